This design comes from an exercise in tuning for small area, a short achievable clock period and few clock cycles per item on the open sky130 flow, not from production work.
At most, simulation tests tie the RTL to the original design; equivalence was not proved.
Runs are listed by start time; runs that overlapped did not see each other's results, and the first one shown may already differ from the original design.
Some runs may be left out. An edit can pass the tests and still lose a function that they never use.
Only the layout flow was run in runs 2, 6, 7, 9, 11, 16, 19 and 20; the RTL was not checked for function there.

File: design/flow/design.v
module pfu_interp (
    input  wire               clk,
    input  wire               rst,             
    input  wire signed [12:0] cfg_off_s,       
    input  wire signed [12:0] cfg_off_c,       
    input  wire        [14:0] cfg_gain,        
    input  wire signed [13:0] cfg_quad,        
    input  wire        [3:0]  cfg_k,           
    input  wire               cfg_invert,      
    input  wire        [47:0] cfg_pos_offset,  
    input  wire               in_valid,
    output wire               in_ready,
    input  wire signed [13:0] in_s,            
    input  wire signed [13:0] in_c,            
    output reg                out_valid,
    output reg         [15:0] out_phase,
    output reg         [15:0] out_amp,
    output reg         [47:0] out_pos,
    output reg                out_overspeed
);
    localparam S_IDLE = 2'd0,
               S_ITER = 2'd1,
               S_DONE = 2'd2;
    reg  [1:0]  state;
    reg  [3:0]  iter;
    wire signed [31:0] a     = in_s - cfg_off_s;
    wire signed [31:0] cdiff = in_c - cfg_off_c;
    wire signed [31:0] bgain = (cdiff * $signed({1'b0, cfg_gain})) >>> 14;
    wire signed [31:0] bquad = (a * cfg_quad) >>> 15;
    wire signed [31:0] b     = bgain + bquad;
    reg  signed [19:0] x, y;
    reg         [15:0] ph;
    reg [15:0] atan_tab;
    always @(*) begin
        case (iter)
            4'd0:  atan_tab = 16'd8192;
            4'd1:  atan_tab = 16'd4836;
            4'd2:  atan_tab = 16'd2555;
            4'd3:  atan_tab = 16'd1297;
            4'd4:  atan_tab = 16'd651;
            4'd5:  atan_tab = 16'd326;
            4'd6:  atan_tab = 16'd163;
            4'd7:  atan_tab = 16'd81;
            4'd8:  atan_tab = 16'd41;
            4'd9:  atan_tab = 16'd20;
            4'd10: atan_tab = 16'd10;
            4'd11: atan_tab = 16'd5;
            4'd12: atan_tab = 16'd3;
            default: atan_tab = 16'd1;
        endcase
    end
    wire signed [19:0] xs = x >>> iter;
    wire signed [19:0] ys = y >>> iter;
    reg  [3:0]  k_q;
    reg         inv_q;
    reg  [47:0] off_q;
    reg  [15:0] ph_last;
    reg  signed [63:0] fine;
    wire signed [31:0] amp_full = x * 32'sd19898;
    wire        [15:0] dp_raw   = ph - ph_last;
    wire signed [15:0] dp       = inv_q ? -dp_raw : dp_raw;
    wire signed [63:0] fine_n   = fine + {{48{dp[15]}}, dp};
    wire signed [63:0] fine_sh  = fine_n >>> (5'd16 - {1'b0, k_q});
    assign in_ready = (state == S_IDLE);
    always @(posedge clk) begin
        if (rst) begin
            state     <= S_IDLE;
            iter      <= 4'd0;
            ph_last   <= 16'd0;
            fine      <= 64'sd0;
            out_valid <= 1'b0;
        end else begin
            out_valid <= 1'b0;
            case (state)
                S_IDLE: if (in_valid) begin
                    k_q   <= cfg_k;
                    inv_q <= cfg_invert;
                    off_q <= cfg_pos_offset;
                    if (b < 0) begin
                        x  <= -b[19:0];
                        y  <= -a[19:0];
                        ph <= 16'h8000;
                    end else begin
                        x  <= b[19:0];
                        y  <= a[19:0];
                        ph <= 16'h0000;
                    end
                    iter  <= 4'd0;
                    state <= S_ITER;
                end
                S_ITER: begin
                    if (y > 0) begin
                        x  <= x + ys;
                        y  <= y - xs;
                        ph <= ph + atan_tab;
                    end else begin
                        x  <= x - ys;
                        y  <= y + xs;
                        ph <= ph - atan_tab;
                    end
                    iter <= iter + 4'd1;
                    if (iter == 4'd14)
                        state <= S_DONE;
                end
                S_DONE: begin
                    out_valid     <= 1'b1;
                    out_phase     <= ph;
                    out_amp       <= amp_full[30:15];
                    out_overspeed <= (dp > 16'sd16384) || (dp < -16'sd16384);
                    out_pos       <= fine_sh[47:0] + off_q;
                    fine          <= fine_n;
                    ph_last       <= ph;
                    state         <= S_IDLE;
                end
                default: state <= S_IDLE;
            endcase
        end
    end
endmodule
File: design/flow/run.sh
#!/bin/bash
# synth_recipe.tcl (not shown) runs the flow's synth.tcl, then flattens the netlist and writes it again
# the make line also repeats each setting of config.mk as NAME=value (left out here)
make -C /OpenROAD-flow-scripts/flow DESIGN_CONFIG=/design/flow/config.mk WORK_HOME=/design/flow/orfs CLKGATE_MAP_FILE= SYNTH_SCRIPT=/design/flow/synth_recipe.tcl finish
File: design/flow/config.mk
export PLATFORM = sky130hd
export DESIGN_NAME = pfu_interp
export DESIGN_NICKNAME = pfu_interp
export VERILOG_FILES = /design/flow/design.v
export SDC_FILE = /design/flow/constraint.sdc
export NUM_CORES = 4
export LEC_CHECK = 0
export CAP_MARGIN = 20
export CORE_MARGIN = 2
export CORE_UTILIZATION = 40
export PLACE_DENSITY = 0.6
export SLEW_MARGIN = 20
File: design/flow/constraint.sdc
create_clock -name core_clock -period 20.0 [get_ports {clk}]
set_input_delay 4.0000 -clock core_clock [delete_from_list [all_inputs] [get_ports {clk}]]
set_output_delay 4.0000 -clock core_clock [all_outputs]
set_load 0.01 [all_outputs]
==> flow_summary.json, run 1 <==
{
  "syn_inst": 5612,
  "synth.area.top_cells": "fa_1, ha_1, edfxtp_1",
  "cts_hold_buf": 0,
  "initial_utilization_pct": 40.5,
  "crit_slowest_cell": "a2111oi_0",
  "die_w_um": 353,
  "maxCapViolations": 0,
  "fin_crit_sh_pct": 75.4,
  "finalSetupViolCount": 0,
  "clock-root-buffer": "clkbuf_16",
  "crit_buf_inv": 6,
  "diodes": 0,
  "avgSynthCellArea_um2": 8.67,
  "first_pass_iters": 5,
  "fillCellCount": 11769,
  "met1_usage_pct": 29.1,
  "period_minus_slack_ns": 15.07,
  "cts_setup_buffers": 0,
  "yosysTopAreaCell": "fa_1",
  "finClkSkew_ns": 0.0235,
  "ys_types": 93,
  "htreeDepth": 2,
  "rsz0062_at_grt": "no",
  "crit_top_cell": "fa_1",
  "drtIter0Drc": 2593,
  "grt_overflow": 0,
  "worstSetupPathType": "input port to register",
  "worst_pin_slew_ns": 1.18,
  "die_h_um": 353,
  "grt_max_degree": 80,
  "setup.worst_path.start_class": "input port",
  "slew_headroom_pct": 20.9,
  "path_delay_family": "adder cells",
  "clock_latency_ns": 0.60,
  "rows": 127,
  "slew_viol_final": 0,
  "grt_pass1_vias": 39215,
  "finalNetCount": 6864,
  "ant_nets": 0,
  "required_ns": 20.30,
  "grt_usage_pct": 21.2,
  "cp_max_fo": 16,
  "hpwl_um": 106000,
  "post_cts_resized": 0,
  "yosys.area.top_type_share_pct": 20.9,
  "setup-tns-final_ns": 0,
  "seq_area_frac_synth_pct": 15.9,
  "ys_seq_elements": 291,
  "ys.flop_type": "edfxtp_1",
  "min_path_type": "register to register",
  "synth_common_cells": "inv_1, nand2_1, ha_1, fa_1, a21oi_1",
  "cts_tree": "done",
  "antenna_found_initial": 0,
  "drive_gt1_share_pct": 4.89,
  "remaining_drc_errors": 0,
  "top_usage_layer": "met2",
  "grt_pass1_wl_um": 215000,
  "use_met3_pct": 2.34,
  "vias": 39708,
  "async_reset_ff_share_pct": 0,
  "clkTransAtPathRegs_ns": 0.06,
  "met2_usage_pct": 35.5,
  "io_buffers": 221,
  "ys.warnings.count": 1,
  "wirelength_um": 134000,
  "cp-end-kind": "register",
  "slowest_delay_ns": 0.70,
  "status": "complete, no violations",
  "synthToLayoutAreaGrowth_pct": 10.4,
  "max_freq_mhz": 66.3,
  "synth-edff-count": 190,
  "num_io_pins": 222,
  "synth_most_common_cell": "inv_1",
  "clock-sinks": 291,
  "cts_buffers": 37,
  "wl_per_cell_um": 18.3,
  "core-area_um2": 120000,
  "via_per_inst": 5.41,
  "gp_congestion": 0.968,
  "synth_area_um2": 48700,
  "dieArea_um2": 124000,
  "cp_data_arrival_time_ns": 15.37,
  "clock_path_buffers": 3,
  "hold_viol_final": 0
}
-- worst paths after layout --
check / start / to / slack [ns] / depth (start not counted)
hold / removal: ph_last[4] / ph_last[4] / 0.45 / 2
hold reg to reg: ph_last[4] / ph_last[4] / 0.45 / 2
setup / recovery: cfg_off_s[1] / x[16] / 4.93 / 43
setup reg to reg: ph[0] / out_pos[45] / 7.24 / 39
-- final cells by class --
cell class,instances,area (µm²),area share [%]
tap,1612,2020,3.76
inverter,802,3010,5.61
clock inverter,25,240,0.447
clock buffer,42,945,1.76
sequential,291,7730,14.4
timing repair buffer,275,2620,4.87
multi-input combinational,4290,37100,69.2
-- per-layer routing --
metal,vias up,part of all wire (%)
met5,-,0
met4,0,2.8
met3,176,5.4
met2,1059,47
met1,19366,45
li1,19107,-
-- sequential cells by signal, summed over array words and instances, names as in the netlist, 14 cells and up --
name	flops
atan_tab	14
fine	64
off_q	48
out_amp	16
out_phase	16
out_pos	48
ph	16
ph_last	16
x	20
y	20
-- metrics by stage --
step	cell area [µm²]	utilization, %	hold WS, ns	worst slack, ns	instances
3_5_place_dp	52500	43.7	0.448	4.35	7270
3_3_place_gp	52500	43.7	0.443	4.60	7270
6_report	53700	44.6	0.454	4.93	7337
4_1_cts	53700	44.6	0.457	4.95	7337
2_1_floorplan	48700	-	0.436	5.93	5612
5_1_grt	53700	44.6	0.475	3.92	7337
-- worst register-to-register path: cells and delay by family, from the launching register on --
kind / cells / cell delay, ns
AO/OA/AOI/OAI: 17 / 5.65
AND/OR/NAND/NOR: 8 / 2.16
adder cells (fa/ha/maj): 4 / 1.57
XOR/XNOR: 3 / 1.11
buffers and inverters: 5 / 1.02
multiplexers: 2 / 0.51
flip-flops: 1 / 0.50
-- cells in the final DEF (no fill, tap or decap), types with 54 or more instances in the layout --
cell,synthesis,layout
o21ai_0,199,199
buf_4,0,55
fa_1,507,507
mux2i_1,112,112
nor2_1,370,368
nand2b_1,56,54
nand2_1,610,610
mux4_2,59,59
dfxtp_1,101,98
xor2_1,120,119
and2_1,178,177
clkdlybuf4s50_1,0,220
xnor2_1,203,200
inv_1,800,800
ha_1,521,520
a21o_1,101,101
nand3_1,68,68
a21oi_1,385,384
edfxtp_1,190,190
nor3_1,98,97
-- cell families after synthesis --
kind of cell	Yosys count	share of synthesized area (%)
buf+inv	1031	7.99
fa+ha+maj	1028	34.3
simple gates	1617	15.5
flops	291	15.9
mux	216	6.08
compound gates	1102	14.3
xor+xnor	327	5.98
Testbench counts, summed over its fixed seeds: cycles 217,608, samples 12,800.
Power of run 1 is not shown: default switching activity piles up to over one toggle a cycle in this logic, so the estimate is an artifact.
==> run 2, diff against run 1 <==
==> design/flow/design.v (replaced) <==
module pfu_interp (
    input  wire               clk,
    input  wire               rst,
    input  wire signed [12:0] cfg_off_s,
    input  wire signed [12:0] cfg_off_c,
    input  wire        [14:0] cfg_gain,
    input  wire signed [13:0] cfg_quad,
    input  wire        [3:0]  cfg_k,
    input  wire               cfg_invert,
    input  wire        [47:0] cfg_pos_offset,
    input  wire               in_valid,
    output reg                in_ready,
    input  wire signed [13:0] in_s,
    input  wire signed [13:0] in_c,
    output reg                out_valid,
    output reg         [15:0] out_phase,
    output reg         [15:0] out_amp,
    output reg         [47:0] out_pos,
    output reg                out_overspeed
);
    reg  [12:1] v;      
    reg  [12:1] tag;    
    reg         cur;    
    reg  [1:0]  svld;   
    reg  [52:0] slot0, slot1;
    wire [52:0] cfg_in = {cfg_k, cfg_invert, cfg_pos_offset};
    wire [52:0] slot_cur = cur ? slot1 : slot0;
    wire        eq  = (cur ? svld[1] : svld[0]) && (cfg_in == slot_cur);
    wire        xfer = in_valid && in_ready && !rst;
    wire        flip = xfer && !eq;
    wire        cur_n = cur ^ flip;
    wire        busy_if0 = |(v[10:1] & ~tag[10:1]);   
    wire        busy_if1 = |(v[10:1] &  tag[10:1]);
    always @(posedge clk) begin
        if (rst) begin
            v        <= 0;
            cur      <= 1'b0;
            svld     <= 2'b00;
            in_ready <= 1'b1;
        end else begin
            v        <= {v[11:1], xfer};
            cur      <= cur_n;
            if (flip) begin
                if (cur) svld[0] <= 1'b1; else svld[1] <= 1'b1;
            end
            in_ready <= !(cur_n ? busy_if0 : busy_if1);
        end
        tag <= {tag[11:1], cur_n};
        if (flip && cur)  slot0 <= cfg_in;
        if (flip && !cur) slot1 <= cfg_in;
    end
    reg signed [14:0] a1, cd1;
    reg        [14:0] g1;
    reg signed [13:0] q1;
    always @(posedge clk) begin
        a1  <= in_s - cfg_off_s;
        cd1 <= in_c - cfg_off_c;
        g1  <= cfg_gain;
        q1  <= cfg_quad;
    end
    wire signed [30:0] p1 = cd1 * $signed({1'b0, g1});
    wire signed [28:0] p2 = a1 * q1;
    wire signed [15:0] b1 = $signed(p1[30:14]) + $signed(p2[28:15]);
    reg  signed [15:0] b2;
    reg  signed [14:0] a2;
    always @(posedge clk) begin
        b2 <= b1;
        a2 <= a1;
    end
    wire        neg = b2[15];
    wire [15:0] x_0 = neg ? -b2 : b2;
    wire signed [14:0] y_0 = neg ? -a2 : a2;
    wire        d_0 = !y_0[14] && (|y_0);
    wire signed [17:0] ys_0 = y_0 >>> 0;
    wire        [17:0] xs_0 = {2'b0, x_0} >> 0;
    wire signed [17:0] xn_0 = d_0 ? $signed({2'b0, x_0}) + ys_0 : $signed({2'b0, x_0}) - ys_0;
    wire signed [17:0] yn_0 = d_0 ? y_0 - $signed(xs_0) : y_0 + $signed(xs_0);
    wire        [15:0] xw_0 = xn_0[15:0];
    wire signed [15:0] yw_0 = yn_0[15:0];
    wire        d_1 = !yw_0[15] && (|yw_0);
    wire signed [17:0] ys_1 = yw_0 >>> 1;
    wire        [17:0] xs_1 = {2'b0, xw_0} >> 1;
    wire signed [17:0] xn_1 = d_1 ? $signed({2'b0, xw_0}) + ys_1 : $signed({2'b0, xw_0}) - ys_1;
    wire signed [17:0] yn_1 = d_1 ? yw_0 - $signed(xs_1) : yw_0 + $signed(xs_1);
    reg        [15:0] xr3;
    reg signed [14:0] yr3;
    reg        [2:0] dr3;
    always @(posedge clk) begin
        xr3 <= xn_1[15:0];
        yr3 <= yn_1[14:0];
        dr3 <= {d_1, d_0, neg};
    end
    wire        d_2 = !yr3[14] && (|yr3);
    wire signed [17:0] ys_2 = yr3 >>> 2;
    wire        [17:0] xs_2 = {2'b0, xr3} >> 2;
    wire signed [17:0] xn_2 = d_2 ? $signed({2'b0, xr3}) + ys_2 : $signed({2'b0, xr3}) - ys_2;
    wire signed [17:0] yn_2 = d_2 ? yr3 - $signed(xs_2) : yr3 + $signed(xs_2);
    wire        [15:0] xw_2 = xn_2[15:0];
    wire signed [14:0] yw_2 = yn_2[14:0];
    wire        d_3 = !yw_2[14] && (|yw_2);
    wire signed [17:0] ys_3 = yw_2 >>> 3;
    wire        [17:0] xs_3 = {2'b0, xw_2} >> 3;
    wire signed [17:0] xn_3 = d_3 ? $signed({2'b0, xw_2}) + ys_3 : $signed({2'b0, xw_2}) - ys_3;
    wire signed [17:0] yn_3 = d_3 ? yw_2 - $signed(xs_3) : yw_2 + $signed(xs_3);
    reg        [15:0] xr4;
    reg signed [13:0] yr4;
    reg        [4:0] dr4;
    always @(posedge clk) begin
        xr4 <= xn_3[15:0];
        yr4 <= yn_3[13:0];
        dr4 <= {d_3, d_2, dr3[2], dr3[1], dr3[0]};
    end
    wire        d_4 = !yr4[13] && (|yr4);
    wire signed [17:0] ys_4 = yr4 >>> 4;
    wire        [17:0] xs_4 = {2'b0, xr4} >> 4;
    wire signed [17:0] xn_4 = d_4 ? $signed({2'b0, xr4}) + ys_4 : $signed({2'b0, xr4}) - ys_4;
    wire signed [17:0] yn_4 = d_4 ? yr4 - $signed(xs_4) : yr4 + $signed(xs_4);
    wire        [15:0] xw_4 = xn_4[15:0];
    wire signed [12:0] yw_4 = yn_4[12:0];
    wire        d_5 = !yw_4[12] && (|yw_4);
    wire signed [17:0] ys_5 = yw_4 >>> 5;
    wire        [17:0] xs_5 = {2'b0, xw_4} >> 5;
    wire signed [17:0] xn_5 = d_5 ? $signed({2'b0, xw_4}) + ys_5 : $signed({2'b0, xw_4}) - ys_5;
    wire signed [17:0] yn_5 = d_5 ? yw_4 - $signed(xs_5) : yw_4 + $signed(xs_5);
    reg        [15:0] xr5;
    reg signed [11:0] yr5;
    reg        [6:0] dr5;
    always @(posedge clk) begin
        xr5 <= xn_5[15:0];
        yr5 <= yn_5[11:0];
        dr5 <= {d_5, d_4, dr4[4], dr4[3], dr4[2], dr4[1], dr4[0]};
    end
    wire        d_6 = !yr5[11] && (|yr5);
    wire signed [17:0] ys_6 = yr5 >>> 6;
    wire        [17:0] xs_6 = {2'b0, xr5} >> 6;
    wire signed [17:0] xn_6 = d_6 ? $signed({2'b0, xr5}) + ys_6 : $signed({2'b0, xr5}) - ys_6;
    wire signed [17:0] yn_6 = d_6 ? yr5 - $signed(xs_6) : yr5 + $signed(xs_6);
    wire        [15:0] xw_6 = xn_6[15:0];
    wire signed [10:0] yw_6 = yn_6[10:0];
    wire        d_7 = !yw_6[10] && (|yw_6);
    wire signed [17:0] ys_7 = yw_6 >>> 7;
    wire        [17:0] xs_7 = {2'b0, xw_6} >> 7;
    wire signed [17:0] xn_7 = d_7 ? $signed({2'b0, xw_6}) + ys_7 : $signed({2'b0, xw_6}) - ys_7;
    wire signed [17:0] yn_7 = d_7 ? yw_6 - $signed(xs_7) : yw_6 + $signed(xs_7);
    reg        [15:0] xr6;
    reg signed [9:0] yr6;
    reg        [8:0] dr6;
    always @(posedge clk) begin
        xr6 <= xn_7[15:0];
        yr6 <= yn_7[9:0];
        dr6 <= {d_7, d_6, dr5[6], dr5[5], dr5[4], dr5[3], dr5[2], dr5[1], dr5[0]};
    end
    wire        d_8 = !yr6[9] && (|yr6);
    wire signed [17:0] ys_8 = yr6 >>> 8;
    wire        [17:0] xs_8 = {2'b0, xr6} >> 8;
    wire signed [17:0] xn_8 = d_8 ? $signed({2'b0, xr6}) + ys_8 : $signed({2'b0, xr6}) - ys_8;
    wire signed [17:0] yn_8 = d_8 ? yr6 - $signed(xs_8) : yr6 + $signed(xs_8);
    wire        [15:0] xw_8 = xn_8[15:0];
    wire signed [8:0] yw_8 = yn_8[8:0];
    wire        d_9 = !yw_8[8] && (|yw_8);
    wire signed [17:0] ys_9 = yw_8 >>> 9;
    wire        [17:0] xs_9 = {2'b0, xw_8} >> 9;
    wire signed [17:0] xn_9 = d_9 ? $signed({2'b0, xw_8}) + ys_9 : $signed({2'b0, xw_8}) - ys_9;
    wire signed [17:0] yn_9 = d_9 ? yw_8 - $signed(xs_9) : yw_8 + $signed(xs_9);
    reg        [15:0] xr7;
    reg signed [7:0] yr7;
    reg        [10:0] dr7;
    always @(posedge clk) begin
        xr7 <= xn_9[15:0];
        yr7 <= yn_9[7:0];
        dr7 <= {d_9, d_8, dr6[8], dr6[7], dr6[6], dr6[5], dr6[4], dr6[3], dr6[2], dr6[1], dr6[0]};
    end
    wire        d_10 = !yr7[7] && (|yr7);
    wire signed [17:0] ys_10 = yr7 >>> 10;
    wire        [17:0] xs_10 = {2'b0, xr7} >> 10;
    wire signed [17:0] xn_10 = d_10 ? $signed({2'b0, xr7}) + ys_10 : $signed({2'b0, xr7}) - ys_10;
    wire signed [17:0] yn_10 = d_10 ? yr7 - $signed(xs_10) : yr7 + $signed(xs_10);
    wire        [15:0] xw_10 = xn_10[15:0];
    wire signed [6:0] yw_10 = yn_10[6:0];
    wire        d_11 = !yw_10[6] && (|yw_10);
    wire signed [17:0] ys_11 = yw_10 >>> 11;
    wire        [17:0] xs_11 = {2'b0, xw_10} >> 11;
    wire signed [17:0] xn_11 = d_11 ? $signed({2'b0, xw_10}) + ys_11 : $signed({2'b0, xw_10}) - ys_11;
    wire signed [17:0] yn_11 = d_11 ? yw_10 - $signed(xs_11) : yw_10 + $signed(xs_11);
    reg        [15:0] xr8;
    reg signed [5:0] yr8;
    reg        [12:0] dr8;
    always @(posedge clk) begin
        xr8 <= xn_11[15:0];
        yr8 <= yn_11[5:0];
        dr8 <= {d_11, d_10, dr7[10], dr7[9], dr7[8], dr7[7], dr7[6], dr7[5], dr7[4], dr7[3], dr7[2], dr7[1], dr7[0]};
    end
    wire        d_12 = !yr8[5] && (|yr8);
    wire signed [17:0] ys_12 = yr8 >>> 12;
    wire        [17:0] xs_12 = {2'b0, xr8} >> 12;
    wire signed [17:0] xn_12 = d_12 ? $signed({2'b0, xr8}) + ys_12 : $signed({2'b0, xr8}) - ys_12;
    wire signed [17:0] yn_12 = d_12 ? yr8 - $signed(xs_12) : yr8 + $signed(xs_12);
    wire        [15:0] xw_12 = xn_12[15:0];
    wire signed [4:0] yw_12 = yn_12[4:0];
    wire        d_13 = !yw_12[4] && (|yw_12);
    wire signed [17:0] ys_13 = yw_12 >>> 13;
    wire        [17:0] xs_13 = {2'b0, xw_12} >> 13;
    wire signed [17:0] xn_13 = d_13 ? $signed({2'b0, xw_12}) + ys_13 : $signed({2'b0, xw_12}) - ys_13;
    wire signed [17:0] yn_13 = d_13 ? yw_12 - $signed(xs_13) : yw_12 + $signed(xs_13);
    reg        [15:0] xr9;
    reg signed [4:0] yr9;
    reg        [14:0] dr9;
    always @(posedge clk) begin
        xr9 <= xn_13[15:0];
        yr9 <= yn_13[4:0];
        dr9 <= {d_13, d_12, dr8[12], dr8[11], dr8[10], dr8[9], dr8[8], dr8[7], dr8[6], dr8[5], dr8[4], dr8[3], dr8[2], dr8[1], dr8[0]};
    end
    wire        d_14 = !yr9[4] && (|yr9);
    wire signed [17:0] ys_14 = yr9 >>> 14;
    wire        [17:0] xs_14 = {2'b0, xr9} >> 14;
    wire signed [17:0] xn_14 = d_14 ? $signed({2'b0, xr9}) + ys_14 : $signed({2'b0, xr9}) - ys_14;
    wire signed [17:0] yn_14 = d_14 ? yr9 - $signed(xs_14) : yr9 + $signed(xs_14);
    reg        [15:0] xr10;
    reg signed [4:0] yr10;
    reg        [15:0] dr10;
    always @(posedge clk) begin
        xr10 <= xn_14[15:0];
        yr10 <= yn_14[4:0];
        dr10 <= {d_14, dr9[14], dr9[13], dr9[12], dr9[11], dr9[10], dr9[9], dr9[8], dr9[7], dr9[6], dr9[5], dr9[4], dr9[3], dr9[2], dr9[1], dr9[0]};
    end
    wire [15:0] ph_c = {dr10[0], 15'd0} + 16'd47354 + (dr10[1] ? 16'd16384 : 16'd0) + (dr10[2] ? 16'd9672 : 16'd0) + (dr10[3] ? 16'd5110 : 16'd0) + (dr10[4] ? 16'd2594 : 16'd0) + (dr10[5] ? 16'd1302 : 16'd0) + (dr10[6] ? 16'd652 : 16'd0) + (dr10[7] ? 16'd326 : 16'd0) + (dr10[8] ? 16'd162 : 16'd0) + (dr10[9] ? 16'd82 : 16'd0) + (dr10[10] ? 16'd40 : 16'd0) + (dr10[11] ? 16'd20 : 16'd0) + (dr10[12] ? 16'd10 : 16'd0) + (dr10[13] ? 16'd6 : 16'd0) + (dr10[14] ? 16'd2 : 16'd0) + (dr10[15] ? 16'd2 : 16'd0);
    wire [31:0] amp_f = xr10 * 32'd19898;
    reg  [15:0] ph11, amp11;
    always @(posedge clk) begin
        ph11  <= ph_c;
        amp11 <= amp_f[30:15];
    end
    reg  [15:0] ph_last;
    reg  [63:0] fine;
    wire        inv_11 = tag[11] ? slot1[48] : slot0[48];
    wire [15:0] dp_raw = ph11 - ph_last;
    wire [15:0] dp = inv_11 ? ph_last - ph11 : dp_raw;
    wire        ovs = (dp_raw[15:14] == 2'b01 && dp_raw[13:0] != 14'd0) || (dp_raw[15:14] == 2'b10);
    wire [15:0] dpv = v[11] ? dp : 16'd0;
    reg  [15:0] ph12, amp12;
    reg         ovs12;
    always @(posedge clk) begin
        if (rst) begin
            ph_last <= 16'd0;
            fine    <= 64'd0;
        end else begin
            if (v[11]) ph_last <= ph11;
            fine <= fine + {{48{dpv[15]}}, dpv};
        end
        ph12  <= ph11;
        amp12 <= amp11;
        ovs12 <= ovs;
    end
    wire [52:0] cfg_12 = tag[12] ? slot1 : slot0;
    wire [62:0] fss = $signed(fine[63:1]) >>> (~cfg_12[52:49]);
    always @(posedge clk) begin
        if (rst) out_valid <= 1'b0;
        else     out_valid <= v[12];
        out_phase     <= ph12;
        out_amp       <= amp12;
        out_overspeed <= ovs12;
        out_pos       <= fss[47:0] + cfg_12[47:0];
    end
endmodule
==> run 2 against run 1 <==
Global-route usage is 2.6 points lower. Die area is 46% higher. Sequential cell count is 437 higher. Wire length is 26% higher. Worst setup slack better by 6.1 ns.
==> flow_summary.json, run 2 <==
{
  "synth_fa_ha_area_share_pct": 30.9,
  "ys_types": 89,
  "finClkSkew_ns": 0.0290,
  "dieArea_um2": 182000,
  "synth_comb_area_leader": "adder cells",
  "ff_latch_area_um2": 15600,
  "drive_gt1_share_pct": 3.87,
  "cp-end-kind": "register",
  "clock_path_buffers": 3,
  "final_common_cell": "inv_1",
  "cts_hold_buf": 0,
  "fillCellCount": 17234,
  "seq_area_frac_synth_pct": 21.9,
  "via_per_inst": 5.09,
  "core-area_um2": 176000,
  "post_cts_resized": 0,
  "crit_top_cell": "o21ai_0",
  "rows": 154,
  "fin_crit_sh_pct": 44.8,
  "hold_viol_final": 0,
  "antenna_found_initial": 6,
  "synth-edff-count": 106,
  "grt_pass1_vias": 54539,
  "final_cell_mix": "inv_1, ha_1, dfxtp_1",
  "io_buffers": 221,
  "finalSetupViolCount": 0,
  "first_pass_iters": 7,
  "synth_mux_area_share_pct": 5.23,
  "remaining_drc_errors": 0,
  "wl_per_cell_um": 16.1,
  "synth_xor_area_share_pct": 8.53,
  "synth.area.top_cells": "dfxtp_1, ha_1, fa_1",
  "clock-root-buffer": "clkbuf_16",
  "hpwl_um": 139000,
  "die_w_um": 426,
  "min_path_type": "register to register",
  "required_ns": 20.63,
  "slowest_delay_ns": 0.73,
  "setup.worst_path.start_class": "register",
  "crit_slowest_cell": "a311oi_1",
  "syn_inst": 7882,
  "clkTransAtPathRegs_ns": 0.05,
  "ys_seq_elements": 728,
  "grt_usage_pct": 18.6,
  "max_freq_mhz": 111,
  "cp_max_fo": 19,
  "htreeDepth": 3,
  "ys.flop_type": "dfxtp_1",
  "cts_tree": "done",
  "grt_pass1_wl_um": 278000,
  "cts_setup_buffers": 0,
  "slew_headroom_pct": 26.2,
  "die_h_um": 426,
  "worst_pin_slew_ns": 1.08,
  "worstSetupPathType": "register to register",
  "largest_reg_flops": 64,
  "grt_max_degree": 73,
  "fin_ws_ns": 11.03,
  "finalNetCount": 9732,
  "status": "complete, no violations",
  "yosys.area.top_type_share_pct": 17.5,
  "slew_viol_final": 0,
  "gp_congestion": 0.871,
  "period_minus_slack_ns": 8.97,
  "drtIter0Drc": 2584,
  "reg_top3": "fine x64, slot0 x53, slot1 x53",
  "yosysTopAreaCell": "dfxtp_1",
  "synthToLayoutAreaGrowth_pct": 11.6,
  "wirelength_um": 170000,
  "yosys.area_share.simple_pct": 13.4,
  "ant_nets": 0,
  "vias": 53832,
  "clock_latency_ns": 0.72,
  "ys.warnings.count": 1,
  "initial_utilization_pct": 40.4,
  "place_ws_ns": 11.03,
  "avgSynthCellArea_um2": 9.04,
  "synth_most_common_cell": "inv_1",
  "cts_buffers": 89,
  "grt_overflow": 0,
  "multiInputGateArea_um2": 51200,
  "num_io_pins": 222,
  "clock-sinks": 728,
  "maxCapViolations": 0,
  "synth_common_cells": "inv_1, ha_1, dfxtp_1, fa_1, nand2_1",
  "setup-tns-final_ns": 0,
  "rsz0062_at_grt": "no",
  "synth_area_um2": 71300,
  "cp_data_arrival_time_ns": 9.60,
  "largest_register": "fine",
  "synth_compound_area_share_pct": 13.2,
  "async_reset_ff_share_pct": 0
}
==> run 2: layout make-up <==
cell class	instances	area share, %
sequential	728	19.7
tap	2340	3.68
clock buffer	107	3.12
antenna	8	0.0252
inverter	1101	5.20
timing repair buffer	241	2.97
multi-input combinational	5983	64.4
clock inverter	58	0.909
==> run 2: path summary, 6_finish.rpt <==
check | slack, ns | cells past startpoint | end | start
max | 11.03 | 34 | xr4[14] | yr3[4]
min | 0.31 | 0 | dr9[11] | dr8[11]
max reg2reg | 11.03 | 34 | xr4[14] | yr3[4]
min reg2reg | 0.31 | 0 | dr9[11] | dr8[11]
==> run 2: cells by family (layout without fill, tap and decap cells) <==
kind of cell / count (synthesis) / after routing
multiplexers: 362 / 362
other: 2 / 122
buffers and inverters: 1283 / 1507
adder cells (fa/ha/maj): 1449 / 1449
AO/OA/AOI/OAI: 1438 / 1438
AND/OR/NAND/NOR: 1926 / 1926
XOR/XNOR: 694 / 694
flip-flops: 728 / 728
==> run 2: critical path: cells and delay by family, from the launching register on <==
kind	cells	cell delay, ns
compound gates	16	3.86
simple gates	11	3.11
fa+ha+maj	2	0.64
buf+inv	3	0.61
flops	1	0.37
xor+xnor	2	0.29
==> run 2: metrics by stage <==
step | util (%) | instances | cell area, µm² | hold WS [ns]
detailed placement | 43.2 | 10393 | 76300 | 0.312
finish | 45.1 | 10566 | 79500 | 0.312
global route | 45.1 | 10564 | 79500 | 0.318
floorplan | - | 7994 | 71700 | 0.310
CTS | 45.0 | 10558 | 79500 | 0.317
global placement | 43.2 | 10393 | 76300 | 0.311
==> run 2: routing by layer <==
layer | GRT usage, % | vias up | wire [µm]
li1 | - | 27030 | -
met4 | 4.93 | 0 | 4110
met1 | 23.4 | 25770 | 75700
met2 | 33.6 | 819 | 84900
met5 | 0 | - | 0
met3 | 2.06 | 213 | 4980
Power of run 2 is left out for the same reason.
--- run 3: outline of the changes from run 2 ---
design/flow/design.v: 264 -> 1426 lines; modules unchanged: 0
  pfu_interp: edited, 264 -> 1399 lines, shown in part
  ksadd: new, 27 lines
==> module pfu_interp, changes in run 3, first 39 of 1592 lines <==
@@ -20,15 +20,31 @@
 );
-    reg  [12:1] v;      
-    reg  [12:1] tag;    
-    reg         cur;    
-    reg  [1:0]  svld;   
-    reg  [52:0] slot0, slot1;
-    wire [52:0] cfg_in = {cfg_k, cfg_invert, cfg_pos_offset};
-    wire [52:0] slot_cur = cur ? slot1 : slot0;
-    wire        eq  = (cur ? svld[1] : svld[0]) && (cfg_in == slot_cur);
-    wire        xfer = in_valid && in_ready && !rst;
-    wire        flip = xfer && !eq;
-    wire        cur_n = cur ^ flip;
-    wire        busy_if0 = |(v[10:1] & ~tag[10:1]);   
-    wire        busy_if1 = |(v[10:1] &  tag[10:1]);
+    reg  [17:1] v;
+    reg  [17:1] tg0, tg1;   
+    reg  [1:0]  cur;         
+    reg  [1:0]  nxt;         
+    reg         cur_ok;      
+    reg  [2:0]  en;          
+    reg  [52:0] slot0, slot1, slot2;
+    wire [52:0] cfg_in   = {cfg_k, cfg_invert, cfg_pos_offset};
+    wire [52:0] slot_cur = cur[1] ? slot2 : cur[0] ? slot1 : slot0;
+    wire        xfer     = in_valid && in_ready && !rst;
+    wire        flip     = xfer && !(cur_ok && cfg_in == slot_cur);
+    wire [1:0]  cur_n    = flip ? nxt : cur;
+    wire        free0 = ~|(v[15:1] & ~tg1[15:1] & ~tg0[15:1]);
+    wire        free1 = ~|(v[15:1] & ~tg1[15:1] & tg0[15:1]);
+    wire        free2 = ~|(v[15:1] & tg1[15:1] & ~tg0[15:1]);
+    wire [1:0]  oa_s = (cur == 2'd0) ? 2'd1 : 2'd0;
+    wire [1:0]  ob_s = (cur == 2'd2) ? 2'd1 : 2'd2;
+    wire        fa_s = (cur == 2'd0) ? free1 : free0;
+    wire        fb_s = (cur == 2'd2) ? free1 : free2;
+    wire [1:0]  nx_s = fa_s ? oa_s : ob_s;
+    wire        rd_s = fa_s || fb_s;
+    wire [2:0]  en_s = rd_s ? (3'b001 << nx_s) : 3'b000;
+    wire [1:0]  oa_f = (nxt == 2'd0) ? 2'd1 : 2'd0;
+    wire [1:0]  ob_f = (nxt == 2'd2) ? 2'd1 : 2'd2;
==> module ksadd as of run 3 <==
module ksadd #(parameter W = 16, parameter L = 4) (
    input  wire [W-1:0] a,
    input  wire [W-1:0] b,
    input  wire         ci,
    output wire [W-1:0] s
);
    wire [W-1:0] p0 = a ^ b;
    wire [W-1:0] gg [0:L];
    wire [W-1:0] pp [0:L];
    assign gg[0] = {a[W-1:1] & b[W-1:1], (a[0] & b[0]) | (p0[0] & ci)};
    assign pp[0] = p0;
    genvar l, j;
    generate
        for (l = 0; l < L; l = l + 1) begin : lv
            for (j = 0; j < W; j = j + 1) begin : bt
                if (j >= (1 << l)) begin : m
                    assign gg[l+1][j] = gg[l][j] | (pp[l][j] & gg[l][j-(1<<l)]);
                    assign pp[l+1][j] = pp[l][j] & pp[l][j-(1<<l)];
                end else begin : c
                    assign gg[l+1][j] = gg[l][j];
                    assign pp[l+1][j] = pp[l][j];
                end
            end
        end
    endgenerate
    assign s = p0 ^ {gg[L][W-2:0], ci};
endmodule
==> run 3 against run 2 <==
Still clean on timing, DRC and antenna. Synthesized cell count grew 6.6%. Synthesized area up 6.6%. Sequential share of layout area grew 8.2 points. Count of clock-buffer cells in the layout is 58 higher. Worst setup slack improved by 2.5 ns. Die area up 6.6%. Global-route usage fell by 0.14 points. Final area increased by 6.5%. Worst hold slack lost 0.023 ns. Utilization is 0.055 points lower.
==> flow_summary.json, run 3 <==
{
  "status": "complete, no violations",
  "clock_path_buffers": 3,
  "grt_overflow": 0,
  "synth_most_common_cell": "dfxtp_1",
  "gp_congestion": 0.889,
  "io_buffers": 220,
  "remaining_drc_errors": 0,
  "cts_hold_buf": 0,
  "dieArea_um2": 193000,
  "worstSetupPathType": "register to register",
  "syn_inst": 8405,
  "fin_crit_sh_pct": 32.4,
  "layout.cells.non_filler": 11006,
  "htreeDepth": 3,
  "initial_utilization_pct": 40.4,
  "synth_common_cells": "dfxtp_1, inv_1, ha_1, nand2_1, a21oi_1",
  "async_reset_ff_share_pct": 0,
  "whs_path_depth": 0,
  "clock-root-buffer": "clkbuf_16",
  "hpwl_um": 139000,
  "ys_seq_elements": 1096,
  "required_ns": 20.64,
  "seq_area_frac_synth_pct": 31.0,
  "drive_gt1_share_pct": 5.48,
  "finClkSkew_ns": 0.0372,
  "cp-end-kind": "register",
  "die_h_um": 440,
  "synth.area.top_cells": "dfxtp_1, ha_1, fa_1",
  "clock_latency_ns": 0.77,
  "cts_tree": "done",
  "finalNetCount": 9570,
  "hold_start": "q1[1]",
  "cp_data_arrival_time_ns": 7.12,
  "ant_nets": 0,
  "clkTransAtPathRegs_ns": 0.06,
  "synth-edff-count": 159,
  "finalSetupViolCount": 0,
  "core-area_um2": 188000,
  "largest_register": "fine",
  "reg2reg_from": "g2[7]",
  "grt_pass1_wl_um": 294000,
  "antenna_found_initial": 0,
  "via_per_inst": 5.23,
  "ys.warnings.count": 13,
  "die_w_um": 440,
  "wirelength_um": 183000,
  "hold_viol_final": 0,
  "wl_per_cell_um": 16.6,
  "worst_pin_slew_ns": 1.09,
  "rows": 159,
  "ys.flop_type": "dfxtp_1",
  "ys_types": 104,
  "num_io_pins": 222,
  "slew_headroom_pct": 27.5,
  "synth_area_um2": 76000,
  "grt_max_degree": 84,
  "setup-tns-final_ns": 0,
  "yosys.area.top_type_share_pct": 24.7,
  "post_cts_resized": 0,
  "min_path_type": "register to register",
  "max_freq_mhz": 154,
  "cts_buffers": 121,
  "slew_viol_final": 0,
  "final_core_util_pct": 45.0,
  "final_cell_mix": "dfxtp_1, inv_1, ha_1",
  "vias": 57569,
  "dp.cells": 10779,
  "clock-sinks": 1096,
  "grt_usage_pct": 18.5,
  "cts_setup_buffers": 0,
  "maxCapViolations": 0,
  "drtIter0Drc": 3542,
  "avgSynthCellArea_um2": 9.04,
  "period_minus_slack_ns": 6.48,
  "cp_max_fo": 55,
  "hold_end": "q2[1]",
  "synthToLayoutAreaGrowth_pct": 11.5,
  "r2r_end": "hb3[1]",
  "grt_pass1_vias": 55858,
  "setup.worst_path.start_class": "register",
  "final_common_cell": "dfxtp_1",
  "reg2reg_slack_ns": 13.52,
  "diodes": 0,
  "largest_reg_flops": 63,
  "yosysTopAreaCell": "dfxtp_1",
  "worst-r2r-cell-count": 15,
  "first_pass_iters": 6,
  "rsz0062_at_grt": "no"
}
-- run 3: cell count changes after synthesis, sizes merged, moves of 71 or more --
cell	change
a21o	-73
a21oi	+157
and2	-200
buf	+71
clkbuf	+172
dfxtp	+315
fa	-245
ha	-180
inv	-247
maj3	+83
mux2i	-83
nand2	+88
o21ai	+269
xnor2	+84
-- run 3: how the worst max path moves through the flow --
stage	to	depth (start not counted)	slack, ns	from
after floorplan	hb3[1]	20	14.24	g2[1]
after detailed placement	en[1]	9	13.10	cfg_pos_offset[14]
final	hb3[1]	15	13.52	g2[7]
after global placement	en[1]	9	13.07	cfg_pos_offset[19]
after CTS	hb3[1]	15	13.54	g2[7]
after global routing	nd10	23	13.13	nd9
-- run 3: area by class of cell --
type / count / area (µm²)
Clock buffer: 165 / 3460
Clock inverter: 62 / 922
Fill cell: 18108 / 103000
Inverter: 856 / 3210
Multi-Input combinational cell: 6038 / 47700
Sequential cell: 1096 / 23600
Tap cell: 2495 / 3120
Timing Repair Buffer: 294 / 2760
-- run 3: through the flow --
stage | instance area (µm²) | worst slack, ns | hold slack [ns]
finish | 84700 | 13.52 | 0.289
global route | 84700 | 13.13 | 0.299
CTS | 84700 | 13.54 | 0.297
detailed placement | 80300 | 13.10 | 0.312
global placement | 80300 | 13.07 | 0.310
floorplan | 76000 | 14.24 | 0.310
-- run 3: logic make-up after synthesis --
family	Yosys count	share of synthesized area, %
DFF	1096	31.0
xor gates and xnor gates	841	9.73
buffers and inverters	1281	6.37
AOI/OAI and AO/OA	1961	16.0
muxes	302	5.08
other	1	0.00493
and+or+nand+nor	1816	11.2
adders and majority gates	1107	20.7
-- run 3: worst max-delay path, stage by stage (launching register included) --
cell and delay, ns:
dfxtp_2 0.94, clkinv_1 0.54, a221o_1 0.39, o21ai_0 0.08, o21ai_0 0.17, fa_1 0.58
inv_1 0.07, fa_1 0.51, fa_1 0.47, fa_1 0.55, inv_1 0.05, fa_1 0.54
fa_1 0.45, fa_1 0.49, fa_1 0.51, inv_1 0.04
-- run 3: per-layer routing --
layer	global-route usage (%)	wire length, µm	vias up
li1	-	-	28853
met1	24.0	82000	27347
met2	32.1	89200	1129
met3	2.02	7050	240
met4	5.63	4780	0
met5	0	0	-
Testbench counts for the RTL of run 3, summed over its fixed seeds: cycles 12,944, samples 12,800.
Power of run 3 is left out for the same reason.
==> run 4, diff against run 3 <==
==> design/flow/flow/run.sh (new file) <==
#!/bin/bash
cp standard.sh standard_sh.txt
export SETUP_SLACK_MARGIN=14
bash standard.sh > standard.log 2>&1
==> design/flow/standard.sh (new file) <==
#!/bin/bash
# synth_recipe.tcl (not shown) runs the flow's synth.tcl, then flattens the netlist and writes it again
# the make line also repeats each setting of config.mk as NAME=value (left out here)
make -C /OpenROAD-flow-scripts/flow DESIGN_CONFIG=/design/flow/config.mk WORK_HOME=/design/flow/orfs CLKGATE_MAP_FILE= SYNTH_SCRIPT=/design/flow/synth_recipe.tcl "${@:-finish}"
removed: design/flow/run.sh
==> run 4 against run 3 <==
Sequential cell count unchanged. Critical endpoint unchanged. Critical path depth grew 6. Wire length is 0.51% higher. Final area increased by 0.45%. Still clean. Non-clock buffer count grew 21. Maximum frequency rose by 10%. Register-to-register slack improved by 0.60 ns. Via count increased by 0.33%. Highest routed layer unchanged. Utilization grew 0.20 points.
==> flow_summary.json, run 4 <==
{
  "initial_utilization_pct": 40.4,
  "synth.area.top_cells": "dfxtp_1, ha_1, fa_1",
  "crit_buf_inv": 4,
  "slowest_delay_ns": 0.55,
  "synth_common_cells": "dfxtp_1, inv_1, ha_1, nand2_1, a21oi_1",
  "hold_viol_final": 0,
  "status": "complete, no violations",
  "drtIter0Drc": 3536,
  "crit_chain": "clkbuf_8 > inv_1 > nor3_1 > a21oi_1 > fa_1 > fa_1 > inv_1 > fa_1 > ha_1 > a21o_1 > a21oi_1 > nor2b_1 > o21ai_0 > nand2b_1 > a21oi_1 > a31oi_1 > or3_1 > nand2_1 > fa_1 > fa_1 > inv_1",
  "grt_max_degree": 84,
  "hold_start": "q1[1]",
  "worstSetupPathType": "register to register",
  "seq_area_frac_synth_pct": 31.0,
  "drive_gt1_share_pct": 6.08,
  "largest_register": "fine",
  "synth-edff-count": 159,
  "yosys.area.top_type_share_pct": 24.7,
  "ys_types": 104,
  "grt_usage_pct": 18.5,
  "grt_pass1_wl_um": 294000,
  "r2r_end": "hb3[1]",
  "max_freq_mhz": 170,
  "antenna_found_initial": 0,
  "hold_end": "q2[1]",
  "finClkSkew_ns": 0.0385,
  "ys.flop_type": "dfxtp_1",
  "required_ns": 20.64,
  "clkTransAtPathRegs_ns": 0.06,
  "maxCapViolations": 0,
  "final_cell_mix": "dfxtp_1, inv_1, ha_1",
  "crit_top_cell": "fa_1",
  "wl_per_cell_um": 16.7,
  "synth_area_um2": 76000,
  "hpwl_um": 139000,
  "ant_nets": 0,
  "synth_most_common_cell": "dfxtp_1",
  "rsz0062_at_grt": "yes",
  "clock-root-buffer": "clkbuf_16",
  "finalSetupViolCount": 0,
  "path_delay_family": "adder cells",
  "ys_seq_elements": 1096,
  "htreeDepth": 3,
  "syn_inst": 8405,
  "period_minus_slack_ns": 5.88,
  "synthToLayoutAreaGrowth_pct": 12.0,
  "wirelength_um": 184000,
  "die_w_um": 440,
  "clock_latency_ns": 0.77,
  "via_per_inst": 5.24,
  "async_reset_ff_share_pct": 0,
  "clock-sinks": 1096,
  "rows": 159,
  "cp_data_arrival_time_ns": 6.52,
  "vias": 57761,
  "worst-r2r-cell-count": 21,
  "grt_pass1_vias": 55894,
  "setup.worst_path.start_class": "register",
  "dieArea_um2": 193000,
  "slew_viol_final": 0,
  "finalNetCount": 9592,
  "reg2reg_from": "g2[1]",
  "io_buffers": 220,
  "gp_congestion": 0.889,
  "min_path_type": "register to register",
  "clock_path_buffers": 3,
  "final_common_cell": "dfxtp_1",
  "num_io_pins": 222,
  "ys.warnings.count": 13,
  "yosysTopAreaCell": "dfxtp_1",
  "cp-end-kind": "register",
  "setup-tns-final_ns": 0,
  "crit_slowest_cell": "fa_1",
  "first_pass_iters": 6,
  "cts_buffers": 121,
  "cts_hold_buf": 0,
  "cp_max_fo": 67,
  "avgSynthCellArea_um2": 9.04,
  "fillCellCount": 18088,
  "largest_reg_flops": 63,
  "cts_tree": "done",
  "die_h_um": 440,
  "grt_overflow": 0,
  "worst_pin_slew_ns": 1.10,
  "reg2reg_slack_ns": 14.12,
  "remaining_drc_errors": 0,
  "whs_path_depth": 0,
  "slew_headroom_pct": 26.4,
  "fin_crit_sh_pct": 29.4,
  "core-area_um2": 188000
}
==> run 4: changes by cell type in the layout (fill, tap and decap cells not counted), sizes merged <==
cell / before / now
clkinvlp: 8 / 12
clkinv: 32 / 31
clkbuf: 165 / 167
inv: 861 / 859
diode: 0 / 1
buf: 75 / 94
==> run 4: worst max path at each step <==
stage | startpoint | to | slack, ns | cells past startpoint
2_1_floorplan | g2[1] | hb3[1] | 14.24 | 20
3_3_place_gp | cfg_pos_offset[19] | en[1] | 13.07 | 9
3_5_place_dp | cfg_pos_offset[14] | en[1] | 13.10 | 9
4_1_cts | g2[1] | hb3[1] | 13.97 | 20
5_1_grt | cd2[6] | hb3[1] | 13.86 | 22
6_report | g2[1] | hb3[1] | 14.12 | 21
==> run 4: per-layer routing <==
layer	global-route usage (%)	share of wire [%]
met5	0	0
met4	5.64	2.6
met3	2.02	3.8
met2	32.1	49
met1	24.0	45
==> run 4: kinds of logic after synthesis <==
| group | share of synthesized area [%] |
|---|---|
| AO/OA/AOI/OAI | 16.0 |
| XOR/XNOR | 9.73 |
| adder cells (fa/ha/maj) | 20.7 |
| buffers and inverters | 6.37 |
| flip-flops | 31.0 |
| multiplexers | 5.08 |
| other | 0.00493 |
| AND/OR/NAND/NOR | 11.2 |
==> run 4: area by class of cell <==
cell class | instances | area (µm²) | share of cell area (%)
Timing Repair Buffer | 315 | 3000 | 3.52
Sequential cell | 1096 | 23600 | 27.7
Clock buffer | 165 | 3460 | 4.07
Timing Repair inverter | 1 | 5.00 | 0.00588
Inverter | 856 | 3230 | 3.79
Clock inverter | 62 | 922 | 1.08
Multi-Input combinational cell | 6038 | 47800 | 56.1
Antenna cell | 1 | 2.50 | 0.00294
Tap cell | 2495 | 3120 | 3.67
==> run 4: repair_timing <==
item / 4_1_cts / 5_1_grt
cloned: 0 / 2
setup buffers: 2 / 18
pin swaps: 0 / 10
resized for setup: 19 / 38
setup endpoints to repair: 17 / 28
==> run 4: through the flow <==
stage	hold WS (ns)	utilization [%]	cell area [µm²]	cells	setup slack, ns
finish	0.288	45.2	85100	11029	14.12
global route	0.299	45.2	85100	11028	13.86
CTS	0.297	45.0	84800	11008	13.97
detailed placement	0.312	42.7	80300	10779	13.10
global placement	0.310	42.7	80300	10779	13.07
floorplan	0.310	-	76000	8415	14.24
Power of run 4 is left out for the same reason.
==> run 5, diff against run 4 <==
==> design/flow/flow/run.sh (replaced) <==
#!/bin/bash
cp standard.sh standard_sh.txt
bash standard.sh SETUP_SLACK_MARGIN=${MARGIN:-14.6} MATCH_CELL_FOOTPRINT=0 \
    "BUFFER_PORTS_ARGS=-buffer_cell sky130_fd_sc_hd__buf_2" finish > standard.log 2>&1
==> run 5 against run 4 <==
Sequential cell count is the same. Wire length grew 5.6%. Worst setup slack gained 0.24 ns. Die area is the same. Clock skew grew 0.042 ns. Register-to-register slack gained 0.24 ns. Utilization grew 1.2 points. Non-clock buffer count grew 159. Count of clock-buffer cells in the layout shrank 20. Synthesized area is the same. Critical path depth is the same. Sequential share of layout area shrank 0.61 points.
==> flow_summary.json, run 5 <==
{
  "status": "complete, no violations",
  "synth_area_um2": 76000,
  "slew_viol_final": 0,
  "synth-edff-count": 159,
  "ys.flop_type": "dfxtp_1",
  "largest_reg_flops": 63,
  "synth.area.top_cells": "dfxtp_1, ha_1, fa_1",
  "wirelength_um": 194000,
  "synth_most_common_cell": "dfxtp_1",
  "core-area_um2": 188000,
  "async_reset_ff_share_pct": 0,
  "num_io_pins": 222,
  "ant_nets": 0,
  "crit_slowest_cell": "fa_1",
  "worstSetupPathType": "register to register",
  "first_pass_iters": 9,
  "crit_chain": "buf_12 > buf_4 > clkbuf_16 > maj3_1 > o21ai_2 > fa_1 > fa_1 > inv_1 > fa_1 > ha_4 > a21oi_4 > nor2b_4 > o21ai_2 > nand2b_1 > a21oi_4 > a31oi_4 > or3_4 > nand2_4 > fa_2 > fa_2 > inv_1",
  "antenna_found_initial": 1,
  "cp_data_arrival_time_ns": 6.26,
  "clock_latency_ns": 0.79,
  "final_cell_mix": "dfxtp_1, inv_1, ha_1",
  "grt_pass1_vias": 57285,
  "remaining_drc_errors": 0,
  "reg2reg_slack_ns": 14.36,
  "stdcell_area_um2": 87400,
  "yosys.area.top_type_share_pct": 24.7,
  "required_ns": 20.62,
  "gp_congestion": 0.904,
  "clock-root-buffer": "clkbuf_16",
  "final_common_cell": "dfxtp_1",
  "syn_inst": 8405,
  "ys_types": 104,
  "rsz0062_at_grt": "yes",
  "ys_seq_elements": 1096,
  "setup.worst_path.start_class": "register",
  "hpwl_um": 140000,
  "grt_pass1_wl_um": 307000,
  "reg2reg_from": "g2[1]",
  "setup-tns-final_ns": 0,
  "slew_headroom_pct": 24.2,
  "seq_area_frac_synth_pct": 31.0,
  "r2r_end": "hb3[1]",
  "hold_start": "q1[11]",
  "drtIter0Drc": 4141,
  "grt_usage_pct": 19.3,
  "cts_buffers": 121,
  "dpl-instance-area_um2": 79300,
  "die_w_um": 440,
  "slowest_delay_ns": 0.56,
  "finalNetCount": 9750,
  "avgSynthCellArea_um2": 9.04,
  "synthToLayoutAreaGrowth_pct": 15.0,
  "clock_path_buffers": 3,
  "crit_buf_inv": 5,
  "clock-sinks": 1096,
  "cp_max_fo": 17,
  "path_delay_family": "adder cells",
  "worst_pin_slew_ns": 1.12,
  "grt_max_degree": 76,
  "grt_overflow": 0,
  "fin_crit_sh_pct": 28.2,
  "initial_utilization_pct": 40.4,
  "vias": 59390,
  "via_per_inst": 5.30,
  "period_minus_slack_ns": 5.64,
  "rows": 159,
  "cp-end-kind": "register",
  "drive_gt1_share_pct": 12.9,
  "worst-r2r-cell-count": 21,
  "cts_tree": "done",
  "hold_viol_final": 0,
  "yosysTopAreaCell": "dfxtp_1",
  "largest_register": "fine",
  "finalSetupViolCount": 0,
  "wl_per_cell_um": 17.3,
  "hold_end": "q2[11]",
  "ys.warnings.count": 13,
  "io_buffers": 220,
  "max_freq_mhz": 177,
  "clkTransAtPathRegs_ns": 0.06,
  "synth_common_cells": "dfxtp_1, inv_1, ha_1, nand2_1, a21oi_1",
  "crit_top_cell": "fa_1",
  "maxCapViolations": 0,
  "htreeDepth": 3,
  "min_path_type": "register to register",
  "die_h_um": 440,
  "dieArea_um2": 193000,
  "whs_path_depth": 0,
  "finClkSkew_ns": 0.0803
}
[run 5: metal layers]
metal  global-route usage [%]  wire length [µm]
met1                     25.3             85600
met2                     33.2             93400
met3                     2.27              8710
met4                     6.22              6610
met5                        0                 0
[run 5: logic make-up after synthesis]
family	after synthesis	share of synthesized area, %
compound gates	1961	16.0
xor+xnor	841	9.73
fa+ha+maj	1107	20.7
buf+inv	1281	6.37
flops	1096	31.0
mux	302	5.08
other cells	1	0.00493
simple gates	1816	11.2
[run 5: how the worst max path moves through the flow]
stage / startpoint / end / depth (start not counted)
3_3_place_gp: cfg_pos_offset[1] / en[1] / 9
6_report: g2[1] / hb3[1] / 21
2_1_floorplan: cfg_k[2] / cur[0] / 7
3_5_place_dp: cfg_pos_offset[1] / en[1] / 9
5_1_grt: xr10[1] / nd11 / 29
4_1_cts: xr10[1] / nd11 / 29
[run 5: per-stage QoR]
step	std cells	hold slack [ns]	worst slack [ns]	utilization, %
global placement	10781	0.310	13.59	42.1
floorplan	8415	0.310	14.48	-
global route	11211	0.257	14.05	46.4
CTS	11129	0.242	14.43	45.6
finish	11212	0.249	14.36	46.4
detailed placement	10781	0.312	13.56	42.1
[run 5: repair_timing]
| item | 4_1_cts | 5_1_grt |
|---|---|---|
| setup endpoints to repair | 58 | 54 |
| hold buffers | 0 | 0 |
| cloned | 22 | 6 |
| setup buffers | 97 | 53 |
| resized for setup | 227 | 220 |
| pin swaps | 47 | 122 |
[run 5: area by class of cell]
type,instances,area [µm²]
fill,17710,101000
multi-input combinational,6038,48800
sequential,1096,23700
timing repair buffer,474,3910
clock buffer,145,3280
inverter,856,3260
tap,2495,3120
clock inverter,84,1220
antenna,24,60.1
Power of run 5 is left out for the same reason.
## Run 6: large edit since run 5, in outline
design/flow/design.v: 1426 -> 2993 lines; modules unchanged: 1
  pfu_interp: edited, 1399 -> 2966 lines, shown in part
==> module pfu_interp, changes in run 6, first 46 of 1629 lines <==
@@ -82,5 +82,183 @@
     reg signed [13:0] q2;
+    wire sua_p0 = s1[0] ^ ~os1[0];
+    wire sua_g0 = (s1[0] & ~os1[0]) | (sua_p0 & 1'b1);
+    wire sua_p1 = s1[1] ^ ~os1[1];
+    wire sua_g1 = s1[1] & ~os1[1];
+    wire sua_p2 = s1[2] ^ ~os1[2];
+    wire sua_g2 = s1[2] & ~os1[2];
+    wire sua_p3 = s1[3] ^ ~os1[3];
+    wire sua_g3 = s1[3] & ~os1[3];
+    wire sua_p4 = s1[4] ^ ~os1[4];
+    wire sua_g4 = s1[4] & ~os1[4];
+    wire sua_p5 = s1[5] ^ ~os1[5];
+    wire sua_g5 = s1[5] & ~os1[5];
+    wire sua_p6 = s1[6] ^ ~os1[6];
+    wire sua_g6 = s1[6] & ~os1[6];
+    wire sua_p7 = s1[7] ^ ~os1[7];
+    wire sua_g7 = s1[7] & ~os1[7];
+    wire sua_p8 = s1[8] ^ ~os1[8];
+    wire sua_g8 = s1[8] & ~os1[8];
+    wire sua_p9 = s1[9] ^ ~os1[9];
+    wire sua_g9 = s1[9] & ~os1[9];
+    wire sua_p10 = s1[10] ^ ~os1[10];
+    wire sua_g10 = s1[10] & ~os1[10];
+    wire sua_p11 = s1[11] ^ ~os1[11];
+    wire sua_g11 = s1[11] & ~os1[11];
+    wire sua_p12 = s1[12] ^ ~os1[12];
+    wire sua_g12 = s1[12] & ~os1[12];
+    wire sua_p13 = s1[13] ^ ~os1[12];
+    wire sua_g13 = s1[13] & ~os1[12];
+    wire sua_p14 = s1[13] ^ ~os1[12];
+    wire sua_g14 = s1[13] & ~os1[12];
+    wire sua_G1 = sua_g1 | (sua_p1 & sua_g0);
+    wire sua_P1 = sua_p1 & sua_p0;
+    wire sua_G2 = sua_g3 | (sua_p3 & sua_g2);
+    wire sua_P2 = sua_p3 & sua_p2;
+    wire sua_G3 = sua_g5 | (sua_p5 & sua_g4);
+    wire sua_P3 = sua_p5 & sua_p4;
+    wire sua_G4 = sua_g7 | (sua_p7 & sua_g6);
+    wire sua_P4 = sua_p7 & sua_p6;
+    wire sua_G5 = sua_g9 | (sua_p9 & sua_g8);
+    wire sua_P5 = sua_p9 & sua_p8;
+    wire sua_G6 = sua_g11 | (sua_p11 & sua_g10);
+    wire sua_P6 = sua_p11 & sua_p10;
+    wire sua_G7 = sua_g13 | (sua_p13 & sua_g12);
+    wire sua_P7 = sua_p13 & sua_p12;
==> run 6 against run 5 <==
Still clean. Clock skew down 0.017 ns. Final area fell by 1.7%. Count of clock-buffer cells in the layout increased by 3.
==> flow_summary.json, run 6 <==
{
  "status": "complete, no violations",
  "max_freq_mhz": 176,
  "grt_pass1_wl_um": 296000,
  "die_h_um": 436,
  "crit_top_cell": "fa_2",
  "slew_headroom_pct": 34.6,
  "first_pass_iters": 6,
  "rows": 158,
  "avgSynthCellArea_um2": 9.22,
  "place_ws_ns": 13.14,
  "period_minus_slack_ns": 5.68,
  "crit_chain": "buf_12 > maj3_1 > o22ai_1 > a21oi_1 > ha_1 > inv_1 > fa_1 > fa_2 > inv_1 > fa_2 > ha_1 > o21ai_0 > a21oi_1 > a221o_1 > fa_2 > xnor2_4 > fa_2 > fa_1 > inv_1",
  "clock-root-buffer": "clkbuf_16",
  "clock-sinks": 1096,
  "vias": 56621,
  "ys.flop_type": "dfxtp_1",
  "grt_overflow": 0,
  "remaining_drc_errors": 0,
  "slowest_delay_ns": 0.54,
  "syn_inst": 8081,
  "final_cell_mix": "dfxtp_1, inv_1, ha_1",
  "grt_usage_pct": 19.0,
  "cp_data_arrival_time_ns": 6.36,
  "hold_viol_final": 0,
  "synth_area_um2": 74500,
  "clock_path_buffers": 3,
  "ys_types": 93,
  "drtIter0Drc": 3697,
  "fin_ws_ns": 14.32,
  "cts_buffers": 118,
  "synth_most_common_cell": "dfxtp_1",
  "largest_reg_flops": 63,
  "synth_common_cells": "dfxtp_1, inv_1, ha_1, nand2_1, a21oi_1",
  "drive_gt1_share_pct": 13.5,
  "wirelength_um": 186000,
  "yosys.area.top_type_share_pct": 25.2,
  "synthToLayoutAreaGrowth_pct": 15.2,
  "antenna_found_initial": 6,
  "required_ns": 20.68,
  "cts_tree": "done",
  "finClkSkew_ns": 0.0634,
  "synth-edff-count": 159,
  "worstSetupPathType": "register to register",
  "die_w_um": 436,
  "grt_max_degree": 87,
  "whs_path_depth": 0,
  "ant_nets": 0,
  "ys.warnings.count": 13,
  "setup.worst_path.start_class": "register",
  "htreeDepth": 3,
  "grt_pass1_vias": 55199,
  "synth.area.top_cells": "dfxtp_1, ha_1, fa_1",
  "async_reset_ff_share_pct": 0,
  "clkTransAtPathRegs_ns": 0.06,
  "maxCapViolations": 0,
  "via_per_inst": 5.21,
  "crit_slowest_cell": "fa_2",
  "core-area_um2": 185000,
  "gp_congestion": 0.887,
  "worst-r2r-cell-count": 19,
  "rsz0062_at_grt": "yes",
  "io_buffers": 220,
  "initial_utilization_pct": 40.2,
  "cp-end-kind": "register",
  "hpwl_um": 132000,
  "num_io_pins": 222,
  "finalNetCount": 9482,
  "finalSetupViolCount": 0,
  "ys_seq_elements": 1096,
  "cp_max_fo": 8,
  "yosysTopAreaCell": "dfxtp_1",
  "seq_area_frac_synth_pct": 31.6,
  "wl_per_cell_um": 17.1,
  "setup-tns-final_ns": 0,
  "clock_latency_ns": 0.78,
  "worst_pin_slew_ns": 0.971,
  "dieArea_um2": 190000,
  "min_path_type": "register to register",
  "slew_viol_final": 0,
  "cts_hold_buf": 0,
  "final_common_cell": "dfxtp_1",
  "fin_crit_sh_pct": 28.4,
  "largest_register": "fine"
}
==> run 6: cell count changes after synthesis, moves of 17 or more <==
cell / previous run / this run
nand2b_1: 63 / 46
ha_1: 750 / 730
o21bai_1: 83 / 63
nor2_1: 515 / 476
o21ai_1: 24 / 6
clkbuf_1: 319 / 293
nand2_1: 581 / 630
nor2b_1: 115 / 84
nor3_1: 114 / 75
xnor2_1: 531 / 489
o22ai_1: 83 / 60
a21oi_1: 540 / 523
fa_1: 274 / 328
o21ai_0: 530 / 506
==> run 6: cell type report <==
type	instances	area, µm²
fillers	17377	99300
inverters	870	3330
clock buffers	148	3320
multi-input cells	5719	47600
clock inverters	75	1060
flip-flops and latches	1096	23600
repair inverters	3	15.0
diodes	5	12.5
repair buffers	477	3810
well taps	2480	3100
==> run 6: path summary, 6_finish.rpt <==
check         start  endpoint  slack [ns]
min reg2reg  dr6[2]    dr7[2]        0.28
max reg2reg   g2[2]    hb3[1]       14.32
min          dr6[2]    dr7[2]        0.28
max           g2[2]    hb3[1]       14.32
==> run 6: critical path, delay by kind of cell (launching register included) <==
kind | cells | cell delay, ns
adders and majority gates | 9 | 3.77
AOI/OAI and AO/OA | 5 | 0.92
DFF | 1 | 0.38
buffers and inverters | 4 | 0.31
xor gates and xnor gates | 1 | 0.18
==> run 6: kinds of logic after synthesis <==
group | count (synthesis) | share of synthesized area (%)
xor+xnor | 796 | 9.41
fa+ha+maj | 1144 | 22.2
simple gates | 1695 | 10.4
buf+inv | 1274 | 6.47
mux | 297 | 5.23
other cells | 1 | 0.00503
compound gates | 1778 | 14.7
flops | 1096 | 31.6
==> run 6: stage by stage <==
stage                     hold WS, ns  cells  area, µm²  utilization (%)
after global routing            0.282  10871      85900             46.4
after floorplan                 0.309   8089      74800                -
after global placement          0.310  10455      77900             42.1
after CTS                       0.279  10804      84300             45.5
final                           0.283  10873      85900             46.4
after detailed placement        0.312  10455      77900             42.1
==> run 6: metal layers <==
layer | routed length, µm | GRT usage [%] | up-vias
li1 | - | - | 27878
met1 | 83800 | 25.8 | 27117
met2 | 88000 | 31.8 | 1346
met3 | 9570 | 2.38 | 278
met4 | 4220 | 4.89 | 2
met5 | 8 | 0 | -
==> run 6: what timing repair did <==
action	in CTS	in global routing
gates cloned	18	7
pin swaps	68	144
setup endpoints to repair	103	99
setup buffers	108	57
resized for setup	200	236
Power of run 6 is left out for the same reason.
==> run 7, diff against run 6 <==
--- a/design/flow/design.v
+++ b/design/flow/design.v
@@ -1170,42 +1170,35 @@
     wire [18:0] l2sum = {l2ad_s18, l2ad_s17, l2ad_s16, l2ad_s15, l2ad_s14, l2ad_s13, l2ad_s12, l2ad_s11, l2ad_s10, l2ad_s9, l2ad_s8, l2ad_s7, l2ad_s6, l2ad_s5, l2ad_s4, l2ad_s3, l2ad_s2, l2ad_s1, l2ad_s0};
+    wire [4:0]  lcs = l1sum[17:14] + l2sum[18:15];
     wire hc_s0 = h_s85 ^ 1'b1;
     wire hc_c0 = h_s85 & 1'b1;
-    wire hc_s1 = h_c85 ^ h_s86 ^ l1sum[15];
-    wire hc_c1 = (h_c85 & h_s86) | (h_c85 & l1sum[15]) | (h_s86 & l1sum[15]);
-    wire hc_s2 = h_c86 ^ h_s87 ^ l1sum[16];
-    wire hc_c2 = (h_c86 & h_s87) | (h_c86 & l1sum[16]) | (h_s87 & l1sum[16]);
-    wire hc_s3 = h_c87 ^ h_s88 ^ l1sum[17];
-    wire hc_c3 = (h_c87 & h_s88) | (h_c87 & l1sum[17]) | (h_s88 & l1sum[17]);
-    wire hc_s4 = hc_s0 ^ l1sum[14];
-    wire hc_c4 = hc_s0 & l1sum[14];
-    wire hc_s5 = hc_c0 ^ hc_s1 ^ l2sum[16];
-    wire hc_c5 = (hc_c0 & hc_s1) | (hc_c0 & l2sum[16]) | (hc_s1 & l2sum[16]);
-    wire hc_s6 = hc_c1 ^ hc_s2 ^ l2sum[17];
-    wire hc_c6 = (hc_c1 & hc_s2) | (hc_c1 & l2sum[17]) | (hc_s2 & l2sum[17]);
-    wire hc_s7 = hc_c2 ^ hc_s3 ^ l2sum[18];
-    wire hc_c7 = (hc_c2 & hc_s3) | (hc_c2 & l2sum[18]) | (hc_s3 & l2sum[18]);
-    wire hc_s8 = hc_c3 ^ h_c88 ^ h_s89;
-    wire hc_c8 = (hc_c3 & h_c88) | (hc_c3 & h_s89) | (h_c88 & h_s89);
-    wire hc_s9 = h_c89 ^ h_s90;
-    wire hc_c9 = h_c89 & h_s90;
-    wire hc_s10 = h_c90 ^ h_s91;
-    wire hc_c10 = h_c90 & h_s91;
-    wire hc_s11 = h_c91 ^ h_s92;
-    wire hc_c11 = h_c91 & h_s92;
-    wire hc_s12 = h_c92 ^ h_s93;
-    wire hc_c12 = h_c92 & h_s93;
-    wire hc_s13 = h_c93 ^ h_s94;
-    wire hc_c13 = h_c93 & h_s94;
-    wire hc_s14 = h_c94 ^ h_s95;
-    wire hc_c14 = h_c94 & h_s95;
-    wire hc_s15 = h_c95 ^ h_s96;
-    wire hc_c15 = h_c95 & h_s96;
-    wire hc_s16 = h_c96 ^ h_s97;
-    wire hc_c16 = h_c96 & h_s97;
-    wire hc_s17 = h_c97 ^ h_s98;
-    wire hc_c17 = h_c97 & h_s98;
-    wire hc_s18 = h_c98 ^ h_s99;
-    wire hc_c18 = h_c98 & h_s99;
-    wire hc_s19 = h_c99 ^ ((~(p1_x7_15)));
-    wire hc_c19 = h_c99 & ((~(p1_x7_15)));
+    wire hc_s1 = h_c85 ^ h_s86 ^ lcs[1];
+    wire hc_c1 = (h_c85 & h_s86) | (h_c85 & lcs[1]) | (h_s86 & lcs[1]);
+    wire hc_s2 = h_c86 ^ h_s87 ^ lcs[2];
+    wire hc_c2 = (h_c86 & h_s87) | (h_c86 & lcs[2]) | (h_s87 & lcs[2]);
+    wire hc_s3 = h_c87 ^ h_s88 ^ lcs[3];
+    wire hc_c3 = (h_c87 & h_s88) | (h_c87 & lcs[3]) | (h_s88 & lcs[3]);
+    wire hc_s4 = h_c88 ^ h_s89 ^ lcs[4];
+    wire hc_c4 = (h_c88 & h_s89) | (h_c88 & lcs[4]) | (h_s89 & lcs[4]);
+    wire hc_s5 = h_c89 ^ h_s90;
+    wire hc_c5 = h_c89 & h_s90;
+    wire hc_s6 = h_c90 ^ h_s91;
+    wire hc_c6 = h_c90 & h_s91;
+    wire hc_s7 = h_c91 ^ h_s92;
+    wire hc_c7 = h_c91 & h_s92;
+    wire hc_s8 = h_c92 ^ h_s93;
+    wire hc_c8 = h_c92 & h_s93;
+    wire hc_s9 = h_c93 ^ h_s94;
+    wire hc_c9 = h_c93 & h_s94;
+    wire hc_s10 = h_c94 ^ h_s95;
+    wire hc_c10 = h_c94 & h_s95;
+    wire hc_s11 = h_c95 ^ h_s96;
+    wire hc_c11 = h_c95 & h_s96;
+    wire hc_s12 = h_c96 ^ h_s97;
+    wire hc_c12 = h_c96 & h_s97;
+    wire hc_s13 = h_c97 ^ h_s98;
+    wire hc_c13 = h_c97 & h_s98;
+    wire hc_s14 = h_c98 ^ h_s99;
+    wire hc_c14 = h_c98 & h_s99;
+    wire hc_s15 = h_c99 ^ ((~(p1_x7_15)));
+    wire hc_c15 = h_c99 & ((~(p1_x7_15)));
     reg  [15:0] ha3, hb3;
@@ -1213,4 +1206,4 @@
     always @(posedge clk) begin
-        ha3  <= {hc_c18, hc_c17, hc_c16, hc_c15, hc_c14, hc_c13, hc_c12, hc_c11, hc_c10, hc_c9, hc_c8, hc_c7, hc_c6, hc_c5, hc_c4, hc_s4};
-        hb3  <= {hc_s19, hc_s18, hc_s17, hc_s16, hc_s15, hc_s14, hc_s13, hc_s12, hc_s11, hc_s10, hc_s9, hc_s8, hc_s7, hc_s6, hc_s5, l2sum[15]};
+        ha3  <= {hc_c14, hc_c13, hc_c12, hc_c11, hc_c10, hc_c9, hc_c8, hc_c7, hc_c6, hc_c5, hc_c4, hc_c3, hc_c2, hc_c1, hc_c0, hc_s0};
+        hb3  <= {hc_s15, hc_s14, hc_s13, hc_s12, hc_s11, hc_s10, hc_s9, hc_s8, hc_s7, hc_s6, hc_s5, hc_s4, hc_s3, hc_s2, hc_s1, lcs[0]};
         a3   <= a2;
@@ -1404,35 +1397,35 @@
     wire               d_9 = !yn_8[8] && !z_8;
-    wire        [7:0] ya_9 = yn_8[7:0];
-    wire signed [8:0] ys_9 = yn_8 >>> 9;
-    wire        [9:0] xl_9 = {1'b0, xr10[8:0]} + D_9;
-    wire               c_9 = xl_9[9];
-    wire        [7:0] yb_9 = {1'd0, xr10[15:9]} ^ {8{d_9}};
-    wire               ci_9 = d_9 ^ c_9;
-    wire        [5:0] dl_9 = d_9 ? ys_9 : -ys_9;
-    wire        [5:0] D_10 = D_9 + dl_9;
-    wire signed [7:0] yn_9;
-    ksadd #(8, 3) ay_9 (.a(ya_9), .b(yb_9), .ci(ci_9), .s(yn_9));
-    wire        [7:0] yc_9 = {ya_9[6:0] | yb_9[6:0], ci_9};
-    wire               z_9 = &(~(ya_9 ^ yb_9 ^ yc_9));
-    wire               d_10 = !yn_9[7] && !z_9;
     reg        [15:0] xr11;
-    reg signed [7:0] yr11;
+    reg signed [8:0] yr11;
     reg               nd11;
     reg        [5:0] Dr11;
-    reg        [10:0] dr11;
+    reg        [9:0] dr11;
     always @(posedge clk) begin
         xr11 <= xr10;
-        yr11 <= yn_9;
-        nd11 <= d_10;
-        Dr11 <= D_10;
-        dr11 <= {d_9, nd10, dr10[8], dr10[7], dr10[6], dr10[5], dr10[4], dr10[3], dr10[2], dr10[1], dr10[0]};
+        yr11 <= yn_8;
+        nd11 <= d_9;
+        Dr11 <= D_9;
+        dr11 <= {nd10, dr10[8], dr10[7], dr10[6], dr10[5], dr10[4], dr10[3], dr10[2], dr10[1], dr10[0]};
     end
-    wire        [6:0] ya_10 = yr11[6:0];
-    wire signed [7:0] ys_10 = yr11 >>> 10;
-    wire        [10:0] xl_10 = {1'b0, xr11[9:0]} + Dr11;
+    wire        [7:0] ya_9 = yr11[7:0];
+    wire signed [8:0] ys_9 = yr11 >>> 9;
+    wire        [9:0] xl_9 = {1'b0, xr11[8:0]} + Dr11;
+    wire               c_9 = xl_9[9];
+    wire        [7:0] yb_9 = {1'd0, xr11[15:9]} ^ {8{nd11}};
+    wire               ci_9 = nd11 ^ c_9;
+    wire        [5:0] dl_9 = nd11 ? ys_9 : -ys_9;
+    wire        [5:0] D_10 = Dr11 + dl_9;
+    wire signed [7:0] yn_9;
+    ksadd #(8, 3) ay_9 (.a(ya_9), .b(yb_9), .ci(ci_9), .s(yn_9));
+    wire        [7:0] yc_9 = {ya_9[6:0] | yb_9[6:0], ci_9};
+    wire               z_9 = &(~(ya_9 ^ yb_9 ^ yc_9));
+    wire               d_10 = !yn_9[7] && !z_9;
+    wire        [6:0] ya_10 = yn_9[6:0];
+    wire signed [7:0] ys_10 = yn_9 >>> 10;
+    wire        [10:0] xl_10 = {1'b0, xr11[9:0]} + D_10;
     wire               c_10 = xl_10[10];
-    wire        [6:0] yb_10 = {1'd0, xr11[15:10]} ^ {7{nd11}};
-    wire               ci_10 = nd11 ^ c_10;
-    wire        [5:0] dl_10 = nd11 ? ys_10 : -ys_10;
-    wire        [5:0] D_11 = Dr11 + dl_10;
+    wire        [6:0] yb_10 = {1'd0, xr11[15:10]} ^ {7{d_10}};
+    wire               ci_10 = d_10 ^ c_10;
+    wire        [5:0] dl_10 = d_10 ? ys_10 : -ys_10;
+    wire        [5:0] D_11 = D_10 + dl_10;
     wire signed [6:0] yn_10;
@@ -1442,35 +1435,35 @@
     wire               d_11 = !yn_10[6] && !z_10;
-    wire        [5:0] ya_11 = yn_10[5:0];
-    wire signed [6:0] ys_11 = yn_10 >>> 11;
-    wire        [11:0] xl_11 = {1'b0, xr11[10:0]} + D_11;
-    wire               c_11 = xl_11[11];
-    wire        [5:0] yb_11 = {1'd0, xr11[15:11]} ^ {6{d_11}};
-    wire               ci_11 = d_11 ^ c_11;
-    wire        [5:0] dl_11 = d_11 ? ys_11 : -ys_11;
-    wire        [5:0] D_12 = D_11 + dl_11;
-    wire signed [5:0] yn_11;
-    ksadd #(6, 3) ay_11 (.a(ya_11), .b(yb_11), .ci(ci_11), .s(yn_11));
-    wire        [5:0] yc_11 = {ya_11[4:0] | yb_11[4:0], ci_11};
-    wire               z_11 = &(~(ya_11 ^ yb_11 ^ yc_11));
-    wire               d_12 = !yn_11[5] && !z_11;
     reg        [15:0] xr12;
-    reg signed [5:0] yr12;
+    reg signed [6:0] yr12;
     reg               nd12;
     reg        [5:0] Dr12;
-    reg        [12:0] dr12;
+    reg        [11:0] dr12;
     always @(posedge clk) begin
         xr12 <= xr11;
-        yr12 <= yn_11;
-        nd12 <= d_12;
-        Dr12 <= D_12;
-        dr12 <= {d_11, nd11, dr11[10], dr11[9], dr11[8], dr11[7], dr11[6], dr11[5], dr11[4], dr11[3], dr11[2], dr11[1], dr11[0]};
+        yr12 <= yn_10;
+        nd12 <= d_11;
+        Dr12 <= D_11;
+        dr12 <= {d_10, nd11, dr11[9], dr11[8], dr11[7], dr11[6], dr11[5], dr11[4], dr11[3], dr11[2], dr11[1], dr11[0]};
     end
-    wire        [4:0] ya_12 = yr12[4:0];
-    wire signed [5:0] ys_12 = yr12 >>> 12;
-    wire        [12:0] xl_12 = {1'b0, xr12[11:0]} + Dr12;
+    wire        [5:0] ya_11 = yr12[5:0];
+    wire signed [6:0] ys_11 = yr12 >>> 11;
+    wire        [11:0] xl_11 = {1'b0, xr12[10:0]} + Dr12;
+    wire               c_11 = xl_11[11];
+    wire        [5:0] yb_11 = {1'd0, xr12[15:11]} ^ {6{nd12}};
+    wire               ci_11 = nd12 ^ c_11;
+    wire        [5:0] dl_11 = nd12 ? ys_11 : -ys_11;
+    wire        [5:0] D_12 = Dr12 + dl_11;
+    wire signed [5:0] yn_11;
+    ksadd #(6, 3) ay_11 (.a(ya_11), .b(yb_11), .ci(ci_11), .s(yn_11));
+    wire        [5:0] yc_11 = {ya_11[4:0] | yb_11[4:0], ci_11};
+    wire               z_11 = &(~(ya_11 ^ yb_11 ^ yc_11));
+    wire               d_12 = !yn_11[5] && !z_11;
+    wire        [4:0] ya_12 = yn_11[4:0];
+    wire signed [5:0] ys_12 = yn_11 >>> 12;
+    wire        [12:0] xl_12 = {1'b0, xr12[11:0]} + D_12;
     wire               c_12 = xl_12[12];
-    wire        [4:0] yb_12 = {1'd0, xr12[15:12]} ^ {5{nd12}};
-    wire               ci_12 = nd12 ^ c_12;
-    wire        [5:0] dl_12 = nd12 ? ys_12 : -ys_12;
-    wire        [5:0] D_13 = Dr12 + dl_12;
+    wire        [4:0] yb_12 = {1'd0, xr12[15:12]} ^ {5{d_12}};
+    wire               ci_12 = d_12 ^ c_12;
+    wire        [5:0] dl_12 = d_12 ? ys_12 : -ys_12;
+    wire        [5:0] D_13 = D_12 + dl_12;
     wire signed [4:0] yn_12;
@@ -1490,3 +1483,3 @@
         Dr13 <= D_13;
-        dr13 <= {nd12, dr12[12], dr12[11], dr12[10], dr12[9], dr12[8], dr12[7], dr12[6], dr12[5], dr12[4], dr12[3], dr12[2], dr12[1], dr12[0]};
+        dr13 <= {d_12, nd12, dr12[11], dr12[10], dr12[9], dr12[8], dr12[7], dr12[6], dr12[5], dr12[4], dr12[3], dr12[2], dr12[1], dr12[0]};
     end
@@ -2383,178 +2376,322 @@
     wire fiad_P32 = fiad_p63 & fiad_p62;
-    wire fiad_G33 = fiad_G2 | (fiad_P2 & fiad_G1);
-    wire fiad_P33 = fiad_P2 & fiad_P1;
-    wire fiad_G34 = fiad_G4 | (fiad_P4 & fiad_G3);
-    wire fiad_P34 = fiad_P4 & fiad_P3;
-    wire fiad_G35 = fiad_G6 | (fiad_P6 & fiad_G5);
-    wire fiad_P35 = fiad_P6 & fiad_P5;
-    wire fiad_G36 = fiad_G8 | (fiad_P8 & fiad_G7);
-    wire fiad_P36 = fiad_P8 & fiad_P7;
-    wire fiad_G37 = fiad_G10 | (fiad_P10 & fiad_G9);
-    wire fiad_P37 = fiad_P10 & fiad_P9;
-    wire fiad_G38 = fiad_G12 | (fiad_P12 & fiad_G11);
-    wire fiad_P38 = fiad_P12 & fiad_P11;
-    wire fiad_G39 = fiad_G14 | (fiad_P14 & fiad_G13);
-    wire fiad_P39 = fiad_P14 & fiad_P13;
-    wire fiad_G40 = fiad_G16 | (fiad_P16 & fiad_G15);
-    wire fiad_P40 = fiad_P16 & fiad_P15;
-    wire fiad_G41 = fiad_G18 | (fiad_P18 & fiad_G17);
-    wire fiad_P41 = fiad_P18 & fiad_P17;
-    wire fiad_G42 = fiad_G20 | (fiad_P20 & fiad_G19);
-    wire fiad_P42 = fiad_P20 & fiad_P19;
-    wire fiad_G43 = fiad_G22 | (fiad_P22 & fiad_G21);
-    wire fiad_P43 = fiad_P22 & fiad_P21;
-    wire fiad_G44 = fiad_G24 | (fiad_P24 & fiad_G23);
-    wire fiad_P44 = fiad_P24 & fiad_P23;
-    wire fiad_G45 = fiad_G26 | (fiad_P26 & fiad_G25);
-    wire fiad_P45 = fiad_P26 & fiad_P25;
-    wire fiad_G46 = fiad_G28 | (fiad_P28 & fiad_G27);
-    wire fiad_P46 = fiad_P28 & fiad_P27;
-    wire fiad_G47 = fiad_G30 | (fiad_P30 & fiad_G29);
-    wire fiad_P47 = fiad_P30 & fiad_P29;
-    wire fiad_G48 = fiad_G32 | (fiad_P32 & fiad_G31);
-    wire fiad_P48 = fiad_P32 & fiad_P31;
-    wire fiad_G49 = fiad_G34 | (fiad_P34 & fiad_G33);
-    wire fiad_P49 = fiad_P34 & fiad_P33;
-    wire fiad_G50 = fiad_G36 | (fiad_P36 & fiad_G35);
-    wire fiad_P50 = fiad_P36 & fiad_P35;
-    wire fiad_G51 = fiad_G38 | (fiad_P38 & fiad_G37);
-    wire fiad_P51 = fiad_P38 & fiad_P37;
-    wire fiad_G52 = fiad_G40 | (fiad_P40 & fiad_G39);
-    wire fiad_P52 = fiad_P40 & fiad_P39;
-    wire fiad_G53 = fiad_G42 | (fiad_P42 & fiad_G41);
-    wire fiad_P53 = fiad_P42 & fiad_P41;
-    wire fiad_G54 = fiad_G44 | (fiad_P44 & fiad_G43);
-    wire fiad_P54 = fiad_P44 & fiad_P43;
-    wire fiad_G55 = fiad_G46 | (fiad_P46 & fiad_G45);
-    wire fiad_P55 = fiad_P46 & fiad_P45;
-    wire fiad_G56 = fiad_G48 | (fiad_P48 & fiad_G47);
-    wire fiad_P56 = fiad_P48 & fiad_P47;
-    wire fiad_G57 = fiad_G50 | (fiad_P50 & fiad_G49);
-    wire fiad_P57 = fiad_P50 & fiad_P49;
-    wire fiad_G58 = fiad_G52 | (fiad_P52 & fiad_G51);
-    wire fiad_P58 = fiad_P52 & fiad_P51;
-    wire fiad_G59 = fiad_G54 | (fiad_P54 & fiad_G53);
-    wire fiad_P59 = fiad_P54 & fiad_P53;
-    wire fiad_G60 = fiad_G56 | (fiad_P56 & fiad_G55);
-    wire fiad_P60 = fiad_P56 & fiad_P55;
-    wire fiad_G61 = fiad_G58 | (fiad_P58 & fiad_G57);
-    wire fiad_P61 = fiad_P58 & fiad_P57;
-    wire fiad_G62 = fiad_G60 | (fiad_P60 & fiad_G59);
-    wire fiad_P62 = fiad_P60 & fiad_P59;
-    wire fiad_G63 = fiad_G62 | (fiad_P62 & fiad_G61);
-    wire fiad_P63 = fiad_P62 & fiad_P61;
-    wire fiad_G64 = fiad_G59 | (fiad_P59 & fiad_G61);
-    wire fiad_P64 = fiad_P59 & fiad_P61;
-    wire fiad_G65 = fiad_G51 | (fiad_P51 & fiad_G57);
-    wire fiad_P65 = fiad_P51 & fiad_P57;
-    wire fiad_G66 = fiad_G53 | (fiad_P53 & fiad_G61);
-    wire fiad_P66 = fiad_P53 & fiad_P61;
-    wire fiad_G67 = fiad_G55 | (fiad_P55 & fiad_G64);
-    wire fiad_P67 = fiad_P55 & fiad_P64;
-    wire fiad_G68 = fiad_G35 | (fiad_P35 & fiad_G49);
-    wire fiad_P68 = fiad_P35 & fiad_P49;
-    wire fiad_G69 = fiad_G37 | (fiad_P37 & fiad_G57);
-    wire fiad_P69 = fiad_P37 & fiad_P57;
-    wire fiad_G70 = fiad_G39 | (fiad_P39 & fiad_G65);
-    wire fiad_P70 = fiad_P39 & fiad_P65;
-    wire fiad_G71 = fiad_G41 | (fiad_P41 & fiad_G61);
-    wire fiad_P71 = fiad_P41 & fiad_P61;
-    wire fiad_G72 = fiad_G43 | (fiad_P43 & fiad_G66);
-    wire fiad_P72 = fiad_P43 & fiad_P66;
-    wire fiad_G73 = fiad_G45 | (fiad_P45 & fiad_G64);
-    wire fiad_P73 = fiad_P45 & fiad_P64;
-    wire fiad_G74 = fiad_G47 | (fiad_P47 & fiad_G67);
-    wire fiad_P74 = fiad_P47 & fiad_P67;
-    wire fiad_G75 = fiad_G3 | (fiad_P3 & fiad_G33);
-    wire fiad_P75 = fiad_P3 & fiad_P33;
-    wire fiad_G76 = fiad_G5 | (fiad_P5 & fiad_G49);
-    wire fiad_P76 = fiad_P5 & fiad_P49;
-    wire fiad_G77 = fiad_G7 | (fiad_P7 & fiad_G68);
-    wire fiad_P77 = fiad_P7 & fiad_P68;
-    wire fiad_G78 = fiad_G9 | (fiad_P9 & fiad_G57);
-    wire fiad_P78 = fiad_P9 & fiad_P57;
-    wire fiad_G79 = fiad_G11 | (fiad_P11 & fiad_G69);
-    wire fiad_P79 = fiad_P11 & fiad_P69;
-    wire fiad_G80 = fiad_G13 | (fiad_P13 & fiad_G65);
-    wire fiad_P80 = fiad_P13 & fiad_P65;
-    wire fiad_G81 = fiad_G15 | (fiad_P15 & fiad_G70);
-    wire fiad_P81 = fiad_P15 & fiad_P70;
-    wire fiad_G82 = fiad_G17 | (fiad_P17 & fiad_G61);
-    wire fiad_P82 = fiad_P17 & fiad_P61;
-    wire fiad_G83 = fiad_G19 | (fiad_P19 & fiad_G71);
-    wire fiad_P83 = fiad_P19 & fiad_P71;
-    wire fiad_G84 = fiad_G21 | (fiad_P21 & fiad_G66);
-    wire fiad_P84 = fiad_P21 & fiad_P66;
-    wire fiad_G85 = fiad_G23 | (fiad_P23 & fiad_G72);
-    wire fiad_P85 = fiad_P23 & fiad_P72;
-    wire fiad_G86 = fiad_G25 | (fiad_P25 & fiad_G64);
-    wire fiad_P86 = fiad_P25 & fiad_P64;
-    wire fiad_G87 = fiad_G27 | (fiad_P27 & fiad_G73);
-    wire fiad_P87 = fiad_P27 & fiad_P73;
-    wire fiad_G88 = fiad_G29 | (fiad_P29 & fiad_G67);
-    wire fiad_P88 = fiad_P29 & fiad_P67;
-    wire fiad_G89 = fiad_G31 | (fiad_P31 & fiad_G74);
-    wire fiad_P89 = fiad_P31 & fiad_P74;
-    wire fiad_G90 = fiad_g2 | (fiad_p2 & fiad_G1);
-    wire fiad_P90 = fiad_p2 & fiad_P1;
-    wire fiad_G91 = fiad_g4 | (fiad_p4 & fiad_G33);
-    wire fiad_P91 = fiad_p4 & fiad_P33;
-    wire fiad_G92 = fiad_g6 | (fiad_p6 & fiad_G75);
-    wire fiad_P92 = fiad_p6 & fiad_P75;
-    wire fiad_G93 = fiad_g8 | (fiad_p8 & fiad_G49);
-    wire fiad_P93 = fiad_p8 & fiad_P49;
-    wire fiad_G94 = fiad_g10 | (fiad_p10 & fiad_G76);
-    wire fiad_P94 = fiad_p10 & fiad_P76;
-    wire fiad_G95 = fiad_g12 | (fiad_p12 & fiad_G68);
-    wire fiad_P95 = fiad_p12 & fiad_P68;
-    wire fiad_G96 = fiad_g14 | (fiad_p14 & fiad_G77);
-    wire fiad_P96 = fiad_p14 & fiad_P77;
-    wire fiad_G97 = fiad_g16 | (fiad_p16 & fiad_G57);
-    wire fiad_P97 = fiad_p16 & fiad_P57;
-    wire fiad_G98 = fiad_g18 | (fiad_p18 & fiad_G78);
-    wire fiad_P98 = fiad_p18 & fiad_P78;
-    wire fiad_G99 = fiad_g20 | (fiad_p20 & fiad_G69);
-    wire fiad_P99 = fiad_p20 & fiad_P69;
-    wire fiad_G100 = fiad_g22 | (fiad_p22 & fiad_G79);
-    wire fiad_P100 = fiad_p22 & fiad_P79;
-    wire fiad_G101 = fiad_g24 | (fiad_p24 & fiad_G65);
-    wire fiad_P101 = fiad_p24 & fiad_P65;
-    wire fiad_G102 = fiad_g26 | (fiad_p26 & fiad_G80);
-    wire fiad_P102 = fiad_p26 & fiad_P80;
-    wire fiad_G103 = fiad_g28 | (fiad_p28 & fiad_G70);
-    wire fiad_P103 = fiad_p28 & fiad_P70;
-    wire fiad_G104 = fiad_g30 | (fiad_p30 & fiad_G81);
-    wire fiad_P104 = fiad_p30 & fiad_P81;
-    wire fiad_G105 = fiad_g32 | (fiad_p32 & fiad_G61);
-    wire fiad_P105 = fiad_p32 & fiad_P61;
-    wire fiad_G106 = fiad_g34 | (fiad_p34 & fiad_G82);
-    wire fiad_P106 = fiad_p34 & fiad_P82;
-    wire fiad_G107 = fiad_g36 | (fiad_p36 & fiad_G71);
-    wire fiad_P107 = fiad_p36 & fiad_P71;
-    wire fiad_G108 = fiad_g38 | (fiad_p38 & fiad_G83);
-    wire fiad_P108 = fiad_p38 & fiad_P83;
-    wire fiad_G109 = fiad_g40 | (fiad_p40 & fiad_G66);
-    wire fiad_P109 = fiad_p40 & fiad_P66;
-    wire fiad_G110 = fiad_g42 | (fiad_p42 & fiad_G84);
-    wire fiad_P110 = fiad_p42 & fiad_P84;
-    wire fiad_G111 = fiad_g44 | (fiad_p44 & fiad_G72);
-    wire fiad_P111 = fiad_p44 & fiad_P72;
-    wire fiad_G112 = fiad_g46 | (fiad_p46 & fiad_G85);
-    wire fiad_P112 = fiad_p46 & fiad_P85;
-    wire fiad_G113 = fiad_g48 | (fiad_p48 & fiad_G64);
-    wire fiad_P113 = fiad_p48 & fiad_P64;
-    wire fiad_G114 = fiad_g50 | (fiad_p50 & fiad_G86);
-    wire fiad_P114 = fiad_p50 & fiad_P86;
-    wire fiad_G115 = fiad_g52 | (fiad_p52 & fiad_G73);
-    wire fiad_P115 = fiad_p52 & fiad_P73;
-    wire fiad_G116 = fiad_g54 | (fiad_p54 & fiad_G87);
-    wire fiad_P116 = fiad_p54 & fiad_P87;
-    wire fiad_G117 = fiad_g56 | (fiad_p56 & fiad_G67);
-    wire fiad_P117 = fiad_p56 & fiad_P67;
-    wire fiad_G118 = fiad_g58 | (fiad_p58 & fiad_G88);
-    wire fiad_P118 = fiad_p58 & fiad_P88;
-    wire fiad_G119 = fiad_g60 | (fiad_p60 & fiad_G74);
-    wire fiad_P119 = fiad_p60 & fiad_P74;
-    wire fiad_G120 = fiad_g62 | (fiad_p62 & fiad_G89);
-    wire fiad_P120 = fiad_p62 & fiad_P89;
+    wire fiad_G33 = fiad_g2 | (fiad_p2 & fiad_G1);
+    wire fiad_P33 = fiad_p2 & fiad_P1;
+    wire fiad_G34 = fiad_G2 | (fiad_P2 & fiad_G1);
+    wire fiad_P34 = fiad_P2 & fiad_P1;
+    wire fiad_G35 = fiad_g6 | (fiad_p6 & fiad_G3);
+    wire fiad_P35 = fiad_p6 & fiad_P3;
+    wire fiad_G36 = fiad_G4 | (fiad_P4 & fiad_G3);
+    wire fiad_P36 = fiad_P4 & fiad_P3;
+    wire fiad_G37 = fiad_g10 | (fiad_p10 & fiad_G5);
+    wire fiad_P37 = fiad_p10 & fiad_P5;
+    wire fiad_G38 = fiad_G6 | (fiad_P6 & fiad_G5);
+    wire fiad_P38 = fiad_P6 & fiad_P5;
+    wire fiad_G39 = fiad_g14 | (fiad_p14 & fiad_G7);
+    wire fiad_P39 = fiad_p14 & fiad_P7;
+    wire fiad_G40 = fiad_G8 | (fiad_P8 & fiad_G7);
+    wire fiad_P40 = fiad_P8 & fiad_P7;
+    wire fiad_G41 = fiad_g18 | (fiad_p18 & fiad_G9);
+    wire fiad_P41 = fiad_p18 & fiad_P9;
+    wire fiad_G42 = fiad_G10 | (fiad_P10 & fiad_G9);
+    wire fiad_P42 = fiad_P10 & fiad_P9;
+    wire fiad_G43 = fiad_g22 | (fiad_p22 & fiad_G11);
+    wire fiad_P43 = fiad_p22 & fiad_P11;
+    wire fiad_G44 = fiad_G12 | (fiad_P12 & fiad_G11);
+    wire fiad_P44 = fiad_P12 & fiad_P11;
+    wire fiad_G45 = fiad_g26 | (fiad_p26 & fiad_G13);
+    wire fiad_P45 = fiad_p26 & fiad_P13;
+    wire fiad_G46 = fiad_G14 | (fiad_P14 & fiad_G13);
+    wire fiad_P46 = fiad_P14 & fiad_P13;
+    wire fiad_G47 = fiad_g30 | (fiad_p30 & fiad_G15);
+    wire fiad_P47 = fiad_p30 & fiad_P15;
+    wire fiad_G48 = fiad_G16 | (fiad_P16 & fiad_G15);
+    wire fiad_P48 = fiad_P16 & fiad_P15;
+    wire fiad_G49 = fiad_g34 | (fiad_p34 & fiad_G17);
+    wire fiad_P49 = fiad_p34 & fiad_P17;
+    wire fiad_G50 = fiad_G18 | (fiad_P18 & fiad_G17);
+    wire fiad_P50 = fiad_P18 & fiad_P17;
+    wire fiad_G51 = fiad_g38 | (fiad_p38 & fiad_G19);
+    wire fiad_P51 = fiad_p38 & fiad_P19;
+    wire fiad_G52 = fiad_G20 | (fiad_P20 & fiad_G19);
+    wire fiad_P52 = fiad_P20 & fiad_P19;
+    wire fiad_G53 = fiad_g42 | (fiad_p42 & fiad_G21);
+    wire fiad_P53 = fiad_p42 & fiad_P21;
+    wire fiad_G54 = fiad_G22 | (fiad_P22 & fiad_G21);
+    wire fiad_P54 = fiad_P22 & fiad_P21;
+    wire fiad_G55 = fiad_g46 | (fiad_p46 & fiad_G23);
+    wire fiad_P55 = fiad_p46 & fiad_P23;
+    wire fiad_G56 = fiad_G24 | (fiad_P24 & fiad_G23);
+    wire fiad_P56 = fiad_P24 & fiad_P23;
+    wire fiad_G57 = fiad_g50 | (fiad_p50 & fiad_G25);
+    wire fiad_P57 = fiad_p50 & fiad_P25;
+    wire fiad_G58 = fiad_G26 | (fiad_P26 & fiad_G25);
+    wire fiad_P58 = fiad_P26 & fiad_P25;
+    wire fiad_G59 = fiad_g54 | (fiad_p54 & fiad_G27);
+    wire fiad_P59 = fiad_p54 & fiad_P27;
+    wire fiad_G60 = fiad_G28 | (fiad_P28 & fiad_G27);
+    wire fiad_P60 = fiad_P28 & fiad_P27;
+    wire fiad_G61 = fiad_g58 | (fiad_p58 & fiad_G29);
+    wire fiad_P61 = fiad_p58 & fiad_P29;
+    wire fiad_G62 = fiad_G30 | (fiad_P30 & fiad_G29);
+    wire fiad_P62 = fiad_P30 & fiad_P29;
+    wire fiad_G63 = fiad_g62 | (fiad_p62 & fiad_G31);
+    wire fiad_P63 = fiad_p62 & fiad_P31;
+    wire fiad_G64 = fiad_G32 | (fiad_P32 & fiad_G31);
+    wire fiad_P64 = fiad_P32 & fiad_P31;
+    wire fiad_G65 = fiad_g4 | (fiad_p4 & fiad_G34);
+    wire fiad_P65 = fiad_p4 & fiad_P34;
+    wire fiad_G66 = fiad_G3 | (fiad_P3 & fiad_G34);
+    wire fiad_P66 = fiad_P3 & fiad_P34;
+    wire fiad_G67 = fiad_G35 | (fiad_P35 & fiad_G34);
+    wire fiad_P67 = fiad_P35 & fiad_P34;
+    wire fiad_G68 = fiad_G36 | (fiad_P36 & fiad_G34);
+    wire fiad_P68 = fiad_P36 & fiad_P34;
+    wire fiad_G69 = fiad_g12 | (fiad_p12 & fiad_G38);
+    wire fiad_P69 = fiad_p12 & fiad_P38;
+    wire fiad_G70 = fiad_G7 | (fiad_P7 & fiad_G38);
+    wire fiad_P70 = fiad_P7 & fiad_P38;
+    wire fiad_G71 = fiad_G39 | (fiad_P39 & fiad_G38);
+    wire fiad_P71 = fiad_P39 & fiad_P38;
+    wire fiad_G72 = fiad_G40 | (fiad_P40 & fiad_G38);
+    wire fiad_P72 = fiad_P40 & fiad_P38;
+    wire fiad_G73 = fiad_g20 | (fiad_p20 & fiad_G42);
+    wire fiad_P73 = fiad_p20 & fiad_P42;
+    wire fiad_G74 = fiad_G11 | (fiad_P11 & fiad_G42);
+    wire fiad_P74 = fiad_P11 & fiad_P42;
+    wire fiad_G75 = fiad_G43 | (fiad_P43 & fiad_G42);
+    wire fiad_P75 = fiad_P43 & fiad_P42;
+    wire fiad_G76 = fiad_G44 | (fiad_P44 & fiad_G42);
+    wire fiad_P76 = fiad_P44 & fiad_P42;
+    wire fiad_G77 = fiad_g28 | (fiad_p28 & fiad_G46);
+    wire fiad_P77 = fiad_p28 & fiad_P46;
+    wire fiad_G78 = fiad_G15 | (fiad_P15 & fiad_G46);
+    wire fiad_P78 = fiad_P15 & fiad_P46;
+    wire fiad_G79 = fiad_G47 | (fiad_P47 & fiad_G46);
+    wire fiad_P79 = fiad_P47 & fiad_P46;
+    wire fiad_G80 = fiad_G48 | (fiad_P48 & fiad_G46);
+    wire fiad_P80 = fiad_P48 & fiad_P46;
+    wire fiad_G81 = fiad_g36 | (fiad_p36 & fiad_G50);
+    wire fiad_P81 = fiad_p36 & fiad_P50;
+    wire fiad_G82 = fiad_G19 | (fiad_P19 & fiad_G50);
+    wire fiad_P82 = fiad_P19 & fiad_P50;
+    wire fiad_G83 = fiad_G51 | (fiad_P51 & fiad_G50);
+    wire fiad_P83 = fiad_P51 & fiad_P50;
+    wire fiad_G84 = fiad_G52 | (fiad_P52 & fiad_G50);
+    wire fiad_P84 = fiad_P52 & fiad_P50;
+    wire fiad_G85 = fiad_g44 | (fiad_p44 & fiad_G54);
+    wire fiad_P85 = fiad_p44 & fiad_P54;
+    wire fiad_G86 = fiad_G23 | (fiad_P23 & fiad_G54);
+    wire fiad_P86 = fiad_P23 & fiad_P54;
+    wire fiad_G87 = fiad_G55 | (fiad_P55 & fiad_G54);
+    wire fiad_P87 = fiad_P55 & fiad_P54;
+    wire fiad_G88 = fiad_G56 | (fiad_P56 & fiad_G54);
+    wire fiad_P88 = fiad_P56 & fiad_P54;
+    wire fiad_G89 = fiad_g52 | (fiad_p52 & fiad_G58);
+    wire fiad_P89 = fiad_p52 & fiad_P58;
+    wire fiad_G90 = fiad_G27 | (fiad_P27 & fiad_G58);
+    wire fiad_P90 = fiad_P27 & fiad_P58;
+    wire fiad_G91 = fiad_G59 | (fiad_P59 & fiad_G58);
+    wire fiad_P91 = fiad_P59 & fiad_P58;
+    wire fiad_G92 = fiad_G60 | (fiad_P60 & fiad_G58);
+    wire fiad_P92 = fiad_P60 & fiad_P58;
+    wire fiad_G93 = fiad_g60 | (fiad_p60 & fiad_G62);
+    wire fiad_P93 = fiad_p60 & fiad_P62;
+    wire fiad_G94 = fiad_G31 | (fiad_P31 & fiad_G62);
+    wire fiad_P94 = fiad_P31 & fiad_P62;
+    wire fiad_G95 = fiad_G63 | (fiad_P63 & fiad_G62);
+    wire fiad_P95 = fiad_P63 & fiad_P62;
+    wire fiad_G96 = fiad_G64 | (fiad_P64 & fiad_G62);
+    wire fiad_P96 = fiad_P64 & fiad_P62;
+    wire fiad_G97 = fiad_g8 | (fiad_p8 & fiad_G68);
+    wire fiad_P97 = fiad_p8 & fiad_P68;
+    wire fiad_G98 = fiad_G5 | (fiad_P5 & fiad_G68);
+    wire fiad_P98 = fiad_P5 & fiad_P68;
+    wire fiad_G99 = fiad_G37 | (fiad_P37 & fiad_G68);
+    wire fiad_P99 = fiad_P37 & fiad_P68;
+    wire fiad_G100 = fiad_G38 | (fiad_P38 & fiad_G68);
+    wire fiad_P100 = fiad_P38 & fiad_P68;
+    wire fiad_G101 = fiad_G69 | (fiad_P69 & fiad_G68);
+    wire fiad_P101 = fiad_P69 & fiad_P68;
+    wire fiad_G102 = fiad_G70 | (fiad_P70 & fiad_G68);
+    wire fiad_P102 = fiad_P70 & fiad_P68;
+    wire fiad_G103 = fiad_G71 | (fiad_P71 & fiad_G68);
+    wire fiad_P103 = fiad_P71 & fiad_P68;
+    wire fiad_G104 = fiad_G72 | (fiad_P72 & fiad_G68);
+    wire fiad_P104 = fiad_P72 & fiad_P68;
+    wire fiad_G105 = fiad_g24 | (fiad_p24 & fiad_G76);
+    wire fiad_P105 = fiad_p24 & fiad_P76;
+    wire fiad_G106 = fiad_G13 | (fiad_P13 & fiad_G76);
+    wire fiad_P106 = fiad_P13 & fiad_P76;
+    wire fiad_G107 = fiad_G45 | (fiad_P45 & fiad_G76);
+    wire fiad_P107 = fiad_P45 & fiad_P76;
+    wire fiad_G108 = fiad_G46 | (fiad_P46 & fiad_G76);
+    wire fiad_P108 = fiad_P46 & fiad_P76;
+    wire fiad_G109 = fiad_G77 | (fiad_P77 & fiad_G76);
+    wire fiad_P109 = fiad_P77 & fiad_P76;
+    wire fiad_G110 = fiad_G78 | (fiad_P78 & fiad_G76);
+    wire fiad_P110 = fiad_P78 & fiad_P76;
+    wire fiad_G111 = fiad_G79 | (fiad_P79 & fiad_G76);
+    wire fiad_P111 = fiad_P79 & fiad_P76;
+    wire fiad_G112 = fiad_G80 | (fiad_P80 & fiad_G76);
+    wire fiad_P112 = fiad_P80 & fiad_P76;
+    wire fiad_G113 = fiad_g40 | (fiad_p40 & fiad_G84);
+    wire fiad_P113 = fiad_p40 & fiad_P84;
+    wire fiad_G114 = fiad_G21 | (fiad_P21 & fiad_G84);
+    wire fiad_P114 = fiad_P21 & fiad_P84;
+    wire fiad_G115 = fiad_G53 | (fiad_P53 & fiad_G84);
+    wire fiad_P115 = fiad_P53 & fiad_P84;
+    wire fiad_G116 = fiad_G54 | (fiad_P54 & fiad_G84);
+    wire fiad_P116 = fiad_P54 & fiad_P84;
+    wire fiad_G117 = fiad_G85 | (fiad_P85 & fiad_G84);
+    wire fiad_P117 = fiad_P85 & fiad_P84;
+    wire fiad_G118 = fiad_G86 | (fiad_P86 & fiad_G84);
+    wire fiad_P118 = fiad_P86 & fiad_P84;
+    wire fiad_G119 = fiad_G87 | (fiad_P87 & fiad_G84);
+    wire fiad_P119 = fiad_P87 & fiad_P84;
+    wire fiad_G120 = fiad_G88 | (fiad_P88 & fiad_G84);
+    wire fiad_P120 = fiad_P88 & fiad_P84;
+    wire fiad_G121 = fiad_g56 | (fiad_p56 & fiad_G92);
+    wire fiad_P121 = fiad_p56 & fiad_P92;
+    wire fiad_G122 = fiad_G29 | (fiad_P29 & fiad_G92);
+    wire fiad_P122 = fiad_P29 & fiad_P92;
+    wire fiad_G123 = fiad_G61 | (fiad_P61 & fiad_G92);
+    wire fiad_P123 = fiad_P61 & fiad_P92;
+    wire fiad_G124 = fiad_G62 | (fiad_P62 & fiad_G92);
+    wire fiad_P124 = fiad_P62 & fiad_P92;
+    wire fiad_G125 = fiad_G93 | (fiad_P93 & fiad_G92);
+    wire fiad_P125 = fiad_P93 & fiad_P92;
+    wire fiad_G126 = fiad_G94 | (fiad_P94 & fiad_G92);
+    wire fiad_P126 = fiad_P94 & fiad_P92;
+    wire fiad_G127 = fiad_G95 | (fiad_P95 & fiad_G92);
+    wire fiad_P127 = fiad_P95 & fiad_P92;
+    wire fiad_G128 = fiad_G96 | (fiad_P96 & fiad_G92);
+    wire fiad_P128 = fiad_P96 & fiad_P92;
+    wire fiad_G129 = fiad_g16 | (fiad_p16 & fiad_G104);
+    wire fiad_P129 = fiad_p16 & fiad_P104;
+    wire fiad_G130 = fiad_G9 | (fiad_P9 & fiad_G104);
+    wire fiad_P130 = fiad_P9 & fiad_P104;
+    wire fiad_G131 = fiad_G41 | (fiad_P41 & fiad_G104);
+    wire fiad_P131 = fiad_P41 & fiad_P104;
+    wire fiad_G132 = fiad_G42 | (fiad_P42 & fiad_G104);
+    wire fiad_P132 = fiad_P42 & fiad_P104;
+    wire fiad_G133 = fiad_G73 | (fiad_P73 & fiad_G104);
+    wire fiad_P133 = fiad_P73 & fiad_P104;
+    wire fiad_G134 = fiad_G74 | (fiad_P74 & fiad_G104);
+    wire fiad_P134 = fiad_P74 & fiad_P104;
+    wire fiad_G135 = fiad_G75 | (fiad_P75 & fiad_G104);
+    wire fiad_P135 = fiad_P75 & fiad_P104;
+    wire fiad_G136 = fiad_G76 | (fiad_P76 & fiad_G104);
+    wire fiad_P136 = fiad_P76 & fiad_P104;
+    wire fiad_G137 = fiad_G105 | (fiad_P105 & fiad_G104);
+    wire fiad_P137 = fiad_P105 & fiad_P104;
+    wire fiad_G138 = fiad_G106 | (fiad_P106 & fiad_G104);
+    wire fiad_P138 = fiad_P106 & fiad_P104;
+    wire fiad_G139 = fiad_G107 | (fiad_P107 & fiad_G104);
+    wire fiad_P139 = fiad_P107 & fiad_P104;
+    wire fiad_G140 = fiad_G108 | (fiad_P108 & fiad_G104);
+    wire fiad_P140 = fiad_P108 & fiad_P104;
+    wire fiad_G141 = fiad_G109 | (fiad_P109 & fiad_G104);
+    wire fiad_P141 = fiad_P109 & fiad_P104;
+    wire fiad_G142 = fiad_G110 | (fiad_P110 & fiad_G104);
+    wire fiad_P142 = fiad_P110 & fiad_P104;
+    wire fiad_G143 = fiad_G111 | (fiad_P111 & fiad_G104);
+    wire fiad_P143 = fiad_P111 & fiad_P104;
+    wire fiad_G144 = fiad_G112 | (fiad_P112 & fiad_G104);
+    wire fiad_P144 = fiad_P112 & fiad_P104;
+    wire fiad_G145 = fiad_g48 | (fiad_p48 & fiad_G120);
+    wire fiad_P145 = fiad_p48 & fiad_P120;
+    wire fiad_G146 = fiad_G25 | (fiad_P25 & fiad_G120);
+    wire fiad_P146 = fiad_P25 & fiad_P120;
+    wire fiad_G147 = fiad_G57 | (fiad_P57 & fiad_G120);
+    wire fiad_P147 = fiad_P57 & fiad_P120;
+    wire fiad_G148 = fiad_G58 | (fiad_P58 & fiad_G120);
+    wire fiad_P148 = fiad_P58 & fiad_P120;
+    wire fiad_G149 = fiad_G89 | (fiad_P89 & fiad_G120);
+    wire fiad_P149 = fiad_P89 & fiad_P120;
+    wire fiad_G150 = fiad_G90 | (fiad_P90 & fiad_G120);
+    wire fiad_P150 = fiad_P90 & fiad_P120;
+    wire fiad_G151 = fiad_G91 | (fiad_P91 & fiad_G120);
+    wire fiad_P151 = fiad_P91 & fiad_P120;
+    wire fiad_G152 = fiad_G92 | (fiad_P92 & fiad_G120);
+    wire fiad_P152 = fiad_P92 & fiad_P120;
+    wire fiad_G153 = fiad_G121 | (fiad_P121 & fiad_G120);
+    wire fiad_P153 = fiad_P121 & fiad_P120;
+    wire fiad_G154 = fiad_G122 | (fiad_P122 & fiad_G120);
+    wire fiad_P154 = fiad_P122 & fiad_P120;
+    wire fiad_G155 = fiad_G123 | (fiad_P123 & fiad_G120);
+    wire fiad_P155 = fiad_P123 & fiad_P120;
+    wire fiad_G156 = fiad_G124 | (fiad_P124 & fiad_G120);
+    wire fiad_P156 = fiad_P124 & fiad_P120;
+    wire fiad_G157 = fiad_G125 | (fiad_P125 & fiad_G120);
+    wire fiad_P157 = fiad_P125 & fiad_P120;
+    wire fiad_G158 = fiad_G126 | (fiad_P126 & fiad_G120);
+    wire fiad_P158 = fiad_P126 & fiad_P120;
+    wire fiad_G159 = fiad_G127 | (fiad_P127 & fiad_G120);
+    wire fiad_P159 = fiad_P127 & fiad_P120;
+    wire fiad_G160 = fiad_G128 | (fiad_P128 & fiad_G120);
+    wire fiad_P160 = fiad_P128 & fiad_P120;
+    wire fiad_G161 = fiad_g32 | (fiad_p32 & fiad_G144);
+    wire fiad_P161 = fiad_p32 & fiad_P144;
+    wire fiad_G162 = fiad_G17 | (fiad_P17 & fiad_G144);
+    wire fiad_P162 = fiad_P17 & fiad_P144;
+    wire fiad_G163 = fiad_G49 | (fiad_P49 & fiad_G144);
+    wire fiad_P163 = fiad_P49 & fiad_P144;
+    wire fiad_G164 = fiad_G50 | (fiad_P50 & fiad_G144);
+    wire fiad_P164 = fiad_P50 & fiad_P144;
+    wire fiad_G165 = fiad_G81 | (fiad_P81 & fiad_G144);
+    wire fiad_P165 = fiad_P81 & fiad_P144;
+    wire fiad_G166 = fiad_G82 | (fiad_P82 & fiad_G144);
+    wire fiad_P166 = fiad_P82 & fiad_P144;
+    wire fiad_G167 = fiad_G83 | (fiad_P83 & fiad_G144);
+    wire fiad_P167 = fiad_P83 & fiad_P144;
+    wire fiad_G168 = fiad_G84 | (fiad_P84 & fiad_G144);
+    wire fiad_P168 = fiad_P84 & fiad_P144;
+    wire fiad_G169 = fiad_G113 | (fiad_P113 & fiad_G144);
+    wire fiad_P169 = fiad_P113 & fiad_P144;
+    wire fiad_G170 = fiad_G114 | (fiad_P114 & fiad_G144);
+    wire fiad_P170 = fiad_P114 & fiad_P144;
+    wire fiad_G171 = fiad_G115 | (fiad_P115 & fiad_G144);
+    wire fiad_P171 = fiad_P115 & fiad_P144;
+    wire fiad_G172 = fiad_G116 | (fiad_P116 & fiad_G144);
+    wire fiad_P172 = fiad_P116 & fiad_P144;
+    wire fiad_G173 = fiad_G117 | (fiad_P117 & fiad_G144);
+    wire fiad_P173 = fiad_P117 & fiad_P144;
+    wire fiad_G174 = fiad_G118 | (fiad_P118 & fiad_G144);
+    wire fiad_P174 = fiad_P118 & fiad_P144;
+    wire fiad_G175 = fiad_G119 | (fiad_P119 & fiad_G144);
+    wire fiad_P175 = fiad_P119 & fiad_P144;
+    wire fiad_G176 = fiad_G120 | (fiad_P120 & fiad_G144);
+    wire fiad_P176 = fiad_P120 & fiad_P144;
+    wire fiad_G177 = fiad_G145 | (fiad_P145 & fiad_G144);
+    wire fiad_P177 = fiad_P145 & fiad_P144;
+    wire fiad_G178 = fiad_G146 | (fiad_P146 & fiad_G144);
+    wire fiad_P178 = fiad_P146 & fiad_P144;
+    wire fiad_G179 = fiad_G147 | (fiad_P147 & fiad_G144);
+    wire fiad_P179 = fiad_P147 & fiad_P144;
+    wire fiad_G180 = fiad_G148 | (fiad_P148 & fiad_G144);
+    wire fiad_P180 = fiad_P148 & fiad_P144;
+    wire fiad_G181 = fiad_G149 | (fiad_P149 & fiad_G144);
+    wire fiad_P181 = fiad_P149 & fiad_P144;
+    wire fiad_G182 = fiad_G150 | (fiad_P150 & fiad_G144);
+    wire fiad_P182 = fiad_P150 & fiad_P144;
+    wire fiad_G183 = fiad_G151 | (fiad_P151 & fiad_G144);
+    wire fiad_P183 = fiad_P151 & fiad_P144;
+    wire fiad_G184 = fiad_G152 | (fiad_P152 & fiad_G144);
+    wire fiad_P184 = fiad_P152 & fiad_P144;
+    wire fiad_G185 = fiad_G153 | (fiad_P153 & fiad_G144);
+    wire fiad_P185 = fiad_P153 & fiad_P144;
+    wire fiad_G186 = fiad_G154 | (fiad_P154 & fiad_G144);
+    wire fiad_P186 = fiad_P154 & fiad_P144;
+    wire fiad_G187 = fiad_G155 | (fiad_P155 & fiad_G144);
+    wire fiad_P187 = fiad_P155 & fiad_P144;
+    wire fiad_G188 = fiad_G156 | (fiad_P156 & fiad_G144);
+    wire fiad_P188 = fiad_P156 & fiad_P144;
+    wire fiad_G189 = fiad_G157 | (fiad_P157 & fiad_G144);
+    wire fiad_P189 = fiad_P157 & fiad_P144;
+    wire fiad_G190 = fiad_G158 | (fiad_P158 & fiad_G144);
+    wire fiad_P190 = fiad_P158 & fiad_P144;
+    wire fiad_G191 = fiad_G159 | (fiad_P159 & fiad_G144);
+    wire fiad_P191 = fiad_P159 & fiad_P144;
+    wire fiad_G192 = fiad_G160 | (fiad_P160 & fiad_G144);
+    wire fiad_P192 = fiad_P160 & fiad_P144;
     wire fiad_s0 = fiad_p0 ^ 1'b0;
@@ -2562,63 +2699,63 @@
     wire fiad_s2 = fiad_p2 ^ fiad_G1;
-    wire fiad_s3 = fiad_p3 ^ fiad_G90;
-    wire fiad_s4 = fiad_p4 ^ fiad_G33;
-    wire fiad_s5 = fiad_p5 ^ fiad_G91;
-    wire fiad_s6 = fiad_p6 ^ fiad_G75;
-    wire fiad_s7 = fiad_p7 ^ fiad_G92;
-    wire fiad_s8 = fiad_p8 ^ fiad_G49;
-    wire fiad_s9 = fiad_p9 ^ fiad_G93;
-    wire fiad_s10 = fiad_p10 ^ fiad_G76;
-    wire fiad_s11 = fiad_p11 ^ fiad_G94;
-    wire fiad_s12 = fiad_p12 ^ fiad_G68;
-    wire fiad_s13 = fiad_p13 ^ fiad_G95;
-    wire fiad_s14 = fiad_p14 ^ fiad_G77;
-    wire fiad_s15 = fiad_p15 ^ fiad_G96;
-    wire fiad_s16 = fiad_p16 ^ fiad_G57;
-    wire fiad_s17 = fiad_p17 ^ fiad_G97;
-    wire fiad_s18 = fiad_p18 ^ fiad_G78;
-    wire fiad_s19 = fiad_p19 ^ fiad_G98;
-    wire fiad_s20 = fiad_p20 ^ fiad_G69;
-    wire fiad_s21 = fiad_p21 ^ fiad_G99;
-    wire fiad_s22 = fiad_p22 ^ fiad_G79;
-    wire fiad_s23 = fiad_p23 ^ fiad_G100;
-    wire fiad_s24 = fiad_p24 ^ fiad_G65;
-    wire fiad_s25 = fiad_p25 ^ fiad_G101;
-    wire fiad_s26 = fiad_p26 ^ fiad_G80;
-    wire fiad_s27 = fiad_p27 ^ fiad_G102;
-    wire fiad_s28 = fiad_p28 ^ fiad_G70;
-    wire fiad_s29 = fiad_p29 ^ fiad_G103;
-    wire fiad_s30 = fiad_p30 ^ fiad_G81;
-    wire fiad_s31 = fiad_p31 ^ fiad_G104;
-    wire fiad_s32 = fiad_p32 ^ fiad_G61;
-    wire fiad_s33 = fiad_p33 ^ fiad_G105;
-    wire fiad_s34 = fiad_p34 ^ fiad_G82;
-    wire fiad_s35 = fiad_p35 ^ fiad_G106;
-    wire fiad_s36 = fiad_p36 ^ fiad_G71;
-    wire fiad_s37 = fiad_p37 ^ fiad_G107;
-    wire fiad_s38 = fiad_p38 ^ fiad_G83;
-    wire fiad_s39 = fiad_p39 ^ fiad_G108;
-    wire fiad_s40 = fiad_p40 ^ fiad_G66;
-    wire fiad_s41 = fiad_p41 ^ fiad_G109;
-    wire fiad_s42 = fiad_p42 ^ fiad_G84;
-    wire fiad_s43 = fiad_p43 ^ fiad_G110;
-    wire fiad_s44 = fiad_p44 ^ fiad_G72;
-    wire fiad_s45 = fiad_p45 ^ fiad_G111;
-    wire fiad_s46 = fiad_p46 ^ fiad_G85;
-    wire fiad_s47 = fiad_p47 ^ fiad_G112;
-    wire fiad_s48 = fiad_p48 ^ fiad_G64;
-    wire fiad_s49 = fiad_p49 ^ fiad_G113;
-    wire fiad_s50 = fiad_p50 ^ fiad_G86;
-    wire fiad_s51 = fiad_p51 ^ fiad_G114;
-    wire fiad_s52 = fiad_p52 ^ fiad_G73;
-    wire fiad_s53 = fiad_p53 ^ fiad_G115;
-    wire fiad_s54 = fiad_p54 ^ fiad_G87;
-    wire fiad_s55 = fiad_p55 ^ fiad_G116;
-    wire fiad_s56 = fiad_p56 ^ fiad_G67;
-    wire fiad_s57 = fiad_p57 ^ fiad_G117;
-    wire fiad_s58 = fiad_p58 ^ fiad_G88;
-    wire fiad_s59 = fiad_p59 ^ fiad_G118;
-    wire fiad_s60 = fiad_p60 ^ fiad_G74;
-    wire fiad_s61 = fiad_p61 ^ fiad_G119;
-    wire fiad_s62 = fiad_p62 ^ fiad_G89;
-    wire fiad_s63 = fiad_p63 ^ fiad_G120;
+    wire fiad_s3 = fiad_p3 ^ fiad_G33;
+    wire fiad_s4 = fiad_p4 ^ fiad_G34;
+    wire fiad_s5 = fiad_p5 ^ fiad_G65;
+    wire fiad_s6 = fiad_p6 ^ fiad_G66;
+    wire fiad_s7 = fiad_p7 ^ fiad_G67;
+    wire fiad_s8 = fiad_p8 ^ fiad_G68;
+    wire fiad_s9 = fiad_p9 ^ fiad_G97;
+    wire fiad_s10 = fiad_p10 ^ fiad_G98;
+    wire fiad_s11 = fiad_p11 ^ fiad_G99;
+    wire fiad_s12 = fiad_p12 ^ fiad_G100;
+    wire fiad_s13 = fiad_p13 ^ fiad_G101;
+    wire fiad_s14 = fiad_p14 ^ fiad_G102;
+    wire fiad_s15 = fiad_p15 ^ fiad_G103;
+    wire fiad_s16 = fiad_p16 ^ fiad_G104;
+    wire fiad_s17 = fiad_p17 ^ fiad_G129;
+    wire fiad_s18 = fiad_p18 ^ fiad_G130;
+    wire fiad_s19 = fiad_p19 ^ fiad_G131;
+    wire fiad_s20 = fiad_p20 ^ fiad_G132;
+    wire fiad_s21 = fiad_p21 ^ fiad_G133;
+    wire fiad_s22 = fiad_p22 ^ fiad_G134;
+    wire fiad_s23 = fiad_p23 ^ fiad_G135;
+    wire fiad_s24 = fiad_p24 ^ fiad_G136;
+    wire fiad_s25 = fiad_p25 ^ fiad_G137;
+    wire fiad_s26 = fiad_p26 ^ fiad_G138;
+    wire fiad_s27 = fiad_p27 ^ fiad_G139;
+    wire fiad_s28 = fiad_p28 ^ fiad_G140;
+    wire fiad_s29 = fiad_p29 ^ fiad_G141;
+    wire fiad_s30 = fiad_p30 ^ fiad_G142;
+    wire fiad_s31 = fiad_p31 ^ fiad_G143;
+    wire fiad_s32 = fiad_p32 ^ fiad_G144;
+    wire fiad_s33 = fiad_p33 ^ fiad_G161;
+    wire fiad_s34 = fiad_p34 ^ fiad_G162;
+    wire fiad_s35 = fiad_p35 ^ fiad_G163;
+    wire fiad_s36 = fiad_p36 ^ fiad_G164;
+    wire fiad_s37 = fiad_p37 ^ fiad_G165;
+    wire fiad_s38 = fiad_p38 ^ fiad_G166;
+    wire fiad_s39 = fiad_p39 ^ fiad_G167;
+    wire fiad_s40 = fiad_p40 ^ fiad_G168;
+    wire fiad_s41 = fiad_p41 ^ fiad_G169;
+    wire fiad_s42 = fiad_p42 ^ fiad_G170;
+    wire fiad_s43 = fiad_p43 ^ fiad_G171;
+    wire fiad_s44 = fiad_p44 ^ fiad_G172;
+    wire fiad_s45 = fiad_p45 ^ fiad_G173;
+    wire fiad_s46 = fiad_p46 ^ fiad_G174;
+    wire fiad_s47 = fiad_p47 ^ fiad_G175;
+    wire fiad_s48 = fiad_p48 ^ fiad_G176;
+    wire fiad_s49 = fiad_p49 ^ fiad_G177;
+    wire fiad_s50 = fiad_p50 ^ fiad_G178;
+    wire fiad_s51 = fiad_p51 ^ fiad_G179;
+    wire fiad_s52 = fiad_p52 ^ fiad_G180;
+    wire fiad_s53 = fiad_p53 ^ fiad_G181;
+    wire fiad_s54 = fiad_p54 ^ fiad_G182;
+    wire fiad_s55 = fiad_p55 ^ fiad_G183;
+    wire fiad_s56 = fiad_p56 ^ fiad_G184;
+    wire fiad_s57 = fiad_p57 ^ fiad_G185;
+    wire fiad_s58 = fiad_p58 ^ fiad_G186;
+    wire fiad_s59 = fiad_p59 ^ fiad_G187;
+    wire fiad_s60 = fiad_p60 ^ fiad_G188;
+    wire fiad_s61 = fiad_p61 ^ fiad_G189;
+    wire fiad_s62 = fiad_p62 ^ fiad_G190;
+    wire fiad_s63 = fiad_p63 ^ fiad_G191;
     wire [63:0] fine_n = {fiad_s63, fiad_s62, fiad_s61, fiad_s60, fiad_s59, fiad_s58, fiad_s57, fiad_s56, fiad_s55, fiad_s54, fiad_s53, fiad_s52, fiad_s51, fiad_s50, fiad_s49, fiad_s48, fiad_s47, fiad_s46, fiad_s45, fiad_s44, fiad_s43, fiad_s42, fiad_s41, fiad_s40, fiad_s39, fiad_s38, fiad_s37, fiad_s36, fiad_s35, fiad_s34, fiad_s33, fiad_s32, fiad_s31, fiad_s30, fiad_s29, fiad_s28, fiad_s27, fiad_s26, fiad_s25, fiad_s24, fiad_s23, fiad_s22, fiad_s21, fiad_s20, fiad_s19, fiad_s18, fiad_s17, fiad_s16, fiad_s15, fiad_s14, fiad_s13, fiad_s12, fiad_s11, fiad_s10, fiad_s9, fiad_s8, fiad_s7, fiad_s6, fiad_s5, fiad_s4, fiad_s3, fiad_s2, fiad_s1, fiad_s0};
==> run 7 against run 6 <==
Critical path depth increased by 2. Register-to-register slack got worse by 0.26 ns. Worst setup slack got worse by 0.26 ns. Cell count decreased by 0.23%. Worst hold slack improved by 0.040 ns. Synthesized area increased by 0.70%. Largest cell class unchanged. Highest routed layer is now met4.
==> flow_summary.json, run 7 <==
{
  "clock_latency_ns": 0.83,
  "die_w_um": 437,
  "stdcell_area_um2": 85300,
  "vias": 57120,
  "largest_register": "fine",
  "yosysTopAreaCell": "dfxtp_1",
  "max_freq_mhz": 169,
  "required_ns": 20.66,
  "cp_data_arrival_time_ns": 6.60,
  "reg2reg_slack_ns": 14.07,
  "gp_congestion": 0.898,
  "seq_area_frac_synth_pct": 31.4,
  "finClkSkew_ns": 0.0987,
  "clock-root-buffer": "clkbuf_16",
  "fin_crit_sh_pct": 29.7,
  "first_pass_iters": 6,
  "crit_top_cell": "fa_1",
  "clock_path_buffers": 3,
  "fillCellCount": 17541,
  "synth-edff-count": 159,
  "r2r_end": "hb3[3]",
  "min_path_type": "register to register",
  "avgSynthCellArea_um2": 9.23,
  "finalNetCount": 9456,
  "core-area_um2": 186000,
  "initial_utilization_pct": 40.3,
  "whs_path_depth": 0,
  "largest_reg_flops": 63,
  "remaining_drc_errors": 0,
  "hold_start": "phF2[11]",
  "top_usage_layer": "met2",
  "setup.worst_path.start_class": "register",
  "rows": 158,
  "grt_overflow": 0,
  "wl_per_cell_um": 17.7,
  "hold_end": "out_phase[11]",
  "clock-sinks": 1096,
  "yosys.area.top_type_share_pct": 25.0,
  "cts_hold_buf": 0,
  "startpoint": "q2[3]",
  "synthToLayoutAreaGrowth_pct": 13.6,
  "slew_viol_final": 0,
  "met1_usage_pct": 25.2,
  "ant_nets": 0,
  "maxCapViolations": 0,
  "synth_area_um2": 75100,
  "drive_gt1_share_pct": 12.5,
  "grt_pass1_vias": 56134,
  "num_io_pins": 222,
  "ys.flop_type": "dfxtp_1",
  "ys_types": 112,
  "cp_max_fo": 6,
  "reg2reg_from": "q2[3]",
  "setup-tns-final_ns": 0,
  "async_reset_ff_share_pct": 0,
  "dieArea_um2": 191000,
  "synth_most_common_cell": "dfxtp_1",
  "met2_usage_pct": 33.7,
  "grt_pass1_wl_um": 303000,
  "period_minus_slack_ns": 5.93,
  "synth.area.top_cells": "dfxtp_1, ha_1, fa_1",
  "hold_viol_final": 0,
  "slew_headroom_pct": 26.3,
  "status": "complete, no violations",
  "io_buffers": 220,
  "via_per_inst": 5.27,
  "ys_seq_elements": 1096,
  "worstSetupPathType": "register to register",
  "clkTransAtPathRegs_ns": 0.06,
  "slowest_delay_ns": 0.59,
  "dpl-instance-area_um2": 78200,
  "antenna_found_initial": 2,
  "grt_max_degree": 75,
  "ys.warnings.count": 13,
  "cp-end-kind": "register",
  "die_h_um": 437,
  "wirelength_um": 191000,
  "cts_buffers": 121,
  "use_met3_pct": 2.40,
  "cts_tree": "done",
  "drtIter0Drc": 3808,
  "final_common_cell": "dfxtp_1",
  "grt_usage_pct": 19.5,
  "crit_chain": "buf_12 > maj3_2 > o22ai_2 > a21oi_2 > fa_1 > inv_1 > fa_1 > fa_1 > inv_2 > fa_1 > ha_4 > a2111oi_4 > o21ai_1 > o21a_1 > a21oi_2 > fa_1 > inv_2 > ha_4 > a21o_1 > a21o_1 > fa_2",
  "finalSetupViolCount": 0,
  "worst_pin_slew_ns": 1.09,
  "rsz0062_at_grt": "yes",
  "worst-r2r-cell-count": 21,
  "final_cell_mix": "dfxtp_1, inv_1, ha_1",
  "hpwl_um": 139000,
  "htreeDepth": 3,
  "synth_common_cells": "dfxtp_1, inv_1, ha_1, nand2_1, a21oi_1",
  "syn_inst": 8128,
  "crit_slowest_cell": "fa_1"
}
run 7: changes by cell type after synthesis, sizes merged, moves of 38 or more:
cell and change:
nand3 -39, xnor2 -44, o21ai -39, nand2 +65
nor2b +39, o22ai +38
run 7: per-stage QoR:
step           setup WS [ns]  instances  utilization [%]  hold slack, ns
5_1_grt                13.86      10842             45.8           0.326
6_report               14.07      10848             45.8           0.323
2_1_floorplan          14.35       8136                -           0.310
3_5_place_dp           12.86      10488             42.1           0.312
4_1_cts                14.10      10791             45.2           0.319
3_3_place_gp           12.84      10488             42.1           0.310
run 7: cell type report:
type	instances	area, µm²	share of cell area [%]
Tap cell	2480	3100	3.64
Inverter	842	3170	3.72
Timing Repair Buffer	414	3340	3.91
Timing Repair inverter	3	20.0	0.0235
Antenna cell	7	17.5	0.0205
Multi-Input combinational cell	5781	47700	55.9
Clock buffer	152	3360	3.94
Clock inverter	73	911	1.07
Sequential cell	1096	23700	27.8
run 7: worst max-delay path: cells and delay by family (launching register included):
family	cells	cell delay [ns]
AO/OA/AOI/OAI	8	1.36
flip-flops	1	0.38
adder cells (fa/ha/maj)	9	3.73
buffers and inverters	4	0.36
run 7: how the worst max path moves through the flow:
stage / end / slack (ns) / depth (start not counted)
global placement: hb3[1] / 12.84 / 22
finish: hb3[3] / 14.07 / 21
global route: hb3[1] / 13.86 / 23
CTS: hb3[1] / 14.10 / 22
detailed placement: hb3[1] / 12.86 / 22
floorplan: hb3[3] / 14.35 / 22
run 7: logic make-up after synthesis:
group                    after synthesis  share of synthesized area, %
AND/OR/NAND/NOR                     1763                          10.8
flip-flops                          1096                          31.4
other                                  1                       0.00500
adder cells (fa/ha/maj)             1139                          22.0
AO/OA/AOI/OAI                       1805                          15.2
buffers and inverters               1259                          6.48
multiplexers                         289                          5.09
XOR/XNOR                             776                          9.08
run 7: what timing repair did:
item / in CTS / in global routing
gates cloned: 15 / 7
resized for setup: 212 / 153
setup buffers: 63 / 43
setup endpoints to repair: 99 / 69
pin swaps: 48 / 82
run 7: layer usage:
| layer | wire [µm] | part of all wire, % | vias to the layer above |
|---|---|---|---|
| met4 | 5540 | 2.9 | 0 |
| met3 | 8670 | 4.5 | 291 |
| li1 | - | - | 28040 |
| met2 | 93200 | 49 | 1298 |
| met1 | 84100 | 44 | 27491 |
| met5 | 0 | 0 | - |
Power of run 7 is left out for the same reason.
==> run 8, diff against run 7 <==
--- a/design/flow/design.v
+++ b/design/flow/design.v
@@ -79,5 +79,2 @@
     end
-    reg signed [14:0] a2, cd2;
-    reg        [14:0] g2;
-    reg signed [13:0] q2;
     wire sua_p0 = s1[0] ^ ~os1[0];
@@ -260,2 +257,5 @@
     wire suc_s14 = suc_p14 ^ suc_G15;
+    reg signed [14:0] a2, cd2;
+    reg        [14:0] g2;
+    reg signed [13:0] q2;
     always @(posedge clk) begin
@@ -975,78 +975,138 @@
     wire l1ad_g17 = 1'b0 & 1'b0;
-    wire l1ad_G1 = l1ad_g1 | (l1ad_p1 & l1ad_g0);
-    wire l1ad_P1 = l1ad_p1 & l1ad_p0;
-    wire l1ad_G2 = l1ad_g3 | (l1ad_p3 & l1ad_g2);
-    wire l1ad_P2 = l1ad_p3 & l1ad_p2;
-    wire l1ad_G3 = l1ad_g5 | (l1ad_p5 & l1ad_g4);
-    wire l1ad_P3 = l1ad_p5 & l1ad_p4;
-    wire l1ad_G4 = l1ad_g7 | (l1ad_p7 & l1ad_g6);
-    wire l1ad_P4 = l1ad_p7 & l1ad_p6;
-    wire l1ad_G5 = l1ad_g9 | (l1ad_p9 & l1ad_g8);
-    wire l1ad_P5 = l1ad_p9 & l1ad_p8;
-    wire l1ad_G6 = l1ad_g11 | (l1ad_p11 & l1ad_g10);
-    wire l1ad_P6 = l1ad_p11 & l1ad_p10;
-    wire l1ad_G7 = l1ad_g13 | (l1ad_p13 & l1ad_g12);
-    wire l1ad_P7 = l1ad_p13 & l1ad_p12;
-    wire l1ad_G8 = l1ad_g15 | (l1ad_p15 & l1ad_g14);
-    wire l1ad_P8 = l1ad_p15 & l1ad_p14;
-    wire l1ad_G9 = l1ad_g17 | (l1ad_p17 & l1ad_g16);
-    wire l1ad_P9 = l1ad_p17 & l1ad_p16;
-    wire l1ad_G10 = l1ad_G2 | (l1ad_P2 & l1ad_G1);
-    wire l1ad_P10 = l1ad_P2 & l1ad_P1;
-    wire l1ad_G11 = l1ad_G4 | (l1ad_P4 & l1ad_G3);
-    wire l1ad_P11 = l1ad_P4 & l1ad_P3;
-    wire l1ad_G12 = l1ad_G6 | (l1ad_P6 & l1ad_G5);
-    wire l1ad_P12 = l1ad_P6 & l1ad_P5;
-    wire l1ad_G13 = l1ad_G8 | (l1ad_P8 & l1ad_G7);
-    wire l1ad_P13 = l1ad_P8 & l1ad_P7;
-    wire l1ad_G14 = l1ad_G11 | (l1ad_P11 & l1ad_G10);
-    wire l1ad_P14 = l1ad_P11 & l1ad_P10;
-    wire l1ad_G15 = l1ad_G13 | (l1ad_P13 & l1ad_G12);
-    wire l1ad_P15 = l1ad_P13 & l1ad_P12;
-    wire l1ad_G16 = l1ad_G15 | (l1ad_P15 & l1ad_G14);
-    wire l1ad_P16 = l1ad_P15 & l1ad_P14;
-    wire l1ad_G17 = l1ad_G12 | (l1ad_P12 & l1ad_G14);
-    wire l1ad_P17 = l1ad_P12 & l1ad_P14;
-    wire l1ad_G18 = l1ad_G3 | (l1ad_P3 & l1ad_G10);
-    wire l1ad_P18 = l1ad_P3 & l1ad_P10;
-    wire l1ad_G19 = l1ad_G5 | (l1ad_P5 & l1ad_G14);
-    wire l1ad_P19 = l1ad_P5 & l1ad_P14;
-    wire l1ad_G20 = l1ad_G7 | (l1ad_P7 & l1ad_G17);
-    wire l1ad_P20 = l1ad_P7 & l1ad_P17;
-    wire l1ad_G21 = l1ad_G9 | (l1ad_P9 & l1ad_G16);
-    wire l1ad_P21 = l1ad_P9 & l1ad_P16;
-    wire l1ad_G22 = l1ad_g2 | (l1ad_p2 & l1ad_G1);
-    wire l1ad_P22 = l1ad_p2 & l1ad_P1;
-    wire l1ad_G23 = l1ad_g4 | (l1ad_p4 & l1ad_G10);
-    wire l1ad_P23 = l1ad_p4 & l1ad_P10;
-    wire l1ad_G24 = l1ad_g6 | (l1ad_p6 & l1ad_G18);
-    wire l1ad_P24 = l1ad_p6 & l1ad_P18;
-    wire l1ad_G25 = l1ad_g8 | (l1ad_p8 & l1ad_G14);
-    wire l1ad_P25 = l1ad_p8 & l1ad_P14;
-    wire l1ad_G26 = l1ad_g10 | (l1ad_p10 & l1ad_G19);
-    wire l1ad_P26 = l1ad_p10 & l1ad_P19;
-    wire l1ad_G27 = l1ad_g12 | (l1ad_p12 & l1ad_G17);
-    wire l1ad_P27 = l1ad_p12 & l1ad_P17;
-    wire l1ad_G28 = l1ad_g14 | (l1ad_p14 & l1ad_G20);
-    wire l1ad_P28 = l1ad_p14 & l1ad_P20;
-    wire l1ad_G29 = l1ad_g16 | (l1ad_p16 & l1ad_G16);
-    wire l1ad_P29 = l1ad_p16 & l1ad_P16;
+    wire l1ad_G1 = l1ad_g17 | (l1ad_p17 & l1ad_g16);
+    wire l1ad_P1 = l1ad_p17 & l1ad_p16;
+    wire l1ad_G2 = l1ad_g16 | (l1ad_p16 & l1ad_g15);
+    wire l1ad_P2 = l1ad_p16 & l1ad_p15;
+    wire l1ad_G3 = l1ad_g15 | (l1ad_p15 & l1ad_g14);
+    wire l1ad_P3 = l1ad_p15 & l1ad_p14;
+    wire l1ad_G4 = l1ad_g14 | (l1ad_p14 & l1ad_g13);
+    wire l1ad_P4 = l1ad_p14 & l1ad_p13;
+    wire l1ad_G5 = l1ad_g13 | (l1ad_p13 & l1ad_g12);
+    wire l1ad_P5 = l1ad_p13 & l1ad_p12;
+    wire l1ad_G6 = l1ad_g12 | (l1ad_p12 & l1ad_g11);
+    wire l1ad_P6 = l1ad_p12 & l1ad_p11;
+    wire l1ad_G7 = l1ad_g11 | (l1ad_p11 & l1ad_g10);
+    wire l1ad_P7 = l1ad_p11 & l1ad_p10;
+    wire l1ad_G8 = l1ad_g10 | (l1ad_p10 & l1ad_g9);
+    wire l1ad_P8 = l1ad_p10 & l1ad_p9;
+    wire l1ad_G9 = l1ad_g9 | (l1ad_p9 & l1ad_g8);
+    wire l1ad_P9 = l1ad_p9 & l1ad_p8;
+    wire l1ad_G10 = l1ad_g8 | (l1ad_p8 & l1ad_g7);
+    wire l1ad_P10 = l1ad_p8 & l1ad_p7;
+    wire l1ad_G11 = l1ad_g7 | (l1ad_p7 & l1ad_g6);
+    wire l1ad_P11 = l1ad_p7 & l1ad_p6;
+    wire l1ad_G12 = l1ad_g6 | (l1ad_p6 & l1ad_g5);
+    wire l1ad_P12 = l1ad_p6 & l1ad_p5;
+    wire l1ad_G13 = l1ad_g5 | (l1ad_p5 & l1ad_g4);
+    wire l1ad_P13 = l1ad_p5 & l1ad_p4;
+    wire l1ad_G14 = l1ad_g4 | (l1ad_p4 & l1ad_g3);
+    wire l1ad_P14 = l1ad_p4 & l1ad_p3;
+    wire l1ad_G15 = l1ad_g3 | (l1ad_p3 & l1ad_g2);
+    wire l1ad_P15 = l1ad_p3 & l1ad_p2;
+    wire l1ad_G16 = l1ad_g2 | (l1ad_p2 & l1ad_g1);
+    wire l1ad_P16 = l1ad_p2 & l1ad_p1;
+    wire l1ad_G17 = l1ad_g1 | (l1ad_p1 & l1ad_g0);
+    wire l1ad_P17 = l1ad_p1 & l1ad_p0;
+    wire l1ad_G18 = l1ad_G1 | (l1ad_P1 & l1ad_G3);
+    wire l1ad_P18 = l1ad_P1 & l1ad_P3;
+    wire l1ad_G19 = l1ad_G2 | (l1ad_P2 & l1ad_G4);
+    wire l1ad_P19 = l1ad_P2 & l1ad_P4;
+    wire l1ad_G20 = l1ad_G3 | (l1ad_P3 & l1ad_G5);
+    wire l1ad_P20 = l1ad_P3 & l1ad_P5;
+    wire l1ad_G21 = l1ad_G4 | (l1ad_P4 & l1ad_G6);
+    wire l1ad_P21 = l1ad_P4 & l1ad_P6;
+    wire l1ad_G22 = l1ad_G5 | (l1ad_P5 & l1ad_G7);
+    wire l1ad_P22 = l1ad_P5 & l1ad_P7;
+    wire l1ad_G23 = l1ad_G6 | (l1ad_P6 & l1ad_G8);
+    wire l1ad_P23 = l1ad_P6 & l1ad_P8;
+    wire l1ad_G24 = l1ad_G7 | (l1ad_P7 & l1ad_G9);
+    wire l1ad_P24 = l1ad_P7 & l1ad_P9;
+    wire l1ad_G25 = l1ad_G8 | (l1ad_P8 & l1ad_G10);
+    wire l1ad_P25 = l1ad_P8 & l1ad_P10;
+    wire l1ad_G26 = l1ad_G9 | (l1ad_P9 & l1ad_G11);
+    wire l1ad_P26 = l1ad_P9 & l1ad_P11;
+    wire l1ad_G27 = l1ad_G10 | (l1ad_P10 & l1ad_G12);
+    wire l1ad_P27 = l1ad_P10 & l1ad_P12;
+    wire l1ad_G28 = l1ad_G11 | (l1ad_P11 & l1ad_G13);
+    wire l1ad_P28 = l1ad_P11 & l1ad_P13;
+    wire l1ad_G29 = l1ad_G12 | (l1ad_P12 & l1ad_G14);
+    wire l1ad_P29 = l1ad_P12 & l1ad_P14;
+    wire l1ad_G30 = l1ad_G13 | (l1ad_P13 & l1ad_G15);
+    wire l1ad_P30 = l1ad_P13 & l1ad_P15;
+    wire l1ad_G31 = l1ad_G14 | (l1ad_P14 & l1ad_G16);
+    wire l1ad_P31 = l1ad_P14 & l1ad_P16;
+    wire l1ad_G32 = l1ad_G15 | (l1ad_P15 & l1ad_G17);
+    wire l1ad_P32 = l1ad_P15 & l1ad_P17;
+    wire l1ad_G33 = l1ad_G16 | (l1ad_P16 & l1ad_g0);
+    wire l1ad_P33 = l1ad_P16 & l1ad_p0;
+    wire l1ad_G34 = l1ad_G18 | (l1ad_P18 & l1ad_G22);
+    wire l1ad_P34 = l1ad_P18 & l1ad_P22;
+    wire l1ad_G35 = l1ad_G19 | (l1ad_P19 & l1ad_G23);
+    wire l1ad_P35 = l1ad_P19 & l1ad_P23;
+    wire l1ad_G36 = l1ad_G20 | (l1ad_P20 & l1ad_G24);
+    wire l1ad_P36 = l1ad_P20 & l1ad_P24;
+    wire l1ad_G37 = l1ad_G21 | (l1ad_P21 & l1ad_G25);
+    wire l1ad_P37 = l1ad_P21 & l1ad_P25;
+    wire l1ad_G38 = l1ad_G22 | (l1ad_P22 & l1ad_G26);
+    wire l1ad_P38 = l1ad_P22 & l1ad_P26;
+    wire l1ad_G39 = l1ad_G23 | (l1ad_P23 & l1ad_G27);
+    wire l1ad_P39 = l1ad_P23 & l1ad_P27;
+    wire l1ad_G40 = l1ad_G24 | (l1ad_P24 & l1ad_G28);
+    wire l1ad_P40 = l1ad_P24 & l1ad_P28;
+    wire l1ad_G41 = l1ad_G25 | (l1ad_P25 & l1ad_G29);
+    wire l1ad_P41 = l1ad_P25 & l1ad_P29;
+    wire l1ad_G42 = l1ad_G26 | (l1ad_P26 & l1ad_G30);
+    wire l1ad_P42 = l1ad_P26 & l1ad_P30;
+    wire l1ad_G43 = l1ad_G27 | (l1ad_P27 & l1ad_G31);
+    wire l1ad_P43 = l1ad_P27 & l1ad_P31;
+    wire l1ad_G44 = l1ad_G28 | (l1ad_P28 & l1ad_G32);
+    wire l1ad_P44 = l1ad_P28 & l1ad_P32;
+    wire l1ad_G45 = l1ad_G29 | (l1ad_P29 & l1ad_G33);
+    wire l1ad_P45 = l1ad_P29 & l1ad_P33;
+    wire l1ad_G46 = l1ad_G30 | (l1ad_P30 & l1ad_G17);
+    wire l1ad_P46 = l1ad_P30 & l1ad_P17;
+    wire l1ad_G47 = l1ad_G31 | (l1ad_P31 & l1ad_g0);
+    wire l1ad_P47 = l1ad_P31 & l1ad_p0;
+    wire l1ad_G48 = l1ad_G34 | (l1ad_P34 & l1ad_G42);
+    wire l1ad_P48 = l1ad_P34 & l1ad_P42;
+    wire l1ad_G49 = l1ad_G35 | (l1ad_P35 & l1ad_G43);
+    wire l1ad_P49 = l1ad_P35 & l1ad_P43;
+    wire l1ad_G50 = l1ad_G36 | (l1ad_P36 & l1ad_G44);
+    wire l1ad_P50 = l1ad_P36 & l1ad_P44;
+    wire l1ad_G51 = l1ad_G37 | (l1ad_P37 & l1ad_G45);
+    wire l1ad_P51 = l1ad_P37 & l1ad_P45;
+    wire l1ad_G52 = l1ad_G38 | (l1ad_P38 & l1ad_G46);
+    wire l1ad_P52 = l1ad_P38 & l1ad_P46;
+    wire l1ad_G53 = l1ad_G39 | (l1ad_P39 & l1ad_G47);
+    wire l1ad_P53 = l1ad_P39 & l1ad_P47;
+    wire l1ad_G54 = l1ad_G40 | (l1ad_P40 & l1ad_G32);
+    wire l1ad_P54 = l1ad_P40 & l1ad_P32;
+    wire l1ad_G55 = l1ad_G41 | (l1ad_P41 & l1ad_G33);
+    wire l1ad_P55 = l1ad_P41 & l1ad_P33;
+    wire l1ad_G56 = l1ad_G42 | (l1ad_P42 & l1ad_G17);
+    wire l1ad_P56 = l1ad_P42 & l1ad_P17;
+    wire l1ad_G57 = l1ad_G43 | (l1ad_P43 & l1ad_g0);
+    wire l1ad_P57 = l1ad_P43 & l1ad_p0;
+    wire l1ad_G58 = l1ad_G48 | (l1ad_P48 & l1ad_G17);
+    wire l1ad_P58 = l1ad_P48 & l1ad_P17;
+    wire l1ad_G59 = l1ad_G49 | (l1ad_P49 & l1ad_g0);
+    wire l1ad_P59 = l1ad_P49 & l1ad_p0;
     wire l1ad_s0 = l1ad_p0 ^ 1'b0;
     wire l1ad_s1 = l1ad_p1 ^ l1ad_g0;
-    wire l1ad_s2 = l1ad_p2 ^ l1ad_G1;
-    wire l1ad_s3 = l1ad_p3 ^ l1ad_G22;
-    wire l1ad_s4 = l1ad_p4 ^ l1ad_G10;
-    wire l1ad_s5 = l1ad_p5 ^ l1ad_G23;
-    wire l1ad_s6 = l1ad_p6 ^ l1ad_G18;
-    wire l1ad_s7 = l1ad_p7 ^ l1ad_G24;
-    wire l1ad_s8 = l1ad_p8 ^ l1ad_G14;
-    wire l1ad_s9 = l1ad_p9 ^ l1ad_G25;
-    wire l1ad_s10 = l1ad_p10 ^ l1ad_G19;
-    wire l1ad_s11 = l1ad_p11 ^ l1ad_G26;
-    wire l1ad_s12 = l1ad_p12 ^ l1ad_G17;
-    wire l1ad_s13 = l1ad_p13 ^ l1ad_G27;
-    wire l1ad_s14 = l1ad_p14 ^ l1ad_G20;
-    wire l1ad_s15 = l1ad_p15 ^ l1ad_G28;
-    wire l1ad_s16 = l1ad_p16 ^ l1ad_G16;
-    wire l1ad_s17 = l1ad_p17 ^ l1ad_G29;
+    wire l1ad_s2 = l1ad_p2 ^ l1ad_G17;
+    wire l1ad_s3 = l1ad_p3 ^ l1ad_G33;
+    wire l1ad_s4 = l1ad_p4 ^ l1ad_G32;
+    wire l1ad_s5 = l1ad_p5 ^ l1ad_G47;
+    wire l1ad_s6 = l1ad_p6 ^ l1ad_G46;
+    wire l1ad_s7 = l1ad_p7 ^ l1ad_G45;
+    wire l1ad_s8 = l1ad_p8 ^ l1ad_G44;
+    wire l1ad_s9 = l1ad_p9 ^ l1ad_G57;
+    wire l1ad_s10 = l1ad_p10 ^ l1ad_G56;
+    wire l1ad_s11 = l1ad_p11 ^ l1ad_G55;
+    wire l1ad_s12 = l1ad_p12 ^ l1ad_G54;
+    wire l1ad_s13 = l1ad_p13 ^ l1ad_G53;
+    wire l1ad_s14 = l1ad_p14 ^ l1ad_G52;
+    wire l1ad_s15 = l1ad_p15 ^ l1ad_G51;
+    wire l1ad_s16 = l1ad_p16 ^ l1ad_G50;
+    wire l1ad_s17 = l1ad_p17 ^ l1ad_G59;
     wire [17:0] l1sum = {l1ad_s17, l1ad_s16, l1ad_s15, l1ad_s14, l1ad_s13, l1ad_s12, l1ad_s11, l1ad_s10, l1ad_s9, l1ad_s8, l1ad_s7, l1ad_s6, l1ad_s5, l1ad_s4, l1ad_s3, l1ad_s2, l1ad_s1, l1ad_s0};
@@ -1090,123 +1150,201 @@
     wire l2ad_g18 = 1'b0 & 1'b0;
-    wire l2ad_G1 = l2ad_g1 | (l2ad_p1 & l2ad_g0);
-    wire l2ad_P1 = l2ad_p1 & l2ad_p0;
-    wire l2ad_G2 = l2ad_g3 | (l2ad_p3 & l2ad_g2);
-    wire l2ad_P2 = l2ad_p3 & l2ad_p2;
-    wire l2ad_G3 = l2ad_g5 | (l2ad_p5 & l2ad_g4);
-    wire l2ad_P3 = l2ad_p5 & l2ad_p4;
-    wire l2ad_G4 = l2ad_g7 | (l2ad_p7 & l2ad_g6);
-    wire l2ad_P4 = l2ad_p7 & l2ad_p6;
-    wire l2ad_G5 = l2ad_g9 | (l2ad_p9 & l2ad_g8);
-    wire l2ad_P5 = l2ad_p9 & l2ad_p8;
-    wire l2ad_G6 = l2ad_g11 | (l2ad_p11 & l2ad_g10);
-    wire l2ad_P6 = l2ad_p11 & l2ad_p10;
-    wire l2ad_G7 = l2ad_g13 | (l2ad_p13 & l2ad_g12);
-    wire l2ad_P7 = l2ad_p13 & l2ad_p12;
-    wire l2ad_G8 = l2ad_g15 | (l2ad_p15 & l2ad_g14);
-    wire l2ad_P8 = l2ad_p15 & l2ad_p14;
-    wire l2ad_G9 = l2ad_g17 | (l2ad_p17 & l2ad_g16);
-    wire l2ad_P9 = l2ad_p17 & l2ad_p16;
-    wire l2ad_G10 = l2ad_G2 | (l2ad_P2 & l2ad_G1);
-    wire l2ad_P10 = l2ad_P2 & l2ad_P1;
-    wire l2ad_G11 = l2ad_G4 | (l2ad_P4 & l2ad_G3);
-    wire l2ad_P11 = l2ad_P4 & l2ad_P3;
-    wire l2ad_G12 = l2ad_G6 | (l2ad_P6 & l2ad_G5);
-    wire l2ad_P12 = l2ad_P6 & l2ad_P5;
-    wire l2ad_G13 = l2ad_G8 | (l2ad_P8 & l2ad_G7);
-    wire l2ad_P13 = l2ad_P8 & l2ad_P7;
-    wire l2ad_G14 = l2ad_G11 | (l2ad_P11 & l2ad_G10);
-    wire l2ad_P14 = l2ad_P11 & l2ad_P10;
-    wire l2ad_G15 = l2ad_G13 | (l2ad_P13 & l2ad_G12);
-    wire l2ad_P15 = l2ad_P13 & l2ad_P12;
-    wire l2ad_G16 = l2ad_G15 | (l2ad_P15 & l2ad_G14);
-    wire l2ad_P16 = l2ad_P15 & l2ad_P14;
-    wire l2ad_G17 = l2ad_G12 | (l2ad_P12 & l2ad_G14);
-    wire l2ad_P17 = l2ad_P12 & l2ad_P14;
-    wire l2ad_G18 = l2ad_G3 | (l2ad_P3 & l2ad_G10);
-    wire l2ad_P18 = l2ad_P3 & l2ad_P10;
-    wire l2ad_G19 = l2ad_G5 | (l2ad_P5 & l2ad_G14);
-    wire l2ad_P19 = l2ad_P5 & l2ad_P14;
-    wire l2ad_G20 = l2ad_G7 | (l2ad_P7 & l2ad_G17);
-    wire l2ad_P20 = l2ad_P7 & l2ad_P17;
-    wire l2ad_G21 = l2ad_G9 | (l2ad_P9 & l2ad_G16);
-    wire l2ad_P21 = l2ad_P9 & l2ad_P16;
-    wire l2ad_G22 = l2ad_g2 | (l2ad_p2 & l2ad_G1);
-    wire l2ad_P22 = l2ad_p2 & l2ad_P1;
-    wire l2ad_G23 = l2ad_g4 | (l2ad_p4 & l2ad_G10);
-    wire l2ad_P23 = l2ad_p4 & l2ad_P10;
-    wire l2ad_G24 = l2ad_g6 | (l2ad_p6 & l2ad_G18);
-    wire l2ad_P24 = l2ad_p6 & l2ad_P18;
-    wire l2ad_G25 = l2ad_g8 | (l2ad_p8 & l2ad_G14);
-    wire l2ad_P25 = l2ad_p8 & l2ad_P14;
-    wire l2ad_G26 = l2ad_g10 | (l2ad_p10 & l2ad_G19);
-    wire l2ad_P26 = l2ad_p10 & l2ad_P19;
-    wire l2ad_G27 = l2ad_g12 | (l2ad_p12 & l2ad_G17);
-    wire l2ad_P27 = l2ad_p12 & l2ad_P17;
-    wire l2ad_G28 = l2ad_g14 | (l2ad_p14 & l2ad_G20);
-    wire l2ad_P28 = l2ad_p14 & l2ad_P20;
-    wire l2ad_G29 = l2ad_g16 | (l2ad_p16 & l2ad_G16);
-    wire l2ad_P29 = l2ad_p16 & l2ad_P16;
-    wire l2ad_G30 = l2ad_g18 | (l2ad_p18 & l2ad_G21);
-    wire l2ad_P30 = l2ad_p18 & l2ad_P21;
+    wire l2ad_G1 = l2ad_g18 | (l2ad_p18 & l2ad_g17);
+    wire l2ad_P1 = l2ad_p18 & l2ad_p17;
+    wire l2ad_G2 = l2ad_g17 | (l2ad_p17 & l2ad_g16);
+    wire l2ad_P2 = l2ad_p17 & l2ad_p16;
+    wire l2ad_G3 = l2ad_g16 | (l2ad_p16 & l2ad_g15);
+    wire l2ad_P3 = l2ad_p16 & l2ad_p15;
+    wire l2ad_G4 = l2ad_g15 | (l2ad_p15 & l2ad_g14);
+    wire l2ad_P4 = l2ad_p15 & l2ad_p14;
+    wire l2ad_G5 = l2ad_g14 | (l2ad_p14 & l2ad_g13);
+    wire l2ad_P5 = l2ad_p14 & l2ad_p13;
+    wire l2ad_G6 = l2ad_g13 | (l2ad_p13 & l2ad_g12);
+    wire l2ad_P6 = l2ad_p13 & l2ad_p12;
+    wire l2ad_G7 = l2ad_g12 | (l2ad_p12 & l2ad_g11);
+    wire l2ad_P7 = l2ad_p12 & l2ad_p11;
+    wire l2ad_G8 = l2ad_g11 | (l2ad_p11 & l2ad_g10);
+    wire l2ad_P8 = l2ad_p11 & l2ad_p10;
+    wire l2ad_G9 = l2ad_g10 | (l2ad_p10 & l2ad_g9);
+    wire l2ad_P9 = l2ad_p10 & l2ad_p9;
+    wire l2ad_G10 = l2ad_g9 | (l2ad_p9 & l2ad_g8);
+    wire l2ad_P10 = l2ad_p9 & l2ad_p8;
+    wire l2ad_G11 = l2ad_g8 | (l2ad_p8 & l2ad_g7);
+    wire l2ad_P11 = l2ad_p8 & l2ad_p7;
+    wire l2ad_G12 = l2ad_g7 | (l2ad_p7 & l2ad_g6);
+    wire l2ad_P12 = l2ad_p7 & l2ad_p6;
+    wire l2ad_G13 = l2ad_g6 | (l2ad_p6 & l2ad_g5);
+    wire l2ad_P13 = l2ad_p6 & l2ad_p5;
+    wire l2ad_G14 = l2ad_g5 | (l2ad_p5 & l2ad_g4);
+    wire l2ad_P14 = l2ad_p5 & l2ad_p4;
+    wire l2ad_G15 = l2ad_g4 | (l2ad_p4 & l2ad_g3);
+    wire l2ad_P15 = l2ad_p4 & l2ad_p3;
+    wire l2ad_G16 = l2ad_g3 | (l2ad_p3 & l2ad_g2);
+    wire l2ad_P16 = l2ad_p3 & l2ad_p2;
+    wire l2ad_G17 = l2ad_g2 | (l2ad_p2 & l2ad_g1);
+    wire l2ad_P17 = l2ad_p2 & l2ad_p1;
+    wire l2ad_G18 = l2ad_g1 | (l2ad_p1 & l2ad_g0);
+    wire l2ad_P18 = l2ad_p1 & l2ad_p0;
+    wire l2ad_G19 = l2ad_G1 | (l2ad_P1 & l2ad_G3);
+    wire l2ad_P19 = l2ad_P1 & l2ad_P3;
+    wire l2ad_G20 = l2ad_G2 | (l2ad_P2 & l2ad_G4);
+    wire l2ad_P20 = l2ad_P2 & l2ad_P4;
+    wire l2ad_G21 = l2ad_G3 | (l2ad_P3 & l2ad_G5);
+    wire l2ad_P21 = l2ad_P3 & l2ad_P5;
+    wire l2ad_G22 = l2ad_G4 | (l2ad_P4 & l2ad_G6);
+    wire l2ad_P22 = l2ad_P4 & l2ad_P6;
+    wire l2ad_G23 = l2ad_G5 | (l2ad_P5 & l2ad_G7);
+    wire l2ad_P23 = l2ad_P5 & l2ad_P7;
+    wire l2ad_G24 = l2ad_G6 | (l2ad_P6 & l2ad_G8);
+    wire l2ad_P24 = l2ad_P6 & l2ad_P8;
+    wire l2ad_G25 = l2ad_G7 | (l2ad_P7 & l2ad_G9);
+    wire l2ad_P25 = l2ad_P7 & l2ad_P9;
+    wire l2ad_G26 = l2ad_G8 | (l2ad_P8 & l2ad_G10);
+    wire l2ad_P26 = l2ad_P8 & l2ad_P10;
+    wire l2ad_G27 = l2ad_G9 | (l2ad_P9 & l2ad_G11);
+    wire l2ad_P27 = l2ad_P9 & l2ad_P11;
+    wire l2ad_G28 = l2ad_G10 | (l2ad_P10 & l2ad_G12);
+    wire l2ad_P28 = l2ad_P10 & l2ad_P12;
+    wire l2ad_G29 = l2ad_G11 | (l2ad_P11 & l2ad_G13);
+    wire l2ad_P29 = l2ad_P11 & l2ad_P13;
+    wire l2ad_G30 = l2ad_G12 | (l2ad_P12 & l2ad_G14);
+    wire l2ad_P30 = l2ad_P12 & l2ad_P14;
+    wire l2ad_G31 = l2ad_G13 | (l2ad_P13 & l2ad_G15);
+    wire l2ad_P31 = l2ad_P13 & l2ad_P15;
+    wire l2ad_G32 = l2ad_G14 | (l2ad_P14 & l2ad_G16);
+    wire l2ad_P32 = l2ad_P14 & l2ad_P16;
+    wire l2ad_G33 = l2ad_G15 | (l2ad_P15 & l2ad_G17);
+    wire l2ad_P33 = l2ad_P15 & l2ad_P17;
+    wire l2ad_G34 = l2ad_G16 | (l2ad_P16 & l2ad_G18);
+    wire l2ad_P34 = l2ad_P16 & l2ad_P18;
+    wire l2ad_G35 = l2ad_G17 | (l2ad_P17 & l2ad_g0);
+    wire l2ad_P35 = l2ad_P17 & l2ad_p0;
+    wire l2ad_G36 = l2ad_G19 | (l2ad_P19 & l2ad_G23);
+    wire l2ad_P36 = l2ad_P19 & l2ad_P23;
+    wire l2ad_G37 = l2ad_G20 | (l2ad_P20 & l2ad_G24);
+    wire l2ad_P37 = l2ad_P20 & l2ad_P24;
+    wire l2ad_G38 = l2ad_G21 | (l2ad_P21 & l2ad_G25);
+    wire l2ad_P38 = l2ad_P21 & l2ad_P25;
+    wire l2ad_G39 = l2ad_G22 | (l2ad_P22 & l2ad_G26);
+    wire l2ad_P39 = l2ad_P22 & l2ad_P26;
+    wire l2ad_G40 = l2ad_G23 | (l2ad_P23 & l2ad_G27);
+    wire l2ad_P40 = l2ad_P23 & l2ad_P27;
+    wire l2ad_G41 = l2ad_G24 | (l2ad_P24 & l2ad_G28);
+    wire l2ad_P41 = l2ad_P24 & l2ad_P28;
+    wire l2ad_G42 = l2ad_G25 | (l2ad_P25 & l2ad_G29);
+    wire l2ad_P42 = l2ad_P25 & l2ad_P29;
+    wire l2ad_G43 = l2ad_G26 | (l2ad_P26 & l2ad_G30);
+    wire l2ad_P43 = l2ad_P26 & l2ad_P30;
+    wire l2ad_G44 = l2ad_G27 | (l2ad_P27 & l2ad_G31);
+    wire l2ad_P44 = l2ad_P27 & l2ad_P31;
+    wire l2ad_G45 = l2ad_G28 | (l2ad_P28 & l2ad_G32);
+    wire l2ad_P45 = l2ad_P28 & l2ad_P32;
+    wire l2ad_G46 = l2ad_G29 | (l2ad_P29 & l2ad_G33);
+    wire l2ad_P46 = l2ad_P29 & l2ad_P33;
+    wire l2ad_G47 = l2ad_G30 | (l2ad_P30 & l2ad_G34);
+    wire l2ad_P47 = l2ad_P30 & l2ad_P34;
+    wire l2ad_G48 = l2ad_G31 | (l2ad_P31 & l2ad_G35);
+    wire l2ad_P48 = l2ad_P31 & l2ad_P35;
+    wire l2ad_G49 = l2ad_G32 | (l2ad_P32 & l2ad_G18);
+    wire l2ad_P49 = l2ad_P32 & l2ad_P18;
+    wire l2ad_G50 = l2ad_G33 | (l2ad_P33 & l2ad_g0);
+    wire l2ad_P50 = l2ad_P33 & l2ad_p0;
+    wire l2ad_G51 = l2ad_G36 | (l2ad_P36 & l2ad_G44);
+    wire l2ad_P51 = l2ad_P36 & l2ad_P44;
+    wire l2ad_G52 = l2ad_G37 | (l2ad_P37 & l2ad_G45);
+    wire l2ad_P52 = l2ad_P37 & l2ad_P45;
+    wire l2ad_G53 = l2ad_G38 | (l2ad_P38 & l2ad_G46);
+    wire l2ad_P53 = l2ad_P38 & l2ad_P46;
+    wire l2ad_G54 = l2ad_G39 | (l2ad_P39 & l2ad_G47);
+    wire l2ad_P54 = l2ad_P39 & l2ad_P47;
+    wire l2ad_G55 = l2ad_G40 | (l2ad_P40 & l2ad_G48);
+    wire l2ad_P55 = l2ad_P40 & l2ad_P48;
+    wire l2ad_G56 = l2ad_G41 | (l2ad_P41 & l2ad_G49);
+    wire l2ad_P56 = l2ad_P41 & l2ad_P49;
+    wire l2ad_G57 = l2ad_G42 | (l2ad_P42 & l2ad_G50);
+    wire l2ad_P57 = l2ad_P42 & l2ad_P50;
+    wire l2ad_G58 = l2ad_G43 | (l2ad_P43 & l2ad_G34);
+    wire l2ad_P58 = l2ad_P43 & l2ad_P34;
+    wire l2ad_G59 = l2ad_G44 | (l2ad_P44 & l2ad_G35);
+    wire l2ad_P59 = l2ad_P44 & l2ad_P35;
+    wire l2ad_G60 = l2ad_G45 | (l2ad_P45 & l2ad_G18);
+    wire l2ad_P60 = l2ad_P45 & l2ad_P18;
+    wire l2ad_G61 = l2ad_G46 | (l2ad_P46 & l2ad_g0);
+    wire l2ad_P61 = l2ad_P46 & l2ad_p0;
+    wire l2ad_G62 = l2ad_G51 | (l2ad_P51 & l2ad_G35);
+    wire l2ad_P62 = l2ad_P51 & l2ad_P35;
+    wire l2ad_G63 = l2ad_G52 | (l2ad_P52 & l2ad_G18);
+    wire l2ad_P63 = l2ad_P52 & l2ad_P18;
+    wire l2ad_G64 = l2ad_G53 | (l2ad_P53 & l2ad_g0);
+    wire l2ad_P64 = l2ad_P53 & l2ad_p0;
     wire l2ad_s0 = l2ad_p0 ^ 1'b0;
     wire l2ad_s1 = l2ad_p1 ^ l2ad_g0;
-    wire l2ad_s2 = l2ad_p2 ^ l2ad_G1;
-    wire l2ad_s3 = l2ad_p3 ^ l2ad_G22;
-    wire l2ad_s4 = l2ad_p4 ^ l2ad_G10;
-    wire l2ad_s5 = l2ad_p5 ^ l2ad_G23;
-    wire l2ad_s6 = l2ad_p6 ^ l2ad_G18;
-    wire l2ad_s7 = l2ad_p7 ^ l2ad_G24;
-    wire l2ad_s8 = l2ad_p8 ^ l2ad_G14;
-    wire l2ad_s9 = l2ad_p9 ^ l2ad_G25;
-    wire l2ad_s10 = l2ad_p10 ^ l2ad_G19;
-    wire l2ad_s11 = l2ad_p11 ^ l2ad_G26;
-    wire l2ad_s12 = l2ad_p12 ^ l2ad_G17;
-    wire l2ad_s13 = l2ad_p13 ^ l2ad_G27;
-    wire l2ad_s14 = l2ad_p14 ^ l2ad_G20;
-    wire l2ad_s15 = l2ad_p15 ^ l2ad_G28;
-    wire l2ad_s16 = l2ad_p16 ^ l2ad_G16;
-    wire l2ad_s17 = l2ad_p17 ^ l2ad_G29;
-    wire l2ad_s18 = l2ad_p18 ^ l2ad_G21;
+    wire l2ad_s2 = l2ad_p2 ^ l2ad_G18;
+    wire l2ad_s3 = l2ad_p3 ^ l2ad_G35;
+    wire l2ad_s4 = l2ad_p4 ^ l2ad_G34;
+    wire l2ad_s5 = l2ad_p5 ^ l2ad_G50;
+    wire l2ad_s6 = l2ad_p6 ^ l2ad_G49;
+    wire l2ad_s7 = l2ad_p7 ^ l2ad_G48;
+    wire l2ad_s8 = l2ad_p8 ^ l2ad_G47;
+    wire l2ad_s9 = l2ad_p9 ^ l2ad_G61;
+    wire l2ad_s10 = l2ad_p10 ^ l2ad_G60;
+    wire l2ad_s11 = l2ad_p11 ^ l2ad_G59;
+    wire l2ad_s12 = l2ad_p12 ^ l2ad_G58;
+    wire l2ad_s13 = l2ad_p13 ^ l2ad_G57;
+    wire l2ad_s14 = l2ad_p14 ^ l2ad_G56;
+    wire l2ad_s15 = l2ad_p15 ^ l2ad_G55;
+    wire l2ad_s16 = l2ad_p16 ^ l2ad_G54;
+    wire l2ad_s17 = l2ad_p17 ^ l2ad_G64;
+    wire l2ad_s18 = l2ad_p18 ^ l2ad_G63;
     wire [18:0] l2sum = {l2ad_s18, l2ad_s17, l2ad_s16, l2ad_s15, l2ad_s14, l2ad_s13, l2ad_s12, l2ad_s11, l2ad_s10, l2ad_s9, l2ad_s8, l2ad_s7, l2ad_s6, l2ad_s5, l2ad_s4, l2ad_s3, l2ad_s2, l2ad_s1, l2ad_s0};
-    wire [4:0]  lcs = l1sum[17:14] + l2sum[18:15];
-    wire hc_s0 = h_s85 ^ 1'b1;
-    wire hc_c0 = h_s85 & 1'b1;
-    wire hc_s1 = h_c85 ^ h_s86 ^ lcs[1];
-    wire hc_c1 = (h_c85 & h_s86) | (h_c85 & lcs[1]) | (h_s86 & lcs[1]);
-    wire hc_s2 = h_c86 ^ h_s87 ^ lcs[2];
-    wire hc_c2 = (h_c86 & h_s87) | (h_c86 & lcs[2]) | (h_s87 & lcs[2]);
-    wire hc_s3 = h_c87 ^ h_s88 ^ lcs[3];
-    wire hc_c3 = (h_c87 & h_s88) | (h_c87 & lcs[3]) | (h_s88 & lcs[3]);
-    wire hc_s4 = h_c88 ^ h_s89 ^ lcs[4];
-    wire hc_c4 = (h_c88 & h_s89) | (h_c88 & lcs[4]) | (h_s89 & lcs[4]);
-    wire hc_s5 = h_c89 ^ h_s90;
-    wire hc_c5 = h_c89 & h_s90;
-    wire hc_s6 = h_c90 ^ h_s91;
-    wire hc_c6 = h_c90 & h_s91;
-    wire hc_s7 = h_c91 ^ h_s92;
-    wire hc_c7 = h_c91 & h_s92;
-    wire hc_s8 = h_c92 ^ h_s93;
-    wire hc_c8 = h_c92 & h_s93;
-    wire hc_s9 = h_c93 ^ h_s94;
-    wire hc_c9 = h_c93 & h_s94;
-    wire hc_s10 = h_c94 ^ h_s95;
-    wire hc_c10 = h_c94 & h_s95;
-    wire hc_s11 = h_c95 ^ h_s96;
-    wire hc_c11 = h_c95 & h_s96;
-    wire hc_s12 = h_c96 ^ h_s97;
-    wire hc_c12 = h_c96 & h_s97;
-    wire hc_s13 = h_c97 ^ h_s98;
-    wire hc_c13 = h_c97 & h_s98;
-    wire hc_s14 = h_c98 ^ h_s99;
-    wire hc_c14 = h_c98 & h_s99;
-    wire hc_s15 = h_c99 ^ ((~(p1_x7_15)));
-    wire hc_c15 = h_c99 & ((~(p1_x7_15)));
     reg  [15:0] ha3, hb3;
+    reg  [3:0]  lc13, lc23;
     reg  signed [14:0] a3;
     always @(posedge clk) begin
-        ha3  <= {hc_c14, hc_c13, hc_c12, hc_c11, hc_c10, hc_c9, hc_c8, hc_c7, hc_c6, hc_c5, hc_c4, hc_c3, hc_c2, hc_c1, hc_c0, hc_s0};
-        hb3  <= {hc_s15, hc_s14, hc_s13, hc_s12, hc_s11, hc_s10, hc_s9, hc_s8, hc_s7, hc_s6, hc_s5, hc_s4, hc_s3, hc_s2, hc_s1, lcs[0]};
+        ha3  <= {h_c99, h_c98, h_c97, h_c96, h_c95, h_c94, h_c93, h_c92, h_c91, h_c90, h_c89, h_c88, h_c87, h_c86, h_c85, h_s85};
+        hb3  <= {(~(p1_x7_15)), h_s99, h_s98, h_s97, h_s96, h_s95, h_s94, h_s93, h_s92, h_s91, h_s90, h_s89, h_s88, h_s87, h_s86, 1'b1};
+        lc13 <= l1sum[17:14];
+        lc23 <= l2sum[18:15];
         a3   <= a2;
     end
-    wire signed [15:0] b   = ha3 + hb3;
+    wire bt_s0 = ha3[0] ^ hb3[0];
+    wire bt_c0 = ha3[0] & hb3[0];
+    wire bt_s1 = ha3[1] ^ hb3[1] ^ lc13[1];
+    wire bt_c1 = (ha3[1] & hb3[1]) | (ha3[1] & lc13[1]) | (hb3[1] & lc13[1]);
+    wire bt_s2 = ha3[2] ^ hb3[2] ^ lc13[2];
+    wire bt_c2 = (ha3[2] & hb3[2]) | (ha3[2] & lc13[2]) | (hb3[2] & lc13[2]);
+    wire bt_s3 = ha3[3] ^ hb3[3] ^ lc13[3];
+    wire bt_c3 = (ha3[3] & hb3[3]) | (ha3[3] & lc13[3]) | (hb3[3] & lc13[3]);
+    wire bt_s4 = bt_s0 ^ lc13[0];
+    wire bt_c4 = bt_s0 & lc13[0];
+    wire bt_s5 = bt_c0 ^ bt_s1 ^ lc23[1];
+    wire bt_c5 = (bt_c0 & bt_s1) | (bt_c0 & lc23[1]) | (bt_s1 & lc23[1]);
+    wire bt_s6 = bt_c1 ^ bt_s2 ^ lc23[2];
+    wire bt_c6 = (bt_c1 & bt_s2) | (bt_c1 & lc23[2]) | (bt_s2 & lc23[2]);
+    wire bt_s7 = bt_c2 ^ bt_s3 ^ lc23[3];
+    wire bt_c7 = (bt_c2 & bt_s3) | (bt_c2 & lc23[3]) | (bt_s3 & lc23[3]);
+    wire bt_s8 = bt_c3 ^ ha3[4] ^ hb3[4];
+    wire bt_c8 = (bt_c3 & ha3[4]) | (bt_c3 & hb3[4]) | (ha3[4] & hb3[4]);
+    wire bt_s9 = ha3[5] ^ hb3[5];
+    wire bt_c9 = ha3[5] & hb3[5];
+    wire bt_s10 = ha3[6] ^ hb3[6];
+    wire bt_c10 = ha3[6] & hb3[6];
+    wire bt_s11 = ha3[7] ^ hb3[7];
+    wire bt_c11 = ha3[7] & hb3[7];
+    wire bt_s12 = ha3[8] ^ hb3[8];
+    wire bt_c12 = ha3[8] & hb3[8];
+    wire bt_s13 = ha3[9] ^ hb3[9];
+    wire bt_c13 = ha3[9] & hb3[9];
+    wire bt_s14 = ha3[10] ^ hb3[10];
+    wire bt_c14 = ha3[10] & hb3[10];
+    wire bt_s15 = ha3[11] ^ hb3[11];
+    wire bt_c15 = ha3[11] & hb3[11];
+    wire bt_s16 = ha3[12] ^ hb3[12];
+    wire bt_c16 = ha3[12] & hb3[12];
+    wire bt_s17 = ha3[13] ^ hb3[13];
+    wire bt_c17 = ha3[13] & hb3[13];
+    wire bt_s18 = ha3[14] ^ hb3[14];
+    wire bt_c18 = ha3[14] & hb3[14];
+    wire bt_s19 = ha3[15] ^ hb3[15];
+    wire bt_c19 = ha3[15] & hb3[15];
+    wire signed [15:0] b   = {bt_c18, bt_c17, bt_c16, bt_c15, bt_c14, bt_c13, bt_c12, bt_c11, bt_c10, bt_c9, bt_c8, bt_c7, bt_c6, bt_c5, bt_c4, bt_s4} + {bt_s19, bt_s18, bt_s17, bt_s16, bt_s15, bt_s14, bt_s13, bt_s12, bt_s11, bt_s10, bt_s9, bt_s8, bt_s7, bt_s6, bt_s5, lc23[0]};
     wire signed [15:0] a16 = a3;
@@ -2048,2 +2186,3 @@
     wire [30:0] amp_f = {amad_s30, amad_s29, amad_s28, amad_s27, amad_s26, amad_s25, amad_s24, amad_s23, amad_s22, amad_s21, amad_s20, amad_s19, amad_s18, amad_s17, amad_s16, amad_s15, amad_s14, amad_s13, amad_s12, amad_s11, amad_s10, amad_s9, amad_s8, amad_s7, amad_s6, amad_s5, amad_s4, amad_s3, amad_s2, amad_s1, amad_s0};
+    reg  [15:0] ph_last;
     reg  [15:0] phP, ampP;
@@ -2055,3 +2194,2 @@
     end
-    reg  [15:0] ph_last;
     wire [15:0] dpa = invP ? ph_last : phP;
@@ -2160,6 +2298,4 @@
     wire        ovs = (dp[15:14] == 2'b01 && dp[13:0] != 14'd0) || dp[15:14] == 2'b10;
-    wire [15:0] dpv = (v[15] && !rst) ? dp : 16'd0;
-    reg  [15:0] phF1, ampF1;
+    reg  [15:0] dpF1, phF1, ampF1;
     reg         ovsF1;
-    reg  [15:0] dpF1;
     always @(posedge clk) begin
@@ -2169,3 +2305,3 @@
             ph_last <= phP;
-        dpF1  <= dpv;
+        dpF1  <= (v[15] && !rst) ? dp : 16'd0;
         phF1  <= phP;
@@ -2178,8 +2314,2 @@
     reg         ovsF2;
-    wire [16:0] flo_n = {1'b0, fine[15:0]} + {1'b0, dpF1};
-    wire        f_inc = flo_n[16] && !dpF1[15];
-    wire        f_dec = !flo_n[16] && dpF1[15];
-    wire [47:0] fhi_p = fine[63:16] + 48'd1;
-    wire [47:0] fhi_m = fine[63:16] - 48'd1;
-    wire [47:0] fhi_n = f_inc ? fhi_p : f_dec ? fhi_m : fine[63:16];
     wire fiad_p0 = fine[0] ^ dpF1[0];
@@ -2766,3 +2896,3 @@
         else
-            fine <= {fhi_n, flo_n[15:0]};
+            fine <= fine_n;
         phF2  <= phF1;
--- a/design/flow/config.mk
+++ b/design/flow/config.mk
@@ -10,2 +10,4 @@
 export CORE_UTILIZATION = 40
+export CTS_BUF_LIST = sky130_fd_sc_hd__clkbuf_8
+export CTS_CLUSTER_SIZE = 20
 export PLACE_DENSITY = 0.6
==> run 8 against run 7 <==
Synthesized cell count is 3.9% lower. Worst setup slack improved by 0.49 ns. Worst hold slack got worse by 0.049 ns. Count of clock-buffer cells in the layout grew 82. Global-route usage is 1.1 points lower. Via count down 4.6%. Critical path depth grew 2. Maximum frequency grew 9.0%. Clock skew is 0.019 ns lower.
==> flow_summary.json, run 8 <==
{
  "status": "complete, no violations",
  "hold_viol_final": 0,
  "cp-end-kind": "register",
  "synth_common_cells": "dfxtp_1, inv_1, ha_1, nand2_1, o21ai_0",
  "syn_inst": 7811,
  "clock-root-buffer": "clkbuf_8",
  "avgSynthCellArea_um2": 9.42,
  "ys_seq_elements": 1101,
  "grt_pass1_vias": 53176,
  "cts_buffers": 190,
  "worst_pin_slew_ns": 1.03,
  "ys.flop_type": "dfxtp_1",
  "dieArea_um2": 187000,
  "async_reset_ff_share_pct": 0,
  "hold_start": "dr10[5]",
  "reg2reg_from": "ha3[1]",
  "fin_crit_sh_pct": 27.2,
  "period_minus_slack_ns": 5.45,
  "worstSetupPathType": "register to register",
  "first_pass_iters": 6,
  "holdWs_ns": 0.275,
  "gp_congestion": 0.876,
  "remaining_drc_errors": 0,
  "r2r_end": "xr4[14]",
  "die_h_um": 433,
  "seq_area_frac_synth_pct": 32.1,
  "rows": 157,
  "worst-r2r-cell-count": 23,
  "ys_types": 115,
  "die_w_um": 433,
  "clock_latency_ns": 0.95,
  "htreeDepth": 4,
  "yosys.area.top_type_share_pct": 25.6,
  "wirelength_um": 175000,
  "core-area_um2": 183000,
  "min_path_type": "register to register",
  "crit_buf_inv": 3,
  "vias": 54478,
  "maxCapViolations": 0,
  "setup-tns-final_ns": 0,
  "cp_max_fo": 6,
  "hpwl_um": 131000,
  "io_buffers": 220,
  "wl_per_cell_um": 16.5,
  "finalSetupViolCount": 0,
  "slew_viol_final": 0,
  "setup.worst_path.start_class": "register",
  "via_per_inst": 5.13,
  "finClkSkew_ns": 0.0797,
  "num_io_pins": 222,
  "rsz0062_at_grt": "yes",
  "largest_register": "fine",
  "ant_nets": 0,
  "yosysTopAreaCell": "dfxtp_1",
  "grt_overflow": 0,
  "crit_chain": "fa_1 > fa_1 > fa_2 > a21o_1 > a21oi_2 > o21bai_1 > a21oi_2 > o21ai_1 > a21oi_2 > buf_4 > xnor2_1 > ha_4 > clkbuf_2 > a21oi_1 > o21bai_1 > a21oi_2 > o31ai_4 > or4b_4 > nand3_4 > buf_6 > nor2_4 > xnor2_2 > mux4_2",
  "ys.warnings.count": 13,
  "required_ns": 20.77,
  "slew_headroom_pct": 31.3,
  "hold_end": "dr11[5]",
  "clock_path_buffers": 3,
  "cp_data_arrival_time_ns": 6.22,
  "synth-edff-count": 159,
  "crit_top_cell": "a21oi_2",
  "synth_area_um2": 73600,
  "grt_max_degree": 92,
  "antenna_found_initial": 6,
  "final_common_cell": "inv_1",
  "max_freq_mhz": 184,
  "reg2reg_slack_ns": 14.55,
  "largest_reg_flops": 63,
  "crit_slowest_cell": "fa_1",
  "startpoint": "ha3[1]",
  "clkTransAtPathRegs_ns": 0.06,
  "whs_path_depth": 0,
  "clock-sinks": 1101,
  "synthToLayoutAreaGrowth_pct": 12.7,
  "drtIter0Drc": 3164,
  "path_delay_family": "adder cells",
  "cts_tree": "done",
  "final_cell_mix": "inv_1, dfxtp_1, ha_1",
  "initial_utilization_pct": 40.3,
  "grt_usage_pct": 18.3,
  "synth_most_common_cell": "dfxtp_1",
  "grt_pass1_wl_um": 279000,
  "drive_gt1_share_pct": 12.8,
  "finalNetCount": 9210,
  "slowest_delay_ns": 0.56,
  "synth.area.top_cells": "dfxtp_1, ha_1, fa_1"
}
## run 8: cell count changes after synthesis, moves of 22 or more
cell / delta
nand2_1: -131
nor2b_1: -37
nand3_1: +33
xnor2_1: +33
a21o_1: +31
a31oi_1: -31
o22ai_1: -29
o21ai_0: +28
buf_1: -22
## run 8: per-stage QoR
stage	utilization [%]	instance area (µm²)	cells	setup WS [ns]
global route	45.4	83000	10626	14.24
CTS	44.8	82000	10573	14.41
finish	45.4	83000	10626	14.55
global placement	42.1	77000	10200	13.55
detailed placement	42.1	77000	10200	13.55
floorplan	-	73700	7822	14.53
## run 8: logic make-up (layout without fill, tap and decap cells)
group                      after synthesis  in the layout  share of synthesized area, %
DFF                                   1101           1101                          32.1
AOI/OAI and AO/OA                     1677           1677                          14.0
xor gates and xnor gates               810            810                          9.70
and+or+nand+nor                       1570           1570                          9.94
buffers and inverters                 1211           1544                          6.23
muxes                                  290            290                          5.32
adders and majority gates             1150           1150                          22.6
other                                    2             20                        0.0102
## run 8: how the worst max path moves through the flow
stage / to / slack [ns] / cells past startpoint
2_1_floorplan: phP[15] / 14.53 / 20
3_3_place_gp: cur[1] / 13.55 / 8
3_5_place_dp: cur[0] / 13.55 / 8
4_1_cts: out_phase[9] / 14.41 / 1
5_1_grt: nd4 / 14.24 / 22
6_report: xr4[14] / 14.55 / 23
## run 8: layout make-up
| type | instances | area, µm² |
|---|---|---|
| tap | 2464 | 3080 |
| timing repair buffer | 374 | 2730 |
| antenna | 7 | 17.5 |
| clock inverter | 106 | 836 |
| sequential | 1101 | 23800 |
| inverter | 828 | 3140 |
| multi-input combinational | 5510 | 46200 |
| clock buffer | 234 | 3220 |
| fill | 17283 | 99900 |
| timing repair inverter | 2 | 10.0 |
## run 8: routing by layer
| metal | vias up | GRT usage (%) | wire, µm |
|---|---|---|---|
| li1 | 26951 | - | - |
| met1 | 26116 | 23.2 | 76600 |
| met2 | 1146 | 31.9 | 86300 |
| met3 | 263 | 2.32 | 6750 |
| met4 | 2 | 6.35 | 5080 |
| met5 | - | 0 | 7 |
## run 8: repair_timing
item                       CTS  global route
hold endpoints to repair     0             0
pin swaps                   46            74
hold buffers                 0             0
setup buffers               30            43
gates resized for setup    189           139
gates cloned                 3             3
setup endpoints to repair  134           129
## run 8: worst reg2reg max path: stages (launching register included)
cell      delay (ns)
dfxtp_2         0.32
fa_1            0.56
fa_1            0.48
fa_2            0.39
a21o_1          0.17
a21oi_2         0.15
o21bai_1        0.09
a21oi_2         0.15
o21ai_1         0.08
a21oi_2         0.17
buf_4           0.14
xnor2_1         0.18
ha_4            0.28
clkbuf_2        0.16
a21oi_1         0.15
o21bai_1        0.09
a21oi_2         0.18
o31ai_4         0.14
or4b_4          0.51
nand3_4         0.14
buf_6           0.13
nor2_4          0.04
xnor2_2         0.12
mux4_2          0.46
Testbench counts for the RTL of run 8, summed over its fixed seeds: cycles 12,944, samples 12,800.
Power of run 8 is left out for the same reason.
## Run 9: large edit since run 8, in outline
design/flow/design.v: 3260 -> 3474 lines; modules unchanged: 1
  pfu_interp: edited, 3233 -> 3447 lines, shown in part
==> module pfu_interp, changes in run 9, first 50 of 1416 lines <==
@@ -20,4 +20,4 @@
 );
-    reg  [17:1] v;
-    reg  [17:1] tg0, tg1;   
+    reg  [15:1] v;
+    reg  [15:1] tg0, tg1;   
     reg  [1:0]  cur;         
@@ -32,5 +32,5 @@
     wire [1:0]  cur_n    = flip ? nxt : cur;
-    wire        free0 = ~|(v[15:1] & ~tg1[15:1] & ~tg0[15:1]);
-    wire        free1 = ~|(v[15:1] & ~tg1[15:1] & tg0[15:1]);
-    wire        free2 = ~|(v[15:1] & tg1[15:1] & ~tg0[15:1]);
+    wire        free0 = ~|(v[13:1] & ~tg1[13:1] & ~tg0[13:1]);
+    wire        free1 = ~|(v[13:1] & ~tg1[13:1] & tg0[13:1]);
+    wire        free2 = ~|(v[13:1] & tg1[13:1] & ~tg0[13:1]);
     wire [1:0]  oa_s = (cur == 2'd0) ? 2'd1 : 2'd0;
@@ -58,3 +58,3 @@
         end else begin
-            v        <= {v[16:1], xfer};
+            v        <= {v[14:1], xfer};
             if (xfer) cur_ok <= 1'b1;
@@ -65,4 +65,4 @@
         end
-        tg0 <= {tg0[16:1], cur_n[0]};
-        tg1 <= {tg1[16:1], cur_n[1]};
+        tg0 <= {tg0[14:1], cur_n[0]};
+        tg1 <= {tg1[14:1], cur_n[1]};
         if (en[0]) slot0 <= cfg_in;
@@ -71,40 +71,32 @@
     end
-    reg signed [13:0] s1, c1;
-    reg signed [12:0] os1, oc1;
-    reg        [14:0] g1;
-    reg signed [13:0] q1;
-    always @(posedge clk) begin
-        s1 <= in_s;  c1 <= in_c;  os1 <= cfg_off_s;  oc1 <= cfg_off_c;
-        g1 <= cfg_gain;  q1 <= cfg_quad;
-    end
-    wire sua_p0 = s1[0] ^ ~os1[0];
-    wire sua_g0 = (s1[0] & ~os1[0]) | (sua_p0 & 1'b1);
-    wire sua_p1 = s1[1] ^ ~os1[1];
-    wire sua_g1 = s1[1] & ~os1[1];
-    wire sua_p2 = s1[2] ^ ~os1[2];
-    wire sua_g2 = s1[2] & ~os1[2];
-    wire sua_p3 = s1[3] ^ ~os1[3];
-    wire sua_g3 = s1[3] & ~os1[3];
-    wire sua_p4 = s1[4] ^ ~os1[4];
-    wire sua_g4 = s1[4] & ~os1[4];
-    wire sua_p5 = s1[5] ^ ~os1[5];
-    wire sua_g5 = s1[5] & ~os1[5];
==> run 9 against run 8 <==
Global-route usage up 0.69 points. Cell count is 0.65% lower. First-iteration DRC count is 13% higher. Utilization increased by 0.065 points. Synthesized cell count is 0.60% higher. Worst setup slack lost 1.2 ns. Maximum frequency decreased by 19%. Wire length increased by 2.2%. Via count is 0.53% higher. Critical endpoint is now ovsF1.
==> flow_summary.json, run 9 <==
{
  "htreeDepth": 4,
  "first_pass_iters": 6,
  "slew_headroom_pct": 25.2,
  "rows": 156,
  "yosys.area.top_type_share_pct": 22.8,
  "initial_utilization_pct": 40.1,
  "wl_per_cell_um": 16.9,
  "finClkSkew_ns": 0.0543,
  "max_freq_mhz": 150,
  "synth_comb_area_leader": "adder cells",
  "min_path_type": "register to register",
  "finalSetupViolCount": 0,
  "largest_reg_flops": 63,
  "seq_area_frac_synth_pct": 29.4,
  "ys_types": 102,
  "ys_seq_elements": 981,
  "cts_hold_buf": 0,
  "cts_tree": "done",
  "cp_data_arrival_time_ns": 7.49,
  "cp-end-kind": "register",
  "drtIter0Drc": 3590,
  "grt_pass1_vias": 53881,
  "yosysTopAreaCell": "dfxtp_1",
  "required_ns": 20.80,
  "hold_viol_final": 0,
  "synth_mux_area_share_pct": 4.94,
  "yosys.area_share.simple_pct": 10.2,
  "io_buffers": 220,
  "grt_usage_pct": 19.0,
  "setup-tns-final_ns": 0,
  "avgSynthCellArea_um2": 9.20,
  "die_w_um": 429,
  "synth-edff-count": 159,
  "synth_fa_ha_area_share_pct": 24.4,
  "crit_slowest_cell": "fa_1",
  "final_cell_mix": "inv_1, dfxtp_1, ha_1",
  "gp_congestion": 0.880,
  "grt_overflow": 0,
  "clkTransAtPathRegs_ns": 0.06,
  "antenna_found_initial": 3,
  "clock_path_buffers": 3,
  "final_common_cell": "inv_1",
  "finalNetCount": 9307,
  "ant_nets": 0,
  "syn_inst": 7858,
  "clock-sinks": 981,
  "remaining_drc_errors": 0,
  "synth_xor_area_share_pct": 9.83,
  "dieArea_um2": 184000,
  "core-area_um2": 180000,
  "slowest_delay_ns": 0.55,
  "synth_area_um2": 72300,
  "status": "complete, no violations",
  "die_h_um": 429,
  "wirelength_um": 179000,
  "path_delay_family": "adder cells",
  "worst_pin_slew_ns": 1.11,
  "synth.area.top_cells": "dfxtp_1, ha_1, fa_1",
  "setup.worst_path.start_class": "register",
  "synth_most_common_cell": "inv_1",
  "worstSetupPathType": "register to register",
  "async_reset_ff_share_pct": 0,
  "hpwl_um": 133000,
  "grt_max_degree": 77,
  "maxCapViolations": 0,
  "cts_buffers": 169,
  "vias": 54767,
  "drive_gt1_share_pct": 13.5,
  "cp_max_fo": 4,
  "synthToLayoutAreaGrowth_pct": 13.2,
  "synth_common_cells": "inv_1, dfxtp_1, ha_1, nand2_1, a21oi_1",
  "via_per_inst": 5.19,
  "grt_pass1_wl_um": 286000,
  "num_io_pins": 222,
  "fin_crit_sh_pct": 33.4,
  "clock_latency_ns": 0.93,
  "crit_buf_inv": 4,
  "slew_viol_final": 0,
  "rsz0062_at_grt": "yes",
  "ys.warnings.count": 13,
  "synth_compound_area_share_pct": 14.5,
  "largest_register": "fine",
  "clock-root-buffer": "clkbuf_8",
  "period_minus_slack_ns": 6.69,
  "ys.flop_type": "dfxtp_1"
}
==> run 9: cell types whose count changed after synthesis, moves of 21 or more <==
cell,delta
dfxtp_1,-120
inv_1,+53
nor2_1,+35
fa_1,+31
ha_1,+27
nand2_1,+21
==> run 9: logic make-up after synthesis <==
family / count (synthesis)
flops: 981
simple gates: 1620
fa+ha+maj: 1207
other cells: 1
xor+xnor: 809
mux: 267
buf+inv: 1274
compound gates: 1699
==> run 9: cell type report <==
class	count	area, µm²
timing repair inverter	2	10.0
timing repair buffer	400	2970
sequential	981	21400
clock inverter	107	1030
antenna	5	12.5
clock buffer	200	2750
tap	2370	2970
multi-input combinational	5610	47400
fill	17139	98300
inverter	882	3350
==> run 9: metal layers <==
metal / vias up / track usage, % / wire length [µm]
met2: 1216 / 32.5 / 86500
met4: 0 / 6.25 / 5080
met3: 287 / 2.50 / 8060
met1: 26241 / 24.7 / 79100
met5: - / 0 / 0
li1: 27023 / - / -
==> run 9: through the flow <==
step                area [µm²]  hold slack, ns  utilization (%)  setup slack [ns]  instances
floorplan                72500           0.309                -             13.69       7864
global placement         75600           0.310             42.0             13.19      10142
detailed placement       75600           0.312             42.0             13.05      10142
CTS                      80700           0.281             44.8             13.35      10491
global route             81900           0.282             45.4             13.06      10556
finish                   81900           0.289             45.4             13.31      10557
==> run 9: path summary, 6_finish.rpt <==
path | depth (start not counted) | from | slack [ns] | end
setup / recovery | 27 | dr13[5] | 13.31 | ovsF1
hold / removal | 0 | dr11[2] | 0.29 | dr12[2]
setup reg to reg | 27 | dr13[5] | 13.31 | ovsF1
hold reg to reg | 0 | dr11[2] | 0.29 | dr12[2]
==> run 9: worst reg2reg max path, stage by stage, from the launching register on <==
cell	delay, ns
dfxtp_4	0.36
fa_1	0.51
fa_2	0.38
fa_1	0.53
inv_2	0.04
fa_1	0.55
inv_2	0.05
fa_2	0.54
inv_2	0.05
ha_4	0.26
ha_4	0.26
inv_2	0.04
ha_1	0.26
a21o_1	0.19
a21oi_2	0.14
o21bai_1	0.12
a21oi_2	0.16
o21bai_1	0.09
a21o_1	0.17
a21o_1	0.19
nand2_2	0.09
nand2b_1	0.07
fa_1	0.45
or4_1	0.53
o41ai_2	0.07
nand4_1	0.20
o21ai_1	0.18
mux2i_1	0.08
==> run 9: timing repair <==
item                       4_1_cts  5_1_grt
pin swaps                       53      115
setup endpoints to repair      179      150
hold endpoints to repair         0        0
cloned                           5        2
setup buffers                   37       59
gates resized for setup        243      159
Power of run 9 is left out for the same reason.
==> run 10, diff against run 9 <==
==> design/flow/design.v: back to that of run 8 <==
--- a/design/flow/config.mk
+++ b/design/flow/config.mk
@@ -10,4 +10,2 @@
 export CORE_UTILIZATION = 40
-export CTS_BUF_LIST = sky130_fd_sc_hd__clkbuf_8
-export CTS_CLUSTER_SIZE = 20
 export PLACE_DENSITY = 0.6
==> run 10 against run 9 <==
Critical endpoint is now nd4. Critical path type unchanged. Via count is 1.3% lower. Highest routed layer is now met5. Critical path depth down 5. Cell count decreased by 0.42%. Still clean.
==> flow_summary.json, run 10 <==
{
  "r2r_end": "nd4",
  "synth.area.top_cells": "dfxtp_1, ha_1, fa_1",
  "stdcell_area_um2": 82900,
  "crit_slowest_cell": "fa_1",
  "synth_most_common_cell": "dfxtp_1",
  "largest_reg_flops": 63,
  "slew_viol_final": 0,
  "vias": 54078,
  "ys.flop_type": "dfxtp_1",
  "final_cell_mix": "dfxtp_1, inv_1, ha_1",
  "wirelength_um": 174000,
  "async_reset_ff_share_pct": 0,
  "slowest_delay_ns": 0.57,
  "grt_pass1_wl_um": 279000,
  "via_per_inst": 5.14,
  "holdWs_ns": 0.251,
  "die_w_um": 433,
  "slew_headroom_pct": 30.9,
  "finalSetupViolCount": 0,
  "min_path_type": "register to register",
  "yosys.area.top_type_share_pct": 25.6,
  "wl_per_cell_um": 16.6,
  "grt_overflow": 0,
  "required_ns": 20.64,
  "reg2reg_from": "ha3[1]",
  "antenna_found_initial": 3,
  "hold_viol_final": 0,
  "dieArea_um2": 187000,
  "htreeDepth": 3,
  "synthToLayoutAreaGrowth_pct": 12.5,
  "crit_buf_inv": 1,
  "avgSynthCellArea_um2": 9.42,
  "remaining_drc_errors": 0,
  "drtIter0Drc": 3213,
  "path_delay_family": "adder cells",
  "grt_pass1_vias": 52566,
  "cts_buffers": 121,
  "fin_crit_sh_pct": 27.2,
  "die_h_um": 433,
  "cp-end-kind": "register",
  "seq_area_frac_synth_pct": 32.1,
  "period_minus_slack_ns": 5.45,
  "worst_pin_slew_ns": 1.03,
  "crit_chain": "fa_1 > fa_1 > fa_2 > a21o_1 > a21oi_2 > o21bai_1 > a21oi_2 > o21ai_1 > a21oi_2 > o21ai_2 > or2_4 > xor2_4 > ha_4 > buf_4 > nand3_1 > o31ai_4 > a21o_1 > a2111oi_0 > or3_4 > xnor2_1 > mux2i_2 > mux2i_1",
  "largest_register": "fine",
  "reg2reg_slack_ns": 14.55,
  "grt_usage_pct": 18.2,
  "drive_gt1_share_pct": 11.6,
  "clock_latency_ns": 0.79,
  "clkTransAtPathRegs_ns": 0.07,
  "synth_common_cells": "dfxtp_1, inv_1, ha_1, nand2_1, o21ai_0",
  "hpwl_um": 131000,
  "finalNetCount": 9146,
  "finClkSkew_ns": 0.0760,
  "dpl-instance-area_um2": 77000,
  "setup-tns-final_ns": 0,
  "ant_nets": 0,
  "ys_types": 115,
  "max_freq_mhz": 184,
  "rsz0062_at_grt": "yes",
  "first_pass_iters": 8,
  "setup.worst_path.start_class": "register",
  "crit_top_cell": "a21oi_2",
  "gp_congestion": 0.876,
  "syn_inst": 7811,
  "synth_area_um2": 73600,
  "endpoint": "nd4",
  "clock-root-buffer": "clkbuf_16",
  "final_common_cell": "dfxtp_1",
  "synth-edff-count": 159,
  "cp_data_arrival_time_ns": 6.09,
  "clock-sinks": 1101,
  "initial_utilization_pct": 40.3,
  "cts_hold_buf": 0,
  "core-area_um2": 183000,
  "grt_max_degree": 92,
  "yosysTopAreaCell": "dfxtp_1",
  "cts_tree": "done",
  "maxCapViolations": 0,
  "status": "complete, no violations",
  "num_io_pins": 222,
  "ys.warnings.count": 13,
  "io_buffers": 220,
  "startpoint": "ha3[1]",
  "worst-r2r-cell-count": 22,
  "rows": 157,
  "ys_seq_elements": 1101,
  "worstSetupPathType": "register to register",
  "clock_path_buffers": 3,
  "worst-path-stages": 22,
  "cp_max_fo": 5
}
-- run 10: changes by cell type after synthesis, sizes merged, moves of 15 or more --
cell	before	now
clkbuf	269	289
dfxtp	822	942
ha	758	731
buf	123	94
a21oi	495	478
a21o	129	144
inv	876	822
nor2	466	431
fa	364	333
o21ai	489	508
nand2	584	564
-- run 10: metal layers --
layer	wire length, µm	vias to the layer above	track usage [%]	part of all wire (%)
li1	-	26812	-	-
met1	76900	25918	23.4	44
met2	85800	1089	31.9	49
met3	6730	257	2.19	3.9
met4	4950	2	5.28	2.8
met5	7	-	0	0.0040
-- run 10: worst register-to-register path, cell delays in order, from the launching register on --
cell	delay, ns
dfxtp_2	0.32
fa_1	0.57
fa_1	0.48
fa_2	0.39
a21o_1	0.17
a21oi_2	0.16
o21bai_1	0.10
a21oi_2	0.16
o21ai_1	0.09
a21oi_2	0.17
o21ai_2	0.08
or2_4	0.27
xor2_4	0.17
ha_4	0.31
buf_4	0.13
nand3_1	0.14
o31ai_4	0.39
a21o_1	0.17
a2111oi_0	0.09
or3_4	0.43
xnor2_1	0.15
mux2i_2	0.22
mux2i_1	0.20
-- run 10: area by class of cell --
cell class	count	area, µm²
fill	17247	100000
multi-input combinational	5510	46200
sequential	1101	23700
clock buffer	159	3420
inverter	828	3140
tap	2464	3080
timing repair buffer	379	2460
clock inverter	67	781
timing repair inverter	2	10.0
antenna	3	7.51
-- run 10: how the worst min path moves through the flow --
| stage | start | to | slack, ns | depth (start not counted) |
|---|---|---|---|---|
| floorplan | dr13[3] | dr14[3] | 0.31 | 0 |
| global placement | ampF1[3] | ampF2[3] | 0.31 | 0 |
| detailed placement | q1[1] | q2[1] | 0.31 | 0 |
| CTS | dr8[5] | dr9[5] | 0.25 | 0 |
| global route | dr8[5] | dr9[5] | 0.26 | 0 |
| finish | dr8[5] | dr9[5] | 0.25 | 0 |
-- run 10: what timing repair did --
item | in CTS | in global routing
resized for setup | 98 | 120
endpoints found under the setup margin | 64 | 55
setup buffers | 31 | 47
hold endpoints to repair | 0 | 0
pin swaps | 48 | 90
gates cloned | 3 | 3
-- run 10: cell families (layout without fill, tap and decap cells) --
family	Yosys count	in the layout	share of synthesized area [%]
DFF	1101	1101	32.1
adders and majority gates	1150	1150	22.6
buffers and inverters	1211	1435	6.23
muxes	290	290	5.32
other	2	16	0.0102
xor gates and xnor gates	810	810	9.70
and+or+nand+nor	1570	1570	9.94
AOI/OAI and AO/OA	1677	1677	14.0
-- run 10: through the flow --
stage	instances	util (%)	setup WS, ns
CTS	10460	44.8	14.50
detailed placement	10200	42.1	13.55
global placement	10200	42.1	13.55
global route	10511	45.3	14.26
floorplan	7822	-	14.53
finish	10513	45.3	14.55
Testbench counts for the RTL of run 10, summed over its fixed seeds: cycles 12,944, samples 12,800.
Power of run 10 is left out for the same reason.
==> run 11, diff against run 10 <==
--- a/design/flow/design.v
+++ b/design/flow/design.v
@@ -20,4 +20,4 @@
 );
-    reg  [17:1] v;
-    reg  [17:1] tg0, tg1;   
+    reg  [16:1] v;
+    reg  [16:1] tg0, tg1;   
     reg  [1:0]  cur;         
@@ -32,5 +32,5 @@
     wire [1:0]  cur_n    = flip ? nxt : cur;
-    wire        free0 = ~|(v[15:1] & ~tg1[15:1] & ~tg0[15:1]);
-    wire        free1 = ~|(v[15:1] & ~tg1[15:1] & tg0[15:1]);
-    wire        free2 = ~|(v[15:1] & tg1[15:1] & ~tg0[15:1]);
+    wire        free0 = ~|(v[14:1] & ~tg1[14:1] & ~tg0[14:1]);
+    wire        free1 = ~|(v[14:1] & ~tg1[14:1] & tg0[14:1]);
+    wire        free2 = ~|(v[14:1] & tg1[14:1] & ~tg0[14:1]);
     wire [1:0]  oa_s = (cur == 2'd0) ? 2'd1 : 2'd0;
@@ -58,3 +58,3 @@
         end else begin
-            v        <= {v[16:1], xfer};
+            v        <= {v[15:1], xfer};
             if (xfer) cur_ok <= 1'b1;
@@ -65,4 +65,4 @@
         end
-        tg0 <= {tg0[16:1], cur_n[0]};
-        tg1 <= {tg1[16:1], cur_n[1]};
+        tg0 <= {tg0[15:1], cur_n[0]};
+        tg1 <= {tg1[15:1], cur_n[1]};
         if (en[0]) slot0 <= cfg_in;
@@ -71,188 +71,272 @@
     end
-    reg signed [13:0] s1, c1;
-    reg signed [12:0] os1, oc1;
-    reg        [14:0] g1;
-    reg signed [13:0] q1;
-    always @(posedge clk) begin
-        s1 <= in_s;  c1 <= in_c;  os1 <= cfg_off_s;  oc1 <= cfg_off_c;
-        g1 <= cfg_gain;  q1 <= cfg_quad;
-    end
-    wire sua_p0 = s1[0] ^ ~os1[0];
-    wire sua_g0 = (s1[0] & ~os1[0]) | (sua_p0 & 1'b1);
-    wire sua_p1 = s1[1] ^ ~os1[1];
-    wire sua_g1 = s1[1] & ~os1[1];
-    wire sua_p2 = s1[2] ^ ~os1[2];
-    wire sua_g2 = s1[2] & ~os1[2];
-    wire sua_p3 = s1[3] ^ ~os1[3];
-    wire sua_g3 = s1[3] & ~os1[3];
-    wire sua_p4 = s1[4] ^ ~os1[4];
-    wire sua_g4 = s1[4] & ~os1[4];
-    wire sua_p5 = s1[5] ^ ~os1[5];
-    wire sua_g5 = s1[5] & ~os1[5];
-    wire sua_p6 = s1[6] ^ ~os1[6];
-    wire sua_g6 = s1[6] & ~os1[6];
-    wire sua_p7 = s1[7] ^ ~os1[7];
-    wire sua_g7 = s1[7] & ~os1[7];
-    wire sua_p8 = s1[8] ^ ~os1[8];
-    wire sua_g8 = s1[8] & ~os1[8];
-    wire sua_p9 = s1[9] ^ ~os1[9];
-    wire sua_g9 = s1[9] & ~os1[9];
-    wire sua_p10 = s1[10] ^ ~os1[10];
-    wire sua_g10 = s1[10] & ~os1[10];
-    wire sua_p11 = s1[11] ^ ~os1[11];
-    wire sua_g11 = s1[11] & ~os1[11];
-    wire sua_p12 = s1[12] ^ ~os1[12];
-    wire sua_g12 = s1[12] & ~os1[12];
-    wire sua_p13 = s1[13] ^ ~os1[12];
-    wire sua_g13 = s1[13] & ~os1[12];
-    wire sua_p14 = s1[13] ^ ~os1[12];
-    wire sua_g14 = s1[13] & ~os1[12];
-    wire sua_G1 = sua_g1 | (sua_p1 & sua_g0);
-    wire sua_P1 = sua_p1 & sua_p0;
-    wire sua_G2 = sua_g3 | (sua_p3 & sua_g2);
-    wire sua_P2 = sua_p3 & sua_p2;
-    wire sua_G3 = sua_g5 | (sua_p5 & sua_g4);
-    wire sua_P3 = sua_p5 & sua_p4;
-    wire sua_G4 = sua_g7 | (sua_p7 & sua_g6);
-    wire sua_P4 = sua_p7 & sua_p6;
-    wire sua_G5 = sua_g9 | (sua_p9 & sua_g8);
-    wire sua_P5 = sua_p9 & sua_p8;
-    wire sua_G6 = sua_g11 | (sua_p11 & sua_g10);
-    wire sua_P6 = sua_p11 & sua_p10;
-    wire sua_G7 = sua_g13 | (sua_p13 & sua_g12);
-    wire sua_P7 = sua_p13 & sua_p12;
-    wire sua_G8 = sua_G2 | (sua_P2 & sua_G1);
-    wire sua_P8 = sua_P2 & sua_P1;
-    wire sua_G9 = sua_G4 | (sua_P4 & sua_G3);
-    wire sua_P9 = sua_P4 & sua_P3;
-    wire sua_G10 = sua_G6 | (sua_P6 & sua_G5);
-    wire sua_P10 = sua_P6 & sua_P5;
-    wire sua_G11 = sua_G9 | (sua_P9 & sua_G8);
-    wire sua_P11 = sua_P9 & sua_P8;
-    wire sua_G12 = sua_G10 | (sua_P10 & sua_G11);
-    wire sua_P12 = sua_P10 & sua_P11;
-    wire sua_G13 = sua_G3 | (sua_P3 & sua_G8);
-    wire sua_P13 = sua_P3 & sua_P8;
-    wire sua_G14 = sua_G5 | (sua_P5 & sua_G11);
-    wire sua_P14 = sua_P5 & sua_P11;
-    wire sua_G15 = sua_G7 | (sua_P7 & sua_G12);
-    wire sua_P15 = sua_P7 & sua_P12;
-    wire sua_G16 = sua_g2 | (sua_p2 & sua_G1);
-    wire sua_P16 = sua_p2 & sua_P1;
-    wire sua_G17 = sua_g4 | (sua_p4 & sua_G8);
-    wire sua_P17 = sua_p4 & sua_P8;
-    wire sua_G18 = sua_g6 | (sua_p6 & sua_G13);
-    wire sua_P18 = sua_p6 & sua_P13;
-    wire sua_G19 = sua_g8 | (sua_p8 & sua_G11);
-    wire sua_P19 = sua_p8 & sua_P11;
-    wire sua_G20 = sua_g10 | (sua_p10 & sua_G14);
-    wire sua_P20 = sua_p10 & sua_P14;
-    wire sua_G21 = sua_g12 | (sua_p12 & sua_G12);
-    wire sua_P21 = sua_p12 & sua_P12;
-    wire sua_G22 = sua_g14 | (sua_p14 & sua_G15);
-    wire sua_P22 = sua_p14 & sua_P15;
+    wire sua_p0 = in_s[0] ^ ~cfg_off_s[0];
+    wire sua_g0 = (in_s[0] & ~cfg_off_s[0]) | (sua_p0 & 1'b1);
+    wire sua_p1 = in_s[1] ^ ~cfg_off_s[1];
+    wire sua_g1 = in_s[1] & ~cfg_off_s[1];
+    wire sua_p2 = in_s[2] ^ ~cfg_off_s[2];
+    wire sua_g2 = in_s[2] & ~cfg_off_s[2];
+    wire sua_p3 = in_s[3] ^ ~cfg_off_s[3];
+    wire sua_g3 = in_s[3] & ~cfg_off_s[3];
+    wire sua_p4 = in_s[4] ^ ~cfg_off_s[4];
+    wire sua_g4 = in_s[4] & ~cfg_off_s[4];
+    wire sua_p5 = in_s[5] ^ ~cfg_off_s[5];
+    wire sua_g5 = in_s[5] & ~cfg_off_s[5];
+    wire sua_p6 = in_s[6] ^ ~cfg_off_s[6];
+    wire sua_g6 = in_s[6] & ~cfg_off_s[6];
+    wire sua_p7 = in_s[7] ^ ~cfg_off_s[7];
+    wire sua_g7 = in_s[7] & ~cfg_off_s[7];
+    wire sua_p8 = in_s[8] ^ ~cfg_off_s[8];
+    wire sua_g8 = in_s[8] & ~cfg_off_s[8];
+    wire sua_p9 = in_s[9] ^ ~cfg_off_s[9];
+    wire sua_g9 = in_s[9] & ~cfg_off_s[9];
+    wire sua_p10 = in_s[10] ^ ~cfg_off_s[10];
+    wire sua_g10 = in_s[10] & ~cfg_off_s[10];
+    wire sua_p11 = in_s[11] ^ ~cfg_off_s[11];
+    wire sua_g11 = in_s[11] & ~cfg_off_s[11];
+    wire sua_p12 = in_s[12] ^ ~cfg_off_s[12];
+    wire sua_g12 = in_s[12] & ~cfg_off_s[12];
+    wire sua_p13 = in_s[13] ^ ~cfg_off_s[12];
+    wire sua_g13 = in_s[13] & ~cfg_off_s[12];
+    wire sua_p14 = in_s[13] ^ ~cfg_off_s[12];
+    wire sua_g14 = in_s[13] & ~cfg_off_s[12];
+    wire sua_G1 = sua_g14 | (sua_p14 & sua_g13);
+    wire sua_P1 = sua_p14 & sua_p13;
+    wire sua_G2 = sua_g13 | (sua_p13 & sua_g12);
+    wire sua_P2 = sua_p13 & sua_p12;
+    wire sua_G3 = sua_g12 | (sua_p12 & sua_g11);
+    wire sua_P3 = sua_p12 & sua_p11;
+    wire sua_G4 = sua_g11 | (sua_p11 & sua_g10);
+    wire sua_P4 = sua_p11 & sua_p10;
+    wire sua_G5 = sua_g10 | (sua_p10 & sua_g9);
+    wire sua_P5 = sua_p10 & sua_p9;
+    wire sua_G6 = sua_g9 | (sua_p9 & sua_g8);
+    wire sua_P6 = sua_p9 & sua_p8;
+    wire sua_G7 = sua_g8 | (sua_p8 & sua_g7);
+    wire sua_P7 = sua_p8 & sua_p7;
+    wire sua_G8 = sua_g7 | (sua_p7 & sua_g6);
+    wire sua_P8 = sua_p7 & sua_p6;
+    wire sua_G9 = sua_g6 | (sua_p6 & sua_g5);
+    wire sua_P9 = sua_p6 & sua_p5;
+    wire sua_G10 = sua_g5 | (sua_p5 & sua_g4);
+    wire sua_P10 = sua_p5 & sua_p4;
+    wire sua_G11 = sua_g4 | (sua_p4 & sua_g3);
+    wire sua_P11 = sua_p4 & sua_p3;
+    wire sua_G12 = sua_g3 | (sua_p3 & sua_g2);
+    wire sua_P12 = sua_p3 & sua_p2;
+    wire sua_G13 = sua_g2 | (sua_p2 & sua_g1);
+    wire sua_P13 = sua_p2 & sua_p1;
+    wire sua_G14 = sua_g1 | (sua_p1 & sua_g0);
+    wire sua_P14 = sua_p1 & sua_p0;
+    wire sua_G15 = sua_G1 | (sua_P1 & sua_G3);
+    wire sua_P15 = sua_P1 & sua_P3;
+    wire sua_G16 = sua_G2 | (sua_P2 & sua_G4);
+    wire sua_P16 = sua_P2 & sua_P4;
+    wire sua_G17 = sua_G3 | (sua_P3 & sua_G5);
+    wire sua_P17 = sua_P3 & sua_P5;
+    wire sua_G18 = sua_G4 | (sua_P4 & sua_G6);
+    wire sua_P18 = sua_P4 & sua_P6;
+    wire sua_G19 = sua_G5 | (sua_P5 & sua_G7);
+    wire sua_P19 = sua_P5 & sua_P7;
+    wire sua_G20 = sua_G6 | (sua_P6 & sua_G8);
+    wire sua_P20 = sua_P6 & sua_P8;
+    wire sua_G21 = sua_G7 | (sua_P7 & sua_G9);
+    wire sua_P21 = sua_P7 & sua_P9;
+    wire sua_G22 = sua_G8 | (sua_P8 & sua_G10);
+    wire sua_P22 = sua_P8 & sua_P10;
+    wire sua_G23 = sua_G9 | (sua_P9 & sua_G11);
+    wire sua_P23 = sua_P9 & sua_P11;
+    wire sua_G24 = sua_G10 | (sua_P10 & sua_G12);
+    wire sua_P24 = sua_P10 & sua_P12;
+    wire sua_G25 = sua_G11 | (sua_P11 & sua_G13);
+    wire sua_P25 = sua_P11 & sua_P13;
+    wire sua_G26 = sua_G12 | (sua_P12 & sua_G14);
+    wire sua_P26 = sua_P12 & sua_P14;
+    wire sua_G27 = sua_G13 | (sua_P13 & sua_g0);
+    wire sua_P27 = sua_P13 & sua_p0;
+    wire sua_G28 = sua_G15 | (sua_P15 & sua_G19);
+    wire sua_P28 = sua_P15 & sua_P19;
+    wire sua_G29 = sua_G16 | (sua_P16 & sua_G20);
+    wire sua_P29 = sua_P16 & sua_P20;
+    wire sua_G30 = sua_G17 | (sua_P17 & sua_G21);
+    wire sua_P30 = sua_P17 & sua_P21;
+    wire sua_G31 = sua_G18 | (sua_P18 & sua_G22);
+    wire sua_P31 = sua_P18 & sua_P22;
+    wire sua_G32 = sua_G19 | (sua_P19 & sua_G23);
+    wire sua_P32 = sua_P19 & sua_P23;
+    wire sua_G33 = sua_G20 | (sua_P20 & sua_G24);
+    wire sua_P33 = sua_P20 & sua_P24;
+    wire sua_G34 = sua_G21 | (sua_P21 & sua_G25);
+    wire sua_P34 = sua_P21 & sua_P25;
+    wire sua_G35 = sua_G22 | (sua_P22 & sua_G26);
+    wire sua_P35 = sua_P22 & sua_P26;
+    wire sua_G36 = sua_G23 | (sua_P23 & sua_G27);
+    wire sua_P36 = sua_P23 & sua_P27;
+    wire sua_G37 = sua_G24 | (sua_P24 & sua_G14);
+    wire sua_P37 = sua_P24 & sua_P14;
+    wire sua_G38 = sua_G25 | (sua_P25 & sua_g0);
+    wire sua_P38 = sua_P25 & sua_p0;
+    wire sua_G39 = sua_G28 | (sua_P28 & sua_G36);
+    wire sua_P39 = sua_P28 & sua_P36;
+    wire sua_G40 = sua_G29 | (sua_P29 & sua_G37);
+    wire sua_P40 = sua_P29 & sua_P37;
+    wire sua_G41 = sua_G30 | (sua_P30 & sua_G38);
+    wire sua_P41 = sua_P30 & sua_P38;
+    wire sua_G42 = sua_G31 | (sua_P31 & sua_G26);
+    wire sua_P42 = sua_P31 & sua_P26;
+    wire sua_G43 = sua_G32 | (sua_P32 & sua_G27);
+    wire sua_P43 = sua_P32 & sua_P27;
+    wire sua_G44 = sua_G33 | (sua_P33 & sua_G14);
+    wire sua_P44 = sua_P33 & sua_P14;
+    wire sua_G45 = sua_G34 | (sua_P34 & sua_g0);
+    wire sua_P45 = sua_P34 & sua_p0;
     wire sua_s0 = sua_p0 ^ 1'b1;
     wire sua_s1 = sua_p1 ^ sua_g0;
-    wire sua_s2 = sua_p2 ^ sua_G1;
-    wire sua_s3 = sua_p3 ^ sua_G16;
-    wire sua_s4 = sua_p4 ^ sua_G8;
-    wire sua_s5 = sua_p5 ^ sua_G17;
-    wire sua_s6 = sua_p6 ^ sua_G13;
-    wire sua_s7 = sua_p7 ^ sua_G18;
-    wire sua_s8 = sua_p8 ^ sua_G11;
-    wire sua_s9 = sua_p9 ^ sua_G19;
-    wire sua_s10 = sua_p10 ^ sua_G14;
-    wire sua_s11 = sua_p11 ^ sua_G20;
-    wire sua_s12 = sua_p12 ^ sua_G12;
-    wire sua_s13 = sua_p13 ^ sua_G21;
-    wire sua_s14 = sua_p14 ^ sua_G15;
-    wire suc_p0 = c1[0] ^ ~oc1[0];
-    wire suc_g0 = (c1[0] & ~oc1[0]) | (suc_p0 & 1'b1);
-    wire suc_p1 = c1[1] ^ ~oc1[1];
-    wire suc_g1 = c1[1] & ~oc1[1];
-    wire suc_p2 = c1[2] ^ ~oc1[2];
-    wire suc_g2 = c1[2] & ~oc1[2];
-    wire suc_p3 = c1[3] ^ ~oc1[3];
-    wire suc_g3 = c1[3] & ~oc1[3];
-    wire suc_p4 = c1[4] ^ ~oc1[4];
-    wire suc_g4 = c1[4] & ~oc1[4];
-    wire suc_p5 = c1[5] ^ ~oc1[5];
-    wire suc_g5 = c1[5] & ~oc1[5];
-    wire suc_p6 = c1[6] ^ ~oc1[6];
-    wire suc_g6 = c1[6] & ~oc1[6];
-    wire suc_p7 = c1[7] ^ ~oc1[7];
-    wire suc_g7 = c1[7] & ~oc1[7];
-    wire suc_p8 = c1[8] ^ ~oc1[8];
-    wire suc_g8 = c1[8] & ~oc1[8];
-    wire suc_p9 = c1[9] ^ ~oc1[9];
-    wire suc_g9 = c1[9] & ~oc1[9];
-    wire suc_p10 = c1[10] ^ ~oc1[10];
-    wire suc_g10 = c1[10] & ~oc1[10];
-    wire suc_p11 = c1[11] ^ ~oc1[11];
-    wire suc_g11 = c1[11] & ~oc1[11];
-    wire suc_p12 = c1[12] ^ ~oc1[12];
-    wire suc_g12 = c1[12] & ~oc1[12];
-    wire suc_p13 = c1[13] ^ ~oc1[12];
-    wire suc_g13 = c1[13] & ~oc1[12];
-    wire suc_p14 = c1[13] ^ ~oc1[12];
-    wire suc_g14 = c1[13] & ~oc1[12];
-    wire suc_G1 = suc_g1 | (suc_p1 & suc_g0);
-    wire suc_P1 = suc_p1 & suc_p0;
-    wire suc_G2 = suc_g3 | (suc_p3 & suc_g2);
-    wire suc_P2 = suc_p3 & suc_p2;
-    wire suc_G3 = suc_g5 | (suc_p5 & suc_g4);
-    wire suc_P3 = suc_p5 & suc_p4;
-    wire suc_G4 = suc_g7 | (suc_p7 & suc_g6);
-    wire suc_P4 = suc_p7 & suc_p6;
-    wire suc_G5 = suc_g9 | (suc_p9 & suc_g8);
-    wire suc_P5 = suc_p9 & suc_p8;
-    wire suc_G6 = suc_g11 | (suc_p11 & suc_g10);
-    wire suc_P6 = suc_p11 & suc_p10;
-    wire suc_G7 = suc_g13 | (suc_p13 & suc_g12);
-    wire suc_P7 = suc_p13 & suc_p12;
-    wire suc_G8 = suc_G2 | (suc_P2 & suc_G1);
-    wire suc_P8 = suc_P2 & suc_P1;
-    wire suc_G9 = suc_G4 | (suc_P4 & suc_G3);
-    wire suc_P9 = suc_P4 & suc_P3;
-    wire suc_G10 = suc_G6 | (suc_P6 & suc_G5);
-    wire suc_P10 = suc_P6 & suc_P5;
-    wire suc_G11 = suc_G9 | (suc_P9 & suc_G8);
-    wire suc_P11 = suc_P9 & suc_P8;
-    wire suc_G12 = suc_G10 | (suc_P10 & suc_G11);
-    wire suc_P12 = suc_P10 & suc_P11;
-    wire suc_G13 = suc_G3 | (suc_P3 & suc_G8);
-    wire suc_P13 = suc_P3 & suc_P8;
-    wire suc_G14 = suc_G5 | (suc_P5 & suc_G11);
-    wire suc_P14 = suc_P5 & suc_P11;
-    wire suc_G15 = suc_G7 | (suc_P7 & suc_G12);
-    wire suc_P15 = suc_P7 & suc_P12;
-    wire suc_G16 = suc_g2 | (suc_p2 & suc_G1);
-    wire suc_P16 = suc_p2 & suc_P1;
-    wire suc_G17 = suc_g4 | (suc_p4 & suc_G8);
-    wire suc_P17 = suc_p4 & suc_P8;
-    wire suc_G18 = suc_g6 | (suc_p6 & suc_G13);
-    wire suc_P18 = suc_p6 & suc_P13;
-    wire suc_G19 = suc_g8 | (suc_p8 & suc_G11);
-    wire suc_P19 = suc_p8 & suc_P11;
-    wire suc_G20 = suc_g10 | (suc_p10 & suc_G14);
-    wire suc_P20 = suc_p10 & suc_P14;
-    wire suc_G21 = suc_g12 | (suc_p12 & suc_G12);
-    wire suc_P21 = suc_p12 & suc_P12;
-    wire suc_G22 = suc_g14 | (suc_p14 & suc_G15);
-    wire suc_P22 = suc_p14 & suc_P15;
+    wire sua_s2 = sua_p2 ^ sua_G14;
+    wire sua_s3 = sua_p3 ^ sua_G27;
+    wire sua_s4 = sua_p4 ^ sua_G26;
+    wire sua_s5 = sua_p5 ^ sua_G38;
+    wire sua_s6 = sua_p6 ^ sua_G37;
+    wire sua_s7 = sua_p7 ^ sua_G36;
+    wire sua_s8 = sua_p8 ^ sua_G35;
+    wire sua_s9 = sua_p9 ^ sua_G45;
+    wire sua_s10 = sua_p10 ^ sua_G44;
+    wire sua_s11 = sua_p11 ^ sua_G43;
+    wire sua_s12 = sua_p12 ^ sua_G42;
+    wire sua_s13 = sua_p13 ^ sua_G41;
+    wire sua_s14 = sua_p14 ^ sua_G40;
+    wire suc_p0 = in_c[0] ^ ~cfg_off_c[0];
+    wire suc_g0 = (in_c[0] & ~cfg_off_c[0]) | (suc_p0 & 1'b1);
+    wire suc_p1 = in_c[1] ^ ~cfg_off_c[1];
+    wire suc_g1 = in_c[1] & ~cfg_off_c[1];
+    wire suc_p2 = in_c[2] ^ ~cfg_off_c[2];
+    wire suc_g2 = in_c[2] & ~cfg_off_c[2];
+    wire suc_p3 = in_c[3] ^ ~cfg_off_c[3];
+    wire suc_g3 = in_c[3] & ~cfg_off_c[3];
+    wire suc_p4 = in_c[4] ^ ~cfg_off_c[4];
+    wire suc_g4 = in_c[4] & ~cfg_off_c[4];
+    wire suc_p5 = in_c[5] ^ ~cfg_off_c[5];
+    wire suc_g5 = in_c[5] & ~cfg_off_c[5];
+    wire suc_p6 = in_c[6] ^ ~cfg_off_c[6];
+    wire suc_g6 = in_c[6] & ~cfg_off_c[6];
+    wire suc_p7 = in_c[7] ^ ~cfg_off_c[7];
+    wire suc_g7 = in_c[7] & ~cfg_off_c[7];
+    wire suc_p8 = in_c[8] ^ ~cfg_off_c[8];
+    wire suc_g8 = in_c[8] & ~cfg_off_c[8];
+    wire suc_p9 = in_c[9] ^ ~cfg_off_c[9];
+    wire suc_g9 = in_c[9] & ~cfg_off_c[9];
+    wire suc_p10 = in_c[10] ^ ~cfg_off_c[10];
+    wire suc_g10 = in_c[10] & ~cfg_off_c[10];
+    wire suc_p11 = in_c[11] ^ ~cfg_off_c[11];
+    wire suc_g11 = in_c[11] & ~cfg_off_c[11];
+    wire suc_p12 = in_c[12] ^ ~cfg_off_c[12];
+    wire suc_g12 = in_c[12] & ~cfg_off_c[12];
+    wire suc_p13 = in_c[13] ^ ~cfg_off_c[12];
+    wire suc_g13 = in_c[13] & ~cfg_off_c[12];
+    wire suc_p14 = in_c[13] ^ ~cfg_off_c[12];
+    wire suc_g14 = in_c[13] & ~cfg_off_c[12];
+    wire suc_G1 = suc_g14 | (suc_p14 & suc_g13);
+    wire suc_P1 = suc_p14 & suc_p13;
+    wire suc_G2 = suc_g13 | (suc_p13 & suc_g12);
+    wire suc_P2 = suc_p13 & suc_p12;
+    wire suc_G3 = suc_g12 | (suc_p12 & suc_g11);
+    wire suc_P3 = suc_p12 & suc_p11;
+    wire suc_G4 = suc_g11 | (suc_p11 & suc_g10);
+    wire suc_P4 = suc_p11 & suc_p10;
+    wire suc_G5 = suc_g10 | (suc_p10 & suc_g9);
+    wire suc_P5 = suc_p10 & suc_p9;
+    wire suc_G6 = suc_g9 | (suc_p9 & suc_g8);
+    wire suc_P6 = suc_p9 & suc_p8;
+    wire suc_G7 = suc_g8 | (suc_p8 & suc_g7);
+    wire suc_P7 = suc_p8 & suc_p7;
+    wire suc_G8 = suc_g7 | (suc_p7 & suc_g6);
+    wire suc_P8 = suc_p7 & suc_p6;
+    wire suc_G9 = suc_g6 | (suc_p6 & suc_g5);
+    wire suc_P9 = suc_p6 & suc_p5;
+    wire suc_G10 = suc_g5 | (suc_p5 & suc_g4);
+    wire suc_P10 = suc_p5 & suc_p4;
+    wire suc_G11 = suc_g4 | (suc_p4 & suc_g3);
+    wire suc_P11 = suc_p4 & suc_p3;
+    wire suc_G12 = suc_g3 | (suc_p3 & suc_g2);
+    wire suc_P12 = suc_p3 & suc_p2;
+    wire suc_G13 = suc_g2 | (suc_p2 & suc_g1);
+    wire suc_P13 = suc_p2 & suc_p1;
+    wire suc_G14 = suc_g1 | (suc_p1 & suc_g0);
+    wire suc_P14 = suc_p1 & suc_p0;
+    wire suc_G15 = suc_G1 | (suc_P1 & suc_G3);
+    wire suc_P15 = suc_P1 & suc_P3;
+    wire suc_G16 = suc_G2 | (suc_P2 & suc_G4);
+    wire suc_P16 = suc_P2 & suc_P4;
+    wire suc_G17 = suc_G3 | (suc_P3 & suc_G5);
+    wire suc_P17 = suc_P3 & suc_P5;
+    wire suc_G18 = suc_G4 | (suc_P4 & suc_G6);
+    wire suc_P18 = suc_P4 & suc_P6;
+    wire suc_G19 = suc_G5 | (suc_P5 & suc_G7);
+    wire suc_P19 = suc_P5 & suc_P7;
+    wire suc_G20 = suc_G6 | (suc_P6 & suc_G8);
+    wire suc_P20 = suc_P6 & suc_P8;
+    wire suc_G21 = suc_G7 | (suc_P7 & suc_G9);
+    wire suc_P21 = suc_P7 & suc_P9;
+    wire suc_G22 = suc_G8 | (suc_P8 & suc_G10);
+    wire suc_P22 = suc_P8 & suc_P10;
+    wire suc_G23 = suc_G9 | (suc_P9 & suc_G11);
+    wire suc_P23 = suc_P9 & suc_P11;
+    wire suc_G24 = suc_G10 | (suc_P10 & suc_G12);
+    wire suc_P24 = suc_P10 & suc_P12;
+    wire suc_G25 = suc_G11 | (suc_P11 & suc_G13);
+    wire suc_P25 = suc_P11 & suc_P13;
+    wire suc_G26 = suc_G12 | (suc_P12 & suc_G14);
+    wire suc_P26 = suc_P12 & suc_P14;
+    wire suc_G27 = suc_G13 | (suc_P13 & suc_g0);
+    wire suc_P27 = suc_P13 & suc_p0;
+    wire suc_G28 = suc_G15 | (suc_P15 & suc_G19);
+    wire suc_P28 = suc_P15 & suc_P19;
+    wire suc_G29 = suc_G16 | (suc_P16 & suc_G20);
+    wire suc_P29 = suc_P16 & suc_P20;
+    wire suc_G30 = suc_G17 | (suc_P17 & suc_G21);
+    wire suc_P30 = suc_P17 & suc_P21;
+    wire suc_G31 = suc_G18 | (suc_P18 & suc_G22);
+    wire suc_P31 = suc_P18 & suc_P22;
+    wire suc_G32 = suc_G19 | (suc_P19 & suc_G23);
+    wire suc_P32 = suc_P19 & suc_P23;
+    wire suc_G33 = suc_G20 | (suc_P20 & suc_G24);
+    wire suc_P33 = suc_P20 & suc_P24;
+    wire suc_G34 = suc_G21 | (suc_P21 & suc_G25);
+    wire suc_P34 = suc_P21 & suc_P25;
+    wire suc_G35 = suc_G22 | (suc_P22 & suc_G26);
+    wire suc_P35 = suc_P22 & suc_P26;
+    wire suc_G36 = suc_G23 | (suc_P23 & suc_G27);
+    wire suc_P36 = suc_P23 & suc_P27;
+    wire suc_G37 = suc_G24 | (suc_P24 & suc_G14);
+    wire suc_P37 = suc_P24 & suc_P14;
+    wire suc_G38 = suc_G25 | (suc_P25 & suc_g0);
+    wire suc_P38 = suc_P25 & suc_p0;
+    wire suc_G39 = suc_G28 | (suc_P28 & suc_G36);
+    wire suc_P39 = suc_P28 & suc_P36;
+    wire suc_G40 = suc_G29 | (suc_P29 & suc_G37);
+    wire suc_P40 = suc_P29 & suc_P37;
+    wire suc_G41 = suc_G30 | (suc_P30 & suc_G38);
+    wire suc_P41 = suc_P30 & suc_P38;
+    wire suc_G42 = suc_G31 | (suc_P31 & suc_G26);
+    wire suc_P42 = suc_P31 & suc_P26;
+    wire suc_G43 = suc_G32 | (suc_P32 & suc_G27);
+    wire suc_P43 = suc_P32 & suc_P27;
+    wire suc_G44 = suc_G33 | (suc_P33 & suc_G14);
+    wire suc_P44 = suc_P33 & suc_P14;
+    wire suc_G45 = suc_G34 | (suc_P34 & suc_g0);
+    wire suc_P45 = suc_P34 & suc_p0;
     wire suc_s0 = suc_p0 ^ 1'b1;
     wire suc_s1 = suc_p1 ^ suc_g0;
-    wire suc_s2 = suc_p2 ^ suc_G1;
-    wire suc_s3 = suc_p3 ^ suc_G16;
-    wire suc_s4 = suc_p4 ^ suc_G8;
-    wire suc_s5 = suc_p5 ^ suc_G17;
-    wire suc_s6 = suc_p6 ^ suc_G13;
-    wire suc_s7 = suc_p7 ^ suc_G18;
-    wire suc_s8 = suc_p8 ^ suc_G11;
-    wire suc_s9 = suc_p9 ^ suc_G19;
-    wire suc_s10 = suc_p10 ^ suc_G14;
-    wire suc_s11 = suc_p11 ^ suc_G20;
-    wire suc_s12 = suc_p12 ^ suc_G12;
-    wire suc_s13 = suc_p13 ^ suc_G21;
-    wire suc_s14 = suc_p14 ^ suc_G15;
+    wire suc_s2 = suc_p2 ^ suc_G14;
+    wire suc_s3 = suc_p3 ^ suc_G27;
+    wire suc_s4 = suc_p4 ^ suc_G26;
+    wire suc_s5 = suc_p5 ^ suc_G38;
+    wire suc_s6 = suc_p6 ^ suc_G37;
+    wire suc_s7 = suc_p7 ^ suc_G36;
+    wire suc_s8 = suc_p8 ^ suc_G35;
+    wire suc_s9 = suc_p9 ^ suc_G45;
+    wire suc_s10 = suc_p10 ^ suc_G44;
+    wire suc_s11 = suc_p11 ^ suc_G43;
+    wire suc_s12 = suc_p12 ^ suc_G42;
+    wire suc_s13 = suc_p13 ^ suc_G41;
+    wire suc_s14 = suc_p14 ^ suc_G40;
     reg signed [14:0] a2, cd2;
@@ -263,4 +347,4 @@
         cd2 <= {suc_s14, suc_s13, suc_s12, suc_s11, suc_s10, suc_s9, suc_s8, suc_s7, suc_s6, suc_s5, suc_s4, suc_s3, suc_s2, suc_s1, suc_s0};
-        g2  <= g1;
-        q2  <= q1;
+        g2  <= cfg_gain;
+        q2  <= cfg_quad;
     end
@@ -1363,19 +1447,19 @@
     wire        d_1  = !y_1[15] && !(d_0 ? zd : zs);
-    reg  [15:0] xr4;
-    reg  signed [15:0] yr4;
-    reg         nd4;
-    reg  [1:0]  dr4;
+    reg  [15:0] xr3;
+    reg  signed [15:0] yr3;
+    reg         nd3;
+    reg  [1:0]  dr3;
     always @(posedge clk) begin
-        xr4 <= x_1;
-        yr4 <= y_1;
-        nd4 <= d_1;
-        dr4 <= {d_0, neg};
+        xr3 <= x_1;
+        yr3 <= y_1;
+        nd3 <= d_1;
+        dr3 <= {d_0, neg};
     end
-    wire        [14:0] ya_1 = yr4[14:0];
-    wire signed [15:0] ys_1 = yr4 >>> 1;
-    wire        [17:0] xs_1 = {2'b0, xr4} >> 1;
+    wire        [14:0] ya_1 = yr3[14:0];
+    wire signed [15:0] ys_1 = yr3 >>> 1;
+    wire        [17:0] xs_1 = {2'b0, xr3} >> 1;
     wire        [15:0] xn_1;
-    ksadd #(16, 4) ax_1 (.a(xr4), .b({{0{ys_1[15]}}, ys_1} ^ {16{!nd4}}), .ci(!nd4), .s(xn_1));
-    wire        [14:0] yb_1 = xs_1[14:0] ^ {15{nd4}};
-    wire               ci_1 = nd4;
+    ksadd #(16, 4) ax_1 (.a(xr3), .b({{0{ys_1[15]}}, ys_1} ^ {16{!nd3}}), .ci(!nd3), .s(xn_1));
+    wire        [14:0] yb_1 = xs_1[14:0] ^ {15{nd3}};
+    wire               ci_1 = nd3;
     wire signed [14:0] yn_1;
@@ -1385,19 +1469,19 @@
     wire               d_2 = !yn_1[14] && !z_1;
-    reg        [15:0] xr5;
-    reg signed [14:0] yr5;
-    reg               nd5;
-    reg        [2:0] dr5;
+    reg        [15:0] xr4;
+    reg signed [14:0] yr4;
+    reg               nd4;
+    reg        [2:0] dr4;
     always @(posedge clk) begin
-        xr5 <= xn_1;
-        yr5 <= yn_1;
-        nd5 <= d_2;
-        dr5 <= {nd4, dr4[1], dr4[0]};
+        xr4 <= xn_1;
+        yr4 <= yn_1;
+        nd4 <= d_2;
+        dr4 <= {nd3, dr3[1], dr3[0]};
     end
-    wire        [14:0] ya_2 = yr5[14:0];
-    wire signed [14:0] ys_2 = yr5 >>> 2;
-    wire        [17:0] xs_2 = {2'b0, xr5} >> 2;
+    wire        [14:0] ya_2 = yr4[14:0];
+    wire signed [14:0] ys_2 = yr4 >>> 2;
+    wire        [17:0] xs_2 = {2'b0, xr4} >> 2;
     wire        [15:0] xn_2;
-    ksadd #(16, 4) ax_2 (.a(xr5), .b({{1{ys_2[14]}}, ys_2} ^ {16{!nd5}}), .ci(!nd5), .s(xn_2));
-    wire        [14:0] yb_2 = xs_2[14:0] ^ {15{nd5}};
-    wire               ci_2 = nd5;
+    ksadd #(16, 4) ax_2 (.a(xr4), .b({{1{ys_2[14]}}, ys_2} ^ {16{!nd4}}), .ci(!nd4), .s(xn_2));
+    wire        [14:0] yb_2 = xs_2[14:0] ^ {15{nd4}};
+    wire               ci_2 = nd4;
     wire signed [14:0] yn_2;
@@ -1407,19 +1491,19 @@
     wire               d_3 = !yn_2[14] && !z_2;
-    reg        [15:0] xr6;
-    reg signed [14:0] yr6;
-    reg               nd6;
-    reg        [3:0] dr6;
+    reg        [15:0] xr5;
+    reg signed [14:0] yr5;
+    reg               nd5;
+    reg        [3:0] dr5;
     always @(posedge clk) begin
-        xr6 <= xn_2;
-        yr6 <= yn_2;
-        nd6 <= d_3;
-        dr6 <= {nd5, dr5[2], dr5[1], dr5[0]};
+        xr5 <= xn_2;
+        yr5 <= yn_2;
+        nd5 <= d_3;
+        dr5 <= {nd4, dr4[2], dr4[1], dr4[0]};
     end
-    wire        [13:0] ya_3 = yr6[13:0];
-    wire signed [14:0] ys_3 = yr6 >>> 3;
-    wire        [17:0] xs_3 = {2'b0, xr6} >> 3;
+    wire        [13:0] ya_3 = yr5[13:0];
+    wire signed [14:0] ys_3 = yr5 >>> 3;
+    wire        [17:0] xs_3 = {2'b0, xr5} >> 3;
     wire        [15:0] xn_3;
-    ksadd #(16, 4) ax_3 (.a(xr6), .b({{1{ys_3[14]}}, ys_3} ^ {16{!nd6}}), .ci(!nd6), .s(xn_3));
-    wire        [13:0] yb_3 = xs_3[13:0] ^ {14{nd6}};
-    wire               ci_3 = nd6;
+    ksadd #(16, 4) ax_3 (.a(xr5), .b({{1{ys_3[14]}}, ys_3} ^ {16{!nd5}}), .ci(!nd5), .s(xn_3));
+    wire        [13:0] yb_3 = xs_3[13:0] ^ {14{nd5}};
+    wire               ci_3 = nd5;
     wire signed [13:0] yn_3;
@@ -1429,19 +1513,19 @@
     wire               d_4 = !yn_3[13] && !z_3;
-    reg        [15:0] xr7;
-    reg signed [13:0] yr7;
-    reg               nd7;
-    reg        [4:0] dr7;
+    reg        [15:0] xr6;
+    reg signed [13:0] yr6;
+    reg               nd6;
+    reg        [4:0] dr6;
     always @(posedge clk) begin
-        xr7 <= xn_3;
-        yr7 <= yn_3;
-        nd7 <= d_4;
-        dr7 <= {nd6, dr6[3], dr6[2], dr6[1], dr6[0]};
+        xr6 <= xn_3;
+        yr6 <= yn_3;
+        nd6 <= d_4;
+        dr6 <= {nd5, dr5[3], dr5[2], dr5[1], dr5[0]};
     end
-    wire        [12:0] ya_4 = yr7[12:0];
-    wire signed [13:0] ys_4 = yr7 >>> 4;
-    wire        [17:0] xs_4 = {2'b0, xr7} >> 4;
+    wire        [12:0] ya_4 = yr6[12:0];
+    wire signed [13:0] ys_4 = yr6 >>> 4;
+    wire        [17:0] xs_4 = {2'b0, xr6} >> 4;
     wire        [15:0] xn_4;
-    ksadd #(16, 4) ax_4 (.a(xr7), .b({{2{ys_4[13]}}, ys_4} ^ {16{!nd7}}), .ci(!nd7), .s(xn_4));
-    wire        [12:0] yb_4 = xs_4[12:0] ^ {13{nd7}};
-    wire               ci_4 = nd7;
+    ksadd #(16, 4) ax_4 (.a(xr6), .b({{2{ys_4[13]}}, ys_4} ^ {16{!nd6}}), .ci(!nd6), .s(xn_4));
+    wire        [12:0] yb_4 = xs_4[12:0] ^ {13{nd6}};
+    wire               ci_4 = nd6;
     wire signed [12:0] yn_4;
@@ -1451,19 +1535,19 @@
     wire               d_5 = !yn_4[12] && !z_4;
-    reg        [15:0] xr8;
-    reg signed [12:0] yr8;
-    reg               nd8;
-    reg        [5:0] dr8;
+    reg        [15:0] xr7;
+    reg signed [12:0] yr7;
+    reg               nd7;
+    reg        [5:0] dr7;
     always @(posedge clk) begin
-        xr8 <= xn_4;
-        yr8 <= yn_4;
-        nd8 <= d_5;
-        dr8 <= {nd7, dr7[4], dr7[3], dr7[2], dr7[1], dr7[0]};
+        xr7 <= xn_4;
+        yr7 <= yn_4;
+        nd7 <= d_5;
+        dr7 <= {nd6, dr6[4], dr6[3], dr6[2], dr6[1], dr6[0]};
     end
-    wire        [11:0] ya_5 = yr8[11:0];
-    wire signed [12:0] ys_5 = yr8 >>> 5;
-    wire        [17:0] xs_5 = {2'b0, xr8} >> 5;
+    wire        [11:0] ya_5 = yr7[11:0];
+    wire signed [12:0] ys_5 = yr7 >>> 5;
+    wire        [17:0] xs_5 = {2'b0, xr7} >> 5;
     wire        [15:0] xn_5;
-    ksadd #(16, 4) ax_5 (.a(xr8), .b({{3{ys_5[12]}}, ys_5} ^ {16{!nd8}}), .ci(!nd8), .s(xn_5));
-    wire        [11:0] yb_5 = xs_5[11:0] ^ {12{nd8}};
-    wire               ci_5 = nd8;
+    ksadd #(16, 4) ax_5 (.a(xr7), .b({{3{ys_5[12]}}, ys_5} ^ {16{!nd7}}), .ci(!nd7), .s(xn_5));
+    wire        [11:0] yb_5 = xs_5[11:0] ^ {12{nd7}};
+    wire               ci_5 = nd7;
     wire signed [11:0] yn_5;
@@ -1473,20 +1557,20 @@
     wire               d_6 = !yn_5[11] && !z_5;
-    reg        [15:0] xr9;
-    reg signed [11:0] yr9;
-    reg               nd9;
-    reg        [6:0] dr9;
+    reg        [15:0] xr8;
+    reg signed [11:0] yr8;
+    reg               nd8;
+    reg        [6:0] dr8;
     always @(posedge clk) begin
-        xr9 <= xn_5;
-        yr9 <= yn_5;
-        nd9 <= d_6;
-        dr9 <= {nd8, dr8[5], dr8[4], dr8[3], dr8[2], dr8[1], dr8[0]};
+        xr8 <= xn_5;
+        yr8 <= yn_5;
+        nd8 <= d_6;
+        dr8 <= {nd7, dr7[5], dr7[4], dr7[3], dr7[2], dr7[1], dr7[0]};
     end
-    wire        [10:0] ya_6 = yr9[10:0];
-    wire signed [11:0] ys_6 = yr9 >>> 6;
+    wire        [10:0] ya_6 = yr8[10:0];
+    wire signed [11:0] ys_6 = yr8 >>> 6;
     wire        [5:0] D_6 = 6'd0;
-    wire        [6:0] xl_6 = {1'b0, xr9[5:0]} + D_6;
+    wire        [6:0] xl_6 = {1'b0, xr8[5:0]} + D_6;
     wire               c_6 = xl_6[6];
-    wire        [10:0] yb_6 = {1'd0, xr9[15:6]} ^ {11{nd9}};
-    wire               ci_6 = nd9 ^ c_6;
-    wire        [5:0] dl_6 = nd9 ? ys_6 : -ys_6;
+    wire        [10:0] yb_6 = {1'd0, xr8[15:6]} ^ {11{nd8}};
+    wire               ci_6 = nd8 ^ c_6;
+    wire        [5:0] dl_6 = nd8 ? ys_6 : -ys_6;
     wire        [5:0] D_7 = D_6 + dl_6;
@@ -1499,5 +1583,5 @@
     wire signed [10:0] ys_7 = yn_6 >>> 7;
-    wire        [7:0] xl_7 = {1'b0, xr9[6:0]} + D_7;
+    wire        [7:0] xl_7 = {1'b0, xr8[6:0]} + D_7;
     wire               c_7 = xl_7[7];
-    wire        [9:0] yb_7 = {1'd0, xr9[15:7]} ^ {10{d_7}};
+    wire        [9:0] yb_7 = {1'd0, xr8[15:7]} ^ {10{d_7}};
     wire               ci_7 = d_7 ^ c_7;
@@ -1510,22 +1594,22 @@
     wire               d_8 = !yn_7[9] && !z_7;
-    reg        [15:0] xr10;
-    reg signed [9:0] yr10;
-    reg               nd10;
-    reg        [5:0] Dr10;
-    reg        [8:0] dr10;
+    reg        [15:0] xr9;
+    reg signed [9:0] yr9;
+    reg               nd9;
+    reg        [5:0] Dr9;
+    reg        [8:0] dr9;
     always @(posedge clk) begin
-        xr10 <= xr9;
-        yr10 <= yn_7;
-        nd10 <= d_8;
-        Dr10 <= D_8;
-        dr10 <= {d_7, nd9, dr9[6], dr9[5], dr9[4], dr9[3], dr9[2], dr9[1], dr9[0]};
+        xr9 <= xr8;
+        yr9 <= yn_7;
+        nd9 <= d_8;
+        Dr9 <= D_8;
+        dr9 <= {d_7, nd8, dr8[6], dr8[5], dr8[4], dr8[3], dr8[2], dr8[1], dr8[0]};
     end
-    wire        [8:0] ya_8 = yr10[8:0];
-    wire signed [9:0] ys_8 = yr10 >>> 8;
-    wire        [8:0] xl_8 = {1'b0, xr10[7:0]} + Dr10;
+    wire        [8:0] ya_8 = yr9[8:0];
+    wire signed [9:0] ys_8 = yr9 >>> 8;
+    wire        [8:0] xl_8 = {1'b0, xr9[7:0]} + Dr9;
     wire               c_8 = xl_8[8];
-    wire        [8:0] yb_8 = {1'd0, xr10[15:8]} ^ {9{nd10}};
-    wire               ci_8 = nd10 ^ c_8;
-    wire        [5:0] dl_8 = nd10 ? ys_8 : -ys_8;
-    wire        [5:0] D_9 = Dr10 + dl_8;
+    wire        [8:0] yb_8 = {1'd0, xr9[15:8]} ^ {9{nd9}};
+    wire               ci_8 = nd9 ^ c_8;
+    wire        [5:0] dl_8 = nd9 ? ys_8 : -ys_8;
+    wire        [5:0] D_9 = Dr9 + dl_8;
     wire signed [8:0] yn_8;
@@ -1535,22 +1619,22 @@
     wire               d_9 = !yn_8[8] && !z_8;
-    reg        [15:0] xr11;
-    reg signed [8:0] yr11;
-    reg               nd11;
-    reg        [5:0] Dr11;
-    reg        [9:0] dr11;
+    reg        [15:0] xr10;
+    reg signed [8:0] yr10;
+    reg               nd10;
+    reg        [5:0] Dr10;
+    reg        [9:0] dr10;
     always @(posedge clk) begin
-        xr11 <= xr10;
-        yr11 <= yn_8;
-        nd11 <= d_9;
-        Dr11 <= D_9;
-        dr11 <= {nd10, dr10[8], dr10[7], dr10[6], dr10[5], dr10[4], dr10[3], dr10[2], dr10[1], dr10[0]};
+        xr10 <= xr9;
+        yr10 <= yn_8;
+        nd10 <= d_9;
+        Dr10 <= D_9;
+        dr10 <= {nd9, dr9[8], dr9[7], dr9[6], dr9[5], dr9[4], dr9[3], dr9[2], dr9[1], dr9[0]};
     end
-    wire        [7:0] ya_9 = yr11[7:0];
-    wire signed [8:0] ys_9 = yr11 >>> 9;
-    wire        [9:0] xl_9 = {1'b0, xr11[8:0]} + Dr11;
+    wire        [7:0] ya_9 = yr10[7:0];
+    wire signed [8:0] ys_9 = yr10 >>> 9;
+    wire        [9:0] xl_9 = {1'b0, xr10[8:0]} + Dr10;
     wire               c_9 = xl_9[9];
-    wire        [7:0] yb_9 = {1'd0, xr11[15:9]} ^ {8{nd11}};
-    wire               ci_9 = nd11 ^ c_9;
-    wire        [5:0] dl_9 = nd11 ? ys_9 : -ys_9;
-    wire        [5:0] D_10 = Dr11 + dl_9;
+    wire        [7:0] yb_9 = {1'd0, xr10[15:9]} ^ {8{nd10}};
+    wire               ci_9 = nd10 ^ c_9;
+    wire        [5:0] dl_9 = nd10 ? ys_9 : -ys_9;
+    wire        [5:0] D_10 = Dr10 + dl_9;
     wire signed [7:0] yn_9;
@@ -1562,5 +1646,5 @@
     wire signed [7:0] ys_10 = yn_9 >>> 10;
-    wire        [10:0] xl_10 = {1'b0, xr11[9:0]} + D_10;
+    wire        [10:0] xl_10 = {1'b0, xr10[9:0]} + D_10;
     wire               c_10 = xl_10[10];
-    wire        [6:0] yb_10 = {1'd0, xr11[15:10]} ^ {7{d_10}};
+    wire        [6:0] yb_10 = {1'd0, xr10[15:10]} ^ {7{d_10}};
     wire               ci_10 = d_10 ^ c_10;
@@ -1573,22 +1657,22 @@
     wire               d_11 = !yn_10[6] && !z_10;
-    reg        [15:0] xr12;
-    reg signed [6:0] yr12;
-    reg               nd12;
-    reg        [5:0] Dr12;
-    reg        [11:0] dr12;
+    reg        [15:0] xr11;
+    reg signed [6:0] yr11;
+    reg               nd11;
+    reg        [5:0] Dr11;
+    reg        [11:0] dr11;
     always @(posedge clk) begin
-        xr12 <= xr11;
-        yr12 <= yn_10;
-        nd12 <= d_11;
-        Dr12 <= D_11;
-        dr12 <= {d_10, nd11, dr11[9], dr11[8], dr11[7], dr11[6], dr11[5], dr11[4], dr11[3], dr11[2], dr11[1], dr11[0]};
+        xr11 <= xr10;
+        yr11 <= yn_10;
+        nd11 <= d_11;
+        Dr11 <= D_11;
+        dr11 <= {d_10, nd10, dr10[9], dr10[8], dr10[7], dr10[6], dr10[5], dr10[4], dr10[3], dr10[2], dr10[1], dr10[0]};
     end
-    wire        [5:0] ya_11 = yr12[5:0];
-    wire signed [6:0] ys_11 = yr12 >>> 11;
-    wire        [11:0] xl_11 = {1'b0, xr12[10:0]} + Dr12;
+    wire        [5:0] ya_11 = yr11[5:0];
+    wire signed [6:0] ys_11 = yr11 >>> 11;
+    wire        [11:0] xl_11 = {1'b0, xr11[10:0]} + Dr11;
     wire               c_11 = xl_11[11];
-    wire        [5:0] yb_11 = {1'd0, xr12[15:11]} ^ {6{nd12}};
-    wire               ci_11 = nd12 ^ c_11;
-    wire        [5:0] dl_11 = nd12 ? ys_11 : -ys_11;
-    wire        [5:0] D_12 = Dr12 + dl_11;
+    wire        [5:0] yb_11 = {1'd0, xr11[15:11]} ^ {6{nd11}};
+    wire               ci_11 = nd11 ^ c_11;
+    wire        [5:0] dl_11 = nd11 ? ys_11 : -ys_11;
+    wire        [5:0] D_12 = Dr11 + dl_11;
     wire signed [5:0] yn_11;
@@ -1600,5 +1684,5 @@
     wire signed [5:0] ys_12 = yn_11 >>> 12;
-    wire        [12:0] xl_12 = {1'b0, xr12[11:0]} + D_12;
+    wire        [12:0] xl_12 = {1'b0, xr11[11:0]} + D_12;
     wire               c_12 = xl_12[12];
-    wire        [4:0] yb_12 = {1'd0, xr12[15:12]} ^ {5{d_12}};
+    wire        [4:0] yb_12 = {1'd0, xr11[15:12]} ^ {5{d_12}};
     wire               ci_12 = d_12 ^ c_12;
@@ -1611,22 +1695,22 @@
     wire               d_13 = !yn_12[4] && !z_12;
-    reg        [15:0] xr13;
-    reg signed [4:0] yr13;
-    reg               nd13;
-    reg        [5:0] Dr13;
-    reg        [13:0] dr13;
+    reg        [15:0] xr12;
+    reg signed [4:0] yr12;
+    reg               nd12;
+    reg        [5:0] Dr12;
+    reg        [13:0] dr12;
     always @(posedge clk) begin
-        xr13 <= xr12;
-        yr13 <= yn_12;
-        nd13 <= d_13;
-        Dr13 <= D_13;
-        dr13 <= {d_12, nd12, dr12[11], dr12[10], dr12[9], dr12[8], dr12[7], dr12[6], dr12[5], dr12[4], dr12[3], dr12[2], dr12[1], dr12[0]};
+        xr12 <= xr11;
+        yr12 <= yn_12;
+        nd12 <= d_13;
+        Dr12 <= D_13;
+        dr12 <= {d_12, nd11, dr11[11], dr11[10], dr11[9], dr11[8], dr11[7], dr11[6], dr11[5], dr11[4], dr11[3], dr11[2], dr11[1], dr11[0]};
     end
-    wire        [4:0] ya_13 = yr13[4:0];
-    wire signed [4:0] ys_13 = yr13 >>> 13;
-    wire        [13:0] xl_13 = {1'b0, xr13[12:0]} + Dr13;
+    wire        [4:0] ya_13 = yr12[4:0];
+    wire signed [4:0] ys_13 = yr12 >>> 13;
+    wire        [13:0] xl_13 = {1'b0, xr12[12:0]} + Dr12;
     wire               c_13 = xl_13[13];
-    wire        [4:0] yb_13 = {2'd0, xr13[15:13]} ^ {5{nd13}};
-    wire               ci_13 = nd13 ^ c_13;
-    wire        [5:0] dl_13 = nd13 ? ys_13 : -ys_13;
-    wire        [5:0] D_14 = Dr13 + dl_13;
+    wire        [4:0] yb_13 = {2'd0, xr12[15:13]} ^ {5{nd12}};
+    wire               ci_13 = nd12 ^ c_13;
+    wire        [5:0] dl_13 = nd12 ? ys_13 : -ys_13;
+    wire        [5:0] D_14 = Dr12 + dl_13;
     wire signed [4:0] yn_13;
@@ -1638,5 +1722,5 @@
     wire signed [4:0] ys_14 = yn_13 >>> 14;
-    wire        [14:0] xl_14 = {1'b0, xr13[13:0]} + D_14;
+    wire        [14:0] xl_14 = {1'b0, xr12[13:0]} + D_14;
     wire               c_14 = xl_14[14];
-    wire        [4:0] yb_14 = {3'd0, xr13[15:14]} ^ {5{d_14}};
+    wire        [4:0] yb_14 = {3'd0, xr12[15:14]} ^ {5{d_14}};
     wire               ci_14 = d_14 ^ c_14;
@@ -1646,51 +1730,51 @@
     ksadd #(5, 3) ay_14 (.a(ya_14), .b(yb_14), .ci(ci_14), .s(yn_14));
-    wire        [15:0] x_15 = xr13 + D_15;
-    reg        [15:0] xr14;
-    reg        [15:0] dr14;
+    wire        [15:0] x_15 = xr12 + D_15;
+    reg        [15:0] xr13;
+    reg        [15:0] dr13;
     always @(posedge clk) begin
-        xr14 <= x_15;
-        dr14 <= {d_14, nd13, dr13[13], dr13[12], dr13[11], dr13[10], dr13[9], dr13[8], dr13[7], dr13[6], dr13[5], dr13[4], dr13[3], dr13[2], dr13[1], dr13[0]};
+        xr13 <= x_15;
+        dr13 <= {d_14, nd12, dr12[13], dr12[12], dr12[11], dr12[10], dr12[9], dr12[8], dr12[7], dr12[6], dr12[5], dr12[4], dr12[3], dr12[2], dr12[1], dr12[0]};
     end
-    wire pt_s0 = dr14[3] ^ dr14[4] ^ dr14[5];
-    wire pt_c0 = (dr14[3] & dr14[4]) | (dr14[3] & dr14[5]) | (dr14[4] & dr14[5]);
-    wire pt_s1 = pt_s0 ^ dr14[7] ^ dr14[8];
-    wire pt_c1 = (pt_s0 & dr14[7]) | (pt_s0 & dr14[8]) | (dr14[7] & dr14[8]);
-    wire pt_s2 = dr14[9] ^ dr14[12];
-    wire pt_c2 = dr14[9] & dr14[12];
-    wire pt_s3 = pt_c0 ^ dr14[3] ^ dr14[5];
-    wire pt_c3 = (pt_c0 & dr14[3]) | (pt_c0 & dr14[5]) | (dr14[3] & dr14[5]);
-    wire pt_s4 = dr14[6] ^ dr14[7];
-    wire pt_c4 = dr14[6] & dr14[7];
-    wire pt_s5 = dr14[2] ^ dr14[6];
-    wire pt_c5 = dr14[2] & dr14[6];
-    wire pt_s6 = pt_s1 ^ pt_s2 ^ dr14[13];
-    wire pt_c6 = (pt_s1 & pt_s2) | (pt_s1 & dr14[13]) | (pt_s2 & dr14[13]);
+    wire pt_s0 = dr13[3] ^ dr13[4] ^ dr13[5];
+    wire pt_c0 = (dr13[3] & dr13[4]) | (dr13[3] & dr13[5]) | (dr13[4] & dr13[5]);
+    wire pt_s1 = pt_s0 ^ dr13[7] ^ dr13[8];
+    wire pt_c1 = (pt_s0 & dr13[7]) | (pt_s0 & dr13[8]) | (dr13[7] & dr13[8]);
+    wire pt_s2 = dr13[9] ^ dr13[12];
+    wire pt_c2 = dr13[9] & dr13[12];
+    wire pt_s3 = pt_c0 ^ dr13[3] ^ dr13[5];
+    wire pt_c3 = (pt_c0 & dr13[3]) | (pt_c0 & dr13[5]) | (dr13[3] & dr13[5]);
+    wire pt_s4 = dr13[6] ^ dr13[7];
+    wire pt_c4 = dr13[6] & dr13[7];
+    wire pt_s5 = dr13[2] ^ dr13[6];
+    wire pt_c5 = dr13[2] & dr13[6];
+    wire pt_s6 = pt_s1 ^ pt_s2 ^ dr13[13];
+    wire pt_c6 = (pt_s1 & pt_s2) | (pt_s1 & dr13[13]) | (pt_s2 & dr13[13]);
     wire pt_s7 = pt_c1 ^ pt_c2 ^ pt_s3;
     wire pt_c7 = (pt_c1 & pt_c2) | (pt_c1 & pt_s3) | (pt_c2 & pt_s3);
-    wire pt_s8 = pt_s4 ^ dr14[11];
-    wire pt_c8 = pt_s4 & dr14[11];
+    wire pt_s8 = pt_s4 ^ dr13[11];
+    wire pt_c8 = pt_s4 & dr13[11];
     wire pt_s9 = pt_c3 ^ pt_c4 ^ pt_s5;
     wire pt_c9 = (pt_c3 & pt_c4) | (pt_c3 & pt_s5) | (pt_c4 & pt_s5);
-    wire pt_s10 = dr14[10] ^ dr14[12] ^ 1'b1;
-    wire pt_c10 = (dr14[10] & dr14[12]) | (dr14[10] & 1'b1) | (dr14[12] & 1'b1);
-    wire pt_s11 = pt_c5 ^ dr14[3] ^ dr14[5];
-    wire pt_c11 = (pt_c5 & dr14[3]) | (pt_c5 & dr14[5]) | (dr14[3] & dr14[5]);
-    wire pt_s12 = dr14[9] ^ dr14[11] ^ 1'b1;
-    wire pt_c12 = (dr14[9] & dr14[11]) | (dr14[9] & 1'b1) | (dr14[11] & 1'b1);
-    wire pt_s13 = dr14[3] ^ dr14[4] ^ dr14[8];
-    wire pt_c13 = (dr14[3] & dr14[4]) | (dr14[3] & dr14[8]) | (dr14[4] & dr14[8]);
-    wire pt_s14 = dr14[10] ^ 1'b1;
-    wire pt_c14 = dr14[10] & 1'b1;
-    wire pt_s15 = dr14[2] ^ dr14[3] ^ dr14[7];
-    wire pt_c15 = (dr14[2] & dr14[3]) | (dr14[2] & dr14[7]) | (dr14[3] & dr14[7]);
-    wire pt_s16 = dr14[9] ^ 1'b1;
-    wire pt_c16 = dr14[9] & 1'b1;
-    wire pt_s17 = dr14[2] ^ dr14[3] ^ dr14[6];
-    wire pt_c17 = (dr14[2] & dr14[3]) | (dr14[2] & dr14[6]) | (dr14[3] & dr14[6]);
-    wire pt_s18 = dr14[8] ^ 1'b1;
-    wire pt_c18 = dr14[8] & 1'b1;
-    wire pt_s19 = dr14[2] ^ dr14[3] ^ dr14[5];
-    wire pt_c19 = (dr14[2] & dr14[3]) | (dr14[2] & dr14[5]) | (dr14[3] & dr14[5]);
-    wire pt_s20 = pt_s6 ^ dr14[14];
-    wire pt_c20 = pt_s6 & dr14[14];
+    wire pt_s10 = dr13[10] ^ dr13[12] ^ 1'b1;
+    wire pt_c10 = (dr13[10] & dr13[12]) | (dr13[10] & 1'b1) | (dr13[12] & 1'b1);
+    wire pt_s11 = pt_c5 ^ dr13[3] ^ dr13[5];
+    wire pt_c11 = (pt_c5 & dr13[3]) | (pt_c5 & dr13[5]) | (dr13[3] & dr13[5]);
+    wire pt_s12 = dr13[9] ^ dr13[11] ^ 1'b1;
+    wire pt_c12 = (dr13[9] & dr13[11]) | (dr13[9] & 1'b1) | (dr13[11] & 1'b1);
+    wire pt_s13 = dr13[3] ^ dr13[4] ^ dr13[8];
+    wire pt_c13 = (dr13[3] & dr13[4]) | (dr13[3] & dr13[8]) | (dr13[4] & dr13[8]);
+    wire pt_s14 = dr13[10] ^ 1'b1;
+    wire pt_c14 = dr13[10] & 1'b1;
+    wire pt_s15 = dr13[2] ^ dr13[3] ^ dr13[7];
+    wire pt_c15 = (dr13[2] & dr13[3]) | (dr13[2] & dr13[7]) | (dr13[3] & dr13[7]);
+    wire pt_s16 = dr13[9] ^ 1'b1;
+    wire pt_c16 = dr13[9] & 1'b1;
+    wire pt_s17 = dr13[2] ^ dr13[3] ^ dr13[6];
+    wire pt_c17 = (dr13[2] & dr13[3]) | (dr13[2] & dr13[6]) | (dr13[3] & dr13[6]);
+    wire pt_s18 = dr13[8] ^ 1'b1;
+    wire pt_c18 = dr13[8] & 1'b1;
+    wire pt_s19 = dr13[2] ^ dr13[3] ^ dr13[5];
+    wire pt_c19 = (dr13[2] & dr13[3]) | (dr13[2] & dr13[5]) | (dr13[3] & dr13[5]);
+    wire pt_s20 = pt_s6 ^ dr13[14];
+    wire pt_c20 = pt_s6 & dr13[14];
     wire pt_s21 = pt_c6 ^ pt_s7 ^ pt_s8;
@@ -1709,8 +1793,8 @@
     wire pt_c27 = (pt_c17 & pt_c18) | (pt_c17 & pt_s19) | (pt_c18 & pt_s19);
-    wire pt_s28 = pt_c19 ^ dr14[3] ^ dr14[4];
-    wire pt_c28 = (pt_c19 & dr14[3]) | (pt_c19 & dr14[4]) | (dr14[3] & dr14[4]);
-    wire pt_s29 = pt_s20 ^ dr14[15];
-    wire pt_c29 = pt_s20 & dr14[15];
-    wire pt_s30 = pt_c20 ^ pt_s21 ^ dr14[13];
-    wire pt_c30 = (pt_c20 & pt_s21) | (pt_c20 & dr14[13]) | (pt_s21 & dr14[13]);
+    wire pt_s28 = pt_c19 ^ dr13[3] ^ dr13[4];
+    wire pt_c28 = (pt_c19 & dr13[3]) | (pt_c19 & dr13[4]) | (dr13[3] & dr13[4]);
+    wire pt_s29 = pt_s20 ^ dr13[15];
+    wire pt_c29 = pt_s20 & dr13[15];
+    wire pt_s30 = pt_c20 ^ pt_s21 ^ dr13[13];
+    wire pt_c30 = (pt_c20 & pt_s21) | (pt_c20 & dr13[13]) | (pt_s21 & dr13[13]);
     wire pt_s31 = pt_c21 ^ pt_s22 ^ pt_s10;
@@ -1725,14 +1809,14 @@
     wire pt_c35 = (pt_c25 & pt_s26) | (pt_c25 & pt_s18) | (pt_s26 & pt_s18);
-    wire pt_s36 = pt_c26 ^ pt_s27 ^ dr14[7];
-    wire pt_c36 = (pt_c26 & pt_s27) | (pt_c26 & dr14[7]) | (pt_s27 & dr14[7]);
-    wire pt_s37 = pt_c27 ^ pt_s28 ^ dr14[6];
-    wire pt_c37 = (pt_c27 & pt_s28) | (pt_c27 & dr14[6]) | (pt_s28 & dr14[6]);
-    wire pt_s38 = pt_c28 ^ dr14[2] ^ dr14[5];
-    wire pt_c38 = (pt_c28 & dr14[2]) | (pt_c28 & dr14[5]) | (dr14[2] & dr14[5]);
-    wire pt_s39 = dr14[4] ^ 1'b1;
-    wire pt_c39 = dr14[4] & 1'b1;
-    wire pt_s40 = dr14[3] ^ 1'b1;
-    wire pt_c40 = dr14[3] & 1'b1;
-    wire pt_s41 = dr14[2] ^ 1'b1;
-    wire pt_c41 = dr14[2] & 1'b1;
+    wire pt_s36 = pt_c26 ^ pt_s27 ^ dr13[7];
+    wire pt_c36 = (pt_c26 & pt_s27) | (pt_c26 & dr13[7]) | (pt_s27 & dr13[7]);
+    wire pt_s37 = pt_c27 ^ pt_s28 ^ dr13[6];
+    wire pt_c37 = (pt_c27 & pt_s28) | (pt_c27 & dr13[6]) | (pt_s28 & dr13[6]);
+    wire pt_s38 = pt_c28 ^ dr13[2] ^ dr13[5];
+    wire pt_c38 = (pt_c28 & dr13[2]) | (pt_c28 & dr13[5]) | (dr13[2] & dr13[5]);
+    wire pt_s39 = dr13[4] ^ 1'b1;
+    wire pt_c39 = dr13[4] & 1'b1;
+    wire pt_s40 = dr13[3] ^ 1'b1;
+    wire pt_c40 = dr13[3] & 1'b1;
+    wire pt_s41 = dr13[2] ^ 1'b1;
+    wire pt_c41 = dr13[2] & 1'b1;
     wire phad_p0 = 1'b0 ^ 1'b0;
@@ -1765,6 +1849,6 @@
     wire phad_g13 = pt_c40 & pt_s41;
-    wire phad_p14 = pt_c41 ^ dr14[1];
-    wire phad_g14 = pt_c41 & dr14[1];
-    wire phad_p15 = dr14[0] ^ 1'b1;
-    wire phad_g15 = dr14[0] & 1'b1;
+    wire phad_p14 = pt_c41 ^ dr13[1];
+    wire phad_g14 = pt_c41 & dr13[1];
+    wire phad_p15 = dr13[0] ^ 1'b1;
+    wire phad_g15 = dr13[0] & 1'b1;
     wire phad_G1 = phad_g1 | (phad_p1 & phad_g0);
@@ -1838,70 +1922,70 @@
     wire [15:0] ph_c = {phad_s15, phad_s14, phad_s13, phad_s12, phad_s11, phad_s10, phad_s9, phad_s8, phad_s7, phad_s6, phad_s5, phad_s4, phad_s3, phad_s2, phad_s1, phad_s0};
-    wire am_s0 = xr14[3] ^ xr14[5];
-    wire am_c0 = xr14[3] & xr14[5];
-    wire am_s1 = xr14[4] ^ xr14[6];
-    wire am_c1 = xr14[4] & xr14[6];
-    wire am_s2 = (~(xr14[0])) ^ (~(xr14[3]));
-    wire am_c2 = (~(xr14[0])) & (~(xr14[3]));
-    wire am_s3 = (~(xr14[1])) ^ (~(xr14[4]));
-    wire am_c3 = (~(xr14[1])) & (~(xr14[4]));
-    wire am_s4 = (~(xr14[2])) ^ (~(xr14[5]));
-    wire am_c4 = (~(xr14[2])) & (~(xr14[5]));
-    wire am_s5 = xr14[0] ^ (~(xr14[3])) ^ (~(xr14[6]));
-    wire am_c5 = (xr14[0] & (~(xr14[3]))) | (xr14[0] & (~(xr14[6]))) | ((~(xr14[3])) & (~(xr14[6])));
-    wire am_s6 = xr14[1] ^ (~(xr14[4])) ^ (~(xr14[7]));
-    wire am_c6 = (xr14[1] & (~(xr14[4]))) | (xr14[1] & (~(xr14[7]))) | ((~(xr14[4])) & (~(xr14[7])));
-    wire am_s7 = xr14[0] ^ xr14[2] ^ (~(xr14[5]));
-    wire am_c7 = (xr14[0] & xr14[2]) | (xr14[0] & (~(xr14[5]))) | (xr14[2] & (~(xr14[5])));
-    wire am_s8 = (~(xr14[8])) ^ (~(xr14[11]));
-    wire am_c8 = (~(xr14[8])) & (~(xr14[11]));
-    wire am_s9 = xr14[1] ^ xr14[3] ^ (~(xr14[6]));
-    wire am_c9 = (xr14[1] & xr14[3]) | (xr14[1] & (~(xr14[6]))) | (xr14[3] & (~(xr14[6])));
-    wire am_s10 = (~(xr14[9])) ^ (~(xr14[12])) ^ xr14[14];
-    wire am_c10 = ((~(xr14[9])) & (~(xr14[12]))) | ((~(xr14[9])) & xr14[14]) | ((~(xr14[12])) & xr14[14]);
-    wire am_s11 = xr14[2] ^ xr14[4] ^ (~(xr14[7]));
-    wire am_c11 = (xr14[2] & xr14[4]) | (xr14[2] & (~(xr14[7]))) | (xr14[4] & (~(xr14[7])));
-    wire am_s12 = (~(xr14[10])) ^ (~(xr14[13])) ^ xr14[15];
-    wire am_c12 = ((~(xr14[10])) & (~(xr14[13]))) | ((~(xr14[10])) & xr14[15]) | ((~(xr14[13])) & xr14[15]);
-    wire am_s13 = am_s0 ^ (~(xr14[8])) ^ (~(xr14[11]));
-    wire am_c13 = (am_s0 & (~(xr14[8]))) | (am_s0 & (~(xr14[11]))) | ((~(xr14[8])) & (~(xr14[11])));
-    wire am_s14 = (~(xr14[14])) ^ (~(1'b0)) ^ 1'b1;
-    wire am_c14 = ((~(xr14[14])) & (~(1'b0))) | ((~(xr14[14])) & 1'b1) | ((~(1'b0)) & 1'b1);
-    wire am_s15 = am_c0 ^ am_s1 ^ (~(xr14[9]));
-    wire am_c15 = (am_c0 & am_s1) | (am_c0 & (~(xr14[9]))) | (am_s1 & (~(xr14[9])));
-    wire am_s16 = (~(xr14[12])) ^ (~(xr14[15])) ^ 1'b1;
-    wire am_c16 = ((~(xr14[12])) & (~(xr14[15]))) | ((~(xr14[12])) & 1'b1) | ((~(xr14[15])) & 1'b1);
-    wire am_s17 = am_c1 ^ xr14[5] ^ xr14[7];
-    wire am_c17 = (am_c1 & xr14[5]) | (am_c1 & xr14[7]) | (xr14[5] & xr14[7]);
-    wire am_s18 = (~(xr14[10])) ^ (~(xr14[13])) ^ 1'b0;
-    wire am_c18 = ((~(xr14[10])) & (~(xr14[13]))) | ((~(xr14[10])) & 1'b0) | ((~(xr14[13])) & 1'b0);
-    wire am_s19 = xr14[6] ^ xr14[8] ^ (~(xr14[11]));
-    wire am_c19 = (xr14[6] & xr14[8]) | (xr14[6] & (~(xr14[11]))) | (xr14[8] & (~(xr14[11])));
-    wire am_s20 = (~(xr14[14])) ^ 1'b1;
-    wire am_c20 = (~(xr14[14])) & 1'b1;
-    wire am_s21 = xr14[7] ^ xr14[9] ^ (~(xr14[12]));
-    wire am_c21 = (xr14[7] & xr14[9]) | (xr14[7] & (~(xr14[12]))) | (xr14[9] & (~(xr14[12])));
-    wire am_s22 = (~(xr14[15])) ^ 1'b1;
-    wire am_c22 = (~(xr14[15])) & 1'b1;
-    wire am_s23 = xr14[8] ^ xr14[10] ^ (~(xr14[13]));
-    wire am_c23 = (xr14[8] & xr14[10]) | (xr14[8] & (~(xr14[13]))) | (xr14[10] & (~(xr14[13])));
-    wire am_s24 = xr14[9] ^ xr14[11];
-    wire am_c24 = xr14[9] & xr14[11];
-    wire am_s25 = xr14[10] ^ xr14[12];
-    wire am_c25 = xr14[10] & xr14[12];
-    wire am_s26 = (~(xr14[0])) ^ (~(xr14[3]));
-    wire am_c26 = (~(xr14[0])) & (~(xr14[3]));
-    wire am_s27 = (~(xr14[1])) ^ (~(xr14[4]));
-    wire am_c27 = (~(xr14[1])) & (~(xr14[4]));
-    wire am_s28 = (~(xr14[2])) ^ (~(xr14[5]));
-    wire am_c28 = (~(xr14[2])) & (~(xr14[5]));
-    wire am_s29 = am_s2 ^ (~(xr14[6])) ^ xr14[8];
-    wire am_c29 = (am_s2 & (~(xr14[6]))) | (am_s2 & xr14[8]) | ((~(xr14[6])) & xr14[8]);
-    wire am_s30 = am_c2 ^ am_s3 ^ (~(xr14[7]));
-    wire am_c30 = (am_c2 & am_s3) | (am_c2 & (~(xr14[7]))) | (am_s3 & (~(xr14[7])));
-    wire am_s31 = am_c3 ^ am_s4 ^ (~(xr14[8]));
-    wire am_c31 = (am_c3 & am_s4) | (am_c3 & (~(xr14[8]))) | (am_s4 & (~(xr14[8])));
-    wire am_s32 = am_c4 ^ am_s5 ^ (~(xr14[9]));
-    wire am_c32 = (am_c4 & am_s5) | (am_c4 & (~(xr14[9]))) | (am_s5 & (~(xr14[9])));
-    wire am_s33 = am_c5 ^ am_s6 ^ (~(xr14[10]));
-    wire am_c33 = (am_c5 & am_s6) | (am_c5 & (~(xr14[10]))) | (am_s6 & (~(xr14[10])));
+    wire am_s0 = xr13[3] ^ xr13[5];
+    wire am_c0 = xr13[3] & xr13[5];
+    wire am_s1 = xr13[4] ^ xr13[6];
+    wire am_c1 = xr13[4] & xr13[6];
+    wire am_s2 = (~(xr13[0])) ^ (~(xr13[3]));
+    wire am_c2 = (~(xr13[0])) & (~(xr13[3]));
+    wire am_s3 = (~(xr13[1])) ^ (~(xr13[4]));
+    wire am_c3 = (~(xr13[1])) & (~(xr13[4]));
+    wire am_s4 = (~(xr13[2])) ^ (~(xr13[5]));
+    wire am_c4 = (~(xr13[2])) & (~(xr13[5]));
+    wire am_s5 = xr13[0] ^ (~(xr13[3])) ^ (~(xr13[6]));
+    wire am_c5 = (xr13[0] & (~(xr13[3]))) | (xr13[0] & (~(xr13[6]))) | ((~(xr13[3])) & (~(xr13[6])));
+    wire am_s6 = xr13[1] ^ (~(xr13[4])) ^ (~(xr13[7]));
+    wire am_c6 = (xr13[1] & (~(xr13[4]))) | (xr13[1] & (~(xr13[7]))) | ((~(xr13[4])) & (~(xr13[7])));
+    wire am_s7 = xr13[0] ^ xr13[2] ^ (~(xr13[5]));
+    wire am_c7 = (xr13[0] & xr13[2]) | (xr13[0] & (~(xr13[5]))) | (xr13[2] & (~(xr13[5])));
+    wire am_s8 = (~(xr13[8])) ^ (~(xr13[11]));
+    wire am_c8 = (~(xr13[8])) & (~(xr13[11]));
+    wire am_s9 = xr13[1] ^ xr13[3] ^ (~(xr13[6]));
+    wire am_c9 = (xr13[1] & xr13[3]) | (xr13[1] & (~(xr13[6]))) | (xr13[3] & (~(xr13[6])));
+    wire am_s10 = (~(xr13[9])) ^ (~(xr13[12])) ^ xr13[14];
+    wire am_c10 = ((~(xr13[9])) & (~(xr13[12]))) | ((~(xr13[9])) & xr13[14]) | ((~(xr13[12])) & xr13[14]);
+    wire am_s11 = xr13[2] ^ xr13[4] ^ (~(xr13[7]));
+    wire am_c11 = (xr13[2] & xr13[4]) | (xr13[2] & (~(xr13[7]))) | (xr13[4] & (~(xr13[7])));
+    wire am_s12 = (~(xr13[10])) ^ (~(xr13[13])) ^ xr13[15];
+    wire am_c12 = ((~(xr13[10])) & (~(xr13[13]))) | ((~(xr13[10])) & xr13[15]) | ((~(xr13[13])) & xr13[15]);
+    wire am_s13 = am_s0 ^ (~(xr13[8])) ^ (~(xr13[11]));
+    wire am_c13 = (am_s0 & (~(xr13[8]))) | (am_s0 & (~(xr13[11]))) | ((~(xr13[8])) & (~(xr13[11])));
+    wire am_s14 = (~(xr13[14])) ^ (~(1'b0)) ^ 1'b1;
+    wire am_c14 = ((~(xr13[14])) & (~(1'b0))) | ((~(xr13[14])) & 1'b1) | ((~(1'b0)) & 1'b1);
+    wire am_s15 = am_c0 ^ am_s1 ^ (~(xr13[9]));
+    wire am_c15 = (am_c0 & am_s1) | (am_c0 & (~(xr13[9]))) | (am_s1 & (~(xr13[9])));
+    wire am_s16 = (~(xr13[12])) ^ (~(xr13[15])) ^ 1'b1;
+    wire am_c16 = ((~(xr13[12])) & (~(xr13[15]))) | ((~(xr13[12])) & 1'b1) | ((~(xr13[15])) & 1'b1);
+    wire am_s17 = am_c1 ^ xr13[5] ^ xr13[7];
+    wire am_c17 = (am_c1 & xr13[5]) | (am_c1 & xr13[7]) | (xr13[5] & xr13[7]);
+    wire am_s18 = (~(xr13[10])) ^ (~(xr13[13])) ^ 1'b0;
+    wire am_c18 = ((~(xr13[10])) & (~(xr13[13]))) | ((~(xr13[10])) & 1'b0) | ((~(xr13[13])) & 1'b0);
+    wire am_s19 = xr13[6] ^ xr13[8] ^ (~(xr13[11]));
+    wire am_c19 = (xr13[6] & xr13[8]) | (xr13[6] & (~(xr13[11]))) | (xr13[8] & (~(xr13[11])));
+    wire am_s20 = (~(xr13[14])) ^ 1'b1;
+    wire am_c20 = (~(xr13[14])) & 1'b1;
+    wire am_s21 = xr13[7] ^ xr13[9] ^ (~(xr13[12]));
+    wire am_c21 = (xr13[7] & xr13[9]) | (xr13[7] & (~(xr13[12]))) | (xr13[9] & (~(xr13[12])));
+    wire am_s22 = (~(xr13[15])) ^ 1'b1;
+    wire am_c22 = (~(xr13[15])) & 1'b1;
+    wire am_s23 = xr13[8] ^ xr13[10] ^ (~(xr13[13]));
+    wire am_c23 = (xr13[8] & xr13[10]) | (xr13[8] & (~(xr13[13]))) | (xr13[10] & (~(xr13[13])));
+    wire am_s24 = xr13[9] ^ xr13[11];
+    wire am_c24 = xr13[9] & xr13[11];
+    wire am_s25 = xr13[10] ^ xr13[12];
+    wire am_c25 = xr13[10] & xr13[12];
+    wire am_s26 = (~(xr13[0])) ^ (~(xr13[3]));
+    wire am_c26 = (~(xr13[0])) & (~(xr13[3]));
+    wire am_s27 = (~(xr13[1])) ^ (~(xr13[4]));
+    wire am_c27 = (~(xr13[1])) & (~(xr13[4]));
+    wire am_s28 = (~(xr13[2])) ^ (~(xr13[5]));
+    wire am_c28 = (~(xr13[2])) & (~(xr13[5]));
+    wire am_s29 = am_s2 ^ (~(xr13[6])) ^ xr13[8];
+    wire am_c29 = (am_s2 & (~(xr13[6]))) | (am_s2 & xr13[8]) | ((~(xr13[6])) & xr13[8]);
+    wire am_s30 = am_c2 ^ am_s3 ^ (~(xr13[7]));
+    wire am_c30 = (am_c2 & am_s3) | (am_c2 & (~(xr13[7]))) | (am_s3 & (~(xr13[7])));
+    wire am_s31 = am_c3 ^ am_s4 ^ (~(xr13[8]));
+    wire am_c31 = (am_c3 & am_s4) | (am_c3 & (~(xr13[8]))) | (am_s4 & (~(xr13[8])));
+    wire am_s32 = am_c4 ^ am_s5 ^ (~(xr13[9]));
+    wire am_c32 = (am_c4 & am_s5) | (am_c4 & (~(xr13[9]))) | (am_s5 & (~(xr13[9])));
+    wire am_s33 = am_c5 ^ am_s6 ^ (~(xr13[10]));
+    wire am_c33 = (am_c5 & am_s6) | (am_c5 & (~(xr13[10]))) | (am_s6 & (~(xr13[10])));
     wire am_s34 = am_c6 ^ am_s7 ^ am_s8;
@@ -1924,36 +2008,36 @@
     wire am_c42 = (am_c21 & am_c22) | (am_c21 & am_s23) | (am_c22 & am_s23);
-    wire am_s43 = am_c23 ^ am_s24 ^ (~(xr14[14]));
-    wire am_c43 = (am_c23 & am_s24) | (am_c23 & (~(xr14[14]))) | (am_s24 & (~(xr14[14])));
-    wire am_s44 = am_c24 ^ am_s25 ^ (~(xr14[15]));
-    wire am_c44 = (am_c24 & am_s25) | (am_c24 & (~(xr14[15]))) | (am_s25 & (~(xr14[15])));
-    wire am_s45 = am_c25 ^ xr14[11] ^ xr14[13];
-    wire am_c45 = (am_c25 & xr14[11]) | (am_c25 & xr14[13]) | (xr14[11] & xr14[13]);
-    wire am_s46 = xr14[12] ^ xr14[14];
-    wire am_c46 = xr14[12] & xr14[14];
-    wire am_s47 = xr14[13] ^ xr14[15];
-    wire am_c47 = xr14[13] & xr14[15];
-    wire am_s48 = (~(xr14[0])) ^ xr14[2];
-    wire am_c48 = (~(xr14[0])) & xr14[2];
-    wire am_s49 = (~(xr14[1])) ^ xr14[3];
-    wire am_c49 = (~(xr14[1])) & xr14[3];
-    wire am_s50 = (~(xr14[2])) ^ xr14[4];
-    wire am_c50 = (~(xr14[2])) & xr14[4];
-    wire am_s51 = am_s26 ^ xr14[5] ^ 1'b1;
-    wire am_c51 = (am_s26 & xr14[5]) | (am_s26 & 1'b1) | (xr14[5] & 1'b1);
-    wire am_s52 = am_c26 ^ am_s27 ^ xr14[6];
-    wire am_c52 = (am_c26 & am_s27) | (am_c26 & xr14[6]) | (am_s27 & xr14[6]);
-    wire am_s53 = am_c27 ^ am_s28 ^ xr14[7];
-    wire am_c53 = (am_c27 & am_s28) | (am_c27 & xr14[7]) | (am_s28 & xr14[7]);
+    wire am_s43 = am_c23 ^ am_s24 ^ (~(xr13[14]));
+    wire am_c43 = (am_c23 & am_s24) | (am_c23 & (~(xr13[14]))) | (am_s24 & (~(xr13[14])));
+    wire am_s44 = am_c24 ^ am_s25 ^ (~(xr13[15]));
+    wire am_c44 = (am_c24 & am_s25) | (am_c24 & (~(xr13[15]))) | (am_s25 & (~(xr13[15])));
+    wire am_s45 = am_c25 ^ xr13[11] ^ xr13[13];
+    wire am_c45 = (am_c25 & xr13[11]) | (am_c25 & xr13[13]) | (xr13[11] & xr13[13]);
+    wire am_s46 = xr13[12] ^ xr13[14];
+    wire am_c46 = xr13[12] & xr13[14];
+    wire am_s47 = xr13[13] ^ xr13[15];
+    wire am_c47 = xr13[13] & xr13[15];
+    wire am_s48 = (~(xr13[0])) ^ xr13[2];
+    wire am_c48 = (~(xr13[0])) & xr13[2];
+    wire am_s49 = (~(xr13[1])) ^ xr13[3];
+    wire am_c49 = (~(xr13[1])) & xr13[3];
+    wire am_s50 = (~(xr13[2])) ^ xr13[4];
+    wire am_c50 = (~(xr13[2])) & xr13[4];
+    wire am_s51 = am_s26 ^ xr13[5] ^ 1'b1;
+    wire am_c51 = (am_s26 & xr13[5]) | (am_s26 & 1'b1) | (xr13[5] & 1'b1);
+    wire am_s52 = am_c26 ^ am_s27 ^ xr13[6];
+    wire am_c52 = (am_c26 & am_s27) | (am_c26 & xr13[6]) | (am_s27 & xr13[6]);
+    wire am_s53 = am_c27 ^ am_s28 ^ xr13[7];
+    wire am_c53 = (am_c27 & am_s28) | (am_c27 & xr13[7]) | (am_s28 & xr13[7]);
     wire am_s54 = am_c28 ^ am_s29 ^ 1'b1;
     wire am_c54 = (am_c28 & am_s29) | (am_c28 & 1'b1) | (am_s29 & 1'b1);
-    wire am_s55 = am_c29 ^ am_s30 ^ xr14[9];
-    wire am_c55 = (am_c29 & am_s30) | (am_c29 & xr14[9]) | (am_s30 & xr14[9]);
-    wire am_s56 = am_c30 ^ am_s31 ^ xr14[10];
-    wire am_c56 = (am_c30 & am_s31) | (am_c30 & xr14[10]) | (am_s31 & xr14[10]);
-    wire am_s57 = am_c31 ^ am_s32 ^ xr14[11];
-    wire am_c57 = (am_c31 & am_s32) | (am_c31 & xr14[11]) | (am_s32 & xr14[11]);
-    wire am_s58 = am_c32 ^ am_s33 ^ xr14[12];
-    wire am_c58 = (am_c32 & am_s33) | (am_c32 & xr14[12]) | (am_s33 & xr14[12]);
-    wire am_s59 = am_c33 ^ am_s34 ^ xr14[13];
-    wire am_c59 = (am_c33 & am_s34) | (am_c33 & xr14[13]) | (am_s34 & xr14[13]);
+    wire am_s55 = am_c29 ^ am_s30 ^ xr13[9];
+    wire am_c55 = (am_c29 & am_s30) | (am_c29 & xr13[9]) | (am_s30 & xr13[9]);
+    wire am_s56 = am_c30 ^ am_s31 ^ xr13[10];
+    wire am_c56 = (am_c30 & am_s31) | (am_c30 & xr13[10]) | (am_s31 & xr13[10]);
+    wire am_s57 = am_c31 ^ am_s32 ^ xr13[11];
+    wire am_c57 = (am_c31 & am_s32) | (am_c31 & xr13[11]) | (am_s32 & xr13[11]);
+    wire am_s58 = am_c32 ^ am_s33 ^ xr13[12];
+    wire am_c58 = (am_c32 & am_s33) | (am_c32 & xr13[12]) | (am_s33 & xr13[12]);
+    wire am_s59 = am_c33 ^ am_s34 ^ xr13[13];
+    wire am_c59 = (am_c33 & am_s34) | (am_c33 & xr13[13]) | (am_s34 & xr13[13]);
     wire am_s60 = am_c34 ^ am_s35 ^ am_s10;
@@ -1984,12 +2068,12 @@
     wire am_c72 = (am_c46 & am_s47) | (am_c46 & 1'b1) | (am_s47 & 1'b1);
-    wire am_s73 = am_c47 ^ xr14[14] ^ (~(1'b0));
-    wire am_c73 = (am_c47 & xr14[14]) | (am_c47 & (~(1'b0))) | (xr14[14] & (~(1'b0)));
-    wire am_s74 = xr14[15] ^ 1'b1;
-    wire am_c74 = xr14[15] & 1'b1;
+    wire am_s73 = am_c47 ^ xr13[14] ^ (~(1'b0));
+    wire am_c73 = (am_c47 & xr13[14]) | (am_c47 & (~(1'b0))) | (xr13[14] & (~(1'b0)));
+    wire am_s74 = xr13[15] ^ 1'b1;
+    wire am_c74 = xr13[15] & 1'b1;
     wire amad_p0 = 1'b0 ^ 1'b0;
     wire amad_g0 = 1'b0 & 1'b0;
-    wire amad_p1 = xr14[0] ^ 1'b0;
-    wire amad_g1 = xr14[0] & 1'b0;
-    wire amad_p2 = xr14[1] ^ 1'b0;
-    wire amad_g2 = xr14[1] & 1'b0;
+    wire amad_p1 = xr13[0] ^ 1'b0;
+    wire amad_g1 = xr13[0] & 1'b0;
+    wire amad_p2 = xr13[1] ^ 1'b0;
+    wire amad_g2 = xr13[1] & 1'b0;
     wire amad_p3 = am_s48 ^ 1'b1;
@@ -2190,3 +2274,3 @@
     always @(posedge clk) begin
-        invP <= tg1[14] ? slot2[48] : tg0[14] ? slot1[48] : slot0[48];
+        invP <= tg1[13] ? slot2[48] : tg0[13] ? slot1[48] : slot0[48];
         phP  <= ph_c;
@@ -2303,5 +2387,5 @@
             ph_last <= 16'd0;
-        else if (v[15])
+        else if (v[14])
             ph_last <= phP;
-        dpF1  <= (v[15] && !rst) ? dp : 16'd0;
+        dpF1  <= (v[14] && !rst) ? dp : 16'd0;
         phF1  <= phP;
@@ -2892,3 +2976,3 @@
     always @(posedge clk) begin
-        kF2 <= tg1[16] ? slot2[52:49] : tg0[16] ? slot1[52:49] : slot0[52:49];
+        kF2 <= tg1[15] ? slot2[52:49] : tg0[15] ? slot1[52:49] : slot0[52:49];
         if (rst)
@@ -2901,3 +2985,3 @@
     end
-    wire [47:0] offF = tg1[17] ? slot2[47:0] : tg0[17] ? slot1[47:0] : slot0[47:0];
+    wire [47:0] offF = tg1[16] ? slot2[47:0] : tg0[16] ? slot1[47:0] : slot0[47:0];
     wire [62:0] fss = $signed(fine[63:1]) >>> (~kF2);
@@ -3226,3 +3310,3 @@
         if (rst) out_valid <= 1'b0;
-        else     out_valid <= v[17];
+        else     out_valid <= v[16];
         out_phase     <= phF2;
==> run 11 against run 10 <==
Clock skew down 0.047 ns. Critical endpoint is now a2[4]. Cell count fell by 1.4%. Worst setup slack got worse by 0.17 ns. Critical path depth down 1. Synthesized cell count decreased by 0.50%.
==> flow_summary.json, run 11 <==
{
  "status": "complete, no violations",
  "synth_common_cells": "dfxtp_1, inv_1, ha_1, nand2_1, nor2_1",
  "core-area_um2": 178000,
  "clock_path_buffers": 3,
  "final_cell_mix": "dfxtp_1, inv_1, ha_1",
  "final_core_util_pct": 45.5,
  "clock-root-buffer": "clkbuf_16",
  "required_ns": 20.68,
  "largest_register": "fine",
  "hpwl_um": 129000,
  "synth-edff-count": 159,
  "worstSetupPathType": "input port to register",
  "syn_inst": 7772,
  "cts_tree": "done",
  "die_h_um": 428,
  "htreeDepth": 3,
  "synth_most_common_cell": "dfxtp_1",
  "fin_crit_sh_pct": 28.1,
  "slew_viol_final": 0,
  "initial_utilization_pct": 40.3,
  "stdcell_area_um2": 81200,
  "grt_max_degree": 90,
  "fillCellCount": 16848,
  "via_per_inst": 5.18,
  "synth_area_um2": 71900,
  "grt_overflow": 0,
  "multiInputGateArea_um2": 46400,
  "setup.worst_path.start_class": "input port",
  "vias": 53693,
  "ys_types": 99,
  "ys.flop_type": "dfxtp_1",
  "clock-sinks": 1015,
  "maxCapViolations": 0,
  "ff_latch_area_um2": 22000,
  "cp-end-kind": "register",
  "slowest_delay_ns": 0.35,
  "num_io_pins": 222,
  "cp_max_fo": 2,
  "cts_buffers": 115,
  "gp_congestion": 0.861,
  "ant_nets": 0,
  "yosysTopAreaCell": "dfxtp_1",
  "slew_headroom_pct": 21.9,
  "min_path_type": "register to register",
  "hold_viol_final": 0,
  "async_reset_ff_share_pct": 0,
  "crit_top_cell": "buf_6",
  "die_w_um": 428,
  "period_minus_slack_ns": 5.61,
  "finalSetupViolCount": 0,
  "dpl-instance-area_um2": 75200,
  "largest_reg_flops": 63,
  "drive_gt1_share_pct": 11.9,
  "cp_data_arrival_time_ns": 6.29,
  "finalNetCount": 9104,
  "grt_pass1_vias": 52235,
  "diodes": 0,
  "worst_pin_slew_ns": 1.16,
  "grt_usage_pct": 18.2,
  "io_buffers": 220,
  "yosys.area.top_type_share_pct": 23.8,
  "finClkSkew_ns": 0.0289,
  "crit_slowest_cell": "fa_2",
  "max_freq_mhz": 178,
  "avgSynthCellArea_um2": 9.25,
  "wl_per_cell_um": 16.6,
  "synth.area.top_cells": "dfxtp_1, ha_1, fa_1",
  "first_pass_iters": 6,
  "fin_ws_ns": 14.39,
  "rows": 155,
  "remaining_drc_errors": 0,
  "antenna_found_initial": 1,
  "clock_latency_ns": 0.75,
  "setup-tns-final_ns": 0,
  "dieArea_um2": 183000,
  "clkTransAtPathRegs_ns": 0.06,
  "synthToLayoutAreaGrowth_pct": 13.1,
  "final_common_cell": "dfxtp_1",
  "wirelength_um": 172000,
  "rsz0062_at_grt": "yes",
  "ys.warnings.count": 13,
  "place_ws_ns": 13.24,
  "drtIter0Drc": 3373,
  "crit_chain": "buf_8 > inv_8 > ha_4 > fa_2 > nor2b_2 > o21ai_2 > buf_4 > buf_4 > buf_6 > buf_6 > buf_6 > buf_6 > buf_4 > buf_4 > buf_6 > buf_6 > buf_6 > buf_6 > nand2_2 > nor2_1 > nor2_1",
  "grt_pass1_wl_um": 276000,
  "ys_seq_elements": 1015,
  "seq_area_frac_synth_pct": 30.5
}
-- run 11: routing by layer --
metal | up-vias | GRT usage, % | wire length (µm)
met3 | 230 | 1.93 | 6920
met2 | 1115 | 32.7 | 86200
li1 | 26726 | - | -
met4 | 0 | 4.81 | 3810
met5 | - | 0 | 0
met1 | 25622 | 23.2 | 75300
-- run 11: cells by family (layout without fill, tap and decap cells) --
| family | Yosys count | in the layout | synth area share (%) |
|---|---|---|---|
| AND/OR/NAND/NOR | 1621 | 1621 | 10.2 |
| flip-flops | 1015 | 1015 | 30.5 |
| multiplexers | 285 | 285 | 5.26 |
| buffers and inverters | 1206 | 1436 | 6.46 |
| AO/OA/AOI/OAI | 1698 | 1698 | 14.7 |
| adder cells (fa/ha/maj) | 1140 | 1140 | 22.9 |
| XOR/XNOR | 805 | 805 | 9.89 |
| other | 2 | 13 | 0.0105 |
-- run 11: what timing repair did --
item                       in CTS  in global routing
pin swaps                      42                100
setup endpoints to repair      55                 76
hold endpoints to repair        0                  0
cloned                          1                  5
setup buffers                  50                 43
hold buffers                    0                  0
resized for setup              87                177
-- run 11: per-stage QoR --
stage / hold slack, ns / std cells
floorplan: 0.309 / 7783
global placement: 0.310 / 10050
detailed placement: 0.312 / 10050
CTS: 0.313 / 10320
global route: 0.318 / 10368
finish: 0.319 / 10368
-- run 11: path summary, 6_finish.rpt --
check / start / endpoint / slack [ns] / depth (start not counted)
setup / recovery: in_s[0] / a2[4] / 14.39 / 21
hold / removal: dr8[2] / dr9[2] / 0.32 / 0
setup reg to reg: lc13[1] / xr3[14] / 14.49 / 22
hold reg to reg: dr8[2] / dr9[2] / 0.32 / 0
-- run 11: area by class of cell --
| class | instances | share of cell area (%) |
|---|---|---|
| clock buffer | 157 | 4.05 |
| multi-input combinational | 5562 | 57.2 |
| tap | 2355 | 3.63 |
| inverter | 820 | 3.86 |
| sequential | 1015 | 27.1 |
| timing repair inverter | 4 | 0.0308 |
| timing repair buffer | 393 | 3.27 |
| clock inverter | 62 | 0.941 |
-- run 11: critical path, delay by kind of cell --
| kind | cells | cell delay, ns |
|---|---|---|
| AOI/OAI and AO/OA | 1 | 0.07 |
| adders and majority gates | 2 | 0.49 |
| buffers and inverters | 14 | 1.40 |
| and+or+nand+nor | 4 | 0.31 |
Power of run 11 is left out for the same reason.
==> run 12, diff against run 11 <==
==> design/flow/design.v: back to that of run 8 <==
==> design/flow/flow/run.sh (replaced) <==
#!/bin/bash
cp standard.sh standard_sh.txt
bash standard.sh SETUP_SLACK_MARGIN=${MARGIN:-14.8} MATCH_CELL_FOOTPRINT=0 \
    "BUFFER_PORTS_ARGS=-buffer_cell sky130_fd_sc_hd__buf_2" finish > standard.log 2>&1
==> run 12 against run 11 <==
Still clean on timing, DRC and antenna. Via count grew 0.97%. Count of clock-buffer cells in the layout grew 12. Critical path depth grew 1. Non-clock buffer count grew 16. Global-route usage grew 0.40 points. Worst setup slack gained 0.17 ns. Sequential cell count grew 86. Die area grew 2.4%. Wire length grew 3.5%. Utilization grew 0.58 points. Critical path type is now register to register. Critical endpoint is now nd4. Largest cell class unchanged.
==> flow_summary.json, run 12 <==
{
  "status": "complete, no violations",
  "period_minus_slack_ns": 5.44,
  "cp_data_arrival_time_ns": 6.12,
  "clock_path_buffers": 3,
  "antenna_found_initial": 1,
  "finalSetupViolCount": 0,
  "place_ws_ns": 13.54,
  "ant_nets": 0,
  "dieArea_um2": 187000,
  "max_freq_mhz": 184,
  "drtIter0Drc": 3302,
  "ys_types": 115,
  "clock-root-buffer": "clkbuf_16",
  "grt_max_degree": 75,
  "rsz0062_at_grt": "yes",
  "cp_max_fo": 5,
  "grt_pass1_vias": 53477,
  "remaining_drc_errors": 0,
  "ys_seq_elements": 1101,
  "core-area_um2": 183000,
  "largest_reg_flops": 63,
  "io_buffers": 220,
  "wirelength_um": 178000,
  "synth_most_common_cell": "dfxtp_1",
  "layout.cells.non_filler": 10555,
  "finClkSkew_ns": 0.0373,
  "htreeDepth": 4,
  "min_path_type": "register to register",
  "clock_latency_ns": 0.78,
  "clock-sinks": 1101,
  "wl_per_cell_um": 16.9,
  "crit_top_cell": "a21oi_2",
  "final_cell_mix": "dfxtp_1, inv_1, ha_1",
  "path_delay_family": "adder cells",
  "seq_area_frac_synth_pct": 32.1,
  "crit_buf_inv": 1,
  "via_per_inst": 5.14,
  "required_ns": 20.68,
  "slew_headroom_pct": 33.7,
  "crit_chain": "fa_1 > fa_1 > fa_2 > a21o_1 > a21oi_2 > o21bai_1 > a21oi_2 > o21ai_2 > a21oi_2 > o21ai_2 > o41a_1 > xor2_2 > ha_4 > buf_4 > nor4_1 > o21ai_1 > o311ai_4 > and4_4 > nor4b_4 > xnor2_1 > mux2i_2 > mux2i_1",
  "cp-end-kind": "register",
  "cts_buffers": 132,
  "setup.worst_path.start_class": "register",
  "dp.cells": 10199,
  "gp_congestion": 0.895,
  "synth_area_um2": 73600,
  "grt_pass1_wl_um": 283000,
  "synth.area.top_cells": "dfxtp_1, ha_1, fa_1",
  "ys.warnings.count": 13,
  "async_reset_ff_share_pct": 0,
  "die_h_um": 433,
  "grt_usage_pct": 18.6,
  "hold_viol_final": 0,
  "clkTransAtPathRegs_ns": 0.05,
  "die_w_um": 433,
  "fin_ws_ns": 14.56,
  "syn_inst": 7811,
  "yosysTopAreaCell": "dfxtp_1",
  "drive_gt1_share_pct": 13.2,
  "vias": 54215,
  "slowest_delay_ns": 0.54,
  "setup-tns-final_ns": 0,
  "rows": 157,
  "avgSynthCellArea_um2": 9.42,
  "initial_utilization_pct": 40.3,
  "num_io_pins": 222,
  "fin_crit_sh_pct": 27.2,
  "synthToLayoutAreaGrowth_pct": 14.5,
  "cts_tree": "done",
  "final_common_cell": "dfxtp_1",
  "first_pass_iters": 6,
  "synth_common_cells": "dfxtp_1, inv_1, ha_1, nand2_1, o21ai_0",
  "ys.flop_type": "dfxtp_1",
  "maxCapViolations": 0,
  "synth-edff-count": 159,
  "worst_pin_slew_ns": 0.993,
  "crit_slowest_cell": "fa_1",
  "yosys.area.top_type_share_pct": 25.6,
  "grt_overflow": 0,
  "fillCellCount": 17159,
  "slew_viol_final": 0,
  "hpwl_um": 132000,
  "largest_register": "fine",
  "finalNetCount": 9187,
  "worstSetupPathType": "register to register"
}
[run 12: cell count changes in the layout (fill, tap and decap cells not counted), moves of 13 or more]
cell       previous run  this run
nor2_1              484       422
dfxtp_2              23        72
buf_2               208       166
buf_6                29        62
dfxtp_1             822       849
clkbuf_16           118       141
nand2b_1             61        41
o21ai_1              10        27
buf_4               147       162
a31oi_1              44        30
fa_1                306       320
xnor2_2              23        36
[run 12: cells by family after synthesis]
kind of cell               Yosys count  synth area share (%)
AOI/OAI and AO/OA                 1677                  14.0
and+or+nand+nor                   1570                  9.94
buffers and inverters             1211                  6.23
adders and majority gates         1150                  22.6
DFF                               1101                  32.1
xor gates and xnor gates           810                  9.70
muxes                              290                  5.32
other                                2                0.0102
[run 12: worst paths after layout]
kind | depth (start not counted) | slack, ns | startpoint | to
hold / removal | 0 | 0.30 | g1[1] | g2[1]
setup reg to reg | 22 | 14.56 | lc13[1] | nd4
hold reg to reg | 0 | 0.30 | g1[1] | g2[1]
setup / recovery | 22 | 14.56 | lc13[1] | nd4
[run 12: stage by stage]
stage | hold WS (ns) | area (µm²) | utilization (%)
6_report | 0.304 | 84300 | 46.1
5_1_grt | 0.312 | 84300 | 46.1
4_1_cts | 0.306 | 83100 | 45.5
3_5_place_dp | 0.312 | 77300 | 42.2
3_3_place_gp | 0.311 | 77300 | 42.2
2_1_floorplan | 0.309 | 74000 | -
[run 12: final cells by class]
cell class | instances | area, µm² | share of cell area (%)
multi-input cells | 5510 | 46600 | 55.2
flip-flops and latches | 1101 | 23800 | 28.2
clock buffers | 169 | 3650 | 4.33
inverters | 828 | 3150 | 3.74
repair buffers | 409 | 3130 | 3.71
well taps | 2464 | 3080 | 3.66
clock inverters | 70 | 935 | 1.11
repair inverters | 2 | 10.0 | 0.0119
diodes | 2 | 5.00 | 0.00594
[run 12: repair_timing]
item	in CTS	in global routing
gates resized for setup	241	157
endpoints found under the setup margin	160	146
setup buffers	51	57
hold buffers	0	0
gates cloned	4	3
pin swaps	76	96
hold endpoints to repair	0	0
[run 12: routing by layer]
metal,vias to the layer above,track usage [%],wire [µm]
met5,-,0,0
met4,0,6.37,5620
met3,292,2.36,7050
met2,1125,33.2,88900
met1,25897,23.1,76700
li1,26901,-,-
Testbench counts for the RTL of run 12, summed over its fixed seeds: cycles 12,944, samples 12,800.
Power of run 12 is left out for the same reason.
==> run 13, diff against run 12 <==
==> design/flow/flow/run.sh (replaced) <==
#!/bin/bash
cp standard.sh standard_sh.txt
bash standard.sh SETUP_SLACK_MARGIN=${MARGIN:-14.4} MATCH_CELL_FOOTPRINT=0 \
    "BUFFER_PORTS_ARGS=-buffer_cell sky130_fd_sc_hd__buf_2" finish > standard.log 2>&1
==> run 13 against run 12 <==
Clock skew increased by 0.023 ns. Cell count decreased by 0.65%. Via count decreased by 1.0%. Synthesized cell count unchanged. Count of clock-buffer cells in the layout decreased by 13. Sequential cell count unchanged. Worst hold slack got worse by 0.025 ns. Worst setup slack got worse by 0.089 ns. Critical endpoint is now xr4[13]. Largest cell class unchanged.
==> flow_summary.json, run 13 <==
{
  "status": "complete, no violations",
  "wirelength_um": 173000,
  "grt_pass1_wl_um": 278000,
  "cts_hold_buf": 0,
  "final_cell_mix": "dfxtp_1, inv_1, ha_1",
  "final_common_cell": "dfxtp_1",
  "dieArea_um2": 187000,
  "ys.warnings.count": 13,
  "yosysTopAreaCell": "dfxtp_1",
  "dpl-instance-area_um2": 77000,
  "worst_pin_slew_ns": 1.10,
  "crit_chain": "fa_1 > fa_1 > fa_2 > a21o_1 > a21oi_2 > o21bai_1 > a21oi_2 > o21ai_2 > a21oi_2 > o21ai_2 > or2_4 > xor2_4 > ha_4 > inv_4 > or4_4 > o31ai_2 > a221o_1 > nor3b_4 > and2_4 > and4_4 > nand2b_1 > nor2b_1 > mux4_2",
  "ys_seq_elements": 1101,
  "cp-end-kind": "register",
  "ys_types": 115,
  "clock_path_buffers": 3,
  "setup-tns-final_ns": 0,
  "wl_per_cell_um": 16.5,
  "cts_tree": "done",
  "initial_utilization_pct": 40.3,
  "hold_viol_final": 0,
  "avgSynthCellArea_um2": 9.42,
  "rows": 157,
  "clock-root-buffer": "clkbuf_16",
  "vias": 53660,
  "synth_area_um2": 73600,
  "finalSetupViolCount": 0,
  "num_io_pins": 222,
  "path_delay_family": "adder cells",
  "async_reset_ff_share_pct": 0,
  "cp_max_fo": 6,
  "fin_crit_sh_pct": 27.6,
  "grt_pass1_vias": 52304,
  "rsz0062_at_grt": "yes",
  "finClkSkew_ns": 0.0603,
  "io_buffers": 220,
  "ant_nets": 0,
  "first_pass_iters": 6,
  "syn_inst": 7811,
  "required_ns": 20.61,
  "synth-edff-count": 159,
  "clock_latency_ns": 0.77,
  "largest_register": "fine",
  "min_path_type": "register to register",
  "core-area_um2": 183000,
  "die_w_um": 433,
  "slew_headroom_pct": 26.9,
  "period_minus_slack_ns": 5.53,
  "remaining_drc_errors": 0,
  "yosys.area.top_type_share_pct": 25.6,
  "place_ws_ns": 13.46,
  "clock-sinks": 1101,
  "setup.worst_path.start_class": "register",
  "worstSetupPathType": "register to register",
  "cp_data_arrival_time_ns": 6.14,
  "hpwl_um": 130000,
  "seq_area_frac_synth_pct": 32.1,
  "cts_buffers": 121,
  "htreeDepth": 3,
  "drive_gt1_share_pct": 10.6,
  "max_freq_mhz": 181,
  "crit_top_cell": "a21oi_2",
  "grt_overflow": 0,
  "finalNetCount": 9117,
  "drtIter0Drc": 3195,
  "fillCellCount": 17284,
  "slew_viol_final": 0,
  "synthToLayoutAreaGrowth_pct": 11.7,
  "stdcell_area_um2": 82200,
  "grt_usage_pct": 18.2,
  "crit_buf_inv": 1,
  "clkTransAtPathRegs_ns": 0.07,
  "via_per_inst": 5.12,
  "ys.flop_type": "dfxtp_1",
  "synth.area.top_cells": "dfxtp_1, ha_1, fa_1",
  "antenna_found_initial": 7,
  "die_h_um": 433,
  "grt_max_degree": 75,
  "slowest_delay_ns": 0.55,
  "synth_most_common_cell": "dfxtp_1",
  "maxCapViolations": 0,
  "gp_congestion": 0.876,
  "largest_reg_flops": 63,
  "crit_slowest_cell": "fa_1",
  "fin_ws_ns": 14.47,
  "final_core_util_pct": 45.0,
  "synth_common_cells": "dfxtp_1, inv_1, ha_1, nand2_1, o21ai_0"
}
==> run 13: stage by stage <==
step	hold WS, ns	cells
floorplan	0.310	7822
global placement	0.310	10199
detailed placement	0.312	10199
CTS	0.270	10438
global route	0.277	10484
finish	0.279	10486
==> run 13: final cells by class <==
cell class / instances / area, µm² / share of cell area, %
clock buffers: 156 / 3350 / 4.08
well taps: 2464 / 3080 / 3.75
repair buffers: 350 / 2140 / 2.61
clock inverters: 69 / 866 / 1.05
flip-flops and latches: 1101 / 23700 / 28.8
diodes: 6 / 15.0 / 0.0183
repair inverters: 2 / 10.0 / 0.0122
multi-input cells: 5510 / 45900 / 55.9
inverters: 828 / 3130 / 3.81
==> run 13: final timing paths <==
check	startpoint	to	slack (ns)	cells after the start
worst max-delay path	ha3[1]	xr4[13]	14.47	23
worst min-delay path	dr11[7]	dr12[7]	0.28	0
worst max register to register	ha3[1]	xr4[13]	14.47	23
worst min register to register	dr11[7]	dr12[7]	0.28	0
==> run 13: cells by family (layout without fill, tap and decap cells) <==
family | Yosys count | count (layout) | share of synthesized area (%)
compound gates | 1677 | 1677 | 14.0
xor+xnor | 810 | 810 | 9.70
mux | 290 | 290 | 5.32
flops | 1101 | 1101 | 32.1
simple gates | 1570 | 1570 | 9.94
fa+ha+maj | 1150 | 1150 | 22.6
other cells | 2 | 19 | 0.0102
buf+inv | 1211 | 1405 | 6.23
==> run 13: metal layers <==
metal  up-vias  share of wire, %  global-route usage, %
met3       258               3.9                   1.98
met2      1069                49                   31.9
li1      26747                 -                      -
met1     25584                44                   23.3
met4         2               2.8                   5.75
met5         -            0.0075                      0
==> run 13: repair_timing <==
action / CTS / global route
resized for setup: 52 / 99
pin swaps: 14 / 55
gates cloned: 1 / 1
endpoints found under the setup margin: 35 / 48
setup buffers: 13 / 41
hold endpoints to repair: 0 / 0
Power of run 13 is left out for the same reason.
==> run 14, diff against run 13 <==
==> design/flow/flow/run.sh (replaced) <==
#!/bin/bash
# The standard layout (standard.sh: ORFS from synthesis to finish) with
# these changes to how the layout is made:
#  - the ports are buffered, as always, but with buf_2 cells instead of the
#    slow delay cells buffer_ports picks by itself;
#  - timing repair may swap a cell for one of another footprint;
#  - clock tree synthesis inserts no dummy loads and uses clkbuf_4 cells.
# The clock period, the SDC and the synthesis are the standard flow's.
cp standard.sh standard_sh.txt
bash standard.sh SETUP_SLACK_MARGIN=14.6 MATCH_CELL_FOOTPRINT=0 \
    "BUFFER_PORTS_ARGS=-buffer_cell sky130_fd_sc_hd__buf_2" \
    "CTS_ARGS=-sink_clustering_enable -repair_clock_nets -dont_use_dummy_load -buf_list sky130_fd_sc_hd__clkbuf_4" \
    finish > standard.log 2>&1
==> run 14 against run 13 <==
Global-route usage up 0.24 points. Die area unchanged. Worst setup slack worse by 0.31 ns. Maximum frequency down 5.2%. Critical path type is now register to output pin. Critical endpoint is now out_pos[43]. Largest cell class unchanged.
==> flow_summary.json, run 14 <==
{
  "die_h_um": 433,
  "finalNetCount": 9344,
  "fin_crit_sh_pct": 29.2,
  "hold_start": "dr10[1]",
  "hpwl_um": 131000,
  "antenna_found_initial": 5,
  "cts_buffers": 319,
  "remaining_drc_errors": 0,
  "num_io_pins": 222,
  "r2r_end": "xr4[14]",
  "synth_common_cells": "dfxtp_1, inv_1, ha_1, nand2_1, o21ai_0",
  "final_cell_mix": "dfxtp_1, inv_1, ha_1",
  "status": "complete, no violations",
  "finalSetupViolCount": 0,
  "ant_nets": 0,
  "grt_pass1_vias": 54087,
  "yosysTopAreaCell": "dfxtp_1",
  "first_pass_iters": 6,
  "seq_area_frac_synth_pct": 32.1,
  "place_ws_ns": 13.55,
  "worst-r2r-cell-count": 25,
  "via_per_inst": 5.17,
  "synthToLayoutAreaGrowth_pct": 10.6,
  "ys_types": 115,
  "largest_reg_flops": 63,
  "setup.worst_path.start_class": "register",
  "gp_congestion": 0.876,
  "reg2reg_from": "lc13[1]",
  "rows": 157,
  "initial_utilization_pct": 40.3,
  "dieArea_um2": 187000,
  "clock-sinks": 1101,
  "slew_viol_final": 0,
  "core-area_um2": 183000,
  "ys.warnings.count": 13,
  "hold_end": "dr11[1]",
  "synth_most_common_cell": "dfxtp_1",
  "syn_inst": 7811,
  "grt_pass1_wl_um": 281000,
  "synth.area.top_cells": "dfxtp_1, ha_1, fa_1",
  "whs_path_depth": 0,
  "reg2reg_slack_ns": 14.58,
  "final_common_cell": "dfxtp_1",
  "ys.flop_type": "dfxtp_1",
  "worstSetupPathType": "register to output pin",
  "cts_tree": "done",
  "grt_max_degree": 92,
  "required_ns": 16.00,
  "wirelength_um": 175000,
  "min_path_type": "register to register",
  "clock_latency_ns": 1.36,
  "maxCapViolations": 0,
  "cp_data_arrival_time_ns": 1.84,
  "drtIter0Drc": 3132,
  "period_minus_slack_ns": 5.84,
  "grt_usage_pct": 18.4,
  "max_freq_mhz": 171,
  "hold_viol_final": 0,
  "path_delay_family": "flip-flops",
  "clock-root-buffer": "clkbuf_4",
  "yosys.area.top_type_share_pct": 25.6,
  "io_buffers": 220,
  "drive_gt1_share_pct": 13.5,
  "die_w_um": 433,
  "grt_overflow": 0,
  "htreeDepth": 5,
  "slew_headroom_pct": 30.7,
  "crit_slowest_cell": "dfxtp_2",
  "largest_register": "fine",
  "ys_seq_elements": 1101,
  "synth-edff-count": 159,
  "clock_path_buffers": 4,
  "slowest_delay_ns": 0.37,
  "finClkSkew_ns": 0.160,
  "worst_pin_slew_ns": 1.04,
  "clkTransAtPathRegs_ns": 0.06,
  "avgSynthCellArea_um2": 9.42,
  "setup-tns-final_ns": 0,
  "async_reset_ff_share_pct": 0,
  "wl_per_cell_um": 16.5,
  "cp_max_fo": 1,
  "cp-end-kind": "output pin",
  "vias": 54840,
  "crit_chain": "buf_6",
  "rsz0062_at_grt": "yes",
  "fin_ws_ns": 14.16,
  "crit_buf_inv": 1,
  "final_core_util_pct": 44.5,
  "synth_area_um2": 73600
}
-- run 14: cell types whose count changed in the layout (fill, tap and decap cells not counted), moves of 49 or more --
cell | previous run | this run
clkbuf_4 | 0 | 319
buf_6 | 7 | 59
clkbuf_16 | 124 | 2
buf_2 | 219 | 168
dfxtp_2 | 26 | 75
dfxtp_1 | 909 | 854
-- run 14: through the flow --
step | cells | area, µm² | hold WS [ns]
global route | 10614 | 81400 | 0.242
floorplan | 7822 | 73700 | 0.310
finish | 10614 | 81400 | 0.252
detailed placement | 10200 | 77000 | 0.312
global placement | 10200 | 77000 | 0.310
CTS | 10554 | 80300 | 0.252
-- run 14: worst max-delay path by stage --
stage	start	endpoint	slack, ns	cells after the start
2_1_floorplan	dr14[3]	phP[15]	14.53	20
3_3_place_gp	cfg_invert	cur[1]	13.55	8
3_5_place_dp	cfg_invert	cur[0]	13.55	8
4_1_cts	out_pos[44]	out_pos[44]	13.99	1
5_1_grt	out_pos[43]	out_pos[43]	13.98	1
6_report	out_pos[43]	out_pos[43]	14.16	1
-- run 14: layout make-up --
type                    count  area (µm²)
flip-flops and latches   1101       23800
repair inverters            2        10.0
repair buffers            379        2740
well taps                2464        3080
inverters                 828        3140
fillers                 17484      101000
multi-input cells        5510       46300
diodes                     11        27.5
clock buffers             319        2390
-- run 14: per-layer routing --
layer | share of wire, % | wire [µm] | vias up | track usage, %
li1 | - | - | 27145 | -
met1 | 43 | 75800 | 26138 | 22.9
met2 | 49 | 86000 | 1214 | 31.8
met3 | 4.5 | 7970 | 341 | 3.14
met4 | 3.2 | 5570 | 2 | 6.96
met5 | 0.0040 | 7 | - | 0
-- run 14: repair_timing --
action | in CTS | in global routing
setup buffers | 32 | 48
setup endpoints to repair | 138 | 132
pin swaps | 48 | 85
hold buffers | 0 | 0
resized for setup | 181 | 167
hold endpoints to repair | 0 | 0
gates cloned | 3 | 1
-- run 14: logic make-up after synthesis --
family | share of synthesized area (%)
flops | 32.1
xor+xnor | 9.70
mux | 5.32
other cells | 0.0102
simple gates | 9.94
compound gates | 14.0
fa+ha+maj | 22.6
buf+inv | 6.23
Power of run 14 is left out for the same reason.
==> run 15, diff against run 14 <==
--- a/design/flow/flow/run.sh
+++ b/design/flow/flow/run.sh
@@ -6,3 +6,3 @@
 #  - timing repair may swap a cell for one of another footprint;
-#  - clock tree synthesis inserts no dummy loads and uses clkbuf_4 cells.
+#  - clock tree synthesis inserts no dummy loads.
 # The clock period, the SDC and the synthesis are the standard flow's.
@@ -11,3 +11,3 @@
     "BUFFER_PORTS_ARGS=-buffer_cell sky130_fd_sc_hd__buf_2" \
-    "CTS_ARGS=-sink_clustering_enable -repair_clock_nets -dont_use_dummy_load -buf_list sky130_fd_sc_hd__clkbuf_4" \
+    "CTS_ARGS=-sink_clustering_enable -repair_clock_nets -dont_use_dummy_load" \
     finish > standard.log 2>&1
==> run 15 against run 14 <==
Critical path type is now register to register. Via count down 1.9%. Largest cell class unchanged. Critical path depth up 19. Final area up 0.27%. Count of clock-buffer cells in the layout down 198. Sequential share of layout area down 0.16 points. Maximum frequency up 6.6%. Register-to-register slack worse by 0.05 ns.
==> flow_summary.json, run 15 <==
{
  "synth_common_cells": "dfxtp_1, inv_1, ha_1, nand2_1, o21ai_0",
  "wl_per_cell_um": 16.6,
  "synth-edff-count": 159,
  "grt_pass1_vias": 52417,
  "largest_reg_flops": 63,
  "drtIter0Drc": 3123,
  "antenna_found_initial": 3,
  "status": "complete, no violations",
  "stdcell_area_um2": 81600,
  "cts_buffers": 121,
  "startpoint": "ha3[1]",
  "finalSetupViolCount": 0,
  "ys.warnings.count": 13,
  "first_pass_iters": 6,
  "maxCapViolations": 0,
  "syn_inst": 7811,
  "io_buffers": 220,
  "fin_crit_sh_pct": 27.4,
  "htreeDepth": 3,
  "synth.area.top_cells": "dfxtp_1, ha_1, fa_1",
  "required_ns": 20.59,
  "seq_area_frac_synth_pct": 32.1,
  "largest_register": "fine",
  "grt_overflow": 0,
  "gp_congestion": 0.876,
  "num_io_pins": 222,
  "cp_max_fo": 12,
  "die_w_um": 433,
  "finalNetCount": 9144,
  "worst_pin_slew_ns": 1.07,
  "drive_gt1_share_pct": 10.6,
  "remaining_drc_errors": 0,
  "clock_path_buffers": 3,
  "synth_area_um2": 73600,
  "synthToLayoutAreaGrowth_pct": 10.9,
  "cp_data_arrival_time_ns": 6.06,
  "hold_viol_final": 0,
  "crit_chain": "fa_1 > fa_1 > fa_2 > a21o_1 > a21oi_2 > buf_4 > buf_4 > xnor2_1 > ha_2 > and2_1 > a31oi_2 > and3_1 > or2_4 > o31ai_4 > a21o_1 > a2111oi_0 > or3_4 > xnor2_1 > mux2i_2 > mux2i_1",
  "period_minus_slack_ns": 5.47,
  "slew_headroom_pct": 28.4,
  "rsz0062_at_grt": "yes",
  "finClkSkew_ns": 0.116,
  "dp.cells": 10200,
  "slew_viol_final": 0,
  "min_path_type": "register to register",
  "async_reset_ff_share_pct": 0,
  "worstSetupPathType": "register to register",
  "ys_types": 115,
  "wirelength_um": 173000,
  "final_common_cell": "dfxtp_1",
  "holdWs_ns": 0.223,
  "clock-sinks": 1101,
  "hpwl_um": 131000,
  "fillCellCount": 17344,
  "cp-end-kind": "register",
  "dieArea_um2": 187000,
  "grt_pass1_wl_um": 277000,
  "grt_max_degree": 92,
  "core-area_um2": 183000,
  "clock_latency_ns": 0.77,
  "final_cell_mix": "dfxtp_1, inv_1, ha_1",
  "max_freq_mhz": 183,
  "clkTransAtPathRegs_ns": 0.06,
  "setup.worst_path.start_class": "register",
  "setup-tns-final_ns": 0,
  "cts_hold_buf": 0,
  "rows": 157,
  "yosys.area.top_type_share_pct": 25.6,
  "via_per_inst": 5.17,
  "crit_slowest_cell": "fa_1",
  "synth_most_common_cell": "dfxtp_1",
  "reg2reg_from": "ha3[1]",
  "vias": 53781,
  "clock-root-buffer": "clkbuf_16",
  "ant_nets": 0,
  "slowest_delay_ns": 0.56,
  "dpl-instance-area_um2": 77000,
  "die_h_um": 433,
  "yosysTopAreaCell": "dfxtp_1",
  "hold_start": "dr8[5]",
  "avgSynthCellArea_um2": 9.42,
  "layout.cells.non_filler": 10406,
  "grt_usage_pct": 18.1,
  "ys_seq_elements": 1101,
  "ys.flop_type": "dfxtp_1",
  "initial_utilization_pct": 40.3,
  "cts_tree": "done"
}
## run 15: cell counts after synthesis
Identical to the previous run, type by type.
## run 15: kinds of logic (layout without fill, tap and decap cells)
| family | after synthesis | in the layout | share of synthesized area [%] |
|---|---|---|---|
| and+or+nand+nor | 1570 | 1570 | 9.94 |
| DFF | 1101 | 1101 | 32.1 |
| xor gates and xnor gates | 810 | 810 | 9.70 |
| AOI/OAI and AO/OA | 1677 | 1677 | 14.0 |
| muxes | 290 | 290 | 5.32 |
| other | 2 | 16 | 0.0102 |
| adders and majority gates | 1150 | 1150 | 22.6 |
| buffers and inverters | 1211 | 1328 | 6.23 |
## run 15: path summary, 6_finish.rpt
path	endpoint	slack, ns	cells past startpoint
setup reg to reg	nd4	14.53	20
hold reg to reg	dr9[5]	0.22	0
hold / removal	dr9[5]	0.22	0
setup / recovery	nd4	14.53	20
## run 15: stage by stage
step	setup slack [ns]	util, %
final	14.53	44.6
after global routing	14.24	44.6
after CTS	14.50	44.1
after detailed placement	13.55	42.1
after global placement	13.55	42.1
after floorplan	14.53	-
## run 15: cell type report
| type | count | area, µm² | area share [%] |
|---|---|---|---|
| multi-input cells | 5510 | 46200 | 56.6 |
| flip-flops and latches | 1101 | 23700 | 29.0 |
| inverters | 828 | 3140 | 3.84 |
| well taps | 2464 | 3080 | 3.78 |
| clock buffers | 121 | 3030 | 3.71 |
| repair buffers | 377 | 2450 | 3.00 |
| repair inverters | 2 | 10.0 | 0.0123 |
| diodes | 3 | 7.51 | 0.00920 |
## run 15: routing by layer
layer	track usage, %	vias up	wire, µm
li1	-	26691	-
met1	23.2	25773	76400
met2	31.8	1063	85300
met3	2.17	252	6490
met4	5.42	2	5050
met5	0	-	7
## run 15: critical path, delay by kind of cell (launching register included)
family	cells	cell delay, ns
buffers and inverters	2	0.21
adders and majority gates	4	1.96
xor gates and xnor gates	2	0.24
muxes	2	0.41
and+or+nand+nor	4	1.16
DFF	1	0.32
AOI/OAI and AO/OA	6	1.05
## run 15: what timing repair did
item / CTS / global route
resized for setup: 99 / 117
pin swaps: 49 / 94
gates cloned: 3 / 3
endpoints found under the setup margin: 59 / 51
setup buffers: 32 / 44
Power of run 15 is left out for the same reason.
==> run 16, diff against run 15 <==
--- a/design/flow/design.v
+++ b/design/flow/design.v
@@ -1359,9 +1359,4 @@
     wire signed [15:0] y_1 = d_0 ? (neg ? ~dab1 : dab) : (neg ? ~sab1 : sab);
-    wire [15:0] zc   = {a16[14:0] | b[14:0], 1'b0};
-    wire        zs   = &(~(a16 ^ b ^ zc));
-    wire        zd   = (a16 == b);
-    wire        d_1  = !y_1[15] && !(d_0 ? zd : zs);
     reg  [15:0] xr4;
     reg  signed [15:0] yr4;
-    reg         nd4;
     reg  [1:0]  dr4;
@@ -1370,5 +1365,5 @@
         yr4 <= y_1;
-        nd4 <= d_1;
         dr4 <= {d_0, neg};
     end
+    wire        d_1l = !yr4[15] && (|yr4);
     wire        [14:0] ya_1 = yr4[14:0];
@@ -1377,5 +1372,5 @@
     wire        [15:0] xn_1;
-    ksadd #(16, 4) ax_1 (.a(xr4), .b({{0{ys_1[15]}}, ys_1} ^ {16{!nd4}}), .ci(!nd4), .s(xn_1));
-    wire        [14:0] yb_1 = xs_1[14:0] ^ {15{nd4}};
-    wire               ci_1 = nd4;
+    ksadd #(16, 4) ax_1 (.a(xr4), .b({{0{ys_1[15]}}, ys_1} ^ {16{!d_1l}}), .ci(!d_1l), .s(xn_1));
+    wire        [14:0] yb_1 = xs_1[14:0] ^ {15{d_1l}};
+    wire               ci_1 = d_1l;
     wire signed [14:0] yn_1;
@@ -1393,3 +1388,3 @@
         nd5 <= d_2;
-        dr5 <= {nd4, dr4[1], dr4[0]};
+        dr5 <= {d_1l, dr4[1], dr4[0]};
     end
--- a/design/flow/config.mk
+++ b/design/flow/config.mk
@@ -9,4 +9,4 @@
 export CORE_MARGIN = 2
-export CORE_UTILIZATION = 40
-export PLACE_DENSITY = 0.6
+export CORE_UTILIZATION = 55
+export PLACE_DENSITY = 0.75
 export SLEW_MARGIN = 20
==> run 16 against run 15 <==
Utilization grew 16 points. Sequential cell count decreased by 1. Critical path type unchanged. Die area is 28% lower. Still clean on timing, DRC and antenna. Critical path depth up 6. Via count grew 0.72%. Worst setup slack worse by 0.14 ns. Worst hold slack improved by 0.0026 ns. Synthesized area decreased by 1.3%. First-iteration DRC count grew 26%.
==> flow_summary.json, run 16 <==
{
  "status": "complete, no violations",
  "hold_start": "phF2[11]",
  "grt_pass1_vias": 52990,
  "synth-edff-count": 159,
  "yosysTopAreaCell": "dfxtp_1",
  "synth_common_cells": "dfxtp_1, inv_1, ha_1, nand2_1, o21ai_0",
  "worstSetupPathType": "register to register",
  "ys_seq_elements": 1100,
  "via_per_inst": 5.64,
  "die_h_um": 367,
  "seq_area_frac_synth_pct": 32.5,
  "setup-tns-final_ns": 0,
  "reg2reg_slack_ns": 14.38,
  "hold_viol_final": 0,
  "finClkSkew_ns": 0.102,
  "grt_usage_pct": 24.4,
  "antenna_found_initial": 3,
  "rows": 133,
  "whs_path_depth": 0,
  "cts_tree": "done",
  "drtIter0Drc": 3929,
  "hpwl_um": 124000,
  "largest_reg_flops": 63,
  "async_reset_ff_share_pct": 0,
  "num_io_pins": 222,
  "cts_hold_buf": 0,
  "max_freq_mhz": 178,
  "ant_nets": 0,
  "clock_path_buffers": 3,
  "cp-end-kind": "register",
  "clock-sinks": 1100,
  "avgSynthCellArea_um2": 9.41,
  "gp_congestion": 0.922,
  "ys.flop_type": "dfxtp_1",
  "dieArea_um2": 135000,
  "maxCapViolations": 0,
  "required_ns": 20.60,
  "hold_end": "out_phase[11]",
  "setup.worst_path.start_class": "register",
  "dr_wl_met3_um": 9700,
  "largest_register": "fine",
  "htreeDepth": 3,
  "synth_compound_area_share_pct": 14.2,
  "synth_fa_ha_area_share_pct": 22.6,
  "io_buffers": 220,
  "remaining_drc_errors": 0,
  "final_cell_mix": "dfxtp_1, inv_1, ha_1",
  "final_common_cell": "dfxtp_1",
  "finalNetCount": 9030,
  "cp_max_fo": 6,
  "stdcell_area_um2": 79600,
  "ys_types": 98,
  "yosys.area_share.simple_pct": 9.51,
  "first_pass_iters": 6,
  "dpl-instance-area_um2": 75100,
  "fin_crit_sh_pct": 28.1,
  "slew_headroom_pct": 19.7,
  "synth_most_common_cell": "dfxtp_1",
  "syn_inst": 7722,
  "ys.warnings.count": 13,
  "worst_pin_slew_ns": 1.19,
  "min_path_type": "register to register",
  "grt_overflow": 0,
  "wirelength_um": 170000,
  "place_ws_ns": 13.42,
  "clkTransAtPathRegs_ns": 0.06,
  "synth_comb_area_leader": "adder cells",
  "clock_latency_ns": 0.78,
  "wl_met2_um": 84300,
  "fin_ws_ns": 14.38,
  "wl_per_cell_um": 17.7,
  "highest_layer": "met5",
  "die_w_um": 367,
  "slew_viol_final": 0,
  "period_minus_slack_ns": 5.62,
  "core-area_um2": 131000,
  "synth_area_um2": 72600,
  "synth_xor_area_share_pct": 9.51,
  "reg2reg_from": "ha3[2]",
  "finalSetupViolCount": 0,
  "clock-root-buffer": "clkbuf_16",
  "worst-r2r-cell-count": 26,
  "drt-met1-wl_um": 70200,
  "initial_utilization_pct": 55.3,
  "synth.area.top_cells": "dfxtp_1, ha_1, fa_1",
  "grt_max_degree": 105,
  "fillCellCount": 10602,
  "yosys.area.top_type_share_pct": 25.9,
  "vias": 54167,
  "cp_data_arrival_time_ns": 6.21,
  "rsz0062_at_grt": "yes",
  "synth_mux_area_share_pct": 5.17,
  "cts_buffers": 112,
  "r2r_end": "xr4[14]",
  "drive_gt1_share_pct": 10.4,
  "grt_pass1_wl_um": 271000,
  "synthToLayoutAreaGrowth_pct": 9.63
}
run 16: worst max-delay path by stage:
stage / slack, ns / cells past startpoint / endpoint / start
final: 14.38 / 26 / xr4[14] / ha3[2]
after global routing: 14.14 / 22 / phP[15] / dr14[5]
after CTS: 14.39 / 25 / yr4[15] / ha3[2]
after detailed placement: 13.42 / 7 / cur[1] / cfg_pos_offset[39]
after global placement: 13.51 / 7 / cur[1] / cfg_pos_offset[39]
after floorplan: 14.48 / 22 / phP[15] / dr14[3]
run 16: worst max-delay path, cell delays in order, from the launching register on:
cell        delay, ns
dfxtp_2          0.32
inv_2            0.03
fa_1             0.54
inv_2            0.04
fa_1             0.55
ha_4             0.22
nor2b_4          0.12
o21ai_2          0.16
a21boi_2         0.09
o21ai_1          0.13
nand2_1          0.12
a21o_1           0.19
a21o_1           0.17
buf_6            0.12
xor2_4           0.15
ha_4             0.32
clkinvlp_4       0.15
o41ai_4          0.38
o21ai_1          0.13
o31a_1           0.17
buf_4            0.16
or4_4            0.56
nor3_4           0.22
nand2_2          0.13
xnor2_1          0.14
a21oi_1          0.16
a21oi_1          0.08
run 16: stage by stage:
stage	instances	util [%]	hold WS, ns
floorplan	7733	-	0.309
global placement	9399	57.2	0.310
detailed placement	9399	57.2	0.312
CTS	9539	59.7	0.203
global route	9601	60.6	0.226
finish	9602	60.6	0.225
run 16: timing repair:
| action | in CTS | in global routing |
|---|---|---|
| setup buffers | 27 | 57 |
| gates cloned | 1 | 4 |
| pin swaps | 32 | 81 |
| setup endpoints to repair | 61 | 67 |
| gates resized for setup | 71 | 161 |
run 16: layout make-up:
type,count,area (µm²),area share (%)
Clock buffer,112,2800,3.52
Timing Repair inverter,2,10.0,0.0126
Inverter,837,3170,3.99
Timing Repair Buffer,382,2500,3.14
Sequential cell,1100,23700,29.7
Antenna cell,2,5.00,0.00629
Multi-Input combinational cell,5412,45300,56.8
Tap cell,1755,2200,2.76
run 16: cells by family (layout without fill, tap and decap cells):
kind of cell	after synthesis	after routing
buffers and inverters	1221	1333
XOR/XNOR	785	785
adder cells (fa/ha/maj)	1129	1129
multiplexers	285	285
flip-flops	1100	1100
AO/OA/AOI/OAI	1685	1685
other	2	15
AND/OR/NAND/NOR	1515	1515
run 16: layer usage:
metal,global-route usage (%),vias to the layer above
met5,0,-
met4,7.80,4
met2,43.0,1663
met1,30.5,25844
li1,-,26329
met3,3.50,327
Power of run 16 is left out for the same reason.
==> run 17, diff against run 16 <==
--- a/design/flow/design.v
+++ b/design/flow/design.v
@@ -1359,4 +1359,9 @@
     wire signed [15:0] y_1 = d_0 ? (neg ? ~dab1 : dab) : (neg ? ~sab1 : sab);
+    wire [15:0] zc   = {a16[14:0] | b[14:0], 1'b0};
+    wire        zs   = &(~(a16 ^ b ^ zc));
+    wire        zd   = (a16 == b);
+    wire        d_1  = !y_1[15] && !(d_0 ? zd : zs);
     reg  [15:0] xr4;
     reg  signed [15:0] yr4;
+    reg         nd4;
     reg  [1:0]  dr4;
@@ -1365,5 +1370,5 @@
         yr4 <= y_1;
+        nd4 <= d_1;
         dr4 <= {d_0, neg};
     end
-    wire        d_1l = !yr4[15] && (|yr4);
     wire        [14:0] ya_1 = yr4[14:0];
@@ -1372,5 +1377,5 @@
     wire        [15:0] xn_1;
-    ksadd #(16, 4) ax_1 (.a(xr4), .b({{0{ys_1[15]}}, ys_1} ^ {16{!d_1l}}), .ci(!d_1l), .s(xn_1));
-    wire        [14:0] yb_1 = xs_1[14:0] ^ {15{d_1l}};
-    wire               ci_1 = d_1l;
+    ksadd #(16, 4) ax_1 (.a(xr4), .b({{0{ys_1[15]}}, ys_1} ^ {16{!nd4}}), .ci(!nd4), .s(xn_1));
+    wire        [14:0] yb_1 = xs_1[14:0] ^ {15{nd4}};
+    wire               ci_1 = nd4;
     wire signed [14:0] yn_1;
@@ -1388,3 +1393,3 @@
         nd5 <= d_2;
-        dr5 <= {d_1l, dr4[1], dr4[0]};
+        dr5 <= {nd4, dr4[1], dr4[0]};
     end
--- a/design/flow/config.mk
+++ b/design/flow/config.mk
@@ -9,4 +9,4 @@
 export CORE_MARGIN = 2
-export CORE_UTILIZATION = 55
-export PLACE_DENSITY = 0.75
+export CORE_UTILIZATION = 65
+export PLACE_DENSITY = 0.85
 export SLEW_MARGIN = 20
==> run 17 against run 16 <==
Wire length increased by 9.3%. Via count up 5.3%. Die area down 14%. Worst setup slack improved by 0.0025 ns.
==> flow_summary.json, run 17 <==
{
  "status": "complete, no violations",
  "required_ns": 20.68,
  "die_w_um": 341,
  "ys_seq_elements": 1101,
  "htreeDepth": 3,
  "drive_gt1_share_pct": 10.4,
  "cts_tree": "done",
  "finClkSkew_ns": 0.0894,
  "ant_nets": 0,
  "gp_congestion": 0.919,
  "seq_area_frac_synth_pct": 32.1,
  "maxCapViolations": 0,
  "final_core_util_pct": 71.4,
  "grt_pass1_vias": 56466,
  "yosys.area_share.simple_pct": 9.94,
  "cts_buffers": 113,
  "yosys.area.top_type_share_pct": 25.6,
  "place_ws_ns": 13.55,
  "clkTransAtPathRegs_ns": 0.07,
  "fillCellCount": 7658,
  "wirelength_um": 185000,
  "dpl-instance-area_um2": 75800,
  "remaining_drc_errors": 0,
  "grt_usage_pct": 30.3,
  "synth-edff-count": 159,
  "slew_headroom_pct": 28.3,
  "initial_utilization_pct": 65.5,
  "hold_start": "dr4[1]",
  "dieArea_um2": 116000,
  "fin_ws_ns": 14.39,
  "num_io_pins": 222,
  "synth.area.top_cells": "dfxtp_1, ha_1, fa_1",
  "grt_overflow": 0,
  "clock-sinks": 1101,
  "finalSetupViolCount": 0,
  "reg2reg_from": "dr14[5]",
  "drtIter0Drc": 5409,
  "io_buffers": 220,
  "slew_viol_final": 0,
  "worstSetupPathType": "register to register",
  "antenna_found_initial": 5,
  "ys.warnings.count": 13,
  "final_common_cell": "dfxtp_1",
  "core-area_um2": 112000,
  "synth_most_common_cell": "dfxtp_1",
  "synth_area_um2": 73600,
  "die_h_um": 341,
  "ys_types": 115,
  "largest_register": "fine",
  "max_freq_mhz": 178,
  "cp_data_arrival_time_ns": 6.29,
  "via_per_inst": 6.05,
  "synth_compound_area_share_pct": 14.0,
  "first_pass_iters": 6,
  "min_path_type": "register to register",
  "synth_xor_area_share_pct": 9.70,
  "cp_max_fo": 4,
  "largest_reg_flops": 63,
  "setup-tns-final_ns": 0,
  "avgSynthCellArea_um2": 9.42,
  "period_minus_slack_ns": 5.61,
  "wl_per_cell_um": 19.7,
  "synth_common_cells": "dfxtp_1, inv_1, ha_1, nand2_1, o21ai_0",
  "synth_comb_area_leader": "adder cells",
  "worst_pin_slew_ns": 1.07,
  "clock_path_buffers": 3,
  "clock_latency_ns": 0.72,
  "cp-end-kind": "register",
  "cts_hold_buf": 0,
  "clock-root-buffer": "clkbuf_16",
  "rsz0062_at_grt": "yes",
  "final_cell_mix": "dfxtp_1, inv_1, ha_1",
  "startpoint": "dr14[5]",
  "async_reset_ff_share_pct": 0,
  "hold_viol_final": 0,
  "grt_max_degree": 75,
  "vias": 57046,
  "synth_fa_ha_area_share_pct": 22.6,
  "synth_mux_area_share_pct": 5.32,
  "hpwl_um": 128000,
  "finalNetCount": 9130,
  "ys.flop_type": "dfxtp_1",
  "yosysTopAreaCell": "dfxtp_1",
  "rows": 123,
  "stdcell_area_um2": 80200,
  "synthToLayoutAreaGrowth_pct": 8.99,
  "setup.worst_path.start_class": "register",
  "fin_crit_sh_pct": 28.1,
  "grt_pass1_wl_um": 287000,
  "syn_inst": 7811
}
## run 17: cell types whose count changed in the layout (fill, tap and decap cells not counted), moves of 9 or more
cell and change:
a21oi_1 -11, o211ai_1 +9, nor2_1 -19, o21ai_0 +12
xnor2_1 +41, a21boi_0 -11, and2_1 +14, nor3_1 +32
a31o_2 +11, xor2_1 -19, nand2_1 +21, ha_1 +22
o21bai_1 -15
## run 17: worst max-delay path, cell delays in order (launching register included)
cell and delay, ns:
dfxtp_4 0.37, fa_1 0.55, fa_2 0.44, fa_1 0.52, fa_1 0.53, inv_2 0.05
fa_1 0.52, inv_1 0.06, ha_1 0.28, a21o_1 0.20, a21o_1 0.19, a21o_1 0.17
a21o_1 0.18, a21o_1 0.16, a21o_1 0.17, a21oi_2 0.18, nor2b_2 0.09, o41ai_4 0.28
buf_4 0.18, fa_2 0.42, inv_1 0.07
## run 17: worst paths after layout
path | endpoint | slack (ns) | cells past startpoint
worst max-delay path | phP[12] | 14.39 | 20
worst min-delay path | dr5[1] | 0.30 | 0
worst max register to register | phP[12] | 14.39 | 20
worst min register to register | dr5[1] | 0.30 | 0
## run 17: layer usage
layer | up-vias | GRT usage [%] | share of wire (%)
met5 | - | 0 | 0.0043
met4 | 2 | 12.9 | 4.9
met3 | 602 | 4.40 | 7.2
met2 | 2470 | 53.9 | 50
met1 | 27296 | 36.5 | 38
li1 | 26676 | - | -
## run 17: logic make-up (layout without fill, tap and decap cells)
kind of cell,count (synthesis),in the layout
buffers and inverters,1211,1314
AO/OA/AOI/OAI,1677,1677
adder cells (fa/ha/maj),1150,1150
other,2,22
flip-flops,1101,1101
XOR/XNOR,810,810
multiplexers,290,290
AND/OR/NAND/NOR,1570,1570
## run 17: metrics by stage
stage	hold slack, ns	cells
3_3_place_gp	0.310	9235
4_1_cts	0.300	9378
2_1_floorplan	0.310	7822
5_1_grt	0.308	9429
3_5_place_dp	0.312	9235
6_report	0.304	9434
## run 17: cell type report
type                            count  area, µm²  share of cell area, %
Multi-Input combinational cell   5510      46300                   57.7
Sequential cell                  1101      23700                   29.5
Inverter                          828       3140                   3.91
Clock buffer                      113       2830                   3.52
Timing Repair Buffer              371       2400                   2.99
Tap cell                         1500       1880                   2.34
Antenna cell                        9       22.5                 0.0281
Timing Repair inverter              2       10.0                 0.0125
## run 17: timing repair
action,4_1_cts,5_1_grt
cloned,2,4
resized for setup,88,117
hold endpoints to repair,0,0
endpoints found under the setup margin,70,48
pin swaps,44,72
setup buffers,28,43
Testbench counts for the RTL of run 17, summed over its fixed seeds: cycles 12,944, samples 12,800.
Power of run 17 is left out for the same reason.
==> run 18, diff against run 17 <==
--- a/design/flow/config.mk
+++ b/design/flow/config.mk
@@ -9,4 +9,4 @@
 export CORE_MARGIN = 2
-export CORE_UTILIZATION = 65
-export PLACE_DENSITY = 0.85
+export CORE_UTILIZATION = 55
+export PLACE_DENSITY = 0.75
 export SLEW_MARGIN = 20
==> run 18 against run 17 <==
Still clean. Count of clock-buffer cells in the layout fell by 1. Maximum frequency up 4.6%. Die area is 18% higher. Sequential share of layout area hardly changed. Final area about the same.
==> flow_summary.json, run 18 <==
{
  "ys_seq_elements": 1101,
  "htreeDepth": 3,
  "setup-tns-final_ns": 0,
  "layout.cells.non_filler": 9678,
  "rows": 134,
  "fillCellCount": 10860,
  "clock_path_buffers": 3,
  "ant_nets": 0,
  "grt_overflow": 0,
  "clkTransAtPathRegs_ns": 0.06,
  "worst_pin_slew_ns": 1.08,
  "ys.flop_type": "dfxtp_1",
  "finalNetCount": 9114,
  "wl_met2_um": 84700,
  "required_ns": 20.66,
  "dr_wl_met3_um": 12300,
  "dieArea_um2": 137000,
  "final_common_cell": "dfxtp_1",
  "first_pass_iters": 7,
  "grt_usage_pct": 25.2,
  "drive_gt1_share_pct": 10.1,
  "largest_register": "fine",
  "avgSynthCellArea_um2": 9.42,
  "cp-end-kind": "register",
  "via_per_inst": 5.68,
  "yosysTopAreaCell": "dfxtp_1",
  "synth.area.top_cells": "dfxtp_1, ha_1, fa_1",
  "num_io_pins": 222,
  "core-area_um2": 133000,
  "setup.worst_path.start_class": "register",
  "ys_types": 115,
  "cts_tree": "done",
  "min_path_type": "register to register",
  "io_buffers": 220,
  "wl_per_cell_um": 18.2,
  "grt_pass1_wl_um": 279000,
  "maxCapViolations": 0,
  "clock-sinks": 1101,
  "synth_most_common_cell": "dfxtp_1",
  "cp_data_arrival_time_ns": 6.03,
  "max_freq_mhz": 186,
  "vias": 55010,
  "synth-edff-count": 159,
  "clock_latency_ns": 0.77,
  "drtIter0Drc": 4659,
  "ys.warnings.count": 13,
  "status": "complete, no violations",
  "synth_area_um2": 73600,
  "async_reset_ff_share_pct": 0,
  "clock-root-buffer": "clkbuf_16",
  "seq_area_frac_synth_pct": 32.1,
  "fin_crit_sh_pct": 26.8,
  "synthToLayoutAreaGrowth_pct": 9.04,
  "antenna_found_initial": 10,
  "die_w_um": 370,
  "grt_pass1_vias": 54021,
  "drt-met1-wl_um": 73500,
  "highest_layer": "met5",
  "period_minus_slack_ns": 5.37,
  "cp_max_fo": 5,
  "synth_common_cells": "dfxtp_1, inv_1, ha_1, nand2_1, o21ai_0",
  "final_core_util_pct": 60.3,
  "die_h_um": 370,
  "final_cell_mix": "dfxtp_1, inv_1, ha_1",
  "largest_reg_flops": 63,
  "gp_congestion": 0.905,
  "remaining_drc_errors": 0,
  "worstSetupPathType": "register to register",
  "slew_viol_final": 0,
  "reg2reg_slack_ns": 14.63,
  "yosys.area.top_type_share_pct": 25.6,
  "initial_utilization_pct": 55.3,
  "dp.cells": 9502,
  "finClkSkew_ns": 0.115,
  "hold_viol_final": 0,
  "wirelength_um": 176000,
  "syn_inst": 7811,
  "rsz0062_at_grt": "yes",
  "hpwl_um": 130000,
  "grt_max_degree": 108,
  "slew_headroom_pct": 27.9,
  "cts_buffers": 112,
  "finalSetupViolCount": 0
}
-- run 18: cell types whose count changed in the layout (fill, tap and decap cells not counted), moves of 4 or more --
cell,before,now
diode_2,9,1
clkbuf_16,117,112
buf_6,5,10
xnor2_2,21,12
o21ai_1,17,21
xnor2_1,459,468
ha_1,719,715
buf_4,137,121
-- run 18: area by class of cell --
class                      count  area, µm²  share of cell area, %
multi-input combinational   5510      46200                   57.5
tap                         1768       2210                   2.76
timing repair buffer         356       2230                   2.78
clock buffer                 112       2800                   3.49
sequential                  1101      23700                   29.5
antenna                        1       2.50                0.00312
timing repair inverter         2       10.0                 0.0125
inverter                     828       3140                   3.91
-- run 18: path summary, 6_finish.rpt --
| path | from | to | depth (start not counted) |
|---|---|---|---|
| max | dr14[5] | phP[15] | 20 |
| min reg2reg | dr6[3] | dr7[3] | 0 |
| max reg2reg | dr14[5] | phP[15] | 20 |
| min | dr6[3] | dr7[3] | 0 |
-- run 18: timing repair --
action / in CTS / in global routing
hold buffers: 0 / 0
setup buffers: 29 / 32
setup endpoints to repair: 60 / 58
resized for setup: 78 / 120
gates cloned: 2 / 0
pin swaps: 47 / 75
-- run 18: logic make-up (layout without fill, tap and decap cells) --
kind of cell	after synthesis	after routing	share of synthesized area (%)
xor gates and xnor gates	810	810	9.70
and+or+nand+nor	1570	1570	9.94
AOI/OAI and AO/OA	1677	1677	14.0
adders and majority gates	1150	1150	22.6
muxes	290	290	5.32
DFF	1101	1101	32.1
buffers and inverters	1211	1298	6.23
other	2	14	0.0102
-- run 18: critical path: stages (launching register included) --
cell and delay (ns):
dfxtp_4 0.36, fa_1 0.58, fa_2 0.45, fa_2 0.38, fa_1 0.53, inv_2 0.04, fa_1 0.51, inv_2 0.05
ha_4 0.20, a21o_1 0.14, a21o_1 0.19, a21o_1 0.17, a21o_1 0.19, a21o_1 0.16, a21o_1 0.21, a21oi_2 0.16
nor2b_2 0.07, o41ai_4 0.26, o21ai_2 0.13, fa_2 0.35, xnor2_1 0.13
-- run 18: through the flow --
step	setup WS [ns]	cell area [µm²]	hold slack [ns]
2_1_floorplan	14.53	73700	0.310
3_3_place_gp	13.59	76100	0.310
3_5_place_dp	13.56	76100	0.312
4_1_cts	14.52	79500	0.254
5_1_grt	14.42	80300	0.268
6_report	14.63	80300	0.266
-- run 18: per-layer routing --
metal  up-vias  track usage, %
li1      26645               -
met2      1711            43.1
met4         6            8.33
met1     26320            32.3
met3       328            4.05
met5         -               0
Power of run 18 is left out for the same reason.
==> run 19, diff against run 18 <==
--- a/design/flow/design.v
+++ b/design/flow/design.v
@@ -1357,25 +1357,21 @@
     wire        d_0  = neg ? sa : (!sa && a3 != 15'd0);    
-    wire [15:0] x_1  = (sa == neg) ? (sa ? ~sab1 : sab) : (sa ? ~dab1 : dab);
-    wire signed [15:0] y_1 = d_0 ? (neg ? ~dab1 : dab) : (neg ? ~sab1 : sab);
-    wire [15:0] zc   = {a16[14:0] | b[14:0], 1'b0};
-    wire        zs   = &(~(a16 ^ b ^ zc));
-    wire        zd   = (a16 == b);
-    wire        d_1  = !y_1[15] && !(d_0 ? zd : zs);
-    reg  [15:0] xr4;
-    reg  signed [15:0] yr4;
-    reg         nd4;
-    reg  [1:0]  dr4;
+    reg  [15:0] sabr4, nsbr4, dabr4, ndbr4;
+    reg  [2:0]  dr4;    
     always @(posedge clk) begin
-        xr4 <= x_1;
-        yr4 <= y_1;
-        nd4 <= d_1;
-        dr4 <= {d_0, neg};
+        sabr4 <= sab;
+        nsbr4 <= ~sab1;
+        dabr4 <= dab;
+        ndbr4 <= ~dab1;
+        dr4   <= {sa, d_0, neg};
     end
-    wire        [14:0] ya_1 = yr4[14:0];
-    wire signed [15:0] ys_1 = yr4 >>> 1;
-    wire        [17:0] xs_1 = {2'b0, xr4} >> 1;
+    wire [15:0] x_1  = (dr4[2] == dr4[0]) ? (dr4[2] ? nsbr4 : sabr4) : (dr4[2] ? ndbr4 : dabr4);
+    wire signed [15:0] y_1 = dr4[1] ? (dr4[0] ? ndbr4 : dabr4) : (dr4[0] ? nsbr4 : sabr4);
+    wire        d_1l = !y_1[15] && (|y_1);
+    wire        [14:0] ya_1 = y_1[14:0];
+    wire signed [15:0] ys_1 = y_1 >>> 1;
+    wire        [17:0] xs_1 = {2'b0, x_1} >> 1;
     wire        [15:0] xn_1;
-    ksadd #(16, 4) ax_1 (.a(xr4), .b({{0{ys_1[15]}}, ys_1} ^ {16{!nd4}}), .ci(!nd4), .s(xn_1));
-    wire        [14:0] yb_1 = xs_1[14:0] ^ {15{nd4}};
-    wire               ci_1 = nd4;
+    ksadd #(16, 4) ax_1 (.a(x_1), .b({{0{ys_1[15]}}, ys_1} ^ {16{!d_1l}}), .ci(!d_1l), .s(xn_1));
+    wire        [14:0] yb_1 = xs_1[14:0] ^ {15{d_1l}};
+    wire               ci_1 = d_1l;
     wire signed [14:0] yn_1;
@@ -1393,3 +1389,3 @@
         nd5 <= d_2;
-        dr5 <= {nd4, dr4[1], dr4[0]};
+        dr5 <= {d_1l, dr4[1], dr4[0]};
     end
==> run 19 against run 18 <==
Still clean. Critical path depth is the same. Count of clock-buffer cells in the layout grew 6. Synthesized area shrank 0.54%. Worst hold slack gained 0.0015 ns. Wire length shrank 5.1%. Worst setup slack lost 0.070 ns. Utilization grew 0.15 points.
==> flow_summary.json, run 19 <==
{
  "grt_overflow": 0,
  "clock_latency_ns": 0.77,
  "hpwl_um": 124000,
  "worstSetupPathType": "register to register",
  "crit_top_cell": "a21o_1",
  "synth_comb_area_leader": "adder cells",
  "slowest_delay_ns": 0.58,
  "num_io_pins": 222,
  "crit_slowest_cell": "fa_1",
  "synth_fa_ha_area_share_pct": 22.5,
  "hold_start": "dr10[0]",
  "hold_viol_final": 0,
  "finalSetupViolCount": 0,
  "wl_per_cell_um": 17.5,
  "async_reset_ff_share_pct": 0,
  "drtIter0Drc": 4261,
  "yosysTopAreaCell": "dfxtp_1",
  "period_minus_slack_ns": 5.44,
  "finalNetCount": 8949,
  "max_freq_mhz": 184,
  "vias": 53896,
  "finClkSkew_ns": 0.112,
  "crit_chain": "fa_1 > fa_2 > fa_2 > fa_1 > inv_2 > fa_1 > inv_2 > ha_4 > a21o_1 > a21o_1 > a21o_1 > a21o_1 > a21o_1 > a21o_1 > a21oi_2 > nor2b_2 > o41ai_2 > buf_4 > fa_2 > inv_1",
  "ys.warnings.count": 13,
  "fin_crit_sh_pct": 27.2,
  "dieArea_um2": 136000,
  "grt_pass1_wl_um": 269000,
  "die_w_um": 369,
  "first_pass_iters": 6,
  "reg2reg_from": "dr14[5]",
  "status": "complete, no violations",
  "die_h_um": 369,
  "grt_pass1_vias": 52885,
  "ys.flop_type": "dfxtp_1",
  "worst-r2r-cell-count": 20,
  "setup.worst_path.start_class": "register",
  "startpoint": "dr14[5]",
  "rows": 133,
  "synth_compound_area_share_pct": 13.5,
  "ant_nets": 0,
  "largest_register": "fine",
  "synth_common_cells": "dfxtp_1, inv_1, ha_1, nand2_1, xnor2_1",
  "slew_viol_final": 0,
  "yosys.area.top_type_share_pct": 26.5,
  "fillCellCount": 10811,
  "via_per_inst": 5.66,
  "cp_data_arrival_time_ns": 6.16,
  "synthToLayoutAreaGrowth_pct": 8.80,
  "synth-edff-count": 159,
  "whs_path_depth": 0,
  "setup-tns-final_ns": 0,
  "drive_gt1_share_pct": 9.68,
  "worst_pin_slew_ns": 1.12,
  "reg2reg_slack_ns": 14.56,
  "maxCapViolations": 0,
  "slew_headroom_pct": 25.4,
  "synth_most_common_cell": "dfxtp_1",
  "clock-sinks": 1130,
  "cp-end-kind": "register",
  "ys_seq_elements": 1130,
  "htreeDepth": 3,
  "final_common_cell": "dfxtp_1",
  "rsz0062_at_grt": "yes",
  "synth_xor_area_share_pct": 9.66,
  "initial_utilization_pct": 55.6,
  "antenna_found_initial": 2,
  "clock-root-buffer": "clkbuf_16",
  "min_path_type": "register to register",
  "gp_congestion": 0.904,
  "required_ns": 20.72,
  "syn_inst": 7667,
  "cts_buffers": 118,
  "synth_area_um2": 73200,
  "clock_path_buffers": 3,
  "grt_max_degree": 96,
  "clkTransAtPathRegs_ns": 0.06,
  "cp_max_fo": 4,
  "core-area_um2": 132000,
  "seq_area_frac_synth_pct": 33.1,
  "largest_reg_flops": 63,
  "remaining_drc_errors": 0,
  "yosys.area_share.simple_pct": 9.26,
  "synth.area.top_cells": "dfxtp_1, ha_1, fa_1",
  "io_buffers": 220,
  "wirelength_um": 167000,
  "cts_hold_buf": 0,
  "synth_mux_area_share_pct": 5.91,
  "cts_tree": "done",
  "diodes": 0,
  "avgSynthCellArea_um2": 9.55,
  "grt_usage_pct": 24.0,
  "ys_types": 82,
  "final_cell_mix": "dfxtp_1, inv_1, ha_1"
}
[run 19: cell types whose count changed in the layout (fill, tap and decap cells not counted), moves of 20 or more]
cell     change
a21oi_1     -27
dfxtp_1     +22
mux4_2      +20
nand2_1     -32
[run 19: final timing paths]
check        endpoint
max reg2reg   phP[12]
max           phP[12]
min           dr11[0]
min reg2reg   dr11[0]
[run 19: final cells by class]
cell class	instances	area [µm²]	share of cell area [%]
tap	1755	2200	2.76
multi-input combinational	5361	45000	56.5
inverter	812	3070	3.85
clock buffer	118	2950	3.71
sequential	1130	24300	30.5
timing repair buffer	339	2110	2.65
timing repair inverter	2	10.0	0.0126
[run 19: what timing repair did]
action / 4_1_cts / 5_1_grt
pin swaps: 21 / 60
endpoints found under the hold margin: 0 / 0
setup buffers: 8 / 44
cloned: 2 / 1
resized for setup: 34 / 117
endpoints found under the setup margin: 33 / 63
[run 19: stage by stage]
stage	setup slack (ns)	std cells	utilization, %	instance area [µm²]	hold slack (ns)
floorplan	14.59	7678	-	73300	0.309
global placement	13.73	9344	57.4	75700	0.310
detailed placement	13.73	9344	57.4	75700	0.312
CTS	14.38	9472	59.8	78800	0.266
global route	14.30	9517	60.4	79700	0.276
finish	14.56	9517	60.4	79700	0.267
[run 19: kinds of logic after synthesis]
group | Yosys count
mux | 309
flops | 1130
xor+xnor | 806
buf+inv | 1187
fa+ha+maj | 1132
simple gates | 1490
compound gates | 1611
other cells | 2
[run 19: metal layers]
layer | global-route usage [%] | routed length, µm | vias up
li1 | - | - | 26130
met1 | 30.8 | 70100 | 25828
met2 | 41.7 | 81600 | 1600
met3 | 3.24 | 9660 | 334
met4 | 8.05 | 5490 | 4
met5 | 0 | 16 | -
[run 19: worst max-delay path: cells and delay by family, from the launching register on]
family | cells | cell delay [ns]
adders and majority gates | 7 | 3.05
AOI/OAI and AO/OA | 8 | 1.56
DFF | 1 | 0.36
buffers and inverters | 4 | 0.34
and+or+nand+nor | 1 | 0.06
Power of run 19 is left out for the same reason.
==> run 20, diff against run 19 <==
--- a/design/flow/design.v
+++ b/design/flow/design.v
@@ -1765,70 +1765,116 @@
     wire phad_g15 = dr14[0] & 1'b1;
-    wire phad_G1 = phad_g1 | (phad_p1 & phad_g0);
-    wire phad_P1 = phad_p1 & phad_p0;
-    wire phad_G2 = phad_g3 | (phad_p3 & phad_g2);
-    wire phad_P2 = phad_p3 & phad_p2;
-    wire phad_G3 = phad_g5 | (phad_p5 & phad_g4);
-    wire phad_P3 = phad_p5 & phad_p4;
-    wire phad_G4 = phad_g7 | (phad_p7 & phad_g6);
-    wire phad_P4 = phad_p7 & phad_p6;
-    wire phad_G5 = phad_g9 | (phad_p9 & phad_g8);
-    wire phad_P5 = phad_p9 & phad_p8;
-    wire phad_G6 = phad_g11 | (phad_p11 & phad_g10);
-    wire phad_P6 = phad_p11 & phad_p10;
-    wire phad_G7 = phad_g13 | (phad_p13 & phad_g12);
-    wire phad_P7 = phad_p13 & phad_p12;
-    wire phad_G8 = phad_g15 | (phad_p15 & phad_g14);
-    wire phad_P8 = phad_p15 & phad_p14;
-    wire phad_G9 = phad_G2 | (phad_P2 & phad_G1);
-    wire phad_P9 = phad_P2 & phad_P1;
-    wire phad_G10 = phad_G4 | (phad_P4 & phad_G3);
-    wire phad_P10 = phad_P4 & phad_P3;
-    wire phad_G11 = phad_G6 | (phad_P6 & phad_G5);
-    wire phad_P11 = phad_P6 & phad_P5;
-    wire phad_G12 = phad_G8 | (phad_P8 & phad_G7);
-    wire phad_P12 = phad_P8 & phad_P7;
-    wire phad_G13 = phad_G10 | (phad_P10 & phad_G9);
-    wire phad_P13 = phad_P10 & phad_P9;
-    wire phad_G14 = phad_G12 | (phad_P12 & phad_G11);
-    wire phad_P14 = phad_P12 & phad_P11;
-    wire phad_G15 = phad_G14 | (phad_P14 & phad_G13);
-    wire phad_P15 = phad_P14 & phad_P13;
-    wire phad_G16 = phad_G11 | (phad_P11 & phad_G13);
-    wire phad_P16 = phad_P11 & phad_P13;
-    wire phad_G17 = phad_G3 | (phad_P3 & phad_G9);
-    wire phad_P17 = phad_P3 & phad_P9;
-    wire phad_G18 = phad_G5 | (phad_P5 & phad_G13);
-    wire phad_P18 = phad_P5 & phad_P13;
-    wire phad_G19 = phad_G7 | (phad_P7 & phad_G16);
-    wire phad_P19 = phad_P7 & phad_P16;
-    wire phad_G20 = phad_g2 | (phad_p2 & phad_G1);
-    wire phad_P20 = phad_p2 & phad_P1;
-    wire phad_G21 = phad_g4 | (phad_p4 & phad_G9);
-    wire phad_P21 = phad_p4 & phad_P9;
-    wire phad_G22 = phad_g6 | (phad_p6 & phad_G17);
-    wire phad_P22 = phad_p6 & phad_P17;
-    wire phad_G23 = phad_g8 | (phad_p8 & phad_G13);
-    wire phad_P23 = phad_p8 & phad_P13;
-    wire phad_G24 = phad_g10 | (phad_p10 & phad_G18);
-    wire phad_P24 = phad_p10 & phad_P18;
-    wire phad_G25 = phad_g12 | (phad_p12 & phad_G16);
-    wire phad_P25 = phad_p12 & phad_P16;
-    wire phad_G26 = phad_g14 | (phad_p14 & phad_G19);
-    wire phad_P26 = phad_p14 & phad_P19;
+    wire phad_G1 = phad_g15 | (phad_p15 & phad_g14);
+    wire phad_P1 = phad_p15 & phad_p14;
+    wire phad_G2 = phad_g14 | (phad_p14 & phad_g13);
+    wire phad_P2 = phad_p14 & phad_p13;
+    wire phad_G3 = phad_g13 | (phad_p13 & phad_g12);
+    wire phad_P3 = phad_p13 & phad_p12;
+    wire phad_G4 = phad_g12 | (phad_p12 & phad_g11);
+    wire phad_P4 = phad_p12 & phad_p11;
+    wire phad_G5 = phad_g11 | (phad_p11 & phad_g10);
+    wire phad_P5 = phad_p11 & phad_p10;
+    wire phad_G6 = phad_g10 | (phad_p10 & phad_g9);
+    wire phad_P6 = phad_p10 & phad_p9;
+    wire phad_G7 = phad_g9 | (phad_p9 & phad_g8);
+    wire phad_P7 = phad_p9 & phad_p8;
+    wire phad_G8 = phad_g8 | (phad_p8 & phad_g7);
+    wire phad_P8 = phad_p8 & phad_p7;
+    wire phad_G9 = phad_g7 | (phad_p7 & phad_g6);
+    wire phad_P9 = phad_p7 & phad_p6;
+    wire phad_G10 = phad_g6 | (phad_p6 & phad_g5);
+    wire phad_P10 = phad_p6 & phad_p5;
+    wire phad_G11 = phad_g5 | (phad_p5 & phad_g4);
+    wire phad_P11 = phad_p5 & phad_p4;
+    wire phad_G12 = phad_g4 | (phad_p4 & phad_g3);
+    wire phad_P12 = phad_p4 & phad_p3;
+    wire phad_G13 = phad_g3 | (phad_p3 & phad_g2);
+    wire phad_P13 = phad_p3 & phad_p2;
+    wire phad_G14 = phad_g2 | (phad_p2 & phad_g1);
+    wire phad_P14 = phad_p2 & phad_p1;
+    wire phad_G15 = phad_g1 | (phad_p1 & phad_g0);
+    wire phad_P15 = phad_p1 & phad_p0;
+    wire phad_G16 = phad_G1 | (phad_P1 & phad_G3);
+    wire phad_P16 = phad_P1 & phad_P3;
+    wire phad_G17 = phad_G2 | (phad_P2 & phad_G4);
+    wire phad_P17 = phad_P2 & phad_P4;
+    wire phad_G18 = phad_G3 | (phad_P3 & phad_G5);
+    wire phad_P18 = phad_P3 & phad_P5;
+    wire phad_G19 = phad_G4 | (phad_P4 & phad_G6);
+    wire phad_P19 = phad_P4 & phad_P6;
+    wire phad_G20 = phad_G5 | (phad_P5 & phad_G7);
+    wire phad_P20 = phad_P5 & phad_P7;
+    wire phad_G21 = phad_G6 | (phad_P6 & phad_G8);
+    wire phad_P21 = phad_P6 & phad_P8;
+    wire phad_G22 = phad_G7 | (phad_P7 & phad_G9);
+    wire phad_P22 = phad_P7 & phad_P9;
+    wire phad_G23 = phad_G8 | (phad_P8 & phad_G10);
+    wire phad_P23 = phad_P8 & phad_P10;
+    wire phad_G24 = phad_G9 | (phad_P9 & phad_G11);
+    wire phad_P24 = phad_P9 & phad_P11;
+    wire phad_G25 = phad_G10 | (phad_P10 & phad_G12);
+    wire phad_P25 = phad_P10 & phad_P12;
+    wire phad_G26 = phad_G11 | (phad_P11 & phad_G13);
+    wire phad_P26 = phad_P11 & phad_P13;
+    wire phad_G27 = phad_G12 | (phad_P12 & phad_G14);
+    wire phad_P27 = phad_P12 & phad_P14;
+    wire phad_G28 = phad_G13 | (phad_P13 & phad_G15);
+    wire phad_P28 = phad_P13 & phad_P15;
+    wire phad_G29 = phad_G14 | (phad_P14 & phad_g0);
+    wire phad_P29 = phad_P14 & phad_p0;
+    wire phad_G30 = phad_G16 | (phad_P16 & phad_G20);
+    wire phad_P30 = phad_P16 & phad_P20;
+    wire phad_G31 = phad_G17 | (phad_P17 & phad_G21);
+    wire phad_P31 = phad_P17 & phad_P21;
+    wire phad_G32 = phad_G18 | (phad_P18 & phad_G22);
+    wire phad_P32 = phad_P18 & phad_P22;
+    wire phad_G33 = phad_G19 | (phad_P19 & phad_G23);
+    wire phad_P33 = phad_P19 & phad_P23;
+    wire phad_G34 = phad_G20 | (phad_P20 & phad_G24);
+    wire phad_P34 = phad_P20 & phad_P24;
+    wire phad_G35 = phad_G21 | (phad_P21 & phad_G25);
+    wire phad_P35 = phad_P21 & phad_P25;
+    wire phad_G36 = phad_G22 | (phad_P22 & phad_G26);
+    wire phad_P36 = phad_P22 & phad_P26;
+    wire phad_G37 = phad_G23 | (phad_P23 & phad_G27);
+    wire phad_P37 = phad_P23 & phad_P27;
+    wire phad_G38 = phad_G24 | (phad_P24 & phad_G28);
+    wire phad_P38 = phad_P24 & phad_P28;
+    wire phad_G39 = phad_G25 | (phad_P25 & phad_G29);
+    wire phad_P39 = phad_P25 & phad_P29;
+    wire phad_G40 = phad_G26 | (phad_P26 & phad_G15);
+    wire phad_P40 = phad_P26 & phad_P15;
+    wire phad_G41 = phad_G27 | (phad_P27 & phad_g0);
+    wire phad_P41 = phad_P27 & phad_p0;
+    wire phad_G42 = phad_G30 | (phad_P30 & phad_G38);
+    wire phad_P42 = phad_P30 & phad_P38;
+    wire phad_G43 = phad_G31 | (phad_P31 & phad_G39);
+    wire phad_P43 = phad_P31 & phad_P39;
+    wire phad_G44 = phad_G32 | (phad_P32 & phad_G40);
+    wire phad_P44 = phad_P32 & phad_P40;
+    wire phad_G45 = phad_G33 | (phad_P33 & phad_G41);
+    wire phad_P45 = phad_P33 & phad_P41;
+    wire phad_G46 = phad_G34 | (phad_P34 & phad_G28);
+    wire phad_P46 = phad_P34 & phad_P28;
+    wire phad_G47 = phad_G35 | (phad_P35 & phad_G29);
+    wire phad_P47 = phad_P35 & phad_P29;
+    wire phad_G48 = phad_G36 | (phad_P36 & phad_G15);
+    wire phad_P48 = phad_P36 & phad_P15;
+    wire phad_G49 = phad_G37 | (phad_P37 & phad_g0);
+    wire phad_P49 = phad_P37 & phad_p0;
     wire phad_s0 = phad_p0 ^ 1'b0;
     wire phad_s1 = phad_p1 ^ phad_g0;
-    wire phad_s2 = phad_p2 ^ phad_G1;
-    wire phad_s3 = phad_p3 ^ phad_G20;
-    wire phad_s4 = phad_p4 ^ phad_G9;
-    wire phad_s5 = phad_p5 ^ phad_G21;
-    wire phad_s6 = phad_p6 ^ phad_G17;
-    wire phad_s7 = phad_p7 ^ phad_G22;
-    wire phad_s8 = phad_p8 ^ phad_G13;
-    wire phad_s9 = phad_p9 ^ phad_G23;
-    wire phad_s10 = phad_p10 ^ phad_G18;
-    wire phad_s11 = phad_p11 ^ phad_G24;
-    wire phad_s12 = phad_p12 ^ phad_G16;
-    wire phad_s13 = phad_p13 ^ phad_G25;
-    wire phad_s14 = phad_p14 ^ phad_G19;
-    wire phad_s15 = phad_p15 ^ phad_G26;
+    wire phad_s2 = phad_p2 ^ phad_G15;
+    wire phad_s3 = phad_p3 ^ phad_G29;
+    wire phad_s4 = phad_p4 ^ phad_G28;
+    wire phad_s5 = phad_p5 ^ phad_G41;
+    wire phad_s6 = phad_p6 ^ phad_G40;
+    wire phad_s7 = phad_p7 ^ phad_G39;
+    wire phad_s8 = phad_p8 ^ phad_G38;
+    wire phad_s9 = phad_p9 ^ phad_G49;
+    wire phad_s10 = phad_p10 ^ phad_G48;
+    wire phad_s11 = phad_p11 ^ phad_G47;
+    wire phad_s12 = phad_p12 ^ phad_G46;
+    wire phad_s13 = phad_p13 ^ phad_G45;
+    wire phad_s14 = phad_p14 ^ phad_G44;
+    wire phad_s15 = phad_p15 ^ phad_G43;
     wire [15:0] ph_c = {phad_s15, phad_s14, phad_s13, phad_s12, phad_s11, phad_s10, phad_s9, phad_s8, phad_s7, phad_s6, phad_s5, phad_s4, phad_s3, phad_s2, phad_s1, phad_s0};
==> run 20 against run 19 <==
Still clean on timing, DRC and antenna. Via count is 2.4% higher. Cell count is 1.8% higher. Worst setup slack better by 0.048 ns. Wire length is 2.4% higher. Synthesized area is 0.64% higher. Maximum frequency is 0.89% higher. Sequential cell count stayed put. Register-to-register slack better by 0.05 ns. Die area is 0.63% higher. Clock skew is 0.0037 ns lower. Global-route usage is 0.34 points higher.
==> flow_summary.json, run 20 <==
{
  "finalSetupViolCount": 0,
  "gp_congestion": 0.908,
  "largest_register": "fine",
  "grt_usage_pct": 24.4,
  "syn_inst": 7793,
  "rows": 134,
  "avgSynthCellArea_um2": 9.46,
  "ant_nets": 0,
  "clock_path_buffers": 3,
  "antenna_found_initial": 3,
  "synth.area.top_cells": "dfxtp_1, ha_1, fa_1",
  "synth-edff-count": 159,
  "clock_latency_ns": 0.78,
  "cts_buffers": 116,
  "largest_reg_flops": 63,
  "clkTransAtPathRegs_ns": 0.06,
  "finalNetCount": 9095,
  "clock-root-buffer": "clkbuf_16",
  "seq_area_frac_synth_pct": 32.9,
  "slew_viol_final": 0,
  "yosysTopAreaCell": "dfxtp_1",
  "core-area_um2": 133000,
  "synth_most_common_cell": "dfxtp_1",
  "synth_common_cells": "dfxtp_1, inv_1, ha_1, nand2_1, o21ai_0",
  "vias": 55204,
  "ys.warnings.count": 13,
  "dieArea_um2": 137000,
  "cts_tree": "done",
  "initial_utilization_pct": 55.3,
  "die_h_um": 370,
  "max_freq_mhz": 186,
  "ys_seq_elements": 1130,
  "cp_max_fo": 42,
  "drtIter0Drc": 4195,
  "maxCapViolations": 0,
  "drive_gt1_share_pct": 9.82,
  "ys_types": 83,
  "wl_per_cell_um": 17.7,
  "min_path_type": "register to register",
  "final_common_cell": "dfxtp_1",
  "async_reset_ff_share_pct": 0,
  "grt_pass1_wl_um": 274000,
  "cp_data_arrival_time_ns": 5.98,
  "rsz0062_at_grt": "yes",
  "hold_viol_final": 0,
  "num_io_pins": 222,
  "cts_hold_buf": 0,
  "status": "complete, no violations",
  "synth_area_um2": 73700,
  "grt_pass1_vias": 54088,
  "grt_overflow": 0,
  "io_buffers": 220,
  "yosys.area.top_type_share_pct": 26.4,
  "setup-tns-final_ns": 0,
  "setup.worst_path.start_class": "register",
  "final_cell_mix": "dfxtp_1, inv_1, ha_1",
  "die_w_um": 370,
  "synthToLayoutAreaGrowth_pct": 9.28,
  "worst_pin_slew_ns": 1.11,
  "ys.flop_type": "dfxtp_1",
  "fin_crit_sh_pct": 26.9,
  "hpwl_um": 126000,
  "via_per_inst": 5.70,
  "grt_max_degree": 92,
  "cp-end-kind": "register",
  "finClkSkew_ns": 0.108,
  "period_minus_slack_ns": 5.39,
  "required_ns": 20.60,
  "slew_headroom_pct": 26.0,
  "worstSetupPathType": "register to register",
  "wirelength_um": 171000,
  "clock-sinks": 1130,
  "htreeDepth": 3,
  "first_pass_iters": 6,
  "remaining_drc_errors": 0
}
[run 20: cell types whose count changed after synthesis, sizes merged, moves of 10 or more]
cell	change
nand2	+42
a21o	-25
nor2	+22
nor3	+20
xnor2	-14
inv	+13
o21ai	+12
nand4	+10
[run 20: per-stage QoR]
step	worst slack, ns	hold WS (ns)	cells	util (%)	cell area [µm²]
after floorplan	14.60	0.310	7804	-	73800
after global placement	13.43	0.310	9487	57.2	76200
after detailed placement	13.43	0.312	9487	57.2	76200
after CTS	14.40	0.246	9620	59.6	79500
after global routing	14.42	0.267	9682	60.4	80500
final	14.61	0.261	9685	60.4	80500
[run 20: layout make-up]
cell class,instances,area (µm²)
Timing Repair Buffer,365,2400
Multi-Input combinational cell,5474,45600
Inverter,826,3130
Sequential cell,1130,24300
Antenna cell,4,10.0
Fill cell,11014,52800
Timing Repair inverter,2,10.0
Tap cell,1768,2210
Clock buffer,116,2900
[run 20: final timing paths]
kind                 from     endpoint  slack (ns)  cells past startpoint
hold / removal     dr9[5]      dr10[5]        0.26                      0
setup / recovery  tg0[17]  out_pos[47]       14.61                     17
setup reg to reg  tg0[17]  out_pos[47]       14.61                     17
hold reg to reg    dr9[5]      dr10[5]        0.26                      0
[run 20: kinds of logic after synthesis]
family                   count (synthesis)  share of synthesized area [%]
adder cells (fa/ha/maj)               1128                           22.2
XOR/XNOR                               789                           9.42
AO/OA/AOI/OAI                         1637                           13.6
flip-flops                            1130                           32.9
multiplexers                           311                           5.90
buffers and inverters                 1202                           6.15
other                                    2                         0.0102
AND/OR/NAND/NOR                       1594                           9.83
[run 20: critical path: stages, from the launching register on]
cell      delay [ns]
dfxtp_2         0.47
clkbuf_8        0.51
mux2i_1         0.14
o21ai_0         0.49
ha_1            0.39
a21o_1          0.20
a21o_1          0.17
a21oi_1         0.19
nand2b_1        0.18
a21oi_2         0.11
or4b_2          0.73
a21oi_2         0.18
o21ai_0         0.15
nor4_2          0.40
o41ai_2         0.14
fa_1            0.39
xor2_1          0.19
xnor2_1         0.17
[run 20: repair_timing]
action / in CTS / in global routing
resized for setup: 69 / 125
pin swaps: 11 / 55
setup buffers: 14 / 56
cloned: 3 / 5
endpoints found under the setup margin: 69 / 62
[run 20: per-layer routing]
metal | global-route usage [%] | vias up | wire length [µm]
met3 | 3.57 | 382 | 10300
met2 | 42.3 | 1668 | 83000
met5 | 0 | - | 0
met1 | 30.9 | 26497 | 71500
met4 | 8.57 | 0 | 6270
li1 | - | 26657 | -
Power of run 20 is left out for the same reason.

==> port drivers added, routing unchanged <==
The flow's constraints put no driver on any port. The routed layouts listed below were extracted and timed again, unchanged, in two steps. Step 1: set_driving_cell puts a clkbuf_16 on clk and a buf_2 on each other input, an assumption about the parent block. Step 2 also shifts input and output timing later by t, the mid clock arrival at the registers, as if the neighbouring blocks saw the same clock. Slacks: ideal / step 1 / step 2; pairs: ideal / step 1.
run	t, ns	setup WS [ns]	hold slack, ns	worst setup path after step 2	worst slew at a driven data input, ns
run 1	0.653	4.928 / 4.959 / 4.306	0.454 / 0.454 / 0.454	input to register	0.12
run 2	0.786	11.031 / 11.031 / 11.031	0.312 / 0.312 / 0.312	register to register	0.10
run 3	0.840	13.522 / 13.522 / 13.103	0.289 / 0.289 / 0.289	input to register	0.09
run 4	0.841	14.121 / 14.121 / 13.393	0.288 / 0.288 / 0.288	input to register	0.09
run 5	0.835	14.358 / 14.358 / 13.819	0.249 / 0.249 / 0.249	input to register	0.10
run 6	0.833	14.322 / 14.322 / 13.763	0.283 / 0.283 / 0.283	input to register	0.10
run 7	0.859	14.067 / 14.067 / 13.841	0.323 / 0.323 / 0.323	input to register	0.11
run 8	0.993	14.555 / 14.484 / 13.651	0.275 / 0.275 / 0.275	input to register	0.11
run 9	0.994	13.311 / 13.311 / 13.311	0.289 / 0.289 / 0.289	register to register	0.10
run 10	0.837	14.552 / 14.552 / 13.827	0.251 / 0.251 / 0.251	input to register	0.10
run 11	0.822	14.387 / 14.425 / 13.603	0.319 / 0.319 / 0.319	input to register	0.08
run 12	0.851	14.560 / 14.560 / 13.981	0.304 / 0.304 / 0.304	input to register	0.12
run 13	0.824	14.470 / 14.470 / 13.772	0.279 / 0.279 / 0.279	input to register	0.11
run 14	1.354	14.164 / 14.086 / 13.360	0.252 / 0.252 / 0.252	input to register	0.10
run 15	0.791	14.528 / 14.528 / 13.859	0.223 / 0.223 / 0.223	input to register	0.10
run 16	0.794	14.384 / 14.384 / 13.945	0.225 / 0.225 / 0.225	input to register	0.09
run 17	0.765	14.387 / 14.387 / 13.860	0.304 / 0.304 / 0.304	input to register	0.08
run 18	0.797	14.634 / 14.610 / 13.890	0.266 / 0.266 / 0.266	input to register	0.09
run 19	0.796	14.563 / 14.563 / 13.974	0.267 / 0.267 / 0.267	input to register	0.08
run 20	0.780	14.611 / 14.611 / 13.978	0.261 / 0.261 / 0.261	input to register	0.10
After both steps setup and hold are still met in every run listed. For run 8, which loses most, drivers alone change the setup slack by -0.071 ns; drivers and shift together by -0.904 ns.
